What follows belongs to an exercise in optimizing a design on an open flow for small area, a short achievable clock period and few clock cycles per item; a production flow would make more cautious choices.
RTL that was checked went through simulation tests only; none was proved equivalent to the original.
Order is by start time. A run may have started before the one above it ended, and the first run may already hold edits.
The series may have gaps, and a smaller design here may also do less where the tests do not look.
Only the layout flow was run in runs 2 to 4, 9, 11, 21, 25 and 30; the RTL was not checked for function there.

`run.sh`:
```
#!/bin/bash
# synth_recipe.tcl (not shown) runs the flow's synth.tcl, then flattens the netlist and writes it again
# the make line also repeats each setting of config.mk as NAME=value (left out here)
make -C /OpenROAD-flow-scripts/flow DESIGN_CONFIG=/design/flow/config.mk WORK_HOME=/design/flow/orfs CLKGATE_MAP_FILE= SYNTH_SCRIPT=/design/flow/synth_recipe.tcl finish
```
`config.mk`:
```
export PLATFORM = sky130hd
export DESIGN_NAME = aes256_enc
export DESIGN_NICKNAME = aes256_enc
export VERILOG_FILES = /design/flow/design.v
export SDC_FILE = /design/flow/constraint.sdc
export NUM_CORES = 4
export LEC_CHECK = 0
export CAP_MARGIN = 20
export CELL_PAD_IN_SITES_DETAIL_PLACEMENT = 2
export CELL_PAD_IN_SITES_GLOBAL_PLACEMENT = 2
export CORE_MARGIN = 2
export CORE_UTILIZATION = 30
export PLACE_DENSITY = 0.35
export SLEW_MARGIN = 20
```
`constraint.sdc`:
```
create_clock -name core_clock -period 9.0 [get_ports {clk}]
set_input_delay 1.8000 -clock core_clock [delete_from_list [all_inputs] [get_ports {clk}]]
set_output_delay 1.8000 -clock core_clock [all_outputs]
set_load 0.01 [all_outputs]
```
`design.v`:
```
module aes_sbox (
    input  wire [7:0] a,
    output reg  [7:0] y
);
  always @(*) begin
    case (a)
      8'h00: y = 8'h63;
      8'h01: y = 8'h7c;
      8'h02: y = 8'h77;
      8'h03: y = 8'h7b;
      8'h04: y = 8'hf2;
      8'h05: y = 8'h6b;
      8'h06: y = 8'h6f;
      8'h07: y = 8'hc5;
      8'h08: y = 8'h30;
      8'h09: y = 8'h01;
      8'h0a: y = 8'h67;
      8'h0b: y = 8'h2b;
      8'h0c: y = 8'hfe;
      8'h0d: y = 8'hd7;
      8'h0e: y = 8'hab;
      8'h0f: y = 8'h76;
      8'h10: y = 8'hca;
      8'h11: y = 8'h82;
      8'h12: y = 8'hc9;
      8'h13: y = 8'h7d;
      8'h14: y = 8'hfa;
      8'h15: y = 8'h59;
      8'h16: y = 8'h47;
      8'h17: y = 8'hf0;
      8'h18: y = 8'had;
      8'h19: y = 8'hd4;
      8'h1a: y = 8'ha2;
      8'h1b: y = 8'haf;
      8'h1c: y = 8'h9c;
      8'h1d: y = 8'ha4;
      8'h1e: y = 8'h72;
      8'h1f: y = 8'hc0;
      8'h20: y = 8'hb7;
      8'h21: y = 8'hfd;
      8'h22: y = 8'h93;
      8'h23: y = 8'h26;
      8'h24: y = 8'h36;
      8'h25: y = 8'h3f;
      8'h26: y = 8'hf7;
      8'h27: y = 8'hcc;
      8'h28: y = 8'h34;
      8'h29: y = 8'ha5;
      8'h2a: y = 8'he5;
      8'h2b: y = 8'hf1;
      8'h2c: y = 8'h71;
      8'h2d: y = 8'hd8;
      8'h2e: y = 8'h31;
      8'h2f: y = 8'h15;
      8'h30: y = 8'h04;
      8'h31: y = 8'hc7;
      8'h32: y = 8'h23;
      8'h33: y = 8'hc3;
      8'h34: y = 8'h18;
      8'h35: y = 8'h96;
      8'h36: y = 8'h05;
      8'h37: y = 8'h9a;
      8'h38: y = 8'h07;
      8'h39: y = 8'h12;
      8'h3a: y = 8'h80;
      8'h3b: y = 8'he2;
      8'h3c: y = 8'heb;
      8'h3d: y = 8'h27;
      8'h3e: y = 8'hb2;
      8'h3f: y = 8'h75;
      8'h40: y = 8'h09;
      8'h41: y = 8'h83;
      8'h42: y = 8'h2c;
      8'h43: y = 8'h1a;
      8'h44: y = 8'h1b;
      8'h45: y = 8'h6e;
      8'h46: y = 8'h5a;
      8'h47: y = 8'ha0;
      8'h48: y = 8'h52;
      8'h49: y = 8'h3b;
      8'h4a: y = 8'hd6;
      8'h4b: y = 8'hb3;
      8'h4c: y = 8'h29;
      8'h4d: y = 8'he3;
      8'h4e: y = 8'h2f;
      8'h4f: y = 8'h84;
      8'h50: y = 8'h53;
      8'h51: y = 8'hd1;
      8'h52: y = 8'h00;
      8'h53: y = 8'hed;
      8'h54: y = 8'h20;
      8'h55: y = 8'hfc;
      8'h56: y = 8'hb1;
      8'h57: y = 8'h5b;
      8'h58: y = 8'h6a;
      8'h59: y = 8'hcb;
      8'h5a: y = 8'hbe;
      8'h5b: y = 8'h39;
      8'h5c: y = 8'h4a;
      8'h5d: y = 8'h4c;
      8'h5e: y = 8'h58;
      8'h5f: y = 8'hcf;
      8'h60: y = 8'hd0;
      8'h61: y = 8'hef;
      8'h62: y = 8'haa;
      8'h63: y = 8'hfb;
      8'h64: y = 8'h43;
      8'h65: y = 8'h4d;
      8'h66: y = 8'h33;
      8'h67: y = 8'h85;
      8'h68: y = 8'h45;
      8'h69: y = 8'hf9;
      8'h6a: y = 8'h02;
      8'h6b: y = 8'h7f;
      8'h6c: y = 8'h50;
      8'h6d: y = 8'h3c;
      8'h6e: y = 8'h9f;
      8'h6f: y = 8'ha8;
      8'h70: y = 8'h51;
      8'h71: y = 8'ha3;
      8'h72: y = 8'h40;
      8'h73: y = 8'h8f;
      8'h74: y = 8'h92;
      8'h75: y = 8'h9d;
      8'h76: y = 8'h38;
      8'h77: y = 8'hf5;
      8'h78: y = 8'hbc;
      8'h79: y = 8'hb6;
      8'h7a: y = 8'hda;
      8'h7b: y = 8'h21;
      8'h7c: y = 8'h10;
      8'h7d: y = 8'hff;
      8'h7e: y = 8'hf3;
      8'h7f: y = 8'hd2;
      8'h80: y = 8'hcd;
      8'h81: y = 8'h0c;
      8'h82: y = 8'h13;
      8'h83: y = 8'hec;
      8'h84: y = 8'h5f;
      8'h85: y = 8'h97;
      8'h86: y = 8'h44;
      8'h87: y = 8'h17;
      8'h88: y = 8'hc4;
      8'h89: y = 8'ha7;
      8'h8a: y = 8'h7e;
      8'h8b: y = 8'h3d;
      8'h8c: y = 8'h64;
      8'h8d: y = 8'h5d;
      8'h8e: y = 8'h19;
      8'h8f: y = 8'h73;
      8'h90: y = 8'h60;
      8'h91: y = 8'h81;
      8'h92: y = 8'h4f;
      8'h93: y = 8'hdc;
      8'h94: y = 8'h22;
      8'h95: y = 8'h2a;
      8'h96: y = 8'h90;
      8'h97: y = 8'h88;
      8'h98: y = 8'h46;
      8'h99: y = 8'hee;
      8'h9a: y = 8'hb8;
      8'h9b: y = 8'h14;
      8'h9c: y = 8'hde;
      8'h9d: y = 8'h5e;
      8'h9e: y = 8'h0b;
      8'h9f: y = 8'hdb;
      8'ha0: y = 8'he0;
      8'ha1: y = 8'h32;
      8'ha2: y = 8'h3a;
      8'ha3: y = 8'h0a;
      8'ha4: y = 8'h49;
      8'ha5: y = 8'h06;
      8'ha6: y = 8'h24;
      8'ha7: y = 8'h5c;
      8'ha8: y = 8'hc2;
      8'ha9: y = 8'hd3;
      8'haa: y = 8'hac;
      8'hab: y = 8'h62;
      8'hac: y = 8'h91;
      8'had: y = 8'h95;
      8'hae: y = 8'he4;
      8'haf: y = 8'h79;
      8'hb0: y = 8'he7;
      8'hb1: y = 8'hc8;
      8'hb2: y = 8'h37;
      8'hb3: y = 8'h6d;
      8'hb4: y = 8'h8d;
      8'hb5: y = 8'hd5;
      8'hb6: y = 8'h4e;
      8'hb7: y = 8'ha9;
      8'hb8: y = 8'h6c;
      8'hb9: y = 8'h56;
      8'hba: y = 8'hf4;
      8'hbb: y = 8'hea;
      8'hbc: y = 8'h65;
      8'hbd: y = 8'h7a;
      8'hbe: y = 8'hae;
      8'hbf: y = 8'h08;
      8'hc0: y = 8'hba;
      8'hc1: y = 8'h78;
      8'hc2: y = 8'h25;
      8'hc3: y = 8'h2e;
      8'hc4: y = 8'h1c;
      8'hc5: y = 8'ha6;
      8'hc6: y = 8'hb4;
      8'hc7: y = 8'hc6;
      8'hc8: y = 8'he8;
      8'hc9: y = 8'hdd;
      8'hca: y = 8'h74;
      8'hcb: y = 8'h1f;
      8'hcc: y = 8'h4b;
      8'hcd: y = 8'hbd;
      8'hce: y = 8'h8b;
      8'hcf: y = 8'h8a;
      8'hd0: y = 8'h70;
      8'hd1: y = 8'h3e;
      8'hd2: y = 8'hb5;
      8'hd3: y = 8'h66;
      8'hd4: y = 8'h48;
      8'hd5: y = 8'h03;
      8'hd6: y = 8'hf6;
      8'hd7: y = 8'h0e;
      8'hd8: y = 8'h61;
      8'hd9: y = 8'h35;
      8'hda: y = 8'h57;
      8'hdb: y = 8'hb9;
      8'hdc: y = 8'h86;
      8'hdd: y = 8'hc1;
      8'hde: y = 8'h1d;
      8'hdf: y = 8'h9e;
      8'he0: y = 8'he1;
      8'he1: y = 8'hf8;
      8'he2: y = 8'h98;
      8'he3: y = 8'h11;
      8'he4: y = 8'h69;
      8'he5: y = 8'hd9;
      8'he6: y = 8'h8e;
      8'he7: y = 8'h94;
      8'he8: y = 8'h9b;
      8'he9: y = 8'h1e;
      8'hea: y = 8'h87;
      8'heb: y = 8'he9;
      8'hec: y = 8'hce;
      8'hed: y = 8'h55;
      8'hee: y = 8'h28;
      8'hef: y = 8'hdf;
      8'hf0: y = 8'h8c;
      8'hf1: y = 8'ha1;
      8'hf2: y = 8'h89;
      8'hf3: y = 8'h0d;
      8'hf4: y = 8'hbf;
      8'hf5: y = 8'he6;
      8'hf6: y = 8'h42;
      8'hf7: y = 8'h68;
      8'hf8: y = 8'h41;
      8'hf9: y = 8'h99;
      8'hfa: y = 8'h2d;
      8'hfb: y = 8'h0f;
      8'hfc: y = 8'hb0;
      8'hfd: y = 8'h54;
      8'hfe: y = 8'hbb;
      8'hff: y = 8'h16;
      default: y = 8'h00;
    endcase
  end
endmodule
module aes_round (
    input  wire [127:0] state_in,
    input  wire [127:0] round_key,
    input  wire         final_round,
    output wire [127:0] state_out
);
  wire [7:0] b   [0:15];
  wire [7:0] sb  [0:15];
  wire [7:0] sr  [0:15];
  wire [127:0] shifted;
  wire [127:0] mixed;
  function [7:0] xtime(input [7:0] x);
    xtime = {x[6:0], 1'b0} ^ (x[7] ? 8'h1b : 8'h00);
  endfunction
  function [31:0] mix_column(input [31:0] col);
    reg [7:0] a0, a1, a2, a3;
    begin
      a0 = col[31:24];
      a1 = col[23:16];
      a2 = col[15:8];
      a3 = col[7:0];
      mix_column[31:24] = xtime(a0) ^ (xtime(a1) ^ a1) ^ a2 ^ a3;
      mix_column[23:16] = a0 ^ xtime(a1) ^ (xtime(a2) ^ a2) ^ a3;
      mix_column[15:8]  = a0 ^ a1 ^ xtime(a2) ^ (xtime(a3) ^ a3);
      mix_column[7:0]   = (xtime(a0) ^ a0) ^ a1 ^ a2 ^ xtime(a3);
    end
  endfunction
  genvar i;
  generate
    for (i = 0; i < 16; i = i + 1) begin : g_bytes
      assign b[i] = state_in[127-8*i -: 8];
      aes_sbox u_sbox (.a(b[i]), .y(sb[i]));
      assign sr[i] = sb[(i + 4 * (i % 4)) % 16];
      assign shifted[127-8*i -: 8] = sr[i];
    end
  endgenerate
  assign mixed = {mix_column(shifted[127:96]), mix_column(shifted[95:64]),
                  mix_column(shifted[63:32]),  mix_column(shifted[31:0])};
  assign state_out = (final_round ? shifted : mixed) ^ round_key;
endmodule
module aes_key_step (
    input  wire [255:0] window,
    input  wire         rot_step,
    input  wire [7:0]   rcon,
    output wire [127:0] next_words
);
  wire [31:0] last = window[31:0];
  wire [31:0] rotated = rot_step ? {last[23:0], last[31:24]} : last;
  wire [31:0] subbed;
  wire [31:0] temp;
  wire [31:0] w0, w1, w2, w3;
  aes_sbox u_s0 (.a(rotated[31:24]), .y(subbed[31:24]));
  aes_sbox u_s1 (.a(rotated[23:16]), .y(subbed[23:16]));
  aes_sbox u_s2 (.a(rotated[15:8]),  .y(subbed[15:8]));
  aes_sbox u_s3 (.a(rotated[7:0]),   .y(subbed[7:0]));
  assign temp = subbed ^ (rot_step ? {rcon, 24'h000000} : 32'h00000000);
  assign w0 = window[255:224] ^ temp;
  assign w1 = window[223:192] ^ w0;
  assign w2 = window[191:160] ^ w1;
  assign w3 = window[159:128] ^ w2;
  assign next_words = {w0, w1, w2, w3};
endmodule
module aes256_enc (
    input  wire         clk,
    input  wire         rst,
    input  wire         in_valid,
    output wire         in_ready,
    input  wire [255:0] in_key,
    input  wire [127:0] in_block,
    output reg          out_valid,
    output wire [127:0] out_block
);
  reg         busy;
  reg  [3:0]  round;        
  reg  [7:0]  rcon;
  reg [127:0] state;
  reg [255:0] key_window;   
  wire [127:0] round_out;
  wire [127:0] next_words;
  wire         final_round = (round == 4'd14);
  aes_round u_round (
      .state_in   (state),
      .round_key  (key_window[127:0]),
      .final_round(final_round),
      .state_out  (round_out)
  );
  aes_key_step u_key_step (
      .window    (key_window),
      .rot_step  (round[0]),
      .rcon      (rcon),
      .next_words(next_words)
  );
  assign in_ready  = !busy;
  assign out_block = state;
  always @(posedge clk) begin
    if (rst) begin
      busy      <= 1'b0;
      out_valid <= 1'b0;
    end else begin
      out_valid <= 1'b0;
      if (!busy) begin
        if (in_valid) begin
          state      <= in_block ^ in_key[255:128];
          key_window <= in_key;
          round      <= 4'd1;
          rcon       <= 8'h01;
          busy       <= 1'b1;
        end
      end else begin
        state      <= round_out;
        key_window <= {key_window[127:0], next_words};
        round      <= round + 4'd1;
        if (round[0])
          rcon <= {rcon[6:0], 1'b0};
        if (final_round) begin
          busy      <= 1'b0;
          out_valid <= 1'b1;
        end
      end
    end
  end
endmodule
```
==> impl_metrics.csv, run 1 <==
group,metric,value,unit
synth,yosys_warnings,3,
grt,track_usage,43.4,%
critical_path,start_kind,"flop",
clock_tree,clock-sinks,526,
clock_tree,cts_resized,0,
flow_run,cap_violations,0,
clock_tree,cts_buffers,87,
grt,antenna_found_initial,67,
synth,async_reset_ff_share,0,%
floorplanning,core_region_area,0.333,mm2
final_layout,drive_above_1_share,10.1,%
grt,use_met3,11.0,%
synth,avgSynthCellArea,7.10,um2
synth,yosys.cell_types.count,122,
clock_tree,clock-root-buffer,"clkbuf_16",
route,postRouteAntennaNets,0,
floorplanning,start_util,30.1,%
clock_tree,h-tree-depth,3,
grt,busiest_layer,"met2",
min_path,hold_path.class,"reg2reg",
route,avgViaCountPerCell,7.28,
synth,ys.flop_type,"edfxtp_1",
final_layout,syn2layout_area_growth,12.7,%
grt,grt-ovfl-total,0,
synth,synth-seq-area-share,14.4,%
placed_design,portBuffers,516,
floorplanning,fp.dieH,583,um
route,first_pass_iters,8,
timing,relSlewSlack,13.0,%
synth,yosysTopAreaCellShare,11.8,%
timing,hold_viol,0,
floorplanning,die_x,583,um
synth,syn_inst,14200,
critical_path,cp-end-kind,"flop",
critical_path,cp_max_fo,33,
final_layout,nets,14400,
route,wl,774,mm
grt,grt_max_degree,92,
clock_tree,path_clk_slew,70,ps
timing,finalSetupTns,0,ps
placed_design,gp_congestion,1.04,
critical_path,worstPathRequired,9640,ps
synth,syn-num-nets,14800,
grt,use_met2,64.0,%
timing,clock-skew-final,85.7,ps
timing,tightest_slew,1300,ps
floorplanning,std_cell_rows,212,
grt,grt_pass1_wl,1080,mm
route,drc_errors,0,
timing,rsz0062_at_grt,"no",
synth,mappedNetlistArea,0.101,mm2
critical_path,path_class,"reg2reg",
critical_path,critPathArrivalTime,8240,ps
synth,synthTopCellsByArea,"edfxtp_1 (12%), a21oi_1 (6.3%), o21ai_0 (6.1%)",
route,routedWlPerCell,42.4,um
floorplanning,die_area,0.340,mm2
grt,grt_use_met1,56.6,%
route,drtIter0Drc,19100,
timing,fin_crit_sh,84.5,%
timing,slew_viol_final,0,
synth,yosysTopAreaCell,"edfxtp_1",
grt,grt_pass1_vias,131000,
placed_design,dp_hpwl,571,mm
timing,finalCriticalPeriod,7600,ps
clock_tree,cts_buffer_depth,4,
clock_tree,hold_buffers,0,
floorplanning,io_pins,517,
clock_tree,cts_tree,"done",
timing,fmax,0.132,GHz
clock_tree,cts_setup_buffers,0,
timing,setup_violations,0,
synth,synth_edf_count,396,
synth,ys_seq_elements,526,
route,dr_total_vias,133000,
status,status,"complete, no violations",
clock_tree,clock_latency,890,ps
==> state kept, by name (all words and copies together) (netlist names) <==
register and count:
key_window 256, u_round.g_bytes.u_sbox.y 128, busy 1, state 128, round 4, rcon 8, out_valid 1
==> cells in the final DEF, fill, tap and decap left out, types with 227 or more instances in the layout <==
cell type,Yosys,routed
nand2_1,1311,1307
nor2_1,1273,1261
a21oi_1,1275,1260
o21ai_0,1225,1211
buf_4,56,641
nand3_1,533,526
clkdlybuf4s50_1,0,514
nor3_1,506,501
xnor2_1,416,413
edfxtp_1,396,396
o211ai_1,375,375
a211oi_1,330,322
a31oi_1,326,321
ha_1,261,261
mux2i_1,263,245
xor2_1,239,237
o311ai_0,229,227
==> worst max-delay path: stages (launching register included) <==
cell       delay, ps
edfxtp_1         440
clkinv_1         120
ha_1             350
and3_4           670
buf_4            610
nand2_1          120
o21ai_1          590
xnor2_1          300
a221o_1          440
buf_4            240
inv_1            470
ha_1            1010
nand2_1          320
and3_1           310
a2111oi_0        530
o32ai_1          220
nor3_1           630
==> through the flow <==
stage	std cells	setup slack [ps]	area [um2]	utilization, %	hold slack [ps]
floorplan	14200	1360	101000	-	530
global placement	18100	1480	110000	33.0	550
detailed placement	18100	1510	110000	33.1	562
CTS	18200	1790	113000	33.9	585
global route	18200	1610	113000	34.0	599
finish	18300	1400	113000	34.0	589
==> layer usage <==
layer	vias to the layer above	wire length, um
met1	68500	311000
li1	54000	-
met3	1769	83700
met2	8702	324000
met5	-	397
met4	62	55800
==> final cells by class <==
cell class | count | area, um2
fill | 38700 | 220000
multi-input combinational | 11800 | 79400
sequential | 526 | 14500
timing repair buffer | 1175 | 10300
tap | 4387 | 5490
clock buffer | 101 | 2290
inverter | 163 | 628
clock inverter | 50 | 617
antenna | 29 | 72.6
==> worst paths after layout <==
path / cells after the start / endpoint / slack (ps) / from
hold reg to reg: 1 / rcon[1] / 590 / rcon[0]
setup / recovery: 16 / u_round.g_bytes[1].u_sbox.y[7] / 1400 / round[0]
setup reg to reg: 16 / u_round.g_bytes[1].u_sbox.y[7] / 1400 / round[0]
hold / removal: 1 / rcon[1] / 590 / rcon[0]
==> cell families (layout without fill, tap and decap cells) <==
family | Yosys count | in the layout | synth area share [%]
AO/OA/AOI/OAI | 5864 | 5864 | 39.5
AND/OR/NAND/NOR | 4357 | 4357 | 19.7
buffers and inverters | 1799 | 1489 | 7.66
XOR/XNOR | 800 | 800 | 8.95
multiplexers | 552 | 552 | 6.50
flip-flops | 526 | 526 | 14.4
adder cells (fa/ha/maj) | 262 | 262 | 3.26
other | 0 | 29 | 0
==> Yosys cell counts, types with 190 or more instances <==
cell type,number
o21ai_0,1225
mux2i_1,263
o22ai_1,190
nor3_1,506
edfxtp_1,396
nor2_1,1273
nand2_1,1311
xnor2_1,416
a21oi_1,1275
buf_2,498
o311ai_0,229
a221oi_1,205
a211oi_1,330
clkbuf_1,888
o211ai_1,375
mux2_2,226
ha_1,261
a31oi_1,326
xor2_1,239
nand3_1,533
a311oi_1,192
Testbench counts, summed over its fixed seeds: cycles 15,368, blocks 1,024.
Power of run 1 is not shown: the default activity estimate is doubtful for this run.
==> inputs of run 2 (changes only) <==
==> design.v (replaced) <==
module aes_sbox_p1 (input wire [7:0] u, output wire [3:0] m);
  wire U0 = u[7];
  wire U1 = u[6];
  wire U2 = u[5];
  wire U3 = u[4];
  wire U4 = u[3];
  wire U5 = u[2];
  wire U6 = u[1];
  wire U7 = u[0];
  wire T1, T2, T3, T4, T5, T6, T7, T8, T9, T10, T11, T12, T13, T14, T15, T16, T17, T18, T19, T20, T21, T22, T23, T24, T25, T26, T27, M1, M2, M3, M4, M5, M6, M7, M8, M9, M10, M11, M12, M13, M14, M15, M16, M17, M18, M19, M20, M21, M22, M23, M24, M25, M26, M27, M28, M29, M30, M31, M32, M33, M34, M35, M36, M37, M38, M39, M40;
  g_xor2 g0 (.a(U0), .b(U3), .y(T1));
  g_xor2 g1 (.a(U0), .b(U5), .y(T2));
  g_xor2 g2 (.a(U0), .b(U6), .y(T3));
  g_xor2 g3 (.a(U3), .b(U5), .y(T4));
  g_xor2 g4 (.a(U4), .b(U6), .y(T5));
  g_xor2 g5 (.a(T1), .b(T5), .y(T6));
  g_xor2 g6 (.a(U1), .b(U2), .y(T7));
  g_xor2 g7 (.a(U7), .b(T6), .y(T8));
  g_xor2 g8 (.a(U7), .b(T7), .y(T9));
  g_xor2 g9 (.a(T6), .b(T7), .y(T10));
  g_xor2 g10 (.a(U1), .b(U5), .y(T11));
  g_xor2 g11 (.a(U2), .b(U5), .y(T12));
  g_xor2 g12 (.a(T3), .b(T4), .y(T13));
  g_xor2 g13 (.a(T6), .b(T11), .y(T14));
  g_xor2 g14 (.a(T5), .b(T11), .y(T15));
  g_xor2 g15 (.a(T5), .b(T12), .y(T16));
  g_xor2 g16 (.a(T9), .b(T16), .y(T17));
  g_xor2 g17 (.a(U3), .b(U7), .y(T18));
  g_xor2 g18 (.a(T7), .b(T18), .y(T19));
  g_xor2 g19 (.a(T1), .b(T19), .y(T20));
  g_xor2 g20 (.a(U6), .b(U7), .y(T21));
  g_xor2 g21 (.a(T7), .b(T21), .y(T22));
  g_xor2 g22 (.a(T2), .b(T22), .y(T23));
  g_xor2 g23 (.a(T2), .b(T10), .y(T24));
  g_xor2 g24 (.a(T20), .b(T17), .y(T25));
  g_xor2 g25 (.a(T3), .b(T16), .y(T26));
  g_xor2 g26 (.a(T1), .b(T12), .y(T27));
  g_nand2 g27 (.a(T13), .b(T6), .y(M1));
  g_nand2 g28 (.a(T23), .b(T8), .y(M2));
  g_xnor2 g29 (.a(T14), .b(M1), .y(M3));
  g_nand2 g30 (.a(T19), .b(U7), .y(M4));
  g_xor2 g31 (.a(M4), .b(M1), .y(M5));
  g_nand2 g32 (.a(T3), .b(T16), .y(M6));
  g_nand2 g33 (.a(T22), .b(T9), .y(M7));
  g_xnor2 g34 (.a(T26), .b(M6), .y(M8));
  g_nand2 g35 (.a(T20), .b(T17), .y(M9));
  g_xor2 g36 (.a(M9), .b(M6), .y(M10));
  g_nand2 g37 (.a(T1), .b(T15), .y(M11));
  g_nand2 g38 (.a(T4), .b(T27), .y(M12));
  g_xor2 g39 (.a(M12), .b(M11), .y(M13));
  g_nand2 g40 (.a(T2), .b(T10), .y(M14));
  g_xor2 g41 (.a(M14), .b(M11), .y(M15));
  g_xnor2 g42 (.a(M3), .b(M2), .y(M16));
  g_xor2 g43 (.a(M5), .b(T24), .y(M17));
  g_xnor2 g44 (.a(M8), .b(M7), .y(M18));
  g_xor2 g45 (.a(M10), .b(M15), .y(M19));
  g_xor2 g46 (.a(M16), .b(M13), .y(M20));
  g_xor2 g47 (.a(M17), .b(M15), .y(M21));
  g_xor2 g48 (.a(M18), .b(M13), .y(M22));
  g_xor2 g49 (.a(M19), .b(T25), .y(M23));
  g_xnor2 g50 (.a(M22), .b(M23), .y(M24));
  g_nand2 g51 (.a(M22), .b(M20), .y(M25));
  g_xor2 g52 (.a(M21), .b(M25), .y(M26));
  g_xnor2 g53 (.a(M20), .b(M21), .y(M27));
  g_xor2 g54 (.a(M23), .b(M25), .y(M28));
  g_nor2 g55 (.a(M28), .b(M27), .y(M29));
  g_nor2 g56 (.a(M26), .b(M24), .y(M30));
  g_nand2 g57 (.a(M20), .b(M23), .y(M31));
  g_nor2 g58 (.a(M27), .b(M31), .y(M32));
  g_xor2 g59 (.a(M27), .b(M25), .y(M33));
  g_nand2 g60 (.a(M21), .b(M22), .y(M34));
  g_nor2 g61 (.a(M24), .b(M34), .y(M35));
  g_xor2 g62 (.a(M24), .b(M25), .y(M36));
  g_xor2 g63 (.a(M21), .b(M29), .y(M37));
  g_xor2 g64 (.a(M32), .b(M33), .y(M38));
  g_xor2 g65 (.a(M23), .b(M30), .y(M39));
  g_xor2 g66 (.a(M35), .b(M36), .y(M40));
  assign m = {M37, M38, M39, M40};
endmodule
module aes_sbox_p2 (input wire [7:0] u, input wire [3:0] m, output wire [7:0] y);
  wire U0 = u[7];
  wire U1 = u[6];
  wire U2 = u[5];
  wire U3 = u[4];
  wire U4 = u[3];
  wire U5 = u[2];
  wire U6 = u[1];
  wire U7 = u[0];
  wire M37 = m[3];
  wire M38 = m[2];
  wire M39 = m[1];
  wire M40 = m[0];
  wire T1, T2, T3, T4, T5, T6, T7, T8, T9, T10, T11, T12, T13, T15, T16, T17, T18, T19, T20, T21, T22, T23, T27, M41, M42, M43, M44, M45, M46, M47, M48, M49, M50, M51, M52, M53, M54, M55, M56, M57, M58, M59, M60, M61, M62, M63, L0, L1, L2, L3, L4, L5, L6, L7, L8, L9, L10, L11, L12, L13, L14, L15, L16, L17, L18, L19, L20, L21, L22, L23, L24, L25, L26, L27, L28, L29, S0, S1, S2, S3, S4, S5, S6, S7;
  g_xor2 g0 (.a(U0), .b(U3), .y(T1));
  g_xor2 g1 (.a(U0), .b(U5), .y(T2));
  g_xor2 g2 (.a(U0), .b(U6), .y(T3));
  g_xor2 g3 (.a(U3), .b(U5), .y(T4));
  g_xor2 g4 (.a(U4), .b(U6), .y(T5));
  g_xor2 g5 (.a(T1), .b(T5), .y(T6));
  g_xor2 g6 (.a(U1), .b(U2), .y(T7));
  g_xor2 g7 (.a(U7), .b(T6), .y(T8));
  g_xor2 g8 (.a(U7), .b(T7), .y(T9));
  g_xor2 g9 (.a(T6), .b(T7), .y(T10));
  g_xor2 g10 (.a(U1), .b(U5), .y(T11));
  g_xor2 g11 (.a(U2), .b(U5), .y(T12));
  g_xor2 g12 (.a(T3), .b(T4), .y(T13));
  g_xor2 g13 (.a(T5), .b(T11), .y(T15));
  g_xor2 g14 (.a(T5), .b(T12), .y(T16));
  g_xor2 g15 (.a(T9), .b(T16), .y(T17));
  g_xor2 g16 (.a(U3), .b(U7), .y(T18));
  g_xor2 g17 (.a(T7), .b(T18), .y(T19));
  g_xor2 g18 (.a(T1), .b(T19), .y(T20));
  g_xor2 g19 (.a(U6), .b(U7), .y(T21));
  g_xor2 g20 (.a(T7), .b(T21), .y(T22));
  g_xor2 g21 (.a(T2), .b(T22), .y(T23));
  g_xor2 g22 (.a(T1), .b(T12), .y(T27));
  g_xor2 g23 (.a(M38), .b(M40), .y(M41));
  g_xor2 g24 (.a(M37), .b(M39), .y(M42));
  g_xor2 g25 (.a(M37), .b(M38), .y(M43));
  g_xor2 g26 (.a(M39), .b(M40), .y(M44));
  g_xor2 g27 (.a(M42), .b(M41), .y(M45));
  g_nand2 g28 (.a(M44), .b(T6), .y(M46));
  g_nand2 g29 (.a(M40), .b(T8), .y(M47));
  g_nand2 g30 (.a(M39), .b(U7), .y(M48));
  g_nand2 g31 (.a(M43), .b(T16), .y(M49));
  g_nand2 g32 (.a(M38), .b(T9), .y(M50));
  g_nand2 g33 (.a(M37), .b(T17), .y(M51));
  g_nand2 g34 (.a(M42), .b(T15), .y(M52));
  g_nand2 g35 (.a(M45), .b(T27), .y(M53));
  g_nand2 g36 (.a(M41), .b(T10), .y(M54));
  g_nand2 g37 (.a(M44), .b(T13), .y(M55));
  g_nand2 g38 (.a(M40), .b(T23), .y(M56));
  g_nand2 g39 (.a(M39), .b(T19), .y(M57));
  g_nand2 g40 (.a(M43), .b(T3), .y(M58));
  g_nand2 g41 (.a(M38), .b(T22), .y(M59));
  g_nand2 g42 (.a(M37), .b(T20), .y(M60));
  g_nand2 g43 (.a(M42), .b(T1), .y(M61));
  g_nand2 g44 (.a(M45), .b(T4), .y(M62));
  g_nand2 g45 (.a(M41), .b(T2), .y(M63));
  g_xor2 g46 (.a(M61), .b(M62), .y(L0));
  g_xor2 g47 (.a(M50), .b(M56), .y(L1));
  g_xor2 g48 (.a(M46), .b(M48), .y(L2));
  g_xor2 g49 (.a(M47), .b(M55), .y(L3));
  g_xor2 g50 (.a(M54), .b(M58), .y(L4));
  g_xor2 g51 (.a(M49), .b(M61), .y(L5));
  g_xnor2 g52 (.a(M62), .b(L5), .y(L6));
  g_xnor2 g53 (.a(M46), .b(L3), .y(L7));
  g_xor2 g54 (.a(M51), .b(M59), .y(L8));
  g_xor2 g55 (.a(M52), .b(M53), .y(L9));
  g_xnor2 g56 (.a(M53), .b(L4), .y(L10));
  g_xnor2 g57 (.a(M60), .b(L2), .y(L11));
  g_xor2 g58 (.a(M48), .b(M51), .y(L12));
  g_xnor2 g59 (.a(M50), .b(L0), .y(L13));
  g_xor2 g60 (.a(M52), .b(M61), .y(L14));
  g_xnor2 g61 (.a(M55), .b(L1), .y(L15));
  g_xnor2 g62 (.a(M56), .b(L0), .y(L16));
  g_xnor2 g63 (.a(M57), .b(L1), .y(L17));
  g_xnor2 g64 (.a(M58), .b(L8), .y(L18));
  g_xnor2 g65 (.a(M63), .b(L4), .y(L19));
  g_xor2 g66 (.a(L0), .b(L1), .y(L20));
  g_xor2 g67 (.a(L1), .b(L7), .y(L21));
  g_xor2 g68 (.a(L3), .b(L12), .y(L22));
  g_xor2 g69 (.a(L18), .b(L2), .y(L23));
  g_xor2 g70 (.a(L15), .b(L9), .y(L24));
  g_xor2 g71 (.a(L6), .b(L10), .y(L25));
  g_xor2 g72 (.a(L7), .b(L9), .y(L26));
  g_xor2 g73 (.a(L8), .b(L10), .y(L27));
  g_xor2 g74 (.a(L11), .b(L14), .y(L28));
  g_xor2 g75 (.a(L11), .b(L17), .y(L29));
  g_xor2 g76 (.a(L6), .b(L24), .y(S0));
  g_xnor2 g77 (.a(L16), .b(L26), .y(S1));
  g_xnor2 g78 (.a(L19), .b(L28), .y(S2));
  g_xor2 g79 (.a(L6), .b(L21), .y(S3));
  g_xor2 g80 (.a(L20), .b(L22), .y(S4));
  g_xor2 g81 (.a(L25), .b(L29), .y(S5));
  g_xnor2 g82 (.a(L13), .b(L27), .y(S6));
  g_xnor2 g83 (.a(L6), .b(L23), .y(S7));
  assign y = {S0, S1, S2, S3, S4, S5, S6, S7};
endmodule
module g_xor2 (input wire a, input wire b, output wire y);
  assign y = a ^ b;
endmodule
module g_xnor2 (input wire a, input wire b, output wire y);
  assign y = ~(a ^ b);
endmodule
module g_nand2 (input wire a, input wire b, output wire y);
  assign y = ~(a & b);
endmodule
module g_nor2 (input wire a, input wire b, output wire y);
  assign y = ~(a | b);
endmodule
module g_mux2 (input wire a, input wire b, input wire s, output wire y);
  assign y = s ? b : a;
endmodule
module aes_mixcol (
    input  wire [31:0] a,
    output wire [31:0] y
);
  wire [7:0] ab [0:3];
  wire [7:0] t  [0:3];    
  wire [7:0] u  [0:3];    
  genvar k, b;
  generate
    for (k = 0; k < 4; k = k + 1) begin : g_col
      assign ab[k] = a[31-8*k -: 8];
    end
    for (k = 0; k < 4; k = k + 1) begin : g_byte
      wire [2:0] xr;
      for (b = 0; b < 8; b = b + 1) begin : g_bit
        g_xor2 x_t (.a(ab[k][b]), .b(ab[(k+1)%4][b]), .y(t[k][b]));
      end
      for (b = 0; b < 8; b = b + 1) begin : g_bit2
        g_xor2 x_u (.a(ab[(k+1)%4][b]), .b(t[(k+2)%4][b]), .y(u[k][b]));
      end
      g_xor2 x_r1 (.a(t[k][0]), .b(t[k][7]), .y(xr[0]));
      g_xor2 x_r3 (.a(t[k][2]), .b(t[k][7]), .y(xr[1]));
      g_xor2 x_r4 (.a(t[k][3]), .b(t[k][7]), .y(xr[2]));
      g_xor2 x_y0 (.a(u[k][0]), .b(t[k][7]), .y(y[31-8*k-7]));
      g_xor2 x_y1 (.a(u[k][1]), .b(xr[0]),   .y(y[31-8*k-6]));
      g_xor2 x_y2 (.a(u[k][2]), .b(t[k][1]), .y(y[31-8*k-5]));
      g_xor2 x_y3 (.a(u[k][3]), .b(xr[1]),   .y(y[31-8*k-4]));
      g_xor2 x_y4 (.a(u[k][4]), .b(xr[2]),   .y(y[31-8*k-3]));
      g_xor2 x_y5 (.a(u[k][5]), .b(t[k][4]), .y(y[31-8*k-2]));
      g_xor2 x_y6 (.a(u[k][6]), .b(t[k][5]), .y(y[31-8*k-1]));
      g_xor2 x_y7 (.a(u[k][7]), .b(t[k][6]), .y(y[31-8*k-0]));
    end
  endgenerate
endmodule
module vec_xor #(parameter W = 8) (
    input  wire [W-1:0] a,
    input  wire [W-1:0] b,
    output wire [W-1:0] y
);
  genvar i;
  generate
    for (i = 0; i < W; i = i + 1) begin : g
      g_xor2 x (.a(a[i]), .b(b[i]), .y(y[i]));
    end
  endgenerate
endmodule
module vec_mux #(parameter W = 8) (
    input  wire [W-1:0] a,
    input  wire [W-1:0] b,
    input  wire         s,
    output wire [W-1:0] y
);
  genvar i;
  generate
    for (i = 0; i < W; i = i + 1) begin : g
      g_mux2 m (.a(a[i]), .b(b[i]), .s(s), .y(y[i]));
    end
  endgenerate
endmodule
module aes_key_step (
    input  wire [255:0] window,
    input  wire [31:0]  sub,
    input  wire [3:0]   round,
    output wire [255:0] next_window
);
  wire        rot = round[0];
  wire [7:0]  rcon;
  wire [31:0] temp;
  wire [31:0] w0, w1, w2, w3;
  wire [31:0] x0r, x01r, x23;
  genvar k;
  generate
    for (k = 0; k < 7; k = k + 1) begin : g_rcon
      assign rcon[k] = rot & (round[3:1] == k);
    end
  endgenerate
  assign rcon[7] = 1'b0;
  vec_mux #(32) u_rot (.a(sub), .b({sub[23:0], sub[31:24]}), .s(rot), .y(temp));
  vec_xor #(8)  u_x0r  (.a(window[255:248]), .b(rcon), .y(x0r[31:24]));
  assign x0r[23:0] = window[247:224];
  vec_xor #(32) u_x01r (.a(x0r), .b(window[223:192]), .y(x01r));
  vec_xor #(32) u_x23  (.a(window[191:160]), .b(window[159:128]), .y(x23));
  vec_xor #(32) u_w0 (.a(x0r),  .b(temp), .y(w0));
  vec_xor #(32) u_w1 (.a(x01r), .b(temp), .y(w1));
  vec_xor #(32) u_w2 (.a(window[191:160]), .b(w1), .y(w2));
  vec_xor #(32) u_w3 (.a(x23),  .b(w1), .y(w3));
  assign next_window = {window[127:0], w0, w1, w2, w3};
endmodule
module aes256_enc (
    input  wire         clk,
    input  wire         rst,
    input  wire         in_valid,
    output wire         in_ready,
    input  wire [255:0] in_key,
    input  wire [127:0] in_block,
    output wire         out_valid,
    output wire [127:0] out_block
);
  reg [127:0] a_state;
  reg [255:0] a_key;
  reg         a_valid;
  reg  [3:0]  a_round;
  reg [127:0] b_u;
  reg  [63:0] b_m;
  reg [255:0] b_key;
  reg  [15:0] b_km;
  reg         b_valid;
  reg  [3:0]  b_round;
  reg [127:0] out_q;
  reg         out_valid_q;
  reg         in_ready_q;     
  wire [127:0] x;
  wire  [63:0] m;
  wire  [15:0] km;
  vec_xor #(128) u_ark (.a(a_state), .b(a_key[255:128]), .y(x));
  genvar i;
  generate
    for (i = 0; i < 16; i = i + 1) begin : g_s1
      aes_sbox_p1 u_p1 (.u(x[127-8*i -: 8]), .m(m[63-4*i -: 4]));
    end
    for (i = 0; i < 4; i = i + 1) begin : g_k1
      aes_sbox_p1 u_p1 (.u(a_key[31-8*i -: 8]), .m(km[15-4*i -: 4]));
    end
  endgenerate
  wire [7:0]   sb [0:15];
  wire [127:0] shifted;
  wire [127:0] mixed;
  wire [127:0] result;
  wire [31:0]  ksub;
  wire [255:0] key_next;
  generate
    for (i = 0; i < 16; i = i + 1) begin : g_s2
      aes_sbox_p2 u_p2 (.u(b_u[127-8*i -: 8]), .m(b_m[63-4*i -: 4]), .y(sb[i]));
      assign shifted[127-8*i -: 8] = sb[(i + 4 * (i % 4)) % 16];
    end
    for (i = 0; i < 4; i = i + 1) begin : g_k2
      aes_sbox_p2 u_p2 (.u(b_key[31-8*i -: 8]), .m(b_km[15-4*i -: 4]),
                        .y(ksub[31-8*i -: 8]));
      aes_mixcol u_mc (.a(shifted[127-32*i -: 32]), .y(mixed[127-32*i -: 32]));
    end
  endgenerate
  vec_xor #(128) u_final (.a(shifted), .b(b_key[127:0]), .y(result));
  aes_key_step u_key_step (
      .window     (b_key),
      .sub        (ksub),
      .round      (b_round),
      .next_window(key_next)
  );
  wire b_last = (b_round == 4'd14);
  wire [127:0] a_state_d;
  wire [255:0] a_key_d;
  vec_mux #(128) u_mux_s (.a(mixed),    .b(in_block), .s(in_ready_q), .y(a_state_d));
  vec_mux #(256) u_mux_k (.a(key_next), .b(in_key),   .s(in_ready_q), .y(a_key_d));
  assign in_ready  = in_ready_q;
  assign out_valid = out_valid_q;
  assign out_block = out_q;
  always @(posedge clk) begin
    b_u     <= x;
    b_m     <= m;
    b_key   <= a_key;
    b_km    <= km;
    b_round <= a_round;
    a_state <= a_state_d;
    a_key   <= a_key_d;
    a_round <= in_ready_q ? 4'd1 : b_round + 4'd1;
    out_q   <= result;
    if (rst) begin
      a_valid     <= 1'b0;
      b_valid     <= 1'b0;
      out_valid_q <= 1'b0;
      in_ready_q  <= 1'b1;
    end else begin
      a_valid     <= in_ready_q ? in_valid : b_valid;
      b_valid     <= a_valid;
      out_valid_q <= b_valid && b_last;
      in_ready_q  <= !a_valid || (a_round == 4'd14);
    end
  end
endmodule
==> config.mk (replaced) <==
export PLATFORM = sky130hd
export DESIGN_NAME = aes256_enc
export DESIGN_NICKNAME = aes256_enc
export VERILOG_FILES = /design/flow/design.v
export SDC_FILE = /design/flow/constraint.sdc
export NUM_CORES = 4
export LEC_CHECK = 0
export CAP_MARGIN = 20
export CELL_PAD_IN_SITES_DETAIL_PLACEMENT = 1
export CELL_PAD_IN_SITES_GLOBAL_PLACEMENT = 1
export CORE_MARGIN = 2
export CORE_UTILIZATION = 45
export PLACE_DENSITY = 0.55
export SETUP_SLACK_MARGIN = 5
export SLEW_MARGIN = 20
export SYNTH_HIERARCHICAL = 1
export SYNTH_MINIMUM_KEEP_SIZE = 0
==> impl_metrics.csv, run 2 <==
group,metric,value,unit
final_layout,mostFrequentLayoutCell,"xor2_1",
timing,finalSetupTns,0,ps
final_layout,fin_cells,7866,
critical_path,critPathTopFamily,"XOR/XNOR gates",
critical_path,worstPathRequired,9610,ps
route,avgViaCountPerCell,4.65,
synth,mappedNetlistArea,0.0598,mm2
synth,ys_seq_elements,988,
status,status,"complete, no violations",
critical_path,start_kind,"flop",
timing,rsz0062_at_grt,"yes",
flow_run,cap_violations,0,
floorplanning,core_region_area,0.132,mm2
critical_path,path_class,"reg2reg",
critical_path,regToRegSetupSlack,5100,ps
grt,grt-ovfl-total,0,
grt,grt_max_degree,49,
placed_design,gp_congestion,0.900,
final_layout,syn2layout_area_growth,18.0,%
critical_path,critPathSlowestCell,"xor2_2",
timing,relSlewSlack,31.7,%
clock_tree,cts_tree,"done",
clock_tree,cts_buffers,110,
min_path,hold_path.class,"reg2reg",
synth,synth_common_cells,"xor2_1 (2828), dfxtp_1 (988), nand2_1 (601)",
placed_design,dp_hpwl,160,mm
timing,tightest_slew,1020,ps
grt,grt_pass1_vias,39200,
clock_tree,path_clk_slew,60,ps
final_layout,drive_above_1_share,14.2,%
synth,synth_edf_count,0,
synth,yosysTopAreaCellShare,41.4,%
final_layout,most-common-layout-cells,"xor2_1 (2682), dfxtp_1 (980), nand2_1 (601)",
placed_design,place_area,0.0647,mm2
placed_design,portBuffers,516,
floorplanning,die_area,0.136,mm2
clock_tree,hold_buffers,0,
critical_path,cp.buffers_inverters,0,
synth,syn-num-nets,6095,
grt,track_usage,27.8,%
clock_tree,clock-root-buffer,"clkbuf_16",
route,first_pass_iters,5,
final_layout,final_util,53.6,%
timing,finalCriticalPeriod,3900,ps
floorplanning,std_cell_rows,133,
synth,yosys_warnings,8,
final_layout,nets,6409,
grt,antenna_found_initial,2,
synth,synth-seq-area-share,33.1,%
placed_design,dp_cells,7639,
timing,slew_viol_final,0,
timing,hold_viol,0,
synth,synthTopCellsByArea,"xor2_1 (41%), dfxtp_1 (33%), mux2_4 (10%)",
timing,fmax,0.256,GHz
timing,setup_violations,0,
synth,async_reset_ff_share,0,%
floorplanning,fp.dieH,369,um
synth,avgSynthCellArea,10.5,um2
critical_path,critPathArrivalTime,4510,ps
synth,syn_inst,5706,
final_layout,stdcell_area,0.0706,mm2
synth,synth_most_common_cell,"xor2_1",
route,routedWlPerCell,24.5,um
floorplanning,die_x,369,um
route,dr_total_vias,36600,
route,wl,193,mm
critical_path,path_cells,"xor2_4 -> xor2_1 -> xor2_1 -> nand2_1 -> xor2_2 -> xor2_1 -> xor2_1 -> mux2_4 -> xor2_2 -> xor2_1 -> mux2_4",
timing,fin_crit_sh,43.4,%
route,postRouteAntennaNets,0,
clock_tree,h-tree-depth,3,
timing,clock-skew-final,32.6,ps
critical_path,cp-end-kind,"flop",
critical_path,max_stage_delay,670,ps
route,drtIter0Drc,1776,
critical_path,cp_max_fo,4,
synth,yosys.cell_types.count,19,
clock_tree,cts_buffer_depth,3,
route,drc_errors,0,
grt,grt_pass1_wl,274,mm
floorplanning,start_util,45.4,%
synth,yosysTopAreaCell,"xor2_1",
clock_tree,clock-sinks,988,
clock_tree,clock_latency,740,ps
synth,ys.flop_type,"dfxtp_1",
floorplanning,io_pins,517,
critical_path,crit_top_cell,"xor2_1",
[run 2: cell types whose count changed in the layout (fill, tap and decap cells not counted), moves of 501 or more]
cell | previous run | this run
nand3_1 | 526 | 0
nor2_1 | 1261 | 85
a21oi_1 | 1260 | 0
o21ai_0 | 1211 | 0
dfxtp_1 | 129 | 980
buf_4 | 641 | 50
xor2_1 | 237 | 2682
nand2_1 | 1307 | 601
nor3_1 | 501 | 0
[run 2: what timing repair did]
item,CTS,global route
setup endpoints to repair,142,188
gates cloned,0,0
setup buffers,5,19
hold endpoints to repair,0,0
gates resized for setup,70,143
pin swaps,1,11
[run 2: final timing paths]
| check | startpoint | to | cells after the start |
|---|---|---|---|
| setup / recovery | b_key[29] | a_key[27] | 11 |
| hold / removal | a_key[91] | b_key[91] | 0 |
| setup reg to reg | b_key[29] | a_key[27] | 11 |
| hold reg to reg | a_key[91] | b_key[91] | 0 |
[run 2: metrics by stage]
step	setup WS, ps	hold slack [ps]
2_1_floorplan	2860	310
4_1_cts	4880	322
3_5_place_dp	4430	313
3_3_place_gp	3850	310
5_1_grt	4890	327
6_report	5100	321
[run 2: area by class of cell]
cell class | instances | area [um2]
Multi-Input combinational cell | 4349 | 39000
Sequential cell | 988 | 19800
Antenna cell | 1 | 2.50
Clock buffer | 141 | 3040
Timing Repair Buffer | 570 | 5610
Inverter | 1 | 3.75
Fill cell | 14100 | 61200
Tap cell | 1755 | 2200
Clock inverter | 61 | 957
[run 2: layer usage]
| layer | global-route usage (%) | part of all wire (%) | vias to the layer above |
|---|---|---|---|
| met3 | 3.11 | 3.4 | 189 |
| met1 | 36.5 | 45 | 17900 |
| met4 | 7.90 | 2.8 | 0 |
| met5 | 0 | 0 | - |
| met2 | 47.8 | 48 | 633 |
| li1 | - | - | 17900 |
[run 2: kinds of logic (layout without fill, tap and decap cells)]
family,after synthesis,after routing,share of synthesized area (%)
other,1,2,0.00627
buffers and inverters,369,773,4.62
xor gates and xnor gates,3229,3229,47.3
muxes,418,418,10.5
and+or+nand+nor,699,699,4.52
DFF,988,988,33.1
adders and majority gates,2,2,0.0418
[run 2: Yosys stat by module (local to each module, per instance), excerpt]
module / area, um2 / copies in the design / flip-flops and latches / cells inside
aes256_enc: 19900 / 1 / 988 / 1006
aes_key_step: 1050 / 1 / 0 / 136
aes_sbox_p2: 60.1 / 20 / 0 / 8
aes_sbox_p1: 30.0 / 20 / 0 / 4
g_mux2: 15.0 / 416 / 0 / 1
g_xnor2: 8.76 / 400 / 0 / 1
g_xor2: 8.76 / 2828 / 0 / 1
g_nand2: 3.75 / 600 / 0 / 1
g_nor2: 3.75 / 80 / 0 / 1
Power of run 2 is not shown: default switching activity piles up to over one toggle a cycle in this logic, so the estimate is an artifact.
==> inputs of run 3 (changes only) <==
==> design.v (replaced) <==
module aes_sbox_p1 (input wire [7:0] u, output wire [21:0] h);
  wire U0 = u[7], U1 = u[6], U2 = u[5], U3 = u[4], U4 = u[3], U5 = u[2], U6 = u[1], U7 = u[0];
  wire T1, T2, T3, T4, T5, T6, T7, T8, T9, T10, T11, T12, T13, T14, T15, T16, T17, T18, T19, T20, T21, T22, T23, T24, T25, T26, T27, M1, M2, M3, M4, M5, M6, M7, M8, M9, M10, M11, M12, M13, M14, M15, M16, M17, M18, M19, M20, M21, M22, M23, M24, M25, M26, M27, M28, M29, M30, M31, M32, M33, M34, M35, M36, M37, M38, M39, M40;
  g_xor2 g0 (.a(U0), .b(U3), .y(T1));
  g_xor2 g1 (.a(U0), .b(U5), .y(T2));
  g_xor2 g2 (.a(U0), .b(U6), .y(T3));
  g_xor2 g3 (.a(U3), .b(U5), .y(T4));
  g_xor2 g4 (.a(U4), .b(U6), .y(T5));
  g_xor2 g5 (.a(T1), .b(T5), .y(T6));
  g_xor2 g6 (.a(U1), .b(U2), .y(T7));
  g_xor2 g7 (.a(U7), .b(T6), .y(T8));
  g_xor2 g8 (.a(U7), .b(T7), .y(T9));
  g_xor2 g9 (.a(T6), .b(T7), .y(T10));
  g_xor2 g10 (.a(U1), .b(U5), .y(T11));
  g_xor2 g11 (.a(U2), .b(U5), .y(T12));
  g_xor2 g12 (.a(T3), .b(T4), .y(T13));
  g_xor2 g13 (.a(T6), .b(T11), .y(T14));
  g_xor2 g14 (.a(T5), .b(T11), .y(T15));
  g_xor2 g15 (.a(T5), .b(T12), .y(T16));
  g_xor2 g16 (.a(T9), .b(T16), .y(T17));
  g_xor2 g17 (.a(U3), .b(U7), .y(T18));
  g_xor2 g18 (.a(T7), .b(T18), .y(T19));
  g_xor2 g19 (.a(T1), .b(T19), .y(T20));
  g_xor2 g20 (.a(U6), .b(U7), .y(T21));
  g_xor2 g21 (.a(T7), .b(T21), .y(T22));
  g_xor2 g22 (.a(T2), .b(T22), .y(T23));
  g_xor2 g23 (.a(T2), .b(T10), .y(T24));
  g_xor2 g24 (.a(T20), .b(T17), .y(T25));
  g_xor2 g25 (.a(T3), .b(T16), .y(T26));
  g_xor2 g26 (.a(T1), .b(T12), .y(T27));
  g_nand2 g27 (.a(T13), .b(T6), .y(M1));
  g_nand2 g28 (.a(T23), .b(T8), .y(M2));
  g_xnor2 g29 (.a(T14), .b(M1), .y(M3));
  g_nand2 g30 (.a(T19), .b(U7), .y(M4));
  g_xor2 g31 (.a(M4), .b(M1), .y(M5));
  g_nand2 g32 (.a(T3), .b(T16), .y(M6));
  g_nand2 g33 (.a(T22), .b(T9), .y(M7));
  g_xnor2 g34 (.a(T26), .b(M6), .y(M8));
  g_nand2 g35 (.a(T20), .b(T17), .y(M9));
  g_xor2 g36 (.a(M9), .b(M6), .y(M10));
  g_nand2 g37 (.a(T1), .b(T15), .y(M11));
  g_nand2 g38 (.a(T4), .b(T27), .y(M12));
  g_xor2 g39 (.a(M12), .b(M11), .y(M13));
  g_nand2 g40 (.a(T2), .b(T10), .y(M14));
  g_xor2 g41 (.a(M14), .b(M11), .y(M15));
  g_xnor2 g42 (.a(M3), .b(M2), .y(M16));
  g_xor2 g43 (.a(M5), .b(T24), .y(M17));
  g_xnor2 g44 (.a(M8), .b(M7), .y(M18));
  g_xor2 g45 (.a(M10), .b(M15), .y(M19));
  g_xor2 g46 (.a(M16), .b(M13), .y(M20));
  g_xor2 g47 (.a(M17), .b(M15), .y(M21));
  g_xor2 g48 (.a(M18), .b(M13), .y(M22));
  g_xor2 g49 (.a(M19), .b(T25), .y(M23));
  g_xnor2 g50 (.a(M22), .b(M23), .y(M24));
  g_nand2 g51 (.a(M22), .b(M20), .y(M25));
  g_xor2 g52 (.a(M21), .b(M25), .y(M26));
  g_xnor2 g53 (.a(M20), .b(M21), .y(M27));
  g_xor2 g54 (.a(M23), .b(M25), .y(M28));
  g_nor2 g55 (.a(M28), .b(M27), .y(M29));
  g_nor2 g56 (.a(M26), .b(M24), .y(M30));
  g_nand2 g57 (.a(M20), .b(M23), .y(M31));
  g_nor2 g58 (.a(M27), .b(M31), .y(M32));
  g_xor2 g59 (.a(M27), .b(M25), .y(M33));
  g_nand2 g60 (.a(M21), .b(M22), .y(M34));
  g_nor2 g61 (.a(M24), .b(M34), .y(M35));
  g_xor2 g62 (.a(M24), .b(M25), .y(M36));
  g_xor2 g63 (.a(M21), .b(M29), .y(M37));
  g_xor2 g64 (.a(M32), .b(M33), .y(M38));
  g_xor2 g65 (.a(M23), .b(M30), .y(M39));
  g_xor2 g66 (.a(M35), .b(M36), .y(M40));
  assign h = {M37, M38, M39, M40, U7, T1, T2, T3, T4, T6, T8, T9, T10, T13, T15, T16, T17, T19, T20, T22, T23, T27};
endmodule
module aes_sbox_p2 (input wire [21:0] h, output wire [7:0] y);
  wire M37, M38, M39, M40, U7, T1, T2, T3, T4, T6, T8, T9, T10, T13, T15, T16, T17, T19, T20, T22, T23, T27;
  assign {M37, M38, M39, M40, U7, T1, T2, T3, T4, T6, T8, T9, T10, T13, T15, T16, T17, T19, T20, T22, T23, T27} = h;
  wire M41, M42, M43, M44, M45, M46, M47, M48, M49, M50, M51, M52, M53, M54, M55, M56, M57, M58, M59, M60, M61, M62, M63, L0, L1, L2, L3, L4, L5, L6, L7, L8, L9, L10, L11, L12, L13, L14, L15, L16, L17, L18, L19, L20, L21, L22, L23, L24, L25, L26, L27, L28, L29, S0, S1, S2, S3, S4, S5, S6, S7;
  g_xor2 g0 (.a(M38), .b(M40), .y(M41));
  g_xor2 g1 (.a(M37), .b(M39), .y(M42));
  g_xor2 g2 (.a(M37), .b(M38), .y(M43));
  g_xor2 g3 (.a(M39), .b(M40), .y(M44));
  g_xor2 g4 (.a(M42), .b(M41), .y(M45));
  g_nand2 g5 (.a(M44), .b(T6), .y(M46));
  g_nand2 g6 (.a(M40), .b(T8), .y(M47));
  g_nand2 g7 (.a(M39), .b(U7), .y(M48));
  g_nand2 g8 (.a(M43), .b(T16), .y(M49));
  g_nand2 g9 (.a(M38), .b(T9), .y(M50));
  g_nand2 g10 (.a(M37), .b(T17), .y(M51));
  g_nand2 g11 (.a(M42), .b(T15), .y(M52));
  g_nand2 g12 (.a(M45), .b(T27), .y(M53));
  g_nand2 g13 (.a(M41), .b(T10), .y(M54));
  g_nand2 g14 (.a(M44), .b(T13), .y(M55));
  g_nand2 g15 (.a(M40), .b(T23), .y(M56));
  g_nand2 g16 (.a(M39), .b(T19), .y(M57));
  g_nand2 g17 (.a(M43), .b(T3), .y(M58));
  g_nand2 g18 (.a(M38), .b(T22), .y(M59));
  g_nand2 g19 (.a(M37), .b(T20), .y(M60));
  g_nand2 g20 (.a(M42), .b(T1), .y(M61));
  g_nand2 g21 (.a(M45), .b(T4), .y(M62));
  g_nand2 g22 (.a(M41), .b(T2), .y(M63));
  g_xor2 g23 (.a(M61), .b(M62), .y(L0));
  g_xor2 g24 (.a(M50), .b(M56), .y(L1));
  g_xor2 g25 (.a(M46), .b(M48), .y(L2));
  g_xor2 g26 (.a(M47), .b(M55), .y(L3));
  g_xor2 g27 (.a(M54), .b(M58), .y(L4));
  g_xor2 g28 (.a(M49), .b(M61), .y(L5));
  g_xnor2 g29 (.a(M62), .b(L5), .y(L6));
  g_xnor2 g30 (.a(M46), .b(L3), .y(L7));
  g_xor2 g31 (.a(M51), .b(M59), .y(L8));
  g_xor2 g32 (.a(M52), .b(M53), .y(L9));
  g_xnor2 g33 (.a(M53), .b(L4), .y(L10));
  g_xnor2 g34 (.a(M60), .b(L2), .y(L11));
  g_xor2 g35 (.a(M48), .b(M51), .y(L12));
  g_xnor2 g36 (.a(M50), .b(L0), .y(L13));
  g_xor2 g37 (.a(M52), .b(M61), .y(L14));
  g_xnor2 g38 (.a(M55), .b(L1), .y(L15));
  g_xnor2 g39 (.a(M56), .b(L0), .y(L16));
  g_xnor2 g40 (.a(M57), .b(L1), .y(L17));
  g_xnor2 g41 (.a(M58), .b(L8), .y(L18));
  g_xnor2 g42 (.a(M63), .b(L4), .y(L19));
  g_xor2 g43 (.a(L0), .b(L1), .y(L20));
  g_xor2 g44 (.a(L1), .b(L7), .y(L21));
  g_xor2 g45 (.a(L3), .b(L12), .y(L22));
  g_xor2 g46 (.a(L18), .b(L2), .y(L23));
  g_xor2 g47 (.a(L15), .b(L9), .y(L24));
  g_xor2 g48 (.a(L6), .b(L10), .y(L25));
  g_xor2 g49 (.a(L7), .b(L9), .y(L26));
  g_xor2 g50 (.a(L8), .b(L10), .y(L27));
  g_xor2 g51 (.a(L11), .b(L14), .y(L28));
  g_xor2 g52 (.a(L11), .b(L17), .y(L29));
  g_xor2 g53 (.a(L6), .b(L24), .y(S0));
  g_xnor2 g54 (.a(L16), .b(L26), .y(S1));
  g_xnor2 g55 (.a(L19), .b(L28), .y(S2));
  g_xor2 g56 (.a(L6), .b(L21), .y(S3));
  g_xor2 g57 (.a(L20), .b(L22), .y(S4));
  g_xor2 g58 (.a(L25), .b(L29), .y(S5));
  g_xnor2 g59 (.a(L13), .b(L27), .y(S6));
  g_xnor2 g60 (.a(L6), .b(L23), .y(S7));
  assign y = {S0, S1, S2, S3, S4, S5, S6, S7};
endmodule
module g_xor2 (input wire a, input wire b, output wire y);
  assign y = a ^ b;
endmodule
module g_xnor2 (input wire a, input wire b, output wire y);
  assign y = ~(a ^ b);
endmodule
module g_nand2 (input wire a, input wire b, output wire y);
  assign y = ~(a & b);
endmodule
module g_nor2 (input wire a, input wire b, output wire y);
  assign y = ~(a | b);
endmodule
module g_mux2 (input wire a, input wire b, input wire s, output wire y);
  assign y = s ? b : a;
endmodule
module aes_mixcol (
    input  wire [31:0] a,
    input  wire [31:0] rk,
    output wire [31:0] y
);
  wire [7:0] kb [0:3];
  wire [7:0] ak [0:3];    
  wire [7:0] ab [0:3];
  wire [7:0] t  [0:3];    
  wire [7:0] u  [0:3];    
  genvar k, b;
  generate
    for (k = 0; k < 4; k = k + 1) begin : g_col
      assign ab[k] = a[31-8*k -: 8];
      assign kb[k] = rk[31-8*k -: 8];
    end
    for (k = 0; k < 4; k = k + 1) begin : g_byte
      wire [2:0] xr;
      for (b = 0; b < 8; b = b + 1) begin : g_bit
        g_xor2 x_t (.a(ab[k][b]), .b(ab[(k+1)%4][b]), .y(t[k][b]));
      end
      for (b = 0; b < 8; b = b + 1) begin : g_bit2
        g_xor2 x_k (.a(ab[(k+1)%4][b]), .b(kb[k][b]), .y(ak[k][b]));
        g_xor2 x_u (.a(ak[k][b]), .b(t[(k+2)%4][b]), .y(u[k][b]));
      end
      g_xor2 x_r1 (.a(t[k][0]), .b(t[k][7]), .y(xr[0]));
      g_xor2 x_r3 (.a(t[k][2]), .b(t[k][7]), .y(xr[1]));
      g_xor2 x_r4 (.a(t[k][3]), .b(t[k][7]), .y(xr[2]));
      g_xor2 x_y0 (.a(u[k][0]), .b(t[k][7]), .y(y[31-8*k-7]));
      g_xor2 x_y1 (.a(u[k][1]), .b(xr[0]),   .y(y[31-8*k-6]));
      g_xor2 x_y2 (.a(u[k][2]), .b(t[k][1]), .y(y[31-8*k-5]));
      g_xor2 x_y3 (.a(u[k][3]), .b(xr[1]),   .y(y[31-8*k-4]));
      g_xor2 x_y4 (.a(u[k][4]), .b(xr[2]),   .y(y[31-8*k-3]));
      g_xor2 x_y5 (.a(u[k][5]), .b(t[k][4]), .y(y[31-8*k-2]));
      g_xor2 x_y6 (.a(u[k][6]), .b(t[k][5]), .y(y[31-8*k-1]));
      g_xor2 x_y7 (.a(u[k][7]), .b(t[k][6]), .y(y[31-8*k-0]));
    end
  endgenerate
endmodule
module vec_xor #(parameter W = 8) (
    input  wire [W-1:0] a,
    input  wire [W-1:0] b,
    output wire [W-1:0] y
);
  genvar i;
  generate
    for (i = 0; i < W; i = i + 1) begin : g
      g_xor2 x (.a(a[i]), .b(b[i]), .y(y[i]));
    end
  endgenerate
endmodule
module vec_mux #(parameter W = 8) (
    input  wire [W-1:0] a,
    input  wire [W-1:0] b,
    input  wire         s,
    output wire [W-1:0] y
);
  genvar i;
  generate
    for (i = 0; i < W; i = i + 1) begin : g
      g_mux2 m (.a(a[i]), .b(b[i]), .s(s), .y(y[i]));
    end
  endgenerate
endmodule
module aes_key_step (
    input  wire [255:0] window,
    input  wire [31:0]  sub,
    input  wire [3:0]   round,
    output wire [255:0] next_window
);
  wire        rot = round[0];
  wire [7:0]  rcon;
  wire [31:0] temp;
  wire [31:0] w0, w1, w2, w3;
  wire [31:0] x0r, x01r, x23;
  genvar k;
  generate
    for (k = 0; k < 7; k = k + 1) begin : g_rcon
      assign rcon[k] = rot & (round[3:1] == k);
    end
  endgenerate
  assign rcon[7] = 1'b0;
  vec_mux #(32) u_rot (.a(sub), .b({sub[23:0], sub[31:24]}), .s(rot), .y(temp));
  vec_xor #(8)  u_x0r  (.a(window[255:248]), .b(rcon), .y(x0r[31:24]));
  assign x0r[23:0] = window[247:224];
  vec_xor #(32) u_x01r (.a(x0r), .b(window[223:192]), .y(x01r));
  vec_xor #(32) u_x23  (.a(window[191:160]), .b(window[159:128]), .y(x23));
  vec_xor #(32) u_w0 (.a(x0r),  .b(temp), .y(w0));
  vec_xor #(32) u_w1 (.a(x01r), .b(temp), .y(w1));
  vec_xor #(32) u_w2 (.a(window[191:160]), .b(w1), .y(w2));
  vec_xor #(32) u_w3 (.a(x23),  .b(w1), .y(w3));
  assign next_window = {window[127:0], w0, w1, w2, w3};
endmodule
module aes256_enc (
    input  wire         clk,
    input  wire         rst,
    input  wire         in_valid,
    output wire         in_ready,
    input  wire [255:0] in_key,
    input  wire [127:0] in_block,
    output wire         out_valid,
    output wire [127:0] out_block
);
  localparam HW = 22;         
  reg [127:0]    a_state;
  reg [255:0]    a_key;
  reg            a_valid;
  reg  [3:0]     a_round;
  reg            a_last;
  reg [16*HW-1:0] b_h;
  reg [4*HW-1:0]  b_kh;
  reg [255:0]    b_key;
  reg            b_valid;
  reg  [3:0]     b_round;
  reg [127:0]    out_q;
  reg            out_valid_q;
  reg            in_ready_q;    
  reg            load_q;        
  wire [16*HW-1:0] h;
  wire [4*HW-1:0]  kh;
  genvar i;
  generate
    for (i = 0; i < 16; i = i + 1) begin : g_s1
      aes_sbox_p1 u_p1 (.u(a_state[127-8*i -: 8]), .h(h[16*HW-1-HW*i -: HW]));
    end
    for (i = 0; i < 4; i = i + 1) begin : g_k1
      aes_sbox_p1 u_p1 (.u(a_key[31-8*i -: 8]), .h(kh[4*HW-1-HW*i -: HW]));
    end
  endgenerate
  wire [7:0]   sb [0:15];
  wire [127:0] shifted;
  wire [127:0] mixed;
  wire [127:0] result;
  wire [31:0]  ksub;
  wire [255:0] key_next;
  generate
    for (i = 0; i < 16; i = i + 1) begin : g_s2
      aes_sbox_p2 u_p2 (.h(b_h[16*HW-1-HW*i -: HW]), .y(sb[i]));
      assign shifted[127-8*i -: 8] = sb[(i + 4 * (i % 4)) % 16];
    end
    for (i = 0; i < 4; i = i + 1) begin : g_k2
      aes_sbox_p2 u_p2 (.h(b_kh[4*HW-1-HW*i -: HW]), .y(ksub[31-8*i -: 8]));
      aes_mixcol u_mc (.a(shifted[127-32*i -: 32]), .rk(b_key[127-32*i -: 32]),
                       .y(mixed[127-32*i -: 32]));
    end
  endgenerate
  vec_xor #(128) u_final (.a(shifted), .b(b_key[127:0]), .y(result));
  aes_key_step u_key_step (
      .window     (b_key),
      .sub        (ksub),
      .round      (b_round),
      .next_window(key_next)
  );
  wire [127:0] first;
  vec_xor #(128) u_first (.a(in_block), .b(in_key[255:128]), .y(first));
  wire [127:0] a_state_d;
  wire [255:0] a_key_d;
  vec_mux #(128) u_mux_s (.a(mixed),    .b(first),  .s(load_q), .y(a_state_d));
  vec_mux #(256) u_mux_k (.a(key_next), .b(in_key), .s(load_q), .y(a_key_d));
  assign in_ready  = in_ready_q;
  assign out_valid = out_valid_q;
  assign out_block = out_q;
  always @(posedge clk) begin
    b_h     <= h;
    b_kh    <= kh;
    b_key   <= a_key;
    b_round <= a_round;
    a_state <= a_state_d;
    a_key   <= a_key_d;
    a_round <= load_q ? 4'd1 : b_round + 4'd1;
    a_last  <= !load_q && (b_round == 4'd13);
    out_q   <= result;
    if (rst) begin
      a_valid     <= 1'b0;
      b_valid     <= 1'b0;
      out_valid_q <= 1'b0;
      in_ready_q  <= 1'b1;
      load_q      <= 1'b1;
    end else begin
      a_valid     <= load_q ? in_valid : b_valid;
      b_valid     <= a_valid;
      out_valid_q <= b_valid && (b_round == 4'd14);
      in_ready_q  <= !a_valid || (a_round == 4'd14);
      load_q      <= !a_valid || a_last;
    end
  end
endmodule
==> impl_metrics.csv, run 3 <==
group,metric,value,unit
clock_tree,clock-sinks,1222,
synth,avgSynthCellArea,10.8,um2
timing,relSlewSlack,21.2,%
final_layout,top_register,"b_h",
final_layout,multi_input_area,0.0345,mm2
timing,whs,319,ps
route,routedWlPerCell,25.0,um
synth,synth-xor-area-share,39.4,%
clock_tree,cts_buffers,139,
route,avgViaCountPerCell,4.59,
route,dr_total_vias,36400,
grt,grt_pass1_wl,281,mm
placed_design,dp_slack,5140,ps
floorplanning,start_util,45.4,%
critical_path,start_kind,"flop",
min_path,hp-start,"a_key[146]",
final_layout,drive_above_1_share,11.5,%
route,drtIter0Drc,1660,
final_layout,mostFrequentLayoutCell,"xor2_1",
synth,yosysTopAreaCellShare,38.0,%
critical_path,worstPathRequired,9650,ps
synth,synth-adder-area-share,0.0583,%
clock_tree,cts_buffer_depth,3,
min_path,hold_path.class,"reg2reg",
final_layout,largest_reg_flops,352,
synth,syn_inst,5972,
route,drc_errors,0,
final_layout,fin_cells,7924,
placed_design,gp_congestion,0.880,
grt,grt_pass1_vias,39400,
synth,synth_compound_area_share,0,%
floorplanning,die_area,0.146,mm2
critical_path,r2r-end,"a_key[34]",
timing,finalWorstSetupSlack,5050,ps
synth,synth-seq-area-share,38.0,%
final_layout,regArea,0.0245,mm2
synth,async_reset_ff_share,0,%
floorplanning,core_region_area,0.142,mm2
synth,muxShareOfSynthArea,9.75,%
floorplanning,io_pins,517,
floorplanning,fp.dieH,382,um
clock_tree,clock_latency,780,ps
route,first_pass_iters,5,
timing,clock-skew-final,29.5,ps
critical_path,path_class,"reg2reg",
timing,fin_crit_sh,43.8,%
synth,yosys.cell_types.count,19,
critical_path,reg2regPathDepth,10,
timing,rsz0062_at_grt,"yes",
grt,track_usage,26.8,%
floorplanning,std_cell_rows,138,
synth,syn-num-nets,6362,
placed_design,dp_hpwl,164,mm
placed_design,dp_cells,7679,
synth,synth_edf_count,0,
clock_tree,cts_resized,0,
synth,ys_seq_elements,1222,
timing,fmax,0.253,GHz
timing,slew_viol_final,0,
synth,yosysTopAreaCell,"dfxtp_1",
clock_tree,cts_setup_buffers,0,
synth,synth_comb_area_leader,"XOR/XNOR gates",
status,status,"complete, no violations",
synth,synth_most_common_cell,"xor2_1",
synth,mappedNetlistArea,0.0643,mm2
timing,hold_viol,0,
final_layout,nets,6320,
timing,tightest_slew,1180,ps
clock_tree,cts_tree,"done",
synth,synthTopCellsByArea,"dfxtp_1 (38%), xor2_1 (34%), mux2_4 (9.7%)",
critical_path,cp-end-kind,"flop",
synth,synth-simple-area-share,4.23,%
placed_design,portBuffers,516,
critical_path,regToRegSetupSlack,5050,ps
final_layout,fillCellCount,15000,
final_layout,most-common-layout-cells,"xor2_1 (2482), dfxtp_1 (1220), nand2_1 (601)",
timing,finalCriticalPeriod,3950,ps
min_path,hold_path_end,"b_key[146]",
clock_tree,path_clk_slew,60,ps
clock_tree,h-tree-depth,4,
critical_path,critPathArrivalTime,4590,ps
floorplanning,die_x,382,um
synth,yosys_warnings,8,
timing,setup_violations,0,
grt,grt_max_degree,104,
flow_run,cap_violations,0,
clock_tree,clock-root-buffer,"clkbuf_16",
grt,antenna_found_initial,7,
critical_path,cp_max_fo,4,
synth,synth_common_cells,"xor2_1 (2496), dfxtp_1 (1222), buf_4 (728)",
min_path,hold_depth,0,
timing,finalSetupTns,0,ps
final_layout,syn2layout_area_growth,11.2,%
clock_tree,hold_buffers,0,
route,postRouteAntennaNets,0,
route,wl,198,mm
critical_path,reg2reg_from,"b_kh[19]",
synth,ys.flop_type,"dfxtp_1",
grt,grt-ovfl-total,0,
run 3: cell types whose count changed in the layout (fill, tap and decap cells not counted), sizes merged:
cell,previous run,this run
xor2,2828,2496
diode,1,2
inv,6,12
clkinv,24,18
buf,54,29
ha,2,3
nand2b,1,2
and4b,3,4
clkinvlp,11,8
clkbuf,141,192
bufinv,21,15
dfxtp,988,1222
run 3: routing by layer:
layer / vias up / track usage (%) / wire length [um]
met5: - / 0 / 0
met4: 0 / 7.33 / 5220
met3: 211 / 4.09 / 6930
met2: 674 / 45.6 / 95000
met1: 17800 / 35.2 / 91200
li1: 17700 / - / -
run 3: metrics by stage:
stage               cell area (um2)  util, %
finish                        71500     50.5
detailed placement            66700     47.1
global route                  71500     50.5
global placement              66700     47.0
CTS                           71500     50.4
floorplan                     64300        -
run 3: worst max-delay path by stage:
| stage | startpoint | to | slack, ps |
|---|---|---|---|
| after floorplan | load_q | a_key[0] | 3980 |
| after global placement | b_kh[84] | a_key[62] | 5110 |
| after detailed placement | b_h[41] | a_state[71] | 5140 |
| after CTS | b_h[41] | a_state[71] | 5090 |
| after global routing | b_h[306] | a_state[63] | 4900 |
| final | b_kh[19] | a_key[34] | 5050 |
run 3: logic make-up (layout without fill, tap and decap cells):
| logic type | count (synthesis) | count (layout) |
|---|---|---|
| xor+xnor | 2897 | 2897 |
| buf+inv | 730 | 790 |
| flops | 1222 | 1222 |
| mux | 418 | 418 |
| fa+ha+maj | 3 | 3 |
| simple gates | 701 | 701 |
| other cells | 1 | 3 |
run 3: worst max-delay path, stage by stage, from the launching register on:
cell     delay, ps
dfxtp_1        400
xor2_1         310
nand2_1        190
xor2_1         210
xnor2_1        500
xor2_1         220
xor2_1         340
mux2_4         270
xor2_1         790
xor2_1         260
mux2_4         330
run 3: area by class of cell:
type,count,area share [%]
antenna,2,0.00700
clock buffer,192,5.61
clock inverter,51,1.02
inverter,2,0.0105
multi-input combinational,4020,48.3
sequential,1222,34.2
tap,1890,3.31
timing repair buffer,545,7.57
run 3: Yosys stat by module (local to each module, per instance), excerpt:
module        cells  copies in the design  area [um2]  flops+latches
g_xor2            1                  2496        8.76              0
aes_sbox_p2       8                    20        60.1              0
g_nand2           1                   600        3.75              0
aes_key_step    136                     1        1050              0
g_mux2            1                   416        15.0              0
aes256_enc     1244                     1       24600           1222
aes_sbox_p1      22                    20         165              0
g_nor2            1                    80        3.75              0
g_xnor2           1                   400        8.76              0
Power of run 3 is left out for the same reason.
==> inputs of run 4 (changes only) <==
==> flow/run.sh (new file) <==
#!/bin/bash
set -euo pipefail
M=$(cat flow/margin.txt)
sed "s/SETUP_SLACK_MARGIN=[-0-9.]*/SETUP_SLACK_MARGIN=$M/" standard.sh > standard_margin.sh
grep -q "SETUP_SLACK_MARGIN=$M" standard_margin.sh
bash standard_margin.sh > flow.log 2>&1
==> flow/margin.txt (new file) <==
6.0
==> standard.sh (new file) <==
#!/bin/bash
# synth_recipe.tcl (not shown) runs the flow's synth.tcl, then flattens the netlist and writes it again
# the make line also repeats each setting of config.mk as NAME=value (left out here)
make -C /OpenROAD-flow-scripts/flow DESIGN_CONFIG=/design/flow/config.mk WORK_HOME=/design/flow/orfs CLKGATE_MAP_FILE= SYNTH_SCRIPT=/design/flow/synth_recipe.tcl "${@:-finish}"
removed: run.sh
==> impl_metrics.csv, run 4 <==
group,metric,value,unit
grt,grt_pass1_vias,41800,
flow_run,cap_violations,0,
clock_tree,path_clk_slew,60,ps
synth,syn_inst,5972,
critical_path,cp-end-kind,"flop",
clock_tree,cts_buffer_depth,3,
synth,mappedNetlistArea,0.0643,mm2
floorplanning,die_x,382,um
floorplanning,fp.dieH,382,um
final_layout,fillCellCount,13900,
route,postRouteAntennaNets,0,
grt,grt-ovfl-total,0,
synth,synth_common_cells,"xor2_1 (2496), dfxtp_1 (1222), buf_4 (728)",
placed_design,portBuffers,516,
final_layout,top_register,"b_h",
timing,finalSetupTns,0,ps
timing,tightest_slew,1090,ps
synth,yosys_warnings,8,
synth,syn-num-nets,6362,
synth,synthTopCellsByArea,"dfxtp_1 (38%), xor2_1 (34%), mux2_4 (9.7%)",
critical_path,crit_start,"b_h[307]",
status,status,"complete, no violations",
critical_path,cp_max_fo,4,
critical_path,reg2reg_from,"b_h[307]",
grt,track_usage,28.1,%
placed_design,dp_slack,5140,ps
clock_tree,cts_tree,"done",
clock_tree,cts_buffers,139,
synth,yosysTopAreaCellShare,38.0,%
clock_tree,clock_latency,780,ps
route,wl,217,mm
synth,synth_edf_count,0,
grt,grt_pass1_wl,295,mm
clock_tree,clock-sinks,1222,
synth,async_reset_ff_share,0,%
critical_path,path_class,"reg2reg",
synth,yosys.cell_types.count,19,
final_layout,mostFrequentLayoutCell,"xor2_1",
final_layout,multi_input_area,0.0448,mm2
route,dr_total_vias,38900,
placed_design,dp_hpwl,164,mm
floorplanning,core_region_area,0.142,mm2
floorplanning,die_area,0.146,mm2
clock_tree,clock-root-buffer,"clkbuf_16",
floorplanning,std_cell_rows,138,
min_path,hp-start,"a_key[226]",
route,routedWlPerCell,25.9,um
synth,ys.flop_type,"dfxtp_1",
timing,fin_crit_sh,34.2,%
timing,finalWorstSetupSlack,5920,ps
timing,clock-skew-final,33.0,ps
critical_path,worstPathRequired,9660,ps
floorplanning,io_pins,517,
critical_path,start_kind,"flop",
placed_design,gp_congestion,0.880,
grt,antenna_found_initial,7,
floorplanning,start_util,45.4,%
synth,ys_seq_elements,1222,
synth,yosysTopAreaCell,"dfxtp_1",
timing,relSlewSlack,27.3,%
clock_tree,h-tree-depth,4,
synth,avgSynthCellArea,10.8,um2
timing,fmax,0.325,GHz
timing,hold_viol,0,
synth,synth-seq-area-share,38.0,%
route,drc_errors,0,
final_layout,syn2layout_area_growth,33.6,%
timing,rsz0062_at_grt,"yes",
final_layout,drive_above_1_share,38.6,%
critical_path,critPathArrivalTime,3740,ps
final_layout,largest_reg_flops,352,
timing,setup_violations,0,
timing,finalCriticalPeriod,3080,ps
grt,grt_max_degree,104,
synth,synth_most_common_cell,"xor2_1",
route,first_pass_iters,5,
route,avgViaCountPerCell,4.66,
final_layout,regArea,0.0250,mm2
timing,slew_viol_final,0,
min_path,hold_path.class,"reg2reg",
final_layout,nets,6746,
route,drtIter0Drc,1826,
final_layout,most-common-layout-cells,"xor2_1 (1722), dfxtp_1 (957), nand2_1 (530), xor2_2 (530), mux2_4 (417)",
[run 4: final cells by class]
type | instances | share of cell area [%]
timing repair buffer | 971 | 10.6
antenna | 3 | 0.00873
inverter | 2 | 0.00873
clock inverter | 51 | 0.849
sequential | 1222 | 29.0
clock buffer | 192 | 4.67
multi-input combinational | 4020 | 52.1
tap | 1890 | 2.75
[run 4: critical path, cell delays in order, from the launching register on]
cell	delay, ps
dfxtp_4	400
xor2_4	240
xor2_2	220
nand2_2	160
xnor2_2	270
buf_4	170
xor2_1	260
xor2_2	170
buf_4	210
xor2_2	210
xor2_1	250
xor2_1	120
mux2_4	280
[run 4: metrics by stage]
step                util [%]  area [um2]  hold slack, ps  instances
floorplan                  -       64300             310       5972
global placement        47.0       66700             310       7677
detailed placement      47.1       66700             313       7679
CTS                     55.6       78800             314       8159
global route            60.6       85900             325       8348
finish                  60.6       86000             317       8351
[run 4: final timing paths]
| kind | end | slack [ps] | depth (start not counted) |
|---|---|---|---|
| max | a_state[51] | 5920 | 12 |
| min | b_key[226] | 320 | 0 |
| max reg2reg | a_state[51] | 5920 | 12 |
| min reg2reg | b_key[226] | 320 | 0 |
[run 4: per-module statistics from Yosys, one instance, submodules excluded, a selection]
module,cells inside,flip-flops and latches,area (um2)
g_nor2,1,0,3.75
g_nand2,1,0,3.75
aes_key_step,136,0,1050
g_mux2,1,0,15.0
g_xnor2,1,0,8.76
aes256_enc,1244,1222,24600
g_xor2,1,0,8.76
aes_sbox_p1,22,0,165
aes_sbox_p2,8,0,60.1
[run 4: repair_timing]
item / 4_1_cts / 5_1_grt
hold buffers: 0 / 0
setup endpoints to repair: 502 / 405
setup buffers: 237 / 189
cloned: 0 / 0
gates resized for setup: 1345 / 892
pin swaps: 179 / 266
[run 4: cells by family (layout without fill, tap and decap cells)]
| group | after synthesis | count (layout) | synth area share [%] |
|---|---|---|---|
| buffers and inverters | 730 | 1216 | 8.51 |
| multiplexers | 418 | 418 | 9.75 |
| AND/OR/NAND/NOR | 701 | 701 | 4.23 |
| flip-flops | 1222 | 1222 | 38.0 |
| XOR/XNOR | 2897 | 2897 | 39.4 |
| adder cells (fa/ha/maj) | 3 | 3 | 0.0583 |
| other | 1 | 4 | 0.00583 |
[run 4: routing by layer]
metal,part of all wire (%),up-vias,GRT usage [%]
met4,3.5,4,7.80
met1,43,19800,36.9
met3,3.6,308,3.48
met5,0.012,-,0
li1,-,18000,-
met2,50,870,48.3
Power of run 4 is left out for the same reason.
==> inputs of run 5 (changes only) <==
--- a/design.v
+++ b/design.v
@@ -137,6 +137,145 @@
   g_xnor2 g60 (.a(L6), .b(L23), .y(S7));
   assign y = {S0, S1, S2, S3, S4, S5, S6, S7};
 endmodule
+module aes_sbox_p1n (input wire [7:0] u, output wire [21:0] h);
+  wire U0 = u[7], U1 = u[6], U2 = u[5], U3 = u[4], U4 = u[3], U5 = u[2], U6 = u[1], U7 = u[0];
+  wire T1, T2, T3, T4, T5, T6, T7, T8, T9, T10, T11, T12, T13, T14, T15, T16, T17, T18, T19, T20, T21, T22, T23, T24, T25, T26, T27, M1, M2, M3, M4, M5, M6, M7, M8, M9, M10, M11, M12, M13, M14, M15, M16, M17, M18, M19, M20, M21, M22, M23, M24, M25, M26, M27, M28, M29, M30, M31, M32, M33, M34, M35, M36, M37, M38, M39, M40;
+  g_xor2 g0 (.a(U0), .b(U3), .y(T1));
+  g_xor2 g1 (.a(U0), .b(U5), .y(T2));
+  g_xor2 g2 (.a(U0), .b(U6), .y(T3));
+  g_xor2 g3 (.a(U3), .b(U5), .y(T4));
+  g_xor2 g4 (.a(U4), .b(U6), .y(T5));
+  g_xor2 g5 (.a(T1), .b(T5), .y(T6));
+  g_xor2 g6 (.a(U1), .b(U2), .y(T7));
+  g_xnor2 g7 (.a(U7), .b(T6), .y(T8));
+  g_xnor2 g8 (.a(U7), .b(T7), .y(T9));
+  g_xor2 g9 (.a(T6), .b(T7), .y(T10));
+  g_xor2 g10 (.a(U1), .b(U5), .y(T11));
+  g_xor2 g11 (.a(U2), .b(U5), .y(T12));
+  g_xor2 g12 (.a(T3), .b(T4), .y(T13));
+  g_xor2 g13 (.a(T6), .b(T11), .y(T14));
+  g_xor2 g14 (.a(T5), .b(T11), .y(T15));
+  g_xor2 g15 (.a(T5), .b(T12), .y(T16));
+  g_xor2 g16 (.a(T9), .b(T16), .y(T17));
+  g_xor2 g17 (.a(U3), .b(U7), .y(T18));
+  g_xnor2 g18 (.a(T7), .b(T18), .y(T19));
+  g_xnor2 g19 (.a(T1), .b(T19), .y(T20));
+  g_xor2 g20 (.a(U6), .b(U7), .y(T21));
+  g_xor2 g21 (.a(T7), .b(T21), .y(T22));
+  g_xor2 g22 (.a(T2), .b(T22), .y(T23));
+  g_xor2 g23 (.a(T2), .b(T10), .y(T24));
+  g_xor2 g24 (.a(T20), .b(T17), .y(T25));
+  g_xor2 g25 (.a(T3), .b(T16), .y(T26));
+  g_xor2 g26 (.a(T1), .b(T12), .y(T27));
+  g_nand2 g27 (.a(T13), .b(T6), .y(M1));
+  g_nand2 g28 (.a(T23), .b(T8), .y(M2));
+  g_xnor2 g29 (.a(T14), .b(M1), .y(M3));
+  g_nor2 g30 (.a(T19), .b(U7), .y(M4));
+  g_xnor2 g31 (.a(M4), .b(M1), .y(M5));
+  g_nand2 g32 (.a(T3), .b(T16), .y(M6));
+  g_nand2 g33 (.a(T22), .b(T9), .y(M7));
+  g_xnor2 g34 (.a(T26), .b(M6), .y(M8));
+  g_nand2 g35 (.a(T20), .b(T17), .y(M9));
+  g_xor2 g36 (.a(M9), .b(M6), .y(M10));
+  g_nand2 g37 (.a(T1), .b(T15), .y(M11));
+  g_nand2 g38 (.a(T4), .b(T27), .y(M12));
+  g_xor2 g39 (.a(M12), .b(M11), .y(M13));
+  g_nand2 g40 (.a(T2), .b(T10), .y(M14));
+  g_xor2 g41 (.a(M14), .b(M11), .y(M15));
+  g_xnor2 g42 (.a(M3), .b(M2), .y(M16));
+  g_xor2 g43 (.a(M5), .b(T24), .y(M17));
+  g_xnor2 g44 (.a(M8), .b(M7), .y(M18));
+  g_xor2 g45 (.a(M10), .b(M15), .y(M19));
+  g_xor2 g46 (.a(M16), .b(M13), .y(M20));
+  g_xor2 g47 (.a(M17), .b(M15), .y(M21));
+  g_xor2 g48 (.a(M18), .b(M13), .y(M22));
+  g_xor2 g49 (.a(M19), .b(T25), .y(M23));
+  g_xnor2 g50 (.a(M22), .b(M23), .y(M24));
+  g_nand2 g51 (.a(M22), .b(M20), .y(M25));
+  g_xor2 g52 (.a(M21), .b(M25), .y(M26));
+  g_xnor2 g53 (.a(M20), .b(M21), .y(M27));
+  g_xor2 g54 (.a(M23), .b(M25), .y(M28));
+  g_nor2 g55 (.a(M28), .b(M27), .y(M29));
+  g_nor2 g56 (.a(M26), .b(M24), .y(M30));
+  g_nand2 g57 (.a(M20), .b(M23), .y(M31));
+  g_nor2 g58 (.a(M27), .b(M31), .y(M32));
+  g_xor2 g59 (.a(M27), .b(M25), .y(M33));
+  g_nand2 g60 (.a(M21), .b(M22), .y(M34));
+  g_nor2 g61 (.a(M24), .b(M34), .y(M35));
+  g_xor2 g62 (.a(M24), .b(M25), .y(M36));
+  g_xor2 g63 (.a(M21), .b(M29), .y(M37));
+  g_xor2 g64 (.a(M32), .b(M33), .y(M38));
+  g_xnor2 g65 (.a(M23), .b(M30), .y(M39));
+  g_xor2 g66 (.a(M35), .b(M36), .y(M40));
+  assign h = {M37, M38, M39, M40, U7, T1, T2, T3, T4, T6, T8, T9, T10, T13, T15, T16, T17, T19, T20, T22, T23, T27};
+endmodule
+module aes_sbox_p2n (input wire [21:0] h, output wire [7:0] y);
+  wire M37, M38, M39, M40, U7, T1, T2, T3, T4, T6, T8, T9, T10, T13, T15, T16, T17, T19, T20, T22, T23, T27;
+  assign {M37, M38, M39, M40, U7, T1, T2, T3, T4, T6, T8, T9, T10, T13, T15, T16, T17, T19, T20, T22, T23, T27} = h;
+  wire M41, M42, M43, M44, M45, M46, M47, M48, M49, M50, M51, M52, M53, M54, M55, M56, M57, M58, M59, M60, M61, M62, M63, L0, L1, L2, L3, L4, L5, L6, L7, L8, L9, L10, L11, L12, L13, L14, L15, L16, L17, L18, L19, L20, L21, L22, L23, L24, L25, L26, L27, L28, L29, S0, S1, S2, S3, S4, S5, S6, S7;
+  g_xor2 g0 (.a(M38), .b(M40), .y(M41));
+  g_xnor2 g1 (.a(M37), .b(M39), .y(M42));
+  g_xor2 g2 (.a(M37), .b(M38), .y(M43));
+  g_xnor2 g3 (.a(M39), .b(M40), .y(M44));
+  g_xor2 g4 (.a(M42), .b(M41), .y(M45));
+  g_nand2 g5 (.a(M44), .b(T6), .y(M46));
+  g_nand2 g6 (.a(M40), .b(T8), .y(M47));
+  g_nor2 g7 (.a(M39), .b(U7), .y(M48));
+  g_nand2 g8 (.a(M43), .b(T16), .y(M49));
+  g_nand2 g9 (.a(M38), .b(T9), .y(M50));
+  g_nand2 g10 (.a(M37), .b(T17), .y(M51));
+  g_nand2 g11 (.a(M42), .b(T15), .y(M52));
+  g_nand2 g12 (.a(M45), .b(T27), .y(M53));
+  g_nand2 g13 (.a(M41), .b(T10), .y(M54));
+  g_nand2 g14 (.a(M44), .b(T13), .y(M55));
+  g_nand2 g15 (.a(M40), .b(T23), .y(M56));
+  g_nor2 g16 (.a(M39), .b(T19), .y(M57));
+  g_nand2 g17 (.a(M43), .b(T3), .y(M58));
+  g_nand2 g18 (.a(M38), .b(T22), .y(M59));
+  g_nand2 g19 (.a(M37), .b(T20), .y(M60));
+  g_nand2 g20 (.a(M42), .b(T1), .y(M61));
+  g_nand2 g21 (.a(M45), .b(T4), .y(M62));
+  g_nand2 g22 (.a(M41), .b(T2), .y(M63));
+  g_xor2 g23 (.a(M61), .b(M62), .y(L0));
+  g_xor2 g24 (.a(M50), .b(M56), .y(L1));
+  g_xnor2 g25 (.a(M46), .b(M48), .y(L2));
+  g_xor2 g26 (.a(M47), .b(M55), .y(L3));
+  g_xor2 g27 (.a(M54), .b(M58), .y(L4));
+  g_xor2 g28 (.a(M49), .b(M61), .y(L5));
+  g_xnor2 g29 (.a(M62), .b(L5), .y(L6));
+  g_xnor2 g30 (.a(M46), .b(L3), .y(L7));
+  g_xor2 g31 (.a(M51), .b(M59), .y(L8));
+  g_xor2 g32 (.a(M52), .b(M53), .y(L9));
+  g_xnor2 g33 (.a(M53), .b(L4), .y(L10));
+  g_xnor2 g34 (.a(M60), .b(L2), .y(L11));
+  g_xnor2 g35 (.a(M48), .b(M51), .y(L12));
+  g_xnor2 g36 (.a(M50), .b(L0), .y(L13));
+  g_xor2 g37 (.a(M52), .b(M61), .y(L14));
+  g_xnor2 g38 (.a(M55), .b(L1), .y(L15));
+  g_xnor2 g39 (.a(M56), .b(L0), .y(L16));
+  g_xor2 g40 (.a(M57), .b(L1), .y(L17));
+  g_xnor2 g41 (.a(M58), .b(L8), .y(L18));
+  g_xnor2 g42 (.a(M63), .b(L4), .y(L19));
+  g_xor2 g43 (.a(L0), .b(L1), .y(L20));
+  g_xor2 g44 (.a(L1), .b(L7), .y(L21));
+  g_xor2 g45 (.a(L3), .b(L12), .y(L22));
+  g_xor2 g46 (.a(L18), .b(L2), .y(L23));
+  g_xor2 g47 (.a(L15), .b(L9), .y(L24));
+  g_xor2 g48 (.a(L6), .b(L10), .y(L25));
+  g_xor2 g49 (.a(L7), .b(L9), .y(L26));
+  g_xor2 g50 (.a(L8), .b(L10), .y(L27));
+  g_xor2 g51 (.a(L11), .b(L14), .y(L28));
+  g_xor2 g52 (.a(L11), .b(L17), .y(L29));
+  g_xor2 g53 (.a(L6), .b(L24), .y(S0));
+  g_xnor2 g54 (.a(L16), .b(L26), .y(S1));
+  g_xnor2 g55 (.a(L19), .b(L28), .y(S2));
+  g_xor2 g56 (.a(L6), .b(L21), .y(S3));
+  g_xor2 g57 (.a(L20), .b(L22), .y(S4));
+  g_xor2 g58 (.a(L25), .b(L29), .y(S5));
+  g_xnor2 g59 (.a(L13), .b(L27), .y(S6));
+  g_xnor2 g60 (.a(L6), .b(L23), .y(S7));
+  assign y = {S0, S1, S2, S3, S4, S5, S6, S7};
+endmodule
 module g_xor2 (input wire a, input wire b, output wire y);
   assign y = a ^ b;
 endmodule
@@ -152,6 +291,9 @@
 module g_mux2 (input wire a, input wire b, input wire s, output wire y);
   assign y = s ? b : a;
 endmodule
+module g_mux2i (input wire a, input wire b, input wire s, output wire y);
+  assign y = ~(s ? b : a);
+endmodule
 module aes_mixcol (
     input  wire [31:0] a,
     input  wire [31:0] rk,
@@ -203,6 +345,31 @@
     end
   endgenerate
 endmodule
+module vec_xnor #(parameter W = 8) (
+    input  wire [W-1:0] a,
+    input  wire [W-1:0] b,
+    output wire [W-1:0] y
+);
+  genvar i;
+  generate
+    for (i = 0; i < W; i = i + 1) begin : g
+      g_xnor2 x (.a(a[i]), .b(b[i]), .y(y[i]));
+    end
+  endgenerate
+endmodule
+module vec_muxi #(parameter W = 8) (
+    input  wire [W-1:0] a,
+    input  wire [W-1:0] b,
+    input  wire         s,
+    output wire [W-1:0] y
+);
+  genvar i;
+  generate
+    for (i = 0; i < W; i = i + 1) begin : g
+      g_mux2i m (.a(a[i]), .b(b[i]), .s(s), .y(y[i]));
+    end
+  endgenerate
+endmodule
 module vec_mux #(parameter W = 8) (
     input  wire [W-1:0] a,
     input  wire [W-1:0] b,
@@ -226,7 +393,7 @@
   wire [7:0]  rcon;
   wire [31:0] temp;
   wire [31:0] w0, w1, w2, w3;
-  wire [31:0] x0r, x01r, x23;
+  wire [31:0] x0r, x01r, x23;    
   genvar k;
   generate
     for (k = 0; k < 7; k = k + 1) begin : g_rcon
@@ -235,14 +402,14 @@
   endgenerate
   assign rcon[7] = 1'b0;
   vec_mux #(32) u_rot (.a(sub), .b({sub[23:0], sub[31:24]}), .s(rot), .y(temp));
-  vec_xor #(8)  u_x0r  (.a(window[255:248]), .b(rcon), .y(x0r[31:24]));
+  vec_xor  #(8)  u_x0r  (.a(window[255:248]), .b(rcon), .y(x0r[31:24]));
   assign x0r[23:0] = window[247:224];
-  vec_xor #(32) u_x01r (.a(x0r), .b(window[223:192]), .y(x01r));
-  vec_xor #(32) u_x23  (.a(window[191:160]), .b(window[159:128]), .y(x23));
-  vec_xor #(32) u_w0 (.a(x0r),  .b(temp), .y(w0));
-  vec_xor #(32) u_w1 (.a(x01r), .b(temp), .y(w1));
-  vec_xor #(32) u_w2 (.a(window[191:160]), .b(w1), .y(w2));
-  vec_xor #(32) u_w3 (.a(x23),  .b(w1), .y(w3));
+  vec_xor  #(32) u_x01r (.a(x0r), .b(window[223:192]), .y(x01r));
+  vec_xor  #(32) u_x23  (.a(window[191:160]), .b(window[159:128]), .y(x23));
+  vec_xnor #(32) u_w0 (.a(x0r),  .b(temp), .y(w0));
+  vec_xor  #(32) u_w1 (.a(x01r), .b(temp), .y(w1));
+  vec_xnor #(32) u_w2 (.a(window[191:160]), .b(w1), .y(w2));
+  vec_xor  #(32) u_w3 (.a(x23),  .b(w1), .y(w3));
   assign next_window = {window[127:0], w0, w1, w2, w3};
 endmodule
 module aes256_enc (
@@ -275,7 +442,7 @@
   genvar i;
   generate
     for (i = 0; i < 16; i = i + 1) begin : g_s1
-      aes_sbox_p1 u_p1 (.u(a_state[127-8*i -: 8]), .h(h[16*HW-1-HW*i -: HW]));
+      aes_sbox_p1n u_p1 (.u(a_state[127-8*i -: 8]), .h(h[16*HW-1-HW*i -: HW]));
     end
     for (i = 0; i < 4; i = i + 1) begin : g_k1
       aes_sbox_p1 u_p1 (.u(a_key[31-8*i -: 8]), .h(kh[4*HW-1-HW*i -: HW]));
@@ -289,7 +456,7 @@
   wire [255:0] key_next;
   generate
     for (i = 0; i < 16; i = i + 1) begin : g_s2
-      aes_sbox_p2 u_p2 (.h(b_h[16*HW-1-HW*i -: HW]), .y(sb[i]));
+      aes_sbox_p2n u_p2 (.h(b_h[16*HW-1-HW*i -: HW]), .y(sb[i]));
       assign shifted[127-8*i -: 8] = sb[(i + 4 * (i % 4)) % 16];
     end
     for (i = 0; i < 4; i = i + 1) begin : g_k2
@@ -309,8 +476,11 @@
   vec_xor #(128) u_first (.a(in_block), .b(in_key[255:128]), .y(first));
   wire [127:0] a_state_d;
   wire [255:0] a_key_d;
-  vec_mux #(128) u_mux_s (.a(mixed),    .b(first),  .s(load_q), .y(a_state_d));
-  vec_mux #(256) u_mux_k (.a(key_next), .b(in_key), .s(load_q), .y(a_key_d));
+  vec_muxi #(128) u_mux_s  (.a(mixed), .b(first), .s(load_q), .y(a_state_d));
+  vec_muxi #(128) u_mux_kh (.a(key_next[255:128]), .b(in_key[255:128]), .s(load_q),
+                            .y(a_key_d[255:128]));
+  vec_mux  #(128) u_mux_kl (.a(key_next[127:0]), .b(in_key[127:0]), .s(load_q),
+                            .y(a_key_d[127:0]));
   assign in_ready  = in_ready_q;
   assign out_valid = out_valid_q;
   assign out_block = out_q;
==> flow/run.sh (replaced) <==
#!/bin/bash
set -euo pipefail
args=""
while IFS= read -r line; do
  [[ -z "$line" || "$line" == \#* ]] && continue
  args="$args '$line'"
done < flow/extra.txt
grep -q 'SETUP_SLACK_MARGIN=' standard.sh || true
sed "s/SETUP_SLACK_MARGIN=[-0-9.]* //; s|\"\${@:-finish}\"|$args \"\${@:-finish}\"|" standard.sh > standard_extra.sh
bash standard_extra.sh > flow.log 2>&1
==> flow/extra.txt (new file) <==
SETUP_SLACK_MARGIN=6.0
BUFFER_PORTS_ARGS=-buffer_cell sky130_fd_sc_hd__buf_2
--- a/config.mk
+++ b/config.mk
@@ -9,8 +9,10 @@
 export CELL_PAD_IN_SITES_DETAIL_PLACEMENT = 1
 export CELL_PAD_IN_SITES_GLOBAL_PLACEMENT = 1
 export CORE_MARGIN = 2
-export CORE_UTILIZATION = 45
-export PLACE_DENSITY = 0.55
+export CORE_UTILIZATION = 55
+export CTS_BUF_LIST = sky130_fd_sc_hd__clkbuf_4 sky130_fd_sc_hd__clkbuf_8
+export CTS_CLUSTER_SIZE = 20
+export PLACE_DENSITY = 0.65
 export SETUP_SLACK_MARGIN = 5
 export SLEW_MARGIN = 20
 export SYNTH_HIERARCHICAL = 1
removed: flow/margin.txt
==> impl_metrics.csv, run 5 <==
group,metric,value,unit
synth,synth_common_cells,"xor2_1 (2288), dfxtp_1 (1222), buf_4 (728)",
grt,grt_pass1_wl,291,mm
synth,syn-num-nets,6362,
final_layout,regArea,0.0249,mm2
critical_path,start_kind,"flop",
clock_tree,clock-root-buffer,"clkbuf_8",
clock_tree,clock_latency,980,ps
clock_tree,cts_tree,"done",
final_layout,fillCellCount,10700,
floorplanning,core_region_area,0.114,mm2
timing,finalSetupTns,0,ps
route,routedWlPerCell,37.7,um
critical_path,reg2regPathDepth,10,
synth,yosys.cell_types.count,19,
synth,syn_inst,5972,
route,avgViaCountPerCell,5.84,
critical_path,worstPathRequired,9810,ps
grt,grt_pass1_vias,43400,
min_path,hold_depth,0,
timing,clock-skew-final,66.5,ps
placed_design,gp_congestion,0.943,
final_layout,stdcell_area,0.0825,mm2
timing,fmax,0.274,GHz
synth,synth_most_common_cell,"xor2_1",
synth,ys_seq_elements,1222,
floorplanning,start_util,55.3,%
synth,synth_edf_count,0,
critical_path,cp-end-kind,"flop",
min_path,hold_path.class,"reg2reg",
final_layout,top_register,"b_h",
final_layout,mostFrequentLayoutCell,"xor2_1",
timing,slew_viol_final,0,
critical_path,cp_max_fo,4,
synth,synthTopCellsByArea,"dfxtp_1 (39%), xor2_1 (32%), buf_4 (8.7%)",
clock_tree,cts_buffers,200,
final_layout,nets,6847,
placed_design,portBuffers,516,
final_layout,largest_reg_flops,352,
route,drtIter0Drc,4344,
final_layout,most-common-layout-cells,"xor2_1 (1547), dfxtp_1 (952), xor2_2 (520)",
clock_tree,clock-sinks,1222,
floorplanning,io_pins,517,
synth,yosysTopAreaCellShare,38.8,%
grt,antenna_found_initial,24,
timing,finalCriticalPeriod,3650,ps
grt,track_usage,34.3,%
synth,mappedNetlistArea,0.0631,mm2
timing,setup_violations,0,
final_layout,drive_above_1_share,43.1,%
placed_design,place_area,0.0624,mm2
route,postRouteAntennaNets,0,
synth,async_reset_ff_share,0,%
final_layout,syn2layout_area_growth,30.8,%
min_path,hold_path_end,"b_key[129]",
synth,ys.flop_type,"dfxtp_1",
flow_run,cap_violations,0,
critical_path,r2r-end,"a_key[5]",
route,first_pass_iters,5,
timing,relSlewSlack,29.8,%
route,drc_errors,0,
timing,hold_viol,0,
timing,fin_crit_sh,40.5,%
floorplanning,std_cell_rows,124,
critical_path,path_class,"reg2reg",
clock_tree,hold_buffers,0,
floorplanning,fp.dieH,343,um
placed_design,dp_hpwl,154,mm
clock_tree,cts_buffer_depth,3,
clock_tree,h-tree-depth,4,
synth,avgSynthCellArea,10.6,um2
grt,grt-ovfl-total,0,
critical_path,regToRegSetupSlack,5350,ps
floorplanning,die_x,343,um
timing,tightest_slew,1050,ps
critical_path,reg2reg_from,"b_kh[84]",
critical_path,critPathArrivalTime,4460,ps
route,dr_total_vias,47600,
status,status,"complete, no violations",
floorplanning,die_area,0.117,mm2
route,wl,307,mm
final_layout,multi_input_area,0.0436,mm2
synth,synth-seq-area-share,38.8,%
synth,yosysTopAreaCell,"dfxtp_1",
grt,grt_max_degree,97,
clock_tree,path_clk_slew,80,ps
timing,rsz0062_at_grt,"yes",
min_path,hp-start,"a_key[129]",
synth,yosys_warnings,8,
[run 5: cell count changes after synthesis, sizes merged]
cell	delta
nor2	+48
xnor2	+208
mux2i	+256
nand2	-48
mux2	-256
xor2	-208
[run 5: what timing repair did]
| item | CTS | global route |
|---|---|---|
| pin swaps | 124 | 319 |
| resized for setup | 726 | 1012 |
| setup buffers | 202 | 263 |
| endpoints found under the setup margin | 448 | 406 |
[run 5: how the worst max path moves through the flow]
stage / startpoint / end / slack [ps] / cells past startpoint
floorplan: load_q / a_key[0] / 4280 / 1
global placement: b_h[348] / a_state[119] / 4720 / 10
detailed placement: b_h[348] / a_state[119] / 4880 / 10
CTS: out_q[18] / out_block[18] / 5760 / 1
global route: a_state[114] / b_h[326] / 5400 / 10
finish: b_kh[84] / a_key[5] / 5350 / 10
[run 5: kinds of logic (layout without fill, tap and decap cells)]
kind of cell / Yosys count / in the layout / synth area share, %
xor gates and xnor gates: 2897 / 2897 / 40.2
DFF: 1222 / 1222 / 38.8
adders and majority gates: 3 / 3 / 0.0595
buffers and inverters: 730 / 1377 / 8.68
other: 1 / 27 / 0.00595
and+or+nand+nor: 701 / 701 / 4.32
muxes: 418 / 418 / 7.91
[run 5: routing by layer]
layer | global-route usage (%) | routed length, um | vias up
met1 | 42.5 | 102000 | 24100
met5 | 0 | 260 | -
met2 | 58.6 | 143000 | 3446
met3 | 4.98 | 26900 | 1696
li1 | - | - | 18300
met4 | 16.3 | 34300 | 44
[run 5: per-module statistics from Yosys (local to each module, per instance), a selection]
module | copies in the design | flip-flops and latches | area (um2) | cells
aes256_enc | 1 | 1222 | 24600 | 1244
aes_sbox_p2n | 16 | 0 | 60.1 | 8
g_nor2 | 128 | 0 | 3.75 | 1
aes_key_step | 1 | 0 | 1050 | 136
aes_sbox_p1n | 16 | 0 | 165 | 22
g_mux2i | 256 | 0 | 10.0 | 1
g_xnor2 | 608 | 0 | 8.76 | 1
aes_sbox_p2 | 4 | 0 | 60.1 | 8
g_nand2 | 552 | 0 | 3.75 | 1
aes_sbox_p1 | 4 | 0 | 165 | 22
[run 5: worst max-delay path, cell delays in order, from the launching register on]
cell	delay [ps]
dfxtp_2	470
xor2_1	410
nand2_1	270
xor2_2	310
xnor2_2	190
xor2_1	370
xnor2_2	200
mux2_4	370
xor2_4	420
xor2_1	180
mux2_4	290
[run 5: final cells by class]
type / count / area share, %
diodes: 26 / 0.0789
clock buffers: 298 / 4.57
clock inverters: 66 / 0.940
inverters: 2 / 0.00910
multi-input cells: 4020 / 52.9
flip-flops and latches: 1222 / 30.2
well taps: 1512 / 2.29
repair buffers: 1011 / 9.04
[run 5: per-stage QoR]
step	hold slack (ps)	util [%]	std cells	worst slack, ps
after global routing	316	72.3	8150	5400
after global placement	310	54.7	7302	4720
after floorplan	310	-	5972	4280
after CTS	310	64.7	7868	5760
after detailed placement	313	54.7	7302	4880
final	297	72.3	8157	5350
Testbench counts for the RTL of run 5, summed over its fixed seeds: cycles 14,360, blocks 1,024.
Power of run 5 is left out for the same reason.
==> inputs of run 6 (changes only) <==
--- a/config.mk
+++ b/config.mk
@@ -9,10 +9,8 @@
 export CELL_PAD_IN_SITES_DETAIL_PLACEMENT = 1
 export CELL_PAD_IN_SITES_GLOBAL_PLACEMENT = 1
 export CORE_MARGIN = 2
-export CORE_UTILIZATION = 55
-export CTS_BUF_LIST = sky130_fd_sc_hd__clkbuf_4 sky130_fd_sc_hd__clkbuf_8
-export CTS_CLUSTER_SIZE = 20
-export PLACE_DENSITY = 0.65
+export CORE_UTILIZATION = 45
+export PLACE_DENSITY = 0.55
 export SETUP_SLACK_MARGIN = 5
 export SLEW_MARGIN = 20
 export SYNTH_HIERARCHICAL = 1
==> impl_metrics.csv, run 6 <==
group,metric,value,unit
status,status,"complete, no violations",
critical_path,path_cells,"xnor2_4 -> xor2_2 -> nand2_2 -> xor2_4 -> xor2_2 -> xor2_2 -> buf_4 -> xor2_4 -> xor2_4 -> xor2_4 -> mux2i_4",
grt,grt_pass1_wl,288,mm
placed_design,gp_congestion,0.897,
final_layout,syn2layout_area_growth,31.3,%
floorplanning,std_cell_rows,137,
clock_tree,path_clk_slew,60,ps
timing,tightest_slew,1070,ps
placed_design,dp_hpwl,164,mm
critical_path,start_kind,"flop",
timing,relSlewSlack,28.9,%
final_layout,most-common-layout-cells,"xor2_1 (1568), dfxtp_1 (951), xor2_2 (502)",
route,drc_errors,0,
synth,yosysTopAreaCellShare,38.8,%
placed_design,portBuffers,516,
synth,synth_most_common_cell,"xor2_1",
critical_path,crit_top_cell,"xor2_4",
critical_path,cp_max_fo,3,
clock_tree,clock-sinks,1222,
timing,finalSetupTns,0,ps
final_layout,top_register,"b_h",
clock_tree,clock-root-buffer,"clkbuf_16",
synth,avgSynthCellArea,10.6,um2
synth,async_reset_ff_share,0,%
min_path,hold_path.class,"reg2reg",
synth,ys.flop_type,"dfxtp_1",
critical_path,critPathArrivalTime,3720,ps
clock_tree,clock_latency,780,ps
route,drtIter0Drc,1789,
synth,synth_common_cells,"xor2_1 (2288), dfxtp_1 (1222), buf_4 (728)",
critical_path,r2r-end,"a_state[116]",
floorplanning,die_x,378,um
synth,synthTopCellsByArea,"dfxtp_1 (39%), xor2_1 (32%), buf_4 (8.7%)",
timing,finalCriticalPeriod,3120,ps
route,routedWlPerCell,25.5,um
critical_path,worstPathRequired,9600,ps
flow_run,cap_violations,0,
floorplanning,io_pins,517,
grt,track_usage,28.2,%
timing,fin_crit_sh,34.6,%
timing,rsz0062_at_grt,"yes",
critical_path,reg2regPathDepth,11,
clock_tree,h-tree-depth,4,
synth,ys_seq_elements,1222,
critical_path,regToRegSetupSlack,5880,ps
critical_path,reg2reg_from,"b_h[241]",
synth,yosysTopAreaCell,"dfxtp_1",
synth,synth_edf_count,0,
critical_path,cp-end-kind,"flop",
grt,grt_max_degree,95,
timing,setup_violations,0,
final_layout,largest_reg_flops,352,
synth,synth-seq-area-share,38.8,%
critical_path,critPathTopFamily,"XOR/XNOR gates",
critical_path,crit_start,"b_h[241]",
min_path,hold_path_end,"b_key[237]",
synth,mappedNetlistArea,0.0631,mm2
timing,fmax,0.321,GHz
clock_tree,cts_tree,"done",
floorplanning,fp.dieH,378,um
synth,yosys_warnings,8,
timing,slew_viol_final,0,
critical_path,cp.buffers_inverters,1,
clock_tree,cts_buffer_depth,3,
synth,yosys.cell_types.count,19,
synth,syn-num-nets,6362,
min_path,hp-start,"a_key[237]",
critical_path,critPathSlowestCell,"mux2i_4",
critical_path,max_stage_delay,410,ps
synth,syn_inst,5972,
critical_path,path_class,"reg2reg",
grt,grt_pass1_vias,40700,
final_layout,drive_above_1_share,41.0,%
clock_tree,cts_buffers,140,
route,postRouteAntennaNets,0,
final_layout,mostFrequentLayoutCell,"xor2_1",
route,dr_total_vias,38500,
clock_tree,hold_buffers,0,
route,wl,213,mm
grt,grt-ovfl-total,0,
floorplanning,start_util,45.3,%
critical_path,path_depth,11,
route,avgViaCountPerCell,4.61,
min_path,hold_depth,0,
floorplanning,die_area,0.143,mm2
timing,hold_viol,0,
timing,clock-skew-final,27.0,ps
floorplanning,core_region_area,0.139,mm2
route,first_pass_iters,7,
final_layout,nets,6762,
grt,antenna_found_initial,10,
## run 6: cell types whose count changed in the layout (fill, tap and decap cells not counted), sizes merged
cell,previous run,this run
clkinv,37,22
buf,1011,985
clkbuf,298,204
inv,11,9
bufinv,15,11
diode,26,4
clkinvlp,5,11
## run 6: through the flow
stage / hold slack, ps / setup WS (ps) / utilization [%] / cells / area (um2)
2_1_floorplan: 310 / 4280 / - / 5972 / 63100
5_1_grt: 319 / 5810 / 59.4 / 8360 / 82800
3_5_place_dp: 313 / 4560 / 45.1 / 7670 / 62900
4_1_cts: 309 / 5820 / 54.0 / 8140 / 75200
3_3_place_gp: 310 / 4610 / 45.1 / 7669 / 62800
6_report: 316 / 5880 / 59.4 / 8364 / 82800
## run 6: kinds of logic (layout without fill, tap and decap cells)
group                      after synthesis  count (layout)  share of synthesized area (%)
muxes                                  418             418                           7.91
and+or+nand+nor                        701             701                           4.32
buffers and inverters                  730            1242                           8.68
DFF                                   1222            1222                           38.8
adders and majority gates                3               3                         0.0595
other                                    1               5                        0.00595
xor gates and xnor gates              2897            2897                           40.2
## run 6: worst max path at each step
stage	slack (ps)	endpoint
final	5880	a_state[116]
after global routing	5810	a_state[19]
after CTS	5820	a_key[27]
after detailed placement	4560	a_state[116]
after global placement	4610	a_state[116]
after floorplan	4280	a_key[0]
## run 6: worst reg2reg max path, stage by stage, from the launching register on
cell     delay, ps
dfxtp_4        370
xnor2_4        260
xor2_2         220
nand2_2        180
xor2_4         260
xor2_2         210
xor2_2         180
buf_4          190
xor2_4         220
xor2_4         290
xor2_4         150
mux2i_4        410
## run 6: final cells by class
type	instances	area (um2)
diodes	4	10.0
clock buffers	203	4170
clock inverters	51	603
fillers	14000	56600
inverters	2	7.51
multi-input cells	4020	43400
flip-flops and latches	1222	24900
well taps	1876	2350
repair buffers	986	7340
## run 6: repair_timing
action	4_1_cts	5_1_grt
setup buffers	216	220
pin swaps	142	298
cloned	0	0
resized for setup	811	895
endpoints found under the hold margin	0	0
setup endpoints to repair	432	409
## run 6: modules after synthesis (local to each module, per instance), a selection
module / flip-flops and latches / cells inside / area, um2 / times used
g_mux2i: 0 / 1 / 10.0 / 256
aes_sbox_p1: 0 / 22 / 165 / 4
aes_sbox_p2n: 0 / 8 / 60.1 / 16
g_mux2: 0 / 1 / 15.0 / 160
g_xor2: 0 / 1 / 8.76 / 2288
g_nor2: 0 / 1 / 3.75 / 128
aes_sbox_p2: 0 / 8 / 60.1 / 4
## run 6: layer usage
metal / track usage [%] / vias up / share of wire, %
li1: - / 18100 / -
met1: 37.0 / 19500 / 43
met2: 49.2 / 755 / 50
met3: 3.37 / 255 / 3.3
met4: 7.21 / 0 / 3.0
met5: 0 / - / 0
Power of run 6 is left out for the same reason.
==> inputs of run 7 (changes only) <==
==> flow/extra.txt (replaced) <==
SETUP_SLACK_MARGIN=5.6
BUFFER_PORTS_ARGS=-buffer_cell sky130_fd_sc_hd__buf_2
==> impl_metrics.csv, run 7 <==
group,metric,value,unit
clock_tree,cts_buffers,140,
placed_design,dp_cells,7670,
synth,async_reset_ff_share,0,%
synth,synth_most_common_cell,"xor2_1",
synth,synth-seq-area-share,38.8,%
final_layout,drive_above_1_share,22.6,%
timing,setup_violations,0,
final_layout,largest_reg_flops,352,
critical_path,start_kind,"flop",
final_layout,fillCellCount,14900,
status,status,"complete, no violations",
placed_design,dp_hpwl,164,mm
clock_tree,cts_buffer_depth,3,
floorplanning,std_cell_rows,137,
timing,slew_viol_final,0,
synth,ys.flop_type,"dfxtp_1",
flow_run,cap_violations,0,
timing,fmax,0.298,GHz
critical_path,cp-end-kind,"flop",
timing,relSlewSlack,26.6,%
critical_path,reg2regPathDepth,10,
grt,grt_pass1_wl,278,mm
route,drc_errors,0,
grt,antenna_found_initial,7,
route,drtIter0Drc,1605,
route,dr_total_vias,36500,
synth,synth_common_cells,"xor2_1 (2288), dfxtp_1 (1222), buf_4 (728)",
final_layout,fin_cells,8045,
final_layout,syn2layout_area_growth,13.5,%
final_layout,most-common-layout-cells,"xor2_1 (2046), dfxtp_1 (1207), nand2_1 (553)",
synth,syn_inst,5972,
critical_path,critPathArrivalTime,3970,ps
final_layout,top_register,"b_h",
grt,grt-ovfl-total,0,
timing,hold_viol,0,
min_path,hold_depth,0,
synth,ys_seq_elements,1222,
clock_tree,clock-sinks,1222,
placed_design,gp_congestion,0.897,
min_path,hold_path.class,"reg2reg",
grt,grt_pass1_vias,38900,
final_layout,mostFrequentLayoutCell,"xor2_1",
critical_path,cp_max_fo,4,
clock_tree,clock-root-buffer,"clkbuf_16",
synth,yosysTopAreaCellShare,38.8,%
synth,yosys.cell_types.count,19,
timing,rsz0062_at_grt,"yes",
floorplanning,io_pins,517,
grt,track_usage,27.3,%
synth,avgSynthCellArea,10.6,um2
synth,mappedNetlistArea,0.0631,mm2
grt,grt_max_degree,95,
synth,yosysTopAreaCell,"dfxtp_1",
route,avgViaCountPerCell,4.54,
synth,synth_edf_count,0,
synth,yosys_warnings,8,
final_layout,nets,6445,
route,routedWlPerCell,24.7,um
timing,tightest_slew,1100,ps
clock_tree,path_clk_slew,60,ps
floorplanning,fp.dieH,378,um
clock_tree,cts_tree,"done",
clock_tree,clock_latency,780,ps
route,postRouteAntennaNets,0,
timing,finalCriticalPeriod,3360,ps
floorplanning,core_region_area,0.139,mm2
floorplanning,die_x,378,um
floorplanning,die_area,0.143,mm2
synth,synthTopCellsByArea,"dfxtp_1 (39%), xor2_1 (32%), buf_4 (8.7%)",
placed_design,portBuffers,516,
route,first_pass_iters,5,
timing,fin_crit_sh,37.3,%
critical_path,worstPathRequired,9610,ps
timing,finalSetupTns,0,ps
synth,syn-num-nets,6362,
critical_path,path_class,"reg2reg",
route,wl,199,mm
timing,clock-skew-final,24.2,ps
clock_tree,hold_buffers,0,
clock_tree,h-tree-depth,4,
floorplanning,start_util,45.3,%
==> run 7: cell counts after synthesis <==
No cell type changed its count.
==> run 7: area by class of cell <==
cell class | instances | area [um2] | share of cell area [%]
Multi-Input combinational cell | 4020 | 36100 | 50.5
Sequential cell | 1222 | 24500 | 34.2
Clock buffer | 203 | 4170 | 5.83
Timing Repair Buffer | 669 | 3820 | 5.34
Tap cell | 1876 | 2350 | 3.28
Clock inverter | 51 | 603 | 0.843
Inverter | 2 | 7.51 | 0.0105
Antenna cell | 2 | 5.00 | 0.00699
==> run 7: per-module statistics from Yosys (local to each module, per instance), excerpt <==
module	area [um2]	cells	copies in the design
aes_key_step	1050	136	1
g_nand2	3.75	1	552
g_mux2	15.0	1	160
aes_sbox_p2n	60.1	8	16
aes_sbox_p1n	165	22	16
g_xnor2	8.76	1	608
==> run 7: critical path, cell delays in order, from the launching register on <==
cell and delay, ps:
dfxtp_1 360, xnor2_1 310, nand2_1 210, xor2_1 230, xnor2_2 350, xor2_1 280, xor2_2 390, xor2_1 320
xor2_1 240, xor2_1 130, mux2i_4 380
==> run 7: cell families (layout without fill, tap and decap cells) <==
kind of cell | count (synthesis) | in the layout | share of synthesized area [%]
XOR/XNOR | 2897 | 2897 | 40.2
multiplexers | 418 | 418 | 7.91
buffers and inverters | 730 | 925 | 8.68
AND/OR/NAND/NOR | 701 | 701 | 4.32
flip-flops | 1222 | 1222 | 38.8
adder cells (fa/ha/maj) | 3 | 3 | 0.0595
other | 1 | 3 | 0.00595
==> run 7: through the flow <==
| stage | worst slack, ps | area, um2 | utilization [%] | hold WS [ps] |
|---|---|---|---|---|
| 5_1_grt | 5460 | 71600 | 51.3 | 311 |
| 3_5_place_dp | 4560 | 62900 | 45.1 | 313 |
| 3_3_place_gp | 4610 | 62800 | 45.1 | 310 |
| 4_1_cts | 5360 | 69100 | 49.6 | 309 |
| 6_report | 5640 | 71600 | 51.3 | 319 |
| 2_1_floorplan | 4280 | 63100 | - | 310 |
==> run 7: path summary, 6_finish.rpt <==
check,to,start,slack (ps)
max,a_state[115],b_h[129],5640
min,b_key[237],a_key[237],320
max reg2reg,a_state[115],b_h[129],5640
min reg2reg,b_key[237],a_key[237],320
==> run 7: what timing repair did <==
action,4_1_cts,5_1_grt
pin swaps,4,33
resized for setup,157,219
setup buffers,26,93
setup endpoints to repair,160,202
==> run 7: per-layer routing <==
metal | vias to the layer above | global-route usage, % | share of wire (%)
met4 | 0 | 6.69 | 2.5
met3 | 205 | 3.51 | 3.4
met1 | 17800 | 35.9 | 46
met2 | 673 | 47.1 | 49
met5 | - | 0 | 0
li1 | 17800 | - | -
Power of run 7 is left out for the same reason.
==> inputs of run 8 (changes only) <==
==> flow/extra.txt (replaced) <==
SETUP_SLACK_MARGIN=5.4
BUFFER_PORTS_ARGS=-buffer_cell sky130_fd_sc_hd__buf_2
==> impl_metrics.csv, run 8 <==
group,metric,value,unit
critical_path,path_class,"reg2reg",
timing,rsz0062_at_grt,"yes",
grt,grt_pass1_vias,38700,
final_layout,top_register,"b_h",
route,routedWlPerCell,24.8,um
min_path,hold_path.class,"reg2reg",
placed_design,dp_slack,4560,ps
synth,synth_most_common_cell,"xor2_1",
critical_path,regToRegSetupSlack,5360,ps
final_layout,stdcell_area,0.0692,mm2
critical_path,critPathArrivalTime,4250,ps
synth,syn_inst,5972,
clock_tree,path_clk_slew,60,ps
clock_tree,cts_buffer_depth,3,
synth,yosysTopAreaCell,"dfxtp_1",
floorplanning,std_cell_rows,137,
route,dr_total_vias,36200,
synth,yosys_warnings,8,
placed_design,dp_hpwl,164,mm
critical_path,max_stage_delay,440,ps
placed_design,portBuffers,516,
clock_tree,hold_buffers,0,
critical_path,cp.buffers_inverters,0,
clock_tree,clock-sinks,1222,
final_layout,nets,6355,
min_path,hp-start,"a_key[71]",
synth,mappedNetlistArea,0.0631,mm2
critical_path,start_kind,"flop",
critical_path,crit_top_cell,"xor2_1",
timing,hold_viol,0,
critical_path,path_cells,"xnor2_1 -> xor2_1 -> nand2_1 -> xor2_1 -> xor2_1 -> xor2_2 -> xor2_1 -> xor2_2 -> xor2_2 -> mux2i_4",
floorplanning,die_area,0.143,mm2
critical_path,cp_max_fo,4,
floorplanning,start_util,45.3,%
final_layout,final_util,49.7,%
synth,ys_seq_elements,1222,
synth,syn-num-nets,6362,
critical_path,critPathTopFamily,"XOR/XNOR gates",
critical_path,worstPathRequired,9600,ps
final_layout,mostFrequentLayoutCell,"xor2_1",
grt,grt-ovfl-total,0,
critical_path,crit_start,"b_h[239]",
route,drtIter0Drc,1567,
clock_tree,cts_tree,"done",
floorplanning,io_pins,517,
timing,clock-skew-final,24.6,ps
grt,track_usage,27.2,%
grt,grt_pass1_wl,277,mm
route,postRouteAntennaNets,0,
synth,yosysTopAreaCellShare,38.8,%
synth,synth_edf_count,0,
synth,synth_common_cells,"xor2_1 (2288), dfxtp_1 (1222), buf_4 (728)",
route,drc_errors,0,
placed_design,gp_congestion,0.897,
synth,synth-seq-area-share,38.8,%
final_layout,largest_reg_flops,352,
timing,relSlewSlack,27.1,%
synth,ys.flop_type,"dfxtp_1",
grt,grt_max_degree,95,
timing,setup_violations,0,
critical_path,critPathSlowestCell,"xor2_2",
route,first_pass_iters,5,
critical_path,reg2reg_from,"b_h[239]",
flow_run,cap_violations,0,
timing,fmax,0.274,GHz
clock_tree,clock_latency,770,ps
final_layout,drive_above_1_share,18.9,%
synth,async_reset_ff_share,0,%
status,status,"complete, no violations",
final_layout,syn2layout_area_growth,9.77,%
grt,antenna_found_initial,6,
timing,slew_viol_final,0,
clock_tree,clock-root-buffer,"clkbuf_16",
clock_tree,cts_buffers,140,
synth,avgSynthCellArea,10.6,um2
timing,finalCriticalPeriod,3640,ps
timing,tightest_slew,1090,ps
synth,yosys.cell_types.count,19,
floorplanning,fp.dieH,378,um
final_layout,most-common-layout-cells,"xor2_1 (2157), dfxtp_1 (1219), xnor2_1 (572)",
clock_tree,h-tree-depth,4,
critical_path,cp-end-kind,"flop",
synth,synthTopCellsByArea,"dfxtp_1 (39%), xor2_1 (32%), buf_4 (8.7%)",
route,avgViaCountPerCell,4.55,
timing,finalSetupTns,0,ps
route,wl,197,mm
floorplanning,core_region_area,0.139,mm2
floorplanning,die_x,378,um
placed_design,place_area,0.0629,mm2
timing,finalWorstSetupSlack,5360,ps
timing,fin_crit_sh,40.5,%
-- run 8: what timing repair did --
action / 4_1_cts / 5_1_grt
gates cloned: 0 / 0
pin swaps: 0 / 9
setup buffers: 0 / 29
endpoints found under the setup margin: 48 / 142
resized for setup: 54 / 123
endpoints found under the hold margin: 0 / 0
-- run 8: per-module statistics from Yosys, one instance, submodules excluded, excerpt --
| module | cell area, um2 | times used | cells |
|---|---|---|---|
| aes_key_step | 1050 | 1 | 136 |
| aes_sbox_p1n | 165 | 16 | 22 |
| aes_sbox_p2n | 60.1 | 16 | 8 |
| g_mux2 | 15.0 | 160 | 1 |
| g_nand2 | 3.75 | 552 | 1 |
| g_nor2 | 3.75 | 128 | 1 |
| g_xnor2 | 8.76 | 608 | 1 |
-- run 8: logic make-up (layout without fill, tap and decap cells) --
kind of cell	count (synthesis)	after routing	share of synthesized area, %
and+or+nand+nor	701	701	4.32
other	1	2	0.00595
muxes	418	418	7.91
DFF	1222	1222	38.8
xor gates and xnor gates	2897	2897	40.2
adders and majority gates	3	3	0.0595
buffers and inverters	730	835	8.68
-- run 8: stage by stage --
stage          cells  hold slack (ps)
2_1_floorplan   5972              310
3_3_place_gp    7669              310
3_5_place_dp    7670              313
4_1_cts         7924              309
5_1_grt         7954              307
6_report        7954              316
-- run 8: layout make-up --
cell class	instances	area, um2
fill	15100	70100
multi-input combinational	4020	34600
sequential	1222	24500
clock buffer	203	4170
timing repair buffer	579	3070
tap	1876	2350
clock inverter	51	603
inverter	2	7.51
antenna	1	2.50
-- run 8: per-layer routing --
metal	global-route usage (%)	wire length [um]	up-vias	share of wire, %
met3	3.40	6860	199	3.5
li1	-	-	17700	-
met5	0	13	-	0.0066
met4	6.62	4600	2	2.3
met1	36.0	90000	17600	46
met2	46.8	95700	660	49
-- run 8: worst paths after layout --
path	end	depth (start not counted)
max	a_state[116]	10
min	b_key[71]	0
max reg2reg	a_state[116]	10
min reg2reg	b_key[71]	0
Power of run 8 is left out for the same reason.
==> inputs of run 9 (changes only) <==
--- a/design.v
+++ b/design.v
@@ -137,145 +137,6 @@
   g_xnor2 g60 (.a(L6), .b(L23), .y(S7));
   assign y = {S0, S1, S2, S3, S4, S5, S6, S7};
 endmodule
-module aes_sbox_p1n (input wire [7:0] u, output wire [21:0] h);
-  wire U0 = u[7], U1 = u[6], U2 = u[5], U3 = u[4], U4 = u[3], U5 = u[2], U6 = u[1], U7 = u[0];
-  wire T1, T2, T3, T4, T5, T6, T7, T8, T9, T10, T11, T12, T13, T14, T15, T16, T17, T18, T19, T20, T21, T22, T23, T24, T25, T26, T27, M1, M2, M3, M4, M5, M6, M7, M8, M9, M10, M11, M12, M13, M14, M15, M16, M17, M18, M19, M20, M21, M22, M23, M24, M25, M26, M27, M28, M29, M30, M31, M32, M33, M34, M35, M36, M37, M38, M39, M40;
-  g_xor2 g0 (.a(U0), .b(U3), .y(T1));
-  g_xor2 g1 (.a(U0), .b(U5), .y(T2));
-  g_xor2 g2 (.a(U0), .b(U6), .y(T3));
-  g_xor2 g3 (.a(U3), .b(U5), .y(T4));
-  g_xor2 g4 (.a(U4), .b(U6), .y(T5));
-  g_xor2 g5 (.a(T1), .b(T5), .y(T6));
-  g_xor2 g6 (.a(U1), .b(U2), .y(T7));
-  g_xnor2 g7 (.a(U7), .b(T6), .y(T8));
-  g_xnor2 g8 (.a(U7), .b(T7), .y(T9));
-  g_xor2 g9 (.a(T6), .b(T7), .y(T10));
-  g_xor2 g10 (.a(U1), .b(U5), .y(T11));
-  g_xor2 g11 (.a(U2), .b(U5), .y(T12));
-  g_xor2 g12 (.a(T3), .b(T4), .y(T13));
-  g_xor2 g13 (.a(T6), .b(T11), .y(T14));
-  g_xor2 g14 (.a(T5), .b(T11), .y(T15));
-  g_xor2 g15 (.a(T5), .b(T12), .y(T16));
-  g_xor2 g16 (.a(T9), .b(T16), .y(T17));
-  g_xor2 g17 (.a(U3), .b(U7), .y(T18));
-  g_xnor2 g18 (.a(T7), .b(T18), .y(T19));
-  g_xnor2 g19 (.a(T1), .b(T19), .y(T20));
-  g_xor2 g20 (.a(U6), .b(U7), .y(T21));
-  g_xor2 g21 (.a(T7), .b(T21), .y(T22));
-  g_xor2 g22 (.a(T2), .b(T22), .y(T23));
-  g_xor2 g23 (.a(T2), .b(T10), .y(T24));
-  g_xor2 g24 (.a(T20), .b(T17), .y(T25));
-  g_xor2 g25 (.a(T3), .b(T16), .y(T26));
-  g_xor2 g26 (.a(T1), .b(T12), .y(T27));
-  g_nand2 g27 (.a(T13), .b(T6), .y(M1));
-  g_nand2 g28 (.a(T23), .b(T8), .y(M2));
-  g_xnor2 g29 (.a(T14), .b(M1), .y(M3));
-  g_nor2 g30 (.a(T19), .b(U7), .y(M4));
-  g_xnor2 g31 (.a(M4), .b(M1), .y(M5));
-  g_nand2 g32 (.a(T3), .b(T16), .y(M6));
-  g_nand2 g33 (.a(T22), .b(T9), .y(M7));
-  g_xnor2 g34 (.a(T26), .b(M6), .y(M8));
-  g_nand2 g35 (.a(T20), .b(T17), .y(M9));
-  g_xor2 g36 (.a(M9), .b(M6), .y(M10));
-  g_nand2 g37 (.a(T1), .b(T15), .y(M11));
-  g_nand2 g38 (.a(T4), .b(T27), .y(M12));
-  g_xor2 g39 (.a(M12), .b(M11), .y(M13));
-  g_nand2 g40 (.a(T2), .b(T10), .y(M14));
-  g_xor2 g41 (.a(M14), .b(M11), .y(M15));
-  g_xnor2 g42 (.a(M3), .b(M2), .y(M16));
-  g_xor2 g43 (.a(M5), .b(T24), .y(M17));
-  g_xnor2 g44 (.a(M8), .b(M7), .y(M18));
-  g_xor2 g45 (.a(M10), .b(M15), .y(M19));
-  g_xor2 g46 (.a(M16), .b(M13), .y(M20));
-  g_xor2 g47 (.a(M17), .b(M15), .y(M21));
-  g_xor2 g48 (.a(M18), .b(M13), .y(M22));
-  g_xor2 g49 (.a(M19), .b(T25), .y(M23));
-  g_xnor2 g50 (.a(M22), .b(M23), .y(M24));
-  g_nand2 g51 (.a(M22), .b(M20), .y(M25));
-  g_xor2 g52 (.a(M21), .b(M25), .y(M26));
-  g_xnor2 g53 (.a(M20), .b(M21), .y(M27));
-  g_xor2 g54 (.a(M23), .b(M25), .y(M28));
-  g_nor2 g55 (.a(M28), .b(M27), .y(M29));
-  g_nor2 g56 (.a(M26), .b(M24), .y(M30));
-  g_nand2 g57 (.a(M20), .b(M23), .y(M31));
-  g_nor2 g58 (.a(M27), .b(M31), .y(M32));
-  g_xor2 g59 (.a(M27), .b(M25), .y(M33));
-  g_nand2 g60 (.a(M21), .b(M22), .y(M34));
-  g_nor2 g61 (.a(M24), .b(M34), .y(M35));
-  g_xor2 g62 (.a(M24), .b(M25), .y(M36));
-  g_xor2 g63 (.a(M21), .b(M29), .y(M37));
-  g_xor2 g64 (.a(M32), .b(M33), .y(M38));
-  g_xnor2 g65 (.a(M23), .b(M30), .y(M39));
-  g_xor2 g66 (.a(M35), .b(M36), .y(M40));
-  assign h = {M37, M38, M39, M40, U7, T1, T2, T3, T4, T6, T8, T9, T10, T13, T15, T16, T17, T19, T20, T22, T23, T27};
-endmodule
-module aes_sbox_p2n (input wire [21:0] h, output wire [7:0] y);
-  wire M37, M38, M39, M40, U7, T1, T2, T3, T4, T6, T8, T9, T10, T13, T15, T16, T17, T19, T20, T22, T23, T27;
-  assign {M37, M38, M39, M40, U7, T1, T2, T3, T4, T6, T8, T9, T10, T13, T15, T16, T17, T19, T20, T22, T23, T27} = h;
-  wire M41, M42, M43, M44, M45, M46, M47, M48, M49, M50, M51, M52, M53, M54, M55, M56, M57, M58, M59, M60, M61, M62, M63, L0, L1, L2, L3, L4, L5, L6, L7, L8, L9, L10, L11, L12, L13, L14, L15, L16, L17, L18, L19, L20, L21, L22, L23, L24, L25, L26, L27, L28, L29, S0, S1, S2, S3, S4, S5, S6, S7;
-  g_xor2 g0 (.a(M38), .b(M40), .y(M41));
-  g_xnor2 g1 (.a(M37), .b(M39), .y(M42));
-  g_xor2 g2 (.a(M37), .b(M38), .y(M43));
-  g_xnor2 g3 (.a(M39), .b(M40), .y(M44));
-  g_xor2 g4 (.a(M42), .b(M41), .y(M45));
-  g_nand2 g5 (.a(M44), .b(T6), .y(M46));
-  g_nand2 g6 (.a(M40), .b(T8), .y(M47));
-  g_nor2 g7 (.a(M39), .b(U7), .y(M48));
-  g_nand2 g8 (.a(M43), .b(T16), .y(M49));
-  g_nand2 g9 (.a(M38), .b(T9), .y(M50));
-  g_nand2 g10 (.a(M37), .b(T17), .y(M51));
-  g_nand2 g11 (.a(M42), .b(T15), .y(M52));
-  g_nand2 g12 (.a(M45), .b(T27), .y(M53));
-  g_nand2 g13 (.a(M41), .b(T10), .y(M54));
-  g_nand2 g14 (.a(M44), .b(T13), .y(M55));
-  g_nand2 g15 (.a(M40), .b(T23), .y(M56));
-  g_nor2 g16 (.a(M39), .b(T19), .y(M57));
-  g_nand2 g17 (.a(M43), .b(T3), .y(M58));
-  g_nand2 g18 (.a(M38), .b(T22), .y(M59));
-  g_nand2 g19 (.a(M37), .b(T20), .y(M60));
-  g_nand2 g20 (.a(M42), .b(T1), .y(M61));
-  g_nand2 g21 (.a(M45), .b(T4), .y(M62));
-  g_nand2 g22 (.a(M41), .b(T2), .y(M63));
-  g_xor2 g23 (.a(M61), .b(M62), .y(L0));
-  g_xor2 g24 (.a(M50), .b(M56), .y(L1));
-  g_xnor2 g25 (.a(M46), .b(M48), .y(L2));
-  g_xor2 g26 (.a(M47), .b(M55), .y(L3));
-  g_xor2 g27 (.a(M54), .b(M58), .y(L4));
-  g_xor2 g28 (.a(M49), .b(M61), .y(L5));
-  g_xnor2 g29 (.a(M62), .b(L5), .y(L6));
-  g_xnor2 g30 (.a(M46), .b(L3), .y(L7));
-  g_xor2 g31 (.a(M51), .b(M59), .y(L8));
-  g_xor2 g32 (.a(M52), .b(M53), .y(L9));
-  g_xnor2 g33 (.a(M53), .b(L4), .y(L10));
-  g_xnor2 g34 (.a(M60), .b(L2), .y(L11));
-  g_xnor2 g35 (.a(M48), .b(M51), .y(L12));
-  g_xnor2 g36 (.a(M50), .b(L0), .y(L13));
-  g_xor2 g37 (.a(M52), .b(M61), .y(L14));
-  g_xnor2 g38 (.a(M55), .b(L1), .y(L15));
-  g_xnor2 g39 (.a(M56), .b(L0), .y(L16));
-  g_xor2 g40 (.a(M57), .b(L1), .y(L17));
-  g_xnor2 g41 (.a(M58), .b(L8), .y(L18));
-  g_xnor2 g42 (.a(M63), .b(L4), .y(L19));
-  g_xor2 g43 (.a(L0), .b(L1), .y(L20));
-  g_xor2 g44 (.a(L1), .b(L7), .y(L21));
-  g_xor2 g45 (.a(L3), .b(L12), .y(L22));
-  g_xor2 g46 (.a(L18), .b(L2), .y(L23));
-  g_xor2 g47 (.a(L15), .b(L9), .y(L24));
-  g_xor2 g48 (.a(L6), .b(L10), .y(L25));
-  g_xor2 g49 (.a(L7), .b(L9), .y(L26));
-  g_xor2 g50 (.a(L8), .b(L10), .y(L27));
-  g_xor2 g51 (.a(L11), .b(L14), .y(L28));
-  g_xor2 g52 (.a(L11), .b(L17), .y(L29));
-  g_xor2 g53 (.a(L6), .b(L24), .y(S0));
-  g_xnor2 g54 (.a(L16), .b(L26), .y(S1));
-  g_xnor2 g55 (.a(L19), .b(L28), .y(S2));
-  g_xor2 g56 (.a(L6), .b(L21), .y(S3));
-  g_xor2 g57 (.a(L20), .b(L22), .y(S4));
-  g_xor2 g58 (.a(L25), .b(L29), .y(S5));
-  g_xnor2 g59 (.a(L13), .b(L27), .y(S6));
-  g_xnor2 g60 (.a(L6), .b(L23), .y(S7));
-  assign y = {S0, S1, S2, S3, S4, S5, S6, S7};
-endmodule
 module g_xor2 (input wire a, input wire b, output wire y);
   assign y = a ^ b;
 endmodule
@@ -288,11 +149,8 @@
 module g_nor2 (input wire a, input wire b, output wire y);
   assign y = ~(a | b);
 endmodule
-module g_mux2 (input wire a, input wire b, input wire s, output wire y);
-  assign y = s ? b : a;
-endmodule
-module g_mux2i (input wire a, input wire b, input wire s, output wire y);
-  assign y = ~(s ? b : a);
+module g_mux2 (input wire a, input wire b, input wire s, input wire sn, output wire y);
+  assign y = (a & sn) | (b & s);
 endmodule
 module aes_mixcol (
     input  wire [31:0] a,
@@ -345,41 +203,17 @@
     end
   endgenerate
 endmodule
-module vec_xnor #(parameter W = 8) (
-    input  wire [W-1:0] a,
-    input  wire [W-1:0] b,
-    output wire [W-1:0] y
-);
-  genvar i;
-  generate
-    for (i = 0; i < W; i = i + 1) begin : g
-      g_xnor2 x (.a(a[i]), .b(b[i]), .y(y[i]));
-    end
-  endgenerate
-endmodule
-module vec_muxi #(parameter W = 8) (
-    input  wire [W-1:0] a,
-    input  wire [W-1:0] b,
-    input  wire         s,
-    output wire [W-1:0] y
-);
-  genvar i;
-  generate
-    for (i = 0; i < W; i = i + 1) begin : g
-      g_mux2i m (.a(a[i]), .b(b[i]), .s(s), .y(y[i]));
-    end
-  endgenerate
-endmodule
 module vec_mux #(parameter W = 8) (
     input  wire [W-1:0] a,
     input  wire [W-1:0] b,
     input  wire         s,
+    input  wire         sn,
     output wire [W-1:0] y
 );
   genvar i;
   generate
     for (i = 0; i < W; i = i + 1) begin : g
-      g_mux2 m (.a(a[i]), .b(b[i]), .s(s), .y(y[i]));
+      g_mux2 m (.a(a[i]), .b(b[i]), .s(s), .sn(sn), .y(y[i]));
     end
   endgenerate
 endmodule
@@ -393,7 +227,7 @@
   wire [7:0]  rcon;
   wire [31:0] temp;
   wire [31:0] w0, w1, w2, w3;
-  wire [31:0] x0r, x01r, x23;    
+  wire [31:0] x0r, x01r, x23;
   genvar k;
   generate
     for (k = 0; k < 7; k = k + 1) begin : g_rcon
@@ -401,15 +235,16 @@
     end
   endgenerate
   assign rcon[7] = 1'b0;
-  vec_mux #(32) u_rot (.a(sub), .b({sub[23:0], sub[31:24]}), .s(rot), .y(temp));
-  vec_xor  #(8)  u_x0r  (.a(window[255:248]), .b(rcon), .y(x0r[31:24]));
+  vec_mux #(32) u_rot (.a(sub), .b({sub[23:0], sub[31:24]}), .s(rot), .sn(~rot),
+                      .y(temp));
+  vec_xor #(8)  u_x0r  (.a(window[255:248]), .b(rcon), .y(x0r[31:24]));
   assign x0r[23:0] = window[247:224];
-  vec_xor  #(32) u_x01r (.a(x0r), .b(window[223:192]), .y(x01r));
-  vec_xor  #(32) u_x23  (.a(window[191:160]), .b(window[159:128]), .y(x23));
-  vec_xnor #(32) u_w0 (.a(x0r),  .b(temp), .y(w0));
-  vec_xor  #(32) u_w1 (.a(x01r), .b(temp), .y(w1));
-  vec_xnor #(32) u_w2 (.a(window[191:160]), .b(w1), .y(w2));
-  vec_xor  #(32) u_w3 (.a(x23),  .b(w1), .y(w3));
+  vec_xor #(32) u_x01r (.a(x0r), .b(window[223:192]), .y(x01r));
+  vec_xor #(32) u_x23  (.a(window[191:160]), .b(window[159:128]), .y(x23));
+  vec_xor #(32) u_w0 (.a(x0r),  .b(temp), .y(w0));
+  vec_xor #(32) u_w1 (.a(x01r), .b(temp), .y(w1));
+  vec_xor #(32) u_w2 (.a(window[191:160]), .b(w1), .y(w2));
+  vec_xor #(32) u_w3 (.a(x23),  .b(w1), .y(w3));
   assign next_window = {window[127:0], w0, w1, w2, w3};
 endmodule
 module aes256_enc (
@@ -437,12 +272,13 @@
   reg            out_valid_q;
   reg            in_ready_q;    
   reg            load_q;        
+  reg            load_nq;       
   wire [16*HW-1:0] h;
   wire [4*HW-1:0]  kh;
   genvar i;
   generate
     for (i = 0; i < 16; i = i + 1) begin : g_s1
-      aes_sbox_p1n u_p1 (.u(a_state[127-8*i -: 8]), .h(h[16*HW-1-HW*i -: HW]));
+      aes_sbox_p1 u_p1 (.u(a_state[127-8*i -: 8]), .h(h[16*HW-1-HW*i -: HW]));
     end
     for (i = 0; i < 4; i = i + 1) begin : g_k1
       aes_sbox_p1 u_p1 (.u(a_key[31-8*i -: 8]), .h(kh[4*HW-1-HW*i -: HW]));
@@ -456,7 +292,7 @@
   wire [255:0] key_next;
   generate
     for (i = 0; i < 16; i = i + 1) begin : g_s2
-      aes_sbox_p2n u_p2 (.h(b_h[16*HW-1-HW*i -: HW]), .y(sb[i]));
+      aes_sbox_p2 u_p2 (.h(b_h[16*HW-1-HW*i -: HW]), .y(sb[i]));
       assign shifted[127-8*i -: 8] = sb[(i + 4 * (i % 4)) % 16];
     end
     for (i = 0; i < 4; i = i + 1) begin : g_k2
@@ -476,11 +312,10 @@
   vec_xor #(128) u_first (.a(in_block), .b(in_key[255:128]), .y(first));
   wire [127:0] a_state_d;
   wire [255:0] a_key_d;
-  vec_muxi #(128) u_mux_s  (.a(mixed), .b(first), .s(load_q), .y(a_state_d));
-  vec_muxi #(128) u_mux_kh (.a(key_next[255:128]), .b(in_key[255:128]), .s(load_q),
-                            .y(a_key_d[255:128]));
-  vec_mux  #(128) u_mux_kl (.a(key_next[127:0]), .b(in_key[127:0]), .s(load_q),
-                            .y(a_key_d[127:0]));
+  vec_mux #(128) u_mux_s (.a(mixed),    .b(first),  .s(load_q), .sn(load_nq),
+                          .y(a_state_d));
+  vec_mux #(256) u_mux_k (.a(key_next), .b(in_key), .s(load_q), .sn(load_nq),
+                          .y(a_key_d));
   assign in_ready  = in_ready_q;
   assign out_valid = out_valid_q;
   assign out_block = out_q;
@@ -500,12 +335,14 @@
       out_valid_q <= 1'b0;
       in_ready_q  <= 1'b1;
       load_q      <= 1'b1;
+      load_nq     <= 1'b0;
     end else begin
       a_valid     <= load_q ? in_valid : b_valid;
       b_valid     <= a_valid;
       out_valid_q <= b_valid && (b_round == 4'd14);
       in_ready_q  <= !a_valid || (a_round == 4'd14);
       load_q      <= !a_valid || a_last;
+      load_nq     <= a_valid && !a_last;
     end
   end
 endmodule
==> flow/extra.txt (replaced) <==
SETUP_SLACK_MARGIN=5.6
BUFFER_PORTS_ARGS=-buffer_cell sky130_fd_sc_hd__buf_2
==> impl_metrics.csv, run 9 <==
group,metric,value,unit
critical_path,reg2reg_from,"b_h[348]",
synth,yosys.cell_types.count,20,
route,drtIter0Drc,2062,
synth,syn_inst,5975,
timing,setup_violations,0,
timing,finalCriticalPeriod,3380,ps
critical_path,endpoint,"a_state[107]",
grt,antenna_found_initial,9,
final_layout,top_register,"b_h",
synth,ys.flop_type,"dfxtp_1",
synth,yosysTopAreaCellShare,39.6,%
timing,clock-skew-final,27.1,ps
synth,yosysTopAreaCell,"dfxtp_1",
clock_tree,clock-root-buffer,"clkbuf_16",
synth,synth_most_common_cell,"xor2_1",
route,postRouteAntennaNets,0,
clock_tree,cts_tree,"done",
flow_run,cap_violations,0,
grt,grt_pass1_wl,287,mm
critical_path,start_kind,"flop",
synth,avgSynthCellArea,10.3,um2
floorplanning,core_region_area,0.136,mm2
grt,grt_max_degree,148,
critical_path,crit_start,"b_h[348]",
timing,fin_crit_sh,37.6,%
timing,finalSetupTns,0,ps
final_layout,stdcell_area,0.0701,mm2
clock_tree,clock-sinks,1223,
synth,synthTopCellsByArea,"dfxtp_1 (40%), xor2_1 (35%), buf_4 (8.8%)",
floorplanning,start_util,45.5,%
critical_path,critPathArrivalTime,4000,ps
timing,tightest_slew,997,ps
timing,rsz0062_at_grt,"yes",
floorplanning,std_cell_rows,135,
timing,fmax,0.296,GHz
clock_tree,clock_latency,770,ps
route,drc_errors,0,
critical_path,worstPathRequired,9620,ps
timing,slew_viol_final,0,
synth,synth-seq-area-share,39.6,%
final_layout,syn2layout_area_growth,13.5,%
clock_tree,h-tree-depth,4,
placed_design,portBuffers,516,
route,first_pass_iters,5,
status,status,"complete, no violations",
synth,ys_seq_elements,1223,
synth,syn-num-nets,6365,
route,dr_total_vias,38300,
clock_tree,path_clk_slew,60,ps
critical_path,cp-end-kind,"flop",
placed_design,gp_congestion,0.900,
floorplanning,die_area,0.140,mm2
critical_path,r2r-end,"a_state[107]",
route,avgViaCountPerCell,4.82,
synth,mappedNetlistArea,0.0618,mm2
critical_path,path_class,"reg2reg",
synth,async_reset_ff_share,0,%
grt,track_usage,28.3,%
final_layout,largest_reg_flops,352,
route,wl,204,mm
final_layout,fillCellCount,14600,
final_layout,mostFrequentLayoutCell,"xor2_1",
critical_path,cp_max_fo,4,
clock_tree,cts_buffer_depth,3,
grt,grt_pass1_vias,40300,
critical_path,regToRegSetupSlack,5620,ps
synth,yosys_warnings,8,
timing,hold_viol,0,
floorplanning,die_x,375,um
final_layout,most-common-layout-cells,"xor2_1 (2271), dfxtp_1 (1201), nand2_1 (601)",
synth,synth_common_cells,"xor2_1 (2496), dfxtp_1 (1223), buf_4 (728)",
min_path,hold_path.class,"reg2reg",
floorplanning,io_pins,517,
placed_design,place_area,0.0615,mm2
critical_path,reg2regPathDepth,10,
clock_tree,cts_buffers,140,
synth,synth_edf_count,0,
final_layout,drive_above_1_share,19.5,%
route,routedWlPerCell,25.7,um
floorplanning,fp.dieH,375,um
final_layout,nets,6438,
grt,grt-ovfl-total,0,
timing,relSlewSlack,33.1,%
placed_design,dp_hpwl,164,mm
## run 9: cell count changes in the layout (fill, tap and decap cells not counted), sizes merged, moves of 8 or more
cell    delta
a22o     +416
mux2i    -256
xnor2    -208
xor2     +208
mux2     -160
buf       +80
nand2     +48
nor2      -48
clkbuf    -10
bufinv     +8
## run 9: worst min-delay path by stage
stage                          start    endpoint  slack, ps  depth (start not counted)
after detailed placement  a_key[148]  b_key[148]        310                          0
final                     a_key[235]  b_key[235]        320                          0
after global placement    a_key[140]  b_key[140]        310                          0
after global routing      a_key[228]  b_key[228]        320                          0
after floorplan           a_key[100]  b_key[100]        310                          0
after CTS                 a_key[141]  b_key[141]        320                          0
## run 9: per-stage QoR
stage | worst slack [ps] | util (%) | hold WS [ps] | std cells
finish | 5620 | 51.6 | 318 | 7941
global placement | 5040 | 45.2 | 310 | 7574
CTS | 5390 | 49.8 | 318 | 7834
global route | 5460 | 51.6 | 324 | 7940
floorplan | 6030 | - | 310 | 5975
detailed placement | 5070 | 45.3 | 313 | 7574
## run 9: layout make-up
class / count / area, um2 / area share, %
Tap cell: 1781 / 2230 / 3.18
Clock inverter: 59 / 850 / 1.21
Inverter: 3 / 11.3 / 0.0161
Sequential cell: 1223 / 24500 / 35.0
Clock buffer: 193 / 4030 / 5.75
Timing Repair Buffer: 659 / 3840 / 5.48
Antenna cell: 2 / 5.00 / 0.00714
Multi-Input combinational cell: 4021 / 34600 / 49.4
## run 9: what timing repair did
action / CTS / global route
cloned: 0 / 0
hold buffers: 0 / 0
setup endpoints to repair: 195 / 215
pin swaps: 6 / 43
gates resized for setup: 140 / 208
setup buffers: 8 / 105
## run 9: worst max-delay path, stage by stage (launching register included)
cell	delay [ps]
dfxtp_1	410
xor2_1	310
xor2_1	270
nand2_1	250
xor2_2	340
xor2_1	360
xor2_4	370
xor2_1	350
xor2_1	220
xor2_1	90
a22o_1	280
## run 9: cells by family (layout without fill, tap and decap cells)
| group | after synthesis | in the layout | synth area share, % |
|---|---|---|---|
| buffers and inverters | 731 | 914 | 8.87 |
| adders and majority gates | 3 | 3 | 0.0608 |
| other | 1 | 3 | 0.00607 |
| xor gates and xnor gates | 2897 | 2897 | 41.1 |
| AOI/OAI and AO/OA | 416 | 416 | 5.90 |
| muxes | 2 | 2 | 0.0405 |
| and+or+nand+nor | 702 | 702 | 4.42 |
| DFF | 1223 | 1223 | 39.6 |
## run 9: per-module statistics from Yosys (local to each module, per instance), excerpt
module        area, um2  cells  times used
aes256_enc        24700   1246           1
aes_sbox_p2        60.1      8          20
g_mux2             8.76      1         416
aes_key_step       1050    137           1
aes_sbox_p1         165     22          20
g_xnor2            8.76      1         400
g_nor2             3.75      1          80
## run 9: metal layers
layer	vias to the layer above	routed length, um	track usage, %
met1	19000	92900	37.8
met4	6	5620	8.45
met5	-	33	0
met2	823	98200	47.6
met3	227	7110	3.74
li1	18200	-	-
Power of run 9 is left out for the same reason.
==> inputs of run 10 (changes only) <==
==> design.v: back to that of run 5 <==
==> flow/extra.txt (replaced) <==
SETUP_SLACK_MARGIN=5.75
BUFFER_PORTS_ARGS=-buffer_cell sky130_fd_sc_hd__buf_2
==> impl_metrics.csv, run 10 <==
group,metric,value,unit
min_path,hold_depth,0,
grt,grt_pass1_vias,39300,
timing,setup_violations,0,
critical_path,r2r-end,"a_state[119]",
floorplanning,die_area,0.143,mm2
clock_tree,cts_buffer_depth,3,
synth,yosysTopAreaCell,"dfxtp_1",
critical_path,crit_top_cell,"xor2_2",
clock_tree,clock-sinks,1222,
timing,tightest_slew,1110,ps
grt,antenna_found_initial,6,
floorplanning,die_x,378,um
clock_tree,hold_buffers,0,
critical_path,path_cells,"xor2_2 -> xor2_1 -> nand2_1 -> xor2_1 -> xor2_1 -> xor2_2 -> buf_12 -> xor2_4 -> xor2_2 -> xor2_2 -> mux2i_4",
floorplanning,start_util,45.3,%
clock_tree,h-tree-depth,4,
critical_path,reg2regPathDepth,11,
grt,track_usage,27.5,%
flow_run,cap_violations,0,
grt,grt_pass1_wl,280,mm
grt,grt_max_degree,95,
critical_path,critPathSlowestCell,"dfxtp_1",
clock_tree,clock_latency,780,ps
critical_path,reg2reg_from,"b_h[348]",
synth,async_reset_ff_share,0,%
synth,avgSynthCellArea,10.6,um2
status,status,"complete, no violations",
final_layout,fillCellCount,14700,
timing,finalWorstSetupSlack,5760,ps
timing,rsz0062_at_grt,"yes",
min_path,hold_path.class,"reg2reg",
synth,yosys.cell_types.count,19,
synth,synth_edf_count,0,
synth,synthTopCellsByArea,"dfxtp_1 (39%), xor2_1 (32%), buf_4 (8.7%)",
clock_tree,path_clk_slew,60,ps
critical_path,path_class,"reg2reg",
timing,finalCriticalPeriod,3240,ps
placed_design,gp_congestion,0.897,
timing,fmax,0.309,GHz
final_layout,top_register,"b_h",
placed_design,dp_hpwl,164,mm
route,avgViaCountPerCell,4.57,
route,routedWlPerCell,24.9,um
synth,yosys_warnings,8,
critical_path,worstPathRequired,9610,ps
critical_path,cp_max_fo,5,
clock_tree,cts_tree,"done",
final_layout,syn2layout_area_growth,17.2,%
placed_design,dp_slack,4560,ps
min_path,hold_path_end,"b_key[71]",
synth,yosysTopAreaCellShare,38.8,%
synth,synth_common_cells,"xor2_1 (2288), dfxtp_1 (1222), buf_4 (728)",
synth,synth_most_common_cell,"xor2_1",
route,drtIter0Drc,1734,
route,drc_errors,0,
synth,syn-num-nets,6362,
route,postRouteAntennaNets,0,
timing,clock-skew-final,23.9,ps
critical_path,max_stage_delay,440,ps
synth,syn_inst,5972,
final_layout,nets,6500,
route,wl,201,mm
clock_tree,clock-root-buffer,"clkbuf_16",
synth,synth-seq-area-share,38.8,%
floorplanning,core_region_area,0.139,mm2
timing,finalSetupTns,0,ps
final_layout,largest_reg_flops,352,
timing,hold_viol,0,
timing,relSlewSlack,26.0,%
final_layout,drive_above_1_share,26.3,%
placed_design,place_area,0.0629,mm2
grt,grt-ovfl-total,0,
synth,mappedNetlistArea,0.0631,mm2
critical_path,critPathArrivalTime,3860,ps
final_layout,stdcell_area,0.0739,mm2
synth,ys.flop_type,"dfxtp_1",
final_layout,most-common-layout-cells,"xor2_1 (1925), dfxtp_1 (1174), nand2_1 (542)",
min_path,hp-start,"a_key[71]",
final_layout,mostFrequentLayoutCell,"xor2_1",
timing,slew_viol_final,0,
route,first_pass_iters,5,
placed_design,portBuffers,516,
critical_path,regToRegSetupSlack,5760,ps
floorplanning,io_pins,517,
timing,fin_crit_sh,36.0,%
route,dr_total_vias,37000,
clock_tree,cts_buffers,140,
floorplanning,std_cell_rows,137,
critical_path,start_kind,"flop",
critical_path,cp-end-kind,"flop",
synth,ys_seq_elements,1222,
floorplanning,fp.dieH,378,um
==> run 10: per-layer routing <==
layer	vias to the layer above	routed length, um	share of wire [%]	GRT usage [%]
li1	17900	-	-	-
met1	18200	91000	45	36.3
met2	723	98600	49	47.5
met3	217	6510	3.2	3.33
met4	0	5170	2.6	6.81
met5	-	0	0	0
==> run 10: cell type report <==
cell class              count  area [um2]  share of cell area [%]
diodes                      2        5.00                 0.00677
clock buffers             203        4170                    5.64
clock inverters            51         603                   0.816
inverters                   2        7.51                  0.0102
multi-input cells        4020       37900                    51.3
flip-flops and latches   1222       24500                    33.2
well taps                1876        2350                    3.18
repair buffers            724        4330                    5.85
==> run 10: modules after synthesis (local to each module, per instance), excerpt <==
module | area, um2 | flops+latches | copies in the design | cells
g_mux2 | 15.0 | 0 | 160 | 1
aes_sbox_p2n | 60.1 | 0 | 16 | 8
g_xnor2 | 8.76 | 0 | 608 | 1
aes_sbox_p2 | 60.1 | 0 | 4 | 8
aes256_enc | 24600 | 1222 | 1 | 1244
aes_sbox_p1n | 165 | 0 | 16 | 22
g_xor2 | 8.76 | 0 | 2288 | 1
g_nor2 | 3.75 | 0 | 128 | 1
aes_key_step | 1050 | 0 | 1 | 136
g_mux2i | 10.0 | 0 | 256 | 1
aes_sbox_p1 | 165 | 0 | 4 | 22
g_nand2 | 3.75 | 0 | 552 | 1
==> run 10: worst max-delay path by stage <==
| stage | cells after the start | endpoint | slack, ps | start |
|---|---|---|---|---|
| 2_1_floorplan | 1 | a_key[0] | 4280 | load_q |
| 3_3_place_gp | 9 | a_state[116] | 4610 | b_h[239] |
| 3_5_place_dp | 9 | a_state[116] | 4560 | b_h[239] |
| 4_1_cts | 10 | a_state[116] | 5450 | b_h[130] |
| 5_1_grt | 10 | a_state[116] | 5550 | b_h[18] |
| 6_report | 11 | a_state[119] | 5760 | b_h[348] |
==> run 10: what timing repair did <==
item / 4_1_cts / 5_1_grt
resized for setup: 294 / 334
setup buffers: 73 / 101
pin swaps: 24 / 72
gates cloned: 0 / 0
endpoints found under the setup margin: 249 / 235
==> run 10: critical path, delay by kind of cell (launching register included) <==
family / cells / cell delay, ps
and+or+nand+nor: 1 / 140
DFF: 1 / 440
muxes: 1 / 400
buffers and inverters: 1 / 160
xor gates and xnor gates: 8 / 1940
==> run 10: cells by family (layout without fill, tap and decap cells) <==
group	count (synthesis)	after routing	synth area share [%]
flops	1222	1222	38.8
fa+ha+maj	3	3	0.0595
mux	418	418	7.91
xor+xnor	2897	2897	40.2
buf+inv	730	980	8.68
other cells	1	3	0.00595
simple gates	701	701	4.32
==> run 10: stage by stage <==
step,hold slack (ps),std cells,utilization [%]
CTS,309,7997,50.6
detailed placement,313,7670,45.1
global route,311,8098,53.0
floorplan,310,5972,-
global placement,310,7669,45.1
finish,317,8100,53.0
Testbench counts for the RTL of run 10, summed over its fixed seeds: cycles 14,360, blocks 1,024.
Power of run 10 is left out for the same reason.
==> inputs of run 11 (changes only) <==
==> design.v: back to that of run 9 <==
==> flow/extra.txt (replaced) <==
SETUP_SLACK_MARGIN=5.6
BUFFER_PORTS_ARGS=-buffer_cell sky130_fd_sc_hd__buf_1
--- a/config.mk
+++ b/config.mk
@@ -10,6 +10,7 @@
 export CELL_PAD_IN_SITES_GLOBAL_PLACEMENT = 1
 export CORE_MARGIN = 2
 export CORE_UTILIZATION = 45
+export CTS_BUF_LIST = sky130_fd_sc_hd__clkbuf_8
 export PLACE_DENSITY = 0.55
 export SETUP_SLACK_MARGIN = 5
 export SLEW_MARGIN = 20
==> impl_metrics.csv, run 11 <==
group,metric,value,unit
final_layout,multi_input_area,0.0345,mm2
synth,synth_edf_count,0,
critical_path,critPathArrivalTime,4250,ps
route,drtIter0Drc,2144,
synth,mappedNetlistArea,0.0618,mm2
synth,yosysTopAreaCell,"dfxtp_1",
critical_path,cp_max_fo,5,
placed_design,dp_slack,4790,ps
final_layout,regArea,0.0245,mm2
route,routedWlPerCell,25.3,um
synth,ys.flop_type,"dfxtp_1",
timing,finalWorstSetupSlack,5600,ps
clock_tree,cts_buffer_depth,3,
route,postRouteAntennaNets,0,
synth,syn_inst,5975,
critical_path,max_stage_delay,400,ps
floorplanning,core_region_area,0.136,mm2
min_path,hold_path.class,"reg2reg",
clock_tree,h-tree-depth,4,
grt,grt-ovfl-total,0,
grt,track_usage,28.3,%
grt,grt_max_degree,162,
final_layout,fin_cells,8080,
route,drc_errors,0,
synth,yosysTopAreaCellShare,39.6,%
route,first_pass_iters,5,
grt,grt_pass1_wl,285,mm
timing,tightest_slew,1100,ps
clock_tree,path_clk_slew,60,ps
floorplanning,die_x,375,um
placed_design,dp_cells,7574,
synth,synthTopCellsByArea,"dfxtp_1 (40%), xor2_1 (35%), buf_4 (8.8%)",
timing,setup_violations,0,
timing,fin_crit_sh,37.7,%
final_layout,drive_above_1_share,12.6,%
final_layout,top_register,"b_h",
synth,synth-seq-area-share,39.6,%
synth,synth_most_common_cell,"xor2_1",
route,dr_total_vias,38700,
placed_design,portBuffers,516,
final_layout,nets,6514,
synth,syn-num-nets,6365,
status,status,"complete, no violations",
timing,clock-skew-final,53.8,ps
final_layout,largest_reg_flops,352,
synth,avgSynthCellArea,10.3,um2
grt,grt_pass1_vias,40500,
critical_path,cp.buffers_inverters,1,
synth,synth_common_cells,"xor2_1 (2496), dfxtp_1 (1223), buf_4 (728)",
synth,yosys.cell_types.count,20,
synth,ys_seq_elements,1223,
route,avgViaCountPerCell,4.79,
flow_run,cap_violations,0,
floorplanning,std_cell_rows,135,
route,wl,205,mm
critical_path,crit_top_cell,"xor2_1",
clock_tree,cts_tree,"done",
floorplanning,io_pins,517,
timing,rsz0062_at_grt,"yes",
floorplanning,fp.dieH,375,um
floorplanning,die_area,0.140,mm2
synth,yosys_warnings,8,
clock_tree,clock-sinks,1223,
critical_path,worstPathRequired,9860,ps
critical_path,path_class,"reg2reg",
clock_tree,clock-root-buffer,"clkbuf_8",
placed_design,gp_congestion,0.900,
clock_tree,clock_latency,950,ps
critical_path,critPathTopFamily,"XOR/XNOR gates",
critical_path,start_kind,"flop",
final_layout,final_util,50.9,%
synth,async_reset_ff_share,0,%
grt,antenna_found_initial,14,
critical_path,cp-end-kind,"flop",
timing,hold_viol,0,
final_layout,most-common-layout-cells,"xor2_1 (2274), dfxtp_1 (1200), nand2_1 (601)",
timing,finalSetupTns,0,ps
placed_design,dp_hpwl,163,mm
critical_path,path_cells,"xor2_1 -> xor2_1 -> nand2_1 -> xor2_1 -> xor2_1 -> xor2_2 -> buf_4 -> xor2_2 -> xor2_1 -> xor2_2 -> a22o_1",
final_layout,syn2layout_area_growth,11.8,%
final_layout,mostFrequentLayoutCell,"xor2_1",
final_layout,fillCellCount,14800,
timing,slew_viol_final,0,
floorplanning,start_util,45.5,%
critical_path,critPathSlowestCell,"dfxtp_1",
timing,relSlewSlack,26.7,%
timing,finalCriticalPeriod,3400,ps
timing,fmax,0.294,GHz
clock_tree,cts_buffers,204,
run 11: cell types whose count changed in the layout (fill, tap and decap cells not counted), sizes merged, moves of 7 or more:
cell,change
a22o,+416
buf,-53
clkbuf,+56
clkinv,+7
inv,+58
mux2,-160
mux2i,-256
nand2,+48
nor2,-48
xnor2,-208
xor2,+208
run 11: metal layers:
metal  up-vias  track usage (%)  routed length [um]
li1      18400                -                   -
met1     19100             37.4               91700
met2       983             46.5               95800
met3       269             4.22                8960
met4         4             11.0                8200
met5         -                0                  23
run 11: layout make-up:
class,instances,area share [%]
multi-input combinational,4021,50.0
sequential,1223,35.5
timing repair buffer,671,4.75
inverter,3,0.0163
antenna,8,0.0290
clock buffer,259,5.16
clock inverter,114,1.37
tap,1781,3.23
run 11: path summary, 6_finish.rpt:
kind	from	end	slack [ps]	cells past startpoint
worst max-delay path	b_h[153]	a_state[71]	5600	11
worst min-delay path	a_key[212]	b_key[212]	280	0
worst max register to register	b_h[153]	a_state[71]	5600	11
worst min register to register	a_key[212]	b_key[212]	280	0
run 11: cells by family (layout without fill, tap and decap cells):
group                      count (synthesis)  after routing  share of synthesized area [%]
adders and majority gates                  3              3                         0.0608
AOI/OAI and AO/OA                        416            416                           5.90
xor gates and xnor gates                2897           2897                           41.1
other                                      1              9                        0.00607
and+or+nand+nor                          702            702                           4.42
buffers and inverters                    731           1047                           8.87
muxes                                      2              2                         0.0405
DFF                                     1223           1223                           39.6
run 11: Yosys stat by module, one instance, submodules excluded, a selection:
module / copies in the design / flops+latches / cells inside / cell area (um2)
g_xnor2: 400 / 0 / 1 / 8.76
g_nand2: 600 / 0 / 1 / 3.75
aes_key_step: 1 / 0 / 137 / 1050
aes_sbox_p1: 20 / 0 / 22 / 165
g_mux2: 416 / 0 / 1 / 8.76
aes256_enc: 1 / 1223 / 1246 / 24700
aes_sbox_p2: 20 / 0 / 8 / 60.1
g_xor2: 2496 / 0 / 1 / 8.76
g_nor2: 80 / 0 / 1 / 3.75
run 11: through the flow:
stage	cell area (um2)	hold slack, ps
detailed placement	60800	313
finish	69100	278
global placement	60800	310
global route	69100	290
CTS	66800	284
floorplan	61800	310
run 11: worst register-to-register path: cells and delay by family, from the launching register on:
kind	cells	cell delay [ps]
buffers and inverters	1	190
AOI/OAI and AO/OA	1	280
xor gates and xnor gates	8	2320
DFF	1	400
and+or+nand+nor	1	140
run 11: what timing repair did:
action,4_1_cts,5_1_grt
endpoints found under the setup margin,186,215
pin swaps,9,29
hold buffers,0,0
setup buffers,23,102
resized for setup,155,191
Power of run 11 is left out for the same reason.
==> inputs of run 12 (changes only) <==
--- a/design.v
+++ b/design.v
@@ -1,4 +1,4 @@
-module aes_sbox_p1 (input wire [7:0] u, output wire [21:0] h);
+module aes_sbox_p1d (input wire [7:0] u, output wire [11:0] h);
   wire U0 = u[7], U1 = u[6], U2 = u[5], U3 = u[4], U4 = u[3], U5 = u[2], U6 = u[1], U7 = u[0];
   wire T1, T2, T3, T4, T5, T6, T7, T8, T9, T10, T11, T12, T13, T14, T15, T16, T17, T18, T19, T20, T21, T22, T23, T24, T25, T26, T27, M1, M2, M3, M4, M5, M6, M7, M8, M9, M10, M11, M12, M13, M14, M15, M16, M17, M18, M19, M20, M21, M22, M23, M24, M25, M26, M27, M28, M29, M30, M31, M32, M33, M34, M35, M36, M37, M38, M39, M40;
   g_xor2 g0 (.a(U0), .b(U3), .y(T1));
@@ -68,12 +68,176 @@
   g_xor2 g64 (.a(M32), .b(M33), .y(M38));
   g_xor2 g65 (.a(M23), .b(M30), .y(M39));
   g_xor2 g66 (.a(M35), .b(M36), .y(M40));
-  assign h = {M37, M38, M39, M40, U7, T1, T2, T3, T4, T6, T8, T9, T10, T13, T15, T16, T17, T19, T20, T22, T23, T27};
+  assign h = {M37, M38, M39, M40, T3, T6, T8, T9, T16, T19, T20, T23};
 endmodule
-module aes_sbox_p2 (input wire [21:0] h, output wire [7:0] y);
-  wire M37, M38, M39, M40, U7, T1, T2, T3, T4, T6, T8, T9, T10, T13, T15, T16, T17, T19, T20, T22, T23, T27;
-  assign {M37, M38, M39, M40, U7, T1, T2, T3, T4, T6, T8, T9, T10, T13, T15, T16, T17, T19, T20, T22, T23, T27} = h;
+module aes_sbox_p2d (input wire [11:0] h, output wire [7:0] y);
+  wire M37, M38, M39, M40, T3, T6, T8, T9, T16, T19, T20, T23;
+  assign {M37, M38, M39, M40, T3, T6, T8, T9, T16, T19, T20, T23} = h;
+  wire U7, T17, T10, T13, T22, T1, T15, T27, T4, T2;
   wire M41, M42, M43, M44, M45, M46, M47, M48, M49, M50, M51, M52, M53, M54, M55, M56, M57, M58, M59, M60, M61, M62, M63, L0, L1, L2, L3, L4, L5, L6, L7, L8, L9, L10, L11, L12, L13, L14, L15, L16, L17, L18, L19, L20, L21, L22, L23, L24, L25, L26, L27, L28, L29, S0, S1, S2, S3, S4, S5, S6, S7;
+  g_xor2 r0 (.a(T6), .b(T8), .y(U7));
+  g_xor2 r1 (.a(T9), .b(T16), .y(T17));
+  g_xor2 r2 (.a(T9), .b(T8), .y(T10));
+  g_xor2 r3 (.a(T23), .b(T19), .y(T13));
+  g_xor2 r4 (.a(T20), .b(T3), .y(T22));
+  g_xor2 r5 (.a(T20), .b(T19), .y(T1));
+  g_xor2 r6 (.a(U7), .b(T17), .y(T15));
+  g_xor2 r7 (.a(T6), .b(T16), .y(T27));
+  g_xor2 r8 (.a(T3), .b(T13), .y(T4));
+  g_xor2 r9 (.a(T23), .b(T22), .y(T2));
+  g_xor2 g0 (.a(M38), .b(M40), .y(M41));
+  g_xor2 g1 (.a(M37), .b(M39), .y(M42));
+  g_xor2 g2 (.a(M37), .b(M38), .y(M43));
+  g_xor2 g3 (.a(M39), .b(M40), .y(M44));
+  g_xor2 g4 (.a(M42), .b(M41), .y(M45));
+  g_nand2 g5 (.a(M44), .b(T6), .y(M46));
+  g_nand2 g6 (.a(M40), .b(T8), .y(M47));
+  g_nand2 g7 (.a(M39), .b(U7), .y(M48));
+  g_nand2 g8 (.a(M43), .b(T16), .y(M49));
+  g_nand2 g9 (.a(M38), .b(T9), .y(M50));
+  g_nand2 g10 (.a(M37), .b(T17), .y(M51));
+  g_nand2 g11 (.a(M42), .b(T15), .y(M52));
+  g_nand2 g12 (.a(M45), .b(T27), .y(M53));
+  g_nand2 g13 (.a(M41), .b(T10), .y(M54));
+  g_nand2 g14 (.a(M44), .b(T13), .y(M55));
+  g_nand2 g15 (.a(M40), .b(T23), .y(M56));
+  g_nand2 g16 (.a(M39), .b(T19), .y(M57));
+  g_nand2 g17 (.a(M43), .b(T3), .y(M58));
+  g_nand2 g18 (.a(M38), .b(T22), .y(M59));
+  g_nand2 g19 (.a(M37), .b(T20), .y(M60));
+  g_nand2 g20 (.a(M42), .b(T1), .y(M61));
+  g_nand2 g21 (.a(M45), .b(T4), .y(M62));
+  g_nand2 g22 (.a(M41), .b(T2), .y(M63));
+  g_xor2 g23 (.a(M61), .b(M62), .y(L0));
+  g_xor2 g24 (.a(M50), .b(M56), .y(L1));
+  g_xor2 g25 (.a(M46), .b(M48), .y(L2));
+  g_xor2 g26 (.a(M47), .b(M55), .y(L3));
+  g_xor2 g27 (.a(M54), .b(M58), .y(L4));
+  g_xor2 g28 (.a(M49), .b(M61), .y(L5));
+  g_xnor2 g29 (.a(M62), .b(L5), .y(L6));
+  g_xnor2 g30 (.a(M46), .b(L3), .y(L7));
+  g_xor2 g31 (.a(M51), .b(M59), .y(L8));
+  g_xor2 g32 (.a(M52), .b(M53), .y(L9));
+  g_xnor2 g33 (.a(M53), .b(L4), .y(L10));
+  g_xnor2 g34 (.a(M60), .b(L2), .y(L11));
+  g_xor2 g35 (.a(M48), .b(M51), .y(L12));
+  g_xnor2 g36 (.a(M50), .b(L0), .y(L13));
+  g_xor2 g37 (.a(M52), .b(M61), .y(L14));
+  g_xnor2 g38 (.a(M55), .b(L1), .y(L15));
+  g_xnor2 g39 (.a(M56), .b(L0), .y(L16));
+  g_xnor2 g40 (.a(M57), .b(L1), .y(L17));
+  g_xnor2 g41 (.a(M58), .b(L8), .y(L18));
+  g_xnor2 g42 (.a(M63), .b(L4), .y(L19));
+  g_xor2 g43 (.a(L0), .b(L1), .y(L20));
+  g_xor2 g44 (.a(L1), .b(L7), .y(L21));
+  g_xor2 g45 (.a(L3), .b(L12), .y(L22));
+  g_xor2 g46 (.a(L18), .b(L2), .y(L23));
+  g_xor2 g47 (.a(L15), .b(L9), .y(L24));
+  g_xor2 g48 (.a(L6), .b(L10), .y(L25));
+  g_xor2 g49 (.a(L7), .b(L9), .y(L26));
+  g_xor2 g50 (.a(L8), .b(L10), .y(L27));
+  g_xor2 g51 (.a(L11), .b(L14), .y(L28));
+  g_xor2 g52 (.a(L11), .b(L17), .y(L29));
+  g_xor2 g53 (.a(L6), .b(L24), .y(S0));
+  g_xnor2 g54 (.a(L16), .b(L26), .y(S1));
+  g_xnor2 g55 (.a(L19), .b(L28), .y(S2));
+  g_xor2 g56 (.a(L6), .b(L21), .y(S3));
+  g_xor2 g57 (.a(L20), .b(L22), .y(S4));
+  g_xor2 g58 (.a(L25), .b(L29), .y(S5));
+  g_xnor2 g59 (.a(L13), .b(L27), .y(S6));
+  g_xnor2 g60 (.a(L6), .b(L23), .y(S7));
+  assign y = {S0, S1, S2, S3, S4, S5, S6, S7};
+endmodule
+module aes_sbox_p1k (input wire [7:0] u, output wire [8:0] h);
+  wire U0 = u[7], U1 = u[6], U2 = u[5], U3 = u[4], U4 = u[3], U5 = u[2], U6 = u[1], U7 = u[0];
+  wire T1, T2, T3, T4, T5, T6, T7, T8, T9, T10, T11, T12, T13, T14, T15, T16, T17, T18, T19, T20, T21, T22, T23, T24, T25, T26, T27, M1, M2, M3, M4, M5, M6, M7, M8, M9, M10, M11, M12, M13, M14, M15, M16, M17, M18, M19, M20, M21, M22, M23, M24, M25, M26, M27, M28, M29, M30, M31, M32, M33, M34, M35, M36, M37, M38, M39, M40;
+  g_xor2 g0 (.a(U0), .b(U3), .y(T1));
+  g_xor2 g1 (.a(U0), .b(U5), .y(T2));
+  g_xor2 g2 (.a(U0), .b(U6), .y(T3));
+  g_xor2 g3 (.a(U3), .b(U5), .y(T4));
+  g_xor2 g4 (.a(U4), .b(U6), .y(T5));
+  g_xor2 g5 (.a(T1), .b(T5), .y(T6));
+  g_xor2 g6 (.a(U1), .b(U2), .y(T7));
+  g_xor2 g7 (.a(U7), .b(T6), .y(T8));
+  g_xor2 g8 (.a(U7), .b(T7), .y(T9));
+  g_xor2 g9 (.a(T6), .b(T7), .y(T10));
+  g_xor2 g10 (.a(U1), .b(U5), .y(T11));
+  g_xor2 g11 (.a(U2), .b(U5), .y(T12));
+  g_xor2 g12 (.a(T3), .b(T4), .y(T13));
+  g_xor2 g13 (.a(T6), .b(T11), .y(T14));
+  g_xor2 g14 (.a(T5), .b(T11), .y(T15));
+  g_xor2 g15 (.a(T5), .b(T12), .y(T16));
+  g_xor2 g16 (.a(T9), .b(T16), .y(T17));
+  g_xor2 g17 (.a(U3), .b(U7), .y(T18));
+  g_xor2 g18 (.a(T7), .b(T18), .y(T19));
+  g_xor2 g19 (.a(T1), .b(T19), .y(T20));
+  g_xor2 g20 (.a(U6), .b(U7), .y(T21));
+  g_xor2 g21 (.a(T7), .b(T21), .y(T22));
+  g_xor2 g22 (.a(T2), .b(T22), .y(T23));
+  g_xor2 g23 (.a(T2), .b(T10), .y(T24));
+  g_xor2 g24 (.a(T20), .b(T17), .y(T25));
+  g_xor2 g25 (.a(T3), .b(T16), .y(T26));
+  g_xor2 g26 (.a(T1), .b(T12), .y(T27));
+  g_nand2 g27 (.a(T13), .b(T6), .y(M1));
+  g_nand2 g28 (.a(T23), .b(T8), .y(M2));
+  g_xnor2 g29 (.a(T14), .b(M1), .y(M3));
+  g_nand2 g30 (.a(T19), .b(U7), .y(M4));
+  g_xor2 g31 (.a(M4), .b(M1), .y(M5));
+  g_nand2 g32 (.a(T3), .b(T16), .y(M6));
+  g_nand2 g33 (.a(T22), .b(T9), .y(M7));
+  g_xnor2 g34 (.a(T26), .b(M6), .y(M8));
+  g_nand2 g35 (.a(T20), .b(T17), .y(M9));
+  g_xor2 g36 (.a(M9), .b(M6), .y(M10));
+  g_nand2 g37 (.a(T1), .b(T15), .y(M11));
+  g_nand2 g38 (.a(T4), .b(T27), .y(M12));
+  g_xor2 g39 (.a(M12), .b(M11), .y(M13));
+  g_nand2 g40 (.a(T2), .b(T10), .y(M14));
+  g_xor2 g41 (.a(M14), .b(M11), .y(M15));
+  g_xnor2 g42 (.a(M3), .b(M2), .y(M16));
+  g_xor2 g43 (.a(M5), .b(T24), .y(M17));
+  g_xnor2 g44 (.a(M8), .b(M7), .y(M18));
+  g_xor2 g45 (.a(M10), .b(M15), .y(M19));
+  g_xor2 g46 (.a(M16), .b(M13), .y(M20));
+  g_xor2 g47 (.a(M17), .b(M15), .y(M21));
+  g_xor2 g48 (.a(M18), .b(M13), .y(M22));
+  g_xor2 g49 (.a(M19), .b(T25), .y(M23));
+  g_xnor2 g50 (.a(M22), .b(M23), .y(M24));
+  g_nand2 g51 (.a(M22), .b(M20), .y(M25));
+  g_xor2 g52 (.a(M21), .b(M25), .y(M26));
+  g_xnor2 g53 (.a(M20), .b(M21), .y(M27));
+  g_xor2 g54 (.a(M23), .b(M25), .y(M28));
+  g_nor2 g55 (.a(M28), .b(M27), .y(M29));
+  g_nor2 g56 (.a(M26), .b(M24), .y(M30));
+  g_nand2 g57 (.a(M20), .b(M23), .y(M31));
+  g_nor2 g58 (.a(M27), .b(M31), .y(M32));
+  g_xor2 g59 (.a(M27), .b(M25), .y(M33));
+  g_nand2 g60 (.a(M21), .b(M22), .y(M34));
+  g_nor2 g61 (.a(M24), .b(M34), .y(M35));
+  g_xor2 g62 (.a(M24), .b(M25), .y(M36));
+  g_xor2 g63 (.a(M21), .b(M29), .y(M37));
+  g_xor2 g64 (.a(M32), .b(M33), .y(M38));
+  g_xor2 g65 (.a(M23), .b(M30), .y(M39));
+  g_xor2 g66 (.a(M35), .b(M36), .y(M40));
+  assign h = {M37, M38, M39, M40, T8, T9, T13, T17, T19};
+endmodule
+module aes_sbox_p2k (input wire [7:0] u, input wire [8:0] h, output wire [7:0] y);
+  wire U0 = u[7], U1 = u[6], U2 = u[5], U3 = u[4], U4 = u[3], U5 = u[2], U6 = u[1], U7 = u[0];
+  wire M37, M38, M39, M40, T8, T9, T13, T17, T19;
+  assign {M37, M38, M39, M40, T8, T9, T13, T17, T19} = h;
+  wire T6, T16, T10, T23, T3, T22, T1, T15, T27, T20, T4, T2;
+  wire M41, M42, M43, M44, M45, M46, M47, M48, M49, M50, M51, M52, M53, M54, M55, M56, M57, M58, M59, M60, M61, M62, M63, L0, L1, L2, L3, L4, L5, L6, L7, L8, L9, L10, L11, L12, L13, L14, L15, L16, L17, L18, L19, L20, L21, L22, L23, L24, L25, L26, L27, L28, L29, S0, S1, S2, S3, S4, S5, S6, S7;
+  g_xor2 r0 (.a(T8), .b(U7), .y(T6));
+  g_xor2 r1 (.a(T9), .b(T17), .y(T16));
+  g_xor2 r2 (.a(T8), .b(T9), .y(T10));
+  g_xor2 r3 (.a(T13), .b(T19), .y(T23));
+  g_xor2 r4 (.a(U0), .b(U6), .y(T3));
+  g_xor2 r5 (.a(T9), .b(U6), .y(T22));
+  g_xor2 r6 (.a(U0), .b(U3), .y(T1));
+  g_xor2 r7 (.a(T17), .b(U7), .y(T15));
+  g_xor2 r8 (.a(T6), .b(T16), .y(T27));
+  g_xor2 r9 (.a(T9), .b(U0), .y(T20));
+  g_xor2 r10 (.a(T13), .b(T3), .y(T4));
+  g_xor2 r11 (.a(U0), .b(U5), .y(T2));
   g_xor2 g0 (.a(M38), .b(M40), .y(M41));
   g_xor2 g1 (.a(M37), .b(M39), .y(M42));
   g_xor2 g2 (.a(M37), .b(M38), .y(M43));
@@ -257,14 +421,15 @@
     output wire         out_valid,
     output wire [127:0] out_block
 );
-  localparam HW = 22;         
+  localparam HW = 12;         
+  localparam KW = 9;          
   reg [127:0]    a_state;
   reg [255:0]    a_key;
   reg            a_valid;
   reg  [3:0]     a_round;
   reg            a_last;
   reg [16*HW-1:0] b_h;
-  reg [4*HW-1:0]  b_kh;
+  reg [4*KW-1:0]  b_kh;
   reg [255:0]    b_key;
   reg            b_valid;
   reg  [3:0]     b_round;
@@ -274,14 +439,14 @@
   reg            load_q;        
   reg            load_nq;       
   wire [16*HW-1:0] h;
-  wire [4*HW-1:0]  kh;
+  wire [4*KW-1:0]  kh;
   genvar i;
   generate
     for (i = 0; i < 16; i = i + 1) begin : g_s1
-      aes_sbox_p1 u_p1 (.u(a_state[127-8*i -: 8]), .h(h[16*HW-1-HW*i -: HW]));
+      aes_sbox_p1d u_p1 (.u(a_state[127-8*i -: 8]), .h(h[16*HW-1-HW*i -: HW]));
     end
     for (i = 0; i < 4; i = i + 1) begin : g_k1
-      aes_sbox_p1 u_p1 (.u(a_key[31-8*i -: 8]), .h(kh[4*HW-1-HW*i -: HW]));
+      aes_sbox_p1k u_p1 (.u(a_key[31-8*i -: 8]), .h(kh[4*KW-1-KW*i -: KW]));
     end
   endgenerate
   wire [7:0]   sb [0:15];
@@ -292,11 +457,12 @@
   wire [255:0] key_next;
   generate
     for (i = 0; i < 16; i = i + 1) begin : g_s2
-      aes_sbox_p2 u_p2 (.h(b_h[16*HW-1-HW*i -: HW]), .y(sb[i]));
+      aes_sbox_p2d u_p2 (.h(b_h[16*HW-1-HW*i -: HW]), .y(sb[i]));
       assign shifted[127-8*i -: 8] = sb[(i + 4 * (i % 4)) % 16];
     end
     for (i = 0; i < 4; i = i + 1) begin : g_k2
-      aes_sbox_p2 u_p2 (.h(b_kh[4*HW-1-HW*i -: HW]), .y(ksub[31-8*i -: 8]));
+      aes_sbox_p2k u_p2 (.u(b_key[31-8*i -: 8]), .h(b_kh[4*KW-1-KW*i -: KW]),
+                         .y(ksub[31-8*i -: 8]));
       aes_mixcol u_mc (.a(shifted[127-32*i -: 32]), .rk(b_key[127-32*i -: 32]),
                        .y(mixed[127-32*i -: 32]));
     end
==> flow/extra.txt (replaced) <==
SETUP_SLACK_MARGIN=5.6
BUFFER_PORTS_ARGS=-buffer_cell sky130_fd_sc_hd__buf_2
--- a/config.mk
+++ b/config.mk
@@ -10,7 +10,6 @@
 export CELL_PAD_IN_SITES_GLOBAL_PLACEMENT = 1
 export CORE_MARGIN = 2
 export CORE_UTILIZATION = 45
-export CTS_BUF_LIST = sky130_fd_sc_hd__clkbuf_8
 export PLACE_DENSITY = 0.55
 export SETUP_SLACK_MARGIN = 5
 export SLEW_MARGIN = 20
==> impl_metrics.csv, run 12 <==
group,metric,value,unit
final_layout,mostFrequentLayoutCell,"xor2_1",
placed_design,gp_congestion,0.895,
synth,yosysTopAreaCell,"xor2_1",
clock_tree,clock-root-buffer,"clkbuf_16",
synth,synth_most_common_cell,"xor2_1",
route,first_pass_iters,5,
grt,grt_pass1_wl,275,mm
clock_tree,cts_buffers,112,
critical_path,critPathTopFamily,"XOR/XNOR gates",
floorplanning,core_region_area,0.128,mm2
status,status,"complete, no violations",
critical_path,cp.buffers_inverters,1,
route,drc_errors,0,
floorplanning,io_pins,517,
critical_path,start_kind,"flop",
timing,fin_crit_sh,38.4,%
synth,yosys_warnings,8,
grt,use_met2,50.3,%
synth,synth_common_cells,"xor2_1 (2704), dfxtp_1 (1011), nand2_1 (601)",
placed_design,dp_hpwl,158,mm
clock_tree,path_clk_slew,70,ps
floorplanning,std_cell_rows,131,
critical_path,cp_max_fo,4,
floorplanning,die_x,362,um
route,postRouteAntennaNets,0,
final_layout,nets,6402,
flow_run,cap_violations,0,
grt,use_met3,3.35,%
timing,finalSetupTns,0,ps
clock_tree,cts_buffer_depth,3,
grt,antenna_found_initial,13,
grt,track_usage,28.8,%
floorplanning,fp.dieH,362,um
timing,finalCriticalPeriod,3460,ps
floorplanning,die_area,0.131,mm2
placed_design,portBuffers,516,
critical_path,reg2regPathDepth,11,
timing,slew_viol_final,0,
synth,mappedNetlistArea,0.0578,mm2
grt,grt_max_degree,153,
synth,syn_inst,5759,
critical_path,worstPathRequired,9670,ps
min_path,hold_depth,0,
critical_path,critPathArrivalTime,4130,ps
route,drtIter0Drc,2098,
final_layout,drive_above_1_share,18.8,%
critical_path,cp-end-kind,"flop",
clock_tree,hold_buffers,0,
critical_path,crit_top_cell,"xor2_1",
critical_path,path_cells,"xor2_1 -> nand2_1 -> xor2_1 -> xnor2_4 -> xor2_1 -> xor2_2 -> buf_4 -> xor2_1 -> xor2_1 -> xor2_2 -> a22o_1",
route,avgViaCountPerCell,4.91,
critical_path,path_class,"reg2reg",
grt,busiest_layer,"met2",
synth,syn-num-nets,6149,
synth,synth-seq-area-share,35.0,%
grt,grt-ovfl-total,0,
grt,grt_pass1_vias,40200,
synth,yosys.cell_types.count,20,
synth,synthTopCellsByArea,"xor2_1 (41%), dfxtp_1 (35%), buf_4 (6.7%)",
synth,ys_seq_elements,1011,
final_layout,fillCellCount,13900,
critical_path,path_depth,11,
timing,setup_violations,0,
synth,avgSynthCellArea,10.0,um2
floorplanning,start_util,45.3,%
timing,rsz0062_at_grt,"yes",
timing,hold_viol,0,
clock_tree,h-tree-depth,3,
synth,async_reset_ff_share,0,%
synth,synth_edf_count,0,
critical_path,max_stage_delay,430,ps
clock_tree,clock-sinks,1011,
timing,whs,318,ps
synth,yosysTopAreaCellShare,41.0,%
route,wl,195,mm
timing,clock-skew-final,32.6,ps
route,routedWlPerCell,25.1,um
route,dr_total_vias,38100,
timing,fmax,0.289,GHz
clock_tree,clock_latency,740,ps
critical_path,critPathSlowestCell,"dfxtp_1",
timing,tightest_slew,1040,ps
final_layout,syn2layout_area_growth,15.1,%
final_layout,most-common-layout-cells,"xor2_1 (2508), dfxtp_1 (994), nand2_1 (601)",
timing,relSlewSlack,30.9,%
clock_tree,cts_tree,"done",
min_path,hold_path.class,"reg2reg",
synth,ys.flop_type,"dfxtp_1",
grt,grt_use_met1,37.3,%
-- run 12: final cells by class --
class | count | area [um2] | area share [%]
inverter | 3 | 11.3 | 0.0169
clock buffer | 150 | 3150 | 4.73
clock inverter | 59 | 767 | 1.15
multi-input combinational | 4229 | 36300 | 54.7
antenna | 3 | 7.51 | 0.0113
sequential | 1011 | 20300 | 30.5
tap | 1662 | 2080 | 3.13
timing repair buffer | 655 | 3850 | 5.80
-- run 12: metrics by stage --
step	instances	utilization (%)	setup WS (ps)	instance area, um2
6_report	7772	52.1	5540	66500
5_1_grt	7769	52.1	5450	66400
4_1_cts	7669	50.2	5560	64000
3_5_place_dp	7446	46.2	4600	58900
3_3_place_gp	7446	46.1	4650	58800
2_1_floorplan	5759	-	6130	57800
-- run 12: logic make-up after synthesis --
kind of cell | count (synthesis) | synth area share (%)
AND/OR/NAND/NOR | 702 | 4.72
multiplexers | 2 | 0.0433
other | 1 | 0.00649
adder cells (fa/ha/maj) | 3 | 0.0650
XOR/XNOR | 3105 | 47.1
buffers and inverters | 519 | 6.73
flip-flops | 1011 | 35.0
AO/OA/AOI/OAI | 416 | 6.31
-- run 12: worst reg2reg max path, delay by kind of cell, from the launching register on --
family	cells	cell delay, ps
AOI/OAI and AO/OA	1	220
xor gates and xnor gates	8	2370
buffers and inverters	1	170
DFF	1	430
and+or+nand+nor	1	210
-- run 12: Yosys stat by module (local to each module, per instance), a selection --
module,copies in the design,flops+latches
aes256_enc,1,1011
aes_sbox_p1k,4,0
aes_sbox_p2k,4,0
aes_sbox_p2d,16,0
g_xor2,2704,0
g_nor2,80,0
-- run 12: repair_timing --
action | CTS | global route
setup buffers | 14 | 100
resized for setup | 138 | 203
endpoints found under the setup margin | 180 | 226
pin swaps | 7 | 50
-- run 12: worst paths after layout --
| kind | from | end | slack [ps] |
|---|---|---|---|
| worst max-delay path | b_h[105] | a_state[35] | 5540 |
| worst min-delay path | a_key[88] | b_key[88] | 320 |
| worst max register to register | b_h[105] | a_state[35] | 5540 |
| worst min register to register | a_key[88] | b_key[88] | 320 |
-- run 12: per-layer routing --
layer | share of wire [%] | vias to the layer above
met1 | 44 | 18800
met5 | 0.042 | -
met2 | 49 | 912
met3 | 4.2 | 210
li1 | - | 18200
met4 | 2.9 | 12
Testbench counts for the RTL of run 12, summed over its fixed seeds: cycles 14,360, blocks 1,024.
Power of run 12 is left out for the same reason.
==> inputs of run 13 (changes only) <==
--- a/config.mk
+++ b/config.mk
@@ -9,8 +9,8 @@
 export CELL_PAD_IN_SITES_DETAIL_PLACEMENT = 1
 export CELL_PAD_IN_SITES_GLOBAL_PLACEMENT = 1
 export CORE_MARGIN = 2
-export CORE_UTILIZATION = 45
-export PLACE_DENSITY = 0.55
+export CORE_UTILIZATION = 55
+export PLACE_DENSITY = 0.65
 export SETUP_SLACK_MARGIN = 5
 export SLEW_MARGIN = 20
 export SYNTH_HIERARCHICAL = 1
==> impl_metrics.csv, run 13 <==
group,metric,value,unit
timing,rsz0062_at_grt,"yes",
synth,mappedNetlistArea,0.0578,mm2
grt,track_usage,34.5,%
synth,ys.flop_type,"dfxtp_1",
route,dr_total_vias,40200,
floorplanning,io_pins,517,
route,postRouteAntennaNets,0,
synth,async_reset_ff_share,0,%
synth,syn_inst,5759,
timing,relSlewSlack,11.3,%
floorplanning,fp.dieH,328,um
route,drc_errors,0,
timing,fin_crit_sh,39.3,%
synth,syn-num-nets,6149,
synth,synth_most_common_cell,"xor2_1",
synth,avgSynthCellArea,10.0,um2
route,wl,202,mm
min_path,hold_depth,0,
floorplanning,die_x,328,um
timing,slew_viol_final,0,
timing,fmax,0.283,GHz
floorplanning,die_area,0.108,mm2
floorplanning,start_util,55.6,%
placed_design,portBuffers,516,
min_path,hold_path.class,"reg2reg",
clock_tree,clock-root-buffer,"clkbuf_16",
synth,yosysTopAreaCell,"xor2_1",
clock_tree,hold_buffers,0,
critical_path,max_stage_delay,430,ps
final_layout,nets,6384,
critical_path,worstPathRequired,9650,ps
floorplanning,core_region_area,0.104,mm2
flow_run,cap_violations,0,
synth,yosys.cell_types.count,20,
critical_path,r2r-end,"a_state[84]",
critical_path,crit_top_cell,"xor2_1",
clock_tree,cts_buffer_depth,3,
floorplanning,std_cell_rows,118,
grt,grt-ovfl-total,0,
final_layout,most-common-layout-cells,"xor2_1 (2521), dfxtp_1 (995), nand2_1 (601)",
route,drtIter0Drc,2730,
route,routedWlPerCell,27.1,um
critical_path,regToRegSetupSlack,5470,ps
timing,hold_viol,0,
timing,finalSetupTns,0,ps
synth,yosys_warnings,8,
grt,grt_max_degree,191,
timing,finalCriticalPeriod,3530,ps
final_layout,drive_above_1_share,18.2,%
critical_path,path_class,"reg2reg",
route,wl_met1,82.1,mm
clock_tree,path_clk_slew,70,ps
clock_tree,clock-sinks,1011,
synth,synth_common_cells,"xor2_1 (2704), dfxtp_1 (1011), nand2_1 (601)",
route,top_layer_used,"met5",
synth,ys_seq_elements,1011,
clock_tree,cts_tree,"done",
timing,setup_violations,0,
synth,synthTopCellsByArea,"xor2_1 (41%), dfxtp_1 (35%), buf_4 (6.7%)",
grt,grt_pass1_wl,274,mm
timing,clock-skew-final,38.9,ps
clock_tree,h-tree-depth,3,
critical_path,start_kind,"flop",
route,first_pass_iters,5,
final_layout,mostFrequentLayoutCell,"xor2_1",
route,avgViaCountPerCell,5.38,
route,dr_wl_met2,96.8,mm
min_path,hp-start,"a_key[219]",
timing,tightest_slew,1330,ps
final_layout,syn2layout_area_growth,13.3,%
synth,yosysTopAreaCellShare,41.0,%
critical_path,reg2regPathDepth,10,
grt,grt_pass1_vias,41000,
route,wl_met3,11.7,mm
grt,antenna_found_initial,7,
critical_path,cp.buffers_inverters,0,
min_path,hold_path_end,"b_key[219]",
placed_design,gp_congestion,0.971,
synth,synth-seq-area-share,35.0,%
critical_path,cp_max_fo,4,
status,status,"complete, no violations",
critical_path,reg2reg_from,"b_h[21]",
critical_path,cp-end-kind,"flop",
clock_tree,clock_latency,720,ps
placed_design,dp_hpwl,151,mm
synth,synth_edf_count,0,
critical_path,critPathSlowestCell,"dfxtp_1",
critical_path,critPathTopFamily,"XOR/XNOR gates",
critical_path,path_cells,"xor2_1 -> xor2_1 -> nand2_1 -> xor2_1 -> xor2_1 -> xor2_2 -> xor2_1 -> xor2_1 -> xor2_1 -> a22o_1",
clock_tree,cts_buffers,108,
critical_path,crit_start,"b_h[21]",
critical_path,critPathArrivalTime,4180,ps
==> run 13: cell count changes in the layout (fill, tap and decap cells not counted), moves of 4 or more <==
cell        change
a22o_1          +6
a22o_2          -6
buf_12          -9
buf_4           -5
clkbuf_1        -5
clkbuf_8        -6
clkinv_2        -7
clkinv_4        +4
clkinvlp_4      +6
xnor2_4         -5
xor2_1         +13
xor2_2          -5
xor2_4          -8
==> run 13: Yosys stat by module, one instance, submodules excluded, excerpt <==
module,cells inside,flops+latches,copies in the design,area (um2)
aes256_enc,1034,1011,1,20400
aes_key_step,137,0,1,1050
aes_sbox_p1d,12,0,16,90.1
aes_sbox_p1k,9,0,4,67.6
aes_sbox_p2k,8,0,4,60.1
aes_sbox_p2d,8,0,16,60.1
g_mux2,1,0,416,8.76
g_xnor2,1,0,400,8.76
g_nand2,1,0,600,3.75
g_nor2,1,0,80,3.75
==> run 13: cell type report <==
cell class	count	area, um2
Multi-Input combinational cell	4229	36100
Fill cell	11100	38300
Antenna cell	2	5.00
Clock buffer	136	2970
Sequential cell	1011	20300
Timing Repair Buffer	641	3630
Clock inverter	63	800
Inverter	3	11.3
Tap cell	1380	1730
==> run 13: cells by family (layout without fill, tap and decap cells) <==
| family | count (synthesis) | in the layout | share of synthesized area (%) |
|---|---|---|---|
| buf+inv | 519 | 843 | 6.73 |
| fa+ha+maj | 3 | 3 | 0.0650 |
| mux | 2 | 2 | 0.0433 |
| compound gates | 416 | 416 | 6.31 |
| simple gates | 702 | 702 | 4.72 |
| xor+xnor | 3105 | 3105 | 47.1 |
| flops | 1011 | 1011 | 35.0 |
| other cells | 1 | 3 | 0.00649 |
==> run 13: worst max path at each step <==
stage / end / slack [ps] / cells after the start
after floorplan: b_h[104] / 6130 / 11
after global placement: a_key[57] / 4840 / 10
after detailed placement: a_key[58] / 4880 / 10
after CTS: a_state[16] / 5440 / 10
after global routing: a_state[58] / 5390 / 10
final: a_state[84] / 5470 / 10
==> run 13: what timing repair did <==
item | CTS | global route
gates resized for setup | 112 | 200
setup endpoints to repair | 176 | 214
setup buffers | 2 | 105
pin swaps | 3 | 51
==> run 13: per-stage QoR <==
step	util, %	hold slack, ps	std cells	setup WS, ps	cell area, um2
after detailed placement	56.3	313	7157	4880	58400
after floorplan	-	310	5759	6130	57800
after global routing	63.1	325	7465	5390	65500
final	63.1	320	7465	5470	65500
after CTS	60.7	320	7358	5440	63000
after global placement	56.2	309	7157	4840	58400
==> run 13: per-layer routing <==
metal	vias up	global-route usage [%]
met4	2	14.6
met3	436	4.17
met5	-	0
met1	20100	43.8
li1	18100	-
met2	1536	59.0
Power of run 13 is left out for the same reason.
==> inputs of run 14 (changes only) <==
==> flow/extra.txt (replaced) <==
SETUP_SLACK_MARGIN=5.6
BUFFER_PORTS_ARGS=-buffer_cell sky130_fd_sc_hd__buf_1
--- a/config.mk
+++ b/config.mk
@@ -9,8 +9,9 @@
 export CELL_PAD_IN_SITES_DETAIL_PLACEMENT = 1
 export CELL_PAD_IN_SITES_GLOBAL_PLACEMENT = 1
 export CORE_MARGIN = 2
-export CORE_UTILIZATION = 55
-export PLACE_DENSITY = 0.65
+export CORE_UTILIZATION = 45
+export CTS_BUF_LIST = sky130_fd_sc_hd__clkbuf_8
+export PLACE_DENSITY = 0.55
 export SETUP_SLACK_MARGIN = 5
 export SLEW_MARGIN = 20
 export SYNTH_HIERARCHICAL = 1
==> impl_metrics.csv, run 14 <==
group,metric,value,unit
final_layout,nets,6475,
critical_path,max_stage_delay,430,ps
timing,fin_crit_sh,36.9,%
synth,syn-num-nets,6149,
grt,grt_max_degree,165,
route,wl,196,mm
flow_run,cap_violations,0,
status,status,"complete, no violations",
synth,synth_common_cells,"xor2_1 (2704), dfxtp_1 (1011), nand2_1 (601)",
timing,clock-skew-final,38.1,ps
critical_path,crit_start,"b_h[164]",
route,drtIter0Drc,2221,
placed_design,portBuffers,516,
timing,hold_viol,0,
grt,antenna_found_initial,8,
synth,synth_most_common_cell,"xor2_1",
synth,synth-adder-area-share,0.0650,%
synth,synth-xor-area-share,47.1,%
route,postRouteAntennaNets,0,
critical_path,reg2reg_from,"b_h[164]",
route,routedWlPerCell,24.9,um
critical_path,worstPathRequired,9780,ps
clock_tree,clock-root-buffer,"clkbuf_8",
floorplanning,std_cell_rows,131,
clock_tree,cts_buffers,176,
timing,rsz0062_at_grt,"yes",
grt,grt_pass1_wl,277,mm
clock_tree,cts_tree,"done",
timing,finalSetupTns,0,ps
route,avgViaCountPerCell,4.90,
floorplanning,die_x,362,um
critical_path,path_class,"reg2reg",
synth,yosys.cell_types.count,20,
synth,syn_inst,5759,
synth,synth_comb_area_leader,"XOR/XNOR gates",
clock_tree,h-tree-depth,4,
critical_path,regToRegSetupSlack,5680,ps
timing,tightest_slew,1140,ps
synth,muxShareOfSynthArea,0.0433,%
clock_tree,cts_buffer_depth,3,
route,drc_errors,0,
placed_design,gp_congestion,0.884,
grt,grt_pass1_vias,40500,
critical_path,cp_max_fo,4,
final_layout,mostFrequentLayoutCell,"xor2_1",
critical_path,reg2regPathDepth,11,
grt,grt-ovfl-total,0,
critical_path,critPathTopFamily,"XOR/XNOR gates",
synth,synth-seq-area-share,35.0,%
route,dr_total_vias,38600,
timing,fmax,0.302,GHz
synth,yosysTopAreaCell,"xor2_1",
critical_path,cp.buffers_inverters,1,
critical_path,critPathArrivalTime,4100,ps
floorplanning,io_pins,517,
synth,ys.flop_type,"dfxtp_1",
critical_path,cp-end-kind,"flop",
final_layout,final_util,51.7,%
critical_path,endpoint,"a_state[33]",
critical_path,path_cells,"xor2_1 -> xor2_1 -> nand2_1 -> xor2_2 -> xnor2_1 -> xnor2_2 -> buf_4 -> xor2_1 -> xor2_1 -> xor2_2 -> a22o_1",
floorplanning,die_area,0.131,mm2
clock_tree,hold_buffers,0,
clock_tree,clock-sinks,1011,
synth,async_reset_ff_share,0,%
critical_path,start_kind,"flop",
final_layout,syn2layout_area_growth,14.1,%
synth,synth_edf_count,0,
min_path,hold_path.class,"reg2reg",
timing,relSlewSlack,24.2,%
floorplanning,start_util,45.3,%
grt,use_met2,49.7,%
critical_path,path_depth,11,
synth,ys_seq_elements,1011,
timing,setup_violations,0,
critical_path,r2r-end,"a_state[33]",
synth,mappedNetlistArea,0.0578,mm2
synth,yosysTopAreaCellShare,41.0,%
synth,synth-simple-area-share,4.72,%
critical_path,crit_top_cell,"xor2_1",
final_layout,most-common-layout-cells,"xor2_1 (2498), dfxtp_1 (991), nand2_1 (601)",
route,first_pass_iters,5,
grt,use_met3,4.37,%
clock_tree,clock_latency,890,ps
placed_design,dp_hpwl,157,mm
synth,synthTopCellsByArea,"xor2_1 (41%), dfxtp_1 (35%), buf_4 (6.7%)",
grt,grt_use_met1,37.5,%
floorplanning,core_region_area,0.128,mm2
floorplanning,fp.dieH,362,um
timing,finalCriticalPeriod,3320,ps
grt,busiest_layer,"met2",
final_layout,drive_above_1_share,11.8,%
timing,slew_viol_final,0,
synth,avgSynthCellArea,10.0,um2
critical_path,critPathSlowestCell,"dfxtp_1",
synth,yosys_warnings,8,
final_layout,fillCellCount,14100,
clock_tree,path_clk_slew,60,ps
grt,track_usage,29.0,%
synth,synth_compound_area_share,6.31,%
==> run 14: cell counts after synthesis <==
No cell type changed its count.
==> run 14: area by class of cell <==
type                            instances  area (um2)  share of cell area (%)
Antenna cell                            6        15.0                  0.0228
Clock buffer                          221        3040                    4.62
Clock inverter                         89         744                    1.13
Inverter                                3        11.3                  0.0171
Multi-Input combinational cell       4229       36400                    55.2
Sequential cell                      1011       20300                    30.8
Tap cell                             1662        2080                    3.16
Timing Repair Buffer                  664        3340                    5.06
==> run 14: worst min path at each step <==
stage	startpoint	end	slack (ps)	cells past startpoint
floorplan	a_key[100]	b_key[100]	310	0
global placement	a_key[120]	b_key[120]	310	0
detailed placement	a_key[118]	b_key[118]	310	0
CTS	a_key[200]	b_key[200]	320	0
global route	a_key[178]	b_key[178]	330	0
finish	a_key[200]	b_key[200]	310	0
==> run 14: metrics by stage <==
step | std cells | hold slack (ps) | instance area [um2] | setup slack, ps
6_report | 7885 | 312 | 65900 | 5680
5_1_grt | 7883 | 329 | 65900 | 5510
4_1_cts | 7763 | 317 | 63300 | 5480
3_5_place_dp | 7441 | 313 | 58200 | 4820
3_3_place_gp | 7440 | 310 | 58100 | 4770
2_1_floorplan | 5759 | 310 | 57800 | 6130
==> run 14: kinds of logic after synthesis <==
kind of cell / Yosys count
XOR/XNOR: 3105
flip-flops: 1011
AND/OR/NAND/NOR: 702
buffers and inverters: 519
AO/OA/AOI/OAI: 416
adder cells (fa/ha/maj): 3
multiplexers: 2
other: 1
==> run 14: per-module statistics from Yosys (local to each module, per instance), a selection <==
| module | flops+latches | times used |
|---|---|---|
| aes256_enc | 1011 | 1 |
| aes_key_step | 0 | 1 |
| aes_sbox_p1d | 0 | 16 |
| aes_sbox_p1k | 0 | 4 |
| aes_sbox_p2d | 0 | 16 |
| aes_sbox_p2k | 0 | 4 |
| g_mux2 | 0 | 416 |
| g_xnor2 | 0 | 400 |
| g_xor2 | 0 | 2704 |
| g_nand2 | 0 | 600 |
| g_nor2 | 0 | 80 |
==> run 14: per-layer routing <==
metal | wire, um | part of all wire (%) | vias up
met5 | 35 | 0.018 | -
met4 | 5600 | 2.9 | 6
met3 | 8100 | 4.1 | 229
met2 | 95500 | 49 | 1010
met1 | 86900 | 44 | 19100
li1 | - | - | 18300
==> run 14: timing repair <==
| item | 4_1_cts | 5_1_grt |
|---|---|---|
| resized for setup | 155 | 198 |
| setup buffers | 12 | 116 |
| endpoints found under the setup margin | 190 | 212 |
| pin swaps | 10 | 48 |
Power of run 14 is left out for the same reason.
==> inputs of run 15 (changes only) <==
--- a/design.v
+++ b/design.v
@@ -381,28 +381,25 @@
     end
   endgenerate
 endmodule
-module aes_key_step (
+module aes_key_step #(parameter ODD = 1) (
     input  wire [255:0] window,
     input  wire [31:0]  sub,
-    input  wire [3:0]   round,
+    input  wire [7:0]   rcon,
     output wire [255:0] next_window
 );
-  wire        rot = round[0];
-  wire [7:0]  rcon;
   wire [31:0] temp;
   wire [31:0] w0, w1, w2, w3;
   wire [31:0] x0r, x01r, x23;
-  genvar k;
   generate
-    for (k = 0; k < 7; k = k + 1) begin : g_rcon
-      assign rcon[k] = rot & (round[3:1] == k);
+    if (ODD) begin : g_odd
+      assign temp = {sub[23:0], sub[31:24]};
+      vec_xor #(8) u_x0r (.a(window[255:248]), .b(rcon), .y(x0r[31:24]));
+      assign x0r[23:0] = window[247:224];
+    end else begin : g_even
+      assign temp = sub;
+      assign x0r  = window[255:224];
     end
   endgenerate
-  assign rcon[7] = 1'b0;
-  vec_mux #(32) u_rot (.a(sub), .b({sub[23:0], sub[31:24]}), .s(rot), .sn(~rot),
-                      .y(temp));
-  vec_xor #(8)  u_x0r  (.a(window[255:248]), .b(rcon), .y(x0r[31:24]));
-  assign x0r[23:0] = window[247:224];
   vec_xor #(32) u_x01r (.a(x0r), .b(window[223:192]), .y(x01r));
   vec_xor #(32) u_x23  (.a(window[191:160]), .b(window[159:128]), .y(x23));
   vec_xor #(32) u_w0 (.a(x0r),  .b(temp), .y(w0));
@@ -423,92 +420,121 @@
 );
   localparam HW = 12;         
   localparam KW = 9;          
-  reg [127:0]    a_state;
-  reg [255:0]    a_key;
-  reg            a_valid;
-  reg  [3:0]     a_round;
-  reg            a_last;
-  reg [16*HW-1:0] b_h;
-  reg [4*KW-1:0]  b_kh;
-  reg [255:0]    b_key;
-  reg            b_valid;
-  reg  [3:0]     b_round;
-  reg [127:0]    out_q;
-  reg            out_valid_q;
-  reg            in_ready_q;    
-  reg            load_q;        
-  reg            load_nq;       
-  wire [16*HW-1:0] h;
-  wire [4*KW-1:0]  kh;
+  reg [127:0]     a_state, c_state;
+  reg [255:0]     a_key,   c_key;
+  reg             a_valid, c_valid;
+  reg  [2:0]      a_pass,  c_pass;
+  reg             a_last,  c_last;
+  reg [16*HW-1:0] b_h,     d_h;
+  reg [4*KW-1:0]  b_kh,    d_kh;
+  reg [255:0]     b_key,   d_key;
+  reg             b_valid, d_valid;
+  reg  [2:0]      b_pass,  d_pass;
+  reg             b_last,  d_last;
+  reg [127:0]     out_q;
+  reg             out_valid_q;
+  reg             in_ready_q;    
+  reg             load_q;        
+  reg             load_nq;       
+  wire [16*HW-1:0] ah, ch;
+  wire [4*KW-1:0]  akh, ckh;
   genvar i;
   generate
     for (i = 0; i < 16; i = i + 1) begin : g_s1
-      aes_sbox_p1d u_p1 (.u(a_state[127-8*i -: 8]), .h(h[16*HW-1-HW*i -: HW]));
+      aes_sbox_p1d u_a (.u(a_state[127-8*i -: 8]), .h(ah[16*HW-1-HW*i -: HW]));
+      aes_sbox_p1d u_c (.u(c_state[127-8*i -: 8]), .h(ch[16*HW-1-HW*i -: HW]));
     end
     for (i = 0; i < 4; i = i + 1) begin : g_k1
-      aes_sbox_p1k u_p1 (.u(a_key[31-8*i -: 8]), .h(kh[4*KW-1-KW*i -: KW]));
+      aes_sbox_p1k u_a (.u(a_key[31-8*i -: 8]), .h(akh[4*KW-1-KW*i -: KW]));
+      aes_sbox_p1k u_c (.u(c_key[31-8*i -: 8]), .h(ckh[4*KW-1-KW*i -: KW]));
     end
   endgenerate
-  wire [7:0]   sb [0:15];
-  wire [127:0] shifted;
-  wire [127:0] mixed;
+  wire [7:0]   bsb [0:15];
+  wire [7:0]   dsb [0:15];
+  wire [127:0] b_shifted, d_shifted;
+  wire [127:0] b_mixed,   d_mixed;
   wire [127:0] result;
-  wire [31:0]  ksub;
-  wire [255:0] key_next;
+  wire [31:0]  b_ksub, d_ksub;
+  wire [255:0] b_key_next, d_key_next;
   generate
     for (i = 0; i < 16; i = i + 1) begin : g_s2
-      aes_sbox_p2d u_p2 (.h(b_h[16*HW-1-HW*i -: HW]), .y(sb[i]));
-      assign shifted[127-8*i -: 8] = sb[(i + 4 * (i % 4)) % 16];
+      aes_sbox_p2d u_b (.h(b_h[16*HW-1-HW*i -: HW]), .y(bsb[i]));
+      aes_sbox_p2d u_d (.h(d_h[16*HW-1-HW*i -: HW]), .y(dsb[i]));
+      assign b_shifted[127-8*i -: 8] = bsb[(i + 4 * (i % 4)) % 16];
+      assign d_shifted[127-8*i -: 8] = dsb[(i + 4 * (i % 4)) % 16];
     end
     for (i = 0; i < 4; i = i + 1) begin : g_k2
-      aes_sbox_p2k u_p2 (.u(b_key[31-8*i -: 8]), .h(b_kh[4*KW-1-KW*i -: KW]),
-                         .y(ksub[31-8*i -: 8]));
-      aes_mixcol u_mc (.a(shifted[127-32*i -: 32]), .rk(b_key[127-32*i -: 32]),
-                       .y(mixed[127-32*i -: 32]));
+      aes_sbox_p2k u_b (.u(b_key[31-8*i -: 8]), .h(b_kh[4*KW-1-KW*i -: KW]),
+                        .y(b_ksub[31-8*i -: 8]));
+      aes_sbox_p2k u_d (.u(d_key[31-8*i -: 8]), .h(d_kh[4*KW-1-KW*i -: KW]),
+                        .y(d_ksub[31-8*i -: 8]));
+      aes_mixcol u_mb (.a(b_shifted[127-32*i -: 32]), .rk(b_key[127-32*i -: 32]),
+                       .y(b_mixed[127-32*i -: 32]));
+      aes_mixcol u_md (.a(d_shifted[127-32*i -: 32]), .rk(d_key[127-32*i -: 32]),
+                       .y(d_mixed[127-32*i -: 32]));
     end
   endgenerate
-  vec_xor #(128) u_final (.a(shifted), .b(b_key[127:0]), .y(result));
-  aes_key_step u_key_step (
-      .window     (b_key),
-      .sub        (ksub),
-      .round      (b_round),
-      .next_window(key_next)
-  );
+  wire [7:0] rcon;
+  generate
+    for (i = 0; i < 7; i = i + 1) begin : g_rcon
+      assign rcon[i] = (b_pass == i);
+    end
+  endgenerate
+  assign rcon[7] = 1'b0;
+  aes_key_step #(.ODD(1)) u_key_b (
+      .window(b_key), .sub(b_ksub), .rcon(rcon), .next_window(b_key_next));
+  aes_key_step #(.ODD(0)) u_key_d (
+      .window(d_key), .sub(d_ksub), .rcon(8'h00), .next_window(d_key_next));
+  vec_xor #(128) u_final (.a(d_shifted), .b(d_key[127:0]), .y(result));
   wire [127:0] first;
   vec_xor #(128) u_first (.a(in_block), .b(in_key[255:128]), .y(first));
   wire [127:0] a_state_d;
   wire [255:0] a_key_d;
-  vec_mux #(128) u_mux_s (.a(mixed),    .b(first),  .s(load_q), .sn(load_nq),
+  vec_mux #(128) u_mux_s (.a(d_mixed),    .b(first),  .s(load_q), .sn(load_nq),
                           .y(a_state_d));
-  vec_mux #(256) u_mux_k (.a(key_next), .b(in_key), .s(load_q), .sn(load_nq),
+  vec_mux #(256) u_mux_k (.a(d_key_next), .b(in_key), .s(load_q), .sn(load_nq),
                           .y(a_key_d));
   assign in_ready  = in_ready_q;
   assign out_valid = out_valid_q;
   assign out_block = out_q;
   always @(posedge clk) begin
-    b_h     <= h;
-    b_kh    <= kh;
+    b_h     <= ah;
+    b_kh    <= akh;
     b_key   <= a_key;
-    b_round <= a_round;
+    b_pass  <= a_pass;
+    b_last  <= a_last;
+    c_state <= b_mixed;
+    c_key   <= b_key_next;
+    c_pass  <= b_pass;
+    c_last  <= b_last;
+    d_h     <= ch;
+    d_kh    <= ckh;
+    d_key   <= c_key;
+    d_pass  <= c_pass;
+    d_last  <= c_last;
     a_state <= a_state_d;
     a_key   <= a_key_d;
-    a_round <= load_q ? 4'd1 : b_round + 4'd1;
-    a_last  <= !load_q && (b_round == 4'd13);
+    a_pass  <= load_q ? 3'd0 : d_pass + 3'd1;
+    a_last  <= !load_q && (d_pass == 3'd5);
     out_q   <= result;
     if (rst) begin
       a_valid     <= 1'b0;
       b_valid     <= 1'b0;
+      c_valid     <= 1'b0;
+      d_valid     <= 1'b0;
       out_valid_q <= 1'b0;
       in_ready_q  <= 1'b1;
       load_q      <= 1'b1;
       load_nq     <= 1'b0;
     end else begin
-      a_valid     <= load_q ? in_valid : b_valid;
+      a_valid     <= load_q ? in_valid : d_valid;
       b_valid     <= a_valid;
-      out_valid_q <= b_valid && (b_round == 4'd14);
-      in_ready_q  <= !a_valid || (a_round == 4'd14);
-      load_q      <= !a_valid || a_last;
-      load_nq     <= a_valid && !a_last;
+      c_valid     <= b_valid;
+      d_valid     <= c_valid;
+      out_valid_q <= d_valid && d_last;
+      in_ready_q  <= !c_valid || (c_pass == 3'd6);
+      load_q      <= !c_valid || c_last;
+      load_nq     <= c_valid && !c_last;
     end
   end
 endmodule
==> flow/extra.txt (replaced) <==
SETUP_SLACK_MARGIN=5.45
BUFFER_PORTS_ARGS=-buffer_cell sky130_fd_sc_hd__buf_1
==> impl_metrics.csv, run 15 <==
group,metric,value,unit
min_path,hold_path.class,"reg2reg",
synth,synth-simple-area-share,4.92,%
grt,grt_pass1_vias,71000,
grt,grt_pass1_wl,494,mm
timing,finalCriticalPeriod,3610,ps
synth,synth-adder-area-share,0.0236,%
clock_tree,h-tree-depth,5,
synth,synth-xor-area-share,49.0,%
grt,grt_max_degree,122,
route,routedWlPerCell,25.1,um
final_layout,fin_cells,14000,
final_layout,mostFrequentLayoutCell,"xor2_1",
grt,track_usage,28.4,%
floorplanning,fp.dieH,490,um
synth,synth_compound_area_share,3.17,%
timing,fmax,0.277,GHz
synth,muxShareOfSynthArea,0.00942,%
synth,syn-num-nets,11000,
grt,antenna_found_initial,47,
route,avgViaCountPerCell,4.75,
floorplanning,std_cell_rows,178,
synth,ys_seq_elements,1888,
critical_path,start_kind,"flop",
timing,finalSetupTns,0,ps
route,dr_total_vias,66400,
placed_design,dp_hpwl,293,mm
synth,yosys.cell_types.count,19,
synth,synth-seq-area-share,35.6,%
timing,tightest_slew,1140,ps
synth,synth_edf_count,0,
final_layout,most-common-layout-cells,"xor2_1 (4943), dfxtp_1 (1856), nand2_1 (1204)",
critical_path,worstPathRequired,9810,ps
synth,yosysTopAreaCell,"xor2_1",
clock_tree,cts_buffer_depth,4,
critical_path,critPathArrivalTime,4430,ps
placed_design,dp_cells,13300,
timing,finalWorstSetupSlack,5390,ps
timing,slew_viol_final,0,
synth,mappedNetlistArea,0.106,mm2
synth,yosys_warnings,8,
critical_path,r2r-end,"c_state[108]",
synth,syn_inst,10600,
synth,ys.flop_type,"dfxtp_1",
final_layout,syn2layout_area_growth,8.33,%
floorplanning,die_x,490,um
critical_path,reg2regPathDepth,9,
timing,setup_violations,0,
clock_tree,cts_buffers,344,
clock_tree,cts_tree,"done",
synth,synth_comb_area_leader,"XOR/XNOR gates",
synth,yosysTopAreaCellShare,42.4,%
timing,whs,258,ps
critical_path,cp_max_fo,5,
grt,grt-ovfl-total,0,
route,drc_errors,0,
critical_path,cp-end-kind,"flop",
clock_tree,clock-root-buffer,"clkbuf_8",
route,postRouteAntennaNets,0,
clock_tree,path_clk_slew,70,ps
synth,synth_common_cells,"xor2_1 (5144), dfxtp_1 (1888), nand2_1 (1204)",
placed_design,portBuffers,516,
synth,async_reset_ff_share,0,%
timing,rsz0062_at_grt,"yes",
synth,avgSynthCellArea,9.99,um2
floorplanning,core_region_area,0.235,mm2
route,first_pass_iters,5,
clock_tree,clock-sinks,1888,
clock_tree,clock_latency,1090,ps
critical_path,reg2reg_from,"b_h[8]",
final_layout,drive_above_1_share,8.61,%
min_path,hold_path_end,"b_key[197]",
route,wl,351,mm
timing,relSlewSlack,23.6,%
timing,clock-skew-final,91.1,ps
final_layout,nets,11000,
floorplanning,die_area,0.240,mm2
timing,hold_viol,0,
min_path,hp-start,"a_key[197]",
floorplanning,io_pins,517,
placed_design,gp_congestion,0.954,
status,status,"complete, no violations",
floorplanning,start_util,45.2,%
timing,fin_crit_sh,40.1,%
route,drtIter0Drc,3113,
min_path,hold_depth,0,
synth,synth_most_common_cell,"xor2_1",
critical_path,regToRegSetupSlack,5390,ps
placed_design,dp_slack,4970,ps
flow_run,cap_violations,0,
synth,synthTopCellsByArea,"xor2_1 (42%), dfxtp_1 (36%), buf_4 (7.3%)",
critical_path,path_class,"reg2reg",
run 15: cell count changes after synthesis, moves of 4 or more:
cell,delta
xor2_1,+2440
dfxtp_1,+877
nand2_1,+603
buf_4,+516
xnor2_1,+400
nor2_1,+82
a22o_1,-32
and4b_2,-4
run 15: worst max-delay path, stage by stage (launching register included):
cell and delay, ps:
dfxtp_1 420, xor2_1 320, xor2_1 210, nand2_1 130
xor2_1 310, xor2_1 210, xor2_1 610, xor2_2 390
xor2_1 210, xor2_1 580
run 15: layer usage:
metal | GRT usage [%] | up-vias | share of wire, %
met5 | 0 | - | 0.062
met4 | 11.5 | 30 | 4.4
met3 | 4.26 | 516 | 4.1
met2 | 46.1 | 1370 | 46
met1 | 37.5 | 32800 | 45
li1 | - | 31700 | -
run 15: through the flow:
step	utilization (%)	instance area, um2
2_1_floorplan	-	106000
3_3_place_gp	44.7	105000
4_1_cts	48.2	113000
5_1_grt	49.0	115000
6_report	49.0	115000
3_5_place_dp	44.7	105000
run 15: area by class of cell:
type	instances	area, um2
inverters	1	3.75
diodes	12	30.0
well taps	3150	3940
fillers	26000	120000
multi-input cells	7716	63200
repair buffers	617	2780
clock buffers	428	5890
clock inverters	159	1460
flip-flops and latches	1888	37800
run 15: Yosys stat by module (local to each module, per instance), a selection:
module / times used / flops+latches
g_nand2: 1200 / 0
aes_sbox_p2k: 8 / 0
g_xor2: 5144 / 0
aes_sbox_p1k: 8 / 0
g_nor2: 160 / 0
aes_sbox_p2d: 32 / 0
aes_sbox_p1d: 32 / 0
aes256_enc: 1 / 1888
g_mux2: 384 / 0
g_xnor2: 800 / 0
run 15: what timing repair did:
item                                    CTS  global route
endpoints found under the setup margin  181           246
endpoints found under the hold margin     0             0
pin swaps                                 1            15
hold buffers                              0             0
resized for setup                       141           202
setup buffers                             0            24
run 15: worst max-delay path by stage:
stage / from / to / slack, ps
final: b_h[8] / c_state[108] / 5390
after detailed placement: d_h[69] / a_state[107] / 4970
after global placement: d_h[68] / a_state[107] / 4990
after floorplan: a_state[71] / b_h[104] / 6130
after CTS: d_h[69] / a_state[107] / 5270
after global routing: d_h[130] / a_state[116] / 5260
run 15: kinds of logic after synthesis:
logic type,after synthesis
flip-flops,1888
buffers and inverters,1033
other,1
multiplexers,1
AO/OA/AOI/OAI,385
XOR/XNOR,5945
adder cells (fa/ha/maj),2
AND/OR/NAND/NOR,1382
Testbench counts for the RTL of run 15, summed over its fixed seeds: cycles 7,208, blocks 1,024.
Power of run 15 is left out for the same reason.
==> inputs of run 16 (changes only) <==
==> flow/extra.txt (replaced) <==
SETUP_SLACK_MARGIN=5.8
BUFFER_PORTS_ARGS=-buffer_cell sky130_fd_sc_hd__buf_1
==> impl_metrics.csv, run 16 <==
group,metric,value,unit
critical_path,cp.buffers_inverters,1,
grt,grt_pass1_wl,501,mm
placed_design,dp_hpwl,293,mm
route,wl,361,mm
final_layout,mostFrequentLayoutCell,"xor2_1",
synth,synth-seq-area-share,35.6,%
clock_tree,path_clk_slew,70,ps
floorplanning,fp.dieH,490,um
final_layout,syn2layout_area_growth,19.0,%
synth,syn-num-nets,11000,
synth,synth_common_cells,"xor2_1 (5144), dfxtp_1 (1888), nand2_1 (1204)",
clock_tree,clock-sinks,1888,
min_path,hold_path.class,"reg2reg",
critical_path,cp-end-kind,"output port",
floorplanning,io_pins,517,
route,postRouteAntennaNets,0,
timing,fmax,0.291,GHz
placed_design,dp_slack,4970,ps
timing,whs,274,ps
timing,rsz0062_at_grt,"yes",
flow_run,cap_violations,0,
timing,hold_viol,0,
synth,async_reset_ff_share,0,%
final_layout,drive_above_1_share,20.7,%
synth,syn_inst,10600,
critical_path,path_class,"reg2out",
final_layout,most-common-layout-cells,"xor2_1 (4372), dfxtp_1 (1667), nand2_1 (1175)",
timing,slew_viol_final,0,
timing,tightest_slew,995,ps
synth,ys.flop_type,"dfxtp_1",
synth,yosysTopAreaCellShare,42.4,%
route,first_pass_iters,7,
critical_path,critPathTopFamily,"flip-flops",
timing,clock-skew-final,93.4,ps
grt,antenna_found_initial,48,
critical_path,critPathSlowestCell,"dfxtp_4",
clock_tree,cts_buffers,344,
timing,setup_violations,0,
grt,grt_pass1_vias,72200,
critical_path,cp_max_fo,1,
grt,track_usage,28.8,%
route,dr_total_vias,68100,
status,status,"complete, no violations",
timing,finalWorstSetupSlack,5570,ps
critical_path,max_stage_delay,450,ps
floorplanning,start_util,45.2,%
final_layout,nets,11300,
synth,yosys.cell_types.count,19,
timing,finalSetupTns,0,ps
floorplanning,die_x,490,um
clock_tree,hold_buffers,0,
clock_tree,h-tree-depth,5,
route,drtIter0Drc,3285,
floorplanning,std_cell_rows,178,
synth,yosys_warnings,8,
route,drc_errors,0,
synth,avgSynthCellArea,9.99,um2
synth,synthTopCellsByArea,"xor2_1 (42%), dfxtp_1 (36%), buf_4 (7.3%)",
clock_tree,clock-root-buffer,"clkbuf_8",
synth,synth_edf_count,0,
synth,synth_most_common_cell,"xor2_1",
route,avgViaCountPerCell,4.76,
synth,yosysTopAreaCell,"xor2_1",
route,routedWlPerCell,25.3,um
timing,fin_crit_sh,38.1,%
placed_design,gp_congestion,0.954,
grt,grt_max_degree,122,
critical_path,worstPathRequired,7200,ps
clock_tree,cts_tree,"done",
placed_design,portBuffers,516,
critical_path,critPathArrivalTime,1630,ps
grt,grt-ovfl-total,0,
timing,finalCriticalPeriod,3430,ps
critical_path,start_kind,"flop",
floorplanning,die_area,0.240,mm2
synth,mappedNetlistArea,0.106,mm2
timing,relSlewSlack,33.5,%
floorplanning,core_region_area,0.235,mm2
critical_path,path_cells,"buf_6",
clock_tree,clock_latency,1090,ps
synth,ys_seq_elements,1888,
clock_tree,cts_buffer_depth,4,
## run 16: final timing paths
kind                                 from  cells after the start  slack [ps]      endpoint
worst min-delay path            a_key[55]                      0         270     b_key[55]
worst max-delay path             out_q[8]                      1        5570  out_block[8]
worst max register to register   d_h[106]                     11        5740   a_state[54]
worst min register to register  a_key[55]                      0         270     b_key[55]
## run 16: repair_timing
action                     CTS  global route
gates resized for setup    903           803
hold endpoints to repair     0             0
setup endpoints to repair  592           552
pin swaps                   52           193
setup buffers              131           221
gates cloned                 0             0
## run 16: cell type report
cell class | count | area, um2
Fill cell | 25100 | 108000
Tap cell | 3150 | 3940
Multi-Input combinational cell | 7716 | 70300
Timing Repair Buffer | 944 | 6650
Clock inverter | 159 | 1460
Inverter | 1 | 3.75
Clock buffer | 428 | 5890
Antenna cell | 22 | 55.1
Sequential cell | 1888 | 38200
## run 16: logic make-up after synthesis
| logic type | share of synthesized area [%] |
|---|---|
| other | 0.00353 |
| AO/OA/AOI/OAI | 3.17 |
| buffers and inverters | 7.29 |
| XOR/XNOR | 49.0 |
| adder cells (fa/ha/maj) | 0.0235 |
| flip-flops | 35.6 |
| multiplexers | 0.00942 |
| AND/OR/NAND/NOR | 4.92 |
## run 16: metal layers
| layer | vias to the layer above | wire [um] | GRT usage [%] |
|---|---|---|---|
| met5 | - | 191 | 0 |
| met4 | 32 | 17200 | 11.9 |
| met3 | 560 | 16100 | 4.35 |
| met2 | 1488 | 169000 | 47.0 |
| met1 | 34200 | 159000 | 37.9 |
| li1 | 31900 | - | - |
## run 16: Yosys stat by module (local to each module, per instance), a selection
module	cells inside	area, um2
aes_sbox_p1k	9	67.6
g_nand2	1	3.75
aes256_enc	1917	38000
g_xor2	1	8.76
aes_sbox_p1d	12	90.1
aes_sbox_p2d	8	60.1
aes_sbox_p2k	8	60.1
## run 16: stage by stage
| stage | std cells | cell area [um2] | utilization, % |
|---|---|---|---|
| after global placement | 13300 | 105000 | 44.7 |
| after CTS | 14100 | 119000 | 50.6 |
| after detailed placement | 13300 | 105000 | 44.7 |
| after floorplan | 10600 | 106000 | - |
| final | 14300 | 126000 | 53.8 |
| after global routing | 14300 | 126000 | 53.8 |
Power of run 16 is left out for the same reason.
==> inputs of run 17 (changes only) <==
==> flow/extra.txt (replaced) <==
SETUP_SLACK_MARGIN=5.6
BUFFER_PORTS_ARGS=-buffer_cell sky130_fd_sc_hd__buf_1
==> impl_metrics.csv, run 17 <==
group,metric,value,unit
status,status,"complete, no violations",
route,wl,353,mm
floorplanning,fp.dieH,490,um
floorplanning,die_x,490,um
critical_path,path_class,"reg2reg",
synth,synth-seq-area-share,35.6,%
synth,yosysTopAreaCell,"xor2_1",
route,dr_total_vias,66600,
synth,yosys.cell_types.count,19,
route,drc_errors,0,
route,routedWlPerCell,25.1,um
synth,mappedNetlistArea,0.106,mm2
critical_path,cp-end-kind,"flop",
grt,antenna_found_initial,45,
route,dr_wl_met2,164,mm
synth,syn_inst,10600,
clock_tree,path_clk_slew,70,ps
critical_path,path_cells,"xor2_1 -> nand2_1 -> xor2_1 -> xnor2_4 -> xor2_1 -> xor2_4 -> xor2_1 -> xor2_1 -> xor2_1 -> a22o_1",
final_layout,most-common-layout-cells,"xor2_1 (4759), dfxtp_1 (1760), nand2_1 (1203)",
clock_tree,h-tree-depth,5,
synth,avgSynthCellArea,9.99,um2
placed_design,portBuffers,516,
route,wl_met1,159,mm
grt,grt_pass1_wl,496,mm
synth,yosys_warnings,8,
route,avgViaCountPerCell,4.74,
critical_path,critPathSlowestCell,"xor2_1",
route,postRouteAntennaNets,0,
placed_design,dp_hpwl,293,mm
synth,async_reset_ff_share,0,%
timing,rsz0062_at_grt,"yes",
flow_run,cap_violations,0,
grt,grt_pass1_vias,71300,
grt,grt_max_degree,122,
placed_design,gp_congestion,0.954,
synth,syn-num-nets,11000,
min_path,hold_path.class,"reg2reg",
floorplanning,io_pins,517,
synth,synthTopCellsByArea,"xor2_1 (42%), dfxtp_1 (36%), buf_4 (7.3%)",
clock_tree,clock_latency,1070,ps
timing,finalCriticalPeriod,3480,ps
route,drtIter0Drc,3201,
route,top_layer_used,"met5",
timing,fmax,0.288,GHz
synth,ys_seq_elements,1888,
critical_path,max_stage_delay,430,ps
timing,setup_violations,0,
grt,grt-ovfl-total,0,
floorplanning,std_cell_rows,178,
critical_path,cp_max_fo,4,
critical_path,crit_top_cell,"xor2_1",
floorplanning,core_region_area,0.235,mm2
route,first_pass_iters,7,
synth,yosysTopAreaCellShare,42.4,%
floorplanning,die_area,0.240,mm2
critical_path,start_kind,"flop",
clock_tree,cts_buffer_depth,4,
floorplanning,start_util,45.2,%
timing,hold_viol,0,
timing,slew_viol_final,0,
timing,finalSetupTns,0,ps
synth,synth_common_cells,"xor2_1 (5144), dfxtp_1 (1888), nand2_1 (1204)",
synth,synth_edf_count,0,
clock_tree,cts_tree,"done",
final_layout,drive_above_1_share,13.5,%
final_layout,nets,11000,
critical_path,critPathArrivalTime,4350,ps
clock_tree,clock-sinks,1888,
critical_path,worstPathRequired,9870,ps
route,wl_met3,14.6,mm
final_layout,syn2layout_area_growth,12.2,%
timing,relSlewSlack,23.3,%
timing,fin_crit_sh,38.6,%
timing,clock-skew-final,95.4,ps
grt,track_usage,28.5,%
final_layout,mostFrequentLayoutCell,"xor2_1",
timing,tightest_slew,1140,ps
synth,ys.flop_type,"dfxtp_1",
clock_tree,clock-root-buffer,"clkbuf_8",
clock_tree,cts_buffers,344,
synth,synth_most_common_cell,"xor2_1",
==> run 17: cell types whose count changed in the layout (fill, tap and decap cells not counted), moves of 20 or more <==
cell / change
xor2_1: +387
xor2_2: -302
buf_4: -202
dfxtp_1: +93
xor2_4: -85
dfxtp_2: -82
xnor2_1: +75
xnor2_2: -50
buf_12: -33
nand2_1: +28
nand2_2: -28
buf_6: -27
xnor2_4: -25
buf_2: +20
==> run 17: repair_timing <==
| action | CTS | global route |
|---|---|---|
| setup endpoints to repair | 411 | 394 |
| hold buffers | 0 | 0 |
| resized for setup | 572 | 388 |
| pin swaps | 10 | 56 |
| setup buffers | 19 | 95 |
==> run 17: area by class of cell <==
type	count	area (um2)
clock buffers	428	5890
inverters	1	3.75
multi-input cells	7716	65500
clock inverters	159	1460
well taps	3150	3940
flip-flops and latches	1888	38000
fillers	25600	116000
diodes	15	37.5
repair buffers	706	4280
==> run 17: per-module statistics from Yosys (local to each module, per instance), excerpt <==
module | cell area, um2 | copies in the design | cells
aes256_enc | 38000 | 1 | 1917
aes_sbox_p1k | 67.6 | 8 | 9
aes_sbox_p2d | 60.1 | 32 | 8
aes_sbox_p2k | 60.1 | 8 | 8
g_mux2 | 8.76 | 384 | 1
g_nor2 | 3.75 | 160 | 1
g_xnor2 | 8.76 | 800 | 1
g_xor2 | 8.76 | 5144 | 1
==> run 17: routing by layer <==
layer / up-vias / global-route usage [%]
met4: 28 / 11.9
met2: 1336 / 46.2
met5: - / 0
met3: 516 / 4.19
met1: 33000 / 37.7
li1: 31700 / -
==> run 17: logic make-up (layout without fill, tap and decap cells) <==
kind of cell	Yosys count	count (layout)	synth area share, %
other	1	16	0.00353
AND/OR/NAND/NOR	1382	1382	4.92
multiplexers	1	1	0.00942
XOR/XNOR	5945	5945	49.0
adder cells (fa/ha/maj)	2	2	0.0235
buffers and inverters	1033	1294	7.29
flip-flops	1888	1888	35.6
AO/OA/AOI/OAI	385	385	3.17
==> run 17: critical path, delay by kind of cell, from the launching register on <==
family / cells / cell delay (ps)
AO/OA/AOI/OAI: 1 / 350
XOR/XNOR: 8 / 2380
flip-flops: 1 / 420
AND/OR/NAND/NOR: 1 / 210
==> run 17: final timing paths <==
kind / depth (start not counted) / end / slack, ps / startpoint
max: 10 / a_state[34] / 5520 / d_h[167]
min: 0 / b_key[197] / 250 / a_key[197]
max reg2reg: 10 / a_state[34] / 5520 / d_h[167]
min reg2reg: 0 / b_key[197] / 250 / a_key[197]
==> run 17: through the flow <==
step	util, %	std cells	setup WS, ps	instance area [um2]	hold slack [ps]
floorplan	-	10600	6130	106000	310
global placement	44.7	13300	4990	105000	310
detailed placement	44.7	13300	4970	105000	313
CTS	49.1	14000	5380	115000	263
global route	50.7	14000	5370	119000	269
finish	50.7	14100	5520	119000	254
Power of run 17 is left out for the same reason.
==> inputs of run 18 (changes only) <==
--- a/config.mk
+++ b/config.mk
@@ -11,6 +11,8 @@
 export CORE_MARGIN = 2
 export CORE_UTILIZATION = 45
 export CTS_BUF_LIST = sky130_fd_sc_hd__clkbuf_8
+export CTS_CLUSTER_DIAMETER = 100
+export CTS_CLUSTER_SIZE = 16
 export PLACE_DENSITY = 0.55
 export SETUP_SLACK_MARGIN = 5
 export SLEW_MARGIN = 20
==> impl_metrics.csv, run 18 <==
group,metric,value,unit
placed_design,portBuffers,516,
synth,synth_most_common_cell,"xor2_1",
clock_tree,cts_buffers,141,
critical_path,regToRegSetupSlack,5570,ps
final_layout,mostFrequentLayoutCell,"xor2_1",
synth,syn_inst,10600,
grt,use_met2,45.9,%
synth,synthTopCellsByArea,"xor2_1 (42%), dfxtp_1 (36%), buf_4 (7.3%)",
timing,fmax,0.291,GHz
grt,track_usage,28.2,%
grt,busiest_layer,"met2",
floorplanning,start_util,45.2,%
synth,syn-num-nets,11000,
route,wl,350,mm
grt,grt-ovfl-total,0,
synth,yosysTopAreaCellShare,42.4,%
placed_design,place_area,0.105,mm2
timing,relSlewSlack,24.9,%
grt,grt_pass1_wl,489,mm
timing,slew_viol_final,0,
grt,grt_use_met1,37.5,%
final_layout,most-common-layout-cells,"xor2_1 (4747), dfxtp_1 (1803), nand2_1 (1203)",
synth,ys_seq_elements,1888,
synth,yosysTopAreaCell,"xor2_1",
synth,mappedNetlistArea,0.106,mm2
floorplanning,std_cell_rows,178,
timing,fin_crit_sh,38.1,%
clock_tree,cts_tree,"done",
clock_tree,h-tree-depth,4,
clock_tree,clock-sinks,1888,
route,drc_errors,0,
min_path,hold_path.class,"reg2reg",
route,dr_total_vias,65200,
route,postRouteAntennaNets,0,
clock_tree,path_clk_slew,110,ps
timing,rsz0062_at_grt,"yes",
timing,clock-skew-final,72.5,ps
timing,setup_violations,0,
grt,grt_pass1_vias,69300,
final_layout,syn2layout_area_growth,7.05,%
critical_path,worstPathRequired,9900,ps
floorplanning,fp.dieH,490,um
final_layout,nets,10900,
grt,use_met3,4.00,%
timing,finalCriticalPeriod,3430,ps
synth,ys.flop_type,"dfxtp_1",
route,routedWlPerCell,25.6,um
floorplanning,die_x,490,um
floorplanning,core_region_area,0.235,mm2
timing,finalSetupTns,0,ps
route,avgViaCountPerCell,4.77,
grt,grt_max_degree,122,
critical_path,cp-end-kind,"flop",
critical_path,path_class,"reg2reg",
clock_tree,clock_latency,980,ps
timing,tightest_slew,1120,ps
min_path,hp-start,"c_key[90]",
critical_path,r2r-end,"a_state[107]",
grt,antenna_found_initial,46,
critical_path,critPathArrivalTime,4330,ps
synth,synth-seq-area-share,35.6,%
synth,yosys_warnings,8,
final_layout,fillCellCount,25900,
critical_path,cp_max_fo,4,
placed_design,dp_hpwl,293,mm
placed_design,gp_congestion,0.954,
route,drtIter0Drc,3204,
final_layout,stdcell_area,0.114,mm2
clock_tree,cts_buffer_depth,3,
critical_path,start_kind,"flop",
final_layout,final_util,48.4,%
synth,async_reset_ff_share,0,%
critical_path,crit_start,"d_h[11]",
route,first_pass_iters,5,
critical_path,reg2regPathDepth,10,
timing,hold_viol,0,
min_path,hold_depth,0,
synth,synth_edf_count,0,
synth,yosys.cell_types.count,19,
status,status,"complete, no violations",
clock_tree,clock-root-buffer,"clkbuf_8",
synth,synth_common_cells,"xor2_1 (5144), dfxtp_1 (1888), nand2_1 (1204)",
floorplanning,die_area,0.240,mm2
final_layout,drive_above_1_share,9.86,%
min_path,hold_path_end,"d_key[90]",
floorplanning,io_pins,517,
synth,avgSynthCellArea,9.99,um2
flow_run,cap_violations,0,
critical_path,reg2reg_from,"d_h[11]",
[run 18: changes by cell type in the layout (fill, tap and decap cells not counted), moves of 26 or more]
cell / change
bufinv_16: -26
clkinv_2: -42
clkbuf_8: -279
buf_1: +74
buf_6: -75
inv_1: -67
dfxtp_1: +43
dfxtp_2: -27
[run 18: cell type report]
class | count | area, um2 | share of cell area, %
diodes | 22 | 55.1 | 0.0484
flip-flops and latches | 1888 | 37900 | 33.4
inverters | 1 | 3.75 | 0.00330
multi-input cells | 7716 | 65600 | 57.7
well taps | 3150 | 3940 | 3.46
clock buffers | 149 | 2050 | 1.80
clock inverters | 26 | 314 | 0.276
repair buffers | 721 | 3840 | 3.38
[run 18: routing by layer]
layer	up-vias	wire (um)
met4	26	15700
met5	-	175
met3	406	14100
met2	1147	162000
li1	31100	-
met1	32500	158000
[run 18: critical path, cell delays in order, from the launching register on]
cell and delay (ps):
dfxtp_1 440, xor2_1 300, nand2_1 220, xor2_1 300
xnor2_2 170, xor2_1 350, xor2_4 360, xor2_1 370
xor2_1 310, xor2_2 350, a22o_1 200
[run 18: Yosys stat by module, one instance, submodules excluded, a selection]
module        cell area (um2)  copies in the design  flops+latches
g_mux2                   8.76                   384              0
aes_sbox_p1d             90.1                    32              0
aes_sbox_p2k             60.1                     8              0
g_nor2                   3.75                   160              0
g_xor2                   8.76                  5144              0
aes_sbox_p1k             67.6                     8              0
aes_sbox_p2d             60.1                    32              0
aes256_enc              38000                     1           1888
g_nand2                  3.75                  1200              0
g_xnor2                  8.76                   800              0
[run 18: worst max-delay path by stage]
stage                    to  slack [ps]  cells past startpoint
4_1_cts         c_state[60]        5410                      8
3_5_place_dp   a_state[107]        4970                      9
5_1_grt        a_state[107]        5400                     10
6_report       a_state[107]        5570                     10
2_1_floorplan      b_h[104]        6130                     11
3_3_place_gp   a_state[107]        4990                     10
[run 18: repair_timing]
action / 4_1_cts / 5_1_grt
hold buffers: 0 / 0
setup buffers: 14 / 115
gates resized for setup: 389 / 364
endpoints found under the hold margin: 0 / 0
setup endpoints to repair: 347 / 344
pin swaps: 15 / 58
[run 18: cells by family (layout without fill, tap and decap cells)]
kind of cell    count (synthesis)  count (layout)  share of synthesized area (%)
xor+xnor                     5945            5945                           49.0
compound gates                385             385                           3.17
buf+inv                      1033             897                           7.29
mux                             1               1                        0.00942
simple gates                 1382            1382                           4.92
flops                        1888            1888                           35.6
other cells                     1              23                        0.00353
fa+ha+maj                       2               2                         0.0235
[run 18: per-stage QoR]
stage / setup slack [ps] / hold WS, ps / std cells
after detailed placement: 4970 / 313 / 13300
after CTS: 5410 / 310 / 13500
final: 5570 / 303 / 13700
after floorplan: 6130 / 310 / 10600
after global routing: 5400 / 317 / 13700
after global placement: 4990 / 310 / 13300
Power of run 18 is left out for the same reason.
==> inputs of run 19 (changes only) <==
--- a/config.mk
+++ b/config.mk
@@ -10,9 +10,9 @@
 export CELL_PAD_IN_SITES_GLOBAL_PLACEMENT = 1
 export CORE_MARGIN = 2
 export CORE_UTILIZATION = 45
-export CTS_BUF_LIST = sky130_fd_sc_hd__clkbuf_8
-export CTS_CLUSTER_DIAMETER = 100
-export CTS_CLUSTER_SIZE = 16
+export CTS_BUF_LIST = sky130_fd_sc_hd__clkbuf_16
+export CTS_CLUSTER_DIAMETER = 120
+export CTS_CLUSTER_SIZE = 24
 export PLACE_DENSITY = 0.55
 export SETUP_SLACK_MARGIN = 5
 export SLEW_MARGIN = 20
==> impl_metrics.csv, run 19 <==
group,metric,value,unit
status,status,"complete, no violations",
min_path,hold_path.class,"reg2reg",
clock_tree,clock-root-buffer,"clkbuf_16",
synth,synth-xor-area-share,49.0,%
clock_tree,h-tree-depth,3,
floorplanning,die_area,0.240,mm2
placed_design,dp_slack,4970,ps
synth,synth-adder-area-share,0.0236,%
critical_path,path_class,"reg2reg",
timing,hold_viol,0,
grt,grt_max_degree,122,
critical_path,max_stage_delay,430,ps
clock_tree,clock_latency,800,ps
route,routedWlPerCell,25.6,um
critical_path,critPathSlowestCell,"dfxtp_1",
route,avgViaCountPerCell,4.77,
timing,clock-skew-final,38.6,ps
critical_path,critPathTopFamily,"XOR/XNOR gates",
timing,setup_violations,0,
clock_tree,cts_buffers,89,
synth,synth-simple-area-share,4.92,%
synth,avgSynthCellArea,9.99,um2
synth,synth_edf_count,0,
final_layout,mostFrequentLayoutCell,"xor2_1",
route,first_pass_iters,5,
floorplanning,die_x,490,um
critical_path,worstPathRequired,9740,ps
synth,synthTopCellsByArea,"xor2_1 (42%), dfxtp_1 (36%), buf_4 (7.3%)",
critical_path,cp-end-kind,"flop",
synth,syn-num-nets,11000,
timing,slew_viol_final,0,
synth,ys_seq_elements,1888,
grt,grt_pass1_vias,68700,
route,drc_errors,0,
grt,grt_pass1_wl,486,mm
route,postRouteAntennaNets,0,
synth,synth-seq-area-share,35.6,%
grt,grt-ovfl-total,0,
grt,antenna_found_initial,47,
floorplanning,core_region_area,0.235,mm2
floorplanning,fp.dieH,490,um
flow_run,cap_violations,0,
route,dr_total_vias,64900,
synth,yosysTopAreaCellShare,42.4,%
synth,synth_most_common_cell,"xor2_1",
clock_tree,path_clk_slew,110,ps
synth,yosys_warnings,8,
timing,relSlewSlack,22.7,%
timing,fin_crit_sh,38.3,%
clock_tree,clock-sinks,1888,
critical_path,cp_max_fo,4,
final_layout,syn2layout_area_growth,6.88,%
timing,finalSetupTns,0,ps
clock_tree,cts_tree,"done",
synth,muxShareOfSynthArea,0.00942,%
critical_path,start_kind,"flop",
critical_path,path_cells,"xor2_1 -> xor2_1 -> nand2_1 -> xor2_2 -> xor2_1 -> xor2_4 -> xor2_1 -> xor2_1 -> xor2_2 -> a22o_1",
critical_path,critPathArrivalTime,4180,ps
synth,yosys.cell_types.count,19,
timing,whs,318,ps
critical_path,regToRegSetupSlack,5550,ps
floorplanning,io_pins,517,
placed_design,dp_hpwl,293,mm
timing,finalWorstSetupSlack,5550,ps
timing,fmax,0.290,GHz
synth,mappedNetlistArea,0.106,mm2
grt,track_usage,28.0,%
synth,synth_compound_area_share,3.17,%
final_layout,drive_above_1_share,8.28,%
floorplanning,std_cell_rows,178,
route,wl,349,mm
synth,yosysTopAreaCell,"xor2_1",
critical_path,crit_top_cell,"xor2_1",
floorplanning,start_util,45.2,%
final_layout,nets,10800,
placed_design,gp_congestion,0.954,
synth,synth_common_cells,"xor2_1 (5144), dfxtp_1 (1888), nand2_1 (1204)",
timing,finalCriticalPeriod,3450,ps
synth,async_reset_ff_share,0,%
synth,synth_comb_area_leader,"XOR/XNOR gates",
clock_tree,cts_buffer_depth,3,
route,drtIter0Drc,3346,
timing,rsz0062_at_grt,"yes",
synth,ys.flop_type,"dfxtp_1",
final_layout,most-common-layout-cells,"xor2_1 (4761), dfxtp_1 (1842), nand2_1 (1202)",
critical_path,cp.buffers_inverters,0,
timing,tightest_slew,1150,ps
synth,syn_inst,10600,
placed_design,portBuffers,516,
run 19: changes by cell type in the layout (fill, tap and decap cells not counted), moves of 10 or more:
cell,previous run,this run
clkbuf_8,149,0
clkbuf_16,0,92
buf_1,463,516
buf_2,49,0
dfxtp_1,1803,1842
dfxtp_2,72,43
xor2_2,337,322
xor2_1,4747,4761
dfxtp_4,13,3
run 19: kinds of logic after synthesis:
family | after synthesis
multiplexers | 1
flip-flops | 1888
XOR/XNOR | 5945
AO/OA/AOI/OAI | 385
AND/OR/NAND/NOR | 1382
adder cells (fa/ha/maj) | 2
buffers and inverters | 1033
other | 1
run 19: metrics by stage:
step                      cells  utilization, %  cell area (um2)
after global placement    13300            44.7           105000
after global routing      13600            48.3           114000
final                     13600            48.3           114000
after detailed placement  13300            44.7           105000
after CTS                 13500            46.6           110000
after floorplan           10600               -           106000
run 19: modules after synthesis (local to each module, per instance), excerpt:
module,times used,flops+latches,cell area (um2),cells
aes256_enc,1,1888,38000,1917
aes_sbox_p1d,32,0,90.1,12
aes_sbox_p1k,8,0,67.6,9
aes_sbox_p2d,32,0,60.1,8
aes_sbox_p2k,8,0,60.1,8
g_mux2,384,0,8.76,1
g_xnor2,800,0,8.76,1
g_xor2,5144,0,8.76,1
g_nand2,1200,0,3.75,1
g_nor2,160,0,3.75,1
run 19: layer usage:
metal / vias up / part of all wire [%] / GRT usage [%]
li1: 31100 / - / -
met1: 32400 / 44 / 37.4
met2: 1064 / 46 / 45.5
met3: 367 / 4.6 / 3.85
met4: 22 / 4.6 / 11.5
met5: - / 0.040 / 0
run 19: area by class of cell:
cell class,instances,area (um2)
Antenna cell,24,60.1
Clock buffer,92,2300
Clock inverter,9,110
Fill cell,25800,121000
Inverter,1,3.75
Multi-Input combinational cell,7716,65500
Sequential cell,1888,37900
Tap cell,3150,3940
Timing Repair Buffer,722,3760
run 19: final timing paths:
check	from	end	cells past startpoint
max reg2reg	d_h[189]	a_state[107]	10
min reg2reg	c_key[60]	d_key[60]	0
max	d_h[189]	a_state[107]	10
min	c_key[60]	d_key[60]	0
run 19: worst reg2reg max path, cell delays in order, from the launching register on:
cell and delay [ps]:
dfxtp_1 430, xor2_1 310, xor2_1 250, nand2_1 180, xor2_2 330, xor2_1 380
xor2_4 410, xor2_1 300, xor2_1 250, xor2_2 360, a22o_1 210
run 19: timing repair:
| action | CTS | global route |
|---|---|---|
| endpoints found under the hold margin | 0 | 0 |
| pin swaps | 13 | 54 |
| resized for setup | 269 | 370 |
| setup endpoints to repair | 281 | 348 |
| hold buffers | 0 | 0 |
| setup buffers | 18 | 112 |
Power of run 19 is left out for the same reason.
==> inputs of run 20 (changes only) <==
--- a/config.mk
+++ b/config.mk
@@ -9,11 +9,11 @@
 export CELL_PAD_IN_SITES_DETAIL_PLACEMENT = 1
 export CELL_PAD_IN_SITES_GLOBAL_PLACEMENT = 1
 export CORE_MARGIN = 2
-export CORE_UTILIZATION = 45
+export CORE_UTILIZATION = 50
 export CTS_BUF_LIST = sky130_fd_sc_hd__clkbuf_16
 export CTS_CLUSTER_DIAMETER = 120
 export CTS_CLUSTER_SIZE = 24
-export PLACE_DENSITY = 0.55
+export PLACE_DENSITY = 0.6
 export SETUP_SLACK_MARGIN = 5
 export SLEW_MARGIN = 20
 export SYNTH_HIERARCHICAL = 1
==> impl_metrics.csv, run 20 <==
group,metric,value,unit
status,status,"complete, no violations",
synth,avgSynthCellArea,9.99,um2
final_layout,most-common-layout-cells,"xor2_1 (4756), dfxtp_1 (1858), nand2_1 (1203)",
clock_tree,clock_latency,770,ps
route,drtIter0Drc,4013,
synth,ys_seq_elements,1888,
synth,syn_inst,10600,
placed_design,dp_hpwl,286,mm
clock_tree,clock-root-buffer,"clkbuf_16",
timing,clock-skew-final,33.9,ps
floorplanning,die_area,0.216,mm2
timing,tightest_slew,1110,ps
synth,yosysTopAreaCell,"xor2_1",
clock_tree,clock-sinks,1888,
clock_tree,hold_buffers,0,
critical_path,start_kind,"flop",
route,wl,343,mm
final_layout,stdcell_area,0.113,mm2
route,postRouteAntennaNets,0,
grt,antenna_found_initial,49,
floorplanning,core_region_area,0.212,mm2
synth,ys.flop_type,"dfxtp_1",
floorplanning,fp.dieH,465,um
timing,fmax,0.285,GHz
final_layout,regArea,0.0378,mm2
timing,setup_violations,0,
synth,async_reset_ff_share,0,%
synth,mappedNetlistArea,0.106,mm2
timing,hold_viol,0,
final_layout,drive_above_1_share,8.07,%
clock_tree,cts_buffer_depth,3,
floorplanning,die_x,465,um
grt,grt_pass1_vias,69700,
grt,grt-ovfl-total,0,
critical_path,critPathSlowestCell,"xor2_1",
route,avgViaCountPerCell,4.98,
critical_path,cp-end-kind,"flop",
route,drc_errors,0,
timing,finalCriticalPeriod,3500,ps
synth,synth_most_common_cell,"xor2_1",
critical_path,crit_top_cell,"xor2_1",
synth,yosysTopAreaCellShare,42.4,%
floorplanning,start_util,50.2,%
critical_path,worstPathRequired,9660,ps
route,first_pass_iters,7,
placed_design,place_area,0.105,mm2
route,routedWlPerCell,25.9,um
critical_path,path_cells,"xor2_1 -> xor2_1 -> nand2_1 -> xnor2_4 -> xor2_1 -> xor2_1 -> xor2_1 -> xor2_1 -> a22o_1",
synth,synth-seq-area-share,35.6,%
grt,grt_pass1_wl,481,mm
synth,synthTopCellsByArea,"xor2_1 (42%), dfxtp_1 (36%), buf_4 (7.3%)",
critical_path,max_stage_delay,630,ps
critical_path,path_class,"reg2reg",
timing,slew_viol_final,0,
synth,synth_common_cells,"xor2_1 (5144), dfxtp_1 (1888), nand2_1 (1204)",
synth,syn-num-nets,11000,
timing,fin_crit_sh,38.9,%
critical_path,cp.buffers_inverters,0,
clock_tree,h-tree-depth,3,
timing,finalSetupTns,0,ps
clock_tree,cts_buffers,89,
clock_tree,cts_tree,"done",
final_layout,mostFrequentLayoutCell,"xor2_1",
floorplanning,io_pins,517,
final_layout,syn2layout_area_growth,6.53,%
critical_path,critPathTopFamily,"XOR/XNOR gates",
placed_design,portBuffers,516,
synth,synth_edf_count,0,
timing,rsz0062_at_grt,"yes",
final_layout,fillCellCount,23000,
min_path,hold_path.class,"reg2reg",
clock_tree,path_clk_slew,100,ps
timing,relSlewSlack,25.9,%
synth,yosys_warnings,8,
final_layout,multi_input_area,0.0656,mm2
flow_run,cap_violations,0,
grt,track_usage,30.6,%
route,dr_total_vias,66000,
critical_path,critPathArrivalTime,4160,ps
critical_path,cp_max_fo,4,
placed_design,gp_congestion,1.02,
floorplanning,std_cell_rows,169,
final_layout,nets,10800,
synth,yosys.cell_types.count,19,
grt,grt_max_degree,147,
## run 20: cell type report
cell class	count	area share, %
tap	2821	3.12
sequential	1888	33.4
timing repair buffer	712	3.33
clock inverter	7	0.0486
antenna	24	0.0531
inverter	1	0.00332
clock buffer	95	2.10
multi-input combinational	7716	57.9
## run 20: kinds of logic (layout without fill, tap and decap cells)
| family | after synthesis | count (layout) | share of synthesized area (%) |
|---|---|---|---|
| other cells | 1 | 25 | 0.00353 |
| simple gates | 1382 | 1382 | 4.92 |
| fa+ha+maj | 2 | 2 | 0.0235 |
| buf+inv | 1033 | 815 | 7.29 |
| compound gates | 385 | 385 | 3.17 |
| flops | 1888 | 1888 | 35.6 |
| mux | 1 | 1 | 0.00942 |
| xor+xnor | 5945 | 5945 | 49.0 |
## run 20: path summary, 6_finish.rpt
| check | startpoint | end | slack (ps) | cells past startpoint |
|---|---|---|---|---|
| worst max-delay path | d_h[92] | a_state[52] | 5500 | 9 |
| worst min-delay path | c_key[71] | d_key[71] | 320 | 0 |
| worst max register to register | d_h[92] | a_state[52] | 5500 | 9 |
| worst min register to register | c_key[71] | d_key[71] | 320 | 0 |
## run 20: stage by stage
| step | hold slack (ps) | utilization [%] | worst slack [ps] | std cells |
|---|---|---|---|---|
| after floorplan | 310 | - | 6130 | 10600 |
| after global placement | 309 | 49.3 | 5150 | 13000 |
| after detailed placement | 313 | 49.4 | 5100 | 13000 |
| after CTS | 316 | 51.4 | 5420 | 13100 |
| after global routing | 321 | 53.4 | 5400 | 13200 |
| final | 321 | 53.5 | 5500 | 13300 |
## run 20: per-module statistics from Yosys (local to each module, per instance), a selection
module	copies in the design	cells
aes_sbox_p1d	32	12
aes_sbox_p2k	8	8
aes_sbox_p1k	8	9
g_nor2	160	1
g_nand2	1200	1
g_mux2	384	1
g_xor2	5144	1
aes256_enc	1	1917
aes_sbox_p2d	32	8
g_xnor2	800	1
## run 20: routing by layer
layer / part of all wire [%] / vias up / global-route usage [%]
met2: 46 / 1452 / 50.3
li1: - / 31100 / -
met5: 0.043 / - / 0
met1: 44 / 33100 / 41.0
met4: 4.7 / 20 / 12.3
met3: 4.9 / 410 / 3.45
## run 20: timing repair
| item | CTS | global route |
|---|---|---|
| resized for setup | 227 | 393 |
| setup buffers | 11 | 135 |
| endpoints found under the setup margin | 267 | 367 |
| pin swaps | 7 | 52 |
Power of run 20 is left out for the same reason.
==> inputs of run 21 (changes only) <==
--- a/design.v
+++ b/design.v
@@ -389,7 +389,7 @@
 );
   wire [31:0] temp;
   wire [31:0] w0, w1, w2, w3;
-  wire [31:0] x0r, x01r, x23;
+  wire [31:0] x0r, x01r;
   generate
     if (ODD) begin : g_odd
       assign temp = {sub[23:0], sub[31:24]};
@@ -401,11 +401,10 @@
     end
   endgenerate
   vec_xor #(32) u_x01r (.a(x0r), .b(window[223:192]), .y(x01r));
-  vec_xor #(32) u_x23  (.a(window[191:160]), .b(window[159:128]), .y(x23));
   vec_xor #(32) u_w0 (.a(x0r),  .b(temp), .y(w0));
   vec_xor #(32) u_w1 (.a(x01r), .b(temp), .y(w1));
   vec_xor #(32) u_w2 (.a(window[191:160]), .b(w1), .y(w2));
-  vec_xor #(32) u_w3 (.a(x23),  .b(w1), .y(w3));
+  vec_xor #(32) u_w3 (.a(window[159:128]), .b(w2), .y(w3));
   assign next_window = {window[127:0], w0, w1, w2, w3};
 endmodule
 module aes256_enc (
--- a/config.mk
+++ b/config.mk
@@ -9,11 +9,12 @@
 export CELL_PAD_IN_SITES_DETAIL_PLACEMENT = 1
 export CELL_PAD_IN_SITES_GLOBAL_PLACEMENT = 1
 export CORE_MARGIN = 2
-export CORE_UTILIZATION = 50
+export CORE_UTILIZATION = 45
 export CTS_BUF_LIST = sky130_fd_sc_hd__clkbuf_16
 export CTS_CLUSTER_DIAMETER = 120
 export CTS_CLUSTER_SIZE = 24
-export PLACE_DENSITY = 0.6
+export GPL_ROUTABILITY_DRIVEN = 0
+export PLACE_DENSITY = 0.55
 export SETUP_SLACK_MARGIN = 5
 export SLEW_MARGIN = 20
 export SYNTH_HIERARCHICAL = 1
==> impl_metrics.csv, run 21 <==
group,metric,value,unit
clock_tree,clock_latency,800,ps
synth,ys_seq_elements,1888,
placed_design,place_area,0.105,mm2
floorplanning,die_x,489,um
timing,whs,316,ps
synth,yosysTopAreaCell,"xor2_1",
synth,synth-seq-area-share,35.8,%
timing,rsz0062_at_grt,"yes",
clock_tree,path_clk_slew,110,ps
min_path,hold_path.class,"reg2reg",
final_layout,syn2layout_area_growth,8.68,%
synth,synth_most_common_cell,"xor2_1",
route,avgViaCountPerCell,4.84,
synth,async_reset_ff_share,0,%
clock_tree,hold_buffers,0,
min_path,hold_depth,0,
final_layout,stdcell_area,0.115,mm2
timing,finalCriticalPeriod,3400,ps
final_layout,mostFrequentLayoutCell,"xor2_1",
critical_path,max_stage_delay,540,ps
timing,fin_crit_sh,37.8,%
clock_tree,cts_tree,"done",
critical_path,path_class,"reg2reg",
floorplanning,std_cell_rows,177,
floorplanning,fp.dieH,489,um
synth,avgSynthCellArea,10.0,um2
clock_tree,h-tree-depth,3,
grt,grt_pass1_vias,69000,
clock_tree,cts_buffers,89,
grt,track_usage,31.1,%
synth,synth_common_cells,"xor2_1 (5080), dfxtp_1 (1888), nand2_1 (1204)",
final_layout,drive_above_1_share,10.5,%
final_layout,fillCellCount,25500,
synth,yosys_warnings,8,
timing,hold_viol,0,
route,drtIter0Drc,3834,
final_layout,most-common-layout-cells,"xor2_1 (4555), dfxtp_1 (1829), nand2_1 (1204)",
flow_run,cap_violations,0,
timing,relSlewSlack,15.2,%
final_layout,nets,10800,
critical_path,worstPathRequired,9690,ps
grt,grt_max_degree,130,
synth,syn-num-nets,11000,
synth,yosys.cell_types.count,19,
synth,synthTopCellsByArea,"xor2_1 (42%), dfxtp_1 (36%), buf_4 (7.3%)",
timing,setup_violations,0,
synth,syn_inst,10600,
status,status,"complete, no violations",
floorplanning,die_area,0.239,mm2
route,first_pass_iters,5,
timing,finalSetupTns,0,ps
synth,mappedNetlistArea,0.106,mm2
route,postRouteAntennaNets,0,
timing,fmax,0.294,GHz
route,routedWlPerCell,28.0,um
floorplanning,io_pins,517,
critical_path,path_cells,"xor2_1 -> nand2_1 -> xor2_1 -> xnor2_2 -> buf_4 -> xnor2_2 -> xor2_2 -> xor2_2 -> xor2_1 -> a22o_1",
synth,yosysTopAreaCellShare,42.1,%
grt,grt_pass1_wl,525,mm
placed_design,portBuffers,516,
floorplanning,core_region_area,0.233,mm2
route,drc_errors,0,
clock_tree,cts_buffer_depth,3,
timing,slew_viol_final,0,
critical_path,cp-end-kind,"flop",
route,dr_total_vias,65700,
critical_path,critPathSlowestCell,"dfxtp_2",
synth,synth_edf_count,0,
grt,antenna_found_initial,64,
critical_path,crit_top_cell,"xor2_1",
critical_path,cp_max_fo,7,
placed_design,dp_hpwl,320,mm
critical_path,critPathArrivalTime,4090,ps
clock_tree,clock-root-buffer,"clkbuf_16",
timing,tightest_slew,1270,ps
route,wl,381,mm
critical_path,reg2regPathDepth,10,
critical_path,start_kind,"flop",
floorplanning,start_util,45.4,%
clock_tree,clock-sinks,1888,
grt,grt-ovfl-total,0,
timing,clock-skew-final,39.1,ps
synth,ys.flop_type,"dfxtp_1",
[run 21: metal layers]
metal / track usage [%] / up-vias / wire length [um]
met5: 0.265 / - / 257
met4: 11.1 / 40 / 15700
met3: 4.27 / 380 / 18400
met2: 49.2 / 1521 / 171000
met1: 43.0 / 32900 / 176000
li1: - / 30800 / -
[run 21: kinds of logic (layout without fill, tap and decap cells)]
family,after synthesis,count (layout),share of synthesized area [%]
buffers and inverters,1033,888,7.33
other,1,21,0.00355
adders and majority gates,2,2,0.0237
muxes,1,1,0.00947
xor gates and xnor gates,5881,5881,48.7
AOI/OAI and AO/OA,385,385,3.19
and+or+nand+nor,1382,1382,4.95
DFF,1888,1888,35.8
[run 21: Yosys stat by module, one instance, submodules excluded, a selection]
module | area [um2] | copies in the design | cells
g_xor2 | 8.76 | 5080 | 1
g_mux2 | 8.76 | 384 | 1
aes_sbox_p2k | 60.1 | 8 | 8
aes_sbox_p1k | 67.6 | 8 | 9
aes_sbox_p1d | 90.1 | 32 | 12
g_nand2 | 3.75 | 1200 | 1
aes256_enc | 38000 | 1 | 1917
aes_sbox_p2d | 60.1 | 32 | 8
[run 21: timing repair]
item	4_1_cts	5_1_grt
cloned	0	0
setup buffers	47	145
pin swaps	22	73
endpoints found under the setup margin	318	370
gates resized for setup	369	453
[run 21: worst paths after layout]
check                           slack, ps      start        end
worst min-delay path                  320  c_key[47]  d_key[47]
worst max register to register       5600  d_key[31]  a_key[24]
worst min register to register        320  c_key[47]  d_key[47]
worst max-delay path                 5600  d_key[31]  a_key[24]
[run 21: per-stage QoR]
| step | setup WS, ps | utilization [%] | cells |
|---|---|---|---|
| after CTS | 5340 | 47.3 | 13400 |
| after floorplan | 6130 | - | 10600 |
| after detailed placement | 4670 | 44.9 | 13300 |
| after global placement | 4430 | 44.9 | 13300 |
| final | 5600 | 49.3 | 13600 |
| after global routing | 5460 | 49.3 | 13600 |
[run 21: area by class of cell]
class	instances	area (um2)	share of cell area, %
diodes	20	50.0	0.0436
clock buffers	89	2230	1.94
clock inverters	16	201	0.175
inverters	1	3.75	0.00327
multi-input cells	7652	66400	57.8
flip-flops and latches	1888	37900	33.0
well taps	3132	3920	3.41
repair buffers	782	4160	3.62
[run 21: critical path, delay by kind of cell (launching register included)]
| kind | cells | cell delay [ps] |
|---|---|---|
| and+or+nand+nor | 1 | 200 |
| xor gates and xnor gates | 7 | 2120 |
| buffers and inverters | 1 | 170 |
| AOI/OAI and AO/OA | 1 | 240 |
| DFF | 1 | 540 |
Power of run 21 is left out for the same reason.
==> inputs of run 22 (changes only) <==
--- a/design.v
+++ b/design.v
@@ -389,7 +389,7 @@
 );
   wire [31:0] temp;
   wire [31:0] w0, w1, w2, w3;
-  wire [31:0] x0r, x01r;
+  wire [31:0] x0r, x01r, x23;
   generate
     if (ODD) begin : g_odd
       assign temp = {sub[23:0], sub[31:24]};
@@ -401,10 +401,11 @@
     end
   endgenerate
   vec_xor #(32) u_x01r (.a(x0r), .b(window[223:192]), .y(x01r));
+  vec_xor #(32) u_x23  (.a(window[191:160]), .b(window[159:128]), .y(x23));
   vec_xor #(32) u_w0 (.a(x0r),  .b(temp), .y(w0));
   vec_xor #(32) u_w1 (.a(x01r), .b(temp), .y(w1));
   vec_xor #(32) u_w2 (.a(window[191:160]), .b(w1), .y(w2));
-  vec_xor #(32) u_w3 (.a(window[159:128]), .b(w2), .y(w3));
+  vec_xor #(32) u_w3 (.a(x23),  .b(w1), .y(w3));
   assign next_window = {window[127:0], w0, w1, w2, w3};
 endmodule
 module aes256_enc (
==> impl_metrics.csv, run 22 <==
group,metric,value,unit
clock_tree,cts_buffers,89,
timing,setup_violations,0,
placed_design,place_area,0.105,mm2
timing,finalSetupTns,0,ps
timing,rsz0062_at_grt,"yes",
critical_path,worstPathRequired,9630,ps
synth,yosys.cell_types.count,19,
synth,yosysTopAreaCell,"xor2_1",
synth,avgSynthCellArea,9.99,um2
final_layout,nets,10800,
final_layout,final_util,48.3,%
synth,yosysTopAreaCellShare,42.4,%
grt,grt_max_degree,120,
placed_design,dp_hpwl,292,mm
route,first_pass_iters,5,
floorplanning,start_util,45.2,%
synth,synth-adder-area-share,0.0236,%
clock_tree,cts_tree,"done",
synth,syn_inst,10600,
grt,grt-ovfl-total,0,
timing,clock-skew-final,26.9,ps
synth,ys_seq_elements,1888,
synth,mappedNetlistArea,0.106,mm2
timing,slew_viol_final,0,
synth,synth_common_cells,"xor2_1 (5144), dfxtp_1 (1888), nand2_1 (1204)",
timing,finalCriticalPeriod,3450,ps
clock_tree,path_clk_slew,100,ps
final_layout,most-common-layout-cells,"xor2_1 (4769), dfxtp_1 (1840), nand2_1 (1204)",
route,drtIter0Drc,3073,
critical_path,path_class,"reg2reg",
status,status,"complete, no violations",
flow_run,cap_violations,0,
clock_tree,clock-root-buffer,"clkbuf_16",
final_layout,drive_above_1_share,8.13,%
grt,grt_pass1_wl,487,mm
grt,track_usage,27.9,%
synth,yosys_warnings,8,
synth,synth_comb_area_leader,"XOR/XNOR gates",
final_layout,syn2layout_area_growth,6.75,%
synth,muxShareOfSynthArea,0.00942,%
grt,grt_pass1_vias,68700,
synth,async_reset_ff_share,0,%
timing,fin_crit_sh,38.3,%
timing,fmax,0.290,GHz
critical_path,start_kind,"flop",
route,routedWlPerCell,25.6,um
min_path,hold_path.class,"reg2reg",
clock_tree,cts_buffer_depth,3,
synth,synth-simple-area-share,4.92,%
synth,synth-seq-area-share,35.6,%
synth,synth-xor-area-share,49.0,%
critical_path,critPathArrivalTime,4080,ps
placed_design,portBuffers,516,
route,wl,347,mm
floorplanning,fp.dieH,490,um
synth,syn-num-nets,11000,
timing,relSlewSlack,21.5,%
clock_tree,clock-sinks,1888,
synth,synth_compound_area_share,3.17,%
route,postRouteAntennaNets,0,
synth,synth_most_common_cell,"xor2_1",
floorplanning,std_cell_rows,178,
floorplanning,die_x,490,um
synth,synth_edf_count,0,
clock_tree,h-tree-depth,3,
synth,ys.flop_type,"dfxtp_1",
grt,antenna_found_initial,40,
timing,tightest_slew,1170,ps
route,drc_errors,0,
final_layout,mostFrequentLayoutCell,"xor2_1",
final_layout,stdcell_area,0.113,mm2
floorplanning,io_pins,517,
timing,whs,309,ps
synth,synthTopCellsByArea,"xor2_1 (42%), dfxtp_1 (36%), buf_4 (7.3%)",
floorplanning,die_area,0.240,mm2
route,avgViaCountPerCell,4.78,
clock_tree,clock_latency,790,ps
critical_path,cp-end-kind,"flop",
floorplanning,core_region_area,0.235,mm2
critical_path,cp_max_fo,6,
timing,hold_viol,0,
route,dr_total_vias,64900,
[run 22: cell count changes in the layout (fill, tap and decap cells not counted), moves of 13 or more]
cell and delta:
xor2_1 +214, xor2_2 -134, buf_4 -75, xnor2_1 +23
xor2_4 -16, dfxtp_2 -13
[run 22: layout make-up]
cell class	count	area, um2
fillers	25800	122000
multi-input cells	7716	65400
flip-flops and latches	1888	37900
well taps	3150	3940
repair buffers	715	3770
clock buffers	91	2280
clock inverters	13	148
diodes	19	47.5
inverters	1	3.75
[run 22: final timing paths]
check | start | endpoint | slack [ps] | cells after the start
setup / recovery | b_key[23] | c_key[60] | 5550 | 7
hold / removal | a_key[195] | b_key[195] | 310 | 0
setup reg to reg | b_key[23] | c_key[60] | 5550 | 7
hold reg to reg | a_key[195] | b_key[195] | 310 | 0
[run 22: metrics by stage]
| step | std cells | setup WS (ps) |
|---|---|---|
| after floorplan | 10600 | 6130 |
| after CTS | 13500 | 5510 |
| after global placement | 13300 | 5060 |
| final | 13600 | 5550 |
| after detailed placement | 13300 | 4990 |
| after global routing | 13600 | 5390 |
[run 22: worst max-delay path: stages (launching register included)]
cell and delay (ps):
dfxtp_1 530, xor2_1 270, xor2_1 180, nand2_1 120, xnor2_1 540, xor2_1 650
xor2_1 860, xor2_1 140
[run 22: kinds of logic (layout without fill, tap and decap cells)]
| logic type | count (synthesis) | in the layout |
|---|---|---|
| and+or+nand+nor | 1382 | 1382 |
| muxes | 1 | 1 |
| AOI/OAI and AO/OA | 385 | 385 |
| adders and majority gates | 2 | 2 |
| DFF | 1888 | 1888 |
| xor gates and xnor gates | 5945 | 5945 |
| other | 1 | 20 |
| buffers and inverters | 1033 | 820 |
[run 22: modules after synthesis (local to each module, per instance), a selection]
| module | cells inside | copies in the design |
|---|---|---|
| aes256_enc | 1917 | 1 |
| aes_sbox_p1k | 9 | 8 |
| aes_sbox_p2d | 8 | 32 |
| aes_sbox_p2k | 8 | 8 |
| g_xor2 | 1 | 5144 |
| g_xnor2 | 1 | 800 |
| g_nand2 | 1 | 1200 |
| g_nor2 | 1 | 160 |
[run 22: repair_timing]
item,4_1_cts,5_1_grt
endpoints found under the setup margin,269,359
gates resized for setup,258,363
setup buffers,11,121
hold buffers,0,0
pin swaps,6,46
[run 22: per-layer routing]
| metal | vias up | GRT usage (%) | routed length, um |
|---|---|---|---|
| met5 | - | 0 | 220 |
| met4 | 40 | 9.79 | 14400 |
| li1 | 31100 | - | - |
| met3 | 347 | 3.73 | 12500 |
| met1 | 32500 | 37.4 | 158000 |
| met2 | 1020 | 46.0 | 162000 |
Testbench counts for the RTL of run 22, summed over its fixed seeds: cycles 7,208, blocks 1,024.
Power of run 22 is left out for the same reason.
==> inputs of run 23 (changes only) <==
==> flow/extra.txt (replaced) <==
SETUP_SLACK_MARGIN=5.45
BUFFER_PORTS_ARGS=-buffer_cell sky130_fd_sc_hd__buf_1
==> impl_metrics.csv, run 23 <==
group,metric,value,unit
final_layout,syn2layout_area_growth,3.79,%
critical_path,path_class,"reg2reg",
timing,tightest_slew,1220,ps
timing,setup_violations,0,
route,wl,345,mm
grt,grt_use_met1,37.3,%
timing,slew_viol_final,0,
synth,avgSynthCellArea,9.99,um2
floorplanning,core_region_area,0.235,mm2
critical_path,critPathArrivalTime,4220,ps
route,routedWlPerCell,25.5,um
route,dr_total_vias,64400,
final_layout,drive_above_1_share,4.77,%
clock_tree,path_clk_slew,100,ps
synth,synth_common_cells,"xor2_1 (5144), dfxtp_1 (1888), nand2_1 (1204)",
synth,async_reset_ff_share,0,%
synth,syn-num-nets,11000,
critical_path,critPathTopFamily,"XOR/XNOR gates",
critical_path,cp.buffers_inverters,0,
clock_tree,clock_latency,790,ps
timing,rsz0062_at_grt,"yes",
critical_path,reg2regPathDepth,9,
critical_path,worstPathRequired,9640,ps
synth,yosysTopAreaCell,"xor2_1",
grt,track_usage,27.8,%
final_layout,most-common-layout-cells,"xor2_1 (4939), dfxtp_1 (1872), nand2_1 (1204)",
synth,synth_edf_count,0,
critical_path,regToRegSetupSlack,5420,ps
final_layout,mostFrequentLayoutCell,"xor2_1",
critical_path,critPathSlowestCell,"xor2_1",
clock_tree,cts_buffer_depth,3,
grt,grt_pass1_wl,486,mm
clock_tree,hold_buffers,0,
placed_design,dp_cells,13300,
synth,synth-seq-area-share,35.6,%
clock_tree,h-tree-depth,3,
timing,clock-skew-final,32.3,ps
min_path,hold_depth,0,
floorplanning,io_pins,517,
critical_path,max_stage_delay,530,ps
final_layout,regArea,0.0378,mm2
timing,finalCriticalPeriod,3580,ps
critical_path,crit_top_cell,"xor2_1",
clock_tree,cts_buffers,89,
route,drc_errors,0,
status,status,"complete, no violations",
clock_tree,clock-root-buffer,"clkbuf_16",
grt,grt-ovfl-total,0,
floorplanning,start_util,45.2,%
final_layout,fillCellCount,26000,
critical_path,reg2reg_from,"b_h[106]",
placed_design,dp_hpwl,292,mm
synth,mappedNetlistArea,0.106,mm2
grt,grt_pass1_vias,68500,
timing,relSlewSlack,18.3,%
final_layout,fin_cells,13500,
route,avgViaCountPerCell,4.77,
synth,yosys_warnings,8,
floorplanning,std_cell_rows,178,
timing,fmax,0.279,GHz
min_path,hold_path_end,"b_key[195]",
final_layout,multi_input_area,0.0632,mm2
critical_path,r2r-end,"c_state[57]",
final_layout,nets,10700,
critical_path,start_kind,"flop",
synth,synth_most_common_cell,"xor2_1",
synth,syn_inst,10600,
flow_run,cap_violations,0,
timing,finalSetupTns,0,ps
placed_design,portBuffers,516,
grt,busiest_layer,"met2",
floorplanning,fp.dieH,490,um
grt,use_met2,46.0,%
synth,ys.flop_type,"dfxtp_1",
route,postRouteAntennaNets,0,
critical_path,path_cells,"xor2_1 -> xor2_1 -> nand2_1 -> xor2_1 -> xnor2_1 -> xnor2_2 -> xor2_1 -> xor2_1 -> xor2_1",
critical_path,cp-end-kind,"flop",
clock_tree,cts_tree,"done",
floorplanning,die_area,0.240,mm2
grt,grt_max_degree,120,
timing,whs,316,ps
synth,yosysTopAreaCellShare,42.4,%
grt,antenna_found_initial,43,
synth,synthTopCellsByArea,"xor2_1 (42%), dfxtp_1 (36%), buf_4 (7.3%)",
min_path,hp-start,"a_key[195]",
timing,fin_crit_sh,39.8,%
critical_path,cp_max_fo,4,
timing,hold_viol,0,
route,drtIter0Drc,3206,
floorplanning,die_x,490,um
synth,ys_seq_elements,1888,
min_path,hold_path.class,"reg2reg",
clock_tree,clock-sinks,1888,
grt,use_met3,3.61,%
synth,yosys.cell_types.count,19,
route,first_pass_iters,5,
-- run 23: cell counts after synthesis --
Identical to the previous run, type by type.
-- run 23: timing repair --
| item | 4_1_cts | 5_1_grt |
|---|---|---|
| setup endpoints to repair | 144 | 229 |
| pin swaps | 2 | 19 |
| gates resized for setup | 97 | 222 |
| setup buffers | 0 | 34 |
-- run 23: modules after synthesis (local to each module, per instance), excerpt --
module	flip-flops and latches	cells
aes256_enc	1888	1917
aes_sbox_p2d	0	8
g_xnor2	0	1
g_mux2	0	1
aes_sbox_p2k	0	8
g_nand2	0	1
g_nor2	0	1
aes_sbox_p1d	0	12
g_xor2	0	1
-- run 23: worst max-delay path by stage --
stage                startpoint            to  slack (ps)  cells past startpoint
floorplan           a_state[71]      b_h[104]        6130                     11
global placement       d_h[190]  a_state[100]        5060                     10
detailed placement     d_h[190]   a_state[99]        4990                     10
CTS                    d_h[164]   a_state[51]        5270                     10
global route           d_h[164]   a_state[38]        5280                     11
finish                 b_h[106]   c_state[57]        5420                      9
-- run 23: logic make-up (layout without fill, tap and decap cells) --
group,count (synthesis),after routing,synth area share (%)
AOI/OAI and AO/OA,385,385,3.17
DFF,1888,1888,35.6
adders and majority gates,2,2,0.0235
buffers and inverters,1033,722,7.29
muxes,1,1,0.00942
and+or+nand+nor,1382,1382,4.92
xor gates and xnor gates,5945,5945,49.0
other,1,20,0.00353
-- run 23: stage by stage --
stage	area (um2)	utilization (%)	worst slack (ps)
after floorplan	106000	-	6130
after global routing	110000	46.9	5280
after CTS	108000	46.0	5270
after global placement	105000	44.7	5060
after detailed placement	105000	44.7	4990
final	110000	46.9	5420
-- run 23: routing by layer --
| layer | vias up | part of all wire, % |
|---|---|---|
| li1 | 31000 | - |
| met1 | 31900 | 45 |
| met2 | 1058 | 47 |
| met3 | 340 | 4.7 |
| met4 | 38 | 3.8 |
| met5 | - | 0.061 |
-- run 23: layout make-up --
class | count | share of cell area (%)
multi-input combinational | 7716 | 57.3
sequential | 1888 | 34.3
tap | 3150 | 3.57
timing repair buffer | 617 | 2.57
clock buffer | 91 | 2.06
clock inverter | 13 | 0.134
antenna | 19 | 0.0431
inverter | 1 | 0.00340
Power of run 23 is left out for the same reason.
==> inputs of run 24 (changes only) <==
==> flow/extra.txt (replaced) <==
SETUP_SLACK_MARGIN=5.75
BUFFER_PORTS_ARGS=-buffer_cell sky130_fd_sc_hd__buf_1
--- a/config.mk
+++ b/config.mk
@@ -11,8 +11,8 @@
 export CORE_MARGIN = 2
 export CORE_UTILIZATION = 45
 export CTS_BUF_LIST = sky130_fd_sc_hd__clkbuf_16
-export CTS_CLUSTER_DIAMETER = 120
-export CTS_CLUSTER_SIZE = 24
+export CTS_CLUSTER_DIAMETER = 150
+export CTS_CLUSTER_SIZE = 30
 export GPL_ROUTABILITY_DRIVEN = 0
 export PLACE_DENSITY = 0.55
 export SETUP_SLACK_MARGIN = 5
==> impl_metrics.csv, run 24 <==
group,metric,value,unit
floorplanning,fp.dieH,490,um
critical_path,path_class,"reg2reg",
timing,hold_viol,0,
critical_path,critPathSlowestCell,"dfxtp_1",
timing,tightest_slew,1050,ps
grt,track_usage,28.1,%
floorplanning,std_cell_rows,178,
synth,async_reset_ff_share,0,%
synth,synth_most_common_cell,"xor2_1",
clock_tree,h-tree-depth,3,
critical_path,r2r-end,"a_state[14]",
placed_design,portBuffers,516,
final_layout,multi_input_area,0.0686,mm2
grt,antenna_found_initial,50,
synth,ys_seq_elements,1888,
min_path,hold_depth,0,
synth,ys.flop_type,"dfxtp_1",
final_layout,fin_cells,13700,
grt,grt-ovfl-total,0,
synth,synth-simple-area-share,4.92,%
final_layout,nets,10900,
floorplanning,die_area,0.240,mm2
critical_path,crit_top_cell,"xor2_1",
grt,grt_pass1_vias,69200,
clock_tree,clock_latency,790,ps
synth,syn-num-nets,11000,
timing,finalSetupTns,0,ps
placed_design,dp_hpwl,292,mm
synth,synth-seq-area-share,35.6,%
timing,finalCriticalPeriod,3360,ps
synth,avgSynthCellArea,9.99,um2
clock_tree,hold_buffers,0,
timing,rsz0062_at_grt,"yes",
route,routedWlPerCell,25.6,um
clock_tree,clock-sinks,1888,
final_layout,drive_above_1_share,13.1,%
critical_path,max_stage_delay,470,ps
final_layout,most-common-layout-cells,"xor2_1 (4499), dfxtp_1 (1760), nand2_1 (1199)",
critical_path,critPathTopFamily,"XOR/XNOR gates",
grt,grt_max_degree,120,
synth,synth_edf_count,0,
floorplanning,core_region_area,0.235,mm2
synth,synth-xor-area-share,49.0,%
route,first_pass_iters,5,
critical_path,cp.buffers_inverters,2,
synth,yosysTopAreaCellShare,42.4,%
synth,syn_inst,10600,
clock_tree,path_clk_slew,120,ps
critical_path,cp-end-kind,"flop",
route,dr_total_vias,65300,
clock_tree,cts_tree,"done",
final_layout,syn2layout_area_growth,10.6,%
critical_path,path_cells,"xor2_2 -> xor2_1 -> nand2_1 -> xor2_4 -> xnor2_2 -> xnor2_4 -> buf_12 -> buf_4 -> xor2_1 -> xor2_1 -> xor2_1 -> a22o_1",
final_layout,fillCellCount,25400,
synth,synth_comb_area_leader,"XOR/XNOR gates",
grt,grt_pass1_wl,490,mm
status,status,"complete, no violations",
clock_tree,clock-root-buffer,"clkbuf_16",
critical_path,cp_max_fo,4,
timing,setup_violations,0,
route,avgViaCountPerCell,4.77,
critical_path,worstPathRequired,9630,ps
clock_tree,cts_buffer_depth,3,
critical_path,reg2regPathDepth,12,
synth,synthTopCellsByArea,"xor2_1 (42%), dfxtp_1 (36%), buf_4 (7.3%)",
floorplanning,io_pins,517,
placed_design,dp_cells,13300,
route,drc_errors,0,
min_path,hold_path.class,"reg2reg",
critical_path,reg2reg_from,"d_h[179]",
timing,clock-skew-final,44.9,ps
timing,relSlewSlack,30.0,%
floorplanning,die_x,490,um
synth,yosys_warnings,8,
synth,yosysTopAreaCell,"xor2_1",
min_path,hold_path_end,"b_key[168]",
synth,synth_compound_area_share,3.17,%
critical_path,regToRegSetupSlack,5640,ps
route,wl,351,mm
clock_tree,cts_buffers,73,
synth,synth_common_cells,"xor2_1 (5144), dfxtp_1 (1888), nand2_1 (1204)",
synth,synth-adder-area-share,0.0236,%
critical_path,start_kind,"flop",
critical_path,critPathArrivalTime,3990,ps
timing,fmax,0.297,GHz
timing,fin_crit_sh,37.4,%
final_layout,regArea,0.0380,mm2
timing,slew_viol_final,0,
synth,muxShareOfSynthArea,0.00942,%
synth,yosys.cell_types.count,19,
route,postRouteAntennaNets,0,
min_path,hp-start,"a_key[168]",
floorplanning,start_util,45.2,%
flow_run,cap_violations,0,
route,drtIter0Drc,3132,
final_layout,mostFrequentLayoutCell,"xor2_1",
synth,mappedNetlistArea,0.106,mm2
## run 24: cell type report
type / count / share of cell area [%]
inverter: 1 / 0.00319
timing repair buffer: 840 / 4.22
antenna: 15 / 0.0319
clock inverter: 12 / 0.104
multi-input combinational: 7716 / 58.4
sequential: 1888 / 32.3
tap: 3150 / 3.35
clock buffer: 75 / 1.60
## run 24: layer usage
layer | part of all wire, % | GRT usage (%)
met4 | 4.3 | 9.40
met3 | 3.9 | 3.53
met2 | 47 | 46.6
met1 | 45 | 37.6
met5 | 0.067 | 0
## run 24: worst max path at each step
stage	startpoint	to	slack (ps)	depth (start not counted)
global route	d_h[179]	a_state[14]	5500	12
floorplan	a_state[71]	b_h[104]	6130	11
CTS	b_h[75]	c_state[64]	5550	9
detailed placement	d_h[190]	a_state[99]	4990	10
global placement	d_h[190]	a_state[100]	5060	10
finish	d_h[179]	a_state[14]	5640	12
## run 24: worst reg2reg max path, stage by stage (launching register included)
cell and delay, ps:
dfxtp_1 470, xor2_2 300, xor2_1 280, nand2_1 280, xor2_4 260, xnor2_2 310, xnor2_4 170, buf_12 170
buf_4 130, xor2_1 230, xor2_1 200, xor2_1 90, a22o_1 320
## run 24: per-module statistics from Yosys, one instance, submodules excluded, excerpt
module        area, um2  copies in the design  cells
aes256_enc        38000                     1   1917
aes_sbox_p2k       60.1                     8      8
aes_sbox_p2d       60.1                    32      8
g_xor2             8.76                  5144      1
g_mux2             8.76                   384      1
g_xnor2            8.76                   800      1
g_nand2            3.75                  1200      1
## run 24: kinds of logic after synthesis
logic type      count (synthesis)
xor+xnor                     5945
flops                        1888
simple gates                 1382
buf+inv                      1033
compound gates                385
fa+ha+maj                       2
other cells                     1
mux                             1
## run 24: metrics by stage
| stage | util (%) | hold WS, ps | worst slack (ps) | area (um2) |
|---|---|---|---|---|
| detailed placement | 44.7 | 313 | 4990 | 105000 |
| CTS | 47.6 | 325 | 5550 | 112000 |
| global placement | 44.7 | 310 | 5060 | 105000 |
| floorplan | - | 310 | 6130 | 106000 |
| finish | 50.0 | 324 | 5640 | 118000 |
| global route | 50.0 | 331 | 5500 | 118000 |
## run 24: timing repair
| item | in CTS | in global routing |
|---|---|---|
| endpoints found under the hold margin | 0 | 0 |
| endpoints found under the setup margin | 438 | 410 |
| pin swaps | 48 | 122 |
| setup buffers | 92 | 165 |
| cloned | 0 | 0 |
| gates resized for setup | 525 | 598 |
Power of run 24 is left out for the same reason.
==> inputs of run 25 (changes only) <==
--- a/design.v
+++ b/design.v
@@ -389,7 +389,7 @@
 );
   wire [31:0] temp;
   wire [31:0] w0, w1, w2, w3;
-  wire [31:0] x0r, x01r, x23;
+  wire [31:0] x0r, x01r;
   generate
     if (ODD) begin : g_odd
       assign temp = {sub[23:0], sub[31:24]};
@@ -401,11 +401,10 @@
     end
   endgenerate
   vec_xor #(32) u_x01r (.a(x0r), .b(window[223:192]), .y(x01r));
-  vec_xor #(32) u_x23  (.a(window[191:160]), .b(window[159:128]), .y(x23));
   vec_xor #(32) u_w0 (.a(x0r),  .b(temp), .y(w0));
   vec_xor #(32) u_w1 (.a(x01r), .b(temp), .y(w1));
   vec_xor #(32) u_w2 (.a(window[191:160]), .b(w1), .y(w2));
-  vec_xor #(32) u_w3 (.a(x23),  .b(w1), .y(w3));
+  vec_xor #(32) u_w3 (.a(window[159:128]), .b(w2), .y(w3));
   assign next_window = {window[127:0], w0, w1, w2, w3};
 endmodule
 module aes256_enc (
--- a/config.mk
+++ b/config.mk
@@ -11,8 +11,8 @@
 export CORE_MARGIN = 2
 export CORE_UTILIZATION = 45
 export CTS_BUF_LIST = sky130_fd_sc_hd__clkbuf_16
-export CTS_CLUSTER_DIAMETER = 150
-export CTS_CLUSTER_SIZE = 30
+export CTS_CLUSTER_DIAMETER = 120
+export CTS_CLUSTER_SIZE = 24
 export GPL_ROUTABILITY_DRIVEN = 0
 export PLACE_DENSITY = 0.55
 export SETUP_SLACK_MARGIN = 5
==> impl_metrics.csv, run 25 <==
group,metric,value,unit
timing,hold_viol,0,
synth,synth_edf_count,0,
timing,finalCriticalPeriod,3300,ps
synth,synthTopCellsByArea,"xor2_1 (42%), dfxtp_1 (36%), buf_4 (7.3%)",
grt,track_usage,31.3,%
floorplanning,die_area,0.239,mm2
floorplanning,fp.dieH,489,um
synth,yosysTopAreaCell,"xor2_1",
synth,synth_most_common_cell,"xor2_1",
synth,syn-num-nets,11000,
placed_design,dp_hpwl,320,mm
grt,grt-ovfl-total,0,
floorplanning,start_util,45.4,%
floorplanning,std_cell_rows,177,
final_layout,mostFrequentLayoutCell,"xor2_1",
grt,antenna_found_initial,62,
synth,yosys.cell_types.count,19,
route,drc_errors,0,
route,wl,386,mm
grt,grt_pass1_vias,69800,
clock_tree,path_clk_slew,110,ps
flow_run,cap_violations,0,
critical_path,reg2reg_from,"d_h[129]",
timing,fin_crit_sh,36.7,%
synth,async_reset_ff_share,0,%
route,postRouteAntennaNets,0,
timing,slew_viol_final,0,
timing,tightest_slew,1120,ps
grt,grt_max_degree,130,
synth,mappedNetlistArea,0.106,mm2
synth,avgSynthCellArea,10.0,um2
route,drtIter0Drc,3982,
clock_tree,cts_buffer_depth,3,
floorplanning,io_pins,517,
synth,synth_common_cells,"xor2_1 (5080), dfxtp_1 (1888), nand2_1 (1204)",
clock_tree,cts_tree,"done",
final_layout,nets,11000,
status,status,"complete, no violations",
timing,relSlewSlack,25.2,%
timing,setup_violations,0,
critical_path,worstPathRequired,9730,ps
route,routedWlPerCell,28.1,um
clock_tree,clock-root-buffer,"clkbuf_16",
min_path,hp-start,"c_key[47]",
final_layout,multi_input_area,0.0702,mm2
critical_path,cp_max_fo,4,
route,first_pass_iters,5,
synth,ys_seq_elements,1888,
clock_tree,h-tree-depth,3,
final_layout,most-common-layout-cells,"xor2_1 (4255), dfxtp_1 (1740), nand2_1 (1192)",
grt,grt_pass1_wl,529,mm
final_layout,syn2layout_area_growth,14.1,%
route,avgViaCountPerCell,4.82,
critical_path,critPathArrivalTime,4030,ps
clock_tree,clock-sinks,1888,
critical_path,crit_start,"d_h[129]",
final_layout,regArea,0.0380,mm2
min_path,hold_path.class,"reg2reg",
route,dr_total_vias,66400,
synth,yosysTopAreaCellShare,42.1,%
critical_path,path_class,"reg2reg",
clock_tree,cts_buffers,89,
floorplanning,core_region_area,0.233,mm2
placed_design,portBuffers,516,
timing,clock-skew-final,50.8,ps
synth,ys.flop_type,"dfxtp_1",
critical_path,start_kind,"flop",
synth,synth-seq-area-share,35.8,%
timing,rsz0062_at_grt,"yes",
final_layout,fillCellCount,25000,
synth,yosys_warnings,8,
timing,fmax,0.303,GHz
synth,syn_inst,10600,
clock_tree,clock_latency,810,ps
timing,finalSetupTns,0,ps
floorplanning,die_x,489,um
final_layout,drive_above_1_share,16.5,%
critical_path,cp-end-kind,"flop",
==> run 25: cell types whose count changed in the layout (fill, tap and decap cells not counted), sizes merged <==
cell    previous run  this run
diode             15        30
bufinv             0         1
clkinv             5         6
clkbuf            76        91
buf              839       953
xor2            5144      5080
inv                8        10
==> run 25: Yosys stat by module (local to each module, per instance), a selection <==
module / times used / flops+latches
g_nor2: 160 / 0
g_xnor2: 800 / 0
g_nand2: 1200 / 0
aes256_enc: 1 / 1888
g_xor2: 5080 / 0
g_mux2: 384 / 0
aes_sbox_p1k: 8 / 0
aes_sbox_p2k: 8 / 0
aes_sbox_p1d: 32 / 0
aes_sbox_p2d: 32 / 0
==> run 25: routing by layer <==
layer  share of wire (%)  wire, um  track usage (%)
met2                  45    174000             49.7
met3                 5.0     19400             4.09
met5               0.072       278            0.265
met1                  45    176000             43.4
met4                 4.4     17100             11.4
==> run 25: stage by stage <==
stage	hold slack, ps	utilization, %	cells	worst slack [ps]	cell area (um2)
final	315	51.7	13800	5700	121000
after global routing	321	51.7	13800	5560	121000
after CTS	313	48.6	13500	5540	113000
after detailed placement	313	44.9	13300	4670	105000
after global placement	310	44.9	13300	4430	104000
after floorplan	310	-	10600	6130	106000
==> run 25: logic make-up after synthesis <==
family	Yosys count	synth area share, %
simple gates	1382	4.95
other cells	1	0.00355
compound gates	385	3.19
xor+xnor	5881	48.7
mux	1	0.00947
buf+inv	1033	7.33
flops	1888	35.8
fa+ha+maj	2	0.0237
==> run 25: worst max-delay path, cell delays in order (launching register included) <==
cell and delay (ps):
dfxtp_1 460, xor2_1 220, nand2_1 150, xor2_1 400
xnor2_2 190, xor2_2 210, xnor2_4 440, xor2_2 240
xor2_1 260, xor2_2 450, a22o_1 230
==> run 25: repair_timing <==
| item | 4_1_cts | 5_1_grt |
|---|---|---|
| setup buffers | 142 | 223 |
| pin swaps | 83 | 189 |
| resized for setup | 675 | 732 |
| hold buffers | 0 | 0 |
| endpoints found under the setup margin | 456 | 424 |
==> run 25: layout make-up <==
type                    count  share of cell area [%]
clock inverters            16                   0.167
flip-flops and latches   1888                    31.5
diodes                     30                  0.0623
multi-input cells        7652                    58.3
repair buffers            955                    4.88
inverters                   1                 0.00311
clock buffers              89                    1.85
well taps                3132                    3.25
==> run 25: worst paths after layout <==
kind	cells after the start	slack [ps]	end
setup reg to reg	10	5700	a_state[109]
hold reg to reg	0	320	d_key[47]
setup / recovery	10	5700	a_state[109]
hold / removal	0	320	d_key[47]
Power of run 25 is left out for the same reason.
==> inputs of run 26 (changes only) <==
--- a/design.v
+++ b/design.v
@@ -389,7 +389,7 @@
 );
   wire [31:0] temp;
   wire [31:0] w0, w1, w2, w3;
-  wire [31:0] x0r, x01r;
+  wire [31:0] x0r, x01r, x23;
   generate
     if (ODD) begin : g_odd
       assign temp = {sub[23:0], sub[31:24]};
@@ -401,10 +401,11 @@
     end
   endgenerate
   vec_xor #(32) u_x01r (.a(x0r), .b(window[223:192]), .y(x01r));
+  vec_xor #(32) u_x23  (.a(window[191:160]), .b(window[159:128]), .y(x23));
   vec_xor #(32) u_w0 (.a(x0r),  .b(temp), .y(w0));
   vec_xor #(32) u_w1 (.a(x01r), .b(temp), .y(w1));
   vec_xor #(32) u_w2 (.a(window[191:160]), .b(w1), .y(w2));
-  vec_xor #(32) u_w3 (.a(window[159:128]), .b(w2), .y(w3));
+  vec_xor #(32) u_w3 (.a(x23),  .b(w1), .y(w3));
   assign next_window = {window[127:0], w0, w1, w2, w3};
 endmodule
 module aes256_enc (
==> flow/extra.txt (replaced) <==
SETUP_SLACK_MARGIN=5.9
BUFFER_PORTS_ARGS=-buffer_cell sky130_fd_sc_hd__buf_1
==> impl_metrics.csv, run 26 <==
group,metric,value,unit
floorplanning,core_region_area,0.235,mm2
route,drtIter0Drc,3249,
synth,yosys_warnings,8,
route,first_pass_iters,5,
synth,yosysTopAreaCellShare,42.4,%
final_layout,nets,11100,
critical_path,cp_max_fo,4,
floorplanning,std_cell_rows,178,
synth,synth-seq-area-share,35.6,%
synth,ys.flop_type,"dfxtp_1",
synth,synth_most_common_cell,"xor2_1",
synth,syn_inst,10600,
grt,antenna_found_initial,46,
synth,mappedNetlistArea,0.106,mm2
grt,grt-ovfl-total,0,
placed_design,portBuffers,516,
critical_path,worstPathRequired,9650,ps
synth,synth_edf_count,0,
clock_tree,clock-root-buffer,"clkbuf_16",
final_layout,drive_above_1_share,22.3,%
clock_tree,clock-sinks,1888,
timing,finalSetupTns,0,ps
clock_tree,cts_buffer_depth,3,
route,postRouteAntennaNets,0,
placed_design,dp_hpwl,292,mm
clock_tree,path_clk_slew,110,ps
timing,tightest_slew,955,ps
timing,finalCriticalPeriod,3240,ps
critical_path,start_kind,"flop",
final_layout,most-common-layout-cells,"xor2_1 (4139), dfxtp_1 (1537), nand2_1 (1167)",
synth,synthTopCellsByArea,"xor2_1 (42%), dfxtp_1 (36%), buf_4 (7.3%)",
min_path,hold_path.class,"reg2reg",
critical_path,critPathArrivalTime,3890,ps
clock_tree,cts_buffers,89,
clock_tree,clock_latency,790,ps
flow_run,cap_violations,0,
critical_path,path_class,"reg2reg",
synth,syn-num-nets,11000,
synth,ys_seq_elements,1888,
timing,clock-skew-final,29.4,ps
route,drc_errors,0,
timing,fin_crit_sh,36.0,%
critical_path,crit_start,"b_h[105]",
floorplanning,io_pins,517,
grt,grt_pass1_vias,70600,
timing,hold_viol,0,
critical_path,cp-end-kind,"flop",
min_path,hp-start,"a_key[195]",
route,avgViaCountPerCell,4.77,
timing,setup_violations,0,
route,routedWlPerCell,25.9,um
final_layout,mostFrequentLayoutCell,"xor2_1",
timing,fmax,0.309,GHz
synth,yosysTopAreaCell,"xor2_1",
timing,relSlewSlack,36.1,%
route,wl,360,mm
clock_tree,hold_buffers,0,
timing,rsz0062_at_grt,"yes",
synth,synth_common_cells,"xor2_1 (5144), dfxtp_1 (1888), nand2_1 (1204)",
grt,grt_max_degree,120,
floorplanning,die_x,490,um
synth,avgSynthCellArea,9.99,um2
clock_tree,cts_tree,"done",
grt,track_usage,28.6,%
synth,yosys.cell_types.count,19,
clock_tree,h-tree-depth,3,
synth,async_reset_ff_share,0,%
final_layout,syn2layout_area_growth,18.4,%
route,dr_total_vias,66500,
floorplanning,die_area,0.240,mm2
floorplanning,start_util,45.2,%
grt,grt_pass1_wl,499,mm
critical_path,reg2reg_from,"b_h[105]",
timing,slew_viol_final,0,
floorplanning,fp.dieH,490,um
status,status,"complete, no violations",
run 26: cell count changes in the layout (fill, tap and decap cells not counted), sizes merged:
cell and change:
buf +89, clkinv -1, clkinvlp +1, diode -12
inv -3, xor2 +64
run 26: worst max-delay path, cell delays in order (launching register included):
cell	delay, ps
dfxtp_1	430
xor2_1	310
xor2_1	220
nand2_1	250
xor2_4	350
xor2_1	300
xor2_2	190
buf_4	190
xor2_1	260
xor2_1	250
xor2_1	360
run 26: logic make-up (layout without fill, tap and decap cells):
| group | count (synthesis) | count (layout) | synth area share, % |
|---|---|---|---|
| adder cells (fa/ha/maj) | 2 | 2 | 0.0235 |
| AO/OA/AOI/OAI | 385 | 385 | 3.17 |
| other | 1 | 19 | 0.00353 |
| flip-flops | 1888 | 1888 | 35.6 |
| buffers and inverters | 1033 | 1147 | 7.29 |
| multiplexers | 1 | 1 | 0.00942 |
| AND/OR/NAND/NOR | 1382 | 1382 | 4.92 |
| XOR/XNOR | 5945 | 5945 | 49.0 |
run 26: what timing repair did:
action                     in CTS  in global routing
setup endpoints to repair     682                547
resized for setup            1182               1047
pin swaps                     117                258
setup buffers                 216                243
run 26: cell type report:
class | count | area, um2
inverter | 1 | 3.75
clock buffer | 91 | 2280
antenna | 18 | 45.0
tap | 3150 | 3940
clock inverter | 13 | 148
fill | 24700 | 109000
sequential | 1888 | 38400
timing repair buffer | 1042 | 7600
multi-input combinational | 7716 | 73300
run 26: path summary, 6_finish.rpt:
check	end	slack (ps)	depth (start not counted)
setup / recovery	c_state[59]	5760	10
hold reg to reg	b_key[195]	310	0
setup reg to reg	c_state[59]	5760	10
hold / removal	b_key[195]	310	0
run 26: layer usage:
metal  vias to the layer above  track usage [%]  wire, um
li1                      31200                -         -
met1                     33700             38.2    158000
met2                      1141             47.5    172000
met3                       385             3.55     14700
met4                        38             9.87     14600
met5                         -                0       226
run 26: through the flow:
step,instances,hold slack [ps],util [%],instance area [um2],worst slack (ps)
after floorplan,10600,310,-,106000,6130
after global placement,13300,310,44.7,105000,5060
after detailed placement,13300,313,44.7,105000,4990
after CTS,13700,311,49.7,117000,5710
after global routing,13900,326,53.5,126000,5620
final,13900,310,53.5,126000,5760
run 26: per-module statistics from Yosys (local to each module, per instance), excerpt:
| module | cells | flops+latches |
|---|---|---|
| g_xnor2 | 1 | 0 |
| aes256_enc | 1917 | 1888 |
| g_nand2 | 1 | 0 |
| aes_sbox_p2d | 8 | 0 |
| aes_sbox_p1k | 9 | 0 |
| g_mux2 | 1 | 0 |
| aes_sbox_p2k | 8 | 0 |
| aes_sbox_p1d | 12 | 0 |
| g_xor2 | 1 | 0 |
| g_nor2 | 1 | 0 |
Testbench counts for the RTL of run 26, summed over its fixed seeds: cycles 7,208, blocks 1,024.
Power of run 26 is left out for the same reason.
==> inputs of run 27 (changes only) <==
==> flow/extra.txt (replaced) <==
SETUP_SLACK_MARGIN=5.75
BUFFER_PORTS_ARGS=-buffer_cell sky130_fd_sc_hd__buf_1
--- a/config.mk
+++ b/config.mk
@@ -6,8 +6,8 @@
 export NUM_CORES = 4
 export LEC_CHECK = 0
 export CAP_MARGIN = 20
-export CELL_PAD_IN_SITES_DETAIL_PLACEMENT = 1
-export CELL_PAD_IN_SITES_GLOBAL_PLACEMENT = 1
+export CELL_PAD_IN_SITES_DETAIL_PLACEMENT = 0
+export CELL_PAD_IN_SITES_GLOBAL_PLACEMENT = 0
 export CORE_MARGIN = 2
 export CORE_UTILIZATION = 45
 export CTS_BUF_LIST = sky130_fd_sc_hd__clkbuf_16
==> impl_metrics.csv, run 27 <==
group,metric,value,unit
status,status,"complete, no violations",
grt,antenna_found_initial,65,
placed_design,portBuffers,516,
timing,hold_viol,0,
final_layout,nets,10800,
timing,setup_violations,0,
clock_tree,path_clk_slew,100,ps
grt,track_usage,26.1,%
floorplanning,die_x,490,um
clock_tree,clock_latency,780,ps
clock_tree,cts_buffer_depth,3,
grt,grt_pass1_wl,455,mm
floorplanning,std_cell_rows,178,
synth,syn_inst,10600,
synth,mappedNetlistArea,0.106,mm2
critical_path,critPathArrivalTime,4070,ps
floorplanning,die_area,0.240,mm2
critical_path,start_kind,"flop",
timing,slew_viol_final,0,
timing,fmax,0.293,GHz
synth,synth_edf_count,0,
final_layout,drive_above_1_share,9.94,%
route,first_pass_iters,7,
synth,ys_seq_elements,1888,
synth,synth_common_cells,"xor2_1 (5144), dfxtp_1 (1888), nand2_1 (1204)",
synth,yosys.cell_types.count,19,
final_layout,most-common-layout-cells,"xor2_1 (4664), dfxtp_1 (1824), nand2_1 (1203)",
floorplanning,core_region_area,0.235,mm2
clock_tree,hold_buffers,0,
final_layout,stdcell_area,0.115,mm2
synth,yosys_warnings,8,
route,wl,327,mm
floorplanning,fp.dieH,490,um
clock_tree,h-tree-depth,3,
clock_tree,clock-root-buffer,"clkbuf_16",
route,routedWlPerCell,23.9,um
synth,synth_most_common_cell,"xor2_1",
synth,synth-seq-area-share,35.6,%
route,dr_total_vias,65200,
synth,yosysTopAreaCellShare,42.4,%
synth,syn-num-nets,11000,
synth,yosysTopAreaCell,"xor2_1",
floorplanning,io_pins,517,
clock_tree,cts_tree,"done",
critical_path,cp-end-kind,"flop",
final_layout,regArea,0.0379,mm2
timing,finalWorstSetupSlack,5590,ps
flow_run,cap_violations,0,
route,drtIter0Drc,4365,
critical_path,regToRegSetupSlack,5590,ps
final_layout,multi_input_area,0.0666,mm2
synth,avgSynthCellArea,9.99,um2
min_path,hold_path.class,"reg2reg",
clock_tree,cts_buffers,90,
route,avgViaCountPerCell,4.78,
final_layout,syn2layout_area_growth,8.31,%
clock_tree,clock-sinks,1888,
grt,grt_max_degree,152,
timing,clock-skew-final,24.9,ps
critical_path,cp_max_fo,4,
placed_design,dp_slack,5110,ps
final_layout,fillCellCount,21600,
timing,rsz0062_at_grt,"yes",
grt,grt-ovfl-total,0,
synth,async_reset_ff_share,0,%
synth,ys.flop_type,"dfxtp_1",
timing,fin_crit_sh,37.9,%
route,drc_errors,0,
critical_path,path_class,"reg2reg",
placed_design,place_area,0.105,mm2
final_layout,final_util,49.0,%
grt,grt_pass1_vias,66500,
critical_path,worstPathRequired,9660,ps
synth,synthTopCellsByArea,"xor2_1 (42%), dfxtp_1 (36%), buf_4 (7.3%)",
timing,finalSetupTns,0,ps
floorplanning,start_util,45.2,%
timing,relSlewSlack,32.9,%
timing,tightest_slew,999,ps
final_layout,mostFrequentLayoutCell,"xor2_1",
route,postRouteAntennaNets,0,
placed_design,dp_hpwl,271,mm
timing,finalCriticalPeriod,3410,ps
==> run 27: path summary, 6_finish.rpt <==
| check | start | endpoint | depth (start not counted) |
|---|---|---|---|
| worst max-delay path | d_h[129] | a_state[100] | 10 |
| worst min-delay path | a_key[138] | b_key[138] | 0 |
| worst max register to register | d_h[129] | a_state[100] | 10 |
| worst min register to register | a_key[138] | b_key[138] | 0 |
==> run 27: repair_timing <==
item | 4_1_cts | 5_1_grt
setup endpoints to repair | 342 | 396
pin swaps | 15 | 86
setup buffers | 31 | 162
hold endpoints to repair | 0 | 0
gates resized for setup | 310 | 482
==> run 27: final cells by class <==
type                    count  share of cell area (%)
multi-input cells        7716                    57.9
flip-flops and latches   1888                    32.9
repair buffers            758                    3.61
well taps                3150                    3.42
clock buffers              93                    2.02
clock inverters            12                  0.0805
diodes                     23                  0.0500
inverters                   1                 0.00326
==> run 27: cells by family after synthesis <==
logic type / Yosys count / share of synthesized area (%)
multiplexers: 1 / 0.00942
other: 1 / 0.00353
AND/OR/NAND/NOR: 1382 / 4.92
buffers and inverters: 1033 / 7.29
XOR/XNOR: 5945 / 49.0
flip-flops: 1888 / 35.6
AO/OA/AOI/OAI: 385 / 3.17
adder cells (fa/ha/maj): 2 / 0.0235
==> run 27: through the flow <==
stage / instances / hold slack [ps]
floorplan: 10600 / 310
global placement: 13300 / 310
detailed placement: 13300 / 312
CTS: 13500 / 312
global route: 13600 / 329
finish: 13600 / 321
==> run 27: per-module statistics from Yosys, one instance, submodules excluded, excerpt <==
module | times used | flops+latches
g_nor2 | 160 | 0
aes_sbox_p1k | 8 | 0
aes_sbox_p2d | 32 | 0
g_nand2 | 1200 | 0
aes_sbox_p1d | 32 | 0
aes256_enc | 1 | 1888
g_mux2 | 384 | 0
aes_sbox_p2k | 8 | 0
g_xnor2 | 800 | 0
g_xor2 | 5144 | 0
==> run 27: critical path, cell delays in order (launching register included) <==
cell and delay, ps:
dfxtp_1 460, xor2_1 210, nand2_1 130, xor2_1 350, xnor2_1 230, xor2_1 360, xor2_4 410, xor2_2 330
xor2_1 430, xor2_1 130, a22o_1 260
==> run 27: per-layer routing <==
metal	track usage [%]	vias to the layer above	wire length, um	part of all wire [%]
li1	-	31100	-	-
met1	34.0	31900	140000	43
met2	41.4	1688	147000	45
met3	4.50	483	20700	6.3
met4	13.2	60	18800	5.8
met5	0	-	380	0.12
Power of run 27 is left out for the same reason.
==> inputs of run 28 (changes only) <==
--- a/config.mk
+++ b/config.mk
@@ -6,8 +6,8 @@
 export NUM_CORES = 4
 export LEC_CHECK = 0
 export CAP_MARGIN = 20
-export CELL_PAD_IN_SITES_DETAIL_PLACEMENT = 0
-export CELL_PAD_IN_SITES_GLOBAL_PLACEMENT = 0
+export CELL_PAD_IN_SITES_DETAIL_PLACEMENT = 1
+export CELL_PAD_IN_SITES_GLOBAL_PLACEMENT = 1
 export CORE_MARGIN = 2
 export CORE_UTILIZATION = 45
 export CTS_BUF_LIST = sky130_fd_sc_hd__clkbuf_16
==> impl_metrics.csv, run 28 <==
group,metric,value,unit
critical_path,worstPathRequired,9660,ps
synth,yosysTopAreaCell,"xor2_1",
synth,syn_inst,10600,
timing,finalCriticalPeriod,3260,ps
flow_run,cap_violations,0,
synth,yosys.cell_types.count,19,
critical_path,reg2reg_from,"d_h[107]",
synth,synth_most_common_cell,"xor2_1",
timing,setup_violations,0,
grt,grt-ovfl-total,0,
floorplanning,io_pins,517,
route,drc_errors,0,
floorplanning,die_area,0.240,mm2
timing,tightest_slew,1170,ps
critical_path,regToRegSetupSlack,5740,ps
timing,rsz0062_at_grt,"yes",
synth,synth_common_cells,"xor2_1 (5144), dfxtp_1 (1888), nand2_1 (1204)",
clock_tree,cts_buffers,89,
critical_path,cp_max_fo,4,
clock_tree,cts_tree,"done",
route,drtIter0Drc,3164,
floorplanning,std_cell_rows,178,
placed_design,dp_hpwl,292,mm
min_path,hold_depth,0,
synth,async_reset_ff_share,0,%
route,routedWlPerCell,25.6,um
route,dr_total_vias,65400,
timing,relSlewSlack,21.7,%
floorplanning,fp.dieH,490,um
timing,finalSetupTns,0,ps
floorplanning,start_util,45.2,%
synth,yosys_warnings,8,
route,avgViaCountPerCell,4.76,
clock_tree,h-tree-depth,3,
synth,synthTopCellsByArea,"xor2_1 (42%), dfxtp_1 (36%), buf_4 (7.3%)",
final_layout,nets,11000,
critical_path,critPathArrivalTime,3910,ps
floorplanning,core_region_area,0.235,mm2
synth,yosysTopAreaCellShare,42.4,%
route,postRouteAntennaNets,0,
grt,track_usage,28.2,%
clock_tree,path_clk_slew,100,ps
route,wl,352,mm
critical_path,r2r-end,"a_state[54]",
clock_tree,clock-sinks,1888,
grt,grt_max_degree,120,
final_layout,syn2layout_area_growth,11.2,%
grt,grt_pass1_vias,69400,
clock_tree,hold_buffers,0,
timing,slew_viol_final,0,
synth,synth-seq-area-share,35.6,%
clock_tree,cts_buffer_depth,3,
grt,antenna_found_initial,47,
final_layout,mostFrequentLayoutCell,"xor2_1",
final_layout,drive_above_1_share,13.4,%
final_layout,fillCellCount,25400,
synth,ys_seq_elements,1888,
synth,mappedNetlistArea,0.106,mm2
clock_tree,clock-root-buffer,"clkbuf_16",
synth,ys.flop_type,"dfxtp_1",
final_layout,most-common-layout-cells,"xor2_1 (4503), dfxtp_1 (1769), nand2_1 (1191)",
placed_design,portBuffers,516,
min_path,hold_path.class,"reg2reg",
critical_path,path_class,"reg2reg",
timing,fin_crit_sh,36.2,%
timing,fmax,0.307,GHz
min_path,hold_path_end,"b_key[195]",
timing,clock-skew-final,28.1,ps
critical_path,reg2regPathDepth,11,
clock_tree,clock_latency,790,ps
route,first_pass_iters,5,
synth,synth_edf_count,0,
status,status,"complete, no violations",
timing,hold_viol,0,
synth,avgSynthCellArea,9.99,um2
grt,grt_pass1_wl,492,mm
critical_path,cp-end-kind,"flop",
critical_path,start_kind,"flop",
min_path,hp-start,"a_key[195]",
floorplanning,die_x,490,um
synth,syn-num-nets,11000,
-- run 28: critical path, stage by stage (launching register included) --
cell and delay [ps]:
dfxtp_1 450, xor2_2 230, xor2_1 250, nand2_1 190
xor2_2 300, xor2_1 210, xnor2_1 150, buf_4 270
xor2_2 290, xor2_1 260, xor2_1 130, a22o_2 370
-- run 28: metal layers --
layer  routed length (um)  share of wire, %  global-route usage (%)  vias up
met3                15000               4.3                    3.65      351
met1               156000                44                    37.7    32900
li1                     -                 -                       -    31100
met2               166000                47                    46.5     1053
met4                14700               4.2                    9.92       38
met5                  223             0.063                       0        -
-- run 28: final cells by class --
class                           count  area (um2)  area share, %
Antenna cell                       17        42.5         0.0360
Tap cell                         3150        3940           3.34
Clock buffer                       91        2280           1.93
Inverter                            1        3.75        0.00318
Multi-Input combinational cell   7716       68600           58.1
Sequential cell                  1888       38000           32.1
Clock inverter                     13         148          0.125
Timing Repair Buffer              865        5140           4.35
-- run 28: worst max-delay path by stage --
stage,start,cells after the start,slack [ps],endpoint
after global placement,d_h[190],10,5060,a_state[100]
after global routing,d_h[129],11,5590,a_state[107]
after floorplan,a_state[71],11,6130,b_h[104]
after detailed placement,d_h[190],10,4990,a_state[99]
after CTS,d_h[8],10,5570,a_state[107]
final,d_h[107],11,5740,a_state[54]
-- run 28: repair_timing --
action,4_1_cts,5_1_grt
setup endpoints to repair,439,410
resized for setup,510,607
setup buffers,91,191
pin swaps,47,127
-- run 28: kinds of logic (layout without fill, tap and decap cells) --
logic type | after synthesis | after routing | synth area share, %
adder cells (fa/ha/maj) | 2 | 2 | 0.0235
multiplexers | 1 | 1 | 0.00942
flip-flops | 1888 | 1888 | 35.6
XOR/XNOR | 5945 | 5945 | 49.0
AND/OR/NAND/NOR | 1382 | 1382 | 4.92
AO/OA/AOI/OAI | 385 | 385 | 3.17
buffers and inverters | 1033 | 970 | 7.29
other | 1 | 18 | 0.00353
-- run 28: Yosys stat by module, one instance, submodules excluded, excerpt --
module,area (um2),cells,flip-flops and latches
aes_sbox_p1d,90.1,12,0
g_nand2,3.75,1,0
aes_sbox_p2d,60.1,8,0
aes256_enc,38000,1917,1888
aes_sbox_p2k,60.1,8,0
g_xor2,8.76,1,0
-- run 28: through the flow --
stage / instance area, um2 / instances / hold WS, ps / util, % / worst slack, ps
4_1_cts: 112000 / 13500 / 311 / 47.7 / 5570
5_1_grt: 118000 / 13700 / 328 / 50.3 / 5590
6_report: 118000 / 13700 / 314 / 50.3 / 5740
2_1_floorplan: 106000 / 10600 / 310 / - / 6130
3_5_place_dp: 105000 / 13300 / 313 / 44.7 / 4990
3_3_place_gp: 105000 / 13300 / 310 / 44.7 / 5060
Power of run 28 is left out for the same reason.
==> inputs of run 29 (changes only) <==
==> flow/extra.txt (replaced) <==
SETUP_SLACK_MARGIN=5.75
BUFFER_PORTS_ARGS=-buffer_cell sky130_fd_sc_hd__buf_1
SKIP_GATE_CLONING=1
==> impl_metrics.csv, run 29 <==
group,metric,value,unit
status,status,"complete, no violations",
route,dr_total_vias,65400,
timing,finalSetupTns,0,ps
final_layout,multi_input_area,0.0686,mm2
synth,yosysTopAreaCellShare,42.4,%
critical_path,worstPathRequired,9660,ps
route,routedWlPerCell,25.6,um
synth,ys.flop_type,"dfxtp_1",
route,avgViaCountPerCell,4.76,
timing,setup_violations,0,
clock_tree,cts_tree,"done",
route,wl,352,mm
floorplanning,fp.dieH,490,um
critical_path,crit_start,"d_h[107]",
critical_path,crit_top_cell,"xor2_1",
placed_design,dp_hpwl,292,mm
flow_run,cap_violations,0,
route,first_pass_iters,5,
synth,yosys.cell_types.count,19,
critical_path,critPathTopFamily,"XOR/XNOR gates",
grt,antenna_found_initial,47,
route,drtIter0Drc,3164,
floorplanning,start_util,45.2,%
synth,syn_inst,10600,
grt,grt-ovfl-total,0,
synth,mappedNetlistArea,0.106,mm2
critical_path,start_kind,"flop",
grt,track_usage,28.2,%
final_layout,most-common-layout-cells,"xor2_1 (4503), dfxtp_1 (1769), nand2_1 (1191)",
critical_path,path_class,"reg2reg",
synth,synth_common_cells,"xor2_1 (5144), dfxtp_1 (1888), nand2_1 (1204)",
critical_path,critPathArrivalTime,3910,ps
clock_tree,path_clk_slew,100,ps
critical_path,cp-end-kind,"flop",
synth,yosys_warnings,8,
clock_tree,clock-sinks,1888,
synth,ys_seq_elements,1888,
critical_path,path_cells,"xor2_2 -> xor2_1 -> nand2_1 -> xor2_2 -> xor2_1 -> xnor2_1 -> buf_4 -> xor2_2 -> xor2_1 -> xor2_1 -> a22o_2",
final_layout,drive_above_1_share,13.4,%
floorplanning,die_area,0.240,mm2
critical_path,cp_max_fo,4,
clock_tree,clock_latency,790,ps
timing,clock-skew-final,28.1,ps
clock_tree,h-tree-depth,3,
critical_path,path_depth,11,
synth,syn-num-nets,11000,
final_layout,regArea,0.0380,mm2
floorplanning,io_pins,517,
final_layout,syn2layout_area_growth,11.2,%
synth,synth_most_common_cell,"xor2_1",
timing,tightest_slew,1170,ps
timing,fmax,0.307,GHz
clock_tree,clock-root-buffer,"clkbuf_16",
timing,fin_crit_sh,36.2,%
clock_tree,hold_buffers,0,
grt,grt_max_degree,120,
critical_path,r2r-end,"a_state[54]",
critical_path,reg2reg_from,"d_h[107]",
placed_design,portBuffers,516,
route,drc_errors,0,
clock_tree,cts_buffer_depth,3,
synth,synth-seq-area-share,35.6,%
synth,synthTopCellsByArea,"xor2_1 (42%), dfxtp_1 (36%), buf_4 (7.3%)",
floorplanning,std_cell_rows,178,
synth,yosysTopAreaCell,"xor2_1",
final_layout,fillCellCount,25400,
synth,synth_edf_count,0,
clock_tree,cts_buffers,89,
min_path,hold_path.class,"reg2reg",
floorplanning,core_region_area,0.235,mm2
critical_path,cp.buffers_inverters,1,
timing,slew_viol_final,0,
timing,finalCriticalPeriod,3260,ps
critical_path,reg2regPathDepth,11,
timing,relSlewSlack,21.7,%
critical_path,endpoint,"a_state[54]",
grt,grt_pass1_wl,492,mm
floorplanning,die_x,490,um
critical_path,regToRegSetupSlack,5740,ps
synth,avgSynthCellArea,9.99,um2
grt,grt_pass1_vias,69400,
final_layout,mostFrequentLayoutCell,"xor2_1",
route,postRouteAntennaNets,0,
critical_path,critPathSlowestCell,"dfxtp_1",
timing,hold_viol,0,
timing,rsz0062_at_grt,"yes",
synth,async_reset_ff_share,0,%
critical_path,max_stage_delay,450,ps
final_layout,nets,11000,
==> run 29: cell counts after synthesis <==
No cell type changed its count.
==> run 29: stage by stage <==
step	hold slack [ps]	utilization (%)	area, um2	worst slack [ps]	cells
after floorplan	310	-	106000	6130	10600
after global placement	310	44.7	105000	5060	13300
after detailed placement	313	44.7	105000	4990	13300
after CTS	311	47.7	112000	5570	13500
after global routing	328	50.3	118000	5590	13700
final	314	50.3	118000	5740	13700
==> run 29: cell families after synthesis <==
logic type	share of synthesized area [%]
XOR/XNOR	49.0
AO/OA/AOI/OAI	3.17
other	0.00353
AND/OR/NAND/NOR	4.92
multiplexers	0.00942
buffers and inverters	7.29
flip-flops	35.6
adder cells (fa/ha/maj)	0.0235
==> run 29: modules after synthesis, one instance, submodules excluded, excerpt <==
| module | times used | cells | flip-flops and latches |
|---|---|---|---|
| aes256_enc | 1 | 1917 | 1888 |
| aes_sbox_p1d | 32 | 12 | 0 |
| aes_sbox_p1k | 8 | 9 | 0 |
| aes_sbox_p2d | 32 | 8 | 0 |
| aes_sbox_p2k | 8 | 8 | 0 |
| g_mux2 | 384 | 1 | 0 |
| g_nand2 | 1200 | 1 | 0 |
| g_nor2 | 160 | 1 | 0 |
| g_xnor2 | 800 | 1 | 0 |
| g_xor2 | 5144 | 1 | 0 |
==> run 29: per-layer routing <==
metal / wire, um / share of wire, % / vias up / track usage (%)
met5: 223 / 0.063 / - / 0
met4: 14700 / 4.2 / 38 / 9.92
met2: 166000 / 47 / 1053 / 46.5
li1: - / - / 31100 / -
met1: 156000 / 44 / 32900 / 37.7
met3: 15000 / 4.3 / 351 / 3.65
==> run 29: what timing repair did <==
action,in CTS,in global routing
gates cloned,0,0
hold endpoints to repair,0,0
pin swaps,47,127
endpoints found under the setup margin,439,410
setup buffers,91,191
resized for setup,510,607
==> run 29: final cells by class <==
type	instances	share of cell area, %
well taps	3150	3.34
clock inverters	13	0.125
multi-input cells	7716	58.1
flip-flops and latches	1888	32.1
repair buffers	865	4.35
inverters	1	0.00318
clock buffers	91	1.93
diodes	17	0.0360
==> run 29: how the worst min path moves through the flow <==
| stage | startpoint | cells past startpoint | slack, ps | endpoint |
|---|---|---|---|---|
| after global placement | c_key[91] | 0 | 310 | d_key[91] |
| after detailed placement | a_key[51] | 0 | 310 | b_key[51] |
| after floorplan | a_key[100] | 0 | 310 | b_key[100] |
| after global routing | c_key[115] | 0 | 330 | d_key[115] |
| after CTS | c_key[115] | 0 | 310 | d_key[115] |
| final | a_key[195] | 0 | 310 | b_key[195] |
==> run 29: worst reg2reg max path, delay by kind of cell, from the launching register on <==
kind,cells,cell delay (ps)
XOR/XNOR,8,1830
flip-flops,1,450
buffers and inverters,1,270
AND/OR/NAND/NOR,1,190
AO/OA/AOI/OAI,1,370
Power of run 29 is left out for the same reason.
==> inputs of run 30 (changes only) <==
--- a/design.v
+++ b/design.v
@@ -313,10 +313,13 @@
 module g_nor2 (input wire a, input wire b, output wire y);
   assign y = ~(a | b);
 endmodule
+module g_mux2i (input wire a, input wire b, input wire s, input wire sn, output wire y);
+  assign y = ~((a | s) & (b | sn));
+endmodule
 module g_mux2 (input wire a, input wire b, input wire s, input wire sn, output wire y);
   assign y = (a & sn) | (b & s);
 endmodule
-module aes_mixcol (
+module aes_mixcol #(parameter INV = 0) (
     input  wire [31:0] a,
     input  wire [31:0] rk,
     output wire [31:0] y
@@ -344,14 +347,23 @@
       g_xor2 x_r1 (.a(t[k][0]), .b(t[k][7]), .y(xr[0]));
       g_xor2 x_r3 (.a(t[k][2]), .b(t[k][7]), .y(xr[1]));
       g_xor2 x_r4 (.a(t[k][3]), .b(t[k][7]), .y(xr[2]));
-      g_xor2 x_y0 (.a(u[k][0]), .b(t[k][7]), .y(y[31-8*k-7]));
-      g_xor2 x_y1 (.a(u[k][1]), .b(xr[0]),   .y(y[31-8*k-6]));
-      g_xor2 x_y2 (.a(u[k][2]), .b(t[k][1]), .y(y[31-8*k-5]));
-      g_xor2 x_y3 (.a(u[k][3]), .b(xr[1]),   .y(y[31-8*k-4]));
-      g_xor2 x_y4 (.a(u[k][4]), .b(xr[2]),   .y(y[31-8*k-3]));
-      g_xor2 x_y5 (.a(u[k][5]), .b(t[k][4]), .y(y[31-8*k-2]));
-      g_xor2 x_y6 (.a(u[k][6]), .b(t[k][5]), .y(y[31-8*k-1]));
-      g_xor2 x_y7 (.a(u[k][7]), .b(t[k][6]), .y(y[31-8*k-0]));
+      g_yxor #(INV) x_y0 (.a(u[k][0]), .b(t[k][7]), .y(y[31-8*k-7]));
+      g_yxor #(INV) x_y1 (.a(u[k][1]), .b(xr[0]),   .y(y[31-8*k-6]));
+      g_yxor #(INV) x_y2 (.a(u[k][2]), .b(t[k][1]), .y(y[31-8*k-5]));
+      g_yxor #(INV) x_y3 (.a(u[k][3]), .b(xr[1]),   .y(y[31-8*k-4]));
+      g_yxor #(INV) x_y4 (.a(u[k][4]), .b(xr[2]),   .y(y[31-8*k-3]));
+      g_yxor #(INV) x_y5 (.a(u[k][5]), .b(t[k][4]), .y(y[31-8*k-2]));
+      g_yxor #(INV) x_y6 (.a(u[k][6]), .b(t[k][5]), .y(y[31-8*k-1]));
+      g_yxor #(INV) x_y7 (.a(u[k][7]), .b(t[k][6]), .y(y[31-8*k-0]));
+    end
+  endgenerate
+endmodule
+module g_yxor #(parameter INV = 0) (input wire a, input wire b, output wire y);
+  generate
+    if (INV) begin : g_n
+      g_xnor2 x (.a(a), .b(b), .y(y));
+    end else begin : g_p
+      g_xor2 x (.a(a), .b(b), .y(y));
     end
   endgenerate
 endmodule
@@ -367,6 +379,32 @@
     end
   endgenerate
 endmodule
+module vec_xnor #(parameter W = 8) (
+    input  wire [W-1:0] a,
+    input  wire [W-1:0] b,
+    output wire [W-1:0] y
+);
+  genvar i;
+  generate
+    for (i = 0; i < W; i = i + 1) begin : g
+      g_xnor2 x (.a(a[i]), .b(b[i]), .y(y[i]));
+    end
+  endgenerate
+endmodule
+module vec_muxi #(parameter W = 8) (
+    input  wire [W-1:0] a,
+    input  wire [W-1:0] b,
+    input  wire         s,
+    input  wire         sn,
+    output wire [W-1:0] y
+);
+  genvar i;
+  generate
+    for (i = 0; i < W; i = i + 1) begin : g
+      g_mux2i m (.a(a[i]), .b(b[i]), .s(s), .sn(sn), .y(y[i]));
+    end
+  endgenerate
+endmodule
 module vec_mux #(parameter W = 8) (
     input  wire [W-1:0] a,
     input  wire [W-1:0] b,
@@ -452,7 +490,7 @@
   wire [7:0]   bsb [0:15];
   wire [7:0]   dsb [0:15];
   wire [127:0] b_shifted, d_shifted;
-  wire [127:0] b_mixed,   d_mixed;
+  wire [127:0] b_mixed,   d_mixed_n;   
   wire [127:0] result;
   wire [31:0]  b_ksub, d_ksub;
   wire [255:0] b_key_next, d_key_next;
@@ -470,8 +508,9 @@
                         .y(d_ksub[31-8*i -: 8]));
       aes_mixcol u_mb (.a(b_shifted[127-32*i -: 32]), .rk(b_key[127-32*i -: 32]),
                        .y(b_mixed[127-32*i -: 32]));
-      aes_mixcol u_md (.a(d_shifted[127-32*i -: 32]), .rk(d_key[127-32*i -: 32]),
-                       .y(d_mixed[127-32*i -: 32]));
+      aes_mixcol #(.INV(1)) u_md (.a(d_shifted[127-32*i -: 32]),
+                                  .rk(d_key[127-32*i -: 32]),
+                                  .y(d_mixed_n[127-32*i -: 32]));
     end
   endgenerate
   wire [7:0] rcon;
@@ -486,12 +525,12 @@
   aes_key_step #(.ODD(0)) u_key_d (
       .window(d_key), .sub(d_ksub), .rcon(8'h00), .next_window(d_key_next));
   vec_xor #(128) u_final (.a(d_shifted), .b(d_key[127:0]), .y(result));
-  wire [127:0] first;
-  vec_xor #(128) u_first (.a(in_block), .b(in_key[255:128]), .y(first));
+  wire [127:0] first_n;
+  vec_xnor #(128) u_first (.a(in_block), .b(in_key[255:128]), .y(first_n));
   wire [127:0] a_state_d;
   wire [255:0] a_key_d;
-  vec_mux #(128) u_mux_s (.a(d_mixed),    .b(first),  .s(load_q), .sn(load_nq),
-                          .y(a_state_d));
+  vec_muxi #(128) u_mux_s (.a(d_mixed_n), .b(first_n), .s(load_q), .sn(load_nq),
+                           .y(a_state_d));
   vec_mux #(256) u_mux_k (.a(d_key_next), .b(in_key), .s(load_q), .sn(load_nq),
                           .y(a_key_d));
   assign in_ready  = in_ready_q;
==> flow/extra.txt (replaced) <==
SETUP_SLACK_MARGIN=5.75
BUFFER_PORTS_ARGS=-buffer_cell sky130_fd_sc_hd__buf_1
==> impl_metrics.csv, run 30 <==
group,metric,value,unit
grt,grt_pass1_vias,69500,
min_path,hold_path_end,"b_key[49]",
final_layout,most-common-layout-cells,"xor2_1 (4271), dfxtp_1 (1794), nand2_1 (1194)",
final_layout,stdcell_area,0.118,mm2
final_layout,nets,10900,
route,routedWlPerCell,25.8,um
grt,grt-ovfl-total,0,
route,avgViaCountPerCell,4.82,
route,wl_met3,19.1,mm
synth,yosys.cell_types.count,20,
placed_design,place_area,0.105,mm2
timing,finalSetupTns,0,ps
critical_path,path_class,"reg2reg",
synth,synth_most_common_cell,"xor2_1",
placed_design,dp_hpwl,292,mm
critical_path,start_kind,"flop",
critical_path,regToRegSetupSlack,5650,ps
timing,hold_viol,0,
critical_path,reg2regPathDepth,13,
route,wl,354,mm
status,status,"complete, no violations",
route,dr_total_vias,66100,
route,wl_met1,157,mm
floorplanning,std_cell_rows,178,
synth,synth_common_cells,"xor2_1 (4888), dfxtp_1 (1888), nand2_1 (1204)",
synth,ys_seq_elements,1888,
synth,yosysTopAreaCellShare,40.4,%
final_layout,fillCellCount,25500,
placed_design,portBuffers,516,
synth,ys.flop_type,"dfxtp_1",
timing,relSlewSlack,22.0,%
timing,finalCriticalPeriod,3350,ps
synth,synth-seq-area-share,35.7,%
route,drtIter0Drc,3446,
flow_run,cap_violations,0,
clock_tree,clock-sinks,1888,
critical_path,reg2reg_from,"d_h[104]",
floorplanning,die_x,489,um
synth,synth_edf_count,0,
timing,slew_viol_final,0,
clock_tree,clock_latency,790,ps
synth,async_reset_ff_share,0,%
critical_path,cp_max_fo,4,
clock_tree,h-tree-depth,3,
min_path,hold_depth,0,
critical_path,critPathArrivalTime,3970,ps
timing,tightest_slew,1160,ps
grt,antenna_found_initial,51,
synth,syn-num-nets,11000,
clock_tree,cts_buffers,89,
timing,fin_crit_sh,37.2,%
final_layout,syn2layout_area_growth,11.0,%
floorplanning,io_pins,517,
clock_tree,clock-root-buffer,"clkbuf_16",
synth,yosysTopAreaCell,"xor2_1",
synth,synthTopCellsByArea,"xor2_1 (40%), dfxtp_1 (36%), xnor2_1 (8.7%)",
clock_tree,hold_buffers,0,
grt,grt_max_degree,109,
clock_tree,cts_tree,"done",
clock_tree,cts_buffer_depth,3,
synth,mappedNetlistArea,0.106,mm2
route,top_layer_used,"met5",
floorplanning,die_area,0.239,mm2
route,postRouteAntennaNets,0,
final_layout,mostFrequentLayoutCell,"xor2_1",
critical_path,cp-end-kind,"flop",
min_path,hp-start,"a_key[49]",
route,drc_errors,0,
synth,yosys_warnings,9,
min_path,hold_path.class,"reg2reg",
grt,track_usage,28.5,%
synth,syn_inst,10600,
clock_tree,path_clk_slew,100,ps
timing,setup_violations,0,
synth,avgSynthCellArea,9.96,um2
route,first_pass_iters,5,
floorplanning,start_util,45.1,%
route,dr_wl_met2,163,mm
timing,rsz0062_at_grt,"yes",
floorplanning,core_region_area,0.235,mm2
timing,fmax,0.299,GHz
timing,clock-skew-final,38.8,ps
final_layout,drive_above_1_share,12.8,%
critical_path,worstPathRequired,9620,ps
floorplanning,fp.dieH,489,um
grt,grt_pass1_wl,490,mm
critical_path,r2r-end,"a_state[47]",
[run 30: changes by cell type after synthesis, sizes merged]
cell / change
xnor2: +256
a22o: -128
o22ai: +128
xor2: -256
[run 30: critical path, stage by stage (launching register included)]
cell     delay, ps
dfxtp_1        480
xor2_2         230
xor2_1         230
nand2_1        170
xor2_2         280
xor2_1         300
xor2_2         180
buf_4          190
buf_12         130
buf_4          120
xor2_1         240
xor2_1         160
xnor2_2        380
o22ai_1        120
[run 30: final cells by class]
type | count | area [um2] | area share, %
multi-input combinational | 7716 | 68300 | 58.0
tap | 3150 | 3940 | 3.35
sequential | 1888 | 37900 | 32.3
clock inverter | 11 | 173 | 0.147
antenna | 13 | 32.5 | 0.0277
clock buffer | 91 | 2280 | 1.94
inverter | 1 | 3.75 | 0.00319
timing repair buffer | 850 | 4980 | 4.23
[run 30: worst max-delay path by stage]
| stage | start | to | slack (ps) |
|---|---|---|---|
| after floorplan | a_state[71] | b_h[104] | 6130 |
| after global placement | b_key[23] | c_key[26] | 5120 |
| after detailed placement | d_h[34] | a_state[47] | 4990 |
| after CTS | d_h[189] | a_state[101] | 5520 |
| after global routing | d_h[104] | a_state[47] | 5390 |
| final | d_h[104] | a_state[47] | 5650 |
[run 30: layer usage]
metal  up-vias  global-route usage [%]
met5         -                       0
met3       399                    4.31
met1     33200                    38.9
met2      1278                    46.1
met4        36                    9.22
li1      31100                       -
[run 30: modules after synthesis (local to each module, per instance), a selection]
module | cell area [um2] | cells inside | flip-flops and latches | times used
aes_sbox_p1d | 90.1 | 12 | 0 | 32
aes_sbox_p2k | 60.1 | 8 | 0 | 8
g_xor2 | 8.76 | 1 | 0 | 4888
g_mux2 | 8.76 | 1 | 0 | 256
g_nand2 | 3.75 | 1 | 0 | 1200
g_nor2 | 3.75 | 1 | 0 | 160
[run 30: kinds of logic (layout without fill, tap and decap cells)]
logic type	after synthesis	after routing	share of synthesized area (%)
adders and majority gates	2	2	0.0236
DFF	1888	1888	35.7
muxes	1	1	0.00945
xor gates and xnor gates	5945	5945	49.2
AOI/OAI and AO/OA	385	385	2.88
other	1	14	0.00354
and+or+nand+nor	1382	1382	4.94
buffers and inverters	1033	953	7.32
[run 30: through the flow]
step / worst slack (ps) / instances / util (%) / hold WS [ps]
global route: 5390 / 13700 / 50.1 / 321
floorplan: 6130 / 10600 / - / 310
CTS: 5520 / 13500 / 47.5 / 312
finish: 5650 / 13700 / 50.1 / 318
global placement: 5120 / 13300 / 44.6 / 310
detailed placement: 4990 / 13300 / 44.6 / 313
[run 30: what timing repair did]
action,4_1_cts,5_1_grt
setup endpoints to repair,395,414
hold endpoints to repair,0,0
pin swaps,42,120
gates resized for setup,487,592
gates cloned,0,0
setup buffers,72,185
Power of run 30 is left out for the same reason.

==> afterwards: timing with drivers on the ports <==
The results above use ideal ports. As a check the final layouts listed here were re-extracted and re-timed, cells and wires unchanged.
Step 1: set_driving_cell puts a clkbuf_16 on clk and a buf_2 on each other input, an assumption about the parent block.
Step 2 moves the port delays by t, midway between the first and last clock arrival at a register: inputs arrive t later, outputs are due t later. That takes back most of the time a late clock gives input paths.
Three values: ideal ports, drivers, drivers and shift; two values: the first two.
run | t, ns | setup slack, ns | hold slack, ns | worst setup path after step 2 | worst data-port slew with drivers (ns)
run 1 | 0.955 | 1.398 / 1.398 / 1.244 | 0.589 / 0.589 / 0.589 | input to register | 0.28
run 2 | 0.807 | 5.096 / 5.096 / 5.096 | 0.321 / 0.321 / 0.321 | register to register | 0.11
run 3 | 0.840 | 5.054 / 5.054 / 5.054 | 0.319 / 0.319 / 0.319 | register to register | 0.13
run 4 | 0.847 | 5.925 / 5.850 / 5.520 | 0.317 / 0.317 / 0.317 | input to register | 0.12
run 5 | 1.030 | 5.354 / 5.354 / 5.354 | 0.297 / 0.297 / 0.297 | register to register | 0.18
run 6 | 0.846 | 5.883 / 5.857 / 5.883 | 0.316 / 0.316 / 0.316 | register to register | 0.16
run 7 | 0.844 | 5.641 / 5.641 / 5.641 | 0.319 / 0.319 / 0.319 | register to register | 0.16
run 8 | 0.841 | 5.355 / 5.355 / 5.355 | 0.316 / 0.316 / 0.316 | register to register | 0.16
run 9 | 0.835 | 5.616 / 5.616 / 5.616 | 0.318 / 0.318 / 0.318 | register to register | 0.13
run 10 | 0.847 | 5.759 / 5.755 / 5.759 | 0.317 / 0.317 / 0.317 | register to register | 0.17
run 11 | 1.000 | 5.603 / 5.583 / 5.603 | 0.278 / 0.278 / 0.278 | register to register | 0.15
run 12 | 0.807 | 5.542 / 5.542 / 5.542 | 0.318 / 0.318 / 0.318 | register to register | 0.14
run 13 | 0.782 | 5.465 / 5.465 / 5.465 | 0.320 / 0.320 / 0.320 | register to register | 0.13
run 14 | 0.953 | 5.683 / 5.654 / 5.683 | 0.312 / 0.312 / 0.312 | register to register | 0.18
run 15 | 1.131 | 5.387 / 5.387 / 5.387 | 0.258 / 0.258 / 0.258 | register to register | 0.23
run 16 | 1.138 | 5.567 / 5.470 / 5.472 | 0.274 / 0.274 / 0.274 | input to register | 0.21
run 17 | 1.108 | 5.524 / 5.496 / 5.524 | 0.254 / 0.254 / 0.254 | register to register | 0.22
run 18 | 1.034 | 5.567 / 5.559 / 5.554 | 0.303 / 0.303 / 0.303 | input to register | 0.23
run 19 | 0.879 | 5.554 / 5.554 / 5.531 | 0.318 / 0.318 / 0.318 | input to register | 0.23
run 20 | 0.845 | 5.497 / 5.497 / 5.497 | 0.321 / 0.321 / 0.321 | register to register | 0.29
run 21 | 0.881 | 5.595 / 5.595 / 5.595 | 0.316 / 0.316 / 0.316 | register to register | 0.31
run 22 | 0.871 | 5.553 / 5.553 / 5.419 | 0.309 / 0.309 / 0.309 | input to register | 0.24
run 23 | 0.871 | 5.416 / 5.402 / 5.370 | 0.316 / 0.316 / 0.316 | input to register | 0.22
run 24 | 0.858 | 5.638 / 5.638 / 5.463 | 0.324 / 0.324 / 0.324 | input to register | 0.23
run 25 | 0.881 | 5.700 / 5.689 / 5.561 | 0.315 / 0.315 / 0.315 | input to register | 0.31
run 26 | 0.871 | 5.759 / 5.731 / 5.505 | 0.310 / 0.310 / 0.310 | input to register | 0.22
run 27 | 0.855 | 5.585 / 5.585 / 5.585 | 0.321 / 0.321 / 0.321 | register to register | 0.26
run 28 | 0.873 | 5.744 / 5.707 / 5.420 | 0.314 / 0.314 / 0.314 | input to register | 0.24
run 29 | 0.873 | 5.744 / 5.707 / 5.420 | 0.314 / 0.314 / 0.314 | input to register | 0.24
run 30 | 0.871 | 5.652 / 5.652 / 5.652 | 0.318 / 0.318 / 0.318 | register to register | 0.26
After both steps setup and hold are still met in every run listed. The setup slack of run 4, which loses most, moves by -0.075 ns with the drivers and by -0.405 ns with both steps.
